Source: an optimization exercise on an open RTL-to-GDS flow (aim: small area, a short achievable clock period and few clock cycles per item). Production flows keep margins and buffers that such runs may drop.
At most, simulation tests tie the RTL to the original design; equivalence was not proved.
Order is by start time. A run may have started before the one above it ended, and the first run may already hold edits.
Some runs may be left out. An edit can pass the tests and still lose a function that they never use.
No functional check of the RTL was part of runs 5, 12 and 17.

==> design/flow/config.mk <==
export PLATFORM = sky130hd
export DESIGN_NAME = aes_engine
export DESIGN_NICKNAME = aes_engine
export VERILOG_FILES = /design/flow/design.v
export SDC_FILE = /design/flow/constraint.sdc
export NUM_CORES = 4
export LEC_CHECK = 0
export CAP_MARGIN = 20
export CORE_MARGIN = 2
export CORE_UTILIZATION = 40
export SLEW_MARGIN = 20
export SYNTH_HIERARCHICAL = 1
==> design/flow/constraint.sdc <==
create_clock -name core_clock -period 8.0 [get_ports {clk}]
set_input_delay 1.6000 -clock core_clock [delete_from_list [all_inputs] [get_ports {clk}]]
set_output_delay 1.6000 -clock core_clock [all_outputs]
set_load 0.01 [all_outputs]
==> design/flow/design.v <==
module aes_sbox (
    input  wire [7:0] a,
    output wire [7:0] y
);
  wire n1, n2, n3, n4, n5, n6, n7, n8, n9, n10, n11, n12, n13, n14, n15, n16;
  wire n17, n18, n19, n20, n21, n22, n23, n24, n25, n26, n27, n28, n29, n30, n31, n32;
  wire n33, n34, n35, n36, n37, n38, n39, n40, n41, n42, n43, n44, n45, n46, n47, n48;
  wire n49, n50, n51, n52, n53, n54, n55, n56, n57, n58, n59, n60, n61, n62, n63, n64;
  wire n65, n66, n67, n68, n69, n70, n71, n72, n73, n74, n75, n76, n77, n78, n79, n80;
  wire n81, n82, n83, n84, n85, n86, n87, n88, n89, n90, n91, n92, n93, n94, n95, n96;
  wire n97, n98, n99, n100, n101, n102, n103, n104, n105, n106, n107, n108, n109, n110, n111, n112;
  wire n113, n114, n115, n116, n117, n118, n119, n120;
  g_xor2 u0 (.a(a[7]), .b(a[4]), .y(n1));
  g_xor2 u1 (.a(a[7]), .b(a[2]), .y(n2));
  g_xor2 u2 (.a(a[7]), .b(a[1]), .y(n3));
  g_xor2 u3 (.a(a[4]), .b(a[2]), .y(n4));
  g_xor2 u4 (.a(a[3]), .b(a[1]), .y(n5));
  g_xor2 u5 (.a(n1), .b(n5), .y(n6));
  g_xor2 u6 (.a(a[6]), .b(a[5]), .y(n7));
  g_xor2 u7 (.a(a[0]), .b(n6), .y(n8));
  g_xor2 u8 (.a(a[0]), .b(n7), .y(n9));
  g_xor2 u9 (.a(n6), .b(n7), .y(n10));
  g_xor2 u10 (.a(a[6]), .b(a[2]), .y(n11));
  g_xor2 u11 (.a(a[5]), .b(a[2]), .y(n12));
  g_xor2 u12 (.a(n3), .b(n4), .y(n13));
  g_xor2 u13 (.a(n6), .b(n11), .y(n14));
  g_xor2 u14 (.a(n5), .b(n11), .y(n15));
  g_xor2 u15 (.a(n5), .b(n12), .y(n16));
  g_xor2 u16 (.a(n9), .b(n16), .y(n17));
  g_xor2 u17 (.a(a[4]), .b(a[0]), .y(n18));
  g_xor2 u18 (.a(n7), .b(n18), .y(n19));
  g_xor2 u19 (.a(n1), .b(n19), .y(n20));
  g_xor2 u20 (.a(a[1]), .b(a[0]), .y(n21));
  g_xor2 u21 (.a(n7), .b(n21), .y(n22));
  g_xor2 u22 (.a(n2), .b(n22), .y(n23));
  g_xor2 u23 (.a(n2), .b(n10), .y(n24));
  g_xor2 u24 (.a(n20), .b(n17), .y(n25));
  g_xor2 u25 (.a(n3), .b(n16), .y(n26));
  g_xor2 u26 (.a(n1), .b(n12), .y(n27));
  g_nand2 u27 (.a(n13), .b(n6), .y(n28));
  g_nand2 u28 (.a(n23), .b(n8), .y(n29));
  g_xnor2 u29 (.a(n14), .b(n28), .y(n30));
  g_nand2 u30 (.a(n19), .b(a[0]), .y(n31));
  g_xor2 u31 (.a(n31), .b(n28), .y(n32));
  g_nand2 u32 (.a(n3), .b(n16), .y(n33));
  g_nand2 u33 (.a(n22), .b(n9), .y(n34));
  g_xnor2 u34 (.a(n26), .b(n33), .y(n35));
  g_nand2 u35 (.a(n20), .b(n17), .y(n36));
  g_xor2 u36 (.a(n36), .b(n33), .y(n37));
  g_nand2 u37 (.a(n1), .b(n15), .y(n38));
  g_nand2 u38 (.a(n4), .b(n27), .y(n39));
  g_xor2 u39 (.a(n39), .b(n38), .y(n40));
  g_nand2 u40 (.a(n2), .b(n10), .y(n41));
  g_xor2 u41 (.a(n41), .b(n38), .y(n42));
  g_xnor2 u42 (.a(n30), .b(n29), .y(n43));
  g_xor2 u43 (.a(n32), .b(n24), .y(n44));
  g_xnor2 u44 (.a(n35), .b(n34), .y(n45));
  g_xor2 u45 (.a(n37), .b(n42), .y(n46));
  g_xor2 u46 (.a(n43), .b(n40), .y(n47));
  g_xor2 u47 (.a(n44), .b(n42), .y(n48));
  g_xor2 u48 (.a(n45), .b(n40), .y(n49));
  g_xor2 u49 (.a(n46), .b(n25), .y(n50));
  g_xnor2 u50 (.a(n49), .b(n50), .y(n51));
  g_nand2 u51 (.a(n49), .b(n47), .y(n52));
  g_xor2 u52 (.a(n48), .b(n52), .y(n53));
  g_xnor2 u53 (.a(n47), .b(n48), .y(n54));
  g_xor2 u54 (.a(n50), .b(n52), .y(n55));
  g_nor2 u55 (.a(n55), .b(n54), .y(n56));
  g_nor2 u56 (.a(n53), .b(n51), .y(n57));
  g_nand2 u57 (.a(n47), .b(n50), .y(n58));
  g_nor2 u58 (.a(n54), .b(n58), .y(n59));
  g_xor2 u59 (.a(n54), .b(n52), .y(n60));
  g_nand2 u60 (.a(n48), .b(n49), .y(n61));
  g_nor2 u61 (.a(n51), .b(n61), .y(n62));
  g_xor2 u62 (.a(n51), .b(n52), .y(n63));
  g_xor2 u63 (.a(n48), .b(n56), .y(n64));
  g_xor2 u64 (.a(n59), .b(n60), .y(n65));
  g_xor2 u65 (.a(n50), .b(n57), .y(n66));
  g_xor2 u66 (.a(n62), .b(n63), .y(n67));
  g_xor2 u67 (.a(n65), .b(n67), .y(n68));
  g_xor2 u68 (.a(n64), .b(n66), .y(n69));
  g_xor2 u69 (.a(n64), .b(n65), .y(n70));
  g_xor2 u70 (.a(n66), .b(n67), .y(n71));
  g_xor2 u71 (.a(n69), .b(n68), .y(n72));
  g_nand2 u72 (.a(n71), .b(n6), .y(n73));
  g_nand2 u73 (.a(n67), .b(n8), .y(n74));
  g_nand2 u74 (.a(n66), .b(a[0]), .y(n75));
  g_nand2 u75 (.a(n70), .b(n16), .y(n76));
  g_nand2 u76 (.a(n65), .b(n9), .y(n77));
  g_nand2 u77 (.a(n64), .b(n17), .y(n78));
  g_nand2 u78 (.a(n69), .b(n15), .y(n79));
  g_nand2 u79 (.a(n72), .b(n27), .y(n80));
  g_nand2 u80 (.a(n68), .b(n10), .y(n81));
  g_nand2 u81 (.a(n71), .b(n13), .y(n82));
  g_nand2 u82 (.a(n67), .b(n23), .y(n83));
  g_nand2 u83 (.a(n66), .b(n19), .y(n84));
  g_nand2 u84 (.a(n70), .b(n3), .y(n85));
  g_nand2 u85 (.a(n65), .b(n22), .y(n86));
  g_nand2 u86 (.a(n64), .b(n20), .y(n87));
  g_nand2 u87 (.a(n69), .b(n1), .y(n88));
  g_nand2 u88 (.a(n72), .b(n4), .y(n89));
  g_nand2 u89 (.a(n68), .b(n2), .y(n90));
  g_xor2 u90 (.a(n88), .b(n89), .y(n91));
  g_xor2 u91 (.a(n77), .b(n83), .y(n92));
  g_xor2 u92 (.a(n73), .b(n75), .y(n93));
  g_xor2 u93 (.a(n74), .b(n82), .y(n94));
  g_xor2 u94 (.a(n81), .b(n85), .y(n95));
  g_xor2 u95 (.a(n76), .b(n88), .y(n96));
  g_xnor2 u96 (.a(n89), .b(n96), .y(n97));
  g_xnor2 u97 (.a(n73), .b(n94), .y(n98));
  g_xor2 u98 (.a(n78), .b(n86), .y(n99));
  g_xor2 u99 (.a(n79), .b(n80), .y(n100));
  g_xnor2 u100 (.a(n80), .b(n95), .y(n101));
  g_xnor2 u101 (.a(n87), .b(n93), .y(n102));
  g_xor2 u102 (.a(n75), .b(n78), .y(n103));
  g_xnor2 u103 (.a(n77), .b(n91), .y(n104));
  g_xor2 u104 (.a(n79), .b(n88), .y(n105));
  g_xnor2 u105 (.a(n82), .b(n92), .y(n106));
  g_xnor2 u106 (.a(n83), .b(n91), .y(n107));
  g_xnor2 u107 (.a(n84), .b(n92), .y(n108));
  g_xnor2 u108 (.a(n85), .b(n99), .y(n109));
  g_xnor2 u109 (.a(n90), .b(n95), .y(n110));
  g_xor2 u110 (.a(n91), .b(n92), .y(n111));
  g_xor2 u111 (.a(n92), .b(n98), .y(n112));
  g_xor2 u112 (.a(n94), .b(n103), .y(n113));
  g_xor2 u113 (.a(n109), .b(n93), .y(n114));
  g_xor2 u114 (.a(n106), .b(n100), .y(n115));
  g_xor2 u115 (.a(n97), .b(n101), .y(n116));
  g_xor2 u116 (.a(n98), .b(n100), .y(n117));
  g_xor2 u117 (.a(n99), .b(n101), .y(n118));
  g_xor2 u118 (.a(n102), .b(n105), .y(n119));
  g_xor2 u119 (.a(n102), .b(n108), .y(n120));
  g_xor2 u120 (.a(n97), .b(n115), .y(y[7]));
  g_xnor2 u121 (.a(n107), .b(n117), .y(y[6]));
  g_xnor2 u122 (.a(n110), .b(n119), .y(y[5]));
  g_xor2 u123 (.a(n97), .b(n112), .y(y[4]));
  g_xor2 u124 (.a(n111), .b(n113), .y(y[3]));
  g_xor2 u125 (.a(n116), .b(n120), .y(y[2]));
  g_xnor2 u126 (.a(n104), .b(n118), .y(y[1]));
  g_xnor2 u127 (.a(n97), .b(n114), .y(y[0]));
endmodule
module g_xor2 (input wire a, input wire b, output wire y);
  assign y = a ^ b;
endmodule
module g_xnor2 (input wire a, input wire b, output wire y);
  assign y = ~(a ^ b);
endmodule
module g_nand2 (input wire a, input wire b, output wire y);
  assign y = ~(a & b);
endmodule
module g_nor2 (input wire a, input wire b, output wire y);
  assign y = ~(a | b);
endmodule
module g_inv (input wire a, output wire y);
  assign y = ~a;
endmodule
module g_a22o (input wire s0, input wire a, input wire s1, input wire b, output wire y);
  assign y = (s0 & a) | (s1 & b);
endmodule
module g_a222oi (input wire s0, input wire a, input wire s1, input wire b,
                 input wire s2, input wire c, output wire y);
  assign y = ~((s0 & a) | (s1 & b) | (s2 & c));
endmodule
module aes_engine (
    input  wire         clk,
    input  wire         rst,
    input  wire         in_valid,
    output wire         in_ready,
    input  wire         in_aes256,
    input  wire [255:0] in_key,
    input  wire [127:0] in_block,
    output reg          out_valid,
    output wire [127:0] out_block
);
  reg         busy;
  reg         aes256;
  reg         first;       
  reg         last;        
  reg   [3:0] round;       
  reg   [7:0] rcon;
  reg [127:0] state;
  reg [127:0] key_an;      
  reg [127:0] key_b;       
  wire [127:0] state_d, key_an_d, key_b_d;
  wire [127:0] in_key_hi = in_key[255:128];
  wire [127:0] ka_in;
  wire [127:0] sb;
  wire  [31:0] sw;
  assign in_ready  = !busy;
  assign out_block = state;
  wire nbusy     = !busy;
  wire nlast     = !last;
  wire in_aes128 = !in_aes256;
  wire k256      = busy && aes256;
  wire k128      = busy && !aes256;
  wire rot       = !aes256 || !round[0];
  wire rot_e     = rot && !first;
  wire nrot_e    = !rot && !first;
  wire [7:0] rc_e = rot_e ? rcon : 8'h00;
  function [7:0] xtime(input [7:0] b);
    xtime = {b[6:0], 1'b0} ^ (b[7] ? 8'h1b : 8'h00);
  endfunction
  wire w1, w2, w3, w4, w5, w6, w7, w8, w9, w10, w11, w12, w13, w14, w15, w16;
  wire w17, w18, w19, w20, w21, w22, w23, w24, w25, w26, w27, w28, w29, w30, w31, w32;
  wire w33, w34, w35, w36, w37, w38, w39, w40, w41, w42, w43, w44, w45, w46, w47, w48;
  wire w49, w50, w51, w52, w53, w54, w55, w56, w57, w58, w59, w60, w61, w62, w63, w64;
  wire w65, w66, w67, w68, w69, w70, w71, w72, w73, w74, w75, w76, w77, w78, w79, w80;
  wire w81, w82, w83, w84, w85, w86, w87, w88, w89, w90, w91, w92, w93, w94, w95, w96;
  wire w97, w98, w99, w100, w101, w102, w103, w104, w105, w106, w107, w108, w109, w110, w111, w112;
  wire w113, w114, w115, w116, w117, w118, w119, w120, w121, w122, w123, w124, w125, w126, w127, w128;
  wire w129, w130, w131, w132, w133, w134, w135, w136, w137, w138, w139, w140, w141, w142, w143, w144;
  wire w145, w146, w147, w148, w149, w150, w151, w152, w153, w154, w155, w156, w157, w158, w159, w160;
  wire w161, w162, w163, w164, w165, w166, w167, w168, w169, w170, w171, w172, w173, w174, w175, w176;
  wire w177, w178, w179, w180, w181, w182, w183, w184, w185, w186, w187, w188, w189, w190, w191, w192;
  wire w193, w194, w195, w196, w197, w198, w199, w200, w201, w202, w203, w204, w205, w206, w207, w208;
  wire w209, w210, w211, w212, w213, w214, w215, w216, w217, w218, w219, w220, w221, w222, w223, w224;
  wire w225, w226, w227, w228, w229, w230, w231, w232, w233, w234, w235, w236, w237, w238, w239, w240;
  wire w241, w242, w243, w244, w245, w246, w247, w248, w249, w250, w251, w252, w253, w254, w255, w256;
  wire w257, w258, w259, w260, w261, w262, w263, w264, w265, w266, w267, w268, w269, w270, w271, w272;
  wire w273, w274, w275, w276, w277, w278, w279, w280, w281, w282, w283, w284, w285, w286, w287, w288;
  wire w289, w290, w291, w292, w293, w294, w295, w296, w297, w298, w299, w300, w301, w302, w303, w304;
  wire w305, w306, w307, w308, w309, w310, w311, w312, w313, w314, w315, w316, w317, w318, w319, w320;
  wire w321, w322, w323, w324, w325, w326, w327, w328, w329, w330, w331, w332, w333, w334, w335, w336;
  wire w337, w338, w339, w340, w341, w342, w343, w344, w345, w346, w347, w348, w349, w350, w351, w352;
  wire w353, w354, w355, w356, w357, w358, w359, w360, w361, w362, w363, w364, w365, w366, w367, w368;
  wire w369, w370, w371, w372, w373, w374, w375, w376, w377, w378, w379, w380, w381, w382, w383, w384;
  wire w385, w386, w387, w388, w389, w390, w391, w392, w393, w394, w395, w396, w397, w398, w399, w400;
  wire w401, w402, w403, w404, w405, w406, w407, w408, w409, w410, w411, w412, w413, w414, w415, w416;
  wire w417, w418, w419, w420, w421, w422, w423, w424, w425, w426, w427, w428, w429, w430, w431, w432;
  wire w433, w434, w435, w436, w437, w438, w439, w440, w441, w442, w443, w444, w445, w446, w447, w448;
  wire w449, w450, w451, w452, w453, w454, w455, w456, w457, w458, w459, w460, w461, w462, w463, w464;
  wire w465, w466, w467, w468, w469, w470, w471, w472, w473, w474, w475, w476, w477, w478, w479, w480;
  wire w481, w482, w483, w484, w485, w486, w487, w488, w489, w490, w491, w492, w493, w494, w495, w496;
  wire w497, w498, w499, w500, w501, w502, w503, w504, w505, w506, w507, w508, w509, w510, w511, w512;
  wire w513, w514, w515, w516, w517, w518, w519, w520, w521, w522, w523, w524, w525, w526, w527, w528;
  wire w529, w530, w531, w532, w533, w534, w535, w536, w537, w538, w539, w540, w541, w542, w543, w544;
  wire w545, w546, w547, w548, w549, w550, w551, w552, w553, w554, w555, w556, w557, w558, w559, w560;
  wire w561, w562, w563, w564, w565, w566, w567, w568, w569, w570, w571, w572, w573, w574, w575, w576;
  wire w577, w578, w579, w580, w581, w582, w583, w584, w585, w586, w587, w588, w589, w590, w591, w592;
  wire w593, w594, w595, w596, w597, w598, w599, w600, w601, w602, w603, w604, w605, w606, w607, w608;
  wire w609, w610, w611, w612, w613, w614, w615, w616, w617, w618, w619, w620, w621, w622, w623, w624;
  wire w625, w626, w627, w628, w629, w630, w631, w632, w633, w634, w635, w636, w637, w638, w639, w640;
  wire w641, w642, w643, w644, w645, w646, w647, w648, w649, w650, w651, w652, w653, w654, w655, w656;
  wire w657, w658, w659, w660, w661, w662, w663, w664, w665, w666, w667, w668, w669, w670, w671, w672;
  wire w673, w674, w675, w676, w677, w678, w679, w680, w681, w682, w683, w684, w685, w686, w687, w688;
  wire w689, w690, w691, w692, w693, w694, w695, w696, w697, w698, w699, w700, w701, w702, w703, w704;
  wire w705, w706, w707, w708, w709, w710, w711, w712, w713, w714, w715, w716, w717, w718, w719, w720;
  wire w721, w722, w723, w724, w725, w726, w727, w728, w729, w730, w731, w732, w733, w734, w735, w736;
  wire w737, w738, w739, w740, w741, w742, w743, w744, w745, w746, w747, w748, w749, w750, w751, w752;
  wire w753, w754, w755, w756, w757, w758, w759, w760, w761, w762, w763, w764, w765, w766, w767, w768;
  wire w769, w770, w771, w772, w773, w774, w775, w776, w777, w778, w779, w780, w781, w782, w783, w784;
  wire w785, w786, w787, w788, w789, w790, w791, w792, w793, w794, w795, w796, w797, w798, w799, w800;
  wire w801, w802, w803, w804, w805, w806, w807, w808, w809, w810, w811, w812, w813, w814, w815, w816;
  wire w817, w818, w819, w820, w821, w822, w823, w824, w825, w826, w827, w828, w829, w830, w831, w832;
  wire w833, w834, w835, w836, w837, w838, w839, w840, w841, w842, w843, w844, w845, w846, w847, w848;
  wire w849, w850, w851, w852, w853, w854, w855, w856, w857, w858, w859, w860, w861, w862, w863, w864;
  wire w865, w866, w867, w868, w869, w870, w871, w872, w873, w874, w875, w876, w877, w878, w879, w880;
  wire w881, w882, w883, w884, w885, w886, w887, w888, w889, w890, w891, w892, w893, w894, w895, w896;
  wire w897, w898, w899, w900, w901, w902, w903, w904, w905, w906, w907, w908, w909, w910, w911, w912;
  wire w913, w914, w915, w916, w917, w918, w919, w920, w921, w922, w923, w924, w925, w926, w927, w928;
  wire w929, w930, w931, w932, w933, w934, w935, w936, w937, w938, w939, w940, w941, w942, w943, w944;
  wire w945, w946, w947, w948, w949, w950, w951, w952, w953, w954, w955, w956, w957, w958, w959, w960;
  wire w961, w962, w963, w964, w965, w966, w967, w968, w969, w970, w971, w972, w973, w974, w975, w976;
  wire w977, w978, w979, w980, w981, w982, w983, w984, w985, w986, w987, w988, w989, w990, w991, w992;
  wire w993, w994, w995, w996, w997, w998, w999, w1000, w1001, w1002, w1003, w1004, w1005, w1006, w1007, w1008;
  wire w1009, w1010, w1011, w1012, w1013, w1014, w1015, w1016, w1017, w1018, w1019, w1020, w1021, w1022, w1023, w1024;
  wire w1025, w1026, w1027, w1028, w1029, w1030, w1031, w1032, w1033, w1034, w1035, w1036, w1037, w1038, w1039, w1040;
  wire w1041, w1042, w1043, w1044, w1045, w1046, w1047, w1048, w1049, w1050, w1051, w1052, w1053, w1054, w1055, w1056;
  wire w1057, w1058, w1059, w1060, w1061, w1062, w1063, w1064, w1065, w1066, w1067, w1068, w1069, w1070, w1071, w1072;
  wire w1073, w1074, w1075, w1076, w1077, w1078, w1079, w1080, w1081, w1082, w1083, w1084, w1085, w1086, w1087, w1088;
  wire w1089, w1090, w1091, w1092, w1093, w1094, w1095, w1096, w1097, w1098, w1099, w1100, w1101, w1102, w1103, w1104;
  wire w1105, w1106, w1107, w1108, w1109, w1110, w1111, w1112, w1113, w1114, w1115, w1116, w1117, w1118, w1119, w1120;
  wire w1121, w1122, w1123, w1124, w1125, w1126, w1127, w1128, w1129, w1130, w1131, w1132, w1133, w1134, w1135, w1136;
  wire w1137, w1138, w1139, w1140, w1141, w1142, w1143, w1144, w1145, w1146, w1147, w1148, w1149, w1150, w1151, w1152;
  wire w1153, w1154, w1155, w1156, w1157, w1158, w1159, w1160, w1161, w1162, w1163, w1164, w1165, w1166, w1167, w1168;
  wire w1169, w1170, w1171, w1172, w1173, w1174, w1175, w1176, w1177, w1178, w1179, w1180, w1181, w1182, w1183, w1184;
  wire w1185, w1186, w1187, w1188, w1189, w1190, w1191, w1192, w1193, w1194, w1195, w1196, w1197, w1198, w1199, w1200;
  wire w1201, w1202, w1203, w1204, w1205, w1206, w1207, w1208, w1209, w1210, w1211, w1212, w1213, w1214, w1215, w1216;
  wire w1217, w1218, w1219, w1220, w1221, w1222, w1223, w1224, w1225, w1226, w1227, w1228, w1229, w1230, w1231, w1232;
  aes_sbox u_sb0 (.a(state[127:120]), .y(sb[127:120]));
  aes_sbox u_sb1 (.a(state[119:112]), .y(sb[119:112]));
  aes_sbox u_sb2 (.a(state[111:104]), .y(sb[111:104]));
  aes_sbox u_sb3 (.a(state[103:96]), .y(sb[103:96]));
  aes_sbox u_sb4 (.a(state[95:88]), .y(sb[95:88]));
  aes_sbox u_sb5 (.a(state[87:80]), .y(sb[87:80]));
  aes_sbox u_sb6 (.a(state[79:72]), .y(sb[79:72]));
  aes_sbox u_sb7 (.a(state[71:64]), .y(sb[71:64]));
  aes_sbox u_sb8 (.a(state[63:56]), .y(sb[63:56]));
  aes_sbox u_sb9 (.a(state[55:48]), .y(sb[55:48]));
  aes_sbox u_sb10 (.a(state[47:40]), .y(sb[47:40]));
  aes_sbox u_sb11 (.a(state[39:32]), .y(sb[39:32]));
  aes_sbox u_sb12 (.a(state[31:24]), .y(sb[31:24]));
  aes_sbox u_sb13 (.a(state[23:16]), .y(sb[23:16]));
  aes_sbox u_sb14 (.a(state[15:8]), .y(sb[15:8]));
  aes_sbox u_sb15 (.a(state[7:0]), .y(sb[7:0]));
  aes_sbox u_ksb0 (.a(key_b[31:24]), .y(sw[31:24]));
  aes_sbox u_ksb1 (.a(key_b[23:16]), .y(sw[23:16]));
  aes_sbox u_ksb2 (.a(key_b[15:8]), .y(sw[15:8]));
  aes_sbox u_ksb3 (.a(key_b[7:0]), .y(sw[7:0]));
  g_a22o u0 (.s0(rot_e), .a(sw[16]), .s1(nrot_e), .b(sw[24]), .y(w1));
  g_a22o u1 (.s0(rot_e), .a(sw[17]), .s1(nrot_e), .b(sw[25]), .y(w2));
  g_a22o u2 (.s0(rot_e), .a(sw[18]), .s1(nrot_e), .b(sw[26]), .y(w3));
  g_a22o u3 (.s0(rot_e), .a(sw[19]), .s1(nrot_e), .b(sw[27]), .y(w4));
  g_a22o u4 (.s0(rot_e), .a(sw[20]), .s1(nrot_e), .b(sw[28]), .y(w5));
  g_a22o u5 (.s0(rot_e), .a(sw[21]), .s1(nrot_e), .b(sw[29]), .y(w6));
  g_a22o u6 (.s0(rot_e), .a(sw[22]), .s1(nrot_e), .b(sw[30]), .y(w7));
  g_a22o u7 (.s0(rot_e), .a(sw[23]), .s1(nrot_e), .b(sw[31]), .y(w8));
  g_a22o u8 (.s0(rot_e), .a(sw[8]), .s1(nrot_e), .b(sw[16]), .y(w9));
  g_a22o u9 (.s0(rot_e), .a(sw[9]), .s1(nrot_e), .b(sw[17]), .y(w10));
  g_a22o u10 (.s0(rot_e), .a(sw[10]), .s1(nrot_e), .b(sw[18]), .y(w11));
  g_a22o u11 (.s0(rot_e), .a(sw[11]), .s1(nrot_e), .b(sw[19]), .y(w12));
  g_a22o u12 (.s0(rot_e), .a(sw[12]), .s1(nrot_e), .b(sw[20]), .y(w13));
  g_a22o u13 (.s0(rot_e), .a(sw[13]), .s1(nrot_e), .b(sw[21]), .y(w14));
  g_a22o u14 (.s0(rot_e), .a(sw[14]), .s1(nrot_e), .b(sw[22]), .y(w15));
  g_a22o u15 (.s0(rot_e), .a(sw[15]), .s1(nrot_e), .b(sw[23]), .y(w16));
  g_a22o u16 (.s0(rot_e), .a(sw[0]), .s1(nrot_e), .b(sw[8]), .y(w17));
  g_a22o u17 (.s0(rot_e), .a(sw[1]), .s1(nrot_e), .b(sw[9]), .y(w18));
  g_a22o u18 (.s0(rot_e), .a(sw[2]), .s1(nrot_e), .b(sw[10]), .y(w19));
  g_a22o u19 (.s0(rot_e), .a(sw[3]), .s1(nrot_e), .b(sw[11]), .y(w20));
  g_a22o u20 (.s0(rot_e), .a(sw[4]), .s1(nrot_e), .b(sw[12]), .y(w21));
  g_a22o u21 (.s0(rot_e), .a(sw[5]), .s1(nrot_e), .b(sw[13]), .y(w22));
  g_a22o u22 (.s0(rot_e), .a(sw[6]), .s1(nrot_e), .b(sw[14]), .y(w23));
  g_a22o u23 (.s0(rot_e), .a(sw[7]), .s1(nrot_e), .b(sw[15]), .y(w24));
  g_a22o u24 (.s0(rot_e), .a(sw[24]), .s1(nrot_e), .b(sw[0]), .y(w25));
  g_a22o u25 (.s0(rot_e), .a(sw[25]), .s1(nrot_e), .b(sw[1]), .y(w26));
  g_a22o u26 (.s0(rot_e), .a(sw[26]), .s1(nrot_e), .b(sw[2]), .y(w27));
  g_a22o u27 (.s0(rot_e), .a(sw[27]), .s1(nrot_e), .b(sw[3]), .y(w28));
  g_a22o u28 (.s0(rot_e), .a(sw[28]), .s1(nrot_e), .b(sw[4]), .y(w29));
  g_a22o u29 (.s0(rot_e), .a(sw[29]), .s1(nrot_e), .b(sw[5]), .y(w30));
  g_a22o u30 (.s0(rot_e), .a(sw[30]), .s1(nrot_e), .b(sw[6]), .y(w31));
  g_a22o u31 (.s0(rot_e), .a(sw[31]), .s1(nrot_e), .b(sw[7]), .y(w32));
  g_xor2 u32 (.a(key_an[120]), .b(key_an[88]), .y(w33));
  g_xor2 u33 (.a(w33), .b(key_an[56]), .y(w34));
  g_xor2 u34 (.a(w34), .b(key_an[24]), .y(w35));
  g_xnor2 u35 (.a(key_an[120]), .b(rc_e[0]), .y(w36));
  g_xor2 u36 (.a(w36), .b(w1), .y(w37));
  g_xor2 u37 (.a(w33), .b(rc_e[0]), .y(w38));
  g_xor2 u38 (.a(w38), .b(w1), .y(w39));
  g_xnor2 u39 (.a(w34), .b(rc_e[0]), .y(w40));
  g_xor2 u40 (.a(w40), .b(w1), .y(w41));
  g_xor2 u41 (.a(w35), .b(rc_e[0]), .y(w42));
  g_xor2 u42 (.a(w42), .b(w1), .y(w43));
  g_xor2 u43 (.a(key_an[121]), .b(key_an[89]), .y(w44));
  g_xor2 u44 (.a(w44), .b(key_an[57]), .y(w45));
  g_xor2 u45 (.a(w45), .b(key_an[25]), .y(w46));
  g_xnor2 u46 (.a(key_an[121]), .b(rc_e[1]), .y(w47));
  g_xor2 u47 (.a(w47), .b(w2), .y(w48));
  g_xor2 u48 (.a(w44), .b(rc_e[1]), .y(w49));
  g_xor2 u49 (.a(w49), .b(w2), .y(w50));
  g_xnor2 u50 (.a(w45), .b(rc_e[1]), .y(w51));
  g_xor2 u51 (.a(w51), .b(w2), .y(w52));
  g_xor2 u52 (.a(w46), .b(rc_e[1]), .y(w53));
  g_xor2 u53 (.a(w53), .b(w2), .y(w54));
  g_xor2 u54 (.a(key_an[122]), .b(key_an[90]), .y(w55));
  g_xor2 u55 (.a(w55), .b(key_an[58]), .y(w56));
  g_xor2 u56 (.a(w56), .b(key_an[26]), .y(w57));
  g_xnor2 u57 (.a(key_an[122]), .b(rc_e[2]), .y(w58));
  g_xor2 u58 (.a(w58), .b(w3), .y(w59));
  g_xor2 u59 (.a(w55), .b(rc_e[2]), .y(w60));
  g_xor2 u60 (.a(w60), .b(w3), .y(w61));
  g_xnor2 u61 (.a(w56), .b(rc_e[2]), .y(w62));
  g_xor2 u62 (.a(w62), .b(w3), .y(w63));
  g_xor2 u63 (.a(w57), .b(rc_e[2]), .y(w64));
  g_xor2 u64 (.a(w64), .b(w3), .y(w65));
  g_xor2 u65 (.a(key_an[123]), .b(key_an[91]), .y(w66));
  g_xor2 u66 (.a(w66), .b(key_an[59]), .y(w67));
  g_xor2 u67 (.a(w67), .b(key_an[27]), .y(w68));
  g_xnor2 u68 (.a(key_an[123]), .b(rc_e[3]), .y(w69));
  g_xor2 u69 (.a(w69), .b(w4), .y(w70));
  g_xor2 u70 (.a(w66), .b(rc_e[3]), .y(w71));
  g_xor2 u71 (.a(w71), .b(w4), .y(w72));
  g_xnor2 u72 (.a(w67), .b(rc_e[3]), .y(w73));
  g_xor2 u73 (.a(w73), .b(w4), .y(w74));
  g_xor2 u74 (.a(w68), .b(rc_e[3]), .y(w75));
  g_xor2 u75 (.a(w75), .b(w4), .y(w76));
  g_xor2 u76 (.a(key_an[124]), .b(key_an[92]), .y(w77));
  g_xor2 u77 (.a(w77), .b(key_an[60]), .y(w78));
  g_xor2 u78 (.a(w78), .b(key_an[28]), .y(w79));
  g_xnor2 u79 (.a(key_an[124]), .b(rc_e[4]), .y(w80));
  g_xor2 u80 (.a(w80), .b(w5), .y(w81));
  g_xor2 u81 (.a(w77), .b(rc_e[4]), .y(w82));
  g_xor2 u82 (.a(w82), .b(w5), .y(w83));
  g_xnor2 u83 (.a(w78), .b(rc_e[4]), .y(w84));
  g_xor2 u84 (.a(w84), .b(w5), .y(w85));
  g_xor2 u85 (.a(w79), .b(rc_e[4]), .y(w86));
  g_xor2 u86 (.a(w86), .b(w5), .y(w87));
  g_xor2 u87 (.a(key_an[125]), .b(key_an[93]), .y(w88));
  g_xor2 u88 (.a(w88), .b(key_an[61]), .y(w89));
  g_xor2 u89 (.a(w89), .b(key_an[29]), .y(w90));
  g_xnor2 u90 (.a(key_an[125]), .b(rc_e[5]), .y(w91));
  g_xor2 u91 (.a(w91), .b(w6), .y(w92));
  g_xor2 u92 (.a(w88), .b(rc_e[5]), .y(w93));
  g_xor2 u93 (.a(w93), .b(w6), .y(w94));
  g_xnor2 u94 (.a(w89), .b(rc_e[5]), .y(w95));
  g_xor2 u95 (.a(w95), .b(w6), .y(w96));
  g_xor2 u96 (.a(w90), .b(rc_e[5]), .y(w97));
  g_xor2 u97 (.a(w97), .b(w6), .y(w98));
  g_xor2 u98 (.a(key_an[126]), .b(key_an[94]), .y(w99));
  g_xor2 u99 (.a(w99), .b(key_an[62]), .y(w100));
  g_xor2 u100 (.a(w100), .b(key_an[30]), .y(w101));
  g_xnor2 u101 (.a(key_an[126]), .b(rc_e[6]), .y(w102));
  g_xor2 u102 (.a(w102), .b(w7), .y(w103));
  g_xor2 u103 (.a(w99), .b(rc_e[6]), .y(w104));
  g_xor2 u104 (.a(w104), .b(w7), .y(w105));
  g_xnor2 u105 (.a(w100), .b(rc_e[6]), .y(w106));
  g_xor2 u106 (.a(w106), .b(w7), .y(w107));
  g_xor2 u107 (.a(w101), .b(rc_e[6]), .y(w108));
  g_xor2 u108 (.a(w108), .b(w7), .y(w109));
  g_xor2 u109 (.a(key_an[127]), .b(key_an[95]), .y(w110));
  g_xor2 u110 (.a(w110), .b(key_an[63]), .y(w111));
  g_xor2 u111 (.a(w111), .b(key_an[31]), .y(w112));
  g_xnor2 u112 (.a(key_an[127]), .b(rc_e[7]), .y(w113));
  g_xor2 u113 (.a(w113), .b(w8), .y(w114));
  g_xor2 u114 (.a(w110), .b(rc_e[7]), .y(w115));
  g_xor2 u115 (.a(w115), .b(w8), .y(w116));
  g_xnor2 u116 (.a(w111), .b(rc_e[7]), .y(w117));
  g_xor2 u117 (.a(w117), .b(w8), .y(w118));
  g_xor2 u118 (.a(w112), .b(rc_e[7]), .y(w119));
  g_xor2 u119 (.a(w119), .b(w8), .y(w120));
  g_xor2 u120 (.a(key_an[112]), .b(key_an[80]), .y(w121));
  g_xor2 u121 (.a(w121), .b(key_an[48]), .y(w122));
  g_xor2 u122 (.a(w122), .b(key_an[16]), .y(w123));
  g_xnor2 u123 (.a(key_an[112]), .b(w9), .y(w124));
  g_xor2 u124 (.a(w121), .b(w9), .y(w125));
  g_xnor2 u125 (.a(w122), .b(w9), .y(w126));
  g_xor2 u126 (.a(w123), .b(w9), .y(w127));
  g_xor2 u127 (.a(key_an[113]), .b(key_an[81]), .y(w128));
  g_xor2 u128 (.a(w128), .b(key_an[49]), .y(w129));
  g_xor2 u129 (.a(w129), .b(key_an[17]), .y(w130));
  g_xnor2 u130 (.a(key_an[113]), .b(w10), .y(w131));
  g_xor2 u131 (.a(w128), .b(w10), .y(w132));
  g_xnor2 u132 (.a(w129), .b(w10), .y(w133));
  g_xor2 u133 (.a(w130), .b(w10), .y(w134));
  g_xor2 u134 (.a(key_an[114]), .b(key_an[82]), .y(w135));
  g_xor2 u135 (.a(w135), .b(key_an[50]), .y(w136));
  g_xor2 u136 (.a(w136), .b(key_an[18]), .y(w137));
  g_xnor2 u137 (.a(key_an[114]), .b(w11), .y(w138));
  g_xor2 u138 (.a(w135), .b(w11), .y(w139));
  g_xnor2 u139 (.a(w136), .b(w11), .y(w140));
  g_xor2 u140 (.a(w137), .b(w11), .y(w141));
  g_xor2 u141 (.a(key_an[115]), .b(key_an[83]), .y(w142));
  g_xor2 u142 (.a(w142), .b(key_an[51]), .y(w143));
  g_xor2 u143 (.a(w143), .b(key_an[19]), .y(w144));
  g_xnor2 u144 (.a(key_an[115]), .b(w12), .y(w145));
  g_xor2 u145 (.a(w142), .b(w12), .y(w146));
  g_xnor2 u146 (.a(w143), .b(w12), .y(w147));
  g_xor2 u147 (.a(w144), .b(w12), .y(w148));
  g_xor2 u148 (.a(key_an[116]), .b(key_an[84]), .y(w149));
  g_xor2 u149 (.a(w149), .b(key_an[52]), .y(w150));
  g_xor2 u150 (.a(w150), .b(key_an[20]), .y(w151));
  g_xnor2 u151 (.a(key_an[116]), .b(w13), .y(w152));
  g_xor2 u152 (.a(w149), .b(w13), .y(w153));
  g_xnor2 u153 (.a(w150), .b(w13), .y(w154));
  g_xor2 u154 (.a(w151), .b(w13), .y(w155));
  g_xor2 u155 (.a(key_an[117]), .b(key_an[85]), .y(w156));
  g_xor2 u156 (.a(w156), .b(key_an[53]), .y(w157));
  g_xor2 u157 (.a(w157), .b(key_an[21]), .y(w158));
  g_xnor2 u158 (.a(key_an[117]), .b(w14), .y(w159));
  g_xor2 u159 (.a(w156), .b(w14), .y(w160));
  g_xnor2 u160 (.a(w157), .b(w14), .y(w161));
  g_xor2 u161 (.a(w158), .b(w14), .y(w162));
  g_xor2 u162 (.a(key_an[118]), .b(key_an[86]), .y(w163));
  g_xor2 u163 (.a(w163), .b(key_an[54]), .y(w164));
  g_xor2 u164 (.a(w164), .b(key_an[22]), .y(w165));
  g_xnor2 u165 (.a(key_an[118]), .b(w15), .y(w166));
  g_xor2 u166 (.a(w163), .b(w15), .y(w167));
  g_xnor2 u167 (.a(w164), .b(w15), .y(w168));
  g_xor2 u168 (.a(w165), .b(w15), .y(w169));
  g_xor2 u169 (.a(key_an[119]), .b(key_an[87]), .y(w170));
  g_xor2 u170 (.a(w170), .b(key_an[55]), .y(w171));
  g_xor2 u171 (.a(w171), .b(key_an[23]), .y(w172));
  g_xnor2 u172 (.a(key_an[119]), .b(w16), .y(w173));
  g_xor2 u173 (.a(w170), .b(w16), .y(w174));
  g_xnor2 u174 (.a(w171), .b(w16), .y(w175));
  g_xor2 u175 (.a(w172), .b(w16), .y(w176));
  g_xor2 u176 (.a(key_an[104]), .b(key_an[72]), .y(w177));
  g_xor2 u177 (.a(w177), .b(key_an[40]), .y(w178));
  g_xor2 u178 (.a(w178), .b(key_an[8]), .y(w179));
  g_xnor2 u179 (.a(key_an[104]), .b(w17), .y(w180));
  g_xor2 u180 (.a(w177), .b(w17), .y(w181));
  g_xnor2 u181 (.a(w178), .b(w17), .y(w182));
  g_xor2 u182 (.a(w179), .b(w17), .y(w183));
  g_xor2 u183 (.a(key_an[105]), .b(key_an[73]), .y(w184));
  g_xor2 u184 (.a(w184), .b(key_an[41]), .y(w185));
  g_xor2 u185 (.a(w185), .b(key_an[9]), .y(w186));
  g_xnor2 u186 (.a(key_an[105]), .b(w18), .y(w187));
  g_xor2 u187 (.a(w184), .b(w18), .y(w188));
  g_xnor2 u188 (.a(w185), .b(w18), .y(w189));
  g_xor2 u189 (.a(w186), .b(w18), .y(w190));
  g_xor2 u190 (.a(key_an[106]), .b(key_an[74]), .y(w191));
  g_xor2 u191 (.a(w191), .b(key_an[42]), .y(w192));
  g_xor2 u192 (.a(w192), .b(key_an[10]), .y(w193));
  g_xnor2 u193 (.a(key_an[106]), .b(w19), .y(w194));
  g_xor2 u194 (.a(w191), .b(w19), .y(w195));
  g_xnor2 u195 (.a(w192), .b(w19), .y(w196));
  g_xor2 u196 (.a(w193), .b(w19), .y(w197));
  g_xor2 u197 (.a(key_an[107]), .b(key_an[75]), .y(w198));
  g_xor2 u198 (.a(w198), .b(key_an[43]), .y(w199));
  g_xor2 u199 (.a(w199), .b(key_an[11]), .y(w200));
  g_xnor2 u200 (.a(key_an[107]), .b(w20), .y(w201));
  g_xor2 u201 (.a(w198), .b(w20), .y(w202));
  g_xnor2 u202 (.a(w199), .b(w20), .y(w203));
  g_xor2 u203 (.a(w200), .b(w20), .y(w204));
  g_xor2 u204 (.a(key_an[108]), .b(key_an[76]), .y(w205));
  g_xor2 u205 (.a(w205), .b(key_an[44]), .y(w206));
  g_xor2 u206 (.a(w206), .b(key_an[12]), .y(w207));
  g_xnor2 u207 (.a(key_an[108]), .b(w21), .y(w208));
  g_xor2 u208 (.a(w205), .b(w21), .y(w209));
  g_xnor2 u209 (.a(w206), .b(w21), .y(w210));
  g_xor2 u210 (.a(w207), .b(w21), .y(w211));
  g_xor2 u211 (.a(key_an[109]), .b(key_an[77]), .y(w212));
  g_xor2 u212 (.a(w212), .b(key_an[45]), .y(w213));
  g_xor2 u213 (.a(w213), .b(key_an[13]), .y(w214));
  g_xnor2 u214 (.a(key_an[109]), .b(w22), .y(w215));
  g_xor2 u215 (.a(w212), .b(w22), .y(w216));
  g_xnor2 u216 (.a(w213), .b(w22), .y(w217));
  g_xor2 u217 (.a(w214), .b(w22), .y(w218));
  g_xor2 u218 (.a(key_an[110]), .b(key_an[78]), .y(w219));
  g_xor2 u219 (.a(w219), .b(key_an[46]), .y(w220));
  g_xor2 u220 (.a(w220), .b(key_an[14]), .y(w221));
  g_xnor2 u221 (.a(key_an[110]), .b(w23), .y(w222));
  g_xor2 u222 (.a(w219), .b(w23), .y(w223));
  g_xnor2 u223 (.a(w220), .b(w23), .y(w224));
  g_xor2 u224 (.a(w221), .b(w23), .y(w225));
  g_xor2 u225 (.a(key_an[111]), .b(key_an[79]), .y(w226));
  g_xor2 u226 (.a(w226), .b(key_an[47]), .y(w227));
  g_xor2 u227 (.a(w227), .b(key_an[15]), .y(w228));
  g_xnor2 u228 (.a(key_an[111]), .b(w24), .y(w229));
  g_xor2 u229 (.a(w226), .b(w24), .y(w230));
  g_xnor2 u230 (.a(w227), .b(w24), .y(w231));
  g_xor2 u231 (.a(w228), .b(w24), .y(w232));
  g_xor2 u232 (.a(key_an[96]), .b(key_an[64]), .y(w233));
  g_xor2 u233 (.a(w233), .b(key_an[32]), .y(w234));
  g_xor2 u234 (.a(w234), .b(key_an[0]), .y(w235));
  g_xnor2 u235 (.a(key_an[96]), .b(w25), .y(w236));
  g_xor2 u236 (.a(w233), .b(w25), .y(w237));
  g_xnor2 u237 (.a(w234), .b(w25), .y(w238));
  g_xor2 u238 (.a(w235), .b(w25), .y(w239));
  g_xor2 u239 (.a(key_an[97]), .b(key_an[65]), .y(w240));
  g_xor2 u240 (.a(w240), .b(key_an[33]), .y(w241));
  g_xor2 u241 (.a(w241), .b(key_an[1]), .y(w242));
  g_xnor2 u242 (.a(key_an[97]), .b(w26), .y(w243));
  g_xor2 u243 (.a(w240), .b(w26), .y(w244));
  g_xnor2 u244 (.a(w241), .b(w26), .y(w245));
  g_xor2 u245 (.a(w242), .b(w26), .y(w246));
  g_xor2 u246 (.a(key_an[98]), .b(key_an[66]), .y(w247));
  g_xor2 u247 (.a(w247), .b(key_an[34]), .y(w248));
  g_xor2 u248 (.a(w248), .b(key_an[2]), .y(w249));
  g_xnor2 u249 (.a(key_an[98]), .b(w27), .y(w250));
  g_xor2 u250 (.a(w247), .b(w27), .y(w251));
  g_xnor2 u251 (.a(w248), .b(w27), .y(w252));
  g_xor2 u252 (.a(w249), .b(w27), .y(w253));
  g_xor2 u253 (.a(key_an[99]), .b(key_an[67]), .y(w254));
  g_xor2 u254 (.a(w254), .b(key_an[35]), .y(w255));
  g_xor2 u255 (.a(w255), .b(key_an[3]), .y(w256));
  g_xnor2 u256 (.a(key_an[99]), .b(w28), .y(w257));
  g_xor2 u257 (.a(w254), .b(w28), .y(w258));
  g_xnor2 u258 (.a(w255), .b(w28), .y(w259));
  g_xor2 u259 (.a(w256), .b(w28), .y(w260));
  g_xor2 u260 (.a(key_an[100]), .b(key_an[68]), .y(w261));
  g_xor2 u261 (.a(w261), .b(key_an[36]), .y(w262));
  g_xor2 u262 (.a(w262), .b(key_an[4]), .y(w263));
  g_xnor2 u263 (.a(key_an[100]), .b(w29), .y(w264));
  g_xor2 u264 (.a(w261), .b(w29), .y(w265));
  g_xnor2 u265 (.a(w262), .b(w29), .y(w266));
  g_xor2 u266 (.a(w263), .b(w29), .y(w267));
  g_xor2 u267 (.a(key_an[101]), .b(key_an[69]), .y(w268));
  g_xor2 u268 (.a(w268), .b(key_an[37]), .y(w269));
  g_xor2 u269 (.a(w269), .b(key_an[5]), .y(w270));
  g_xnor2 u270 (.a(key_an[101]), .b(w30), .y(w271));
  g_xor2 u271 (.a(w268), .b(w30), .y(w272));
  g_xnor2 u272 (.a(w269), .b(w30), .y(w273));
  g_xor2 u273 (.a(w270), .b(w30), .y(w274));
  g_xor2 u274 (.a(key_an[102]), .b(key_an[70]), .y(w275));
  g_xor2 u275 (.a(w275), .b(key_an[38]), .y(w276));
  g_xor2 u276 (.a(w276), .b(key_an[6]), .y(w277));
  g_xnor2 u277 (.a(key_an[102]), .b(w31), .y(w278));
  g_xor2 u278 (.a(w275), .b(w31), .y(w279));
  g_xnor2 u279 (.a(w276), .b(w31), .y(w280));
  g_xor2 u280 (.a(w277), .b(w31), .y(w281));
  g_xor2 u281 (.a(key_an[103]), .b(key_an[71]), .y(w282));
  g_xor2 u282 (.a(w282), .b(key_an[39]), .y(w283));
  g_xor2 u283 (.a(w283), .b(key_an[7]), .y(w284));
  g_xnor2 u284 (.a(key_an[103]), .b(w32), .y(w285));
  g_xor2 u285 (.a(w282), .b(w32), .y(w286));
  g_xnor2 u286 (.a(w283), .b(w32), .y(w287));
  g_xor2 u287 (.a(w284), .b(w32), .y(w288));
  g_xor2 u288 (.a(sb[120]), .b(sb[80]), .y(w289));
  g_xor2 u289 (.a(sb[121]), .b(sb[81]), .y(w290));
  g_xor2 u290 (.a(sb[122]), .b(sb[82]), .y(w291));
  g_xor2 u291 (.a(sb[123]), .b(sb[83]), .y(w292));
  g_xor2 u292 (.a(sb[124]), .b(sb[84]), .y(w293));
  g_xor2 u293 (.a(sb[125]), .b(sb[85]), .y(w294));
  g_xor2 u294 (.a(sb[126]), .b(sb[86]), .y(w295));
  g_xor2 u295 (.a(sb[127]), .b(sb[87]), .y(w296));
  g_xor2 u296 (.a(sb[80]), .b(sb[40]), .y(w297));
  g_xor2 u297 (.a(sb[81]), .b(sb[41]), .y(w298));
  g_xor2 u298 (.a(sb[82]), .b(sb[42]), .y(w299));
  g_xor2 u299 (.a(sb[83]), .b(sb[43]), .y(w300));
  g_xor2 u300 (.a(sb[84]), .b(sb[44]), .y(w301));
  g_xor2 u301 (.a(sb[85]), .b(sb[45]), .y(w302));
  g_xor2 u302 (.a(sb[86]), .b(sb[46]), .y(w303));
  g_xor2 u303 (.a(sb[87]), .b(sb[47]), .y(w304));
  g_xor2 u304 (.a(sb[40]), .b(sb[0]), .y(w305));
  g_xor2 u305 (.a(sb[41]), .b(sb[1]), .y(w306));
  g_xor2 u306 (.a(sb[42]), .b(sb[2]), .y(w307));
  g_xor2 u307 (.a(sb[43]), .b(sb[3]), .y(w308));
  g_xor2 u308 (.a(sb[44]), .b(sb[4]), .y(w309));
  g_xor2 u309 (.a(sb[45]), .b(sb[5]), .y(w310));
  g_xor2 u310 (.a(sb[46]), .b(sb[6]), .y(w311));
  g_xor2 u311 (.a(sb[47]), .b(sb[7]), .y(w312));
  g_xor2 u312 (.a(sb[0]), .b(sb[120]), .y(w313));
  g_xor2 u313 (.a(sb[1]), .b(sb[121]), .y(w314));
  g_xor2 u314 (.a(sb[2]), .b(sb[122]), .y(w315));
  g_xor2 u315 (.a(sb[3]), .b(sb[123]), .y(w316));
  g_xor2 u316 (.a(sb[4]), .b(sb[124]), .y(w317));
  g_xor2 u317 (.a(sb[5]), .b(sb[125]), .y(w318));
  g_xor2 u318 (.a(sb[6]), .b(sb[126]), .y(w319));
  g_xor2 u319 (.a(sb[7]), .b(sb[127]), .y(w320));
  g_xor2 u320 (.a(w289), .b(w305), .y(w321));
  g_xor2 u321 (.a(w290), .b(w306), .y(w322));
  g_xor2 u322 (.a(w291), .b(w307), .y(w323));
  g_xor2 u323 (.a(w292), .b(w308), .y(w324));
  g_xor2 u324 (.a(w293), .b(w309), .y(w325));
  g_xor2 u325 (.a(w294), .b(w310), .y(w326));
  g_xor2 u326 (.a(w295), .b(w311), .y(w327));
  g_xor2 u327 (.a(w296), .b(w312), .y(w328));
  g_xor2 u328 (.a(w289), .b(w296), .y(w329));
  g_xor2 u329 (.a(w291), .b(w296), .y(w330));
  g_xor2 u330 (.a(w292), .b(w296), .y(w331));
  g_xor2 u331 (.a(w296), .b(w321), .y(w332));
  g_nand2 u332 (.a(nlast), .b(w332), .y(w333));
  g_xor2 u333 (.a(sb[120]), .b(w37), .y(w334));
  g_xnor2 u334 (.a(w334), .b(w333), .y(w335));
  g_xor2 u335 (.a(in_block[120]), .b(in_key_hi[120]), .y(w336));
  g_a22o u336 (.s0(busy), .a(w335), .s1(nbusy), .b(w336), .y(state_d[120]));
  g_xor2 u337 (.a(w329), .b(w322), .y(w337));
  g_nand2 u338 (.a(nlast), .b(w337), .y(w338));
  g_xor2 u339 (.a(sb[121]), .b(w48), .y(w339));
  g_xnor2 u340 (.a(w339), .b(w338), .y(w340));
  g_xor2 u341 (.a(in_block[121]), .b(in_key_hi[121]), .y(w341));
  g_a22o u342 (.s0(busy), .a(w340), .s1(nbusy), .b(w341), .y(state_d[121]));
  g_xor2 u343 (.a(w290), .b(w323), .y(w342));
  g_nand2 u344 (.a(nlast), .b(w342), .y(w343));
  g_xor2 u345 (.a(sb[122]), .b(w59), .y(w344));
  g_xnor2 u346 (.a(w344), .b(w343), .y(w345));
  g_xor2 u347 (.a(in_block[122]), .b(in_key_hi[122]), .y(w346));
  g_a22o u348 (.s0(busy), .a(w345), .s1(nbusy), .b(w346), .y(state_d[122]));
  g_xor2 u349 (.a(w330), .b(w324), .y(w347));
  g_nand2 u350 (.a(nlast), .b(w347), .y(w348));
  g_xor2 u351 (.a(sb[123]), .b(w70), .y(w349));
  g_xnor2 u352 (.a(w349), .b(w348), .y(w350));
  g_xor2 u353 (.a(in_block[123]), .b(in_key_hi[123]), .y(w351));
  g_a22o u354 (.s0(busy), .a(w350), .s1(nbusy), .b(w351), .y(state_d[123]));
  g_xor2 u355 (.a(w331), .b(w325), .y(w352));
  g_nand2 u356 (.a(nlast), .b(w352), .y(w353));
  g_xor2 u357 (.a(sb[124]), .b(w81), .y(w354));
  g_xnor2 u358 (.a(w354), .b(w353), .y(w355));
  g_xor2 u359 (.a(in_block[124]), .b(in_key_hi[124]), .y(w356));
  g_a22o u360 (.s0(busy), .a(w355), .s1(nbusy), .b(w356), .y(state_d[124]));
  g_xor2 u361 (.a(w293), .b(w326), .y(w357));
  g_nand2 u362 (.a(nlast), .b(w357), .y(w358));
  g_xor2 u363 (.a(sb[125]), .b(w92), .y(w359));
  g_xnor2 u364 (.a(w359), .b(w358), .y(w360));
  g_xor2 u365 (.a(in_block[125]), .b(in_key_hi[125]), .y(w361));
  g_a22o u366 (.s0(busy), .a(w360), .s1(nbusy), .b(w361), .y(state_d[125]));
  g_xor2 u367 (.a(w294), .b(w327), .y(w362));
  g_nand2 u368 (.a(nlast), .b(w362), .y(w363));
  g_xor2 u369 (.a(sb[126]), .b(w103), .y(w364));
  g_xnor2 u370 (.a(w364), .b(w363), .y(w365));
  g_xor2 u371 (.a(in_block[126]), .b(in_key_hi[126]), .y(w366));
  g_a22o u372 (.s0(busy), .a(w365), .s1(nbusy), .b(w366), .y(state_d[126]));
  g_xor2 u373 (.a(w295), .b(w328), .y(w367));
  g_nand2 u374 (.a(nlast), .b(w367), .y(w368));
  g_xor2 u375 (.a(sb[127]), .b(w114), .y(w369));
  g_xnor2 u376 (.a(w369), .b(w368), .y(w370));
  g_xor2 u377 (.a(in_block[127]), .b(in_key_hi[127]), .y(w371));
  g_a22o u378 (.s0(busy), .a(w370), .s1(nbusy), .b(w371), .y(state_d[127]));
  g_xor2 u379 (.a(w297), .b(w304), .y(w372));
  g_xor2 u380 (.a(w299), .b(w304), .y(w373));
  g_xor2 u381 (.a(w300), .b(w304), .y(w374));
  g_xor2 u382 (.a(w304), .b(w321), .y(w375));
  g_nand2 u383 (.a(nlast), .b(w375), .y(w376));
  g_xor2 u384 (.a(sb[80]), .b(w124), .y(w377));
  g_xnor2 u385 (.a(w377), .b(w376), .y(w378));
  g_xor2 u386 (.a(in_block[112]), .b(in_key_hi[112]), .y(w379));
  g_a22o u387 (.s0(busy), .a(w378), .s1(nbusy), .b(w379), .y(state_d[112]));
  g_xor2 u388 (.a(w372), .b(w322), .y(w380));
  g_nand2 u389 (.a(nlast), .b(w380), .y(w381));
  g_xor2 u390 (.a(sb[81]), .b(w131), .y(w382));
  g_xnor2 u391 (.a(w382), .b(w381), .y(w383));
  g_xor2 u392 (.a(in_block[113]), .b(in_key_hi[113]), .y(w384));
  g_a22o u393 (.s0(busy), .a(w383), .s1(nbusy), .b(w384), .y(state_d[113]));
  g_xor2 u394 (.a(w298), .b(w323), .y(w385));
  g_nand2 u395 (.a(nlast), .b(w385), .y(w386));
  g_xor2 u396 (.a(sb[82]), .b(w138), .y(w387));
  g_xnor2 u397 (.a(w387), .b(w386), .y(w388));
  g_xor2 u398 (.a(in_block[114]), .b(in_key_hi[114]), .y(w389));
  g_a22o u399 (.s0(busy), .a(w388), .s1(nbusy), .b(w389), .y(state_d[114]));
  g_xor2 u400 (.a(w373), .b(w324), .y(w390));
  g_nand2 u401 (.a(nlast), .b(w390), .y(w391));
  g_xor2 u402 (.a(sb[83]), .b(w145), .y(w392));
  g_xnor2 u403 (.a(w392), .b(w391), .y(w393));
  g_xor2 u404 (.a(in_block[115]), .b(in_key_hi[115]), .y(w394));
  g_a22o u405 (.s0(busy), .a(w393), .s1(nbusy), .b(w394), .y(state_d[115]));
  g_xor2 u406 (.a(w374), .b(w325), .y(w395));
  g_nand2 u407 (.a(nlast), .b(w395), .y(w396));
  g_xor2 u408 (.a(sb[84]), .b(w152), .y(w397));
  g_xnor2 u409 (.a(w397), .b(w396), .y(w398));
  g_xor2 u410 (.a(in_block[116]), .b(in_key_hi[116]), .y(w399));
  g_a22o u411 (.s0(busy), .a(w398), .s1(nbusy), .b(w399), .y(state_d[116]));
  g_xor2 u412 (.a(w301), .b(w326), .y(w400));
  g_nand2 u413 (.a(nlast), .b(w400), .y(w401));
  g_xor2 u414 (.a(sb[85]), .b(w159), .y(w402));
  g_xnor2 u415 (.a(w402), .b(w401), .y(w403));
  g_xor2 u416 (.a(in_block[117]), .b(in_key_hi[117]), .y(w404));
  g_a22o u417 (.s0(busy), .a(w403), .s1(nbusy), .b(w404), .y(state_d[117]));
  g_xor2 u418 (.a(w302), .b(w327), .y(w405));
  g_nand2 u419 (.a(nlast), .b(w405), .y(w406));
  g_xor2 u420 (.a(sb[86]), .b(w166), .y(w407));
  g_xnor2 u421 (.a(w407), .b(w406), .y(w408));
  g_xor2 u422 (.a(in_block[118]), .b(in_key_hi[118]), .y(w409));
  g_a22o u423 (.s0(busy), .a(w408), .s1(nbusy), .b(w409), .y(state_d[118]));
  g_xor2 u424 (.a(w303), .b(w328), .y(w410));
  g_nand2 u425 (.a(nlast), .b(w410), .y(w411));
  g_xor2 u426 (.a(sb[87]), .b(w173), .y(w412));
  g_xnor2 u427 (.a(w412), .b(w411), .y(w413));
  g_xor2 u428 (.a(in_block[119]), .b(in_key_hi[119]), .y(w414));
  g_a22o u429 (.s0(busy), .a(w413), .s1(nbusy), .b(w414), .y(state_d[119]));
  g_xor2 u430 (.a(w305), .b(w312), .y(w415));
  g_xor2 u431 (.a(w307), .b(w312), .y(w416));
  g_xor2 u432 (.a(w308), .b(w312), .y(w417));
  g_xor2 u433 (.a(w312), .b(w321), .y(w418));
  g_nand2 u434 (.a(nlast), .b(w418), .y(w419));
  g_xor2 u435 (.a(sb[40]), .b(w180), .y(w420));
  g_xnor2 u436 (.a(w420), .b(w419), .y(w421));
  g_xor2 u437 (.a(in_block[104]), .b(in_key_hi[104]), .y(w422));
  g_a22o u438 (.s0(busy), .a(w421), .s1(nbusy), .b(w422), .y(state_d[104]));
  g_xor2 u439 (.a(w415), .b(w322), .y(w423));
  g_nand2 u440 (.a(nlast), .b(w423), .y(w424));
  g_xor2 u441 (.a(sb[41]), .b(w187), .y(w425));
  g_xnor2 u442 (.a(w425), .b(w424), .y(w426));
  g_xor2 u443 (.a(in_block[105]), .b(in_key_hi[105]), .y(w427));
  g_a22o u444 (.s0(busy), .a(w426), .s1(nbusy), .b(w427), .y(state_d[105]));
  g_xor2 u445 (.a(w306), .b(w323), .y(w428));
  g_nand2 u446 (.a(nlast), .b(w428), .y(w429));
  g_xor2 u447 (.a(sb[42]), .b(w194), .y(w430));
  g_xnor2 u448 (.a(w430), .b(w429), .y(w431));
  g_xor2 u449 (.a(in_block[106]), .b(in_key_hi[106]), .y(w432));
  g_a22o u450 (.s0(busy), .a(w431), .s1(nbusy), .b(w432), .y(state_d[106]));
  g_xor2 u451 (.a(w416), .b(w324), .y(w433));
  g_nand2 u452 (.a(nlast), .b(w433), .y(w434));
  g_xor2 u453 (.a(sb[43]), .b(w201), .y(w435));
  g_xnor2 u454 (.a(w435), .b(w434), .y(w436));
  g_xor2 u455 (.a(in_block[107]), .b(in_key_hi[107]), .y(w437));
  g_a22o u456 (.s0(busy), .a(w436), .s1(nbusy), .b(w437), .y(state_d[107]));
  g_xor2 u457 (.a(w417), .b(w325), .y(w438));
  g_nand2 u458 (.a(nlast), .b(w438), .y(w439));
  g_xor2 u459 (.a(sb[44]), .b(w208), .y(w440));
  g_xnor2 u460 (.a(w440), .b(w439), .y(w441));
  g_xor2 u461 (.a(in_block[108]), .b(in_key_hi[108]), .y(w442));
  g_a22o u462 (.s0(busy), .a(w441), .s1(nbusy), .b(w442), .y(state_d[108]));
  g_xor2 u463 (.a(w309), .b(w326), .y(w443));
  g_nand2 u464 (.a(nlast), .b(w443), .y(w444));
  g_xor2 u465 (.a(sb[45]), .b(w215), .y(w445));
  g_xnor2 u466 (.a(w445), .b(w444), .y(w446));
  g_xor2 u467 (.a(in_block[109]), .b(in_key_hi[109]), .y(w447));
  g_a22o u468 (.s0(busy), .a(w446), .s1(nbusy), .b(w447), .y(state_d[109]));
  g_xor2 u469 (.a(w310), .b(w327), .y(w448));
  g_nand2 u470 (.a(nlast), .b(w448), .y(w449));
  g_xor2 u471 (.a(sb[46]), .b(w222), .y(w450));
  g_xnor2 u472 (.a(w450), .b(w449), .y(w451));
  g_xor2 u473 (.a(in_block[110]), .b(in_key_hi[110]), .y(w452));
  g_a22o u474 (.s0(busy), .a(w451), .s1(nbusy), .b(w452), .y(state_d[110]));
  g_xor2 u475 (.a(w311), .b(w328), .y(w453));
  g_nand2 u476 (.a(nlast), .b(w453), .y(w454));
  g_xor2 u477 (.a(sb[47]), .b(w229), .y(w455));
  g_xnor2 u478 (.a(w455), .b(w454), .y(w456));
  g_xor2 u479 (.a(in_block[111]), .b(in_key_hi[111]), .y(w457));
  g_a22o u480 (.s0(busy), .a(w456), .s1(nbusy), .b(w457), .y(state_d[111]));
  g_xor2 u481 (.a(w313), .b(w320), .y(w458));
  g_xor2 u482 (.a(w315), .b(w320), .y(w459));
  g_xor2 u483 (.a(w316), .b(w320), .y(w460));
  g_xor2 u484 (.a(w320), .b(w321), .y(w461));
  g_nand2 u485 (.a(nlast), .b(w461), .y(w462));
  g_xor2 u486 (.a(sb[0]), .b(w236), .y(w463));
  g_xnor2 u487 (.a(w463), .b(w462), .y(w464));
  g_xor2 u488 (.a(in_block[96]), .b(in_key_hi[96]), .y(w465));
  g_a22o u489 (.s0(busy), .a(w464), .s1(nbusy), .b(w465), .y(state_d[96]));
  g_xor2 u490 (.a(w458), .b(w322), .y(w466));
  g_nand2 u491 (.a(nlast), .b(w466), .y(w467));
  g_xor2 u492 (.a(sb[1]), .b(w243), .y(w468));
  g_xnor2 u493 (.a(w468), .b(w467), .y(w469));
  g_xor2 u494 (.a(in_block[97]), .b(in_key_hi[97]), .y(w470));
  g_a22o u495 (.s0(busy), .a(w469), .s1(nbusy), .b(w470), .y(state_d[97]));
  g_xor2 u496 (.a(w314), .b(w323), .y(w471));
  g_nand2 u497 (.a(nlast), .b(w471), .y(w472));
  g_xor2 u498 (.a(sb[2]), .b(w250), .y(w473));
  g_xnor2 u499 (.a(w473), .b(w472), .y(w474));
  g_xor2 u500 (.a(in_block[98]), .b(in_key_hi[98]), .y(w475));
  g_a22o u501 (.s0(busy), .a(w474), .s1(nbusy), .b(w475), .y(state_d[98]));
  g_xor2 u502 (.a(w459), .b(w324), .y(w476));
  g_nand2 u503 (.a(nlast), .b(w476), .y(w477));
  g_xor2 u504 (.a(sb[3]), .b(w257), .y(w478));
  g_xnor2 u505 (.a(w478), .b(w477), .y(w479));
  g_xor2 u506 (.a(in_block[99]), .b(in_key_hi[99]), .y(w480));
  g_a22o u507 (.s0(busy), .a(w479), .s1(nbusy), .b(w480), .y(state_d[99]));
  g_xor2 u508 (.a(w460), .b(w325), .y(w481));
  g_nand2 u509 (.a(nlast), .b(w481), .y(w482));
  g_xor2 u510 (.a(sb[4]), .b(w264), .y(w483));
  g_xnor2 u511 (.a(w483), .b(w482), .y(w484));
  g_xor2 u512 (.a(in_block[100]), .b(in_key_hi[100]), .y(w485));
  g_a22o u513 (.s0(busy), .a(w484), .s1(nbusy), .b(w485), .y(state_d[100]));
  g_xor2 u514 (.a(w317), .b(w326), .y(w486));
  g_nand2 u515 (.a(nlast), .b(w486), .y(w487));
  g_xor2 u516 (.a(sb[5]), .b(w271), .y(w488));
  g_xnor2 u517 (.a(w488), .b(w487), .y(w489));
  g_xor2 u518 (.a(in_block[101]), .b(in_key_hi[101]), .y(w490));
  g_a22o u519 (.s0(busy), .a(w489), .s1(nbusy), .b(w490), .y(state_d[101]));
  g_xor2 u520 (.a(w318), .b(w327), .y(w491));
  g_nand2 u521 (.a(nlast), .b(w491), .y(w492));
  g_xor2 u522 (.a(sb[6]), .b(w278), .y(w493));
  g_xnor2 u523 (.a(w493), .b(w492), .y(w494));
  g_xor2 u524 (.a(in_block[102]), .b(in_key_hi[102]), .y(w495));
  g_a22o u525 (.s0(busy), .a(w494), .s1(nbusy), .b(w495), .y(state_d[102]));
  g_xor2 u526 (.a(w319), .b(w328), .y(w496));
  g_nand2 u527 (.a(nlast), .b(w496), .y(w497));
  g_xor2 u528 (.a(sb[7]), .b(w285), .y(w498));
  g_xnor2 u529 (.a(w498), .b(w497), .y(w499));
  g_xor2 u530 (.a(in_block[103]), .b(in_key_hi[103]), .y(w500));
  g_a22o u531 (.s0(busy), .a(w499), .s1(nbusy), .b(w500), .y(state_d[103]));
  g_xor2 u532 (.a(sb[88]), .b(sb[48]), .y(w501));
  g_xor2 u533 (.a(sb[89]), .b(sb[49]), .y(w502));
  g_xor2 u534 (.a(sb[90]), .b(sb[50]), .y(w503));
  g_xor2 u535 (.a(sb[91]), .b(sb[51]), .y(w504));
  g_xor2 u536 (.a(sb[92]), .b(sb[52]), .y(w505));
  g_xor2 u537 (.a(sb[93]), .b(sb[53]), .y(w506));
  g_xor2 u538 (.a(sb[94]), .b(sb[54]), .y(w507));
  g_xor2 u539 (.a(sb[95]), .b(sb[55]), .y(w508));
  g_xor2 u540 (.a(sb[48]), .b(sb[8]), .y(w509));
  g_xor2 u541 (.a(sb[49]), .b(sb[9]), .y(w510));
  g_xor2 u542 (.a(sb[50]), .b(sb[10]), .y(w511));
  g_xor2 u543 (.a(sb[51]), .b(sb[11]), .y(w512));
  g_xor2 u544 (.a(sb[52]), .b(sb[12]), .y(w513));
  g_xor2 u545 (.a(sb[53]), .b(sb[13]), .y(w514));
  g_xor2 u546 (.a(sb[54]), .b(sb[14]), .y(w515));
  g_xor2 u547 (.a(sb[55]), .b(sb[15]), .y(w516));
  g_xor2 u548 (.a(sb[8]), .b(sb[96]), .y(w517));
  g_xor2 u549 (.a(sb[9]), .b(sb[97]), .y(w518));
  g_xor2 u550 (.a(sb[10]), .b(sb[98]), .y(w519));
  g_xor2 u551 (.a(sb[11]), .b(sb[99]), .y(w520));
  g_xor2 u552 (.a(sb[12]), .b(sb[100]), .y(w521));
  g_xor2 u553 (.a(sb[13]), .b(sb[101]), .y(w522));
  g_xor2 u554 (.a(sb[14]), .b(sb[102]), .y(w523));
  g_xor2 u555 (.a(sb[15]), .b(sb[103]), .y(w524));
  g_xor2 u556 (.a(sb[96]), .b(sb[88]), .y(w525));
  g_xor2 u557 (.a(sb[97]), .b(sb[89]), .y(w526));
  g_xor2 u558 (.a(sb[98]), .b(sb[90]), .y(w527));
  g_xor2 u559 (.a(sb[99]), .b(sb[91]), .y(w528));
  g_xor2 u560 (.a(sb[100]), .b(sb[92]), .y(w529));
  g_xor2 u561 (.a(sb[101]), .b(sb[93]), .y(w530));
  g_xor2 u562 (.a(sb[102]), .b(sb[94]), .y(w531));
  g_xor2 u563 (.a(sb[103]), .b(sb[95]), .y(w532));
  g_xor2 u564 (.a(w501), .b(w517), .y(w533));
  g_xor2 u565 (.a(w502), .b(w518), .y(w534));
  g_xor2 u566 (.a(w503), .b(w519), .y(w535));
  g_xor2 u567 (.a(w504), .b(w520), .y(w536));
  g_xor2 u568 (.a(w505), .b(w521), .y(w537));
  g_xor2 u569 (.a(w506), .b(w522), .y(w538));
  g_xor2 u570 (.a(w507), .b(w523), .y(w539));
  g_xor2 u571 (.a(w508), .b(w524), .y(w540));
  g_xor2 u572 (.a(w501), .b(w508), .y(w541));
  g_xor2 u573 (.a(w503), .b(w508), .y(w542));
  g_xor2 u574 (.a(w504), .b(w508), .y(w543));
  g_xor2 u575 (.a(w508), .b(w533), .y(w544));
  g_nand2 u576 (.a(nlast), .b(w544), .y(w545));
  g_xor2 u577 (.a(sb[88]), .b(w39), .y(w546));
  g_xnor2 u578 (.a(w546), .b(w545), .y(w547));
  g_xor2 u579 (.a(in_block[88]), .b(in_key_hi[88]), .y(w548));
  g_a22o u580 (.s0(busy), .a(w547), .s1(nbusy), .b(w548), .y(state_d[88]));
  g_xor2 u581 (.a(w541), .b(w534), .y(w549));
  g_nand2 u582 (.a(nlast), .b(w549), .y(w550));
  g_xor2 u583 (.a(sb[89]), .b(w50), .y(w551));
  g_xnor2 u584 (.a(w551), .b(w550), .y(w552));
  g_xor2 u585 (.a(in_block[89]), .b(in_key_hi[89]), .y(w553));
  g_a22o u586 (.s0(busy), .a(w552), .s1(nbusy), .b(w553), .y(state_d[89]));
  g_xor2 u587 (.a(w502), .b(w535), .y(w554));
  g_nand2 u588 (.a(nlast), .b(w554), .y(w555));
  g_xor2 u589 (.a(sb[90]), .b(w61), .y(w556));
  g_xnor2 u590 (.a(w556), .b(w555), .y(w557));
  g_xor2 u591 (.a(in_block[90]), .b(in_key_hi[90]), .y(w558));
  g_a22o u592 (.s0(busy), .a(w557), .s1(nbusy), .b(w558), .y(state_d[90]));
  g_xor2 u593 (.a(w542), .b(w536), .y(w559));
  g_nand2 u594 (.a(nlast), .b(w559), .y(w560));
  g_xor2 u595 (.a(sb[91]), .b(w72), .y(w561));
  g_xnor2 u596 (.a(w561), .b(w560), .y(w562));
  g_xor2 u597 (.a(in_block[91]), .b(in_key_hi[91]), .y(w563));
  g_a22o u598 (.s0(busy), .a(w562), .s1(nbusy), .b(w563), .y(state_d[91]));
  g_xor2 u599 (.a(w543), .b(w537), .y(w564));
  g_nand2 u600 (.a(nlast), .b(w564), .y(w565));
  g_xor2 u601 (.a(sb[92]), .b(w83), .y(w566));
  g_xnor2 u602 (.a(w566), .b(w565), .y(w567));
  g_xor2 u603 (.a(in_block[92]), .b(in_key_hi[92]), .y(w568));
  g_a22o u604 (.s0(busy), .a(w567), .s1(nbusy), .b(w568), .y(state_d[92]));
  g_xor2 u605 (.a(w505), .b(w538), .y(w569));
  g_nand2 u606 (.a(nlast), .b(w569), .y(w570));
  g_xor2 u607 (.a(sb[93]), .b(w94), .y(w571));
  g_xnor2 u608 (.a(w571), .b(w570), .y(w572));
  g_xor2 u609 (.a(in_block[93]), .b(in_key_hi[93]), .y(w573));
  g_a22o u610 (.s0(busy), .a(w572), .s1(nbusy), .b(w573), .y(state_d[93]));
  g_xor2 u611 (.a(w506), .b(w539), .y(w574));
  g_nand2 u612 (.a(nlast), .b(w574), .y(w575));
  g_xor2 u613 (.a(sb[94]), .b(w105), .y(w576));
  g_xnor2 u614 (.a(w576), .b(w575), .y(w577));
  g_xor2 u615 (.a(in_block[94]), .b(in_key_hi[94]), .y(w578));
  g_a22o u616 (.s0(busy), .a(w577), .s1(nbusy), .b(w578), .y(state_d[94]));
  g_xor2 u617 (.a(w507), .b(w540), .y(w579));
  g_nand2 u618 (.a(nlast), .b(w579), .y(w580));
  g_xor2 u619 (.a(sb[95]), .b(w116), .y(w581));
  g_xnor2 u620 (.a(w581), .b(w580), .y(w582));
  g_xor2 u621 (.a(in_block[95]), .b(in_key_hi[95]), .y(w583));
  g_a22o u622 (.s0(busy), .a(w582), .s1(nbusy), .b(w583), .y(state_d[95]));
  g_xor2 u623 (.a(w509), .b(w516), .y(w584));
  g_xor2 u624 (.a(w511), .b(w516), .y(w585));
  g_xor2 u625 (.a(w512), .b(w516), .y(w586));
  g_xor2 u626 (.a(w516), .b(w533), .y(w587));
  g_nand2 u627 (.a(nlast), .b(w587), .y(w588));
  g_xor2 u628 (.a(sb[48]), .b(w125), .y(w589));
  g_xnor2 u629 (.a(w589), .b(w588), .y(w590));
  g_xor2 u630 (.a(in_block[80]), .b(in_key_hi[80]), .y(w591));
  g_a22o u631 (.s0(busy), .a(w590), .s1(nbusy), .b(w591), .y(state_d[80]));
  g_xor2 u632 (.a(w584), .b(w534), .y(w592));
  g_nand2 u633 (.a(nlast), .b(w592), .y(w593));
  g_xor2 u634 (.a(sb[49]), .b(w132), .y(w594));
  g_xnor2 u635 (.a(w594), .b(w593), .y(w595));
  g_xor2 u636 (.a(in_block[81]), .b(in_key_hi[81]), .y(w596));
  g_a22o u637 (.s0(busy), .a(w595), .s1(nbusy), .b(w596), .y(state_d[81]));
  g_xor2 u638 (.a(w510), .b(w535), .y(w597));
  g_nand2 u639 (.a(nlast), .b(w597), .y(w598));
  g_xor2 u640 (.a(sb[50]), .b(w139), .y(w599));
  g_xnor2 u641 (.a(w599), .b(w598), .y(w600));
  g_xor2 u642 (.a(in_block[82]), .b(in_key_hi[82]), .y(w601));
  g_a22o u643 (.s0(busy), .a(w600), .s1(nbusy), .b(w601), .y(state_d[82]));
  g_xor2 u644 (.a(w585), .b(w536), .y(w602));
  g_nand2 u645 (.a(nlast), .b(w602), .y(w603));
  g_xor2 u646 (.a(sb[51]), .b(w146), .y(w604));
  g_xnor2 u647 (.a(w604), .b(w603), .y(w605));
  g_xor2 u648 (.a(in_block[83]), .b(in_key_hi[83]), .y(w606));
  g_a22o u649 (.s0(busy), .a(w605), .s1(nbusy), .b(w606), .y(state_d[83]));
  g_xor2 u650 (.a(w586), .b(w537), .y(w607));
  g_nand2 u651 (.a(nlast), .b(w607), .y(w608));
  g_xor2 u652 (.a(sb[52]), .b(w153), .y(w609));
  g_xnor2 u653 (.a(w609), .b(w608), .y(w610));
  g_xor2 u654 (.a(in_block[84]), .b(in_key_hi[84]), .y(w611));
  g_a22o u655 (.s0(busy), .a(w610), .s1(nbusy), .b(w611), .y(state_d[84]));
  g_xor2 u656 (.a(w513), .b(w538), .y(w612));
  g_nand2 u657 (.a(nlast), .b(w612), .y(w613));
  g_xor2 u658 (.a(sb[53]), .b(w160), .y(w614));
  g_xnor2 u659 (.a(w614), .b(w613), .y(w615));
  g_xor2 u660 (.a(in_block[85]), .b(in_key_hi[85]), .y(w616));
  g_a22o u661 (.s0(busy), .a(w615), .s1(nbusy), .b(w616), .y(state_d[85]));
  g_xor2 u662 (.a(w514), .b(w539), .y(w617));
  g_nand2 u663 (.a(nlast), .b(w617), .y(w618));
  g_xor2 u664 (.a(sb[54]), .b(w167), .y(w619));
  g_xnor2 u665 (.a(w619), .b(w618), .y(w620));
  g_xor2 u666 (.a(in_block[86]), .b(in_key_hi[86]), .y(w621));
  g_a22o u667 (.s0(busy), .a(w620), .s1(nbusy), .b(w621), .y(state_d[86]));
  g_xor2 u668 (.a(w515), .b(w540), .y(w622));
  g_nand2 u669 (.a(nlast), .b(w622), .y(w623));
  g_xor2 u670 (.a(sb[55]), .b(w174), .y(w624));
  g_xnor2 u671 (.a(w624), .b(w623), .y(w625));
  g_xor2 u672 (.a(in_block[87]), .b(in_key_hi[87]), .y(w626));
  g_a22o u673 (.s0(busy), .a(w625), .s1(nbusy), .b(w626), .y(state_d[87]));
  g_xor2 u674 (.a(w517), .b(w524), .y(w627));
  g_xor2 u675 (.a(w519), .b(w524), .y(w628));
  g_xor2 u676 (.a(w520), .b(w524), .y(w629));
  g_xor2 u677 (.a(w524), .b(w533), .y(w630));
  g_nand2 u678 (.a(nlast), .b(w630), .y(w631));
  g_xor2 u679 (.a(sb[8]), .b(w181), .y(w632));
  g_xnor2 u680 (.a(w632), .b(w631), .y(w633));
  g_xor2 u681 (.a(in_block[72]), .b(in_key_hi[72]), .y(w634));
  g_a22o u682 (.s0(busy), .a(w633), .s1(nbusy), .b(w634), .y(state_d[72]));
  g_xor2 u683 (.a(w627), .b(w534), .y(w635));
  g_nand2 u684 (.a(nlast), .b(w635), .y(w636));
  g_xor2 u685 (.a(sb[9]), .b(w188), .y(w637));
  g_xnor2 u686 (.a(w637), .b(w636), .y(w638));
  g_xor2 u687 (.a(in_block[73]), .b(in_key_hi[73]), .y(w639));
  g_a22o u688 (.s0(busy), .a(w638), .s1(nbusy), .b(w639), .y(state_d[73]));
  g_xor2 u689 (.a(w518), .b(w535), .y(w640));
  g_nand2 u690 (.a(nlast), .b(w640), .y(w641));
  g_xor2 u691 (.a(sb[10]), .b(w195), .y(w642));
  g_xnor2 u692 (.a(w642), .b(w641), .y(w643));
  g_xor2 u693 (.a(in_block[74]), .b(in_key_hi[74]), .y(w644));
  g_a22o u694 (.s0(busy), .a(w643), .s1(nbusy), .b(w644), .y(state_d[74]));
  g_xor2 u695 (.a(w628), .b(w536), .y(w645));
  g_nand2 u696 (.a(nlast), .b(w645), .y(w646));
  g_xor2 u697 (.a(sb[11]), .b(w202), .y(w647));
  g_xnor2 u698 (.a(w647), .b(w646), .y(w648));
  g_xor2 u699 (.a(in_block[75]), .b(in_key_hi[75]), .y(w649));
  g_a22o u700 (.s0(busy), .a(w648), .s1(nbusy), .b(w649), .y(state_d[75]));
  g_xor2 u701 (.a(w629), .b(w537), .y(w650));
  g_nand2 u702 (.a(nlast), .b(w650), .y(w651));
  g_xor2 u703 (.a(sb[12]), .b(w209), .y(w652));
  g_xnor2 u704 (.a(w652), .b(w651), .y(w653));
  g_xor2 u705 (.a(in_block[76]), .b(in_key_hi[76]), .y(w654));
  g_a22o u706 (.s0(busy), .a(w653), .s1(nbusy), .b(w654), .y(state_d[76]));
  g_xor2 u707 (.a(w521), .b(w538), .y(w655));
  g_nand2 u708 (.a(nlast), .b(w655), .y(w656));
  g_xor2 u709 (.a(sb[13]), .b(w216), .y(w657));
  g_xnor2 u710 (.a(w657), .b(w656), .y(w658));
  g_xor2 u711 (.a(in_block[77]), .b(in_key_hi[77]), .y(w659));
  g_a22o u712 (.s0(busy), .a(w658), .s1(nbusy), .b(w659), .y(state_d[77]));
  g_xor2 u713 (.a(w522), .b(w539), .y(w660));
  g_nand2 u714 (.a(nlast), .b(w660), .y(w661));
  g_xor2 u715 (.a(sb[14]), .b(w223), .y(w662));
  g_xnor2 u716 (.a(w662), .b(w661), .y(w663));
  g_xor2 u717 (.a(in_block[78]), .b(in_key_hi[78]), .y(w664));
  g_a22o u718 (.s0(busy), .a(w663), .s1(nbusy), .b(w664), .y(state_d[78]));
  g_xor2 u719 (.a(w523), .b(w540), .y(w665));
  g_nand2 u720 (.a(nlast), .b(w665), .y(w666));
  g_xor2 u721 (.a(sb[15]), .b(w230), .y(w667));
  g_xnor2 u722 (.a(w667), .b(w666), .y(w668));
  g_xor2 u723 (.a(in_block[79]), .b(in_key_hi[79]), .y(w669));
  g_a22o u724 (.s0(busy), .a(w668), .s1(nbusy), .b(w669), .y(state_d[79]));
  g_xor2 u725 (.a(w525), .b(w532), .y(w670));
  g_xor2 u726 (.a(w527), .b(w532), .y(w671));
  g_xor2 u727 (.a(w528), .b(w532), .y(w672));
  g_xor2 u728 (.a(w532), .b(w533), .y(w673));
  g_nand2 u729 (.a(nlast), .b(w673), .y(w674));
  g_xor2 u730 (.a(sb[96]), .b(w237), .y(w675));
  g_xnor2 u731 (.a(w675), .b(w674), .y(w676));
  g_xor2 u732 (.a(in_block[64]), .b(in_key_hi[64]), .y(w677));
  g_a22o u733 (.s0(busy), .a(w676), .s1(nbusy), .b(w677), .y(state_d[64]));
  g_xor2 u734 (.a(w670), .b(w534), .y(w678));
  g_nand2 u735 (.a(nlast), .b(w678), .y(w679));
  g_xor2 u736 (.a(sb[97]), .b(w244), .y(w680));
  g_xnor2 u737 (.a(w680), .b(w679), .y(w681));
  g_xor2 u738 (.a(in_block[65]), .b(in_key_hi[65]), .y(w682));
  g_a22o u739 (.s0(busy), .a(w681), .s1(nbusy), .b(w682), .y(state_d[65]));
  g_xor2 u740 (.a(w526), .b(w535), .y(w683));
  g_nand2 u741 (.a(nlast), .b(w683), .y(w684));
  g_xor2 u742 (.a(sb[98]), .b(w251), .y(w685));
  g_xnor2 u743 (.a(w685), .b(w684), .y(w686));
  g_xor2 u744 (.a(in_block[66]), .b(in_key_hi[66]), .y(w687));
  g_a22o u745 (.s0(busy), .a(w686), .s1(nbusy), .b(w687), .y(state_d[66]));
  g_xor2 u746 (.a(w671), .b(w536), .y(w688));
  g_nand2 u747 (.a(nlast), .b(w688), .y(w689));
  g_xor2 u748 (.a(sb[99]), .b(w258), .y(w690));
  g_xnor2 u749 (.a(w690), .b(w689), .y(w691));
  g_xor2 u750 (.a(in_block[67]), .b(in_key_hi[67]), .y(w692));
  g_a22o u751 (.s0(busy), .a(w691), .s1(nbusy), .b(w692), .y(state_d[67]));
  g_xor2 u752 (.a(w672), .b(w537), .y(w693));
  g_nand2 u753 (.a(nlast), .b(w693), .y(w694));
  g_xor2 u754 (.a(sb[100]), .b(w265), .y(w695));
  g_xnor2 u755 (.a(w695), .b(w694), .y(w696));
  g_xor2 u756 (.a(in_block[68]), .b(in_key_hi[68]), .y(w697));
  g_a22o u757 (.s0(busy), .a(w696), .s1(nbusy), .b(w697), .y(state_d[68]));
  g_xor2 u758 (.a(w529), .b(w538), .y(w698));
  g_nand2 u759 (.a(nlast), .b(w698), .y(w699));
  g_xor2 u760 (.a(sb[101]), .b(w272), .y(w700));
  g_xnor2 u761 (.a(w700), .b(w699), .y(w701));
  g_xor2 u762 (.a(in_block[69]), .b(in_key_hi[69]), .y(w702));
  g_a22o u763 (.s0(busy), .a(w701), .s1(nbusy), .b(w702), .y(state_d[69]));
  g_xor2 u764 (.a(w530), .b(w539), .y(w703));
  g_nand2 u765 (.a(nlast), .b(w703), .y(w704));
  g_xor2 u766 (.a(sb[102]), .b(w279), .y(w705));
  g_xnor2 u767 (.a(w705), .b(w704), .y(w706));
  g_xor2 u768 (.a(in_block[70]), .b(in_key_hi[70]), .y(w707));
  g_a22o u769 (.s0(busy), .a(w706), .s1(nbusy), .b(w707), .y(state_d[70]));
  g_xor2 u770 (.a(w531), .b(w540), .y(w708));
  g_nand2 u771 (.a(nlast), .b(w708), .y(w709));
  g_xor2 u772 (.a(sb[103]), .b(w286), .y(w710));
  g_xnor2 u773 (.a(w710), .b(w709), .y(w711));
  g_xor2 u774 (.a(in_block[71]), .b(in_key_hi[71]), .y(w712));
  g_a22o u775 (.s0(busy), .a(w711), .s1(nbusy), .b(w712), .y(state_d[71]));
  g_xor2 u776 (.a(sb[56]), .b(sb[16]), .y(w713));
  g_xor2 u777 (.a(sb[57]), .b(sb[17]), .y(w714));
  g_xor2 u778 (.a(sb[58]), .b(sb[18]), .y(w715));
  g_xor2 u779 (.a(sb[59]), .b(sb[19]), .y(w716));
  g_xor2 u780 (.a(sb[60]), .b(sb[20]), .y(w717));
  g_xor2 u781 (.a(sb[61]), .b(sb[21]), .y(w718));
  g_xor2 u782 (.a(sb[62]), .b(sb[22]), .y(w719));
  g_xor2 u783 (.a(sb[63]), .b(sb[23]), .y(w720));
  g_xor2 u784 (.a(sb[16]), .b(sb[104]), .y(w721));
  g_xor2 u785 (.a(sb[17]), .b(sb[105]), .y(w722));
  g_xor2 u786 (.a(sb[18]), .b(sb[106]), .y(w723));
  g_xor2 u787 (.a(sb[19]), .b(sb[107]), .y(w724));
  g_xor2 u788 (.a(sb[20]), .b(sb[108]), .y(w725));
  g_xor2 u789 (.a(sb[21]), .b(sb[109]), .y(w726));
  g_xor2 u790 (.a(sb[22]), .b(sb[110]), .y(w727));
  g_xor2 u791 (.a(sb[23]), .b(sb[111]), .y(w728));
  g_xor2 u792 (.a(sb[104]), .b(sb[64]), .y(w729));
  g_xor2 u793 (.a(sb[105]), .b(sb[65]), .y(w730));
  g_xor2 u794 (.a(sb[106]), .b(sb[66]), .y(w731));
  g_xor2 u795 (.a(sb[107]), .b(sb[67]), .y(w732));
  g_xor2 u796 (.a(sb[108]), .b(sb[68]), .y(w733));
  g_xor2 u797 (.a(sb[109]), .b(sb[69]), .y(w734));
  g_xor2 u798 (.a(sb[110]), .b(sb[70]), .y(w735));
  g_xor2 u799 (.a(sb[111]), .b(sb[71]), .y(w736));
  g_xor2 u800 (.a(sb[64]), .b(sb[56]), .y(w737));
  g_xor2 u801 (.a(sb[65]), .b(sb[57]), .y(w738));
  g_xor2 u802 (.a(sb[66]), .b(sb[58]), .y(w739));
  g_xor2 u803 (.a(sb[67]), .b(sb[59]), .y(w740));
  g_xor2 u804 (.a(sb[68]), .b(sb[60]), .y(w741));
  g_xor2 u805 (.a(sb[69]), .b(sb[61]), .y(w742));
  g_xor2 u806 (.a(sb[70]), .b(sb[62]), .y(w743));
  g_xor2 u807 (.a(sb[71]), .b(sb[63]), .y(w744));
  g_xor2 u808 (.a(w713), .b(w729), .y(w745));
  g_xor2 u809 (.a(w714), .b(w730), .y(w746));
  g_xor2 u810 (.a(w715), .b(w731), .y(w747));
  g_xor2 u811 (.a(w716), .b(w732), .y(w748));
  g_xor2 u812 (.a(w717), .b(w733), .y(w749));
  g_xor2 u813 (.a(w718), .b(w734), .y(w750));
  g_xor2 u814 (.a(w719), .b(w735), .y(w751));
  g_xor2 u815 (.a(w720), .b(w736), .y(w752));
  g_xor2 u816 (.a(w713), .b(w720), .y(w753));
  g_xor2 u817 (.a(w715), .b(w720), .y(w754));
  g_xor2 u818 (.a(w716), .b(w720), .y(w755));
  g_xor2 u819 (.a(w720), .b(w745), .y(w756));
  g_nand2 u820 (.a(nlast), .b(w756), .y(w757));
  g_xor2 u821 (.a(sb[56]), .b(w41), .y(w758));
  g_xnor2 u822 (.a(w758), .b(w757), .y(w759));
  g_xor2 u823 (.a(in_block[56]), .b(in_key_hi[56]), .y(w760));
  g_a22o u824 (.s0(busy), .a(w759), .s1(nbusy), .b(w760), .y(state_d[56]));
  g_xor2 u825 (.a(w753), .b(w746), .y(w761));
  g_nand2 u826 (.a(nlast), .b(w761), .y(w762));
  g_xor2 u827 (.a(sb[57]), .b(w52), .y(w763));
  g_xnor2 u828 (.a(w763), .b(w762), .y(w764));
  g_xor2 u829 (.a(in_block[57]), .b(in_key_hi[57]), .y(w765));
  g_a22o u830 (.s0(busy), .a(w764), .s1(nbusy), .b(w765), .y(state_d[57]));
  g_xor2 u831 (.a(w714), .b(w747), .y(w766));
  g_nand2 u832 (.a(nlast), .b(w766), .y(w767));
  g_xor2 u833 (.a(sb[58]), .b(w63), .y(w768));
  g_xnor2 u834 (.a(w768), .b(w767), .y(w769));
  g_xor2 u835 (.a(in_block[58]), .b(in_key_hi[58]), .y(w770));
  g_a22o u836 (.s0(busy), .a(w769), .s1(nbusy), .b(w770), .y(state_d[58]));
  g_xor2 u837 (.a(w754), .b(w748), .y(w771));
  g_nand2 u838 (.a(nlast), .b(w771), .y(w772));
  g_xor2 u839 (.a(sb[59]), .b(w74), .y(w773));
  g_xnor2 u840 (.a(w773), .b(w772), .y(w774));
  g_xor2 u841 (.a(in_block[59]), .b(in_key_hi[59]), .y(w775));
  g_a22o u842 (.s0(busy), .a(w774), .s1(nbusy), .b(w775), .y(state_d[59]));
  g_xor2 u843 (.a(w755), .b(w749), .y(w776));
  g_nand2 u844 (.a(nlast), .b(w776), .y(w777));
  g_xor2 u845 (.a(sb[60]), .b(w85), .y(w778));
  g_xnor2 u846 (.a(w778), .b(w777), .y(w779));
  g_xor2 u847 (.a(in_block[60]), .b(in_key_hi[60]), .y(w780));
  g_a22o u848 (.s0(busy), .a(w779), .s1(nbusy), .b(w780), .y(state_d[60]));
  g_xor2 u849 (.a(w717), .b(w750), .y(w781));
  g_nand2 u850 (.a(nlast), .b(w781), .y(w782));
  g_xor2 u851 (.a(sb[61]), .b(w96), .y(w783));
  g_xnor2 u852 (.a(w783), .b(w782), .y(w784));
  g_xor2 u853 (.a(in_block[61]), .b(in_key_hi[61]), .y(w785));
  g_a22o u854 (.s0(busy), .a(w784), .s1(nbusy), .b(w785), .y(state_d[61]));
  g_xor2 u855 (.a(w718), .b(w751), .y(w786));
  g_nand2 u856 (.a(nlast), .b(w786), .y(w787));
  g_xor2 u857 (.a(sb[62]), .b(w107), .y(w788));
  g_xnor2 u858 (.a(w788), .b(w787), .y(w789));
  g_xor2 u859 (.a(in_block[62]), .b(in_key_hi[62]), .y(w790));
  g_a22o u860 (.s0(busy), .a(w789), .s1(nbusy), .b(w790), .y(state_d[62]));
  g_xor2 u861 (.a(w719), .b(w752), .y(w791));
  g_nand2 u862 (.a(nlast), .b(w791), .y(w792));
  g_xor2 u863 (.a(sb[63]), .b(w118), .y(w793));
  g_xnor2 u864 (.a(w793), .b(w792), .y(w794));
  g_xor2 u865 (.a(in_block[63]), .b(in_key_hi[63]), .y(w795));
  g_a22o u866 (.s0(busy), .a(w794), .s1(nbusy), .b(w795), .y(state_d[63]));
  g_xor2 u867 (.a(w721), .b(w728), .y(w796));
  g_xor2 u868 (.a(w723), .b(w728), .y(w797));
  g_xor2 u869 (.a(w724), .b(w728), .y(w798));
  g_xor2 u870 (.a(w728), .b(w745), .y(w799));
  g_nand2 u871 (.a(nlast), .b(w799), .y(w800));
  g_xor2 u872 (.a(sb[16]), .b(w126), .y(w801));
  g_xnor2 u873 (.a(w801), .b(w800), .y(w802));
  g_xor2 u874 (.a(in_block[48]), .b(in_key_hi[48]), .y(w803));
  g_a22o u875 (.s0(busy), .a(w802), .s1(nbusy), .b(w803), .y(state_d[48]));
  g_xor2 u876 (.a(w796), .b(w746), .y(w804));
  g_nand2 u877 (.a(nlast), .b(w804), .y(w805));
  g_xor2 u878 (.a(sb[17]), .b(w133), .y(w806));
  g_xnor2 u879 (.a(w806), .b(w805), .y(w807));
  g_xor2 u880 (.a(in_block[49]), .b(in_key_hi[49]), .y(w808));
  g_a22o u881 (.s0(busy), .a(w807), .s1(nbusy), .b(w808), .y(state_d[49]));
  g_xor2 u882 (.a(w722), .b(w747), .y(w809));
  g_nand2 u883 (.a(nlast), .b(w809), .y(w810));
  g_xor2 u884 (.a(sb[18]), .b(w140), .y(w811));
  g_xnor2 u885 (.a(w811), .b(w810), .y(w812));
  g_xor2 u886 (.a(in_block[50]), .b(in_key_hi[50]), .y(w813));
  g_a22o u887 (.s0(busy), .a(w812), .s1(nbusy), .b(w813), .y(state_d[50]));
  g_xor2 u888 (.a(w797), .b(w748), .y(w814));
  g_nand2 u889 (.a(nlast), .b(w814), .y(w815));
  g_xor2 u890 (.a(sb[19]), .b(w147), .y(w816));
  g_xnor2 u891 (.a(w816), .b(w815), .y(w817));
  g_xor2 u892 (.a(in_block[51]), .b(in_key_hi[51]), .y(w818));
  g_a22o u893 (.s0(busy), .a(w817), .s1(nbusy), .b(w818), .y(state_d[51]));
  g_xor2 u894 (.a(w798), .b(w749), .y(w819));
  g_nand2 u895 (.a(nlast), .b(w819), .y(w820));
  g_xor2 u896 (.a(sb[20]), .b(w154), .y(w821));
  g_xnor2 u897 (.a(w821), .b(w820), .y(w822));
  g_xor2 u898 (.a(in_block[52]), .b(in_key_hi[52]), .y(w823));
  g_a22o u899 (.s0(busy), .a(w822), .s1(nbusy), .b(w823), .y(state_d[52]));
  g_xor2 u900 (.a(w725), .b(w750), .y(w824));
  g_nand2 u901 (.a(nlast), .b(w824), .y(w825));
  g_xor2 u902 (.a(sb[21]), .b(w161), .y(w826));
  g_xnor2 u903 (.a(w826), .b(w825), .y(w827));
  g_xor2 u904 (.a(in_block[53]), .b(in_key_hi[53]), .y(w828));
  g_a22o u905 (.s0(busy), .a(w827), .s1(nbusy), .b(w828), .y(state_d[53]));
  g_xor2 u906 (.a(w726), .b(w751), .y(w829));
  g_nand2 u907 (.a(nlast), .b(w829), .y(w830));
  g_xor2 u908 (.a(sb[22]), .b(w168), .y(w831));
  g_xnor2 u909 (.a(w831), .b(w830), .y(w832));
  g_xor2 u910 (.a(in_block[54]), .b(in_key_hi[54]), .y(w833));
  g_a22o u911 (.s0(busy), .a(w832), .s1(nbusy), .b(w833), .y(state_d[54]));
  g_xor2 u912 (.a(w727), .b(w752), .y(w834));
  g_nand2 u913 (.a(nlast), .b(w834), .y(w835));
  g_xor2 u914 (.a(sb[23]), .b(w175), .y(w836));
  g_xnor2 u915 (.a(w836), .b(w835), .y(w837));
  g_xor2 u916 (.a(in_block[55]), .b(in_key_hi[55]), .y(w838));
  g_a22o u917 (.s0(busy), .a(w837), .s1(nbusy), .b(w838), .y(state_d[55]));
  g_xor2 u918 (.a(w729), .b(w736), .y(w839));
  g_xor2 u919 (.a(w731), .b(w736), .y(w840));
  g_xor2 u920 (.a(w732), .b(w736), .y(w841));
  g_xor2 u921 (.a(w736), .b(w745), .y(w842));
  g_nand2 u922 (.a(nlast), .b(w842), .y(w843));
  g_xor2 u923 (.a(sb[104]), .b(w182), .y(w844));
  g_xnor2 u924 (.a(w844), .b(w843), .y(w845));
  g_xor2 u925 (.a(in_block[40]), .b(in_key_hi[40]), .y(w846));
  g_a22o u926 (.s0(busy), .a(w845), .s1(nbusy), .b(w846), .y(state_d[40]));
  g_xor2 u927 (.a(w839), .b(w746), .y(w847));
  g_nand2 u928 (.a(nlast), .b(w847), .y(w848));
  g_xor2 u929 (.a(sb[105]), .b(w189), .y(w849));
  g_xnor2 u930 (.a(w849), .b(w848), .y(w850));
  g_xor2 u931 (.a(in_block[41]), .b(in_key_hi[41]), .y(w851));
  g_a22o u932 (.s0(busy), .a(w850), .s1(nbusy), .b(w851), .y(state_d[41]));
  g_xor2 u933 (.a(w730), .b(w747), .y(w852));
  g_nand2 u934 (.a(nlast), .b(w852), .y(w853));
  g_xor2 u935 (.a(sb[106]), .b(w196), .y(w854));
  g_xnor2 u936 (.a(w854), .b(w853), .y(w855));
  g_xor2 u937 (.a(in_block[42]), .b(in_key_hi[42]), .y(w856));
  g_a22o u938 (.s0(busy), .a(w855), .s1(nbusy), .b(w856), .y(state_d[42]));
  g_xor2 u939 (.a(w840), .b(w748), .y(w857));
  g_nand2 u940 (.a(nlast), .b(w857), .y(w858));
  g_xor2 u941 (.a(sb[107]), .b(w203), .y(w859));
  g_xnor2 u942 (.a(w859), .b(w858), .y(w860));
  g_xor2 u943 (.a(in_block[43]), .b(in_key_hi[43]), .y(w861));
  g_a22o u944 (.s0(busy), .a(w860), .s1(nbusy), .b(w861), .y(state_d[43]));
  g_xor2 u945 (.a(w841), .b(w749), .y(w862));
  g_nand2 u946 (.a(nlast), .b(w862), .y(w863));
  g_xor2 u947 (.a(sb[108]), .b(w210), .y(w864));
  g_xnor2 u948 (.a(w864), .b(w863), .y(w865));
  g_xor2 u949 (.a(in_block[44]), .b(in_key_hi[44]), .y(w866));
  g_a22o u950 (.s0(busy), .a(w865), .s1(nbusy), .b(w866), .y(state_d[44]));
  g_xor2 u951 (.a(w733), .b(w750), .y(w867));
  g_nand2 u952 (.a(nlast), .b(w867), .y(w868));
  g_xor2 u953 (.a(sb[109]), .b(w217), .y(w869));
  g_xnor2 u954 (.a(w869), .b(w868), .y(w870));
  g_xor2 u955 (.a(in_block[45]), .b(in_key_hi[45]), .y(w871));
  g_a22o u956 (.s0(busy), .a(w870), .s1(nbusy), .b(w871), .y(state_d[45]));
  g_xor2 u957 (.a(w734), .b(w751), .y(w872));
  g_nand2 u958 (.a(nlast), .b(w872), .y(w873));
  g_xor2 u959 (.a(sb[110]), .b(w224), .y(w874));
  g_xnor2 u960 (.a(w874), .b(w873), .y(w875));
  g_xor2 u961 (.a(in_block[46]), .b(in_key_hi[46]), .y(w876));
  g_a22o u962 (.s0(busy), .a(w875), .s1(nbusy), .b(w876), .y(state_d[46]));
  g_xor2 u963 (.a(w735), .b(w752), .y(w877));
  g_nand2 u964 (.a(nlast), .b(w877), .y(w878));
  g_xor2 u965 (.a(sb[111]), .b(w231), .y(w879));
  g_xnor2 u966 (.a(w879), .b(w878), .y(w880));
  g_xor2 u967 (.a(in_block[47]), .b(in_key_hi[47]), .y(w881));
  g_a22o u968 (.s0(busy), .a(w880), .s1(nbusy), .b(w881), .y(state_d[47]));
  g_xor2 u969 (.a(w737), .b(w744), .y(w882));
  g_xor2 u970 (.a(w739), .b(w744), .y(w883));
  g_xor2 u971 (.a(w740), .b(w744), .y(w884));
  g_xor2 u972 (.a(w744), .b(w745), .y(w885));
  g_nand2 u973 (.a(nlast), .b(w885), .y(w886));
  g_xor2 u974 (.a(sb[64]), .b(w238), .y(w887));
  g_xnor2 u975 (.a(w887), .b(w886), .y(w888));
  g_xor2 u976 (.a(in_block[32]), .b(in_key_hi[32]), .y(w889));
  g_a22o u977 (.s0(busy), .a(w888), .s1(nbusy), .b(w889), .y(state_d[32]));
  g_xor2 u978 (.a(w882), .b(w746), .y(w890));
  g_nand2 u979 (.a(nlast), .b(w890), .y(w891));
  g_xor2 u980 (.a(sb[65]), .b(w245), .y(w892));
  g_xnor2 u981 (.a(w892), .b(w891), .y(w893));
  g_xor2 u982 (.a(in_block[33]), .b(in_key_hi[33]), .y(w894));
  g_a22o u983 (.s0(busy), .a(w893), .s1(nbusy), .b(w894), .y(state_d[33]));
  g_xor2 u984 (.a(w738), .b(w747), .y(w895));
  g_nand2 u985 (.a(nlast), .b(w895), .y(w896));
  g_xor2 u986 (.a(sb[66]), .b(w252), .y(w897));
  g_xnor2 u987 (.a(w897), .b(w896), .y(w898));
  g_xor2 u988 (.a(in_block[34]), .b(in_key_hi[34]), .y(w899));
  g_a22o u989 (.s0(busy), .a(w898), .s1(nbusy), .b(w899), .y(state_d[34]));
  g_xor2 u990 (.a(w883), .b(w748), .y(w900));
  g_nand2 u991 (.a(nlast), .b(w900), .y(w901));
  g_xor2 u992 (.a(sb[67]), .b(w259), .y(w902));
  g_xnor2 u993 (.a(w902), .b(w901), .y(w903));
  g_xor2 u994 (.a(in_block[35]), .b(in_key_hi[35]), .y(w904));
  g_a22o u995 (.s0(busy), .a(w903), .s1(nbusy), .b(w904), .y(state_d[35]));
  g_xor2 u996 (.a(w884), .b(w749), .y(w905));
  g_nand2 u997 (.a(nlast), .b(w905), .y(w906));
  g_xor2 u998 (.a(sb[68]), .b(w266), .y(w907));
  g_xnor2 u999 (.a(w907), .b(w906), .y(w908));
  g_xor2 u1000 (.a(in_block[36]), .b(in_key_hi[36]), .y(w909));
  g_a22o u1001 (.s0(busy), .a(w908), .s1(nbusy), .b(w909), .y(state_d[36]));
  g_xor2 u1002 (.a(w741), .b(w750), .y(w910));
  g_nand2 u1003 (.a(nlast), .b(w910), .y(w911));
  g_xor2 u1004 (.a(sb[69]), .b(w273), .y(w912));
  g_xnor2 u1005 (.a(w912), .b(w911), .y(w913));
  g_xor2 u1006 (.a(in_block[37]), .b(in_key_hi[37]), .y(w914));
  g_a22o u1007 (.s0(busy), .a(w913), .s1(nbusy), .b(w914), .y(state_d[37]));
  g_xor2 u1008 (.a(w742), .b(w751), .y(w915));
  g_nand2 u1009 (.a(nlast), .b(w915), .y(w916));
  g_xor2 u1010 (.a(sb[70]), .b(w280), .y(w917));
  g_xnor2 u1011 (.a(w917), .b(w916), .y(w918));
  g_xor2 u1012 (.a(in_block[38]), .b(in_key_hi[38]), .y(w919));
  g_a22o u1013 (.s0(busy), .a(w918), .s1(nbusy), .b(w919), .y(state_d[38]));
  g_xor2 u1014 (.a(w743), .b(w752), .y(w920));
  g_nand2 u1015 (.a(nlast), .b(w920), .y(w921));
  g_xor2 u1016 (.a(sb[71]), .b(w287), .y(w922));
  g_xnor2 u1017 (.a(w922), .b(w921), .y(w923));
  g_xor2 u1018 (.a(in_block[39]), .b(in_key_hi[39]), .y(w924));
  g_a22o u1019 (.s0(busy), .a(w923), .s1(nbusy), .b(w924), .y(state_d[39]));
  g_xor2 u1020 (.a(sb[24]), .b(sb[112]), .y(w925));
  g_xor2 u1021 (.a(sb[25]), .b(sb[113]), .y(w926));
  g_xor2 u1022 (.a(sb[26]), .b(sb[114]), .y(w927));
  g_xor2 u1023 (.a(sb[27]), .b(sb[115]), .y(w928));
  g_xor2 u1024 (.a(sb[28]), .b(sb[116]), .y(w929));
  g_xor2 u1025 (.a(sb[29]), .b(sb[117]), .y(w930));
  g_xor2 u1026 (.a(sb[30]), .b(sb[118]), .y(w931));
  g_xor2 u1027 (.a(sb[31]), .b(sb[119]), .y(w932));
  g_xor2 u1028 (.a(sb[112]), .b(sb[72]), .y(w933));
  g_xor2 u1029 (.a(sb[113]), .b(sb[73]), .y(w934));
  g_xor2 u1030 (.a(sb[114]), .b(sb[74]), .y(w935));
  g_xor2 u1031 (.a(sb[115]), .b(sb[75]), .y(w936));
  g_xor2 u1032 (.a(sb[116]), .b(sb[76]), .y(w937));
  g_xor2 u1033 (.a(sb[117]), .b(sb[77]), .y(w938));
  g_xor2 u1034 (.a(sb[118]), .b(sb[78]), .y(w939));
  g_xor2 u1035 (.a(sb[119]), .b(sb[79]), .y(w940));
  g_xor2 u1036 (.a(sb[72]), .b(sb[32]), .y(w941));
  g_xor2 u1037 (.a(sb[73]), .b(sb[33]), .y(w942));
  g_xor2 u1038 (.a(sb[74]), .b(sb[34]), .y(w943));
  g_xor2 u1039 (.a(sb[75]), .b(sb[35]), .y(w944));
  g_xor2 u1040 (.a(sb[76]), .b(sb[36]), .y(w945));
  g_xor2 u1041 (.a(sb[77]), .b(sb[37]), .y(w946));
  g_xor2 u1042 (.a(sb[78]), .b(sb[38]), .y(w947));
  g_xor2 u1043 (.a(sb[79]), .b(sb[39]), .y(w948));
  g_xor2 u1044 (.a(sb[32]), .b(sb[24]), .y(w949));
  g_xor2 u1045 (.a(sb[33]), .b(sb[25]), .y(w950));
  g_xor2 u1046 (.a(sb[34]), .b(sb[26]), .y(w951));
  g_xor2 u1047 (.a(sb[35]), .b(sb[27]), .y(w952));
  g_xor2 u1048 (.a(sb[36]), .b(sb[28]), .y(w953));
  g_xor2 u1049 (.a(sb[37]), .b(sb[29]), .y(w954));
  g_xor2 u1050 (.a(sb[38]), .b(sb[30]), .y(w955));
  g_xor2 u1051 (.a(sb[39]), .b(sb[31]), .y(w956));
  g_xor2 u1052 (.a(w925), .b(w941), .y(w957));
  g_xor2 u1053 (.a(w926), .b(w942), .y(w958));
  g_xor2 u1054 (.a(w927), .b(w943), .y(w959));
  g_xor2 u1055 (.a(w928), .b(w944), .y(w960));
  g_xor2 u1056 (.a(w929), .b(w945), .y(w961));
  g_xor2 u1057 (.a(w930), .b(w946), .y(w962));
  g_xor2 u1058 (.a(w931), .b(w947), .y(w963));
  g_xor2 u1059 (.a(w932), .b(w948), .y(w964));
  g_xor2 u1060 (.a(w925), .b(w932), .y(w965));
  g_xor2 u1061 (.a(w927), .b(w932), .y(w966));
  g_xor2 u1062 (.a(w928), .b(w932), .y(w967));
  g_xor2 u1063 (.a(w932), .b(w957), .y(w968));
  g_nand2 u1064 (.a(nlast), .b(w968), .y(w969));
  g_xor2 u1065 (.a(sb[24]), .b(w43), .y(w970));
  g_xnor2 u1066 (.a(w970), .b(w969), .y(w971));
  g_xor2 u1067 (.a(in_block[24]), .b(in_key_hi[24]), .y(w972));
  g_a22o u1068 (.s0(busy), .a(w971), .s1(nbusy), .b(w972), .y(state_d[24]));
  g_xor2 u1069 (.a(w965), .b(w958), .y(w973));
  g_nand2 u1070 (.a(nlast), .b(w973), .y(w974));
  g_xor2 u1071 (.a(sb[25]), .b(w54), .y(w975));
  g_xnor2 u1072 (.a(w975), .b(w974), .y(w976));
  g_xor2 u1073 (.a(in_block[25]), .b(in_key_hi[25]), .y(w977));
  g_a22o u1074 (.s0(busy), .a(w976), .s1(nbusy), .b(w977), .y(state_d[25]));
  g_xor2 u1075 (.a(w926), .b(w959), .y(w978));
  g_nand2 u1076 (.a(nlast), .b(w978), .y(w979));
  g_xor2 u1077 (.a(sb[26]), .b(w65), .y(w980));
  g_xnor2 u1078 (.a(w980), .b(w979), .y(w981));
  g_xor2 u1079 (.a(in_block[26]), .b(in_key_hi[26]), .y(w982));
  g_a22o u1080 (.s0(busy), .a(w981), .s1(nbusy), .b(w982), .y(state_d[26]));
  g_xor2 u1081 (.a(w966), .b(w960), .y(w983));
  g_nand2 u1082 (.a(nlast), .b(w983), .y(w984));
  g_xor2 u1083 (.a(sb[27]), .b(w76), .y(w985));
  g_xnor2 u1084 (.a(w985), .b(w984), .y(w986));
  g_xor2 u1085 (.a(in_block[27]), .b(in_key_hi[27]), .y(w987));
  g_a22o u1086 (.s0(busy), .a(w986), .s1(nbusy), .b(w987), .y(state_d[27]));
  g_xor2 u1087 (.a(w967), .b(w961), .y(w988));
  g_nand2 u1088 (.a(nlast), .b(w988), .y(w989));
  g_xor2 u1089 (.a(sb[28]), .b(w87), .y(w990));
  g_xnor2 u1090 (.a(w990), .b(w989), .y(w991));
  g_xor2 u1091 (.a(in_block[28]), .b(in_key_hi[28]), .y(w992));
  g_a22o u1092 (.s0(busy), .a(w991), .s1(nbusy), .b(w992), .y(state_d[28]));
  g_xor2 u1093 (.a(w929), .b(w962), .y(w993));
  g_nand2 u1094 (.a(nlast), .b(w993), .y(w994));
  g_xor2 u1095 (.a(sb[29]), .b(w98), .y(w995));
  g_xnor2 u1096 (.a(w995), .b(w994), .y(w996));
  g_xor2 u1097 (.a(in_block[29]), .b(in_key_hi[29]), .y(w997));
  g_a22o u1098 (.s0(busy), .a(w996), .s1(nbusy), .b(w997), .y(state_d[29]));
  g_xor2 u1099 (.a(w930), .b(w963), .y(w998));
  g_nand2 u1100 (.a(nlast), .b(w998), .y(w999));
  g_xor2 u1101 (.a(sb[30]), .b(w109), .y(w1000));
  g_xnor2 u1102 (.a(w1000), .b(w999), .y(w1001));
  g_xor2 u1103 (.a(in_block[30]), .b(in_key_hi[30]), .y(w1002));
  g_a22o u1104 (.s0(busy), .a(w1001), .s1(nbusy), .b(w1002), .y(state_d[30]));
  g_xor2 u1105 (.a(w931), .b(w964), .y(w1003));
  g_nand2 u1106 (.a(nlast), .b(w1003), .y(w1004));
  g_xor2 u1107 (.a(sb[31]), .b(w120), .y(w1005));
  g_xnor2 u1108 (.a(w1005), .b(w1004), .y(w1006));
  g_xor2 u1109 (.a(in_block[31]), .b(in_key_hi[31]), .y(w1007));
  g_a22o u1110 (.s0(busy), .a(w1006), .s1(nbusy), .b(w1007), .y(state_d[31]));
  g_xor2 u1111 (.a(w933), .b(w940), .y(w1008));
  g_xor2 u1112 (.a(w935), .b(w940), .y(w1009));
  g_xor2 u1113 (.a(w936), .b(w940), .y(w1010));
  g_xor2 u1114 (.a(w940), .b(w957), .y(w1011));
  g_nand2 u1115 (.a(nlast), .b(w1011), .y(w1012));
  g_xor2 u1116 (.a(sb[112]), .b(w127), .y(w1013));
  g_xnor2 u1117 (.a(w1013), .b(w1012), .y(w1014));
  g_xor2 u1118 (.a(in_block[16]), .b(in_key_hi[16]), .y(w1015));
  g_a22o u1119 (.s0(busy), .a(w1014), .s1(nbusy), .b(w1015), .y(state_d[16]));
  g_xor2 u1120 (.a(w1008), .b(w958), .y(w1016));
  g_nand2 u1121 (.a(nlast), .b(w1016), .y(w1017));
  g_xor2 u1122 (.a(sb[113]), .b(w134), .y(w1018));
  g_xnor2 u1123 (.a(w1018), .b(w1017), .y(w1019));
  g_xor2 u1124 (.a(in_block[17]), .b(in_key_hi[17]), .y(w1020));
  g_a22o u1125 (.s0(busy), .a(w1019), .s1(nbusy), .b(w1020), .y(state_d[17]));
  g_xor2 u1126 (.a(w934), .b(w959), .y(w1021));
  g_nand2 u1127 (.a(nlast), .b(w1021), .y(w1022));
  g_xor2 u1128 (.a(sb[114]), .b(w141), .y(w1023));
  g_xnor2 u1129 (.a(w1023), .b(w1022), .y(w1024));
  g_xor2 u1130 (.a(in_block[18]), .b(in_key_hi[18]), .y(w1025));
  g_a22o u1131 (.s0(busy), .a(w1024), .s1(nbusy), .b(w1025), .y(state_d[18]));
  g_xor2 u1132 (.a(w1009), .b(w960), .y(w1026));
  g_nand2 u1133 (.a(nlast), .b(w1026), .y(w1027));
  g_xor2 u1134 (.a(sb[115]), .b(w148), .y(w1028));
  g_xnor2 u1135 (.a(w1028), .b(w1027), .y(w1029));
  g_xor2 u1136 (.a(in_block[19]), .b(in_key_hi[19]), .y(w1030));
  g_a22o u1137 (.s0(busy), .a(w1029), .s1(nbusy), .b(w1030), .y(state_d[19]));
  g_xor2 u1138 (.a(w1010), .b(w961), .y(w1031));
  g_nand2 u1139 (.a(nlast), .b(w1031), .y(w1032));
  g_xor2 u1140 (.a(sb[116]), .b(w155), .y(w1033));
  g_xnor2 u1141 (.a(w1033), .b(w1032), .y(w1034));
  g_xor2 u1142 (.a(in_block[20]), .b(in_key_hi[20]), .y(w1035));
  g_a22o u1143 (.s0(busy), .a(w1034), .s1(nbusy), .b(w1035), .y(state_d[20]));
  g_xor2 u1144 (.a(w937), .b(w962), .y(w1036));
  g_nand2 u1145 (.a(nlast), .b(w1036), .y(w1037));
  g_xor2 u1146 (.a(sb[117]), .b(w162), .y(w1038));
  g_xnor2 u1147 (.a(w1038), .b(w1037), .y(w1039));
  g_xor2 u1148 (.a(in_block[21]), .b(in_key_hi[21]), .y(w1040));
  g_a22o u1149 (.s0(busy), .a(w1039), .s1(nbusy), .b(w1040), .y(state_d[21]));
  g_xor2 u1150 (.a(w938), .b(w963), .y(w1041));
  g_nand2 u1151 (.a(nlast), .b(w1041), .y(w1042));
  g_xor2 u1152 (.a(sb[118]), .b(w169), .y(w1043));
  g_xnor2 u1153 (.a(w1043), .b(w1042), .y(w1044));
  g_xor2 u1154 (.a(in_block[22]), .b(in_key_hi[22]), .y(w1045));
  g_a22o u1155 (.s0(busy), .a(w1044), .s1(nbusy), .b(w1045), .y(state_d[22]));
  g_xor2 u1156 (.a(w939), .b(w964), .y(w1046));
  g_nand2 u1157 (.a(nlast), .b(w1046), .y(w1047));
  g_xor2 u1158 (.a(sb[119]), .b(w176), .y(w1048));
  g_xnor2 u1159 (.a(w1048), .b(w1047), .y(w1049));
  g_xor2 u1160 (.a(in_block[23]), .b(in_key_hi[23]), .y(w1050));
  g_a22o u1161 (.s0(busy), .a(w1049), .s1(nbusy), .b(w1050), .y(state_d[23]));
  g_xor2 u1162 (.a(w941), .b(w948), .y(w1051));
  g_xor2 u1163 (.a(w943), .b(w948), .y(w1052));
  g_xor2 u1164 (.a(w944), .b(w948), .y(w1053));
  g_xor2 u1165 (.a(w948), .b(w957), .y(w1054));
  g_nand2 u1166 (.a(nlast), .b(w1054), .y(w1055));
  g_xor2 u1167 (.a(sb[72]), .b(w183), .y(w1056));
  g_xnor2 u1168 (.a(w1056), .b(w1055), .y(w1057));
  g_xor2 u1169 (.a(in_block[8]), .b(in_key_hi[8]), .y(w1058));
  g_a22o u1170 (.s0(busy), .a(w1057), .s1(nbusy), .b(w1058), .y(state_d[8]));
  g_xor2 u1171 (.a(w1051), .b(w958), .y(w1059));
  g_nand2 u1172 (.a(nlast), .b(w1059), .y(w1060));
  g_xor2 u1173 (.a(sb[73]), .b(w190), .y(w1061));
  g_xnor2 u1174 (.a(w1061), .b(w1060), .y(w1062));
  g_xor2 u1175 (.a(in_block[9]), .b(in_key_hi[9]), .y(w1063));
  g_a22o u1176 (.s0(busy), .a(w1062), .s1(nbusy), .b(w1063), .y(state_d[9]));
  g_xor2 u1177 (.a(w942), .b(w959), .y(w1064));
  g_nand2 u1178 (.a(nlast), .b(w1064), .y(w1065));
  g_xor2 u1179 (.a(sb[74]), .b(w197), .y(w1066));
  g_xnor2 u1180 (.a(w1066), .b(w1065), .y(w1067));
  g_xor2 u1181 (.a(in_block[10]), .b(in_key_hi[10]), .y(w1068));
  g_a22o u1182 (.s0(busy), .a(w1067), .s1(nbusy), .b(w1068), .y(state_d[10]));
  g_xor2 u1183 (.a(w1052), .b(w960), .y(w1069));
  g_nand2 u1184 (.a(nlast), .b(w1069), .y(w1070));
  g_xor2 u1185 (.a(sb[75]), .b(w204), .y(w1071));
  g_xnor2 u1186 (.a(w1071), .b(w1070), .y(w1072));
  g_xor2 u1187 (.a(in_block[11]), .b(in_key_hi[11]), .y(w1073));
  g_a22o u1188 (.s0(busy), .a(w1072), .s1(nbusy), .b(w1073), .y(state_d[11]));
  g_xor2 u1189 (.a(w1053), .b(w961), .y(w1074));
  g_nand2 u1190 (.a(nlast), .b(w1074), .y(w1075));
  g_xor2 u1191 (.a(sb[76]), .b(w211), .y(w1076));
  g_xnor2 u1192 (.a(w1076), .b(w1075), .y(w1077));
  g_xor2 u1193 (.a(in_block[12]), .b(in_key_hi[12]), .y(w1078));
  g_a22o u1194 (.s0(busy), .a(w1077), .s1(nbusy), .b(w1078), .y(state_d[12]));
  g_xor2 u1195 (.a(w945), .b(w962), .y(w1079));
  g_nand2 u1196 (.a(nlast), .b(w1079), .y(w1080));
  g_xor2 u1197 (.a(sb[77]), .b(w218), .y(w1081));
  g_xnor2 u1198 (.a(w1081), .b(w1080), .y(w1082));
  g_xor2 u1199 (.a(in_block[13]), .b(in_key_hi[13]), .y(w1083));
  g_a22o u1200 (.s0(busy), .a(w1082), .s1(nbusy), .b(w1083), .y(state_d[13]));
  g_xor2 u1201 (.a(w946), .b(w963), .y(w1084));
  g_nand2 u1202 (.a(nlast), .b(w1084), .y(w1085));
  g_xor2 u1203 (.a(sb[78]), .b(w225), .y(w1086));
  g_xnor2 u1204 (.a(w1086), .b(w1085), .y(w1087));
  g_xor2 u1205 (.a(in_block[14]), .b(in_key_hi[14]), .y(w1088));
  g_a22o u1206 (.s0(busy), .a(w1087), .s1(nbusy), .b(w1088), .y(state_d[14]));
  g_xor2 u1207 (.a(w947), .b(w964), .y(w1089));
  g_nand2 u1208 (.a(nlast), .b(w1089), .y(w1090));
  g_xor2 u1209 (.a(sb[79]), .b(w232), .y(w1091));
  g_xnor2 u1210 (.a(w1091), .b(w1090), .y(w1092));
  g_xor2 u1211 (.a(in_block[15]), .b(in_key_hi[15]), .y(w1093));
  g_a22o u1212 (.s0(busy), .a(w1092), .s1(nbusy), .b(w1093), .y(state_d[15]));
  g_xor2 u1213 (.a(w949), .b(w956), .y(w1094));
  g_xor2 u1214 (.a(w951), .b(w956), .y(w1095));
  g_xor2 u1215 (.a(w952), .b(w956), .y(w1096));
  g_xor2 u1216 (.a(w956), .b(w957), .y(w1097));
  g_nand2 u1217 (.a(nlast), .b(w1097), .y(w1098));
  g_xor2 u1218 (.a(sb[32]), .b(w239), .y(w1099));
  g_xnor2 u1219 (.a(w1099), .b(w1098), .y(w1100));
  g_xor2 u1220 (.a(in_block[0]), .b(in_key_hi[0]), .y(w1101));
  g_a22o u1221 (.s0(busy), .a(w1100), .s1(nbusy), .b(w1101), .y(state_d[0]));
  g_xor2 u1222 (.a(w1094), .b(w958), .y(w1102));
  g_nand2 u1223 (.a(nlast), .b(w1102), .y(w1103));
  g_xor2 u1224 (.a(sb[33]), .b(w246), .y(w1104));
  g_xnor2 u1225 (.a(w1104), .b(w1103), .y(w1105));
  g_xor2 u1226 (.a(in_block[1]), .b(in_key_hi[1]), .y(w1106));
  g_a22o u1227 (.s0(busy), .a(w1105), .s1(nbusy), .b(w1106), .y(state_d[1]));
  g_xor2 u1228 (.a(w950), .b(w959), .y(w1107));
  g_nand2 u1229 (.a(nlast), .b(w1107), .y(w1108));
  g_xor2 u1230 (.a(sb[34]), .b(w253), .y(w1109));
  g_xnor2 u1231 (.a(w1109), .b(w1108), .y(w1110));
  g_xor2 u1232 (.a(in_block[2]), .b(in_key_hi[2]), .y(w1111));
  g_a22o u1233 (.s0(busy), .a(w1110), .s1(nbusy), .b(w1111), .y(state_d[2]));
  g_xor2 u1234 (.a(w1095), .b(w960), .y(w1112));
  g_nand2 u1235 (.a(nlast), .b(w1112), .y(w1113));
  g_xor2 u1236 (.a(sb[35]), .b(w260), .y(w1114));
  g_xnor2 u1237 (.a(w1114), .b(w1113), .y(w1115));
  g_xor2 u1238 (.a(in_block[3]), .b(in_key_hi[3]), .y(w1116));
  g_a22o u1239 (.s0(busy), .a(w1115), .s1(nbusy), .b(w1116), .y(state_d[3]));
  g_xor2 u1240 (.a(w1096), .b(w961), .y(w1117));
  g_nand2 u1241 (.a(nlast), .b(w1117), .y(w1118));
  g_xor2 u1242 (.a(sb[36]), .b(w267), .y(w1119));
  g_xnor2 u1243 (.a(w1119), .b(w1118), .y(w1120));
  g_xor2 u1244 (.a(in_block[4]), .b(in_key_hi[4]), .y(w1121));
  g_a22o u1245 (.s0(busy), .a(w1120), .s1(nbusy), .b(w1121), .y(state_d[4]));
  g_xor2 u1246 (.a(w953), .b(w962), .y(w1122));
  g_nand2 u1247 (.a(nlast), .b(w1122), .y(w1123));
  g_xor2 u1248 (.a(sb[37]), .b(w274), .y(w1124));
  g_xnor2 u1249 (.a(w1124), .b(w1123), .y(w1125));
  g_xor2 u1250 (.a(in_block[5]), .b(in_key_hi[5]), .y(w1126));
  g_a22o u1251 (.s0(busy), .a(w1125), .s1(nbusy), .b(w1126), .y(state_d[5]));
  g_xor2 u1252 (.a(w954), .b(w963), .y(w1127));
  g_nand2 u1253 (.a(nlast), .b(w1127), .y(w1128));
  g_xor2 u1254 (.a(sb[38]), .b(w281), .y(w1129));
  g_xnor2 u1255 (.a(w1129), .b(w1128), .y(w1130));
  g_xor2 u1256 (.a(in_block[6]), .b(in_key_hi[6]), .y(w1131));
  g_a22o u1257 (.s0(busy), .a(w1130), .s1(nbusy), .b(w1131), .y(state_d[6]));
  g_xor2 u1258 (.a(w955), .b(w964), .y(w1132));
  g_nand2 u1259 (.a(nlast), .b(w1132), .y(w1133));
  g_xor2 u1260 (.a(sb[39]), .b(w288), .y(w1134));
  g_xnor2 u1261 (.a(w1134), .b(w1133), .y(w1135));
  g_xor2 u1262 (.a(in_block[7]), .b(in_key_hi[7]), .y(w1136));
  g_a22o u1263 (.s0(busy), .a(w1135), .s1(nbusy), .b(w1136), .y(state_d[7]));
  g_a22o u1264 (.s0(busy), .a(w37), .s1(nbusy), .b(in_key_hi[120]), .y(key_b_d[120]));
  g_a222oi u1265 (.s0(nbusy), .a(ka_in[120]), .s1(k256), .b(key_b[120]), .s2(k128), .c(w37), .y(key_an_d[120]));
  g_a22o u1266 (.s0(busy), .a(w48), .s1(nbusy), .b(in_key_hi[121]), .y(key_b_d[121]));
  g_a222oi u1267 (.s0(nbusy), .a(ka_in[121]), .s1(k256), .b(key_b[121]), .s2(k128), .c(w48), .y(key_an_d[121]));
  g_a22o u1268 (.s0(busy), .a(w59), .s1(nbusy), .b(in_key_hi[122]), .y(key_b_d[122]));
  g_a222oi u1269 (.s0(nbusy), .a(ka_in[122]), .s1(k256), .b(key_b[122]), .s2(k128), .c(w59), .y(key_an_d[122]));
  g_a22o u1270 (.s0(busy), .a(w70), .s1(nbusy), .b(in_key_hi[123]), .y(key_b_d[123]));
  g_a222oi u1271 (.s0(nbusy), .a(ka_in[123]), .s1(k256), .b(key_b[123]), .s2(k128), .c(w70), .y(key_an_d[123]));
  g_a22o u1272 (.s0(busy), .a(w81), .s1(nbusy), .b(in_key_hi[124]), .y(key_b_d[124]));
  g_a222oi u1273 (.s0(nbusy), .a(ka_in[124]), .s1(k256), .b(key_b[124]), .s2(k128), .c(w81), .y(key_an_d[124]));
  g_a22o u1274 (.s0(busy), .a(w92), .s1(nbusy), .b(in_key_hi[125]), .y(key_b_d[125]));
  g_a222oi u1275 (.s0(nbusy), .a(ka_in[125]), .s1(k256), .b(key_b[125]), .s2(k128), .c(w92), .y(key_an_d[125]));
  g_a22o u1276 (.s0(busy), .a(w103), .s1(nbusy), .b(in_key_hi[126]), .y(key_b_d[126]));
  g_a222oi u1277 (.s0(nbusy), .a(ka_in[126]), .s1(k256), .b(key_b[126]), .s2(k128), .c(w103), .y(key_an_d[126]));
  g_a22o u1278 (.s0(busy), .a(w114), .s1(nbusy), .b(in_key_hi[127]), .y(key_b_d[127]));
  g_a222oi u1279 (.s0(nbusy), .a(ka_in[127]), .s1(k256), .b(key_b[127]), .s2(k128), .c(w114), .y(key_an_d[127]));
  g_a22o u1280 (.s0(busy), .a(w124), .s1(nbusy), .b(in_key_hi[112]), .y(key_b_d[112]));
  g_a222oi u1281 (.s0(nbusy), .a(ka_in[112]), .s1(k256), .b(key_b[112]), .s2(k128), .c(w124), .y(key_an_d[112]));
  g_a22o u1282 (.s0(busy), .a(w131), .s1(nbusy), .b(in_key_hi[113]), .y(key_b_d[113]));
  g_a222oi u1283 (.s0(nbusy), .a(ka_in[113]), .s1(k256), .b(key_b[113]), .s2(k128), .c(w131), .y(key_an_d[113]));
  g_a22o u1284 (.s0(busy), .a(w138), .s1(nbusy), .b(in_key_hi[114]), .y(key_b_d[114]));
  g_a222oi u1285 (.s0(nbusy), .a(ka_in[114]), .s1(k256), .b(key_b[114]), .s2(k128), .c(w138), .y(key_an_d[114]));
  g_a22o u1286 (.s0(busy), .a(w145), .s1(nbusy), .b(in_key_hi[115]), .y(key_b_d[115]));
  g_a222oi u1287 (.s0(nbusy), .a(ka_in[115]), .s1(k256), .b(key_b[115]), .s2(k128), .c(w145), .y(key_an_d[115]));
  g_a22o u1288 (.s0(busy), .a(w152), .s1(nbusy), .b(in_key_hi[116]), .y(key_b_d[116]));
  g_a222oi u1289 (.s0(nbusy), .a(ka_in[116]), .s1(k256), .b(key_b[116]), .s2(k128), .c(w152), .y(key_an_d[116]));
  g_a22o u1290 (.s0(busy), .a(w159), .s1(nbusy), .b(in_key_hi[117]), .y(key_b_d[117]));
  g_a222oi u1291 (.s0(nbusy), .a(ka_in[117]), .s1(k256), .b(key_b[117]), .s2(k128), .c(w159), .y(key_an_d[117]));
  g_a22o u1292 (.s0(busy), .a(w166), .s1(nbusy), .b(in_key_hi[118]), .y(key_b_d[118]));
  g_a222oi u1293 (.s0(nbusy), .a(ka_in[118]), .s1(k256), .b(key_b[118]), .s2(k128), .c(w166), .y(key_an_d[118]));
  g_a22o u1294 (.s0(busy), .a(w173), .s1(nbusy), .b(in_key_hi[119]), .y(key_b_d[119]));
  g_a222oi u1295 (.s0(nbusy), .a(ka_in[119]), .s1(k256), .b(key_b[119]), .s2(k128), .c(w173), .y(key_an_d[119]));
  g_a22o u1296 (.s0(busy), .a(w180), .s1(nbusy), .b(in_key_hi[104]), .y(key_b_d[104]));
  g_a222oi u1297 (.s0(nbusy), .a(ka_in[104]), .s1(k256), .b(key_b[104]), .s2(k128), .c(w180), .y(key_an_d[104]));
  g_a22o u1298 (.s0(busy), .a(w187), .s1(nbusy), .b(in_key_hi[105]), .y(key_b_d[105]));
  g_a222oi u1299 (.s0(nbusy), .a(ka_in[105]), .s1(k256), .b(key_b[105]), .s2(k128), .c(w187), .y(key_an_d[105]));
  g_a22o u1300 (.s0(busy), .a(w194), .s1(nbusy), .b(in_key_hi[106]), .y(key_b_d[106]));
  g_a222oi u1301 (.s0(nbusy), .a(ka_in[106]), .s1(k256), .b(key_b[106]), .s2(k128), .c(w194), .y(key_an_d[106]));
  g_a22o u1302 (.s0(busy), .a(w201), .s1(nbusy), .b(in_key_hi[107]), .y(key_b_d[107]));
  g_a222oi u1303 (.s0(nbusy), .a(ka_in[107]), .s1(k256), .b(key_b[107]), .s2(k128), .c(w201), .y(key_an_d[107]));
  g_a22o u1304 (.s0(busy), .a(w208), .s1(nbusy), .b(in_key_hi[108]), .y(key_b_d[108]));
  g_a222oi u1305 (.s0(nbusy), .a(ka_in[108]), .s1(k256), .b(key_b[108]), .s2(k128), .c(w208), .y(key_an_d[108]));
  g_a22o u1306 (.s0(busy), .a(w215), .s1(nbusy), .b(in_key_hi[109]), .y(key_b_d[109]));
  g_a222oi u1307 (.s0(nbusy), .a(ka_in[109]), .s1(k256), .b(key_b[109]), .s2(k128), .c(w215), .y(key_an_d[109]));
  g_a22o u1308 (.s0(busy), .a(w222), .s1(nbusy), .b(in_key_hi[110]), .y(key_b_d[110]));
  g_a222oi u1309 (.s0(nbusy), .a(ka_in[110]), .s1(k256), .b(key_b[110]), .s2(k128), .c(w222), .y(key_an_d[110]));
  g_a22o u1310 (.s0(busy), .a(w229), .s1(nbusy), .b(in_key_hi[111]), .y(key_b_d[111]));
  g_a222oi u1311 (.s0(nbusy), .a(ka_in[111]), .s1(k256), .b(key_b[111]), .s2(k128), .c(w229), .y(key_an_d[111]));
  g_a22o u1312 (.s0(busy), .a(w236), .s1(nbusy), .b(in_key_hi[96]), .y(key_b_d[96]));
  g_a222oi u1313 (.s0(nbusy), .a(ka_in[96]), .s1(k256), .b(key_b[96]), .s2(k128), .c(w236), .y(key_an_d[96]));
  g_a22o u1314 (.s0(busy), .a(w243), .s1(nbusy), .b(in_key_hi[97]), .y(key_b_d[97]));
  g_a222oi u1315 (.s0(nbusy), .a(ka_in[97]), .s1(k256), .b(key_b[97]), .s2(k128), .c(w243), .y(key_an_d[97]));
  g_a22o u1316 (.s0(busy), .a(w250), .s1(nbusy), .b(in_key_hi[98]), .y(key_b_d[98]));
  g_a222oi u1317 (.s0(nbusy), .a(ka_in[98]), .s1(k256), .b(key_b[98]), .s2(k128), .c(w250), .y(key_an_d[98]));
  g_a22o u1318 (.s0(busy), .a(w257), .s1(nbusy), .b(in_key_hi[99]), .y(key_b_d[99]));
  g_a222oi u1319 (.s0(nbusy), .a(ka_in[99]), .s1(k256), .b(key_b[99]), .s2(k128), .c(w257), .y(key_an_d[99]));
  g_a22o u1320 (.s0(busy), .a(w264), .s1(nbusy), .b(in_key_hi[100]), .y(key_b_d[100]));
  g_a222oi u1321 (.s0(nbusy), .a(ka_in[100]), .s1(k256), .b(key_b[100]), .s2(k128), .c(w264), .y(key_an_d[100]));
  g_a22o u1322 (.s0(busy), .a(w271), .s1(nbusy), .b(in_key_hi[101]), .y(key_b_d[101]));
  g_a222oi u1323 (.s0(nbusy), .a(ka_in[101]), .s1(k256), .b(key_b[101]), .s2(k128), .c(w271), .y(key_an_d[101]));
  g_a22o u1324 (.s0(busy), .a(w278), .s1(nbusy), .b(in_key_hi[102]), .y(key_b_d[102]));
  g_a222oi u1325 (.s0(nbusy), .a(ka_in[102]), .s1(k256), .b(key_b[102]), .s2(k128), .c(w278), .y(key_an_d[102]));
  g_a22o u1326 (.s0(busy), .a(w285), .s1(nbusy), .b(in_key_hi[103]), .y(key_b_d[103]));
  g_a222oi u1327 (.s0(nbusy), .a(ka_in[103]), .s1(k256), .b(key_b[103]), .s2(k128), .c(w285), .y(key_an_d[103]));
  g_a22o u1328 (.s0(busy), .a(w39), .s1(nbusy), .b(in_key_hi[88]), .y(key_b_d[88]));
  g_a222oi u1329 (.s0(nbusy), .a(ka_in[88]), .s1(k256), .b(key_b[88]), .s2(k128), .c(w39), .y(key_an_d[88]));
  g_a22o u1330 (.s0(busy), .a(w50), .s1(nbusy), .b(in_key_hi[89]), .y(key_b_d[89]));
  g_a222oi u1331 (.s0(nbusy), .a(ka_in[89]), .s1(k256), .b(key_b[89]), .s2(k128), .c(w50), .y(key_an_d[89]));
  g_a22o u1332 (.s0(busy), .a(w61), .s1(nbusy), .b(in_key_hi[90]), .y(key_b_d[90]));
  g_a222oi u1333 (.s0(nbusy), .a(ka_in[90]), .s1(k256), .b(key_b[90]), .s2(k128), .c(w61), .y(key_an_d[90]));
  g_a22o u1334 (.s0(busy), .a(w72), .s1(nbusy), .b(in_key_hi[91]), .y(key_b_d[91]));
  g_a222oi u1335 (.s0(nbusy), .a(ka_in[91]), .s1(k256), .b(key_b[91]), .s2(k128), .c(w72), .y(key_an_d[91]));
  g_a22o u1336 (.s0(busy), .a(w83), .s1(nbusy), .b(in_key_hi[92]), .y(key_b_d[92]));
  g_a222oi u1337 (.s0(nbusy), .a(ka_in[92]), .s1(k256), .b(key_b[92]), .s2(k128), .c(w83), .y(key_an_d[92]));
  g_a22o u1338 (.s0(busy), .a(w94), .s1(nbusy), .b(in_key_hi[93]), .y(key_b_d[93]));
  g_a222oi u1339 (.s0(nbusy), .a(ka_in[93]), .s1(k256), .b(key_b[93]), .s2(k128), .c(w94), .y(key_an_d[93]));
  g_a22o u1340 (.s0(busy), .a(w105), .s1(nbusy), .b(in_key_hi[94]), .y(key_b_d[94]));
  g_a222oi u1341 (.s0(nbusy), .a(ka_in[94]), .s1(k256), .b(key_b[94]), .s2(k128), .c(w105), .y(key_an_d[94]));
  g_a22o u1342 (.s0(busy), .a(w116), .s1(nbusy), .b(in_key_hi[95]), .y(key_b_d[95]));
  g_a222oi u1343 (.s0(nbusy), .a(ka_in[95]), .s1(k256), .b(key_b[95]), .s2(k128), .c(w116), .y(key_an_d[95]));
  g_a22o u1344 (.s0(busy), .a(w125), .s1(nbusy), .b(in_key_hi[80]), .y(key_b_d[80]));
  g_a222oi u1345 (.s0(nbusy), .a(ka_in[80]), .s1(k256), .b(key_b[80]), .s2(k128), .c(w125), .y(key_an_d[80]));
  g_a22o u1346 (.s0(busy), .a(w132), .s1(nbusy), .b(in_key_hi[81]), .y(key_b_d[81]));
  g_a222oi u1347 (.s0(nbusy), .a(ka_in[81]), .s1(k256), .b(key_b[81]), .s2(k128), .c(w132), .y(key_an_d[81]));
  g_a22o u1348 (.s0(busy), .a(w139), .s1(nbusy), .b(in_key_hi[82]), .y(key_b_d[82]));
  g_a222oi u1349 (.s0(nbusy), .a(ka_in[82]), .s1(k256), .b(key_b[82]), .s2(k128), .c(w139), .y(key_an_d[82]));
  g_a22o u1350 (.s0(busy), .a(w146), .s1(nbusy), .b(in_key_hi[83]), .y(key_b_d[83]));
  g_a222oi u1351 (.s0(nbusy), .a(ka_in[83]), .s1(k256), .b(key_b[83]), .s2(k128), .c(w146), .y(key_an_d[83]));
  g_a22o u1352 (.s0(busy), .a(w153), .s1(nbusy), .b(in_key_hi[84]), .y(key_b_d[84]));
  g_a222oi u1353 (.s0(nbusy), .a(ka_in[84]), .s1(k256), .b(key_b[84]), .s2(k128), .c(w153), .y(key_an_d[84]));
  g_a22o u1354 (.s0(busy), .a(w160), .s1(nbusy), .b(in_key_hi[85]), .y(key_b_d[85]));
  g_a222oi u1355 (.s0(nbusy), .a(ka_in[85]), .s1(k256), .b(key_b[85]), .s2(k128), .c(w160), .y(key_an_d[85]));
  g_a22o u1356 (.s0(busy), .a(w167), .s1(nbusy), .b(in_key_hi[86]), .y(key_b_d[86]));
  g_a222oi u1357 (.s0(nbusy), .a(ka_in[86]), .s1(k256), .b(key_b[86]), .s2(k128), .c(w167), .y(key_an_d[86]));
  g_a22o u1358 (.s0(busy), .a(w174), .s1(nbusy), .b(in_key_hi[87]), .y(key_b_d[87]));
  g_a222oi u1359 (.s0(nbusy), .a(ka_in[87]), .s1(k256), .b(key_b[87]), .s2(k128), .c(w174), .y(key_an_d[87]));
  g_a22o u1360 (.s0(busy), .a(w181), .s1(nbusy), .b(in_key_hi[72]), .y(key_b_d[72]));
  g_a222oi u1361 (.s0(nbusy), .a(ka_in[72]), .s1(k256), .b(key_b[72]), .s2(k128), .c(w181), .y(key_an_d[72]));
  g_a22o u1362 (.s0(busy), .a(w188), .s1(nbusy), .b(in_key_hi[73]), .y(key_b_d[73]));
  g_a222oi u1363 (.s0(nbusy), .a(ka_in[73]), .s1(k256), .b(key_b[73]), .s2(k128), .c(w188), .y(key_an_d[73]));
  g_a22o u1364 (.s0(busy), .a(w195), .s1(nbusy), .b(in_key_hi[74]), .y(key_b_d[74]));
  g_a222oi u1365 (.s0(nbusy), .a(ka_in[74]), .s1(k256), .b(key_b[74]), .s2(k128), .c(w195), .y(key_an_d[74]));
  g_a22o u1366 (.s0(busy), .a(w202), .s1(nbusy), .b(in_key_hi[75]), .y(key_b_d[75]));
  g_a222oi u1367 (.s0(nbusy), .a(ka_in[75]), .s1(k256), .b(key_b[75]), .s2(k128), .c(w202), .y(key_an_d[75]));
  g_a22o u1368 (.s0(busy), .a(w209), .s1(nbusy), .b(in_key_hi[76]), .y(key_b_d[76]));
  g_a222oi u1369 (.s0(nbusy), .a(ka_in[76]), .s1(k256), .b(key_b[76]), .s2(k128), .c(w209), .y(key_an_d[76]));
  g_a22o u1370 (.s0(busy), .a(w216), .s1(nbusy), .b(in_key_hi[77]), .y(key_b_d[77]));
  g_a222oi u1371 (.s0(nbusy), .a(ka_in[77]), .s1(k256), .b(key_b[77]), .s2(k128), .c(w216), .y(key_an_d[77]));
  g_a22o u1372 (.s0(busy), .a(w223), .s1(nbusy), .b(in_key_hi[78]), .y(key_b_d[78]));
  g_a222oi u1373 (.s0(nbusy), .a(ka_in[78]), .s1(k256), .b(key_b[78]), .s2(k128), .c(w223), .y(key_an_d[78]));
  g_a22o u1374 (.s0(busy), .a(w230), .s1(nbusy), .b(in_key_hi[79]), .y(key_b_d[79]));
  g_a222oi u1375 (.s0(nbusy), .a(ka_in[79]), .s1(k256), .b(key_b[79]), .s2(k128), .c(w230), .y(key_an_d[79]));
  g_a22o u1376 (.s0(busy), .a(w237), .s1(nbusy), .b(in_key_hi[64]), .y(key_b_d[64]));
  g_a222oi u1377 (.s0(nbusy), .a(ka_in[64]), .s1(k256), .b(key_b[64]), .s2(k128), .c(w237), .y(key_an_d[64]));
  g_a22o u1378 (.s0(busy), .a(w244), .s1(nbusy), .b(in_key_hi[65]), .y(key_b_d[65]));
  g_a222oi u1379 (.s0(nbusy), .a(ka_in[65]), .s1(k256), .b(key_b[65]), .s2(k128), .c(w244), .y(key_an_d[65]));
  g_a22o u1380 (.s0(busy), .a(w251), .s1(nbusy), .b(in_key_hi[66]), .y(key_b_d[66]));
  g_a222oi u1381 (.s0(nbusy), .a(ka_in[66]), .s1(k256), .b(key_b[66]), .s2(k128), .c(w251), .y(key_an_d[66]));
  g_a22o u1382 (.s0(busy), .a(w258), .s1(nbusy), .b(in_key_hi[67]), .y(key_b_d[67]));
  g_a222oi u1383 (.s0(nbusy), .a(ka_in[67]), .s1(k256), .b(key_b[67]), .s2(k128), .c(w258), .y(key_an_d[67]));
  g_a22o u1384 (.s0(busy), .a(w265), .s1(nbusy), .b(in_key_hi[68]), .y(key_b_d[68]));
  g_a222oi u1385 (.s0(nbusy), .a(ka_in[68]), .s1(k256), .b(key_b[68]), .s2(k128), .c(w265), .y(key_an_d[68]));
  g_a22o u1386 (.s0(busy), .a(w272), .s1(nbusy), .b(in_key_hi[69]), .y(key_b_d[69]));
  g_a222oi u1387 (.s0(nbusy), .a(ka_in[69]), .s1(k256), .b(key_b[69]), .s2(k128), .c(w272), .y(key_an_d[69]));
  g_a22o u1388 (.s0(busy), .a(w279), .s1(nbusy), .b(in_key_hi[70]), .y(key_b_d[70]));
  g_a222oi u1389 (.s0(nbusy), .a(ka_in[70]), .s1(k256), .b(key_b[70]), .s2(k128), .c(w279), .y(key_an_d[70]));
  g_a22o u1390 (.s0(busy), .a(w286), .s1(nbusy), .b(in_key_hi[71]), .y(key_b_d[71]));
  g_a222oi u1391 (.s0(nbusy), .a(ka_in[71]), .s1(k256), .b(key_b[71]), .s2(k128), .c(w286), .y(key_an_d[71]));
  g_a22o u1392 (.s0(busy), .a(w41), .s1(nbusy), .b(in_key_hi[56]), .y(key_b_d[56]));
  g_a222oi u1393 (.s0(nbusy), .a(ka_in[56]), .s1(k256), .b(key_b[56]), .s2(k128), .c(w41), .y(key_an_d[56]));
  g_a22o u1394 (.s0(busy), .a(w52), .s1(nbusy), .b(in_key_hi[57]), .y(key_b_d[57]));
  g_a222oi u1395 (.s0(nbusy), .a(ka_in[57]), .s1(k256), .b(key_b[57]), .s2(k128), .c(w52), .y(key_an_d[57]));
  g_a22o u1396 (.s0(busy), .a(w63), .s1(nbusy), .b(in_key_hi[58]), .y(key_b_d[58]));
  g_a222oi u1397 (.s0(nbusy), .a(ka_in[58]), .s1(k256), .b(key_b[58]), .s2(k128), .c(w63), .y(key_an_d[58]));
  g_a22o u1398 (.s0(busy), .a(w74), .s1(nbusy), .b(in_key_hi[59]), .y(key_b_d[59]));
  g_a222oi u1399 (.s0(nbusy), .a(ka_in[59]), .s1(k256), .b(key_b[59]), .s2(k128), .c(w74), .y(key_an_d[59]));
  g_a22o u1400 (.s0(busy), .a(w85), .s1(nbusy), .b(in_key_hi[60]), .y(key_b_d[60]));
  g_a222oi u1401 (.s0(nbusy), .a(ka_in[60]), .s1(k256), .b(key_b[60]), .s2(k128), .c(w85), .y(key_an_d[60]));
  g_a22o u1402 (.s0(busy), .a(w96), .s1(nbusy), .b(in_key_hi[61]), .y(key_b_d[61]));
  g_a222oi u1403 (.s0(nbusy), .a(ka_in[61]), .s1(k256), .b(key_b[61]), .s2(k128), .c(w96), .y(key_an_d[61]));
  g_a22o u1404 (.s0(busy), .a(w107), .s1(nbusy), .b(in_key_hi[62]), .y(key_b_d[62]));
  g_a222oi u1405 (.s0(nbusy), .a(ka_in[62]), .s1(k256), .b(key_b[62]), .s2(k128), .c(w107), .y(key_an_d[62]));
  g_a22o u1406 (.s0(busy), .a(w118), .s1(nbusy), .b(in_key_hi[63]), .y(key_b_d[63]));
  g_a222oi u1407 (.s0(nbusy), .a(ka_in[63]), .s1(k256), .b(key_b[63]), .s2(k128), .c(w118), .y(key_an_d[63]));
  g_a22o u1408 (.s0(busy), .a(w126), .s1(nbusy), .b(in_key_hi[48]), .y(key_b_d[48]));
  g_a222oi u1409 (.s0(nbusy), .a(ka_in[48]), .s1(k256), .b(key_b[48]), .s2(k128), .c(w126), .y(key_an_d[48]));
  g_a22o u1410 (.s0(busy), .a(w133), .s1(nbusy), .b(in_key_hi[49]), .y(key_b_d[49]));
  g_a222oi u1411 (.s0(nbusy), .a(ka_in[49]), .s1(k256), .b(key_b[49]), .s2(k128), .c(w133), .y(key_an_d[49]));
  g_a22o u1412 (.s0(busy), .a(w140), .s1(nbusy), .b(in_key_hi[50]), .y(key_b_d[50]));
  g_a222oi u1413 (.s0(nbusy), .a(ka_in[50]), .s1(k256), .b(key_b[50]), .s2(k128), .c(w140), .y(key_an_d[50]));
  g_a22o u1414 (.s0(busy), .a(w147), .s1(nbusy), .b(in_key_hi[51]), .y(key_b_d[51]));
  g_a222oi u1415 (.s0(nbusy), .a(ka_in[51]), .s1(k256), .b(key_b[51]), .s2(k128), .c(w147), .y(key_an_d[51]));
  g_a22o u1416 (.s0(busy), .a(w154), .s1(nbusy), .b(in_key_hi[52]), .y(key_b_d[52]));
  g_a222oi u1417 (.s0(nbusy), .a(ka_in[52]), .s1(k256), .b(key_b[52]), .s2(k128), .c(w154), .y(key_an_d[52]));
  g_a22o u1418 (.s0(busy), .a(w161), .s1(nbusy), .b(in_key_hi[53]), .y(key_b_d[53]));
  g_a222oi u1419 (.s0(nbusy), .a(ka_in[53]), .s1(k256), .b(key_b[53]), .s2(k128), .c(w161), .y(key_an_d[53]));
  g_a22o u1420 (.s0(busy), .a(w168), .s1(nbusy), .b(in_key_hi[54]), .y(key_b_d[54]));
  g_a222oi u1421 (.s0(nbusy), .a(ka_in[54]), .s1(k256), .b(key_b[54]), .s2(k128), .c(w168), .y(key_an_d[54]));
  g_a22o u1422 (.s0(busy), .a(w175), .s1(nbusy), .b(in_key_hi[55]), .y(key_b_d[55]));
  g_a222oi u1423 (.s0(nbusy), .a(ka_in[55]), .s1(k256), .b(key_b[55]), .s2(k128), .c(w175), .y(key_an_d[55]));
  g_a22o u1424 (.s0(busy), .a(w182), .s1(nbusy), .b(in_key_hi[40]), .y(key_b_d[40]));
  g_a222oi u1425 (.s0(nbusy), .a(ka_in[40]), .s1(k256), .b(key_b[40]), .s2(k128), .c(w182), .y(key_an_d[40]));
  g_a22o u1426 (.s0(busy), .a(w189), .s1(nbusy), .b(in_key_hi[41]), .y(key_b_d[41]));
  g_a222oi u1427 (.s0(nbusy), .a(ka_in[41]), .s1(k256), .b(key_b[41]), .s2(k128), .c(w189), .y(key_an_d[41]));
  g_a22o u1428 (.s0(busy), .a(w196), .s1(nbusy), .b(in_key_hi[42]), .y(key_b_d[42]));
  g_a222oi u1429 (.s0(nbusy), .a(ka_in[42]), .s1(k256), .b(key_b[42]), .s2(k128), .c(w196), .y(key_an_d[42]));
  g_a22o u1430 (.s0(busy), .a(w203), .s1(nbusy), .b(in_key_hi[43]), .y(key_b_d[43]));
  g_a222oi u1431 (.s0(nbusy), .a(ka_in[43]), .s1(k256), .b(key_b[43]), .s2(k128), .c(w203), .y(key_an_d[43]));
  g_a22o u1432 (.s0(busy), .a(w210), .s1(nbusy), .b(in_key_hi[44]), .y(key_b_d[44]));
  g_a222oi u1433 (.s0(nbusy), .a(ka_in[44]), .s1(k256), .b(key_b[44]), .s2(k128), .c(w210), .y(key_an_d[44]));
  g_a22o u1434 (.s0(busy), .a(w217), .s1(nbusy), .b(in_key_hi[45]), .y(key_b_d[45]));
  g_a222oi u1435 (.s0(nbusy), .a(ka_in[45]), .s1(k256), .b(key_b[45]), .s2(k128), .c(w217), .y(key_an_d[45]));
  g_a22o u1436 (.s0(busy), .a(w224), .s1(nbusy), .b(in_key_hi[46]), .y(key_b_d[46]));
  g_a222oi u1437 (.s0(nbusy), .a(ka_in[46]), .s1(k256), .b(key_b[46]), .s2(k128), .c(w224), .y(key_an_d[46]));
  g_a22o u1438 (.s0(busy), .a(w231), .s1(nbusy), .b(in_key_hi[47]), .y(key_b_d[47]));
  g_a222oi u1439 (.s0(nbusy), .a(ka_in[47]), .s1(k256), .b(key_b[47]), .s2(k128), .c(w231), .y(key_an_d[47]));
  g_a22o u1440 (.s0(busy), .a(w238), .s1(nbusy), .b(in_key_hi[32]), .y(key_b_d[32]));
  g_a222oi u1441 (.s0(nbusy), .a(ka_in[32]), .s1(k256), .b(key_b[32]), .s2(k128), .c(w238), .y(key_an_d[32]));
  g_a22o u1442 (.s0(busy), .a(w245), .s1(nbusy), .b(in_key_hi[33]), .y(key_b_d[33]));
  g_a222oi u1443 (.s0(nbusy), .a(ka_in[33]), .s1(k256), .b(key_b[33]), .s2(k128), .c(w245), .y(key_an_d[33]));
  g_a22o u1444 (.s0(busy), .a(w252), .s1(nbusy), .b(in_key_hi[34]), .y(key_b_d[34]));
  g_a222oi u1445 (.s0(nbusy), .a(ka_in[34]), .s1(k256), .b(key_b[34]), .s2(k128), .c(w252), .y(key_an_d[34]));
  g_a22o u1446 (.s0(busy), .a(w259), .s1(nbusy), .b(in_key_hi[35]), .y(key_b_d[35]));
  g_a222oi u1447 (.s0(nbusy), .a(ka_in[35]), .s1(k256), .b(key_b[35]), .s2(k128), .c(w259), .y(key_an_d[35]));
  g_a22o u1448 (.s0(busy), .a(w266), .s1(nbusy), .b(in_key_hi[36]), .y(key_b_d[36]));
  g_a222oi u1449 (.s0(nbusy), .a(ka_in[36]), .s1(k256), .b(key_b[36]), .s2(k128), .c(w266), .y(key_an_d[36]));
  g_a22o u1450 (.s0(busy), .a(w273), .s1(nbusy), .b(in_key_hi[37]), .y(key_b_d[37]));
  g_a222oi u1451 (.s0(nbusy), .a(ka_in[37]), .s1(k256), .b(key_b[37]), .s2(k128), .c(w273), .y(key_an_d[37]));
  g_a22o u1452 (.s0(busy), .a(w280), .s1(nbusy), .b(in_key_hi[38]), .y(key_b_d[38]));
  g_a222oi u1453 (.s0(nbusy), .a(ka_in[38]), .s1(k256), .b(key_b[38]), .s2(k128), .c(w280), .y(key_an_d[38]));
  g_a22o u1454 (.s0(busy), .a(w287), .s1(nbusy), .b(in_key_hi[39]), .y(key_b_d[39]));
  g_a222oi u1455 (.s0(nbusy), .a(ka_in[39]), .s1(k256), .b(key_b[39]), .s2(k128), .c(w287), .y(key_an_d[39]));
  g_a22o u1456 (.s0(busy), .a(w43), .s1(nbusy), .b(in_key_hi[24]), .y(key_b_d[24]));
  g_a222oi u1457 (.s0(nbusy), .a(ka_in[24]), .s1(k256), .b(key_b[24]), .s2(k128), .c(w43), .y(key_an_d[24]));
  g_a22o u1458 (.s0(busy), .a(w54), .s1(nbusy), .b(in_key_hi[25]), .y(key_b_d[25]));
  g_a222oi u1459 (.s0(nbusy), .a(ka_in[25]), .s1(k256), .b(key_b[25]), .s2(k128), .c(w54), .y(key_an_d[25]));
  g_a22o u1460 (.s0(busy), .a(w65), .s1(nbusy), .b(in_key_hi[26]), .y(key_b_d[26]));
  g_a222oi u1461 (.s0(nbusy), .a(ka_in[26]), .s1(k256), .b(key_b[26]), .s2(k128), .c(w65), .y(key_an_d[26]));
  g_a22o u1462 (.s0(busy), .a(w76), .s1(nbusy), .b(in_key_hi[27]), .y(key_b_d[27]));
  g_a222oi u1463 (.s0(nbusy), .a(ka_in[27]), .s1(k256), .b(key_b[27]), .s2(k128), .c(w76), .y(key_an_d[27]));
  g_a22o u1464 (.s0(busy), .a(w87), .s1(nbusy), .b(in_key_hi[28]), .y(key_b_d[28]));
  g_a222oi u1465 (.s0(nbusy), .a(ka_in[28]), .s1(k256), .b(key_b[28]), .s2(k128), .c(w87), .y(key_an_d[28]));
  g_a22o u1466 (.s0(busy), .a(w98), .s1(nbusy), .b(in_key_hi[29]), .y(key_b_d[29]));
  g_a222oi u1467 (.s0(nbusy), .a(ka_in[29]), .s1(k256), .b(key_b[29]), .s2(k128), .c(w98), .y(key_an_d[29]));
  g_a22o u1468 (.s0(busy), .a(w109), .s1(nbusy), .b(in_key_hi[30]), .y(key_b_d[30]));
  g_a222oi u1469 (.s0(nbusy), .a(ka_in[30]), .s1(k256), .b(key_b[30]), .s2(k128), .c(w109), .y(key_an_d[30]));
  g_a22o u1470 (.s0(busy), .a(w120), .s1(nbusy), .b(in_key_hi[31]), .y(key_b_d[31]));
  g_a222oi u1471 (.s0(nbusy), .a(ka_in[31]), .s1(k256), .b(key_b[31]), .s2(k128), .c(w120), .y(key_an_d[31]));
  g_a22o u1472 (.s0(busy), .a(w127), .s1(nbusy), .b(in_key_hi[16]), .y(key_b_d[16]));
  g_a222oi u1473 (.s0(nbusy), .a(ka_in[16]), .s1(k256), .b(key_b[16]), .s2(k128), .c(w127), .y(key_an_d[16]));
  g_a22o u1474 (.s0(busy), .a(w134), .s1(nbusy), .b(in_key_hi[17]), .y(key_b_d[17]));
  g_a222oi u1475 (.s0(nbusy), .a(ka_in[17]), .s1(k256), .b(key_b[17]), .s2(k128), .c(w134), .y(key_an_d[17]));
  g_a22o u1476 (.s0(busy), .a(w141), .s1(nbusy), .b(in_key_hi[18]), .y(key_b_d[18]));
  g_a222oi u1477 (.s0(nbusy), .a(ka_in[18]), .s1(k256), .b(key_b[18]), .s2(k128), .c(w141), .y(key_an_d[18]));
  g_a22o u1478 (.s0(busy), .a(w148), .s1(nbusy), .b(in_key_hi[19]), .y(key_b_d[19]));
  g_a222oi u1479 (.s0(nbusy), .a(ka_in[19]), .s1(k256), .b(key_b[19]), .s2(k128), .c(w148), .y(key_an_d[19]));
  g_a22o u1480 (.s0(busy), .a(w155), .s1(nbusy), .b(in_key_hi[20]), .y(key_b_d[20]));
  g_a222oi u1481 (.s0(nbusy), .a(ka_in[20]), .s1(k256), .b(key_b[20]), .s2(k128), .c(w155), .y(key_an_d[20]));
  g_a22o u1482 (.s0(busy), .a(w162), .s1(nbusy), .b(in_key_hi[21]), .y(key_b_d[21]));
  g_a222oi u1483 (.s0(nbusy), .a(ka_in[21]), .s1(k256), .b(key_b[21]), .s2(k128), .c(w162), .y(key_an_d[21]));
  g_a22o u1484 (.s0(busy), .a(w169), .s1(nbusy), .b(in_key_hi[22]), .y(key_b_d[22]));
  g_a222oi u1485 (.s0(nbusy), .a(ka_in[22]), .s1(k256), .b(key_b[22]), .s2(k128), .c(w169), .y(key_an_d[22]));
  g_a22o u1486 (.s0(busy), .a(w176), .s1(nbusy), .b(in_key_hi[23]), .y(key_b_d[23]));
  g_a222oi u1487 (.s0(nbusy), .a(ka_in[23]), .s1(k256), .b(key_b[23]), .s2(k128), .c(w176), .y(key_an_d[23]));
  g_a22o u1488 (.s0(busy), .a(w183), .s1(nbusy), .b(in_key_hi[8]), .y(key_b_d[8]));
  g_a222oi u1489 (.s0(nbusy), .a(ka_in[8]), .s1(k256), .b(key_b[8]), .s2(k128), .c(w183), .y(key_an_d[8]));
  g_a22o u1490 (.s0(busy), .a(w190), .s1(nbusy), .b(in_key_hi[9]), .y(key_b_d[9]));
  g_a222oi u1491 (.s0(nbusy), .a(ka_in[9]), .s1(k256), .b(key_b[9]), .s2(k128), .c(w190), .y(key_an_d[9]));
  g_a22o u1492 (.s0(busy), .a(w197), .s1(nbusy), .b(in_key_hi[10]), .y(key_b_d[10]));
  g_a222oi u1493 (.s0(nbusy), .a(ka_in[10]), .s1(k256), .b(key_b[10]), .s2(k128), .c(w197), .y(key_an_d[10]));
  g_a22o u1494 (.s0(busy), .a(w204), .s1(nbusy), .b(in_key_hi[11]), .y(key_b_d[11]));
  g_a222oi u1495 (.s0(nbusy), .a(ka_in[11]), .s1(k256), .b(key_b[11]), .s2(k128), .c(w204), .y(key_an_d[11]));
  g_a22o u1496 (.s0(busy), .a(w211), .s1(nbusy), .b(in_key_hi[12]), .y(key_b_d[12]));
  g_a222oi u1497 (.s0(nbusy), .a(ka_in[12]), .s1(k256), .b(key_b[12]), .s2(k128), .c(w211), .y(key_an_d[12]));
  g_a22o u1498 (.s0(busy), .a(w218), .s1(nbusy), .b(in_key_hi[13]), .y(key_b_d[13]));
  g_a222oi u1499 (.s0(nbusy), .a(ka_in[13]), .s1(k256), .b(key_b[13]), .s2(k128), .c(w218), .y(key_an_d[13]));
  g_a22o u1500 (.s0(busy), .a(w225), .s1(nbusy), .b(in_key_hi[14]), .y(key_b_d[14]));
  g_a222oi u1501 (.s0(nbusy), .a(ka_in[14]), .s1(k256), .b(key_b[14]), .s2(k128), .c(w225), .y(key_an_d[14]));
  g_a22o u1502 (.s0(busy), .a(w232), .s1(nbusy), .b(in_key_hi[15]), .y(key_b_d[15]));
  g_a222oi u1503 (.s0(nbusy), .a(ka_in[15]), .s1(k256), .b(key_b[15]), .s2(k128), .c(w232), .y(key_an_d[15]));
  g_a22o u1504 (.s0(busy), .a(w239), .s1(nbusy), .b(in_key_hi[0]), .y(key_b_d[0]));
  g_a222oi u1505 (.s0(nbusy), .a(ka_in[0]), .s1(k256), .b(key_b[0]), .s2(k128), .c(w239), .y(key_an_d[0]));
  g_a22o u1506 (.s0(busy), .a(w246), .s1(nbusy), .b(in_key_hi[1]), .y(key_b_d[1]));
  g_a222oi u1507 (.s0(nbusy), .a(ka_in[1]), .s1(k256), .b(key_b[1]), .s2(k128), .c(w246), .y(key_an_d[1]));
  g_a22o u1508 (.s0(busy), .a(w253), .s1(nbusy), .b(in_key_hi[2]), .y(key_b_d[2]));
  g_a222oi u1509 (.s0(nbusy), .a(ka_in[2]), .s1(k256), .b(key_b[2]), .s2(k128), .c(w253), .y(key_an_d[2]));
  g_a22o u1510 (.s0(busy), .a(w260), .s1(nbusy), .b(in_key_hi[3]), .y(key_b_d[3]));
  g_a222oi u1511 (.s0(nbusy), .a(ka_in[3]), .s1(k256), .b(key_b[3]), .s2(k128), .c(w260), .y(key_an_d[3]));
  g_a22o u1512 (.s0(busy), .a(w267), .s1(nbusy), .b(in_key_hi[4]), .y(key_b_d[4]));
  g_a222oi u1513 (.s0(nbusy), .a(ka_in[4]), .s1(k256), .b(key_b[4]), .s2(k128), .c(w267), .y(key_an_d[4]));
  g_a22o u1514 (.s0(busy), .a(w274), .s1(nbusy), .b(in_key_hi[5]), .y(key_b_d[5]));
  g_a222oi u1515 (.s0(nbusy), .a(ka_in[5]), .s1(k256), .b(key_b[5]), .s2(k128), .c(w274), .y(key_an_d[5]));
  g_a22o u1516 (.s0(busy), .a(w281), .s1(nbusy), .b(in_key_hi[6]), .y(key_b_d[6]));
  g_a222oi u1517 (.s0(nbusy), .a(ka_in[6]), .s1(k256), .b(key_b[6]), .s2(k128), .c(w281), .y(key_an_d[6]));
  g_a22o u1518 (.s0(busy), .a(w288), .s1(nbusy), .b(in_key_hi[7]), .y(key_b_d[7]));
  g_a222oi u1519 (.s0(nbusy), .a(ka_in[7]), .s1(k256), .b(key_b[7]), .s2(k128), .c(w288), .y(key_an_d[7]));
  g_a22o u1520 (.s0(in_aes256), .a(in_key[96]), .s1(in_aes128), .b(in_key_hi[96]), .y(ka_in[96]));
  g_a22o u1521 (.s0(in_aes256), .a(in_key[97]), .s1(in_aes128), .b(in_key_hi[97]), .y(ka_in[97]));
  g_a22o u1522 (.s0(in_aes256), .a(in_key[98]), .s1(in_aes128), .b(in_key_hi[98]), .y(ka_in[98]));
  g_a22o u1523 (.s0(in_aes256), .a(in_key[99]), .s1(in_aes128), .b(in_key_hi[99]), .y(ka_in[99]));
  g_a22o u1524 (.s0(in_aes256), .a(in_key[100]), .s1(in_aes128), .b(in_key_hi[100]), .y(ka_in[100]));
  g_a22o u1525 (.s0(in_aes256), .a(in_key[101]), .s1(in_aes128), .b(in_key_hi[101]), .y(ka_in[101]));
  g_a22o u1526 (.s0(in_aes256), .a(in_key[102]), .s1(in_aes128), .b(in_key_hi[102]), .y(ka_in[102]));
  g_a22o u1527 (.s0(in_aes256), .a(in_key[103]), .s1(in_aes128), .b(in_key_hi[103]), .y(ka_in[103]));
  g_a22o u1528 (.s0(in_aes256), .a(in_key[104]), .s1(in_aes128), .b(in_key_hi[104]), .y(ka_in[104]));
  g_a22o u1529 (.s0(in_aes256), .a(in_key[105]), .s1(in_aes128), .b(in_key_hi[105]), .y(ka_in[105]));
  g_a22o u1530 (.s0(in_aes256), .a(in_key[106]), .s1(in_aes128), .b(in_key_hi[106]), .y(ka_in[106]));
  g_a22o u1531 (.s0(in_aes256), .a(in_key[107]), .s1(in_aes128), .b(in_key_hi[107]), .y(ka_in[107]));
  g_a22o u1532 (.s0(in_aes256), .a(in_key[108]), .s1(in_aes128), .b(in_key_hi[108]), .y(ka_in[108]));
  g_a22o u1533 (.s0(in_aes256), .a(in_key[109]), .s1(in_aes128), .b(in_key_hi[109]), .y(ka_in[109]));
  g_a22o u1534 (.s0(in_aes256), .a(in_key[110]), .s1(in_aes128), .b(in_key_hi[110]), .y(ka_in[110]));
  g_a22o u1535 (.s0(in_aes256), .a(in_key[111]), .s1(in_aes128), .b(in_key_hi[111]), .y(ka_in[111]));
  g_a22o u1536 (.s0(in_aes256), .a(in_key[112]), .s1(in_aes128), .b(in_key_hi[112]), .y(ka_in[112]));
  g_a22o u1537 (.s0(in_aes256), .a(in_key[113]), .s1(in_aes128), .b(in_key_hi[113]), .y(ka_in[113]));
  g_a22o u1538 (.s0(in_aes256), .a(in_key[114]), .s1(in_aes128), .b(in_key_hi[114]), .y(ka_in[114]));
  g_a22o u1539 (.s0(in_aes256), .a(in_key[115]), .s1(in_aes128), .b(in_key_hi[115]), .y(ka_in[115]));
  g_a22o u1540 (.s0(in_aes256), .a(in_key[116]), .s1(in_aes128), .b(in_key_hi[116]), .y(ka_in[116]));
  g_a22o u1541 (.s0(in_aes256), .a(in_key[117]), .s1(in_aes128), .b(in_key_hi[117]), .y(ka_in[117]));
  g_a22o u1542 (.s0(in_aes256), .a(in_key[118]), .s1(in_aes128), .b(in_key_hi[118]), .y(ka_in[118]));
  g_a22o u1543 (.s0(in_aes256), .a(in_key[119]), .s1(in_aes128), .b(in_key_hi[119]), .y(ka_in[119]));
  g_a22o u1544 (.s0(in_aes256), .a(in_key[120]), .s1(in_aes128), .b(in_key_hi[120]), .y(ka_in[120]));
  g_a22o u1545 (.s0(in_aes256), .a(in_key[121]), .s1(in_aes128), .b(in_key_hi[121]), .y(ka_in[121]));
  g_a22o u1546 (.s0(in_aes256), .a(in_key[122]), .s1(in_aes128), .b(in_key_hi[122]), .y(ka_in[122]));
  g_a22o u1547 (.s0(in_aes256), .a(in_key[123]), .s1(in_aes128), .b(in_key_hi[123]), .y(ka_in[123]));
  g_a22o u1548 (.s0(in_aes256), .a(in_key[124]), .s1(in_aes128), .b(in_key_hi[124]), .y(ka_in[124]));
  g_a22o u1549 (.s0(in_aes256), .a(in_key[125]), .s1(in_aes128), .b(in_key_hi[125]), .y(ka_in[125]));
  g_a22o u1550 (.s0(in_aes256), .a(in_key[126]), .s1(in_aes128), .b(in_key_hi[126]), .y(ka_in[126]));
  g_a22o u1551 (.s0(in_aes256), .a(in_key[127]), .s1(in_aes128), .b(in_key_hi[127]), .y(ka_in[127]));
  g_xor2 u1552 (.a(in_key[96]), .b(in_key[64]), .y(w1137));
  g_a22o u1553 (.s0(in_aes256), .a(w1137), .s1(in_aes128), .b(in_key_hi[64]), .y(ka_in[64]));
  g_xor2 u1554 (.a(in_key[97]), .b(in_key[65]), .y(w1138));
  g_a22o u1555 (.s0(in_aes256), .a(w1138), .s1(in_aes128), .b(in_key_hi[65]), .y(ka_in[65]));
  g_xor2 u1556 (.a(in_key[98]), .b(in_key[66]), .y(w1139));
  g_a22o u1557 (.s0(in_aes256), .a(w1139), .s1(in_aes128), .b(in_key_hi[66]), .y(ka_in[66]));
  g_xor2 u1558 (.a(in_key[99]), .b(in_key[67]), .y(w1140));
  g_a22o u1559 (.s0(in_aes256), .a(w1140), .s1(in_aes128), .b(in_key_hi[67]), .y(ka_in[67]));
  g_xor2 u1560 (.a(in_key[100]), .b(in_key[68]), .y(w1141));
  g_a22o u1561 (.s0(in_aes256), .a(w1141), .s1(in_aes128), .b(in_key_hi[68]), .y(ka_in[68]));
  g_xor2 u1562 (.a(in_key[101]), .b(in_key[69]), .y(w1142));
  g_a22o u1563 (.s0(in_aes256), .a(w1142), .s1(in_aes128), .b(in_key_hi[69]), .y(ka_in[69]));
  g_xor2 u1564 (.a(in_key[102]), .b(in_key[70]), .y(w1143));
  g_a22o u1565 (.s0(in_aes256), .a(w1143), .s1(in_aes128), .b(in_key_hi[70]), .y(ka_in[70]));
  g_xor2 u1566 (.a(in_key[103]), .b(in_key[71]), .y(w1144));
  g_a22o u1567 (.s0(in_aes256), .a(w1144), .s1(in_aes128), .b(in_key_hi[71]), .y(ka_in[71]));
  g_xor2 u1568 (.a(in_key[104]), .b(in_key[72]), .y(w1145));
  g_a22o u1569 (.s0(in_aes256), .a(w1145), .s1(in_aes128), .b(in_key_hi[72]), .y(ka_in[72]));
  g_xor2 u1570 (.a(in_key[105]), .b(in_key[73]), .y(w1146));
  g_a22o u1571 (.s0(in_aes256), .a(w1146), .s1(in_aes128), .b(in_key_hi[73]), .y(ka_in[73]));
  g_xor2 u1572 (.a(in_key[106]), .b(in_key[74]), .y(w1147));
  g_a22o u1573 (.s0(in_aes256), .a(w1147), .s1(in_aes128), .b(in_key_hi[74]), .y(ka_in[74]));
  g_xor2 u1574 (.a(in_key[107]), .b(in_key[75]), .y(w1148));
  g_a22o u1575 (.s0(in_aes256), .a(w1148), .s1(in_aes128), .b(in_key_hi[75]), .y(ka_in[75]));
  g_xor2 u1576 (.a(in_key[108]), .b(in_key[76]), .y(w1149));
  g_a22o u1577 (.s0(in_aes256), .a(w1149), .s1(in_aes128), .b(in_key_hi[76]), .y(ka_in[76]));
  g_xor2 u1578 (.a(in_key[109]), .b(in_key[77]), .y(w1150));
  g_a22o u1579 (.s0(in_aes256), .a(w1150), .s1(in_aes128), .b(in_key_hi[77]), .y(ka_in[77]));
  g_xor2 u1580 (.a(in_key[110]), .b(in_key[78]), .y(w1151));
  g_a22o u1581 (.s0(in_aes256), .a(w1151), .s1(in_aes128), .b(in_key_hi[78]), .y(ka_in[78]));
  g_xor2 u1582 (.a(in_key[111]), .b(in_key[79]), .y(w1152));
  g_a22o u1583 (.s0(in_aes256), .a(w1152), .s1(in_aes128), .b(in_key_hi[79]), .y(ka_in[79]));
  g_xor2 u1584 (.a(in_key[112]), .b(in_key[80]), .y(w1153));
  g_a22o u1585 (.s0(in_aes256), .a(w1153), .s1(in_aes128), .b(in_key_hi[80]), .y(ka_in[80]));
  g_xor2 u1586 (.a(in_key[113]), .b(in_key[81]), .y(w1154));
  g_a22o u1587 (.s0(in_aes256), .a(w1154), .s1(in_aes128), .b(in_key_hi[81]), .y(ka_in[81]));
  g_xor2 u1588 (.a(in_key[114]), .b(in_key[82]), .y(w1155));
  g_a22o u1589 (.s0(in_aes256), .a(w1155), .s1(in_aes128), .b(in_key_hi[82]), .y(ka_in[82]));
  g_xor2 u1590 (.a(in_key[115]), .b(in_key[83]), .y(w1156));
  g_a22o u1591 (.s0(in_aes256), .a(w1156), .s1(in_aes128), .b(in_key_hi[83]), .y(ka_in[83]));
  g_xor2 u1592 (.a(in_key[116]), .b(in_key[84]), .y(w1157));
  g_a22o u1593 (.s0(in_aes256), .a(w1157), .s1(in_aes128), .b(in_key_hi[84]), .y(ka_in[84]));
  g_xor2 u1594 (.a(in_key[117]), .b(in_key[85]), .y(w1158));
  g_a22o u1595 (.s0(in_aes256), .a(w1158), .s1(in_aes128), .b(in_key_hi[85]), .y(ka_in[85]));
  g_xor2 u1596 (.a(in_key[118]), .b(in_key[86]), .y(w1159));
  g_a22o u1597 (.s0(in_aes256), .a(w1159), .s1(in_aes128), .b(in_key_hi[86]), .y(ka_in[86]));
  g_xor2 u1598 (.a(in_key[119]), .b(in_key[87]), .y(w1160));
  g_a22o u1599 (.s0(in_aes256), .a(w1160), .s1(in_aes128), .b(in_key_hi[87]), .y(ka_in[87]));
  g_xor2 u1600 (.a(in_key[120]), .b(in_key[88]), .y(w1161));
  g_a22o u1601 (.s0(in_aes256), .a(w1161), .s1(in_aes128), .b(in_key_hi[88]), .y(ka_in[88]));
  g_xor2 u1602 (.a(in_key[121]), .b(in_key[89]), .y(w1162));
  g_a22o u1603 (.s0(in_aes256), .a(w1162), .s1(in_aes128), .b(in_key_hi[89]), .y(ka_in[89]));
  g_xor2 u1604 (.a(in_key[122]), .b(in_key[90]), .y(w1163));
  g_a22o u1605 (.s0(in_aes256), .a(w1163), .s1(in_aes128), .b(in_key_hi[90]), .y(ka_in[90]));
  g_xor2 u1606 (.a(in_key[123]), .b(in_key[91]), .y(w1164));
  g_a22o u1607 (.s0(in_aes256), .a(w1164), .s1(in_aes128), .b(in_key_hi[91]), .y(ka_in[91]));
  g_xor2 u1608 (.a(in_key[124]), .b(in_key[92]), .y(w1165));
  g_a22o u1609 (.s0(in_aes256), .a(w1165), .s1(in_aes128), .b(in_key_hi[92]), .y(ka_in[92]));
  g_xor2 u1610 (.a(in_key[125]), .b(in_key[93]), .y(w1166));
  g_a22o u1611 (.s0(in_aes256), .a(w1166), .s1(in_aes128), .b(in_key_hi[93]), .y(ka_in[93]));
  g_xor2 u1612 (.a(in_key[126]), .b(in_key[94]), .y(w1167));
  g_a22o u1613 (.s0(in_aes256), .a(w1167), .s1(in_aes128), .b(in_key_hi[94]), .y(ka_in[94]));
  g_xor2 u1614 (.a(in_key[127]), .b(in_key[95]), .y(w1168));
  g_a22o u1615 (.s0(in_aes256), .a(w1168), .s1(in_aes128), .b(in_key_hi[95]), .y(ka_in[95]));
  g_xor2 u1616 (.a(in_key[64]), .b(in_key[32]), .y(w1169));
  g_a22o u1617 (.s0(in_aes256), .a(w1169), .s1(in_aes128), .b(in_key_hi[32]), .y(ka_in[32]));
  g_xor2 u1618 (.a(in_key[65]), .b(in_key[33]), .y(w1170));
  g_a22o u1619 (.s0(in_aes256), .a(w1170), .s1(in_aes128), .b(in_key_hi[33]), .y(ka_in[33]));
  g_xor2 u1620 (.a(in_key[66]), .b(in_key[34]), .y(w1171));
  g_a22o u1621 (.s0(in_aes256), .a(w1171), .s1(in_aes128), .b(in_key_hi[34]), .y(ka_in[34]));
  g_xor2 u1622 (.a(in_key[67]), .b(in_key[35]), .y(w1172));
  g_a22o u1623 (.s0(in_aes256), .a(w1172), .s1(in_aes128), .b(in_key_hi[35]), .y(ka_in[35]));
  g_xor2 u1624 (.a(in_key[68]), .b(in_key[36]), .y(w1173));
  g_a22o u1625 (.s0(in_aes256), .a(w1173), .s1(in_aes128), .b(in_key_hi[36]), .y(ka_in[36]));
  g_xor2 u1626 (.a(in_key[69]), .b(in_key[37]), .y(w1174));
  g_a22o u1627 (.s0(in_aes256), .a(w1174), .s1(in_aes128), .b(in_key_hi[37]), .y(ka_in[37]));
  g_xor2 u1628 (.a(in_key[70]), .b(in_key[38]), .y(w1175));
  g_a22o u1629 (.s0(in_aes256), .a(w1175), .s1(in_aes128), .b(in_key_hi[38]), .y(ka_in[38]));
  g_xor2 u1630 (.a(in_key[71]), .b(in_key[39]), .y(w1176));
  g_a22o u1631 (.s0(in_aes256), .a(w1176), .s1(in_aes128), .b(in_key_hi[39]), .y(ka_in[39]));
  g_xor2 u1632 (.a(in_key[72]), .b(in_key[40]), .y(w1177));
  g_a22o u1633 (.s0(in_aes256), .a(w1177), .s1(in_aes128), .b(in_key_hi[40]), .y(ka_in[40]));
  g_xor2 u1634 (.a(in_key[73]), .b(in_key[41]), .y(w1178));
  g_a22o u1635 (.s0(in_aes256), .a(w1178), .s1(in_aes128), .b(in_key_hi[41]), .y(ka_in[41]));
  g_xor2 u1636 (.a(in_key[74]), .b(in_key[42]), .y(w1179));
  g_a22o u1637 (.s0(in_aes256), .a(w1179), .s1(in_aes128), .b(in_key_hi[42]), .y(ka_in[42]));
  g_xor2 u1638 (.a(in_key[75]), .b(in_key[43]), .y(w1180));
  g_a22o u1639 (.s0(in_aes256), .a(w1180), .s1(in_aes128), .b(in_key_hi[43]), .y(ka_in[43]));
  g_xor2 u1640 (.a(in_key[76]), .b(in_key[44]), .y(w1181));
  g_a22o u1641 (.s0(in_aes256), .a(w1181), .s1(in_aes128), .b(in_key_hi[44]), .y(ka_in[44]));
  g_xor2 u1642 (.a(in_key[77]), .b(in_key[45]), .y(w1182));
  g_a22o u1643 (.s0(in_aes256), .a(w1182), .s1(in_aes128), .b(in_key_hi[45]), .y(ka_in[45]));
  g_xor2 u1644 (.a(in_key[78]), .b(in_key[46]), .y(w1183));
  g_a22o u1645 (.s0(in_aes256), .a(w1183), .s1(in_aes128), .b(in_key_hi[46]), .y(ka_in[46]));
  g_xor2 u1646 (.a(in_key[79]), .b(in_key[47]), .y(w1184));
  g_a22o u1647 (.s0(in_aes256), .a(w1184), .s1(in_aes128), .b(in_key_hi[47]), .y(ka_in[47]));
  g_xor2 u1648 (.a(in_key[80]), .b(in_key[48]), .y(w1185));
  g_a22o u1649 (.s0(in_aes256), .a(w1185), .s1(in_aes128), .b(in_key_hi[48]), .y(ka_in[48]));
  g_xor2 u1650 (.a(in_key[81]), .b(in_key[49]), .y(w1186));
  g_a22o u1651 (.s0(in_aes256), .a(w1186), .s1(in_aes128), .b(in_key_hi[49]), .y(ka_in[49]));
  g_xor2 u1652 (.a(in_key[82]), .b(in_key[50]), .y(w1187));
  g_a22o u1653 (.s0(in_aes256), .a(w1187), .s1(in_aes128), .b(in_key_hi[50]), .y(ka_in[50]));
  g_xor2 u1654 (.a(in_key[83]), .b(in_key[51]), .y(w1188));
  g_a22o u1655 (.s0(in_aes256), .a(w1188), .s1(in_aes128), .b(in_key_hi[51]), .y(ka_in[51]));
  g_xor2 u1656 (.a(in_key[84]), .b(in_key[52]), .y(w1189));
  g_a22o u1657 (.s0(in_aes256), .a(w1189), .s1(in_aes128), .b(in_key_hi[52]), .y(ka_in[52]));
  g_xor2 u1658 (.a(in_key[85]), .b(in_key[53]), .y(w1190));
  g_a22o u1659 (.s0(in_aes256), .a(w1190), .s1(in_aes128), .b(in_key_hi[53]), .y(ka_in[53]));
  g_xor2 u1660 (.a(in_key[86]), .b(in_key[54]), .y(w1191));
  g_a22o u1661 (.s0(in_aes256), .a(w1191), .s1(in_aes128), .b(in_key_hi[54]), .y(ka_in[54]));
  g_xor2 u1662 (.a(in_key[87]), .b(in_key[55]), .y(w1192));
  g_a22o u1663 (.s0(in_aes256), .a(w1192), .s1(in_aes128), .b(in_key_hi[55]), .y(ka_in[55]));
  g_xor2 u1664 (.a(in_key[88]), .b(in_key[56]), .y(w1193));
  g_a22o u1665 (.s0(in_aes256), .a(w1193), .s1(in_aes128), .b(in_key_hi[56]), .y(ka_in[56]));
  g_xor2 u1666 (.a(in_key[89]), .b(in_key[57]), .y(w1194));
  g_a22o u1667 (.s0(in_aes256), .a(w1194), .s1(in_aes128), .b(in_key_hi[57]), .y(ka_in[57]));
  g_xor2 u1668 (.a(in_key[90]), .b(in_key[58]), .y(w1195));
  g_a22o u1669 (.s0(in_aes256), .a(w1195), .s1(in_aes128), .b(in_key_hi[58]), .y(ka_in[58]));
  g_xor2 u1670 (.a(in_key[91]), .b(in_key[59]), .y(w1196));
  g_a22o u1671 (.s0(in_aes256), .a(w1196), .s1(in_aes128), .b(in_key_hi[59]), .y(ka_in[59]));
  g_xor2 u1672 (.a(in_key[92]), .b(in_key[60]), .y(w1197));
  g_a22o u1673 (.s0(in_aes256), .a(w1197), .s1(in_aes128), .b(in_key_hi[60]), .y(ka_in[60]));
  g_xor2 u1674 (.a(in_key[93]), .b(in_key[61]), .y(w1198));
  g_a22o u1675 (.s0(in_aes256), .a(w1198), .s1(in_aes128), .b(in_key_hi[61]), .y(ka_in[61]));
  g_xor2 u1676 (.a(in_key[94]), .b(in_key[62]), .y(w1199));
  g_a22o u1677 (.s0(in_aes256), .a(w1199), .s1(in_aes128), .b(in_key_hi[62]), .y(ka_in[62]));
  g_xor2 u1678 (.a(in_key[95]), .b(in_key[63]), .y(w1200));
  g_a22o u1679 (.s0(in_aes256), .a(w1200), .s1(in_aes128), .b(in_key_hi[63]), .y(ka_in[63]));
  g_xor2 u1680 (.a(in_key[32]), .b(in_key[0]), .y(w1201));
  g_a22o u1681 (.s0(in_aes256), .a(w1201), .s1(in_aes128), .b(in_key_hi[0]), .y(ka_in[0]));
  g_xor2 u1682 (.a(in_key[33]), .b(in_key[1]), .y(w1202));
  g_a22o u1683 (.s0(in_aes256), .a(w1202), .s1(in_aes128), .b(in_key_hi[1]), .y(ka_in[1]));
  g_xor2 u1684 (.a(in_key[34]), .b(in_key[2]), .y(w1203));
  g_a22o u1685 (.s0(in_aes256), .a(w1203), .s1(in_aes128), .b(in_key_hi[2]), .y(ka_in[2]));
  g_xor2 u1686 (.a(in_key[35]), .b(in_key[3]), .y(w1204));
  g_a22o u1687 (.s0(in_aes256), .a(w1204), .s1(in_aes128), .b(in_key_hi[3]), .y(ka_in[3]));
  g_xor2 u1688 (.a(in_key[36]), .b(in_key[4]), .y(w1205));
  g_a22o u1689 (.s0(in_aes256), .a(w1205), .s1(in_aes128), .b(in_key_hi[4]), .y(ka_in[4]));
  g_xor2 u1690 (.a(in_key[37]), .b(in_key[5]), .y(w1206));
  g_a22o u1691 (.s0(in_aes256), .a(w1206), .s1(in_aes128), .b(in_key_hi[5]), .y(ka_in[5]));
  g_xor2 u1692 (.a(in_key[38]), .b(in_key[6]), .y(w1207));
  g_a22o u1693 (.s0(in_aes256), .a(w1207), .s1(in_aes128), .b(in_key_hi[6]), .y(ka_in[6]));
  g_xor2 u1694 (.a(in_key[39]), .b(in_key[7]), .y(w1208));
  g_a22o u1695 (.s0(in_aes256), .a(w1208), .s1(in_aes128), .b(in_key_hi[7]), .y(ka_in[7]));
  g_xor2 u1696 (.a(in_key[40]), .b(in_key[8]), .y(w1209));
  g_a22o u1697 (.s0(in_aes256), .a(w1209), .s1(in_aes128), .b(in_key_hi[8]), .y(ka_in[8]));
  g_xor2 u1698 (.a(in_key[41]), .b(in_key[9]), .y(w1210));
  g_a22o u1699 (.s0(in_aes256), .a(w1210), .s1(in_aes128), .b(in_key_hi[9]), .y(ka_in[9]));
  g_xor2 u1700 (.a(in_key[42]), .b(in_key[10]), .y(w1211));
  g_a22o u1701 (.s0(in_aes256), .a(w1211), .s1(in_aes128), .b(in_key_hi[10]), .y(ka_in[10]));
  g_xor2 u1702 (.a(in_key[43]), .b(in_key[11]), .y(w1212));
  g_a22o u1703 (.s0(in_aes256), .a(w1212), .s1(in_aes128), .b(in_key_hi[11]), .y(ka_in[11]));
  g_xor2 u1704 (.a(in_key[44]), .b(in_key[12]), .y(w1213));
  g_a22o u1705 (.s0(in_aes256), .a(w1213), .s1(in_aes128), .b(in_key_hi[12]), .y(ka_in[12]));
  g_xor2 u1706 (.a(in_key[45]), .b(in_key[13]), .y(w1214));
  g_a22o u1707 (.s0(in_aes256), .a(w1214), .s1(in_aes128), .b(in_key_hi[13]), .y(ka_in[13]));
  g_xor2 u1708 (.a(in_key[46]), .b(in_key[14]), .y(w1215));
  g_a22o u1709 (.s0(in_aes256), .a(w1215), .s1(in_aes128), .b(in_key_hi[14]), .y(ka_in[14]));
  g_xor2 u1710 (.a(in_key[47]), .b(in_key[15]), .y(w1216));
  g_a22o u1711 (.s0(in_aes256), .a(w1216), .s1(in_aes128), .b(in_key_hi[15]), .y(ka_in[15]));
  g_xor2 u1712 (.a(in_key[48]), .b(in_key[16]), .y(w1217));
  g_a22o u1713 (.s0(in_aes256), .a(w1217), .s1(in_aes128), .b(in_key_hi[16]), .y(ka_in[16]));
  g_xor2 u1714 (.a(in_key[49]), .b(in_key[17]), .y(w1218));
  g_a22o u1715 (.s0(in_aes256), .a(w1218), .s1(in_aes128), .b(in_key_hi[17]), .y(ka_in[17]));
  g_xor2 u1716 (.a(in_key[50]), .b(in_key[18]), .y(w1219));
  g_a22o u1717 (.s0(in_aes256), .a(w1219), .s1(in_aes128), .b(in_key_hi[18]), .y(ka_in[18]));
  g_xor2 u1718 (.a(in_key[51]), .b(in_key[19]), .y(w1220));
  g_a22o u1719 (.s0(in_aes256), .a(w1220), .s1(in_aes128), .b(in_key_hi[19]), .y(ka_in[19]));
  g_xor2 u1720 (.a(in_key[52]), .b(in_key[20]), .y(w1221));
  g_a22o u1721 (.s0(in_aes256), .a(w1221), .s1(in_aes128), .b(in_key_hi[20]), .y(ka_in[20]));
  g_xor2 u1722 (.a(in_key[53]), .b(in_key[21]), .y(w1222));
  g_a22o u1723 (.s0(in_aes256), .a(w1222), .s1(in_aes128), .b(in_key_hi[21]), .y(ka_in[21]));
  g_xor2 u1724 (.a(in_key[54]), .b(in_key[22]), .y(w1223));
  g_a22o u1725 (.s0(in_aes256), .a(w1223), .s1(in_aes128), .b(in_key_hi[22]), .y(ka_in[22]));
  g_xor2 u1726 (.a(in_key[55]), .b(in_key[23]), .y(w1224));
  g_a22o u1727 (.s0(in_aes256), .a(w1224), .s1(in_aes128), .b(in_key_hi[23]), .y(ka_in[23]));
  g_xor2 u1728 (.a(in_key[56]), .b(in_key[24]), .y(w1225));
  g_a22o u1729 (.s0(in_aes256), .a(w1225), .s1(in_aes128), .b(in_key_hi[24]), .y(ka_in[24]));
  g_xor2 u1730 (.a(in_key[57]), .b(in_key[25]), .y(w1226));
  g_a22o u1731 (.s0(in_aes256), .a(w1226), .s1(in_aes128), .b(in_key_hi[25]), .y(ka_in[25]));
  g_xor2 u1732 (.a(in_key[58]), .b(in_key[26]), .y(w1227));
  g_a22o u1733 (.s0(in_aes256), .a(w1227), .s1(in_aes128), .b(in_key_hi[26]), .y(ka_in[26]));
  g_xor2 u1734 (.a(in_key[59]), .b(in_key[27]), .y(w1228));
  g_a22o u1735 (.s0(in_aes256), .a(w1228), .s1(in_aes128), .b(in_key_hi[27]), .y(ka_in[27]));
  g_xor2 u1736 (.a(in_key[60]), .b(in_key[28]), .y(w1229));
  g_a22o u1737 (.s0(in_aes256), .a(w1229), .s1(in_aes128), .b(in_key_hi[28]), .y(ka_in[28]));
  g_xor2 u1738 (.a(in_key[61]), .b(in_key[29]), .y(w1230));
  g_a22o u1739 (.s0(in_aes256), .a(w1230), .s1(in_aes128), .b(in_key_hi[29]), .y(ka_in[29]));
  g_xor2 u1740 (.a(in_key[62]), .b(in_key[30]), .y(w1231));
  g_a22o u1741 (.s0(in_aes256), .a(w1231), .s1(in_aes128), .b(in_key_hi[30]), .y(ka_in[30]));
  g_xor2 u1742 (.a(in_key[63]), .b(in_key[31]), .y(w1232));
  g_a22o u1743 (.s0(in_aes256), .a(w1232), .s1(in_aes128), .b(in_key_hi[31]), .y(ka_in[31]));
  always @(posedge clk) begin
    if (rst) begin
      busy      <= 1'b0;
      out_valid <= 1'b0;
    end else begin
      out_valid <= busy && last;
      if (in_valid && !busy)
        busy <= 1'b1;
      else if (busy && last)
        busy <= 1'b0;
    end
  end
  always @(posedge clk) begin
    state  <= state_d;
    key_an <= key_an_d;
    key_b  <= key_b_d;
    if (!busy) begin
      aes256 <= in_aes256;
      first  <= in_aes256;
      last   <= 1'b0;
      round  <= 4'd1;
      rcon   <= 8'h01;
    end else begin
      first  <= 1'b0;
      last   <= (round == (aes256 ? 4'd13 : 4'd9));
      round  <= round + 4'd1;
      if (rot_e)
        rcon <= xtime(rcon);
    end
  end
endmodule
==> design/flow/run.sh <==
#!/bin/bash
# synth_recipe.tcl (not shown) runs the flow's synth.tcl, then flattens the netlist and writes it again
# the make line also repeats each setting of config.mk as NAME=value (left out here)
make -C /OpenROAD-flow-scripts/flow DESIGN_CONFIG=/design/flow/config.mk WORK_HOME=/design/flow/orfs CLKGATE_MAP_FILE= SYNTH_SCRIPT=/design/flow/synth_recipe.tcl finish
==> results of run 1 <==
worst paths after layout:
kind | cells after the start | slack [ns] | end
worst max register to register | 23 | 0.50 | state[119]$_DFF_P_
worst min register to register | 1 | 0.35 | key_an[56]$_DFF_P_
worst min-delay path | 1 | 0.35 | key_an[56]$_DFF_P_
worst max-delay path | 23 | 0.50 | state[119]$_DFF_P_
through the flow:
stage / area [µm²] / hold slack, ns / setup slack, ns
after CTS: 51700 / 0.364 / 0.446
after detailed placement: 49700 / 0.398 / 0.506
final: 51700 / 0.355 / 0.496
after global routing: 51700 / 0.393 / 0.0412
after global placement: 49700 / 0.396 / 0.502
after floorplan: 42200 / 0.393 / 0.384
layout make-up:
type,count,area share [%]
clock buffer,73,2.87
clock inverter,25,0.847
inverter,4,0.0533
multi-input combinational,4356,66.1
sequential,401,15.6
tap,1391,3.37
timing repair buffer,596,11.2
layer usage:
metal	track usage (%)	wire [µm]	up-vias
met3	6.60	16800	253
met1	43.5	77700	18000
met5	0	41	-
met2	50.3	79400	1779
li1	-	-	17100
met4	11.2	7200	8
worst max-delay path: stages, from the launching register on:
cell     delay (ns)
dfxtp_1        0.42
xor2_1         0.44
xor2_1         0.52
xor2_1         0.32
nand2_1        0.11
xor2_1         0.26
xor2_1         0.20
xor2_1         0.41
xnor2_1        0.25
xor2_1         0.21
xor2_1         0.36
xor2_1         0.32
xor2_1         0.22
nand2_1        0.12
xor2_1         0.29
xor2_1         0.29
xor2_2         0.39
buf_4          0.24
xor2_2         0.36
xor2_1         0.52
xor2_1         0.23
nand2_1        0.09
xnor2_1        0.34
a22o_1         0.41
per-module statistics from Yosys, one instance, submodules excluded, a selection:
| module | flops+latches | cell area (µm²) | copies in the design |
|---|---|---|---|
| g_nor2 | 0 | 3.75 | 80 |
| aes_engine | 401 | 8390 | 1 |
| g_a222oi | 0 | 10.0 | 128 |
| g_xor2 | 0 | 8.76 | 2360 |
| g_xnor2 | 0 | 8.76 | 592 |
| g_a22o | 0 | 8.76 | 416 |
| g_nand2 | 0 | 3.75 | 728 |
what timing repair did:
| item | CTS | global route |
|---|---|---|
| setup endpoints to repair | 0 | 4 |
| setup buffers | 0 | 0 |
| gates resized for setup | 0 | 3 |
cell usage after synthesis:
cell and number:
nor3_1 1, and2_1 8, nand3_1 6, a22o_1 416, nand2_1 734, buf_2 2
dfxtp_1 400, or3_1 1, xnor2_1 596, nor2b_1 1, ha_1 2, o21ai_0 4
edfxtp_1 1, and2_4 1, inv_1 4, xor2_1 2362, clkbuf_2 1, mux2i_1 1
a21oi_4 1, a211oi_1 3, clkbuf_1 1, nor2_1 91, a222oi_1 128
flip-flops by register name (all words and copies together), names as in the netlist:
signal,count
state,128
last,1
out_valid,1
aes256,1
busy,1
key_an,128
rcon,8
round,4
first,1
key_b,128
kinds of logic after synthesis:
group	count (synthesis)
buffers and inverters	8
AO/OA/AOI/OAI	552
multiplexers	1
adder cells (fa/ha/maj)	2
XOR/XNOR	2958
AND/OR/NAND/NOR	843
flip-flops	401
==> parameters.txt, run 1 <==
Parameter                              Value

Outcome
  Status ... complete, no violations

Place
  Final weighted congestion in routability-driven placement ... 1.02
  Buffers added on ports ... 517
  Half-perimeter wire length after placement ... 148 mm
  Number of cells in the design after placement ... 6748

Floorplan
  Number of placement rows ... 119
  Die extent in y ... 329 µm
  Die Outline Area ... 0.108 mm²
  Core Box Area ... 0.105 mm²
  Starting Density ... 40.2%
  I/O pin total ... 518
  Die boundary width ... 329 µm

Timing
  Hold Vio Cnt, Final ... 0
  RSZ-0062 raised after global routing ... false
  Post-route fraction of the period consumed by the critical path ... 93.8%
  Final clock skew ... 0.0576 ns
  Final total negative setup slack ... 0 ns
  Actual transition at the worst max-transition pin ... 1.10 ns
  Total of endpoints with negative setup slack in the final report ... 0
  Final critical path time including I/O delays and setup ... 7.50 ns
  Number of max-slew violations in the final report ... 0
  Maximum clock frequency ... 0.133 GHz
  Worst slew margin relative to its limit ... 26.8%

Synth
  Post-synthesis share of cell area spent on full adders, half adders and majority gates ... 0.0593%
  Area share of xor/xnor cells in the synthesized design ... 61.4%
  Synth warn ... 7
  Cell area after technology mapping ... 0.0422 mm²
  Post-synth top area cell ... xor2_1
  Share of Yosys cell area claimed by the top area cell type ... 49.0%
  Number of flip-flops and latches in the synthesized netlist ... 401
  Post-Syn Area per Cell ... 8.86 µm²
  Main combinational cell family by area after synthesis ... XOR/XNOR gates
  Share of synthesized cell area in and, or, nand and nor gates ... 7.59%
  Number of nets in the synthesized netlist ... 5155
  Compound-gate portion of the synthesized area ... 11.8%
  Sequential share of the synthesized area ... 19.0%
  Synth cell types ... 23
  Share of synthesized area spent on multiplexers ... 0.0237%
  Cell count after synthesis ... 4765
  Dominant cells by area after synthesis ... xor2_1 49%, dfxtp_1 19%, xnor2_1 12%

Clock tree
  Clock tree root driver cell ... clkbuf_16
  CTS H-tree lvls ... 2
  Clock transition at the registers of the reported paths ... 0.06 ns
  Number of sinks on the clock net ... 401
  Total CTS buffers ... 53
  Insertion delay of the later-clocked pin in the worst-skew pair ... 0.69 ns
  Hold buffer count at CTS ... 0
  Clock tree from TritonCTS ... built
  CTS Buffer Depth ... 3

Setup path
  Setup crit start ... state[44]$_DFF_P_
  Data arrival, critical path ... 8.03 ns
  Worst setup path class ... flip-flop to flip-flop
  Maximum fanout along the worst path ... 5
  Worst setup SP type ... flip-flop
  Kind of end point of the critical path ... flip-flop
  Required time of the worst setup path ... 8.53 ns
  Worst reg2reg startpoint ... state[44]$_DFF_P_

Cells and area
  Number of non-filler instances in the completed layout ... 6846
  Sequential cell area ... 0.00804 mm²
  Number of filler cells placed in the layout ... 10.1k
  Area taken by multi-input logic gates ... 0.0342 mm²
  Layout Utilization ... 49.2%
  Fraction of final layout cells with drive strength greater than 1 ... 3.26%
  ANT cells ... 0
  Commonest non-fill, non-tap cell in the layout ... xor2_1
  Number of nets in the layout ... 5802
  Layout area overhead ... 22.5%
  Commonest non-fill, non-tap cells in the layout ... 2359 x xor2_1, 734 x nand2_1, 596 x xnor2_1

Drt
  Count of nets left with antenna violations after detail routing ... 0
  Final wirelength ... 181 mm
  Vias ... 37.1k
  Routed WL per cell ... 26.5 µm
  Pre-antenna DRT Iters ... 9
  DRC violations left ... 0
  Detailed-route vias per instance ... 5.42
  Starting DRT DRC Count ... 4426

Hold path
  Hold/Removal Path Class ... flip-flop to flip-flop
  Start point of the worst min-delay path ... key_b[56]$_DFF_P_

Global route
  Initial antenna violation count ... 6
  Leftover overflow at the end of global routing ... 0
  Wire length of the first global-routing pass ... 253 mm
  Largest net degree at the start of global routing ... 189
  Global router's overall resource usage ... 32.1%
  Number of global-route vias before repair ... 35.7k

Job
  Count of maximum capacitance violations ... 0
Testbench counts, summed over its fixed seeds: cycles 6,676, blocks 512.
Power of run 1 is not shown: default switching activity piles up to over one toggle a cycle in this logic, so the estimate is an artifact.
==> run 2: changes to the inputs <==
--- a/design/flow/config.mk
+++ b/design/flow/config.mk
@@ -9,3 +9,4 @@
 export CORE_MARGIN = 2
-export CORE_UTILIZATION = 40
+export CORE_UTILIZATION = 60
+export SETUP_SLACK_MARGIN = 3.0
 export SLEW_MARGIN = 20
==> parameters.txt, run 2 <==
Parameter                              Value

Place
  Half-perimeter wire length after placement ... 128 mm
  Buffers added on ports ... 517
  Final weighted congestion in routability-driven placement ... 1.05

Outcome
  Tool error ... [ERROR DPL-0038] Utilization greater than 100%, impossible to legalize
  Terminating stage of the flow ... 4_1_cts
  Status ... did not finish

Synth
  Compound-gate portion of the synthesized area ... 11.8%
  Sequential share of the synthesized area ... 19.0%
  Synth warn ... 7
  Dominant cells by area after synthesis ... xor2_1 49%, dfxtp_1 19%, xnor2_1 12%
  Cell area after technology mapping ... 0.0422 mm²
  Most common flop cell mapped by yosys ... dfxtp_1
  Number of flip-flops and latches in the synthesized netlist ... 401
  Most common cell in the synthesized netlist ... xor2_1
  Synth cell types ... 23
  Number of enable-type register cells in the synthesized netlist ... 1
  FFs w/ async S/R, synth ... 0%
  Share of synthesized cell area in and, or, nand and nor gates ... 7.59%
  Share of Yosys cell area claimed by the top area cell type ... 49.0%
  Post-synthesis share of cell area spent on full adders, half adders and majority gates ... 0.0593%
  Post-synth top area cell ... xor2_1
  Number of nets in the synthesized netlist ... 5155
  Share of synthesized area spent on multiplexers ... 0.0237%
  Most numerous cell types in the synthesized netlist ... 2362 x xor2_1, 734 x nand2_1, 596 x xnor2_1
  Post-Syn Area per Cell ... 8.86 µm²
  Cell count after synthesis ... 4765
  Main combinational cell family by area after synthesis ... XOR/XNOR gates
  Area share of xor/xnor cells in the synthesized design ... 61.4%

Clock tree
  Clock tree root driver cell ... clkbuf_16
  CTS Buffer Depth ... 3
  Total CTS buffers ... 49
  Number of gates given a new drive strength after cts ... 2123
  Number of setup buffers added after CTS ... 871
  CTS H-tree lvls ... 2
  Number of sinks on the clock net ... 401
  Hold buffer count at CTS ... 0

Floorplan
  Starting Density ... 60.5%
  Die boundary width ... 269 µm
  Number of placement rows ... 97
  I/O pin total ... 518
  Die extent in y ... 269 µm
==> run 2: cell counts after synthesis <==
No cell type changed its count.
==> run 2: per-module statistics from Yosys (local to each module, per instance), excerpt <==
module | flops+latches | cells | cell area [µm²]
g_a22o | 0 | 1 | 8.76
g_nand2 | 0 | 1 | 3.75
g_xnor2 | 0 | 1 | 8.76
g_a222oi | 0 | 1 | 10.0
g_xor2 | 0 | 1 | 8.76
aes_engine | 401 | 461 | 8390
==> run 2: cell families after synthesis <==
kind of cell             count (synthesis)
adder cells (fa/ha/maj)                  2
AND/OR/NAND/NOR                        843
buffers and inverters                    8
AO/OA/AOI/OAI                          552
flip-flops                             401
XOR/XNOR                              2958
multiplexers                             1
==> run 2: how the worst max path moves through the flow <==
| stage | startpoint | end | cells after the start |
|---|---|---|---|
| floorplan | state[57]$_DFF_P_ | state[34]$_DFF_P_ | 22 |
| global placement | state[47]$_DFF_P_ | state[107]$_DFF_P_ | 22 |
| detailed placement | state[9]$_DFF_P_ | state[73]$_DFF_P_ | 21 |
==> run 2: through the flow <==
stage	cell area [µm²]	worst slack, ns	hold slack (ns)	utilization, %	instances
2_1_floorplan	43600	2.44	0.393	-	4765
3_3_place_gp	50200	0.936	0.394	72.0	6256
3_5_place_dp	50200	1.10	0.398	72.0	6256
==> run 3: too many edits to list; what changed since run 2 <==
design/flow/design.v: 2074 -> 2114 lines; modules unchanged: 6
  aes_sbox_a: new, 82 lines
  aes_sbox_b: new, 63 lines
  aes_engine: edited, 1911 -> 1950 lines, shown in part
  removed: aes_sbox, g_inv
==> module aes_sbox_a as of run 3 <==
module aes_sbox_a (
    input  wire [7:0] a,
    output wire [21:0] m
);
  wire n1, n2, n3, n4, n5, n6, n7, n8, n9, n10, n11, n12, n13, n14, n15, n16;
  wire n17, n18, n19, n20, n21, n22, n23, n24, n25, n26, n27, n28, n29, n30, n31, n32;
  wire n33, n34, n35, n36, n37, n38, n39, n40, n41, n42, n43, n44, n45, n46, n47, n48;
  wire n49, n50, n51;
  g_xor2 u0 (.a(a[7]), .b(a[4]), .y(m[0]));
  g_xor2 u1 (.a(a[7]), .b(a[2]), .y(m[1]));
  g_xor2 u2 (.a(a[7]), .b(a[1]), .y(m[2]));
  g_xor2 u3 (.a(a[4]), .b(a[2]), .y(m[3]));
  g_xor2 u4 (.a(a[3]), .b(a[1]), .y(n1));
  g_xor2 u5 (.a(m[0]), .b(n1), .y(m[4]));
  g_xor2 u6 (.a(a[6]), .b(a[5]), .y(n2));
  g_xor2 u7 (.a(a[0]), .b(m[4]), .y(m[5]));
  g_xor2 u8 (.a(a[0]), .b(n2), .y(n3));
  g_xor2 u9 (.a(m[4]), .b(n2), .y(m[6]));
  g_xor2 u10 (.a(a[6]), .b(a[2]), .y(n4));
  g_xor2 u11 (.a(a[5]), .b(a[2]), .y(n5));
  g_xor2 u12 (.a(m[2]), .b(m[3]), .y(m[7]));
  g_xor2 u13 (.a(m[4]), .b(n4), .y(n6));
  g_xor2 u14 (.a(n1), .b(n4), .y(m[8]));
  g_xor2 u15 (.a(n1), .b(n5), .y(m[9]));
  g_xor2 u16 (.a(n3), .b(m[9]), .y(n7));
  g_xor2 u17 (.a(a[4]), .b(a[0]), .y(n8));
  g_xor2 u18 (.a(n2), .b(n8), .y(n9));
  g_xor2 u19 (.a(m[0]), .b(n9), .y(n10));
  g_xor2 u20 (.a(a[1]), .b(a[0]), .y(n11));
  g_xor2 u21 (.a(n2), .b(n11), .y(n12));
  g_xor2 u22 (.a(m[1]), .b(n12), .y(m[10]));
  g_xor2 u23 (.a(m[1]), .b(m[6]), .y(n13));
  g_xor2 u24 (.a(n10), .b(n7), .y(n14));
  g_xor2 u25 (.a(m[2]), .b(m[9]), .y(n15));
  g_xor2 u26 (.a(m[0]), .b(n5), .y(m[11]));
  g_nand2 u27 (.a(m[7]), .b(m[4]), .y(n16));
  g_nand2 u28 (.a(m[10]), .b(m[5]), .y(n17));
  g_xnor2 u29 (.a(n6), .b(n16), .y(n18));
  g_nand2 u30 (.a(n9), .b(a[0]), .y(n19));
  g_xor2 u31 (.a(n19), .b(n16), .y(n20));
  g_nand2 u32 (.a(m[2]), .b(m[9]), .y(n21));
  g_nand2 u33 (.a(n12), .b(n3), .y(n22));
  g_xnor2 u34 (.a(n15), .b(n21), .y(n23));
  g_nand2 u35 (.a(n10), .b(n7), .y(n24));
  g_xor2 u36 (.a(n24), .b(n21), .y(n25));
  g_nand2 u37 (.a(m[0]), .b(m[8]), .y(n26));
  g_nand2 u38 (.a(m[3]), .b(m[11]), .y(n27));
  g_xor2 u39 (.a(n27), .b(n26), .y(n28));
  g_nand2 u40 (.a(m[1]), .b(m[6]), .y(n29));
  g_xor2 u41 (.a(n29), .b(n26), .y(n30));
  g_xnor2 u42 (.a(n18), .b(n17), .y(n31));
  g_xor2 u43 (.a(n20), .b(n13), .y(n32));
  g_xnor2 u44 (.a(n23), .b(n22), .y(n33));
  g_xor2 u45 (.a(n25), .b(n30), .y(n34));
  g_xor2 u46 (.a(n31), .b(n28), .y(n35));
  g_xor2 u47 (.a(n32), .b(n30), .y(n36));
  g_xor2 u48 (.a(n33), .b(n28), .y(n37));
  g_xor2 u49 (.a(n34), .b(n14), .y(n38));
  g_xnor2 u50 (.a(n37), .b(n38), .y(n39));
  g_nand2 u51 (.a(n37), .b(n35), .y(n40));
  g_xor2 u52 (.a(n36), .b(n40), .y(n41));
  g_xnor2 u53 (.a(n35), .b(n36), .y(n42));
  g_xor2 u54 (.a(n38), .b(n40), .y(n43));
  g_nor2 u55 (.a(n43), .b(n42), .y(n44));
  g_nor2 u56 (.a(n41), .b(n39), .y(n45));
  g_nand2 u57 (.a(n35), .b(n38), .y(n46));
  g_nor2 u58 (.a(n42), .b(n46), .y(n47));
  g_xor2 u59 (.a(n42), .b(n40), .y(n48));
  g_nand2 u60 (.a(n36), .b(n37), .y(n49));
  g_nor2 u61 (.a(n39), .b(n49), .y(n50));
  g_xor2 u62 (.a(n39), .b(n40), .y(n51));
  g_xor2 u63 (.a(n36), .b(n44), .y(m[12]));
  g_xor2 u64 (.a(n47), .b(n48), .y(m[13]));
  g_xor2 u65 (.a(n38), .b(n45), .y(m[14]));
  g_xor2 u66 (.a(n50), .b(n51), .y(m[15]));
  g_nand2 u67 (.a(m[14]), .b(a[0]), .y(m[16]));
  g_nand2 u68 (.a(m[13]), .b(n3), .y(m[17]));
  g_nand2 u69 (.a(m[12]), .b(n7), .y(m[18]));
  g_nand2 u70 (.a(m[14]), .b(n9), .y(m[19]));
  g_nand2 u71 (.a(m[13]), .b(n12), .y(m[20]));
  g_nand2 u72 (.a(m[12]), .b(n10), .y(m[21]));
endmodule
==> module aes_sbox_b as of run 3 <==
module aes_sbox_b (
    input  wire [21:0] m
    , output wire [7:0] y
);
  wire n1, n2, n3, n4, n5, n6, n7, n8, n9, n10, n11, n12, n13, n14, n15, n16;
  wire n17, n18, n19, n20, n21, n22, n23, n24, n25, n26, n27, n28, n29, n30, n31, n32;
  wire n33, n34, n35, n36, n37, n38, n39, n40, n41, n42, n43, n44, n45, n46, n47;
  g_xor2 u0 (.a(m[13]), .b(m[15]), .y(n1));
  g_xor2 u1 (.a(m[12]), .b(m[14]), .y(n2));
  g_xor2 u2 (.a(m[12]), .b(m[13]), .y(n3));
  g_xor2 u3 (.a(m[14]), .b(m[15]), .y(n4));
  g_xor2 u4 (.a(n2), .b(n1), .y(n5));
  g_nand2 u5 (.a(n4), .b(m[4]), .y(n6));
  g_nand2 u6 (.a(m[15]), .b(m[5]), .y(n7));
  g_nand2 u7 (.a(n3), .b(m[9]), .y(n8));
  g_nand2 u8 (.a(n2), .b(m[8]), .y(n9));
  g_nand2 u9 (.a(n5), .b(m[11]), .y(n10));
  g_nand2 u10 (.a(n1), .b(m[6]), .y(n11));
  g_nand2 u11 (.a(n4), .b(m[7]), .y(n12));
  g_nand2 u12 (.a(m[15]), .b(m[10]), .y(n13));
  g_nand2 u13 (.a(n3), .b(m[2]), .y(n14));
  g_nand2 u14 (.a(n2), .b(m[0]), .y(n15));
  g_nand2 u15 (.a(n5), .b(m[3]), .y(n16));
  g_nand2 u16 (.a(n1), .b(m[1]), .y(n17));
  g_xor2 u17 (.a(n15), .b(n16), .y(n18));
  g_xor2 u18 (.a(m[17]), .b(n13), .y(n19));
  g_xor2 u19 (.a(n6), .b(m[16]), .y(n20));
  g_xor2 u20 (.a(n7), .b(n12), .y(n21));
  g_xor2 u21 (.a(n11), .b(n14), .y(n22));
  g_xor2 u22 (.a(n8), .b(n15), .y(n23));
  g_xnor2 u23 (.a(n16), .b(n23), .y(n24));
  g_xnor2 u24 (.a(n6), .b(n21), .y(n25));
  g_xor2 u25 (.a(m[18]), .b(m[20]), .y(n26));
  g_xor2 u26 (.a(n9), .b(n10), .y(n27));
  g_xnor2 u27 (.a(n10), .b(n22), .y(n28));
  g_xnor2 u28 (.a(m[21]), .b(n20), .y(n29));
  g_xor2 u29 (.a(m[16]), .b(m[18]), .y(n30));
  g_xnor2 u30 (.a(m[17]), .b(n18), .y(n31));
  g_xor2 u31 (.a(n9), .b(n15), .y(n32));
  g_xnor2 u32 (.a(n12), .b(n19), .y(n33));
  g_xnor2 u33 (.a(n13), .b(n18), .y(n34));
  g_xnor2 u34 (.a(m[19]), .b(n19), .y(n35));
  g_xnor2 u35 (.a(n14), .b(n26), .y(n36));
  g_xnor2 u36 (.a(n17), .b(n22), .y(n37));
  g_xor2 u37 (.a(n18), .b(n19), .y(n38));
  g_xor2 u38 (.a(n19), .b(n25), .y(n39));
  g_xor2 u39 (.a(n21), .b(n30), .y(n40));
  g_xor2 u40 (.a(n36), .b(n20), .y(n41));
  g_xor2 u41 (.a(n33), .b(n27), .y(n42));
  g_xor2 u42 (.a(n24), .b(n28), .y(n43));
  g_xor2 u43 (.a(n25), .b(n27), .y(n44));
  g_xor2 u44 (.a(n26), .b(n28), .y(n45));
  g_xor2 u45 (.a(n29), .b(n32), .y(n46));
  g_xor2 u46 (.a(n29), .b(n35), .y(n47));
  g_xor2 u47 (.a(n24), .b(n42), .y(y[7]));
  g_xnor2 u48 (.a(n34), .b(n44), .y(y[6]));
  g_xnor2 u49 (.a(n37), .b(n46), .y(y[5]));
  g_xor2 u50 (.a(n24), .b(n39), .y(y[4]));
  g_xor2 u51 (.a(n38), .b(n40), .y(y[3]));
  g_xor2 u52 (.a(n43), .b(n47), .y(y[2]));
  g_xnor2 u53 (.a(n31), .b(n45), .y(y[1]));
  g_xnor2 u54 (.a(n24), .b(n41), .y(y[0]));
endmodule
==> module aes_engine, changes in run 3, first 57 of 2360 lines <==
@@ -11,27 +11,37 @@
 );
-  reg         busy;
-  reg         aes256;
-  reg         first;       
-  reg         last;        
-  reg   [3:0] round;       
-  reg   [7:0] rcon;
-  reg [127:0] state;
-  reg [127:0] key_an;      
-  reg [127:0] key_b;       
-  wire [127:0] state_d, key_an_d, key_b_d;
-  wire [127:0] in_key_hi = in_key[255:128];
-  wire [127:0] ka_in;
-  wire [127:0] sb;
-  wire  [31:0] sw;
-  assign in_ready  = !busy;
+  localparam NS = 22;    
+  localparam NK = 22;    
+  reg [127:0]    state;
+  reg [127:0]    ka1_n;    
+  reg [127:0]    kb1;      
+  reg            c1_busy, c1_aes256, c1_first, c1_last;
+  reg   [3:0]    c1_round;
+  reg   [7:0]    c1_rcon;
+  reg [16*NS-1:0] mid;
+  reg  [4*NK-1:0] kmid;
+  reg [127:0]    ka2_n;
+  reg [127:0]    kb2;
+  reg            c2_busy, c2_aes256, c2_first, c2_last;
+  reg   [3:0]    c2_round;
+  reg   [7:0]    c2_rcon;
+  wire [127:0]    state_d, ka1_d, kb1_d;
+  wire [16*NS-1:0] mid_d;
+  wire  [4*NK-1:0] kmid_d;
+  wire [127:0]    in_key_hi = in_key[255:128];
+  wire [127:0]    ka_in;
+  wire [127:0]    sb;
+  wire  [31:0]    sw;
+  wire stall = c1_busy && c1_aes256 && (c1_round < 4'd5);
+  assign in_ready  = !c2_busy && !stall;
   assign out_block = state;
-  wire nbusy     = !busy;
-  wire nlast     = !last;
+  wire busy2     = c2_busy;
+  wire nbusy2    = !c2_busy;
+  wire mix_en    = c2_busy && !c2_last;
   wire in_aes128 = !in_aes256;
-  wire k256      = busy && aes256;
-  wire k128      = busy && !aes256;
-  wire rot       = !aes256 || !round[0];
-  wire rot_e     = rot && !first;
-  wire nrot_e    = !rot && !first;
-  wire [7:0] rc_e = rot_e ? rcon : 8'h00;
+  wire k256      = c2_busy && c2_aes256;
+  wire k128      = c2_busy && !c2_aes256;
+  wire rot       = !c2_aes256 || !c2_round[0];
--- a/design/flow/config.mk
+++ b/design/flow/config.mk
@@ -10,3 +10,3 @@
 export CORE_UTILIZATION = 60
-export SETUP_SLACK_MARGIN = 3.0
+export PLACE_DENSITY = 0.75
 export SLEW_MARGIN = 20
==> parameters.txt, run 3 <==
Parameter                              Value

Cells and area
  Fraction of final layout cells with drive strength greater than 1 ... 3.80%
  Number of flip-flops in the largest register ... 352
  Sequential cell area ... 0.0223 mm²
  Layout area overhead ... 19.7%
  Number of filler cells placed in the layout ... 7100
  Commonest non-fill, non-tap cell in the layout ... xor2_1
  Number of nets in the layout ... 6539
  Area taken by multi-input logic gates ... 0.0342 mm²
  Register with the most flip-flops ... mid
  Commonest non-fill, non-tap cells in the layout ... 2362 x xor2_1, 1112 x dfxtp_1, 730 x nand2_1

Drt
  Count of nets left with antenna violations after detail routing ... 0
  Pre-antenna DRT Iters ... 9
  DRC violations left ... 0
  Starting DRT DRC Count ... 4737
  Vias ... 42.4k
  Routed WL per cell ... 25.8 µm
  Final wirelength ... 193 mm
  Detailed-route vias per instance ... 5.65

Setup path
  Worst reg2reg startpoint ... mid[323]$_DFF_P_
  Data arrival, critical path ... 4.68 ns
  Worst setup path class ... flip-flop to flip-flop
  Kind of end point of the critical path ... flip-flop
  FF-to-FF End ... state[90]$_DFF_P_
  Required time of the worst setup path ... 8.61 ns
  FF-to-FF setup slack ... 3.93 ns
  Reg2Reg Depth ... 11
  Worst setup SP type ... flip-flop
  Maximum fanout along the worst path ... 4

Synth
  Main combinational cell family by area after synthesis ... XOR/XNOR gates
  Most numerous cell types in the synthesized netlist ... 2362 x xor2_1, 1113 x dfxtp_1, 730 x nand2_1
  Synth cell types ... 26
  Sequential share of the synthesized area ... 39.5%
  Synth warn ... 7
  Share of synthesized cell area in and, or, nand and nor gates ... 5.70%
  Share of synthesized area spent on multiplexers ... 0.0709%
  Post-Syn Area per Cell ... 10.3 µm²
  Post-synthesis share of cell area spent on full adders, half adders and majority gates ... 0.0443%
  Number of nets in the synthesized netlist ... 5868
  Number of enable-type register cells in the synthesized netlist ... 0
  FFs w/ async S/R, synth ... 0%
  Cell area after technology mapping ... 0.0565 mm²
  Area share of xor/xnor cells in the synthesized design ... 45.9%
  Most common cell in the synthesized netlist ... xor2_1
  Number of flip-flops and latches in the synthesized netlist ... 1113
  Compound-gate portion of the synthesized area ... 8.80%
  Most common flop cell mapped by yosys ... dfxtp_1
  Post-synth top area cell ... dfxtp_1
  Cell count after synthesis ... 5478
  Share of Yosys cell area claimed by the top area cell type ... 39.5%
  Dominant cells by area after synthesis ... dfxtp_1 39%, xor2_1 37%, xnor2_1 9.2%

Global route
  Wire length of the first global-routing pass ... 276 mm
  Largest net degree at the start of global routing ... 149
  Global router's overall resource usage ... 38.5%
  Leftover overflow at the end of global routing ... 0
  Number of global-route vias before repair ... 41.7k
  Initial antenna violation count ... 2

Timing
  Actual transition at the worst max-transition pin ... 1.18 ns
  Number of max-slew violations in the final report ... 0
  Final critical path time including I/O delays and setup ... 4.07 ns
  Total of endpoints with negative setup slack in the final report ... 0
  Final total negative setup slack ... 0 ns
  Post-route fraction of the period consumed by the critical path ... 50.9%
  RSZ-0062 raised after global routing ... false
  Maximum clock frequency ... 0.246 GHz
  Hold Vio Cnt, Final ... 0
  Worst slew margin relative to its limit ... 20.6%
  Final clock skew ... 0.0322 ns

Floorplan
  Die Outline Area ... 0.0966 mm²
  Die boundary width ... 311 µm
  Die extent in y ... 311 µm
  Starting Density ... 60.5%
  I/O pin total ... 518
  Number of placement rows ... 112
  Core Box Area ... 0.0933 mm²

Clock tree
  Insertion delay of the later-clocked pin in the worst-skew pair ... 0.73 ns
  Number of gates given a new drive strength after cts ... 0
  CTS H-tree lvls ... 3
  Number of setup buffers added after CTS ... 0
  Clock transition at the registers of the reported paths ... 0.07 ns
  Hold buffer count at CTS ... 0
  Clock tree from TritonCTS ... built
  CTS Buffer Depth ... 3
  Total CTS buffers ... 113
  Number of sinks on the clock net ... 1113
  Clock tree root driver cell ... clkbuf_16

Place
  Final weighted congestion in routability-driven placement ... 1.03
  Half-perimeter wire length after placement ... 151 mm
  Buffers added on ports ... 517

Hold path
  Start point of the worst min-delay path ... kb1[123]$_DFF_P_
  Destination of the worst hold path ... kb2[123]$_DFF_P_
  Hold/Removal Path Class ... flip-flop to flip-flop
  Hold depth ... 0

Job
  Count of maximum capacitance violations ... 0

Outcome
  Status ... complete, no violations
==> run 3: changes by cell type after synthesis, sizes merged, moves of 2 or more <==
cell	previous run	this run
nand2	734	730
nand3	6	3
o21ai	4	1
nor2	91	96
mux2i	1	4
clkbuf	2	0
dfxtp	400	1113
==> run 3: per-stage QoR <==
step           util (%)  hold slack [ns]  instance area (µm²)  cells  setup slack [ns]
4_1_cts            72.4            0.315                67600   7495              4.01
2_1_floorplan         -            0.310                56500   5478             0.167
3_3_place_gp       68.1            0.310                63600   7287              4.06
3_5_place_dp       68.1            0.312                63600   7287              4.03
6_report           72.4            0.318                67600   7499              3.93
5_1_grt            72.4            0.325                67600   7497              3.75
==> run 3: cell type report <==
type	instances	share of cell area, %
clock inverter	50	1.18
clock buffer	158	4.73
antenna	3	0.0111
sequential	1113	33.0
tap	1254	2.32
timing repair buffer	559	8.19
inverter	4	0.0407
multi-input combinational	4358	50.6
==> run 3: layer usage <==
| layer | up-vias | part of all wire [%] | wire, µm | track usage [%] |
|---|---|---|---|---|
| met5 | - | 0 | 0 | 0 |
| met4 | 0 | 5.2 | 10100 | 18.0 |
| met3 | 352 | 9.4 | 18100 | 8.68 |
| met2 | 2074 | 45 | 86000 | 60.4 |
| met1 | 20600 | 41 | 78900 | 50.3 |
| li1 | 19400 | - | - | - |
==> run 3: logic make-up (layout without fill, tap and decap cells) <==
kind of cell               count (synthesis)  after routing
AOI/OAI and AO/OA                        550            550
xor gates and xnor gates                2958           2958
adders and majority gates                  2              2
buffers and inverters                      7            771
DFF                                     1113           1113
muxes                                      4              4
other                                      0              3
and+or+nand+nor                          844            844
==> run 3: how the worst max path moves through the flow <==
| stage | slack (ns) | cells after the start | from | to |
|---|---|---|---|---|
| 2_1_floorplan | 0.17 | 4 | c2_busy$_SDFF_PP0_ | ka1_n[0]$_DFF_P_ |
| 3_3_place_gp | 4.06 | 10 | mid[59]$_DFF_P_ | state[55]$_DFF_P_ |
| 3_5_place_dp | 4.03 | 10 | mid[59]$_DFF_P_ | state[55]$_DFF_P_ |
| 4_1_cts | 4.01 | 11 | mid[59]$_DFF_P_ | state[55]$_DFF_P_ |
| 5_1_grt | 3.75 | 11 | mid[345]$_DFF_P_ | state[106]$_DFF_P_ |
| 6_report | 3.93 | 11 | mid[323]$_DFF_P_ | state[90]$_DFF_P_ |
==> run 3: worst max-delay path, cell delays in order, from the launching register on <==
cell     delay (ns)
dfxtp_1        0.39
xor2_1         0.27
xor2_1         0.24
nand2_1        0.14
xnor2_1        0.44
xor2_1         0.22
xor2_1         0.84
xor2_1         0.33
xor2_1         0.44
xor2_1         0.36
nand2_1        0.13
xnor2_1        0.15
==> run 3: Yosys stat by module, one instance, submodules excluded, excerpt <==
module	flip-flops and latches	area, µm²	cells inside
g_nand2	0	3.75	1
aes_engine	1113	22700	1174
g_nor2	0	3.75	1
g_a22o	0	8.76	1
g_xor2	0	8.76	1
g_a222oi	0	10.0	1
g_xnor2	0	8.76	1
Testbench counts for the RTL of run 3, summed over its fixed seeds: cycles 6,888, blocks 512.
Power of run 3 is left out for the same reason.
==> run 4: changes to the inputs <==
--- a/design/flow/config.mk
+++ b/design/flow/config.mk
@@ -9,4 +9,3 @@
 export CORE_MARGIN = 2
-export CORE_UTILIZATION = 60
-export PLACE_DENSITY = 0.75
+export CORE_UTILIZATION = 40
 export SLEW_MARGIN = 20
==> parameters.txt, run 4 <==
Parameter                              Value

Outcome
  Status ... complete, no violations

Timing
  Final critical path time including I/O delays and setup ... 4.27 ns
  RSZ-0062 raised after global routing ... false
  Final total negative setup slack ... 0 ns
  Hold Vio Cnt, Final ... 0
  Number of max-slew violations in the final report ... 0
  Final clock skew ... 0.0545 ns
  Worst setup margin ... 3.73 ns
  Worst hold slack after final layout ... 0.292 ns
  Post-route fraction of the period consumed by the critical path ... 53.4%
  Actual transition at the worst max-transition pin ... 1.24 ns
  Total of endpoints with negative setup slack in the final report ... 0
  Worst slew margin relative to its limit ... 17.4%
  Maximum clock frequency ... 0.234 GHz

Floorplan
  I/O pin total ... 518
  Core Box Area ... 0.140 mm²
  Number of placement rows ... 137
  Die extent in y ... 380 µm
  Die boundary width ... 380 µm
  Starting Density ... 40.4%
  Die Outline Area ... 0.144 mm²

Place
  Buffers added on ports ... 517
  Post-place instance area ... 0.0644 mm²
  Final weighted congestion in routability-driven placement ... 0.936
  Half-perimeter wire length after placement ... 168 mm
  Minimum setup slack after placement ... 3.90 ns

Synth
  Synth cell types ... 26
  Synth warn ... 7
  Cell count after synthesis ... 5478
  Number of flip-flops and latches in the synthesized netlist ... 1113
  Post-synth top area cell ... dfxtp_1
  Most numerous cell types in the synthesized netlist ... 2362 x xor2_1, 1113 x dfxtp_1, 730 x nand2_1
  FFs w/ async S/R, synth ... 0%
  Cell area after technology mapping ... 0.0565 mm²
  Sequential share of the synthesized area ... 39.5%
  Most common cell in the synthesized netlist ... xor2_1
  Dominant cells by area after synthesis ... dfxtp_1 39%, xor2_1 37%, xnor2_1 9.2%
  Most common flop cell mapped by yosys ... dfxtp_1
  Post-Syn Area per Cell ... 10.3 µm²
  Share of Yosys cell area claimed by the top area cell type ... 39.5%
  Number of nets in the synthesized netlist ... 5868
  Number of enable-type register cells in the synthesized netlist ... 0

Setup path
  Worst setup path class ... flip-flop to flip-flop
  Data arrival, critical path ... 4.89 ns
  Slowest Stage Delay on Critical Path ... 0.88 ns
  Kind of end point of the critical path ... flip-flop
  List of cells traversed by the critical path ... xor2_1, nand2_1, xor2_1, xnor2_1, xor2_1, xor2_1, xor2_1, xor2_1, nand2_1, xnor2_1
  Worst setup SP type ... flip-flop
  Maximum fanout along the worst path ... 5
  Worst-path cell with the longest stage delay ... xor2_1
  Most frequent cell on the critical path ... xor2_1
  Required time of the worst setup path ... 8.62 ns

Clock tree
  Clock tree from TritonCTS ... built
  Hold buffer count at CTS ... 0
  Total CTS buffers ... 121
  Clock tree root driver cell ... clkbuf_16
  Clock transition at the registers of the reported paths ... 0.06 ns
  Number of gates given a new drive strength after cts ... 0
  CTS H-tree lvls ... 3
  Number of sinks on the clock net ... 1113
  Number of setup buffers added after CTS ... 0
  CTS Buffer Depth ... 3
  Insertion delay of the later-clocked pin in the worst-skew pair ... 0.77 ns

Cells and area
  Number of filler cells placed in the layout ... 13.0k
  Fraction of final layout cells with drive strength greater than 1 ... 4.16%
  Commonest non-fill, non-tap cell in the layout ... xor2_1
  Layout area overhead ... 21.8%
  Number of nets in the layout ... 6546
  Register with the most flip-flops ... mid
  Summed area of non-filler cells in the final layout ... 0.0688 mm²
  Number of flip-flops in the largest register ... 352
  Commonest non-fill, non-tap cells in the layout ... 2362 x xor2_1, 1112 x dfxtp_1, 730 x nand2_1

Global route
  Initial antenna violation count ... 3
  Leftover overflow at the end of global routing ... 0
  Number of global-route vias before repair ... 41.5k
  Global router's overall resource usage ... 28.3%
  Largest net degree at the start of global routing ... 130
  Wire length of the first global-routing pass ... 298 mm

Drt
  Routed WL per cell ... 26.0 µm
  DRC violations left ... 0
  Pre-antenna DRT Iters ... 7
  Count of nets left with antenna violations after detail routing ... 0
  Detailed-route vias per instance ... 5.11
  Starting DRT DRC Count ... 4215
  Vias ... 41.5k
  Final wirelength ... 211 mm

Hold path
  Hold/Removal Path Class ... flip-flop to flip-flop

Job
  Count of maximum capacitance violations ... 0
[run 4: stage by stage]
stage / std cells / util [%]
final: 8130 / 49.2
after floorplan: 5478 / -
after detailed placement: 7909 / 46.0
after CTS: 8126 / 49.1
after global routing: 8126 / 49.2
after global placement: 7909 / 46.0
[run 4: final cells by class]
cell class | count | area (µm²) | area share, %
diodes | 4 | 10.0 | 0.0146
clock buffers | 158 | 3440 | 5.00
clock inverters | 59 | 906 | 1.32
inverters | 4 | 27.5 | 0.0400
multi-input cells | 4358 | 34200 | 49.7
flip-flops and latches | 1113 | 22300 | 32.4
well taps | 1876 | 2350 | 3.41
repair buffers | 558 | 5550 | 8.07
[run 4: worst paths after layout]
path                      from                end  slack, ns  cells past startpoint
max reg2reg   mid[144]$_DFF_P_  state[15]$_DFF_P_       3.73                     10
min          ka1_n[95]$_DFF_P_  ka2_n[95]$_DFF_P_       0.29                      0
max           mid[144]$_DFF_P_  state[15]$_DFF_P_       3.73                     10
min reg2reg  ka1_n[95]$_DFF_P_  ka2_n[95]$_DFF_P_       0.29                      0
[run 4: cell families after synthesis]
logic type | share of synthesized area (%)
AOI/OAI and AO/OA | 8.80
xor gates and xnor gates | 45.9
adders and majority gates | 0.0443
buffers and inverters | 0.0620
DFF | 39.5
muxes | 0.0709
and+or+nand+nor | 5.70
[run 4: per-module statistics from Yosys (local to each module, per instance), excerpt]
module	copies in the design	cells inside	area, µm²	flip-flops and latches
aes_engine	1	1174	22700	1113
g_a222oi	128	1	10.0	0
g_a22o	416	1	8.76	0
g_nand2	728	1	3.75	0
g_nor2	80	1	3.75	0
g_xnor2	592	1	8.76	0
g_xor2	2360	1	8.76	0
[run 4: critical path: cells and delay by family, from the launching register on]
kind	cells	cell delay, ns
and+or+nand+nor	2	0.39
DFF	1	0.36
xor gates and xnor gates	8	3.40
[run 4: layer usage]
| layer | part of all wire [%] | wire (µm) | global-route usage, % | vias to the layer above |
|---|---|---|---|---|
| met1 | 45 | 94200 | 38.5 | 20300 |
| met3 | 6.7 | 14100 | 4.50 | 276 |
| met4 | 3.6 | 7530 | 9.52 | 0 |
| met2 | 45 | 95500 | 45.4 | 1570 |
| met5 | 0 | 0 | 0 | - |
| li1 | - | - | - | 19400 |
Power of run 4 is left out for the same reason.
==> run 5: changes to the inputs <==
--- a/design/flow/design.v
+++ b/design/flow/design.v
@@ -2,3 +2,3 @@
     input  wire [7:0] a,
-    output wire [21:0] m
+    output wire [22:0] m
 );
@@ -7,3 +7,3 @@
   wire n33, n34, n35, n36, n37, n38, n39, n40, n41, n42, n43, n44, n45, n46, n47, n48;
-  wire n49, n50, n51;
+  wire n49, n50, n51, n52, n53, n54;
   g_xor2 u0 (.a(a[7]), .b(a[4]), .y(m[0]));
@@ -15,71 +15,75 @@
   g_xor2 u6 (.a(a[6]), .b(a[5]), .y(n2));
-  g_xor2 u7 (.a(a[0]), .b(m[4]), .y(m[5]));
-  g_xor2 u8 (.a(a[0]), .b(n2), .y(n3));
-  g_xor2 u9 (.a(m[4]), .b(n2), .y(m[6]));
-  g_xor2 u10 (.a(a[6]), .b(a[2]), .y(n4));
-  g_xor2 u11 (.a(a[5]), .b(a[2]), .y(n5));
-  g_xor2 u12 (.a(m[2]), .b(m[3]), .y(m[7]));
-  g_xor2 u13 (.a(m[4]), .b(n4), .y(n6));
-  g_xor2 u14 (.a(n1), .b(n4), .y(m[8]));
-  g_xor2 u15 (.a(n1), .b(n5), .y(m[9]));
-  g_xor2 u16 (.a(n3), .b(m[9]), .y(n7));
-  g_xor2 u17 (.a(a[4]), .b(a[0]), .y(n8));
-  g_xor2 u18 (.a(n2), .b(n8), .y(n9));
-  g_xor2 u19 (.a(m[0]), .b(n9), .y(n10));
-  g_xor2 u20 (.a(a[1]), .b(a[0]), .y(n11));
-  g_xor2 u21 (.a(n2), .b(n11), .y(n12));
-  g_xor2 u22 (.a(m[1]), .b(n12), .y(m[10]));
-  g_xor2 u23 (.a(m[1]), .b(m[6]), .y(n13));
-  g_xor2 u24 (.a(n10), .b(n7), .y(n14));
-  g_xor2 u25 (.a(m[2]), .b(m[9]), .y(n15));
-  g_xor2 u26 (.a(m[0]), .b(n5), .y(m[11]));
-  g_nand2 u27 (.a(m[7]), .b(m[4]), .y(n16));
-  g_nand2 u28 (.a(m[10]), .b(m[5]), .y(n17));
-  g_xnor2 u29 (.a(n6), .b(n16), .y(n18));
-  g_nand2 u30 (.a(n9), .b(a[0]), .y(n19));
-  g_xor2 u31 (.a(n19), .b(n16), .y(n20));
-  g_nand2 u32 (.a(m[2]), .b(m[9]), .y(n21));
-  g_nand2 u33 (.a(n12), .b(n3), .y(n22));
-  g_xnor2 u34 (.a(n15), .b(n21), .y(n23));
-  g_nand2 u35 (.a(n10), .b(n7), .y(n24));
-  g_xor2 u36 (.a(n24), .b(n21), .y(n25));
-  g_nand2 u37 (.a(m[0]), .b(m[8]), .y(n26));
-  g_nand2 u38 (.a(m[3]), .b(m[11]), .y(n27));
-  g_xor2 u39 (.a(n27), .b(n26), .y(n28));
-  g_nand2 u40 (.a(m[1]), .b(m[6]), .y(n29));
-  g_xor2 u41 (.a(n29), .b(n26), .y(n30));
-  g_xnor2 u42 (.a(n18), .b(n17), .y(n31));
-  g_xor2 u43 (.a(n20), .b(n13), .y(n32));
-  g_xnor2 u44 (.a(n23), .b(n22), .y(n33));
-  g_xor2 u45 (.a(n25), .b(n30), .y(n34));
-  g_xor2 u46 (.a(n31), .b(n28), .y(n35));
-  g_xor2 u47 (.a(n32), .b(n30), .y(n36));
-  g_xor2 u48 (.a(n33), .b(n28), .y(n37));
-  g_xor2 u49 (.a(n34), .b(n14), .y(n38));
-  g_xnor2 u50 (.a(n37), .b(n38), .y(n39));
-  g_nand2 u51 (.a(n37), .b(n35), .y(n40));
-  g_xor2 u52 (.a(n36), .b(n40), .y(n41));
-  g_xnor2 u53 (.a(n35), .b(n36), .y(n42));
-  g_xor2 u54 (.a(n38), .b(n40), .y(n43));
-  g_nor2 u55 (.a(n43), .b(n42), .y(n44));
-  g_nor2 u56 (.a(n41), .b(n39), .y(n45));
-  g_nand2 u57 (.a(n35), .b(n38), .y(n46));
-  g_nor2 u58 (.a(n42), .b(n46), .y(n47));
-  g_xor2 u59 (.a(n42), .b(n40), .y(n48));
-  g_nand2 u60 (.a(n36), .b(n37), .y(n49));
-  g_nor2 u61 (.a(n39), .b(n49), .y(n50));
-  g_xor2 u62 (.a(n39), .b(n40), .y(n51));
-  g_xor2 u63 (.a(n36), .b(n44), .y(m[12]));
-  g_xor2 u64 (.a(n47), .b(n48), .y(m[13]));
-  g_xor2 u65 (.a(n38), .b(n45), .y(m[14]));
-  g_xor2 u66 (.a(n50), .b(n51), .y(m[15]));
-  g_nand2 u67 (.a(m[14]), .b(a[0]), .y(m[16]));
-  g_nand2 u68 (.a(m[13]), .b(n3), .y(m[17]));
-  g_nand2 u69 (.a(m[12]), .b(n7), .y(m[18]));
-  g_nand2 u70 (.a(m[14]), .b(n9), .y(m[19]));
-  g_nand2 u71 (.a(m[13]), .b(n12), .y(m[20]));
-  g_nand2 u72 (.a(m[12]), .b(n10), .y(m[21]));
+  g_xor2 u7 (.a(a[0]), .b(m[4]), .y(n3));
+  g_xor2 u8 (.a(a[0]), .b(n2), .y(n4));
+  g_xor2 u9 (.a(m[4]), .b(n2), .y(m[5]));
+  g_xor2 u10 (.a(a[6]), .b(a[2]), .y(n5));
+  g_xor2 u11 (.a(a[5]), .b(a[2]), .y(n6));
+  g_xor2 u12 (.a(m[2]), .b(m[3]), .y(m[6]));
+  g_xor2 u13 (.a(m[4]), .b(n5), .y(n7));
+  g_xor2 u14 (.a(n1), .b(n5), .y(m[7]));
+  g_xor2 u15 (.a(n1), .b(n6), .y(m[8]));
+  g_xor2 u16 (.a(n4), .b(m[8]), .y(n8));
+  g_xor2 u17 (.a(a[4]), .b(a[0]), .y(n9));
+  g_xor2 u18 (.a(n2), .b(n9), .y(n10));
+  g_xor2 u19 (.a(m[0]), .b(n10), .y(n11));
+  g_xor2 u20 (.a(a[1]), .b(a[0]), .y(n12));
+  g_xor2 u21 (.a(n2), .b(n12), .y(n13));
+  g_xor2 u22 (.a(m[1]), .b(n13), .y(n14));
+  g_xor2 u23 (.a(m[1]), .b(m[5]), .y(n15));
+  g_xor2 u24 (.a(n11), .b(n8), .y(n16));
+  g_xor2 u25 (.a(m[2]), .b(m[8]), .y(n17));
+  g_xor2 u26 (.a(m[0]), .b(n6), .y(m[9]));
+  g_nand2 u27 (.a(m[6]), .b(m[4]), .y(n18));
+  g_nand2 u28 (.a(n14), .b(n3), .y(n19));
+  g_xnor2 u29 (.a(n7), .b(n18), .y(n20));
+  g_nand2 u30 (.a(n10), .b(a[0]), .y(n21));
+  g_xor2 u31 (.a(n21), .b(n18), .y(n22));
+  g_nand2 u32 (.a(m[2]), .b(m[8]), .y(n23));
+  g_nand2 u33 (.a(n13), .b(n4), .y(n24));
+  g_xnor2 u34 (.a(n17), .b(n23), .y(n25));
+  g_nand2 u35 (.a(n11), .b(n8), .y(n26));
+  g_xor2 u36 (.a(n26), .b(n23), .y(n27));
+  g_nand2 u37 (.a(m[0]), .b(m[7]), .y(n28));
+  g_nand2 u38 (.a(m[3]), .b(m[9]), .y(n29));
+  g_xor2 u39 (.a(n29), .b(n28), .y(n30));
+  g_nand2 u40 (.a(m[1]), .b(m[5]), .y(n31));
+  g_xor2 u41 (.a(n31), .b(n28), .y(n32));
+  g_xnor2 u42 (.a(n20), .b(n19), .y(n33));
+  g_xor2 u43 (.a(n22), .b(n15), .y(n34));
+  g_xnor2 u44 (.a(n25), .b(n24), .y(n35));
+  g_xor2 u45 (.a(n27), .b(n32), .y(n36));
+  g_xor2 u46 (.a(n33), .b(n30), .y(n37));
+  g_xor2 u47 (.a(n34), .b(n32), .y(n38));
+  g_xor2 u48 (.a(n35), .b(n30), .y(n39));
+  g_xor2 u49 (.a(n36), .b(n16), .y(n40));
+  g_xnor2 u50 (.a(n39), .b(n40), .y(n41));
+  g_nand2 u51 (.a(n39), .b(n37), .y(n42));
+  g_xor2 u52 (.a(n38), .b(n42), .y(n43));
+  g_xnor2 u53 (.a(n37), .b(n38), .y(n44));
+  g_xor2 u54 (.a(n40), .b(n42), .y(n45));
+  g_nor2 u55 (.a(n45), .b(n44), .y(n46));
+  g_nor2 u56 (.a(n43), .b(n41), .y(n47));
+  g_nand2 u57 (.a(n37), .b(n40), .y(n48));
+  g_nor2 u58 (.a(n44), .b(n48), .y(n49));
+  g_xor2 u59 (.a(n44), .b(n42), .y(n50));
+  g_nand2 u60 (.a(n38), .b(n39), .y(n51));
+  g_nor2 u61 (.a(n41), .b(n51), .y(n52));
+  g_xor2 u62 (.a(n41), .b(n42), .y(n53));
+  g_xor2 u63 (.a(n38), .b(n46), .y(n54));
+  g_xor2 u64 (.a(n49), .b(n50), .y(m[10]));
+  g_xor2 u65 (.a(n40), .b(n47), .y(m[11]));
+  g_xor2 u66 (.a(n52), .b(n53), .y(m[12]));
+  g_xor2 u67 (.a(n54), .b(m[11]), .y(m[13]));
+  g_xor2 u68 (.a(n54), .b(m[10]), .y(m[14]));
+  g_nand2 u69 (.a(m[12]), .b(n3), .y(m[15]));
+  g_nand2 u70 (.a(m[11]), .b(a[0]), .y(m[16]));
+  g_nand2 u71 (.a(m[10]), .b(n4), .y(m[17]));
+  g_nand2 u72 (.a(n54), .b(n8), .y(m[18]));
+  g_nand2 u73 (.a(m[12]), .b(n14), .y(m[19]));
+  g_nand2 u74 (.a(m[11]), .b(n10), .y(m[20]));
+  g_nand2 u75 (.a(m[10]), .b(n13), .y(m[21]));
+  g_nand2 u76 (.a(n54), .b(n11), .y(m[22]));
 endmodule
 module aes_sbox_b (
-    input  wire [21:0] m
+    input  wire [22:0] m
     , output wire [7:0] y
@@ -88,58 +92,54 @@
   wire n17, n18, n19, n20, n21, n22, n23, n24, n25, n26, n27, n28, n29, n30, n31, n32;
-  wire n33, n34, n35, n36, n37, n38, n39, n40, n41, n42, n43, n44, n45, n46, n47;
-  g_xor2 u0 (.a(m[13]), .b(m[15]), .y(n1));
-  g_xor2 u1 (.a(m[12]), .b(m[14]), .y(n2));
-  g_xor2 u2 (.a(m[12]), .b(m[13]), .y(n3));
-  g_xor2 u3 (.a(m[14]), .b(m[15]), .y(n4));
-  g_xor2 u4 (.a(n2), .b(n1), .y(n5));
-  g_nand2 u5 (.a(n4), .b(m[4]), .y(n6));
-  g_nand2 u6 (.a(m[15]), .b(m[5]), .y(n7));
-  g_nand2 u7 (.a(n3), .b(m[9]), .y(n8));
-  g_nand2 u8 (.a(n2), .b(m[8]), .y(n9));
-  g_nand2 u9 (.a(n5), .b(m[11]), .y(n10));
-  g_nand2 u10 (.a(n1), .b(m[6]), .y(n11));
-  g_nand2 u11 (.a(n4), .b(m[7]), .y(n12));
-  g_nand2 u12 (.a(m[15]), .b(m[10]), .y(n13));
-  g_nand2 u13 (.a(n3), .b(m[2]), .y(n14));
-  g_nand2 u14 (.a(n2), .b(m[0]), .y(n15));
-  g_nand2 u15 (.a(n5), .b(m[3]), .y(n16));
-  g_nand2 u16 (.a(n1), .b(m[1]), .y(n17));
-  g_xor2 u17 (.a(n15), .b(n16), .y(n18));
-  g_xor2 u18 (.a(m[17]), .b(n13), .y(n19));
-  g_xor2 u19 (.a(n6), .b(m[16]), .y(n20));
-  g_xor2 u20 (.a(n7), .b(n12), .y(n21));
-  g_xor2 u21 (.a(n11), .b(n14), .y(n22));
-  g_xor2 u22 (.a(n8), .b(n15), .y(n23));
-  g_xnor2 u23 (.a(n16), .b(n23), .y(n24));
-  g_xnor2 u24 (.a(n6), .b(n21), .y(n25));
-  g_xor2 u25 (.a(m[18]), .b(m[20]), .y(n26));
-  g_xor2 u26 (.a(n9), .b(n10), .y(n27));
-  g_xnor2 u27 (.a(n10), .b(n22), .y(n28));
-  g_xnor2 u28 (.a(m[21]), .b(n20), .y(n29));
-  g_xor2 u29 (.a(m[16]), .b(m[18]), .y(n30));
-  g_xnor2 u30 (.a(m[17]), .b(n18), .y(n31));
-  g_xor2 u31 (.a(n9), .b(n15), .y(n32));
-  g_xnor2 u32 (.a(n12), .b(n19), .y(n33));
-  g_xnor2 u33 (.a(n13), .b(n18), .y(n34));
-  g_xnor2 u34 (.a(m[19]), .b(n19), .y(n35));
-  g_xnor2 u35 (.a(n14), .b(n26), .y(n36));
-  g_xnor2 u36 (.a(n17), .b(n22), .y(n37));
-  g_xor2 u37 (.a(n18), .b(n19), .y(n38));
-  g_xor2 u38 (.a(n19), .b(n25), .y(n39));
-  g_xor2 u39 (.a(n21), .b(n30), .y(n40));
-  g_xor2 u40 (.a(n36), .b(n20), .y(n41));
-  g_xor2 u41 (.a(n33), .b(n27), .y(n42));
-  g_xor2 u42 (.a(n24), .b(n28), .y(n43));
-  g_xor2 u43 (.a(n25), .b(n27), .y(n44));
-  g_xor2 u44 (.a(n26), .b(n28), .y(n45));
-  g_xor2 u45 (.a(n29), .b(n32), .y(n46));
-  g_xor2 u46 (.a(n29), .b(n35), .y(n47));
-  g_xor2 u47 (.a(n24), .b(n42), .y(y[7]));
-  g_xnor2 u48 (.a(n34), .b(n44), .y(y[6]));
-  g_xnor2 u49 (.a(n37), .b(n46), .y(y[5]));
-  g_xor2 u50 (.a(n24), .b(n39), .y(y[4]));
-  g_xor2 u51 (.a(n38), .b(n40), .y(y[3]));
-  g_xor2 u52 (.a(n43), .b(n47), .y(y[2]));
-  g_xnor2 u53 (.a(n31), .b(n45), .y(y[1]));
-  g_xnor2 u54 (.a(n24), .b(n41), .y(y[0]));
+  wire n33, n34, n35, n36, n37, n38, n39, n40, n41, n42, n43;
+  g_xor2 u0 (.a(m[10]), .b(m[12]), .y(n1));
+  g_xor2 u1 (.a(m[11]), .b(m[12]), .y(n2));
+  g_xor2 u2 (.a(m[13]), .b(n1), .y(n3));
+  g_nand2 u3 (.a(n2), .b(m[4]), .y(n4));
+  g_nand2 u4 (.a(m[14]), .b(m[8]), .y(n5));
+  g_nand2 u5 (.a(m[13]), .b(m[7]), .y(n6));
+  g_nand2 u6 (.a(n3), .b(m[9]), .y(n7));
+  g_nand2 u7 (.a(n1), .b(m[5]), .y(n8));
+  g_nand2 u8 (.a(n2), .b(m[6]), .y(n9));
+  g_nand2 u9 (.a(m[14]), .b(m[2]), .y(n10));
+  g_nand2 u10 (.a(m[13]), .b(m[0]), .y(n11));
+  g_nand2 u11 (.a(n3), .b(m[3]), .y(n12));
+  g_nand2 u12 (.a(n1), .b(m[1]), .y(n13));
+  g_xor2 u13 (.a(n11), .b(n12), .y(n14));
+  g_xor2 u14 (.a(m[17]), .b(m[19]), .y(n15));
+  g_xor2 u15 (.a(n4), .b(m[16]), .y(n16));
+  g_xor2 u16 (.a(m[15]), .b(n9), .y(n17));
+  g_xor2 u17 (.a(n8), .b(n10), .y(n18));
+  g_xor2 u18 (.a(n5), .b(n11), .y(n19));
+  g_xnor2 u19 (.a(n12), .b(n19), .y(n20));
+  g_xnor2 u20 (.a(n4), .b(n17), .y(n21));
+  g_xor2 u21 (.a(m[18]), .b(m[21]), .y(n22));
+  g_xor2 u22 (.a(n6), .b(n7), .y(n23));
+  g_xnor2 u23 (.a(n7), .b(n18), .y(n24));
+  g_xnor2 u24 (.a(m[22]), .b(n16), .y(n25));
+  g_xor2 u25 (.a(m[16]), .b(m[18]), .y(n26));
+  g_xnor2 u26 (.a(m[17]), .b(n14), .y(n27));
+  g_xor2 u27 (.a(n6), .b(n11), .y(n28));
+  g_xnor2 u28 (.a(n9), .b(n15), .y(n29));
+  g_xnor2 u29 (.a(m[19]), .b(n14), .y(n30));
+  g_xnor2 u30 (.a(m[20]), .b(n15), .y(n31));
+  g_xnor2 u31 (.a(n10), .b(n22), .y(n32));
+  g_xnor2 u32 (.a(n13), .b(n18), .y(n33));
+  g_xor2 u33 (.a(n14), .b(n15), .y(n34));
+  g_xor2 u34 (.a(n15), .b(n21), .y(n35));
+  g_xor2 u35 (.a(n17), .b(n26), .y(n36));
+  g_xor2 u36 (.a(n32), .b(n16), .y(n37));
+  g_xor2 u37 (.a(n29), .b(n23), .y(n38));
+  g_xor2 u38 (.a(n20), .b(n24), .y(n39));
+  g_xor2 u39 (.a(n21), .b(n23), .y(n40));
+  g_xor2 u40 (.a(n22), .b(n24), .y(n41));
+  g_xor2 u41 (.a(n25), .b(n28), .y(n42));
+  g_xor2 u42 (.a(n25), .b(n31), .y(n43));
+  g_xor2 u43 (.a(n20), .b(n38), .y(y[7]));
+  g_xnor2 u44 (.a(n30), .b(n40), .y(y[6]));
+  g_xnor2 u45 (.a(n33), .b(n42), .y(y[5]));
+  g_xor2 u46 (.a(n20), .b(n35), .y(y[4]));
+  g_xor2 u47 (.a(n34), .b(n36), .y(y[3]));
+  g_xor2 u48 (.a(n39), .b(n43), .y(y[2]));
+  g_xnor2 u49 (.a(n27), .b(n41), .y(y[1]));
+  g_xnor2 u50 (.a(n20), .b(n37), .y(y[0]));
 endmodule
@@ -175,4 +175,4 @@
 );
-  localparam NS = 22;    
-  localparam NK = 22;    
+  localparam NS = 23;    
+  localparam NK = 23;    
   reg [127:0]    state;
@@ -290,42 +290,42 @@
   wire w1217, w1218, w1219, w1220, w1221, w1222, w1223, w1224, w1225, w1226, w1227, w1228, w1229, w1230, w1231, w1232;
-  aes_sbox_a u_sa0 (.a(state[127:120]), .m(mid_d[21:0]));
-  aes_sbox_a u_sa1 (.a(state[119:112]), .m(mid_d[43:22]));
-  aes_sbox_a u_sa2 (.a(state[111:104]), .m(mid_d[65:44]));
-  aes_sbox_a u_sa3 (.a(state[103:96]), .m(mid_d[87:66]));
-  aes_sbox_a u_sa4 (.a(state[95:88]), .m(mid_d[109:88]));
-  aes_sbox_a u_sa5 (.a(state[87:80]), .m(mid_d[131:110]));
-  aes_sbox_a u_sa6 (.a(state[79:72]), .m(mid_d[153:132]));
-  aes_sbox_a u_sa7 (.a(state[71:64]), .m(mid_d[175:154]));
-  aes_sbox_a u_sa8 (.a(state[63:56]), .m(mid_d[197:176]));
-  aes_sbox_a u_sa9 (.a(state[55:48]), .m(mid_d[219:198]));
-  aes_sbox_a u_sa10 (.a(state[47:40]), .m(mid_d[241:220]));
-  aes_sbox_a u_sa11 (.a(state[39:32]), .m(mid_d[263:242]));
-  aes_sbox_a u_sa12 (.a(state[31:24]), .m(mid_d[285:264]));
-  aes_sbox_a u_sa13 (.a(state[23:16]), .m(mid_d[307:286]));
-  aes_sbox_a u_sa14 (.a(state[15:8]), .m(mid_d[329:308]));
-  aes_sbox_a u_sa15 (.a(state[7:0]), .m(mid_d[351:330]));
-  aes_sbox_a u_ka0 (.a(kb1[31:24]), .m(kmid_d[21:0]));
-  aes_sbox_a u_ka1 (.a(kb1[23:16]), .m(kmid_d[43:22]));
-  aes_sbox_a u_ka2 (.a(kb1[15:8]), .m(kmid_d[65:44]));
-  aes_sbox_a u_ka3 (.a(kb1[7:0]), .m(kmid_d[87:66]));
-  aes_sbox_b u_sb0 (.m(mid[21:0]), .y(sb[127:120]));
-  aes_sbox_b u_sb1 (.m(mid[43:22]), .y(sb[119:112]));
-  aes_sbox_b u_sb2 (.m(mid[65:44]), .y(sb[111:104]));
-  aes_sbox_b u_sb3 (.m(mid[87:66]), .y(sb[103:96]));
-  aes_sbox_b u_sb4 (.m(mid[109:88]), .y(sb[95:88]));
-  aes_sbox_b u_sb5 (.m(mid[131:110]), .y(sb[87:80]));
-  aes_sbox_b u_sb6 (.m(mid[153:132]), .y(sb[79:72]));
-  aes_sbox_b u_sb7 (.m(mid[175:154]), .y(sb[71:64]));
-  aes_sbox_b u_sb8 (.m(mid[197:176]), .y(sb[63:56]));
-  aes_sbox_b u_sb9 (.m(mid[219:198]), .y(sb[55:48]));
-  aes_sbox_b u_sb10 (.m(mid[241:220]), .y(sb[47:40]));
-  aes_sbox_b u_sb11 (.m(mid[263:242]), .y(sb[39:32]));
-  aes_sbox_b u_sb12 (.m(mid[285:264]), .y(sb[31:24]));
-  aes_sbox_b u_sb13 (.m(mid[307:286]), .y(sb[23:16]));
-  aes_sbox_b u_sb14 (.m(mid[329:308]), .y(sb[15:8]));
-  aes_sbox_b u_sb15 (.m(mid[351:330]), .y(sb[7:0]));
-  aes_sbox_b u_kb0 (.m(kmid[21:0]), .y(sw[31:24]));
-  aes_sbox_b u_kb1 (.m(kmid[43:22]), .y(sw[23:16]));
-  aes_sbox_b u_kb2 (.m(kmid[65:44]), .y(sw[15:8]));
-  aes_sbox_b u_kb3 (.m(kmid[87:66]), .y(sw[7:0]));
+  aes_sbox_a u_sa0 (.a(state[127:120]), .m(mid_d[22:0]));
+  aes_sbox_a u_sa1 (.a(state[119:112]), .m(mid_d[45:23]));
+  aes_sbox_a u_sa2 (.a(state[111:104]), .m(mid_d[68:46]));
+  aes_sbox_a u_sa3 (.a(state[103:96]), .m(mid_d[91:69]));
+  aes_sbox_a u_sa4 (.a(state[95:88]), .m(mid_d[114:92]));
+  aes_sbox_a u_sa5 (.a(state[87:80]), .m(mid_d[137:115]));
+  aes_sbox_a u_sa6 (.a(state[79:72]), .m(mid_d[160:138]));
+  aes_sbox_a u_sa7 (.a(state[71:64]), .m(mid_d[183:161]));
+  aes_sbox_a u_sa8 (.a(state[63:56]), .m(mid_d[206:184]));
+  aes_sbox_a u_sa9 (.a(state[55:48]), .m(mid_d[229:207]));
+  aes_sbox_a u_sa10 (.a(state[47:40]), .m(mid_d[252:230]));
+  aes_sbox_a u_sa11 (.a(state[39:32]), .m(mid_d[275:253]));
+  aes_sbox_a u_sa12 (.a(state[31:24]), .m(mid_d[298:276]));
+  aes_sbox_a u_sa13 (.a(state[23:16]), .m(mid_d[321:299]));
+  aes_sbox_a u_sa14 (.a(state[15:8]), .m(mid_d[344:322]));
+  aes_sbox_a u_sa15 (.a(state[7:0]), .m(mid_d[367:345]));
+  aes_sbox_a u_ka0 (.a(kb1[31:24]), .m(kmid_d[22:0]));
+  aes_sbox_a u_ka1 (.a(kb1[23:16]), .m(kmid_d[45:23]));
+  aes_sbox_a u_ka2 (.a(kb1[15:8]), .m(kmid_d[68:46]));
+  aes_sbox_a u_ka3 (.a(kb1[7:0]), .m(kmid_d[91:69]));
+  aes_sbox_b u_sb0 (.m(mid[22:0]), .y(sb[127:120]));
+  aes_sbox_b u_sb1 (.m(mid[45:23]), .y(sb[119:112]));
+  aes_sbox_b u_sb2 (.m(mid[68:46]), .y(sb[111:104]));
+  aes_sbox_b u_sb3 (.m(mid[91:69]), .y(sb[103:96]));
+  aes_sbox_b u_sb4 (.m(mid[114:92]), .y(sb[95:88]));
+  aes_sbox_b u_sb5 (.m(mid[137:115]), .y(sb[87:80]));
+  aes_sbox_b u_sb6 (.m(mid[160:138]), .y(sb[79:72]));
+  aes_sbox_b u_sb7 (.m(mid[183:161]), .y(sb[71:64]));
+  aes_sbox_b u_sb8 (.m(mid[206:184]), .y(sb[63:56]));
+  aes_sbox_b u_sb9 (.m(mid[229:207]), .y(sb[55:48]));
+  aes_sbox_b u_sb10 (.m(mid[252:230]), .y(sb[47:40]));
+  aes_sbox_b u_sb11 (.m(mid[275:253]), .y(sb[39:32]));
+  aes_sbox_b u_sb12 (.m(mid[298:276]), .y(sb[31:24]));
+  aes_sbox_b u_sb13 (.m(mid[321:299]), .y(sb[23:16]));
+  aes_sbox_b u_sb14 (.m(mid[344:322]), .y(sb[15:8]));
+  aes_sbox_b u_sb15 (.m(mid[367:345]), .y(sb[7:0]));
+  aes_sbox_b u_kb0 (.m(kmid[22:0]), .y(sw[31:24]));
+  aes_sbox_b u_kb1 (.m(kmid[45:23]), .y(sw[23:16]));
+  aes_sbox_b u_kb2 (.m(kmid[68:46]), .y(sw[15:8]));
+  aes_sbox_b u_kb3 (.m(kmid[91:69]), .y(sw[7:0]));
   g_a22o u0 (.s0(rot_e), .a(sw[16]), .s1(nrot_e), .b(sw[24]), .y(w1));
--- a/design/flow/config.mk
+++ b/design/flow/config.mk
@@ -9,3 +9,4 @@
 export CORE_MARGIN = 2
-export CORE_UTILIZATION = 40
+export CORE_UTILIZATION = 60
+export PLACE_DENSITY = 0.75
 export SLEW_MARGIN = 20
==> parameters.txt, run 5 <==
Parameter                              Value

Timing
  Post-route fraction of the period consumed by the critical path ... 54.8%
  Number of max-slew violations in the final report ... 0
  Maximum clock frequency ... 0.228 GHz
  Actual transition at the worst max-transition pin ... 1.19 ns
  Worst slew margin relative to its limit ... 20.6%
  Final clock skew ... 0.0266 ns
  Hold Vio Cnt, Final ... 0
  Final total negative setup slack ... 0 ns
  Total of endpoints with negative setup slack in the final report ... 0
  Final critical path time including I/O delays and setup ... 4.38 ns
  RSZ-0062 raised after global routing ... false
  Worst setup margin ... 3.62 ns

Clock tree
  Clock tree root driver cell ... clkbuf_16
  Number of sinks on the clock net ... 1133
  CTS Buffer Depth ... 3
  Clock transition at the registers of the reported paths ... 0.06 ns
  Number of setup buffers added after CTS ... 0
  CTS H-tree lvls ... 3
  Hold buffer count at CTS ... 0
  Number of gates given a new drive strength after cts ... 0
  Clock tree from TritonCTS ... built
  Total CTS buffers ... 115
  Insertion delay of the later-clocked pin in the worst-skew pair ... 0.70 ns

Global route
  Most Crowded Layer GR ... met2
  Global router's overall resource usage ... 38.4%
  Wire length of the first global-routing pass ... 278 mm
  GRT met1 Usage ... 50.5%
  Met2 capacity usage during global routing ... 61.0%
  GR Layer Usage met3 ... 7.24%
  Number of global-route vias before repair ... 42.0k
  Largest net degree at the start of global routing ... 146
  Initial antenna violation count ... 6
  Leftover overflow at the end of global routing ... 0

Drt
  DRC violations left ... 0
  Final wirelength ... 194 mm
  Routed WL per cell ... 25.7 µm
  Vias ... 42.7k
  Pre-antenna DRT Iters ... 9
  Count of nets left with antenna violations after detail routing ... 0
  Starting DRT DRC Count ... 4811
  Detailed-route vias per instance ... 5.67

Floorplan
  Die extent in y ... 312 µm
  I/O pin total ... 518
  Die Outline Area ... 0.0973 mm²
  Die boundary width ... 312 µm
  Starting Density ... 60.8%
  Core Box Area ... 0.0936 mm²
  Number of placement rows ... 112

Place
  Final weighted congestion in routability-driven placement ... 1.02
  Number of cells in the design after placement ... 7315
  Minimum setup slack after placement ... 3.77 ns
  Half-perimeter wire length after placement ... 152 mm
  Buffers added on ports ... 517

Synth
  Most common flop cell mapped by yosys ... dfxtp_1
  Post-Syn Area per Cell ... 10.3 µm²
  Most numerous cell types in the synthesized netlist ... 2362 x xor2_1, 1133 x dfxtp_1, 730 x nand2_1
  Post-synth top area cell ... dfxtp_1
  Number of flip-flops and latches in the synthesized netlist ... 1133
  Cell count after synthesis ... 5498
  Number of nets in the synthesized netlist ... 5888
  Sequential share of the synthesized area ... 39.9%
  Number of enable-type register cells in the synthesized netlist ... 0
  Most common cell in the synthesized netlist ... xor2_1
  Dominant cells by area after synthesis ... dfxtp_1 40%, xor2_1 36%, xnor2_1 9.2%
  Synth cell types ... 26
  Cell area after technology mapping ... 0.0569 mm²
  FFs w/ async S/R, synth ... 0%
  Synth warn ... 7
  Share of Yosys cell area claimed by the top area cell type ... 39.9%

Cells and area
  Number of flip-flops in the largest register ... 368
  Number of nets in the layout ... 6568
  Commonest non-fill, non-tap cells in the layout ... 2362 x xor2_1, 1132 x dfxtp_1, 730 x nand2_1
  Fraction of final layout cells with drive strength greater than 1 ... 4.08%
  Layout area overhead ... 19.8%
  Layout Utilization ... 72.8%
  Register with the most flip-flops ... mid
  Commonest non-fill, non-tap cell in the layout ... xor2_1
  Number of non-filler instances in the completed layout ... 7535

Setup path
  Worst-path cell with the longest stage delay ... xor2_1
  Required time of the worst setup path ... 8.53 ns
  Maximum fanout along the worst path ... 5
  Worst setup path class ... flip-flop to flip-flop
  Most frequent cell on the critical path ... xor2_1
  Slowest Stage Delay on Critical Path ... 0.73 ns
  Worst setup SP type ... flip-flop
  Worst path bufs/invs ... 0
  List of cells traversed by the critical path ... xor2_1, xor2_1, nand2_1, xor2_1, xor2_1, xor2_1, xor2_1, xor2_1, xor2_1, nand2_1, xnor2_1
  Kind of end point of the critical path ... flip-flop
  Data arrival, critical path ... 4.91 ns
  Top Family by Delay on Critical Path ... XOR/XNOR gates

Job
  Count of maximum capacitance violations ... 0

Outcome
  Status ... complete, no violations

Hold path
  Hold/Removal Path Class ... flip-flop to flip-flop
-- run 5: cell count changes after synthesis, sizes merged --
cell / before / now
dfxtp: 1113 / 1133
-- run 5: Yosys stat by module (local to each module, per instance), excerpt --
module / copies in the design / cell area, µm² / flip-flops and latches
g_xnor2: 592 / 8.76 / 0
g_a222oi: 128 / 10.0 / 0
aes_engine: 1 / 23100 / 1133
g_xor2: 2360 / 8.76 / 0
g_a22o: 416 / 8.76 / 0
g_nor2: 80 / 3.75 / 0
-- run 5: kinds of logic (layout without fill, tap and decap cells) --
| family | after synthesis | in the layout | synth area share, % |
|---|---|---|---|
| multiplexers | 4 | 4 | 0.0704 |
| AO/OA/AOI/OAI | 550 | 550 | 8.74 |
| AND/OR/NAND/NOR | 844 | 844 | 5.66 |
| flip-flops | 1133 | 1133 | 39.9 |
| adder cells (fa/ha/maj) | 2 | 2 | 0.0440 |
| buffers and inverters | 7 | 787 | 0.0616 |
| XOR/XNOR | 2958 | 2958 | 45.6 |
| other | 0 | 3 | 0 |
-- run 5: per-layer routing --
metal / routed length (µm) / up-vias
met3: 17600 / 390
met1: 79100 / 20800
li1: - / 19400
met5: 39 / -
met2: 87000 / 2107
met4: 9990 / 6
-- run 5: cell type report --
class                           count  area, µm²
Multi-Input combinational cell   4358      34200
Inverter                            4       27.5
Sequential cell                  1133      22700
Clock inverter                     52        693
Tap cell                         1254       1570
Timing Repair Buffer              566       5560
Fill cell                        7146      25500
Clock buffer                      165       3380
Antenna cell                        3       7.51
-- run 5: worst paths after layout --
kind | from | end | slack, ns | cells after the start
worst max register to register | mid[242]$_DFF_P_ | state[119]$_DFF_P_ | 3.62 | 11
worst min-delay path | kb1[70]$_DFF_P_ | kb2[70]$_DFF_P_ | 0.32 | 0
worst max-delay path | mid[242]$_DFF_P_ | state[119]$_DFF_P_ | 3.62 | 11
worst min register to register | kb1[70]$_DFF_P_ | kb2[70]$_DFF_P_ | 0.32 | 0
-- run 5: through the flow --
stage | cell area, µm² | hold slack (ns)
2_1_floorplan | 56900 | 0.310
3_3_place_gp | 64000 | 0.310
3_5_place_dp | 64000 | 0.312
4_1_cts | 68100 | 0.323
5_1_grt | 68100 | 0.326
6_report | 68100 | 0.322
Power of run 5 is left out for the same reason.
==> run 6: changes to the inputs <==
==> design/flow/design.v: back to that of run 3 <==
--- a/design/flow/config.mk
+++ b/design/flow/config.mk
@@ -11,2 +11,3 @@
 export PLACE_DENSITY = 0.75
+export SETUP_SLACK_MARGIN = 4.4
 export SLEW_MARGIN = 20
==> parameters.txt, run 6 <==
Parameter                              Value

Cells and area
  Number of nets in the layout ... 6598
  Commonest non-fill, non-tap cell in the layout ... xor2_1
  Number of flip-flops in the largest register ... 352
  Commonest non-fill, non-tap cells in the layout ... 2125 x xor2_1, 1083 x dfxtp_1, 727 x nand2_1
  ANT cells ... 0
  Layout area overhead ... 25.3%
  Fraction of final layout cells with drive strength greater than 1 ... 10.6%
  Register with the most flip-flops ... mid

Setup path
  Worst setup SP type ... flip-flop
  Termination of the worst setup path ... state[119]$_DFF_P_
  Setup crit start ... kmid[59]$_DFF_P_
  Maximum fanout along the worst path ... 4
  Kind of end point of the critical path ... flip-flop
  Worst reg2reg startpoint ... kmid[59]$_DFF_P_
  Reg2Reg Depth ... 11
  Worst setup path class ... flip-flop to flip-flop
  FF-to-FF End ... state[119]$_DFF_P_
  Data arrival, critical path ... 4.28 ns
  Required time of the worst setup path ... 8.60 ns
  FF-to-FF setup slack ... 4.32 ns

Timing
  Final clock skew ... 0.0243 ns
  Hold Vio Cnt, Final ... 0
  Total of endpoints with negative setup slack in the final report ... 0
  Final critical path time including I/O delays and setup ... 3.68 ns
  RSZ-0062 raised after global routing ... true
  Worst slew margin relative to its limit ... 30.8%
  Post-route fraction of the period consumed by the critical path ... 46.0%
  Actual transition at the worst max-transition pin ... 1.04 ns
  Final total negative setup slack ... 0 ns
  Maximum clock frequency ... 0.272 GHz
  Number of max-slew violations in the final report ... 0

Clock tree
  Clock tree from TritonCTS ... built
  Insertion delay of the later-clocked pin in the worst-skew pair ... 0.72 ns
  Number of sinks on the clock net ... 1113
  CTS H-tree lvls ... 3
  Clock tree root driver cell ... clkbuf_16
  CTS Buffer Depth ... 3
  Total CTS buffers ... 110
  Hold buffer count at CTS ... 0
  Clock transition at the registers of the reported paths ... 0.06 ns

Global route
  Number of global-route vias before repair ... 41.5k
  Global router's overall resource usage ... 38.8%
  Initial antenna violation count ... 2
  Largest net degree at the start of global routing ... 130
  Leftover overflow at the end of global routing ... 0
  Wire length of the first global-routing pass ... 277 mm

Synth
  Sequential share of the synthesized area ... 39.5%
  Number of flip-flops and latches in the synthesized netlist ... 1113
  Most numerous cell types in the synthesized netlist ... 2362 x xor2_1, 1113 x dfxtp_1, 730 x nand2_1
  Cell area after technology mapping ... 0.0565 mm²
  Number of enable-type register cells in the synthesized netlist ... 0
  Cell count after synthesis ... 5478
  Synth cell types ... 26
  Post-synth top area cell ... dfxtp_1
  Most common flop cell mapped by yosys ... dfxtp_1
  Post-Syn Area per Cell ... 10.3 µm²
  Most common cell in the synthesized netlist ... xor2_1
  Number of nets in the synthesized netlist ... 5868
  Share of Yosys cell area claimed by the top area cell type ... 39.5%
  Synth warn ... 7
  Dominant cells by area after synthesis ... dfxtp_1 39%, xor2_1 37%, xnor2_1 9.2%
  FFs w/ async S/R, synth ... 0%

Floorplan
  Number of placement rows ... 112
  Die Outline Area ... 0.0966 mm²
  I/O pin total ... 518
  Core Box Area ... 0.0933 mm²
  Starting Density ... 60.5%
  Die extent in y ... 311 µm
  Die boundary width ... 311 µm

Job
  Count of maximum capacitance violations ... 0

Drt
  Pre-antenna DRT Iters ... 6
  Starting DRT DRC Count ... 4982
  Count of nets left with antenna violations after detail routing ... 0
  Final wirelength ... 198 mm
  DRC violations left ... 0
  Detailed-route vias per instance ... 5.66
  Routed WL per cell ... 26.1 µm
  Vias ... 42.8k

Place
  Final weighted congestion in routability-driven placement ... 1.00
  Half-perimeter wire length after placement ... 152 mm
  Buffers added on ports ... 517

Outcome
  Status ... complete, no violations

Hold path
  Hold/Removal Path Class ... flip-flop to flip-flop
## run 6: cell types whose count changed in the layout (fill, tap and decap cells not counted), sizes merged
cell / change
dlymetal6s2s: +1
bufinv: -1
inv: +1
dfxtp: -20
buf: +55
clkbuf: -18
clkdlybuf4s50: -2
diode: -3
clkinv: +7
dlygate4sd2: +1
## run 6: worst min path at each step
stage / start / to / cells past startpoint
after floorplan: c1_first$_SDFF_PP0_ / c2_first$_DFF_P_ / 0
after global placement: kb1[110]$_DFF_P_ / kb2[110]$_DFF_P_ / 0
after detailed placement: ka1_n[119]$_DFF_P_ / ka2_n[119]$_DFF_P_ / 0
after CTS: kb1[71]$_DFF_P_ / kb2[71]$_DFF_P_ / 0
after global routing: ka1_n[31]$_DFF_P_ / ka2_n[31]$_DFF_P_ / 0
final: kb1[103]$_DFF_P_ / kb2[103]$_DFF_P_ / 0
## run 6: per-layer routing
layer	up-vias	part of all wire, %	track usage, %
met5	-	0.0066	0
met4	2	5.6	18.0
met3	423	9.8	8.30
met2	2216	45	60.9
met1	20800	40	51.1
li1	19300	-	-
## run 6: modules after synthesis, one instance, submodules excluded, excerpt
module      flops+latches  cells inside  area (µm²)
aes_engine           1113          1174       22700
g_a222oi                0             1        10.0
g_a22o                  0             1        8.76
g_nand2                 0             1        3.75
g_nor2                  0             1        3.75
g_xnor2                 0             1        8.76
g_xor2                  0             1        8.76
## run 6: area by class of cell
type	instances	area (µm²)
tap	1254	1570
timing repair buffer	621	6050
fill	6719	22600
clock inverter	59	738
clock buffer	147	3100
inverter	4	26.3
multi-input combinational	4358	36900
sequential	1113	22300
## run 6: worst max-delay path, stage by stage (launching register included)
cell     delay [ns]
dfxtp_1        0.40
xor2_1         0.27
xor2_1         0.22
nand2_1        0.13
xor2_1         0.28
xor2_1         0.30
xor2_2         0.37
a22o_1         0.49
xnor2_1        0.26
xor2_1         0.22
a22o_1         0.29
xnor2_4        0.32
## run 6: timing repair
item,CTS,global route
pin swaps,6,30
resized for setup,157,242
endpoints found under the hold margin,0,0
setup buffers,11,53
setup endpoints to repair,157,270
## run 6: stage by stage
| step | std cells | worst slack (ns) | area, µm² | utilization [%] | hold slack (ns) |
|---|---|---|---|---|---|
| after detailed placement | 7286 | 3.59 | 63600 | 68.1 | 0.312 |
| after floorplan | 5478 | 3.44 | 56500 | - | 0.310 |
| after global routing | 7556 | 4.23 | 70700 | 75.8 | 0.329 |
| after CTS | 7503 | 4.16 | 68600 | 73.5 | 0.320 |
| after global placement | 7286 | 3.62 | 63600 | 68.1 | 0.309 |
| final | 7556 | 4.32 | 70700 | 75.8 | 0.322 |
## run 6: cell families (layout without fill, tap and decap cells)
family                     count (synthesis)  after routing  synth area share [%]
muxes                                      4              4                0.0709
xor gates and xnor gates                2958           2958                  45.9
adders and majority gates                  2              2                0.0443
buffers and inverters                      7            831                0.0620
DFF                                     1113           1113                  39.5
and+or+nand+nor                          844            844                  5.70
AOI/OAI and AO/OA                        550            550                  8.80
Testbench counts for the RTL of run 6, summed over its fixed seeds: cycles 6,888, blocks 512.
Power of run 6 is left out for the same reason.
==> run 7: changes to the inputs <==
--- a/design/flow/config.mk
+++ b/design/flow/config.mk
@@ -10,4 +10,5 @@
 export CORE_UTILIZATION = 60
+export CTS_BUF_LIST = sky130_fd_sc_hd__clkbuf_8
+export CTS_CLUSTER_SIZE = 20
 export PLACE_DENSITY = 0.75
-export SETUP_SLACK_MARGIN = 4.4
 export SLEW_MARGIN = 20
==> parameters.txt, run 7 <==
Parameter                              Value

Global route
  Initial antenna violation count ... 7
  Leftover overflow at the end of global routing ... 0
  Wire length of the first global-routing pass ... 276 mm
  Global router's overall resource usage ... 38.6%
  Largest net degree at the start of global routing ... 149
  Number of global-route vias before repair ... 42.0k

Setup path
  Top Family by Delay on Critical Path ... XOR/XNOR gates
  Worst-path cell with the longest stage delay ... xor2_1
  FF-to-FF setup slack ... 3.91 ns
  Kind of end point of the critical path ... flip-flop
  List of cells traversed by the critical path ... xor2_1, nand2_1, xor2_1, xnor2_1, xor2_1, xor2_1, xor2_1, xor2_1, nand2_1, xnor2_1
  Most frequent cell on the critical path ... xor2_1
  Worst path bufs/invs ... 0
  Data arrival, critical path ... 4.83 ns
  Required time of the worst setup path ... 8.75 ns
  Maximum fanout along the worst path ... 5
  Worst setup path class ... flip-flop to flip-flop
  Slowest Stage Delay on Critical Path ... 0.79 ns
  Worst setup SP type ... flip-flop

Timing
  Worst slew margin relative to its limit ... 16.8%
  Hold Vio Cnt, Final ... 0
  Final total negative setup slack ... 0 ns
  Maximum clock frequency ... 0.245 GHz
  Total of endpoints with negative setup slack in the final report ... 0
  Number of max-slew violations in the final report ... 0
  Post-route fraction of the period consumed by the critical path ... 51.1%
  Final clock skew ... 0.0573 ns
  RSZ-0062 raised after global routing ... false
  Actual transition at the worst max-transition pin ... 1.24 ns
  Final critical path time including I/O delays and setup ... 4.09 ns

Synth
  Synth warn ... 7
  Share of Yosys cell area claimed by the top area cell type ... 39.5%
  Post-Syn Area per Cell ... 10.3 µm²
  Most common cell in the synthesized netlist ... xor2_1
  Synth cell types ... 26
  Dominant cells by area after synthesis ... dfxtp_1 39%, xor2_1 37%, xnor2_1 9.2%
  Number of flip-flops and latches in the synthesized netlist ... 1113
  Number of nets in the synthesized netlist ... 5868
  Number of enable-type register cells in the synthesized netlist ... 0
  Post-synth top area cell ... dfxtp_1
  Sequential share of the synthesized area ... 39.5%
  FFs w/ async S/R, synth ... 0%
  Most common flop cell mapped by yosys ... dfxtp_1
  Most numerous cell types in the synthesized netlist ... 2362 x xor2_1, 1113 x dfxtp_1, 730 x nand2_1
  Cell area after technology mapping ... 0.0565 mm²
  Cell count after synthesis ... 5478

Cells and area
  Fraction of final layout cells with drive strength greater than 1 ... 5.14%
  Layout area overhead ... 19.3%
  Number of flip-flops in the largest register ... 352
  Commonest non-fill, non-tap cell in the layout ... xor2_1
  Commonest non-fill, non-tap cells in the layout ... 2362 x xor2_1, 1112 x dfxtp_1, 730 x nand2_1
  Register with the most flip-flops ... mid
  Number of nets in the layout ... 6607

Floorplan
  I/O pin total ... 518
  Number of placement rows ... 112
  Starting Density ... 60.5%
  Die Outline Area ... 0.0966 mm²
  Core Box Area ... 0.0933 mm²
  Die boundary width ... 311 µm
  Die extent in y ... 311 µm

Hold path
  Hold/Removal Path Class ... flip-flop to flip-flop

Drt
  Routed WL per cell ... 25.4 µm
  Vias ... 42.7k
  Count of nets left with antenna violations after detail routing ... 0
  Final wirelength ... 193 mm
  Starting DRT DRC Count ... 4784
  Detailed-route vias per instance ... 5.61
  Pre-antenna DRT Iters ... 9
  DRC violations left ... 0

Clock tree
  Clock transition at the registers of the reported paths ... 0.06 ns
  Insertion delay of the later-clocked pin in the worst-skew pair ... 0.88 ns
  Number of sinks on the clock net ... 1113
  Clock tree from TritonCTS ... built
  CTS Buffer Depth ... 3
  Total CTS buffers ... 181
  Clock tree root driver cell ... clkbuf_8
  Number of gates given a new drive strength after cts ... 0
  Hold buffer count at CTS ... 0
  Number of setup buffers added after CTS ... 0
  CTS H-tree lvls ... 4

Place
  Final weighted congestion in routability-driven placement ... 1.03
  Buffers added on ports ... 517
  Half-perimeter wire length after placement ... 151 mm

Job
  Count of maximum capacitance violations ... 0

Outcome
  Status ... complete, no violations
run 7: cell count changes in the layout (fill, tap and decap cells not counted), moves of 17 or more:
cell,previous run,this run
clkbuf_8,19,216
dfxtp_2,29,0
a22o_1,395,416
xnor2_1,523,595
xor2_1,2125,2362
a22o_2,18,0
clkbuf_1,17,0
xor2_4,21,0
xor2_2,216,0
xnor2_2,62,1
buf_4,97,39
inv_1,2,57
clkbuf_16,111,0
dfxtp_1,1083,1112
run 7: final cells by class:
type,instances,area (µm²)
fill,7198,25900
antenna,5,12.5
sequential,1113,22300
inverter,4,27.5
timing repair buffer,559,5540
multi-input combinational,4358,34200
clock buffer,216,2970
clock inverter,112,792
tap,1254,1570
run 7: metal layers:
metal	share of wire, %	GRT usage, %
met1	41	50.4
met2	45	61.2
met3	9.4	8.83
met4	4.6	16.7
met5	0.014	0
run 7: kinds of logic (layout without fill, tap and decap cells):
family,Yosys count,count (layout),share of synthesized area [%]
AO/OA/AOI/OAI,550,550,8.80
buffers and inverters,7,891,0.0620
AND/OR/NAND/NOR,844,844,5.70
flip-flops,1113,1113,39.5
XOR/XNOR,2958,2958,45.9
other,0,5,0
adder cells (fa/ha/maj),2,2,0.0443
multiplexers,4,4,0.0709
run 7: stage by stage:
stage | cell area, µm² | cells | hold slack [ns] | worst slack (ns) | utilization, %
floorplan | 56500 | 5478 | 0.310 | 0.167 | -
global route | 67400 | 7619 | 0.306 | 3.76 | 72.2
finish | 67400 | 7621 | 0.299 | 3.91 | 72.2
global placement | 63600 | 7287 | 0.310 | 4.06 | 68.1
detailed placement | 63600 | 7287 | 0.312 | 4.03 | 68.1
CTS | 67300 | 7615 | 0.306 | 4.01 | 72.2
run 7: final timing paths:
path                                         from  depth (start not counted)                end
worst max-delay path              mid[58]$_DFF_P_                         10  state[55]$_DFF_P_
worst min-delay path            ka1_n[21]$_DFF_P_                          0  ka2_n[21]$_DFF_P_
worst max register to register    mid[58]$_DFF_P_                         10  state[55]$_DFF_P_
worst min register to register  ka1_n[21]$_DFF_P_                          0  ka2_n[21]$_DFF_P_
run 7: Yosys stat by module, one instance, submodules excluded, a selection:
module | cell area [µm²] | copies in the design | cells inside
aes_engine | 22700 | 1 | 1174
g_a222oi | 10.0 | 128 | 1
g_a22o | 8.76 | 416 | 1
g_xnor2 | 8.76 | 592 | 1
g_xor2 | 8.76 | 2360 | 1
g_nand2 | 3.75 | 728 | 1
g_nor2 | 3.75 | 80 | 1
Power of run 7 is left out for the same reason.
==> run 8: changes to the inputs <==
--- a/design/flow/config.mk
+++ b/design/flow/config.mk
@@ -10,5 +10,4 @@
 export CORE_UTILIZATION = 60
-export CTS_BUF_LIST = sky130_fd_sc_hd__clkbuf_8
-export CTS_CLUSTER_SIZE = 20
 export PLACE_DENSITY = 0.75
+export SETUP_SLACK_MARGIN = 5.0
 export SLEW_MARGIN = 20
==> parameters.txt, run 8 <==
Parameter                              Value

Outcome
  Status ... did not finish
  Terminating stage of the flow ... 5_1_grt
  Tool error ... [ERROR DPL-0038] Utilization greater than 100%, impossible to legalize

Place
  Half-perimeter wire length after placement ... 150 mm
  Number of cells in the design after placement ... 7297
  Final weighted congestion in routability-driven placement ... 1.00
  Buffers added on ports ... 517

Clock tree
  CTS Buffer Depth ... 3
  Number of sinks on the clock net ... 1113
  Total CTS buffers ... 112
  CTS H-tree lvls ... 3
  Clock tree root driver cell ... clkbuf_16

Floorplan
  Number of placement rows ... 112
  Die extent in y ... 311 µm
  Starting Density ... 60.5%
  I/O pin total ... 518
  Die boundary width ... 311 µm

Synth
  Sequential share of the synthesized area ... 39.5%
  Share of Yosys cell area claimed by the top area cell type ... 39.5%
  Most common cell in the synthesized netlist ... xor2_1
  Synth cell types ... 26
  Number of enable-type register cells in the synthesized netlist ... 0
  Cell area after technology mapping ... 0.0565 mm²
  Number of flip-flops and latches in the synthesized netlist ... 1113
  Synth warn ... 7
  Post-synth top area cell ... dfxtp_1
  Cell count after synthesis ... 5478
  Post-Syn Area per Cell ... 10.3 µm²
  Dominant cells by area after synthesis ... dfxtp_1 39%, xor2_1 37%, xnor2_1 9.2%
  Number of nets in the synthesized netlist ... 5868
  Most numerous cell types in the synthesized netlist ... 2362 x xor2_1, 1113 x dfxtp_1, 730 x nand2_1
  FFs w/ async S/R, synth ... 0%
  Most common flop cell mapped by yosys ... dfxtp_1

Global route
  Largest net degree at the start of global routing ... 90

Timing
  Category of the worst endpoint ... register input
  Last worst endpoint in the global-route repair_timing ... state[106]$_DFF_P_/D
run 8: cell counts after synthesis:
Identical to the previous run, type by type.
run 8: metrics by stage:
stage	worst slack [ns]	hold slack (ns)	utilization (%)	cell area [µm²]
4_1_cts	4.75	0.320	86.3	80500
3_3_place_gp	3.81	0.310	68.2	63600
2_1_floorplan	3.44	0.310	-	56500
3_5_place_dp	3.81	0.312	68.2	63600
run 8: worst min path at each step:
stage	slack, ns	start	cells after the start	to
4_1_cts	0.32	ka1_n[51]$_DFF_P_	0	ka2_n[51]$_DFF_P_
3_5_place_dp	0.31	ka1_n[0]$_DFF_P_	0	ka2_n[0]$_DFF_P_
3_3_place_gp	0.31	ka1_n[36]$_DFF_P_	0	ka2_n[36]$_DFF_P_
2_1_floorplan	0.31	c1_first$_SDFF_PP0_	0	c2_first$_DFF_P_
run 8: what timing repair did:
item / 4_1_cts
resized for setup: 1856
cloned: 1
hold endpoints to repair: 0
setup buffers: 388
hold buffers: 0
pin swaps: 380
endpoints found under the setup margin: 670
run 8: modules after synthesis, one instance, submodules excluded, a selection:
module / cell area (µm²) / cells inside / flip-flops and latches
aes_engine: 22700 / 1174 / 1113
g_nand2: 3.75 / 1 / 0
g_nor2: 3.75 / 1 / 0
g_xnor2: 8.76 / 1 / 0
g_a222oi: 10.0 / 1 / 0
g_a22o: 8.76 / 1 / 0
g_xor2: 8.76 / 1 / 0
run 8: kinds of logic after synthesis:
family	after synthesis	share of synthesized area, %
AO/OA/AOI/OAI	550	8.80
AND/OR/NAND/NOR	844	5.70
flip-flops	1113	39.5
buffers and inverters	7	0.0620
multiplexers	4	0.0709
XOR/XNOR	2958	45.9
adder cells (fa/ha/maj)	2	0.0443
==> run 9: changes to the inputs <==
==> design/flow/flow/run.sh (new file) <==
#!/bin/bash
# Standard layout, with the ports buffered by a plain buffer cell.
set -e
export BUFFER_PORTS_ARGS="-buffer_cell sky130_fd_sc_hd__buf_2"
bash standard.sh > standard.log 2>&1
==> design/flow/standard.sh (new file) <==
#!/bin/bash
# synth_recipe.tcl (not shown) runs the flow's synth.tcl, then flattens the netlist and writes it again
# the make line also repeats each setting of config.mk as NAME=value (left out here)
make -C /OpenROAD-flow-scripts/flow DESIGN_CONFIG=/design/flow/config.mk WORK_HOME=/design/flow/orfs CLKGATE_MAP_FILE= SYNTH_SCRIPT=/design/flow/synth_recipe.tcl "${@:-finish}"
--- a/design/flow/config.mk
+++ b/design/flow/config.mk
@@ -11,3 +11,3 @@
 export PLACE_DENSITY = 0.75
-export SETUP_SLACK_MARGIN = 5.0
+export SETUP_SLACK_MARGIN = 4.4
 export SLEW_MARGIN = 20
removed: design/flow/run.sh
==> parameters.txt, run 9 <==
Parameter                              Value

Outcome
  Status ... complete, no violations

Setup path
  Worst-path cell with the longest stage delay ... xor2_4
  Setup crit start ... mid[147]$_DFF_P_
  Data arrival, critical path ... 4.20 ns
  Reg2Reg Depth ... 11
  Maximum fanout along the worst path ... 5
  Most frequent cell on the critical path ... xor2_1
  Kind of end point of the critical path ... flip-flop
  FF-to-FF setup slack ... 4.38 ns
  List of cells traversed by the critical path ... xor2_1, xor2_1, nand2_1, xor2_1, xor2_1, xor2_4, xor2_4, xor2_2, xor2_1, nand2_1, xnor2_1
  Worst setup SP type ... flip-flop
  FF-to-FF End ... state[15]$_DFF_P_
  Worst setup path class ... flip-flop to flip-flop
  Required time of the worst setup path ... 8.58 ns
  Slowest Stage Delay on Critical Path ... 0.45 ns
  Worst reg2reg startpoint ... mid[147]$_DFF_P_

Clock tree
  CTS H-tree lvls ... 3
  Number of sinks on the clock net ... 1113
  Clock tree from TritonCTS ... built
  Clock tree root driver cell ... clkbuf_16
  Hold buffer count at CTS ... 0
  Insertion delay of the later-clocked pin in the worst-skew pair ... 0.72 ns
  Clock transition at the registers of the reported paths ... 0.06 ns
  CTS Buffer Depth ... 3
  Total CTS buffers ... 113

Hold path
  Destination of the worst hold path ... ka2_n[63]$_DFF_P_
  Start point of the worst min-delay path ... ka1_n[63]$_DFF_P_
  Hold/Removal Path Class ... flip-flop to flip-flop
  Hold depth ... 0

Global route
  Wire length of the first global-routing pass ... 275 mm
  Leftover overflow at the end of global routing ... 0
  Global router's overall resource usage ... 38.3%
  Number of global-route vias before repair ... 41.8k
  Largest net degree at the start of global routing ... 164
  Initial antenna violation count ... 3

Synth
  Synth warn ... 7
  Most common flop cell mapped by yosys ... dfxtp_1
  Post-synth top area cell ... dfxtp_1
  Most numerous cell types in the synthesized netlist ... 2362 x xor2_1, 1113 x dfxtp_1, 730 x nand2_1
  Cell count after synthesis ... 5478
  Share of Yosys cell area claimed by the top area cell type ... 39.5%
  Post-Syn Area per Cell ... 10.3 µm²
  FFs w/ async S/R, synth ... 0%
  Number of enable-type register cells in the synthesized netlist ... 0
  Most common cell in the synthesized netlist ... xor2_1
  Cell area after technology mapping ... 0.0565 mm²
  Number of nets in the synthesized netlist ... 5868
  Dominant cells by area after synthesis ... dfxtp_1 39%, xor2_1 37%, xnor2_1 9.2%
  Sequential share of the synthesized area ... 39.5%
  Number of flip-flops and latches in the synthesized netlist ... 1113
  Synth cell types ... 26

Place
  Half-perimeter wire length after placement ... 150 mm
  Post-place instance area ... 0.0610 mm²
  Buffers added on ports ... 517
  Final weighted congestion in routability-driven placement ... 1.00

Timing
  Final total negative setup slack ... 0 ns
  Post-route fraction of the period consumed by the critical path ... 45.2%
  RSZ-0062 raised after global routing ... true
  Actual transition at the worst max-transition pin ... 1.22 ns
  Worst slew margin relative to its limit ... 18.5%
  Hold Vio Cnt, Final ... 0
  Total of endpoints with negative setup slack in the final report ... 0
  Number of max-slew violations in the final report ... 0
  Maximum clock frequency ... 0.276 GHz
  Final critical path time including I/O delays and setup ... 3.62 ns
  Final clock skew ... 0.0278 ns

Cells and area
  Commonest non-fill, non-tap cell in the layout ... xor2_1
  Number of flip-flops in the largest register ... 352
  Number of filler cells placed in the layout ... 6859
  Number of nets in the layout ... 6589
  Register with the most flip-flops ... mid
  Layout area overhead ... 20.6%
  Summed area of non-filler cells in the final layout ... 0.0681 mm²
  Fraction of final layout cells with drive strength greater than 1 ... 18.7%
  Commonest non-fill, non-tap cells in the layout ... 2126 x xor2_1, 1097 x dfxtp_1, 730 x nand2_1

Drt
  Routed WL per cell ... 25.7 µm
  Starting DRT DRC Count ... 5276
  Count of nets left with antenna violations after detail routing ... 0
  Vias ... 42.9k
  DRC violations left ... 0
  Pre-antenna DRT Iters ... 10
  Final wirelength ... 194 mm
  Detailed-route vias per instance ... 5.69

Floorplan
  I/O pin total ... 518
  Starting Density ... 60.5%
  Number of placement rows ... 112
  Die Outline Area ... 0.0966 mm²
  Core Box Area ... 0.0933 mm²
  Die extent in y ... 311 µm
  Die boundary width ... 311 µm

Job
  Count of maximum capacitance violations ... 0
[run 9: cell counts after synthesis]
No cell type changed its count.
[run 9: metal layers]
layer / track usage [%] / vias to the layer above / part of all wire, %
met2: 59.2 / 2296 / 44
met3: 7.10 / 420 / 9.7
met5: 0 / - / 0.0067
li1: - / 19300 / -
met1: 51.3 / 21000 / 40
met4: 19.3 / 2 / 6.0
[run 9: final cells by class]
| cell class | instances | area, µm² | area share, % |
|---|---|---|---|
| clock inverters | 68 | 880 | 1.29 |
| diodes | 2 | 5.00 | 0.00735 |
| flip-flops and latches | 1113 | 22300 | 32.7 |
| well taps | 1254 | 1570 | 2.30 |
| multi-input cells | 4358 | 36900 | 54.2 |
| repair buffers | 608 | 3300 | 4.85 |
| repair inverters | 1 | 7.51 | 0.0110 |
| inverters | 4 | 26.3 | 0.0386 |
| clock buffers | 141 | 3100 | 4.55 |
[run 9: cell families after synthesis]
| logic type | Yosys count | share of synthesized area [%] |
|---|---|---|
| buffers and inverters | 7 | 0.0620 |
| flip-flops | 1113 | 39.5 |
| AND/OR/NAND/NOR | 844 | 5.70 |
| adder cells (fa/ha/maj) | 2 | 0.0443 |
| AO/OA/AOI/OAI | 550 | 8.80 |
| multiplexers | 4 | 0.0709 |
| XOR/XNOR | 2958 | 45.9 |
[run 9: how the worst max path moves through the flow]
stage                         end  slack, ns  cells past startpoint
3_3_place_gp   ka1_n[107]$_DFF_P_       3.71                      5
4_1_cts         state[15]$_DFF_P_       4.25                     11
6_report        state[15]$_DFF_P_       4.38                     11
5_1_grt         state[42]$_DFF_P_       4.25                     11
2_1_floorplan    ka1_n[0]$_DFF_P_       3.44                      4
3_5_place_dp   ka1_n[108]$_DFF_P_       3.63                      5
[run 9: what timing repair did]
item,CTS,global route
cloned,1,0
gates resized for setup,131,258
setup buffers,4,50
endpoints found under the setup margin,138,281
pin swaps,2,31
endpoints found under the hold margin,0,0
[run 9: per-module statistics from Yosys (local to each module, per instance), a selection]
module	cell area (µm²)	cells	flops+latches	copies in the design
aes_engine	22700	1174	1113	1
g_a222oi	10.0	1	0	128
g_a22o	8.76	1	0	416
g_xnor2	8.76	1	0	592
g_xor2	8.76	1	0	2360
g_nand2	3.75	1	0	728
g_nor2	3.75	1	0	80
[run 9: per-stage QoR]
| step | std cells | utilization, % | setup WS (ns) | hold WS (ns) |
|---|---|---|---|---|
| final | 7549 | 73.0 | 4.38 | 0.314 |
| after global routing | 7548 | 73.0 | 4.25 | 0.324 |
| after CTS | 7497 | 70.6 | 4.25 | 0.316 |
| after detailed placement | 7283 | 65.3 | 3.63 | 0.312 |
| after global placement | 7283 | 65.3 | 3.71 | 0.310 |
| after floorplan | 5478 | - | 3.44 | 0.310 |
[run 9: worst max-delay path: cells and delay by family, from the launching register on]
family	cells	cell delay (ns)
AND/OR/NAND/NOR	2	0.36
flip-flops	1	0.41
XOR/XNOR	9	2.71
Power of run 9 is left out for the same reason.
==> run 10: too many edits to list; what changed since run 9 <==
design/flow/design.v: 2114 -> 1824 lines; modules unchanged: 8
  aes_engine: edited, 1950 -> 1660 lines, shown in part
==> module aes_engine as of run 10, first 50 of 1660 lines <==
module aes_engine (
    input  wire         clk,
    input  wire         rst,
    input  wire         in_valid,
    output wire         in_ready,
    input  wire         in_aes256,
    input  wire [255:0] in_key,
    input  wire [127:0] in_block,
    output reg          out_valid,
    output wire [127:0] out_block
);
  localparam NS = 22;    
  localparam NK = 22;    
  reg [127:0]    state;
  reg [127:0]    ka1_n;    
  reg [127:0]    kb1;      
  reg            c1_busy, c1_aes256, c1_first, c1_last;
  reg   [3:0]    c1_round;
  reg   [7:0]    c1_rcon;
  reg [16*NS-1:0] mid;
  reg  [4*NK-1:0] kmid;
  reg [127:0]    ka2_n;
  reg [127:0]    kb2;
  reg            c2_busy, c2_aes256, c2_first, c2_last;
  reg   [3:0]    c2_round;
  reg   [7:0]    c2_rcon;
  wire [127:0]    state_d, ka1_d, kb1_d;
  wire [16*NS-1:0] mid_d;
  wire  [4*NK-1:0] kmid_d;
  wire [127:0]    in_key_hi = in_key[255:128];
  wire [127:0]    sb;
  wire  [31:0]    sw;
  wire stall = c1_busy && c1_aes256 && (c1_round < 4'd5);
  assign in_ready  = !c2_busy && !stall;
  assign out_block = state;
  wire busy2     = c2_busy;
  wire nbusy2    = !c2_busy;
  wire mix_en    = c2_busy && !c2_last;
  wire k256      = c2_busy && c2_aes256;
  wire ld256     = !c2_busy && in_aes256;
  wire kpass     = !(k256 || ld256);
  wire rot       = !c2_aes256 || !c2_round[0];
  wire rot_e     = rot && !c2_first;
  wire nrot_e    = !rot && !c2_first;
  wire [7:0] rc_e = rot_e ? c2_rcon : 8'h00;
  function [7:0] xtime(input [7:0] b);
    xtime = {b[6:0], 1'b0} ^ (b[7] ? 8'h1b : 8'h00);
  endfunction
  wire w1, w2, w3, w4, w5, w6, w7, w8, w9, w10, w11, w12, w13, w14, w15, w16;
  wire w17, w18, w19, w20, w21, w22, w23, w24, w25, w26, w27, w28, w29, w30, w31, w32;
removed: design/flow/flow/run.sh
removed: design/flow/standard.sh
==> design/flow/run.sh (new file) <==
#!/bin/bash
# synth_recipe.tcl (not shown) runs the flow's synth.tcl, then flattens the netlist and writes it again
# the make line also repeats each setting of config.mk as NAME=value (left out here)
make -C /OpenROAD-flow-scripts/flow DESIGN_CONFIG=/design/flow/config.mk WORK_HOME=/design/flow/orfs CLKGATE_MAP_FILE= SYNTH_SCRIPT=/design/flow/synth_recipe.tcl finish
==> parameters.txt, run 10 <==
Parameter                              Value

Setup path
  Required time of the worst setup path ... 8.53 ns
  Worst path bufs/invs ... 0
  Top Family by Delay on Critical Path ... XOR/XNOR gates
  Worst-path cell with the longest stage delay ... xnor2_1
  Worst setup SP type ... flip-flop
  Maximum fanout along the worst path ... 4
  Slowest Stage Delay on Critical Path ... 0.56 ns
  Number of cells on the critical path ... 10
  Reg2Reg Depth ... 10
  Most frequent cell on the critical path ... xor2_1
  Data arrival, critical path ... 4.18 ns
  List of cells traversed by the critical path ... xor2_1, nand2_1, xor2_1, xnor2_2, xnor2_1, xor2_1, xor2_2, xor2_1, nand2_1, xnor2_1
  Kind of end point of the critical path ... flip-flop
  Worst setup path class ... flip-flop to flip-flop

Synth
  Most common flop cell mapped by yosys ... dfxtp_1
  Synth warn ... 7
  Number of flip-flops and latches in the synthesized netlist ... 1113
  Most numerous cell types in the synthesized netlist ... 2202 x xor2_1, 1113 x dfxtp_1, 730 x nand2_1
  Number of enable-type register cells in the synthesized netlist ... 0
  FFs w/ async S/R, synth ... 0%
  Post-Syn Area per Cell ... 10.4 µm²
  Share of Yosys cell area claimed by the top area cell type ... 41.2%
  Synth cell types ... 26
  Number of nets in the synthesized netlist ... 5588
  Cell area after technology mapping ... 0.0540 mm²
  Most common cell in the synthesized netlist ... xor2_1
  Post-synth top area cell ... dfxtp_1
  Cell count after synthesis ... 5198
  Dominant cells by area after synthesis ... dfxtp_1 41%, xor2_1 36%, xnor2_1 9.8%
  Sequential share of the synthesized area ... 41.2%

Global route
  GR Layer Usage met3 ... 6.22%
  Met2 capacity usage during global routing ... 58.9%
  Wire length of the first global-routing pass ... 248 mm
  Leftover overflow at the end of global routing ... 0
  Global router's overall resource usage ... 36.1%
  Most Crowded Layer GR ... met2
  Largest net degree at the start of global routing ... 129
  GRT met1 Usage ... 46.8%
  Number of global-route vias before repair ... 38.7k
  Initial antenna violation count ... 7

Clock tree
  Total CTS buffers ... 110
  Insertion delay of the later-clocked pin in the worst-skew pair ... 0.71 ns
  Clock tree from TritonCTS ... built
  Clock tree root driver cell ... clkbuf_16
  Clock transition at the registers of the reported paths ... 0.06 ns
  CTS Buffer Depth ... 3
  CTS H-tree lvls ... 3
  Number of sinks on the clock net ... 1113
  Hold buffer count at CTS ... 0

Outcome
  Status ... complete, no violations

Floorplan
  I/O pin total ... 518
  Core Box Area ... 0.0896 mm²
  Die Outline Area ... 0.0925 mm²
  Starting Density ... 60.3%
  Number of placement rows ... 110
  Die extent in y ... 304 µm
  Die boundary width ... 304 µm

Place
  Post-place instance area ... 0.0609 mm²
  Buffers added on ports ... 517
  Half-perimeter wire length after placement ... 135 mm
  Final weighted congestion in routability-driven placement ... 0.988

Timing
  Number of max-slew violations in the final report ... 0
  Final clock skew ... 0.0283 ns
  Final total negative setup slack ... 0 ns
  Hold Vio Cnt, Final ... 0
  Worst slew margin relative to its limit ... 36.1%
  Final critical path time including I/O delays and setup ... 3.65 ns
  Total of endpoints with negative setup slack in the final report ... 0
  Post-route fraction of the period consumed by the critical path ... 45.6%
  Maximum clock frequency ... 0.274 GHz
  RSZ-0062 raised after global routing ... true
  Actual transition at the worst max-transition pin ... 0.959 ns

Cells and area
  Fraction of final layout cells with drive strength greater than 1 ... 9.01%
  Commonest non-fill, non-tap cell in the layout ... xor2_1
  Layout area overhead ... 24.0%
  Register with the most flip-flops ... mid
  Number of flip-flops in the largest register ... 352
  Layout Utilization ... 74.8%
  Commonest non-fill, non-tap cells in the layout ... 2012 x xor2_1, 1091 x dfxtp_1, 730 x nand2_1
  Number of nets in the layout ... 6258
  Summed area of non-filler cells in the final layout ... 0.0670 mm²

Drt
  Detailed-route vias per instance ... 5.48
  Starting DRT DRC Count ... 3994
  Pre-antenna DRT Iters ... 9
  Vias ... 39.1k
  Final wirelength ... 175 mm
  Count of nets left with antenna violations after detail routing ... 0
  DRC violations left ... 0
  Routed WL per cell ... 24.5 µm

Hold path
  Hold/Removal Path Class ... flip-flop to flip-flop
  Hold depth ... 0

Job
  Count of maximum capacitance violations ... 0
-- run 10: final timing paths --
kind / from / endpoint / slack [ns]
max: mid[144]$_DFF_P_ / state[0]$_DFF_P_ / 4.35
min reg2reg: kb1[95]$_DFF_P_ / kb2[95]$_DFF_P_ / 0.31
max reg2reg: mid[144]$_DFF_P_ / state[0]$_DFF_P_ / 4.35
min: kb1[95]$_DFF_P_ / kb2[95]$_DFF_P_ / 0.31
-- run 10: stage by stage --
step,instances,worst slack (ns),hold slack (ns)
floorplan,5198,0.0355,0.310
global placement,6906,3.78,0.310
detailed placement,6906,3.71,0.312
CTS,7109,4.32,0.313
global route,7141,4.26,0.317
finish,7141,4.35,0.315
-- run 10: per-module statistics from Yosys, one instance, submodules excluded, a selection --
module | times used | cells inside
g_xnor2 | 600 | 1
g_xor2 | 2200 | 1
aes_engine | 1 | 1174
g_nand2 | 728 | 1
g_nor2 | 80 | 1
g_a222oi | 128 | 1
g_a22o | 288 | 1
-- run 10: cell families (layout without fill, tap and decap cells) --
| group | Yosys count | in the layout | share of synthesized area [%] |
|---|---|---|---|
| multiplexers | 4 | 4 | 0.0741 |
| other | 0 | 6 | 0 |
| adder cells (fa/ha/maj) | 2 | 2 | 0.0463 |
| AND/OR/NAND/NOR | 844 | 844 | 5.96 |
| flip-flops | 1113 | 1113 | 41.2 |
| XOR/XNOR | 2806 | 2806 | 45.5 |
| AO/OA/AOI/OAI | 422 | 422 | 7.12 |
| buffers and inverters | 7 | 768 | 0.0648 |
-- run 10: area by class of cell --
cell class / count / area [µm²]
Inverter: 4 / 25.0
Fill cell: 6479 / 22600
Clock inverter: 49 / 638
Antenna cell: 6 / 15.0
Tap cell: 1176 / 1470
Multi-Input combinational cell: 4078 / 33800
Timing Repair Buffer: 561 / 5530
Sequential cell: 1113 / 22300
Clock buffer: 154 / 3160
-- run 10: timing repair --
| item | CTS | global route |
|---|---|---|
| resized for setup | 74 | 246 |
| setup buffers | 0 | 26 |
| pin swaps | 0 | 18 |
| setup endpoints to repair | 116 | 362 |
| cloned | 0 | 0 |
-- run 10: metal layers --
| metal | vias up | share of wire, % |
|---|---|---|
| met5 | - | 0.014 |
| met4 | 4 | 5.0 |
| met3 | 326 | 7.8 |
| met2 | 1605 | 46 |
| met1 | 19100 | 41 |
| li1 | 18100 | - |
Testbench counts for the RTL of run 10, summed over its fixed seeds: cycles 6,888, blocks 512.
Power of run 10 is left out for the same reason.
==> run 11: changes to the inputs <==
==> design/flow/flow/run.sh (new file) <==
#!/bin/bash
# Standard layout, with the ports buffered by a plain buffer cell.
set -e
export BUFFER_PORTS_ARGS="-buffer_cell sky130_fd_sc_hd__buf_2"
bash standard.sh > standard.log 2>&1
==> design/flow/standard.sh (new file) <==
#!/bin/bash
# synth_recipe.tcl (not shown) runs the flow's synth.tcl, then flattens the netlist and writes it again
# the make line also repeats each setting of config.mk as NAME=value (left out here)
make -C /OpenROAD-flow-scripts/flow DESIGN_CONFIG=/design/flow/config.mk WORK_HOME=/design/flow/orfs CLKGATE_MAP_FILE= SYNTH_SCRIPT=/design/flow/synth_recipe.tcl "${@:-finish}"
removed: design/flow/run.sh
==> parameters.txt, run 11 <==
Parameter                              Value

Synth
  Cell area after technology mapping ... 0.0540 mm²
  Post-Syn Area per Cell ... 10.4 µm²
  Cell count after synthesis ... 5198
  Synth cell types ... 26
  FFs w/ async S/R, synth ... 0%
  Most common flop cell mapped by yosys ... dfxtp_1
  Synth warn ... 7
  Most numerous cell types in the synthesized netlist ... 2202 x xor2_1, 1113 x dfxtp_1, 730 x nand2_1
  Most common cell in the synthesized netlist ... xor2_1
  Post-synth top area cell ... dfxtp_1
  Dominant cells by area after synthesis ... dfxtp_1 41%, xor2_1 36%, xnor2_1 9.8%
  Share of Yosys cell area claimed by the top area cell type ... 41.2%
  Sequential share of the synthesized area ... 41.2%
  Number of nets in the synthesized netlist ... 5588
  Number of flip-flops and latches in the synthesized netlist ... 1113
  Number of enable-type register cells in the synthesized netlist ... 0

Floorplan
  Core Box Area ... 0.0896 mm²
  Number of placement rows ... 110
  I/O pin total ... 518
  Die extent in y ... 304 µm
  Starting Density ... 60.3%
  Die boundary width ... 304 µm
  Die Outline Area ... 0.0925 mm²

Setup path
  Maximum fanout along the worst path ... 4
  List of cells traversed by the critical path ... xor2_1, nand2_1, xor2_1, xnor2_1, xor2_1, xor2_2, xor2_1, xor2_2, xor2_1, nand2_1, xnor2_1
  Most frequent cell on the critical path ... xor2_1
  Worst setup path class ... flip-flop to flip-flop
  Slowest Stage Delay on Critical Path ... 0.47 ns
  Required time of the worst setup path ... 8.57 ns
  Worst-path cell with the longest stage delay ... dfxtp_1
  Worst setup SP type ... flip-flop
  Kind of end point of the critical path ... flip-flop
  Data arrival, critical path ... 4.28 ns
  Reg2Reg Depth ... 11

Clock tree
  CTS Buffer Depth ... 3
  Clock tree root driver cell ... clkbuf_16
  Clock transition at the registers of the reported paths ... 0.06 ns
  Total CTS buffers ... 109
  CTS H-tree lvls ... 3
  Hold buffer count at CTS ... 0
  Insertion delay of the later-clocked pin in the worst-skew pair ... 0.72 ns
  Clock tree from TritonCTS ... built
  Number of sinks on the clock net ... 1113

Place
  Final weighted congestion in routability-driven placement ... 0.992
  Buffers added on ports ... 517
  Half-perimeter wire length after placement ... 136 mm

Global route
  Initial antenna violation count ... 20
  Leftover overflow at the end of global routing ... 0
  Wire length of the first global-routing pass ... 247 mm
  Largest net degree at the start of global routing ... 153
  Global router's overall resource usage ... 36.1%
  Number of global-route vias before repair ... 38.9k

Outcome
  Status ... complete, no violations

Cells and area
  Register with the most flip-flops ... mid
  Commonest non-fill, non-tap cells in the layout ... 2007 x xor2_1, 1100 x dfxtp_1, 730 x nand2_1
  Layout area overhead ... 19.2%
  Number of flip-flops in the largest register ... 352
  Number of filler cells placed in the layout ... 6579
  Commonest non-fill, non-tap cell in the layout ... xor2_1
  Number of nets in the layout ... 6262
  Fraction of final layout cells with drive strength greater than 1 ... 17.8%

Drt
  Routed WL per cell ... 24.5 µm
  Starting DRT DRC Count ... 3697
  Detailed-route vias per instance ... 5.52
  DRC violations left ... 0
  Final wirelength ... 175 mm
  Count of nets left with antenna violations after detail routing ... 0
  Pre-antenna DRT Iters ... 8
  Vias ... 39.4k

Timing
  RSZ-0062 raised after global routing ... true
  Worst hold slack after final layout ... 0.308 ns
  Final clock skew ... 0.0324 ns
  Total of endpoints with negative setup slack in the final report ... 0
  Maximum clock frequency ... 0.270 GHz
  Actual transition at the worst max-transition pin ... 1.01 ns
  Number of max-slew violations in the final report ... 0
  Hold Vio Cnt, Final ... 0
  Post-route fraction of the period consumed by the critical path ... 46.3%
  Final total negative setup slack ... 0 ns
  Worst slew margin relative to its limit ... 32.8%
  Final critical path time including I/O delays and setup ... 3.71 ns

Job
  Count of maximum capacitance violations ... 0

Hold path
  Hold depth ... 0
  Hold/Removal Path Class ... flip-flop to flip-flop
-- run 11: cell families after synthesis --
group	synth area share (%)
AO/OA/AOI/OAI	7.12
AND/OR/NAND/NOR	5.96
XOR/XNOR	45.5
buffers and inverters	0.0648
adder cells (fa/ha/maj)	0.0463
flip-flops	41.2
multiplexers	0.0741
-- run 11: stage by stage --
stage	setup slack, ns	instances	util (%)	area, µm²
3_5_place_dp	4.12	6903	65.0	58200
2_1_floorplan	0.0355	5198	-	54000
3_3_place_gp	4.17	6903	65.0	58200
6_report	4.29	7148	71.9	64400
5_1_grt	4.24	7145	71.9	64400
4_1_cts	4.32	7102	69.6	62400
-- run 11: Yosys stat by module (local to each module, per instance), excerpt --
module      cells inside  flip-flops and latches  cell area (µm²)  times used
aes_engine          1174                    1113            22700           1
g_nand2                1                       0             3.75         728
g_a222oi               1                       0             10.0         128
g_xnor2                1                       0             8.76         600
g_a22o                 1                       0             8.76         288
g_nor2                 1                       0             3.75          80
g_xor2                 1                       0             8.76        2200
-- run 11: repair_timing --
item | in CTS | in global routing
setup buffers | 2 | 32
endpoints found under the setup margin | 95 | 273
endpoints found under the hold margin | 0 | 0
resized for setup | 62 | 255
pin swaps | 1 | 17
-- run 11: worst paths after layout --
| path | from | end | slack, ns |
|---|---|---|---|
| setup / recovery | mid[323]$_DFF_P_ | state[76]$_DFF_P_ | 4.29 |
| setup reg to reg | mid[323]$_DFF_P_ | state[76]$_DFF_P_ | 4.29 |
| hold reg to reg | ka1_n[23]$_DFF_P_ | ka2_n[23]$_DFF_P_ | 0.31 |
| hold / removal | ka1_n[23]$_DFF_P_ | ka2_n[23]$_DFF_P_ | 0.31 |
-- run 11: cell type report --
| class | instances | area [µm²] | share of cell area, % |
|---|---|---|---|
| diodes | 14 | 35.0 | 0.0544 |
| flip-flops and latches | 1113 | 22300 | 34.6 |
| clock inverters | 48 | 594 | 0.923 |
| inverters | 4 | 25.0 | 0.0388 |
| repair buffers | 566 | 3000 | 4.65 |
| clock buffers | 149 | 3140 | 4.88 |
| multi-input cells | 4078 | 33900 | 52.6 |
| well taps | 1176 | 1470 | 2.28 |
-- run 11: metal layers --
| metal | global-route usage (%) | vias up | share of wire (%) |
|---|---|---|---|
| met5 | 0 | - | 0.026 |
| met4 | 20.4 | 8 | 6.2 |
| met3 | 8.27 | 392 | 8.9 |
| met2 | 56.4 | 1787 | 45 |
| met1 | 46.2 | 19200 | 40 |
| li1 | - | 18100 | - |
-- run 11: worst max-delay path: cells and delay by family (launching register included) --
family,cells,cell delay [ns]
and+or+nand+nor,2,0.29
xor gates and xnor gates,9,2.79
DFF,1,0.47
Power of run 11 is left out for the same reason.
==> run 12: changes to the inputs <==
--- a/design/flow/design.v
+++ b/design/flow/design.v
@@ -2,3 +2,3 @@
     input  wire [7:0] a,
-    output wire [21:0] m
+    output wire [20:0] m
 );
@@ -7,79 +7,91 @@
   wire n33, n34, n35, n36, n37, n38, n39, n40, n41, n42, n43, n44, n45, n46, n47, n48;
-  wire n49, n50, n51;
-  g_xor2 u0 (.a(a[7]), .b(a[4]), .y(m[0]));
-  g_xor2 u1 (.a(a[7]), .b(a[2]), .y(m[1]));
-  g_xor2 u2 (.a(a[7]), .b(a[1]), .y(m[2]));
-  g_xor2 u3 (.a(a[4]), .b(a[2]), .y(m[3]));
-  g_xor2 u4 (.a(a[3]), .b(a[1]), .y(n1));
-  g_xor2 u5 (.a(m[0]), .b(n1), .y(m[4]));
-  g_xor2 u6 (.a(a[6]), .b(a[5]), .y(n2));
-  g_xor2 u7 (.a(a[0]), .b(m[4]), .y(m[5]));
-  g_xor2 u8 (.a(a[0]), .b(n2), .y(n3));
-  g_xor2 u9 (.a(m[4]), .b(n2), .y(m[6]));
-  g_xor2 u10 (.a(a[6]), .b(a[2]), .y(n4));
-  g_xor2 u11 (.a(a[5]), .b(a[2]), .y(n5));
-  g_xor2 u12 (.a(m[2]), .b(m[3]), .y(m[7]));
-  g_xor2 u13 (.a(m[4]), .b(n4), .y(n6));
-  g_xor2 u14 (.a(n1), .b(n4), .y(m[8]));
-  g_xor2 u15 (.a(n1), .b(n5), .y(m[9]));
-  g_xor2 u16 (.a(n3), .b(m[9]), .y(n7));
-  g_xor2 u17 (.a(a[4]), .b(a[0]), .y(n8));
-  g_xor2 u18 (.a(n2), .b(n8), .y(n9));
-  g_xor2 u19 (.a(m[0]), .b(n9), .y(n10));
-  g_xor2 u20 (.a(a[1]), .b(a[0]), .y(n11));
-  g_xor2 u21 (.a(n2), .b(n11), .y(n12));
-  g_xor2 u22 (.a(m[1]), .b(n12), .y(m[10]));
-  g_xor2 u23 (.a(m[1]), .b(m[6]), .y(n13));
-  g_xor2 u24 (.a(n10), .b(n7), .y(n14));
-  g_xor2 u25 (.a(m[2]), .b(m[9]), .y(n15));
-  g_xor2 u26 (.a(m[0]), .b(n5), .y(m[11]));
-  g_nand2 u27 (.a(m[7]), .b(m[4]), .y(n16));
-  g_nand2 u28 (.a(m[10]), .b(m[5]), .y(n17));
-  g_xnor2 u29 (.a(n6), .b(n16), .y(n18));
-  g_nand2 u30 (.a(n9), .b(a[0]), .y(n19));
-  g_xor2 u31 (.a(n19), .b(n16), .y(n20));
-  g_nand2 u32 (.a(m[2]), .b(m[9]), .y(n21));
-  g_nand2 u33 (.a(n12), .b(n3), .y(n22));
-  g_xnor2 u34 (.a(n15), .b(n21), .y(n23));
-  g_nand2 u35 (.a(n10), .b(n7), .y(n24));
-  g_xor2 u36 (.a(n24), .b(n21), .y(n25));
-  g_nand2 u37 (.a(m[0]), .b(m[8]), .y(n26));
-  g_nand2 u38 (.a(m[3]), .b(m[11]), .y(n27));
-  g_xor2 u39 (.a(n27), .b(n26), .y(n28));
-  g_nand2 u40 (.a(m[1]), .b(m[6]), .y(n29));
-  g_xor2 u41 (.a(n29), .b(n26), .y(n30));
-  g_xnor2 u42 (.a(n18), .b(n17), .y(n31));
-  g_xor2 u43 (.a(n20), .b(n13), .y(n32));
-  g_xnor2 u44 (.a(n23), .b(n22), .y(n33));
-  g_xor2 u45 (.a(n25), .b(n30), .y(n34));
-  g_xor2 u46 (.a(n31), .b(n28), .y(n35));
-  g_xor2 u47 (.a(n32), .b(n30), .y(n36));
-  g_xor2 u48 (.a(n33), .b(n28), .y(n37));
-  g_xor2 u49 (.a(n34), .b(n14), .y(n38));
-  g_xnor2 u50 (.a(n37), .b(n38), .y(n39));
-  g_nand2 u51 (.a(n37), .b(n35), .y(n40));
-  g_xor2 u52 (.a(n36), .b(n40), .y(n41));
-  g_xnor2 u53 (.a(n35), .b(n36), .y(n42));
-  g_xor2 u54 (.a(n38), .b(n40), .y(n43));
-  g_nor2 u55 (.a(n43), .b(n42), .y(n44));
-  g_nor2 u56 (.a(n41), .b(n39), .y(n45));
-  g_nand2 u57 (.a(n35), .b(n38), .y(n46));
-  g_nor2 u58 (.a(n42), .b(n46), .y(n47));
-  g_xor2 u59 (.a(n42), .b(n40), .y(n48));
-  g_nand2 u60 (.a(n36), .b(n37), .y(n49));
-  g_nor2 u61 (.a(n39), .b(n49), .y(n50));
-  g_xor2 u62 (.a(n39), .b(n40), .y(n51));
-  g_xor2 u63 (.a(n36), .b(n44), .y(m[12]));
-  g_xor2 u64 (.a(n47), .b(n48), .y(m[13]));
-  g_xor2 u65 (.a(n38), .b(n45), .y(m[14]));
-  g_xor2 u66 (.a(n50), .b(n51), .y(m[15]));
-  g_nand2 u67 (.a(m[14]), .b(a[0]), .y(m[16]));
-  g_nand2 u68 (.a(m[13]), .b(n3), .y(m[17]));
-  g_nand2 u69 (.a(m[12]), .b(n7), .y(m[18]));
-  g_nand2 u70 (.a(m[14]), .b(n9), .y(m[19]));
-  g_nand2 u71 (.a(m[13]), .b(n12), .y(m[20]));
-  g_nand2 u72 (.a(m[12]), .b(n10), .y(m[21]));
+  wire n49, n50, n51, n52, n53, n54, n55, n56, n57, n58, n59, n60, n61, n62, n63, n64;
+  g_xor2 u0 (.a(a[7]), .b(a[4]), .y(n1));
+  g_xor2 u1 (.a(a[7]), .b(a[2]), .y(m[0]));
+  g_xor2 u2 (.a(a[7]), .b(a[1]), .y(n2));
+  g_xor2 u3 (.a(a[4]), .b(a[2]), .y(m[1]));
+  g_xor2 u4 (.a(a[3]), .b(a[1]), .y(n3));
+  g_xor2 u5 (.a(n1), .b(n3), .y(m[2]));
+  g_xor2 u6 (.a(a[6]), .b(a[5]), .y(n4));
+  g_xor2 u7 (.a(a[0]), .b(m[2]), .y(n5));
+  g_xor2 u8 (.a(a[0]), .b(n4), .y(n6));
+  g_xor2 u9 (.a(m[2]), .b(n4), .y(m[3]));
+  g_xor2 u10 (.a(a[6]), .b(a[2]), .y(n7));
+  g_xor2 u11 (.a(a[5]), .b(a[2]), .y(n8));
+  g_xor2 u12 (.a(n2), .b(m[1]), .y(m[4]));
+  g_xor2 u13 (.a(m[2]), .b(n7), .y(n9));
+  g_xor2 u14 (.a(n3), .b(n7), .y(n10));
+  g_xor2 u15 (.a(n3), .b(n8), .y(n11));
+  g_xor2 u16 (.a(n6), .b(n11), .y(n12));
+  g_xor2 u17 (.a(a[4]), .b(a[0]), .y(n13));
+  g_xor2 u18 (.a(n4), .b(n13), .y(n14));
+  g_xor2 u19 (.a(n1), .b(n14), .y(n15));
+  g_xor2 u20 (.a(a[1]), .b(a[0]), .y(n16));
+  g_xor2 u21 (.a(n4), .b(n16), .y(n17));
+  g_xor2 u22 (.a(m[0]), .b(n17), .y(n18));
+  g_xor2 u23 (.a(m[0]), .b(m[3]), .y(n19));
+  g_xor2 u24 (.a(n15), .b(n12), .y(n20));
+  g_xor2 u25 (.a(n2), .b(n11), .y(n21));
+  g_xor2 u26 (.a(n1), .b(n8), .y(m[5]));
+  g_nand2 u27 (.a(m[4]), .b(m[2]), .y(n22));
+  g_nand2 u28 (.a(n18), .b(n5), .y(n23));
+  g_xnor2 u29 (.a(n9), .b(n22), .y(n24));
+  g_nand2 u30 (.a(n14), .b(a[0]), .y(n25));
+  g_xor2 u31 (.a(n25), .b(n22), .y(n26));
+  g_nand2 u32 (.a(n2), .b(n11), .y(n27));
+  g_nand2 u33 (.a(n17), .b(n6), .y(n28));
+  g_xnor2 u34 (.a(n21), .b(n27), .y(n29));
+  g_nand2 u35 (.a(n15), .b(n12), .y(n30));
+  g_xor2 u36 (.a(n30), .b(n27), .y(n31));
+  g_nand2 u37 (.a(n1), .b(n10), .y(n32));
+  g_nand2 u38 (.a(m[1]), .b(m[5]), .y(n33));
+  g_xor2 u39 (.a(n33), .b(n32), .y(n34));
+  g_nand2 u40 (.a(m[0]), .b(m[3]), .y(n35));
+  g_xor2 u41 (.a(n35), .b(n32), .y(n36));
+  g_xnor2 u42 (.a(n24), .b(n23), .y(n37));
+  g_xor2 u43 (.a(n26), .b(n19), .y(n38));
+  g_xnor2 u44 (.a(n29), .b(n28), .y(n39));
+  g_xor2 u45 (.a(n31), .b(n36), .y(n40));
+  g_xor2 u46 (.a(n37), .b(n34), .y(n41));
+  g_xor2 u47 (.a(n38), .b(n36), .y(n42));
+  g_xor2 u48 (.a(n39), .b(n34), .y(n43));
+  g_xor2 u49 (.a(n40), .b(n20), .y(n44));
+  g_xnor2 u50 (.a(n43), .b(n44), .y(n45));
+  g_nand2 u51 (.a(n43), .b(n41), .y(n46));
+  g_xor2 u52 (.a(n42), .b(n46), .y(n47));
+  g_xnor2 u53 (.a(n41), .b(n42), .y(n48));
+  g_xor2 u54 (.a(n44), .b(n46), .y(n49));
+  g_nor2 u55 (.a(n49), .b(n48), .y(n50));
+  g_nor2 u56 (.a(n47), .b(n45), .y(n51));
+  g_nand2 u57 (.a(n41), .b(n44), .y(n52));
+  g_nor2 u58 (.a(n48), .b(n52), .y(n53));
+  g_xor2 u59 (.a(n48), .b(n46), .y(n54));
+  g_nand2 u60 (.a(n42), .b(n43), .y(n55));
+  g_nor2 u61 (.a(n45), .b(n55), .y(n56));
+  g_xor2 u62 (.a(n45), .b(n46), .y(n57));
+  g_xor2 u63 (.a(n42), .b(n50), .y(n58));
+  g_xor2 u64 (.a(n53), .b(n54), .y(n59));
+  g_xor2 u65 (.a(n44), .b(n51), .y(n60));
+  g_xor2 u66 (.a(n56), .b(n57), .y(n61));
+  g_xor2 u67 (.a(n59), .b(n61), .y(m[6]));
+  g_xor2 u68 (.a(n58), .b(n60), .y(m[7]));
+  g_xor2 u69 (.a(n58), .b(n59), .y(n62));
+  g_xor2 u70 (.a(n60), .b(n61), .y(m[8]));
+  g_nand2 u71 (.a(n61), .b(n5), .y(m[9]));
+  g_nand2 u72 (.a(n60), .b(a[0]), .y(m[10]));
+  g_nand2 u73 (.a(n62), .b(n11), .y(m[11]));
+  g_nand2 u74 (.a(n59), .b(n6), .y(m[12]));
+  g_nand2 u75 (.a(n58), .b(n12), .y(n63));
+  g_nand2 u76 (.a(m[7]), .b(n10), .y(m[13]));
+  g_nand2 u77 (.a(n61), .b(n18), .y(m[14]));
+  g_nand2 u78 (.a(n60), .b(n14), .y(m[15]));
+  g_nand2 u79 (.a(n62), .b(n2), .y(m[16]));
+  g_nand2 u80 (.a(n59), .b(n17), .y(n64));
+  g_nand2 u81 (.a(n58), .b(n15), .y(m[17]));
+  g_nand2 u82 (.a(m[7]), .b(n1), .y(m[18]));
+  g_xor2 u83 (.a(n63), .b(n64), .y(m[19]));
+  g_xor2 u84 (.a(m[10]), .b(n63), .y(m[20]));
 endmodule
 module aes_sbox_b (
-    input  wire [21:0] m
+    input  wire [20:0] m
     , output wire [7:0] y
@@ -88,58 +100,46 @@
   wire n17, n18, n19, n20, n21, n22, n23, n24, n25, n26, n27, n28, n29, n30, n31, n32;
-  wire n33, n34, n35, n36, n37, n38, n39, n40, n41, n42, n43, n44, n45, n46, n47;
-  g_xor2 u0 (.a(m[13]), .b(m[15]), .y(n1));
-  g_xor2 u1 (.a(m[12]), .b(m[14]), .y(n2));
-  g_xor2 u2 (.a(m[12]), .b(m[13]), .y(n3));
-  g_xor2 u3 (.a(m[14]), .b(m[15]), .y(n4));
-  g_xor2 u4 (.a(n2), .b(n1), .y(n5));
-  g_nand2 u5 (.a(n4), .b(m[4]), .y(n6));
-  g_nand2 u6 (.a(m[15]), .b(m[5]), .y(n7));
-  g_nand2 u7 (.a(n3), .b(m[9]), .y(n8));
-  g_nand2 u8 (.a(n2), .b(m[8]), .y(n9));
-  g_nand2 u9 (.a(n5), .b(m[11]), .y(n10));
-  g_nand2 u10 (.a(n1), .b(m[6]), .y(n11));
-  g_nand2 u11 (.a(n4), .b(m[7]), .y(n12));
-  g_nand2 u12 (.a(m[15]), .b(m[10]), .y(n13));
-  g_nand2 u13 (.a(n3), .b(m[2]), .y(n14));
-  g_nand2 u14 (.a(n2), .b(m[0]), .y(n15));
-  g_nand2 u15 (.a(n5), .b(m[3]), .y(n16));
-  g_nand2 u16 (.a(n1), .b(m[1]), .y(n17));
-  g_xor2 u17 (.a(n15), .b(n16), .y(n18));
-  g_xor2 u18 (.a(m[17]), .b(n13), .y(n19));
-  g_xor2 u19 (.a(n6), .b(m[16]), .y(n20));
-  g_xor2 u20 (.a(n7), .b(n12), .y(n21));
-  g_xor2 u21 (.a(n11), .b(n14), .y(n22));
-  g_xor2 u22 (.a(n8), .b(n15), .y(n23));
-  g_xnor2 u23 (.a(n16), .b(n23), .y(n24));
-  g_xnor2 u24 (.a(n6), .b(n21), .y(n25));
-  g_xor2 u25 (.a(m[18]), .b(m[20]), .y(n26));
-  g_xor2 u26 (.a(n9), .b(n10), .y(n27));
-  g_xnor2 u27 (.a(n10), .b(n22), .y(n28));
-  g_xnor2 u28 (.a(m[21]), .b(n20), .y(n29));
-  g_xor2 u29 (.a(m[16]), .b(m[18]), .y(n30));
-  g_xnor2 u30 (.a(m[17]), .b(n18), .y(n31));
-  g_xor2 u31 (.a(n9), .b(n15), .y(n32));
-  g_xnor2 u32 (.a(n12), .b(n19), .y(n33));
-  g_xnor2 u33 (.a(n13), .b(n18), .y(n34));
-  g_xnor2 u34 (.a(m[19]), .b(n19), .y(n35));
-  g_xnor2 u35 (.a(n14), .b(n26), .y(n36));
-  g_xnor2 u36 (.a(n17), .b(n22), .y(n37));
-  g_xor2 u37 (.a(n18), .b(n19), .y(n38));
-  g_xor2 u38 (.a(n19), .b(n25), .y(n39));
-  g_xor2 u39 (.a(n21), .b(n30), .y(n40));
-  g_xor2 u40 (.a(n36), .b(n20), .y(n41));
-  g_xor2 u41 (.a(n33), .b(n27), .y(n42));
-  g_xor2 u42 (.a(n24), .b(n28), .y(n43));
-  g_xor2 u43 (.a(n25), .b(n27), .y(n44));
-  g_xor2 u44 (.a(n26), .b(n28), .y(n45));
-  g_xor2 u45 (.a(n29), .b(n32), .y(n46));
-  g_xor2 u46 (.a(n29), .b(n35), .y(n47));
-  g_xor2 u47 (.a(n24), .b(n42), .y(y[7]));
-  g_xnor2 u48 (.a(n34), .b(n44), .y(y[6]));
-  g_xnor2 u49 (.a(n37), .b(n46), .y(y[5]));
-  g_xor2 u50 (.a(n24), .b(n39), .y(y[4]));
-  g_xor2 u51 (.a(n38), .b(n40), .y(y[3]));
-  g_xor2 u52 (.a(n43), .b(n47), .y(y[2]));
-  g_xnor2 u53 (.a(n31), .b(n45), .y(y[1]));
-  g_xnor2 u54 (.a(n24), .b(n41), .y(y[0]));
+  wire n33, n34, n35;
+  g_xor2 u0 (.a(m[7]), .b(m[6]), .y(n1));
+  g_nand2 u1 (.a(m[8]), .b(m[2]), .y(n2));
+  g_nand2 u2 (.a(n1), .b(m[5]), .y(n3));
+  g_nand2 u3 (.a(m[6]), .b(m[3]), .y(n4));
+  g_nand2 u4 (.a(m[8]), .b(m[4]), .y(n5));
+  g_nand2 u5 (.a(n1), .b(m[1]), .y(n6));
+  g_nand2 u6 (.a(m[6]), .b(m[0]), .y(n7));
+  g_xor2 u7 (.a(m[18]), .b(n6), .y(n8));
+  g_xor2 u8 (.a(m[12]), .b(m[14]), .y(n9));
+  g_xor2 u9 (.a(n2), .b(m[10]), .y(n10));
+  g_xor2 u10 (.a(m[9]), .b(n5), .y(n11));
+  g_xor2 u11 (.a(n4), .b(m[16]), .y(n12));
+  g_xor2 u12 (.a(m[11]), .b(m[18]), .y(n13));
+  g_xnor2 u13 (.a(n6), .b(n13), .y(n14));
+  g_xnor2 u14 (.a(n2), .b(n11), .y(n15));
+  g_xor2 u15 (.a(m[13]), .b(n3), .y(n16));
+  g_xnor2 u16 (.a(n3), .b(n12), .y(n17));
+  g_xnor2 u17 (.a(m[17]), .b(n10), .y(n18));
+  g_xnor2 u18 (.a(m[12]), .b(n8), .y(n19));
+  g_xor2 u19 (.a(m[13]), .b(m[18]), .y(n20));
+  g_xnor2 u20 (.a(n5), .b(n9), .y(n21));
+  g_xnor2 u21 (.a(m[14]), .b(n8), .y(n22));
+  g_xnor2 u22 (.a(m[15]), .b(n9), .y(n23));
+  g_xnor2 u23 (.a(m[16]), .b(m[19]), .y(n24));
+  g_xnor2 u24 (.a(n7), .b(n12), .y(n25));
+  g_xor2 u25 (.a(n8), .b(n9), .y(n26));
+  g_xor2 u26 (.a(n9), .b(n15), .y(n27));
+  g_xor2 u27 (.a(n11), .b(m[20]), .y(n28));
+  g_xor2 u28 (.a(n24), .b(n10), .y(n29));
+  g_xor2 u29 (.a(n21), .b(n16), .y(n30));
+  g_xor2 u30 (.a(n14), .b(n17), .y(n31));
+  g_xor2 u31 (.a(n15), .b(n16), .y(n32));
+  g_xor2 u32 (.a(m[19]), .b(n17), .y(n33));
+  g_xor2 u33 (.a(n18), .b(n20), .y(n34));
+  g_xor2 u34 (.a(n18), .b(n23), .y(n35));
+  g_xor2 u35 (.a(n14), .b(n30), .y(y[7]));
+  g_xnor2 u36 (.a(n22), .b(n32), .y(y[6]));
+  g_xnor2 u37 (.a(n25), .b(n34), .y(y[5]));
+  g_xor2 u38 (.a(n14), .b(n27), .y(y[4]));
+  g_xor2 u39 (.a(n26), .b(n28), .y(y[3]));
+  g_xor2 u40 (.a(n31), .b(n35), .y(y[2]));
+  g_xnor2 u41 (.a(n19), .b(n33), .y(y[1]));
+  g_xnor2 u42 (.a(n14), .b(n29), .y(y[0]));
 endmodule
@@ -175,4 +175,4 @@
 );
-  localparam NS = 22;    
-  localparam NK = 22;    
+  localparam NS = 21;    
+  localparam NK = 21;    
   reg [127:0]    state;
@@ -280,42 +280,42 @@
   wire w1073, w1074, w1075, w1076, w1077, w1078, w1079, w1080;
-  aes_sbox_a u_sa0 (.a(state[127:120]), .m(mid_d[21:0]));
-  aes_sbox_a u_sa1 (.a(state[119:112]), .m(mid_d[43:22]));
-  aes_sbox_a u_sa2 (.a(state[111:104]), .m(mid_d[65:44]));
-  aes_sbox_a u_sa3 (.a(state[103:96]), .m(mid_d[87:66]));
-  aes_sbox_a u_sa4 (.a(state[95:88]), .m(mid_d[109:88]));
-  aes_sbox_a u_sa5 (.a(state[87:80]), .m(mid_d[131:110]));
-  aes_sbox_a u_sa6 (.a(state[79:72]), .m(mid_d[153:132]));
-  aes_sbox_a u_sa7 (.a(state[71:64]), .m(mid_d[175:154]));
-  aes_sbox_a u_sa8 (.a(state[63:56]), .m(mid_d[197:176]));
-  aes_sbox_a u_sa9 (.a(state[55:48]), .m(mid_d[219:198]));
-  aes_sbox_a u_sa10 (.a(state[47:40]), .m(mid_d[241:220]));
-  aes_sbox_a u_sa11 (.a(state[39:32]), .m(mid_d[263:242]));
-  aes_sbox_a u_sa12 (.a(state[31:24]), .m(mid_d[285:264]));
-  aes_sbox_a u_sa13 (.a(state[23:16]), .m(mid_d[307:286]));
-  aes_sbox_a u_sa14 (.a(state[15:8]), .m(mid_d[329:308]));
-  aes_sbox_a u_sa15 (.a(state[7:0]), .m(mid_d[351:330]));
-  aes_sbox_a u_ka0 (.a(kb1[31:24]), .m(kmid_d[21:0]));
-  aes_sbox_a u_ka1 (.a(kb1[23:16]), .m(kmid_d[43:22]));
-  aes_sbox_a u_ka2 (.a(kb1[15:8]), .m(kmid_d[65:44]));
-  aes_sbox_a u_ka3 (.a(kb1[7:0]), .m(kmid_d[87:66]));
-  aes_sbox_b u_sb0 (.m(mid[21:0]), .y(sb[127:120]));
-  aes_sbox_b u_sb1 (.m(mid[43:22]), .y(sb[119:112]));
-  aes_sbox_b u_sb2 (.m(mid[65:44]), .y(sb[111:104]));
-  aes_sbox_b u_sb3 (.m(mid[87:66]), .y(sb[103:96]));
-  aes_sbox_b u_sb4 (.m(mid[109:88]), .y(sb[95:88]));
-  aes_sbox_b u_sb5 (.m(mid[131:110]), .y(sb[87:80]));
-  aes_sbox_b u_sb6 (.m(mid[153:132]), .y(sb[79:72]));
-  aes_sbox_b u_sb7 (.m(mid[175:154]), .y(sb[71:64]));
-  aes_sbox_b u_sb8 (.m(mid[197:176]), .y(sb[63:56]));
-  aes_sbox_b u_sb9 (.m(mid[219:198]), .y(sb[55:48]));
-  aes_sbox_b u_sb10 (.m(mid[241:220]), .y(sb[47:40]));
-  aes_sbox_b u_sb11 (.m(mid[263:242]), .y(sb[39:32]));
-  aes_sbox_b u_sb12 (.m(mid[285:264]), .y(sb[31:24]));
-  aes_sbox_b u_sb13 (.m(mid[307:286]), .y(sb[23:16]));
-  aes_sbox_b u_sb14 (.m(mid[329:308]), .y(sb[15:8]));
-  aes_sbox_b u_sb15 (.m(mid[351:330]), .y(sb[7:0]));
-  aes_sbox_b u_kb0 (.m(kmid[21:0]), .y(sw[31:24]));
-  aes_sbox_b u_kb1 (.m(kmid[43:22]), .y(sw[23:16]));
-  aes_sbox_b u_kb2 (.m(kmid[65:44]), .y(sw[15:8]));
-  aes_sbox_b u_kb3 (.m(kmid[87:66]), .y(sw[7:0]));
+  aes_sbox_a u_sa0 (.a(state[127:120]), .m(mid_d[20:0]));
+  aes_sbox_a u_sa1 (.a(state[119:112]), .m(mid_d[41:21]));
+  aes_sbox_a u_sa2 (.a(state[111:104]), .m(mid_d[62:42]));
+  aes_sbox_a u_sa3 (.a(state[103:96]), .m(mid_d[83:63]));
+  aes_sbox_a u_sa4 (.a(state[95:88]), .m(mid_d[104:84]));
+  aes_sbox_a u_sa5 (.a(state[87:80]), .m(mid_d[125:105]));
+  aes_sbox_a u_sa6 (.a(state[79:72]), .m(mid_d[146:126]));
+  aes_sbox_a u_sa7 (.a(state[71:64]), .m(mid_d[167:147]));
+  aes_sbox_a u_sa8 (.a(state[63:56]), .m(mid_d[188:168]));
+  aes_sbox_a u_sa9 (.a(state[55:48]), .m(mid_d[209:189]));
+  aes_sbox_a u_sa10 (.a(state[47:40]), .m(mid_d[230:210]));
+  aes_sbox_a u_sa11 (.a(state[39:32]), .m(mid_d[251:231]));
+  aes_sbox_a u_sa12 (.a(state[31:24]), .m(mid_d[272:252]));
+  aes_sbox_a u_sa13 (.a(state[23:16]), .m(mid_d[293:273]));
+  aes_sbox_a u_sa14 (.a(state[15:8]), .m(mid_d[314:294]));
+  aes_sbox_a u_sa15 (.a(state[7:0]), .m(mid_d[335:315]));
+  aes_sbox_a u_ka0 (.a(kb1[31:24]), .m(kmid_d[20:0]));
+  aes_sbox_a u_ka1 (.a(kb1[23:16]), .m(kmid_d[41:21]));
+  aes_sbox_a u_ka2 (.a(kb1[15:8]), .m(kmid_d[62:42]));
+  aes_sbox_a u_ka3 (.a(kb1[7:0]), .m(kmid_d[83:63]));
+  aes_sbox_b u_sb0 (.m(mid[20:0]), .y(sb[127:120]));
+  aes_sbox_b u_sb1 (.m(mid[41:21]), .y(sb[119:112]));
+  aes_sbox_b u_sb2 (.m(mid[62:42]), .y(sb[111:104]));
+  aes_sbox_b u_sb3 (.m(mid[83:63]), .y(sb[103:96]));
+  aes_sbox_b u_sb4 (.m(mid[104:84]), .y(sb[95:88]));
+  aes_sbox_b u_sb5 (.m(mid[125:105]), .y(sb[87:80]));
+  aes_sbox_b u_sb6 (.m(mid[146:126]), .y(sb[79:72]));
+  aes_sbox_b u_sb7 (.m(mid[167:147]), .y(sb[71:64]));
+  aes_sbox_b u_sb8 (.m(mid[188:168]), .y(sb[63:56]));
+  aes_sbox_b u_sb9 (.m(mid[209:189]), .y(sb[55:48]));
+  aes_sbox_b u_sb10 (.m(mid[230:210]), .y(sb[47:40]));
+  aes_sbox_b u_sb11 (.m(mid[251:231]), .y(sb[39:32]));
+  aes_sbox_b u_sb12 (.m(mid[272:252]), .y(sb[31:24]));
+  aes_sbox_b u_sb13 (.m(mid[293:273]), .y(sb[23:16]));
+  aes_sbox_b u_sb14 (.m(mid[314:294]), .y(sb[15:8]));
+  aes_sbox_b u_sb15 (.m(mid[335:315]), .y(sb[7:0]));
+  aes_sbox_b u_kb0 (.m(kmid[20:0]), .y(sw[31:24]));
+  aes_sbox_b u_kb1 (.m(kmid[41:21]), .y(sw[23:16]));
+  aes_sbox_b u_kb2 (.m(kmid[62:42]), .y(sw[15:8]));
+  aes_sbox_b u_kb3 (.m(kmid[83:63]), .y(sw[7:0]));
   g_a22o u0 (.s0(rot_e), .a(sw[16]), .s1(nrot_e), .b(sw[24]), .y(w1));
--- a/design/flow/config.mk
+++ b/design/flow/config.mk
@@ -9,5 +9,5 @@
 export CORE_MARGIN = 2
-export CORE_UTILIZATION = 60
-export PLACE_DENSITY = 0.75
-export SETUP_SLACK_MARGIN = 4.4
+export CORE_UTILIZATION = 70
+export PLACE_DENSITY = 0.85
+export SETUP_SLACK_MARGIN = 4.5
 export SLEW_MARGIN = 20
==> parameters.txt, run 12 <==
Parameter                              Value

Outcome
  Status ... complete, no violations

Timing
  Post-route fraction of the period consumed by the critical path ... 49.3%
  Worst slew margin relative to its limit ... 25.1%
  Actual transition at the worst max-transition pin ... 1.11 ns
  Maximum clock frequency ... 0.254 GHz
  Final total negative setup slack ... 0 ns
  Number of max-slew violations in the final report ... 0
  Final clock skew ... 0.0312 ns
  Total of endpoints with negative setup slack in the final report ... 0
  Hold Vio Cnt, Final ... 0
  RSZ-0062 raised after global routing ... true
  Final critical path time including I/O delays and setup ... 3.94 ns

Cells and area
  Area taken by multi-input logic gates ... 0.0360 mm²
  Number of filler cells placed in the layout ... 3582
  Fraction of final layout cells with drive strength greater than 1 ... 23.6%
  Number of flip-flops in the largest register ... 336
  Commonest non-fill, non-tap cell in the layout ... xor2_1
  Layout area overhead ... 24.8%
  Commonest non-fill, non-tap cells in the layout ... 1792 x xor2_1, 959 x dfxtp_1, 727 x nand2_1
  Summed area of non-filler cells in the final layout ... 0.0669 mm²
  Register with the most flip-flops ... mid
  Number of non-filler instances in the completed layout ... 7087
  Sequential cell area ... 0.0221 mm²
  Number of nets in the layout ... 6348

Floorplan
  Starting Density ... 70.6%
  I/O pin total ... 518
  Core Box Area ... 0.0759 mm²
  Die extent in y ... 281 µm
  Die boundary width ... 281 µm
  Number of placement rows ... 101
  Die Outline Area ... 0.0788 mm²

Synth
  Cell count after synthesis ... 5178
  Number of flip-flops and latches in the synthesized netlist ... 1093
  Share of Yosys cell area claimed by the top area cell type ... 40.8%
  Synth cell types ... 26
  Most common flop cell mapped by yosys ... dfxtp_1
  FFs w/ async S/R, synth ... 0%
  Most common cell in the synthesized netlist ... xor2_1
  Cell area after technology mapping ... 0.0536 mm²
  Number of nets in the synthesized netlist ... 5568
  Dominant cells by area after synthesis ... dfxtp_1 41%, xor2_1 36%, xnor2_1 9.9%
  Post-synth top area cell ... dfxtp_1
  Synth warn ... 7
  Number of enable-type register cells in the synthesized netlist ... 0
  Sequential share of the synthesized area ... 40.8%
  Post-Syn Area per Cell ... 10.4 µm²
  Most numerous cell types in the synthesized netlist ... 2202 x xor2_1, 1093 x dfxtp_1, 730 x nand2_1

Global route
  Number of global-route vias before repair ... 40.1k
  Initial antenna violation count ... 20
  Wire length of the first global-routing pass ... 246 mm
  Largest net degree at the start of global routing ... 73
  Leftover overflow at the end of global routing ... 0
  Global router's overall resource usage ... 42.1%

Hold path
  Start point of the worst min-delay path ... kb1[69]$_DFF_P_
  Destination of the worst hold path ... kb2[69]$_DFF_P_
  Hold/Removal Path Class ... flip-flop to flip-flop
  Hold depth ... 0

Setup path
  Worst setup path class ... flip-flop to flip-flop
  FF-to-FF setup slack ... 4.06 ns
  Reg2Reg Depth ... 13
  Worst setup SP type ... flip-flop
  Data arrival, critical path ... 4.48 ns
  Maximum fanout along the worst path ... 4
  Kind of end point of the critical path ... flip-flop
  Worst reg2reg startpoint ... state[54]$_DFF_P_
  FF-to-FF End ... mid[200]$_DFF_P_
  Required time of the worst setup path ... 8.54 ns

Place
  Buffers added on ports ... 517
  Final weighted congestion in routability-driven placement ... 1.00
  Number of cells in the design after placement ... 6755
  Post-place instance area ... 0.0578 mm²
  Half-perimeter wire length after placement ... 129 mm

Drt
  Starting DRT DRC Count ... 5303
  Pre-antenna DRT Iters ... 9
  Detailed-route vias per instance ... 6.00
  Vias ... 42.5k
  DRC violations left ... 0
  Count of nets left with antenna violations after detail routing ... 0
  Final wirelength ... 188 mm
  Routed WL per cell ... 26.5 µm

Clock tree
  Number of sinks on the clock net ... 1093
  CTS Buffer Depth ... 3
  Total CTS buffers ... 103
  Clock tree root driver cell ... clkbuf_16
  Clock tree from TritonCTS ... built
  Clock transition at the registers of the reported paths ... 0.07 ns
  Insertion delay of the later-clocked pin in the worst-skew pair ... 0.70 ns
  CTS H-tree lvls ... 3

Job
  Count of maximum capacitance violations ... 0
-- run 12: cell types whose count changed in the layout (fill, tap and decap cells not counted), sizes merged --
cell / before / now
buf: 566 / 678
bufinv: 10 / 12
dfxtp: 1113 / 1093
clkbuf: 149 / 146
clkinv: 27 / 20
clkinvlp: 6 / 7
-- run 12: critical path: stages (launching register included) --
cell and delay [ns]:
dfxtp_1 0.55, xor2_4 0.35, xor2_1 0.38, xor2_1 0.27
nand2_1 0.12, xnor2_1 0.42, xor2_2 0.31, nand2_2 0.17
xor2_1 0.19, nor2_1 0.21, xor2_2 0.19, buf_4 0.19
xor2_1 0.30, nand2_1 0.15
-- run 12: repair_timing --
action / CTS / global route
hold buffers: 0 / 0
pin swaps: 27 / 97
gates resized for setup: 228 / 453
hold endpoints to repair: 0 / 0
endpoints found under the setup margin: 447 / 400
setup buffers: 11 / 117
-- run 12: layout make-up --
| class | instances | area share, % |
|---|---|---|
| multi-input cells | 4078 | 53.8 |
| flip-flops and latches | 1093 | 33.0 |
| repair buffers | 678 | 5.83 |
| clock buffers | 146 | 4.41 |
| well taps | 1030 | 1.93 |
| clock inverters | 44 | 0.963 |
| diodes | 14 | 0.0523 |
| inverters | 4 | 0.0411 |
-- run 12: cells by family (layout without fill, tap and decap cells) --
family	after synthesis	count (layout)	share of synthesized area, %
DFF	1093	1093	40.8
muxes	4	4	0.0747
other	0	14	0
AOI/OAI and AO/OA	422	422	7.18
adders and majority gates	2	2	0.0467
buffers and inverters	7	872	0.0653
xor gates and xnor gates	2806	2806	45.8
and+or+nand+nor	844	844	6.01
-- run 12: metrics by stage --
stage	util, %	setup WS, ns	hold slack [ns]
after floorplan	-	0.0355	0.310
after global placement	76.1	3.53	0.310
after detailed placement	76.1	3.48	0.312
after CTS	83.1	4.43	0.321
after global routing	88.1	4.16	0.325
final	88.1	4.06	0.319
-- run 12: worst max path at each step --
stage | startpoint | endpoint | slack, ns | depth (start not counted)
after detailed placement | in_aes256 | ka1_n[98]$_DFF_P_ | 3.48 | 7
final | state[54]$_DFF_P_ | mid[200]$_DFF_P_ | 4.06 | 13
after CTS | state[68]$_DFF_P_ | mid[160]$_DFF_P_ | 4.43 | 12
after floorplan | in_aes256 | ka1_n[0]$_DFF_P_ | 0.04 | 4
after global placement | in_aes256 | ka1_n[65]$_DFF_P_ | 3.53 | 7
after global routing | state[62]$_DFF_P_ | mid[186]$_DFF_P_ | 4.16 | 12
-- run 12: Yosys stat by module (local to each module, per instance), excerpt --
module,cells,flip-flops and latches,cell area (µm²)
g_a22o,1,0,8.76
g_xnor2,1,0,8.76
g_nor2,1,0,3.75
g_xor2,1,0,8.76
aes_engine,1154,1093,22300
g_nand2,1,0,3.75
g_a222oi,1,0,10.0
-- run 12: per-layer routing --
| metal | vias to the layer above | share of wire (%) | global-route usage [%] |
|---|---|---|---|
| met5 | - | 0.030 | 0 |
| met4 | 8 | 8.0 | 26.5 |
| met3 | 683 | 10 | 9.31 |
| met2 | 2931 | 45 | 66.1 |
| met1 | 20800 | 36 | 52.6 |
| li1 | 18100 | - | - |
Power of run 12 is left out for the same reason.
==> run 13: changes to the inputs <==
==> design/flow/design.v: back to that of run 10 <==
==> design/flow/flow/run.sh (replaced) <==
#!/bin/bash
# Standard layout, with the ports buffered by a plain buffer cell and no
# dummy loads added to the clock tree.
set -e
export BUFFER_PORTS_ARGS="-buffer_cell sky130_fd_sc_hd__buf_2"
export CTS_ARGS="-sink_clustering_enable -repair_clock_nets -dont_use_dummy_load"
bash standard.sh > standard.log 2>&1
--- a/design/flow/config.mk
+++ b/design/flow/config.mk
@@ -9,4 +9,4 @@
 export CORE_MARGIN = 2
-export CORE_UTILIZATION = 70
-export PLACE_DENSITY = 0.85
+export CORE_UTILIZATION = 60
+export PLACE_DENSITY = 0.75
 export SETUP_SLACK_MARGIN = 4.5
==> parameters.txt, run 13 <==
Parameter                              Value

Outcome
  Status ... complete, no violations

Timing
  Final total negative setup slack ... 0 ns
  Number of max-slew violations in the final report ... 0
  RSZ-0062 raised after global routing ... true
  Total of endpoints with negative setup slack in the final report ... 0
  Maximum clock frequency ... 0.279 GHz
  Post-route fraction of the period consumed by the critical path ... 44.7%
  Final critical path time including I/O delays and setup ... 3.58 ns
  Hold Vio Cnt, Final ... 0
  Worst slew margin relative to its limit ... 32.3%
  Final clock skew ... 0.0526 ns
  Actual transition at the worst max-transition pin ... 1.02 ns

Setup path
  Most frequent cell on the critical path ... xor2_1
  Required time of the worst setup path ... 8.55 ns
  Maximum fanout along the worst path ... 4
  Worst-path cell with the longest stage delay ... xor2_1
  Slowest Stage Delay on Critical Path ... 0.42 ns
  List of cells traversed by the critical path ... xor2_1, nand2_1, xor2_1, xnor2_4, xor2_1, xor2_2, xor2_2, xor2_2, xor2_1, nand2_1, xnor2_1
  FF-to-FF setup slack ... 4.42 ns
  Reg2Reg Depth ... 11
  Worst setup SP type ... flip-flop
  Setup crit start ... mid[256]$_DFF_P_
  Worst reg2reg startpoint ... mid[256]$_DFF_P_
  Worst setup path class ... flip-flop to flip-flop
  Data arrival, critical path ... 4.13 ns
  Kind of end point of the critical path ... flip-flop
  FF-to-FF End ... state[10]$_DFF_P_

Hold path
  Destination of the worst hold path ... ka2_n[23]$_DFF_P_
  Hold depth ... 0
  Start point of the worst min-delay path ... ka1_n[23]$_DFF_P_
  Hold/Removal Path Class ... flip-flop to flip-flop

Clock tree
  CTS H-tree lvls ... 3
  Clock transition at the registers of the reported paths ... 0.06 ns
  CTS Buffer Depth ... 3
  Total CTS buffers ... 109
  Insertion delay of the later-clocked pin in the worst-skew pair ... 0.71 ns
  Clock tree from TritonCTS ... built
  Number of sinks on the clock net ... 1113
  Clock tree root driver cell ... clkbuf_16

Global route
  Largest net degree at the start of global routing ... 153
  Leftover overflow at the end of global routing ... 0
  Number of global-route vias before repair ... 38.8k
  Wire length of the first global-routing pass ... 247 mm
  Initial antenna violation count ... 23
  Global router's overall resource usage ... 36.1%

Place
  Buffers added on ports ... 517
  Half-perimeter wire length after placement ... 136 mm
  Final weighted congestion in routability-driven placement ... 0.992

Synth
  Post-Syn Area per Cell ... 10.4 µm²
  Sequential share of the synthesized area ... 41.2%
  Cell count after synthesis ... 5198
  Synth warn ... 7
  Most common flop cell mapped by yosys ... dfxtp_1
  Cell area after technology mapping ... 0.0540 mm²
  FFs w/ async S/R, synth ... 0%
  Most numerous cell types in the synthesized netlist ... 2202 x xor2_1, 1113 x dfxtp_1, 730 x nand2_1
  Post-synth top area cell ... dfxtp_1
  Share of Yosys cell area claimed by the top area cell type ... 41.2%
  Synth cell types ... 26
  Most common cell in the synthesized netlist ... xor2_1
  Number of flip-flops and latches in the synthesized netlist ... 1113
  Dominant cells by area after synthesis ... dfxtp_1 41%, xor2_1 36%, xnor2_1 9.8%
  Number of nets in the synthesized netlist ... 5588
  Number of enable-type register cells in the synthesized netlist ... 0

Job
  Count of maximum capacitance violations ... 0

Floorplan
  Die extent in y ... 304 µm
  I/O pin total ... 518
  Number of placement rows ... 110
  Core Box Area ... 0.0896 mm²
  Die boundary width ... 304 µm
  Starting Density ... 60.3%
  Die Outline Area ... 0.0925 mm²

Drt
  Pre-antenna DRT Iters ... 6
  Vias ... 39.4k
  Detailed-route vias per instance ... 5.55
  DRC violations left ... 0
  Starting DRT DRC Count ... 3763
  Routed WL per cell ... 24.8 µm
  Count of nets left with antenna violations after detail routing ... 0
  Final wirelength ... 176 mm

Cells and area
  Number of nets in the layout ... 6301
  Fraction of final layout cells with drive strength greater than 1 ... 19.3%
  Register with the most flip-flops ... mid
  Layout area overhead ... 19.6%
  Commonest non-fill, non-tap cells in the layout ... 1942 x xor2_1, 1085 x dfxtp_1, 730 x nand2_1
  Number of flip-flops in the largest register ... 352
  Commonest non-fill, non-tap cell in the layout ... xor2_1
## run 13: cell count changes after synthesis
| cell | before | now |
|---|---|---|
| dfxtp_1 | 1093 | 1113 |
## run 13: how the worst max path moves through the flow
stage / end / depth (start not counted) / slack, ns
6_report: state[10]$_DFF_P_ / 11 / 4.42
5_1_grt: state[10]$_DFF_P_ / 11 / 4.33
4_1_cts: state[10]$_DFF_P_ / 11 / 4.43
3_5_place_dp: ka1_n[3]$_DFF_P_ / 7 / 4.12
3_3_place_gp: ka1_n[99]$_DFF_P_ / 7 / 4.17
2_1_floorplan: ka1_n[0]$_DFF_P_ / 4 / 0.04
## run 13: Yosys stat by module, one instance, submodules excluded, excerpt
module | cells inside | area, µm² | copies in the design | flops+latches
g_a222oi | 1 | 10.0 | 128 | 0
g_nor2 | 1 | 3.75 | 80 | 0
g_xnor2 | 1 | 8.76 | 600 | 0
g_nand2 | 1 | 3.75 | 728 | 0
g_xor2 | 1 | 8.76 | 2200 | 0
aes_engine | 1174 | 22700 | 1 | 1113
g_a22o | 1 | 8.76 | 288 | 0
## run 13: cell type report
class,count,area (µm²)
Multi-Input combinational cell,4078,34800
Fill cell,6565,25000
Inverter,4,25.0
Sequential cell,1113,22300
Clock buffer,109,2730
Timing Repair Buffer,605,3280
Tap cell,1176,1470
Antenna cell,15,37.5
## run 13: kinds of logic (layout without fill, tap and decap cells)
| kind of cell | Yosys count | after routing | share of synthesized area [%] |
|---|---|---|---|
| AO/OA/AOI/OAI | 422 | 422 | 7.12 |
| XOR/XNOR | 2806 | 2806 | 45.5 |
| adder cells (fa/ha/maj) | 2 | 2 | 0.0463 |
| buffers and inverters | 7 | 718 | 0.0648 |
| flip-flops | 1113 | 1113 | 41.2 |
| multiplexers | 4 | 4 | 0.0741 |
| other | 0 | 15 | 0 |
| AND/OR/NAND/NOR | 844 | 844 | 5.96 |
## run 13: routing by layer
layer  vias to the layer above  part of all wire (%)  track usage (%)  wire (µm)
met4                        10                   5.7             18.9      10100
met3                       391                   8.7             7.99      15200
met2                      1748                    46             57.1      80200
met1                     19200                    40             46.4      70400
li1                      18000                     -                -          -
met5                         -                 0.037                0         65
## run 13: critical path, delay by kind of cell (launching register included)
family	cells	cell delay, ns
flip-flops	1	0.37
AND/OR/NAND/NOR	2	0.36
XOR/XNOR	9	2.72
## run 13: timing repair
action                                  CTS  global route
endpoints found under the setup margin  174           302
setup buffers                             6            67
pin swaps                                 1            34
hold buffers                              0             0
resized for setup                       136           319
## run 13: metrics by stage
| step | setup slack (ns) | area, µm² | hold slack, ns | utilization [%] | std cells |
|---|---|---|---|---|---|
| 3_3_place_gp | 4.17 | 58200 | 0.310 | 65.0 | 6903 |
| 2_1_floorplan | 0.0355 | 54000 | 0.310 | - | 5198 |
| 4_1_cts | 4.43 | 61900 | 0.300 | 69.1 | 7018 |
| 3_5_place_dp | 4.12 | 58200 | 0.312 | 65.0 | 6903 |
| 5_1_grt | 4.33 | 64600 | 0.308 | 72.1 | 7097 |
| 6_report | 4.42 | 64600 | 0.298 | 72.1 | 7100 |
Testbench counts for the RTL of run 13, summed over its fixed seeds: cycles 6,888, blocks 512.
Power of run 13 is left out for the same reason.
==> run 14: changes to the inputs <==
--- a/design/flow/design.v
+++ b/design/flow/design.v
@@ -180,5 +180,4 @@
   reg [127:0]    kb1;      
-  reg            c1_busy, c1_aes256, c1_first, c1_last;
+  reg            c1_busy, c1_aes256;
   reg   [3:0]    c1_round;
-  reg   [7:0]    c1_rcon;
   reg [16*NS-1:0] mid;
@@ -187,5 +186,4 @@
   reg [127:0]    kb2;
-  reg            c2_busy, c2_aes256, c2_first, c2_last;
+  reg            c2_busy, c2_aes256;
   reg   [3:0]    c2_round;
-  reg   [7:0]    c2_rcon;
   wire [127:0]    state_d, ka1_d, kb1_d;
@@ -199,2 +197,21 @@
   assign out_block = state;
+  wire c2_first  = c2_aes256 && (c2_round == 4'd1);
+  wire c2_last   = (c2_round == (c2_aes256 ? 4'd14 : 4'd10));
+  wire [3:0] rc_idx = c2_aes256 ? {1'b0, c2_round[3:1]} : c2_round;
+  reg  [7:0] c2_rcon;
+  always @(*) begin
+    case (rc_idx)
+      4'd1:    c2_rcon = 8'h01;
+      4'd2:    c2_rcon = 8'h02;
+      4'd3:    c2_rcon = 8'h04;
+      4'd4:    c2_rcon = 8'h08;
+      4'd5:    c2_rcon = 8'h10;
+      4'd6:    c2_rcon = 8'h20;
+      4'd7:    c2_rcon = 8'h40;
+      4'd8:    c2_rcon = 8'h80;
+      4'd9:    c2_rcon = 8'h1b;
+      4'd10:   c2_rcon = 8'h36;
+      default: c2_rcon = 8'h00;
+    endcase
+  end
   wire busy2     = c2_busy;
@@ -209,5 +226,2 @@
   wire [7:0] rc_e = rot_e ? c2_rcon : 8'h00;
-  function [7:0] xtime(input [7:0] b);
-    xtime = {b[6:0], 1'b0} ^ (b[7] ? 8'h1b : 8'h00);
-  endfunction
   wire w1, w2, w3, w4, w5, w6, w7, w8, w9, w10, w11, w12, w13, w14, w15, w16;
@@ -1805,18 +1819,9 @@
     c2_aes256 <= c1_aes256;
-    c2_first  <= c1_first;
-    c2_last   <= c1_last;
     c2_round  <= c1_round;
-    c2_rcon   <= c1_rcon;
     if (!c2_busy) begin
       c1_aes256 <= in_aes256;
-      c1_first  <= in_aes256;
-      c1_last   <= 1'b0;
       c1_round  <= 4'd1;
-      c1_rcon   <= 8'h01;
     end else begin
       c1_aes256 <= c2_aes256;
-      c1_first  <= 1'b0;
-      c1_last   <= (c2_round == (c2_aes256 ? 4'd13 : 4'd9));
       c1_round  <= c2_round + 4'd1;
-      c1_rcon   <= rot_e ? xtime(c2_rcon) : c2_rcon;
     end
==> design/flow/flow/run.sh (replaced) <==
#!/bin/bash
# Standard layout, with the ports buffered by a plain buffer cell.
set -e
export BUFFER_PORTS_ARGS="-buffer_cell sky130_fd_sc_hd__buf_2"
bash standard.sh > standard.log 2>&1
--- a/design/flow/config.mk
+++ b/design/flow/config.mk
@@ -11,3 +11,3 @@
 export PLACE_DENSITY = 0.75
-export SETUP_SLACK_MARGIN = 4.5
+export SETUP_SLACK_MARGIN = 4.4
 export SLEW_MARGIN = 20
==> parameters.txt, run 14 <==
Parameter                              Value

Outcome
  Status ... complete, no violations

Setup path
  Maximum fanout along the worst path ... 4
  Worst setup SP type ... flip-flop
  Kind of end point of the critical path ... flip-flop
  Required time of the worst setup path ... 8.58 ns
  FF-to-FF setup slack ... 4.39 ns
  Data arrival, critical path ... 4.19 ns
  Worst setup path class ... flip-flop to flip-flop

Timing
  Total of endpoints with negative setup slack in the final report ... 0
  Actual transition at the worst max-transition pin ... 0.981 ns
  Final clock skew ... 0.0216 ns
  Number of max-slew violations in the final report ... 0
  Hold Vio Cnt, Final ... 0
  Worst setup margin ... 4.39 ns
  Post-route fraction of the period consumed by the critical path ... 45.2%
  Worst slew margin relative to its limit ... 34.6%
  Final critical path time including I/O delays and setup ... 3.61 ns
  RSZ-0062 raised after global routing ... true
  Maximum clock frequency ... 0.277 GHz
  Worst hold slack after final layout ... 0.321 ns

Synth
  Most common flop cell mapped by yosys ... dfxtp_1
  Synth cell types ... 30
  Post-synth top area cell ... dfxtp_1
  Most numerous cell types in the synthesized netlist ... 2200 x xor2_1, 1093 x dfxtp_1, 736 x nand2_1
  Sequential share of the synthesized area ... 40.7%
  Share of Yosys cell area claimed by the top area cell type ... 40.7%
  Dominant cells by area after synthesis ... dfxtp_1 41%, xor2_1 36%, xnor2_1 9.8%
  Most common cell in the synthesized netlist ... xor2_1
  Number of flip-flops and latches in the synthesized netlist ... 1093
  Synth warn ... 7
  Number of nets in the synthesized netlist ... 5586
  Cell area after technology mapping ... 0.0537 mm²
  Cell count after synthesis ... 5191
  Post-Syn Area per Cell ... 10.3 µm²
  Number of enable-type register cells in the synthesized netlist ... 0
  FFs w/ async S/R, synth ... 0%

Global route
  Initial antenna violation count ... 7
  Leftover overflow at the end of global routing ... 0
  Number of global-route vias before repair ... 38.6k
  Largest net degree at the start of global routing ... 91
  Global router's overall resource usage ... 36.5%
  Wire length of the first global-routing pass ... 247 mm

Floorplan
  Die Outline Area ... 0.0919 mm²
  Die boundary width ... 303 µm
  Number of placement rows ... 109
  Die extent in y ... 303 µm
  I/O pin total ... 518
  Starting Density ... 60.7%
  Core Box Area ... 0.0885 mm²

Place
  Half-perimeter wire length after placement ... 136 mm
  Buffers added on ports ... 517
  Final weighted congestion in routability-driven placement ... 1.04
  Number of cells in the design after placement ... 6896
  Minimum setup slack after placement ... 3.39 ns

Drt
  Starting DRT DRC Count ... 4082
  Post-Route M1 WL ... 71.5 mm
  DRC violations left ... 0
  Wire length on met2 ... 78.0 mm
  Routed WL per cell ... 24.5 µm
  Final wirelength ... 174 mm
  Vias ... 39.4k
  Detailed-route vias per instance ... 5.53
  Count of nets left with antenna violations after detail routing ... 0
  Pre-antenna DRT Iters ... 8
  Highest metal layer used by the detailed router ... met5
  Routed length on met3 ... 14.0 mm

Cells and area
  Number of nets in the layout ... 6258
  Fraction of final layout cells with drive strength greater than 1 ... 17.4%
  Number of flip-flops in the largest register ... 352
  Commonest non-fill, non-tap cell in the layout ... xor2_1
  Commonest non-fill, non-tap cells in the layout ... 2014 x xor2_1, 1077 x dfxtp_1, 736 x nand2_1
  Number of filler cells placed in the layout ... 6559
  Layout area overhead ... 19.1%
  Number of non-filler instances in the completed layout ... 7124
  Register with the most flip-flops ... mid

Clock tree
  Insertion delay of the later-clocked pin in the worst-skew pair ... 0.70 ns
  Hold buffer count at CTS ... 0
  Clock tree from TritonCTS ... built
  Number of sinks on the clock net ... 1093
  CTS Buffer Depth ... 3
  Total CTS buffers ... 111
  CTS H-tree lvls ... 3
  Clock transition at the registers of the reported paths ... 0.06 ns
  Clock tree root driver cell ... clkbuf_16

Job
  Count of maximum capacitance violations ... 0

Hold path
  Hold/Removal Path Class ... flip-flop to flip-flop
## run 14: cell count changes after synthesis, sizes merged, moves of 5 or more
cell,before,now
o21a,0,5
and2,9,2
nand2,730,736
dfxtp,1113,1093
ha,2,7
inv,4,9
## run 14: routing by layer
| layer | vias to the layer above | global-route usage [%] |
|---|---|---|
| li1 | 18100 | - |
| met1 | 19300 | 48.2 |
| met2 | 1682 | 57.0 |
| met3 | 365 | 5.63 |
| met4 | 2 | 20.7 |
| met5 | - | 0 |
## run 14: path summary, 6_finish.rpt
path	from	end	cells past startpoint
worst min register to register	kb1[55]$_DFF_P_	kb2[55]$_DFF_P_	0
worst min-delay path	kb1[55]$_DFF_P_	kb2[55]$_DFF_P_	0
worst max register to register	mid[232]$_DFF_P_	state[112]$_DFF_P_	10
worst max-delay path	mid[232]$_DFF_P_	state[112]$_DFF_P_	10
## run 14: kinds of logic (layout without fill, tap and decap cells)
family,Yosys count,count (layout),share of synthesized area [%]
compound gates,428,428,7.24
xor+xnor,2803,2803,45.7
fa+ha+maj,7,7,0.163
buf+inv,13,779,0.121
flops,1093,1093,40.7
other cells,0,2,0
simple gates,847,847,6.02
## run 14: layout make-up
class	instances	area, µm²	share of cell area (%)
antenna	2	5.00	0.00782
inverter	9	46.3	0.0724
clock buffer	146	3120	4.88
tap	1165	1460	2.28
sequential	1093	21900	34.2
clock inverter	61	806	1.26
multi-input combinational	4085	33700	52.7
timing repair buffer	563	2960	4.62
## run 14: critical path, stage by stage (launching register included)
cell and delay [ns]:
dfxtp_1 0.36, xor2_1 0.32, nand2_1 0.21, xor2_1 0.39, xnor2_4 0.16, xnor2_1 0.69
xor2_1 0.30, xor2_1 0.46, xor2_1 0.22, nand2_1 0.18, xnor2_1 0.20
## run 14: per-stage QoR
stage                     instance area (µm²)  setup TNS [ns]  util, %
after floorplan                         53700         -326.14        -
after global placement                  58000               0     65.5
after detailed placement                58000               0     65.5
after CTS                               62300               0     70.4
after global routing                    64000               0     72.3
final                                   64000               0     72.3
## run 14: Yosys stat by module, one instance, submodules excluded, excerpt
module / flip-flops and latches / cell area [µm²] / cells inside
aes_engine: 1093 / 22300 / 1167
g_a222oi: 0 / 10.0 / 1
g_a22o: 0 / 8.76 / 1
g_nand2: 0 / 3.75 / 1
g_nor2: 0 / 3.75 / 1
g_xnor2: 0 / 8.76 / 1
g_xor2: 0 / 8.76 / 1
## run 14: repair_timing
item | CTS | global route
setup endpoints to repair | 158 | 286
setup buffers | 1 | 18
pin swaps | 0 | 7
gates resized for setup | 63 | 219
Testbench counts for the RTL of run 14, summed over its fixed seeds: cycles 6,888, blocks 512.
Power of run 14 is left out for the same reason.
==> run 15: changes to the inputs <==
==> design/flow/flow/run.sh (replaced) <==
#!/bin/bash
# Standard layout, with the ports buffered by a plain buffer cell and no
# dummy loads added to the clock tree.
set -e
export BUFFER_PORTS_ARGS="-buffer_cell sky130_fd_sc_hd__buf_2"
export CTS_ARGS="-sink_clustering_enable -repair_clock_nets -dont_use_dummy_load"
bash standard.sh > standard.log 2>&1
--- a/design/flow/config.mk
+++ b/design/flow/config.mk
@@ -11,3 +11,3 @@
 export PLACE_DENSITY = 0.75
-export SETUP_SLACK_MARGIN = 4.4
+export SETUP_SLACK_MARGIN = 4.5
 export SLEW_MARGIN = 20
==> parameters.txt, run 15 <==
Parameter                              Value

Synth
  Number of enable-type register cells in the synthesized netlist ... 0
  Share of Yosys cell area claimed by the top area cell type ... 40.7%
  Sequential share of the synthesized area ... 40.7%
  Cell area after technology mapping ... 0.0537 mm²
  FFs w/ async S/R, synth ... 0%
  Number of nets in the synthesized netlist ... 5586
  Dominant cells by area after synthesis ... dfxtp_1 41%, xor2_1 36%, xnor2_1 9.8%
  Synth warn ... 7
  Most common flop cell mapped by yosys ... dfxtp_1
  Most common cell in the synthesized netlist ... xor2_1
  Post-synth top area cell ... dfxtp_1
  Post-Syn Area per Cell ... 10.3 µm²
  Most numerous cell types in the synthesized netlist ... 2200 x xor2_1, 1093 x dfxtp_1, 736 x nand2_1
  Cell count after synthesis ... 5191
  Synth cell types ... 30
  Number of flip-flops and latches in the synthesized netlist ... 1093

Cells and area
  Fraction of final layout cells with drive strength greater than 1 ... 18.8%
  Number of nets in the layout ... 6283
  Layout Utilization ... 72.4%
  Layout area overhead ... 19.3%
  Number of flip-flops in the largest register ... 352
  Commonest non-fill, non-tap cell in the layout ... xor2_1
  Summed area of non-filler cells in the final layout ... 0.0641 mm²
  Commonest non-fill, non-tap cells in the layout ... 1939 x xor2_1, 1063 x dfxtp_1, 736 x nand2_1
  Register with the most flip-flops ... mid

Floorplan
  Die Outline Area ... 0.0919 mm²
  Number of placement rows ... 109
  Die boundary width ... 303 µm
  Core Box Area ... 0.0885 mm²
  Starting Density ... 60.7%
  I/O pin total ... 518
  Die extent in y ... 303 µm

Timing
  Final critical path time including I/O delays and setup ... 3.52 ns
  Worst slew margin relative to its limit ... 32.6%
  Final clock skew ... 0.0638 ns
  Maximum clock frequency ... 0.284 GHz
  Post-route fraction of the period consumed by the critical path ... 43.9%
  Number of max-slew violations in the final report ... 0
  Hold Vio Cnt, Final ... 0
  RSZ-0062 raised after global routing ... true
  Actual transition at the worst max-transition pin ... 1.01 ns
  Worst setup margin ... 4.48 ns
  Total of endpoints with negative setup slack in the final report ... 0

Drt
  DRC violations left ... 0
  Final wirelength ... 175 mm
  Count of nets left with antenna violations after detail routing ... 0
  Starting DRT DRC Count ... 4192
  Pre-antenna DRT Iters ... 10
  Detailed-route vias per instance ... 5.60
  Routed WL per cell ... 24.9 µm
  Vias ... 39.5k

Job
  Count of maximum capacitance violations ... 0

Setup path
  Worst setup path class ... flip-flop to flip-flop
  FF-to-FF setup slack ... 4.48 ns
  Worst path bufs/invs ... 1
  Most frequent cell on the critical path ... xor2_1
  Kind of end point of the critical path ... flip-flop
  Top Family by Delay on Critical Path ... XOR/XNOR gates
  Data arrival, critical path ... 4.04 ns
  Maximum fanout along the worst path ... 4
  Worst-path cell with the longest stage delay ... xor2_1
  Worst setup SP type ... flip-flop
  Required time of the worst setup path ... 8.52 ns
  Slowest Stage Delay on Critical Path ... 0.46 ns
  List of cells traversed by the critical path ... xor2_1, xor2_1, nand2_1, xnor2_2, xor2_1, xor2_1, xor2_2, buf_4, xor2_1, nand2_1, xnor2_1

Clock tree
  Clock tree root driver cell ... clkbuf_16
  Number of sinks on the clock net ... 1093
  Clock transition at the registers of the reported paths ... 0.06 ns
  Hold buffer count at CTS ... 0
  CTS H-tree lvls ... 3
  Clock tree from TritonCTS ... built
  CTS Buffer Depth ... 3
  Total CTS buffers ... 111
  Insertion delay of the later-clocked pin in the worst-skew pair ... 0.70 ns

Place
  Final weighted congestion in routability-driven placement ... 1.04
  Half-perimeter wire length after placement ... 136 mm
  Post-place instance area ... 0.0580 mm²
  Buffers added on ports ... 517
  Minimum setup slack after placement ... 3.39 ns

Hold path
  Hold/Removal Path Class ... flip-flop to flip-flop

Outcome
  Status ... complete, no violations

Global route
  Leftover overflow at the end of global routing ... 0
  Global router's overall resource usage ... 36.4%
  Number of global-route vias before repair ... 38.5k
  Initial antenna violation count ... 7
  Wire length of the first global-routing pass ... 246 mm
  Largest net degree at the start of global routing ... 91
## run 15: cell count changes in the layout (fill, tap and decap cells not counted), sizes merged
cell      change
clkinvlp     -10
inv           -7
clkbuf       -35
diode         +3
buf          +25
clkinv       -31
bufinv       -13
## run 15: kinds of logic after synthesis
group,count (synthesis),synth area share [%]
xor gates and xnor gates,2803,45.7
and+or+nand+nor,847,6.02
adders and majority gates,7,0.163
buffers and inverters,13,0.121
DFF,1093,40.7
AOI/OAI and AO/OA,428,7.24
## run 15: Yosys stat by module (local to each module, per instance), excerpt
module / cell area [µm²] / flops+latches
g_nand2: 3.75 / 0
g_a222oi: 10.0 / 0
aes_engine: 22300 / 1093
g_a22o: 8.76 / 0
g_xor2: 8.76 / 0
g_nor2: 3.75 / 0
g_xnor2: 8.76 / 0
## run 15: cell type report
type	instances	area (µm²)
Inverter	9	46.3
Antenna cell	5	12.5
Tap cell	1165	1460
Timing Repair Buffer	588	3160
Clock buffer	111	2780
Sequential cell	1093	21900
Fill cell	6532	24400
Multi-Input combinational cell	4085	34700
## run 15: timing repair
action,CTS,global route
gates resized for setup,137,300
pin swaps,0,29
setup buffers,2,42
setup endpoints to repair,253,368
## run 15: layer usage
layer	part of all wire [%]	routed length [µm]	up-vias	global-route usage, %
li1	-	-	18000	-
met2	45	78700	1746	57.1
met3	8.3	14500	357	5.27
met4	6.2	10900	2	20.1
met1	41	71200	19500	48.5
met5	0.011	20	-	0
## run 15: final timing paths
check,start,to,cells past startpoint
setup / recovery,mid[169]$_DFF_P_,state[44]$_DFF_P_,11
hold reg to reg,ka1_n[67]$_DFF_P_,ka2_n[67]$_DFF_P_,0
hold / removal,ka1_n[67]$_DFF_P_,ka2_n[67]$_DFF_P_,0
setup reg to reg,mid[169]$_DFF_P_,state[44]$_DFF_P_,11
## run 15: stage by stage
stage,hold WS (ns),instances,TNS (ns)
final,0.281,7056,0
after global routing,0.298,7053,0
after CTS,0.282,7009,0
after detailed placement,0.312,6896,0
after global placement,0.310,6896,0
after floorplan,0.310,5191,-326.14
Power of run 15 is left out for the same reason.
==> run 16: changes to the inputs <==
--- a/design/flow/config.mk
+++ b/design/flow/config.mk
@@ -11,3 +11,3 @@
 export PLACE_DENSITY = 0.75
-export SETUP_SLACK_MARGIN = 4.5
+export SETUP_SLACK_MARGIN = 4.7
 export SLEW_MARGIN = 20
==> parameters.txt, run 16 <==
Parameter                              Value

Outcome
  Status ... complete, no violations

Clock tree
  Clock tree root driver cell ... clkbuf_16
  Number of sinks on the clock net ... 1093
  Insertion delay of the later-clocked pin in the worst-skew pair ... 0.68 ns
  Clock tree from TritonCTS ... built
  Total CTS buffers ... 107
  CTS Buffer Depth ... 3
  CTS H-tree lvls ... 3
  Clock transition at the registers of the reported paths ... 0.06 ns

Timing
  Maximum clock frequency ... 0.281 GHz
  Number of max-slew violations in the final report ... 0
  Final critical path time including I/O delays and setup ... 3.56 ns
  Final clock skew ... 0.0615 ns
  Total of endpoints with negative setup slack in the final report ... 0
  Worst slew margin relative to its limit ... 31.6%
  Actual transition at the worst max-transition pin ... 1.03 ns
  Worst setup margin ... 4.44 ns
  Post-route fraction of the period consumed by the critical path ... 44.5%
  Final total negative setup slack ... 0 ns
  RSZ-0062 raised after global routing ... true
  Hold Vio Cnt, Final ... 0

Floorplan
  Die extent in y ... 303 µm
  Die Outline Area ... 0.0919 mm²
  Number of placement rows ... 109
  I/O pin total ... 518
  Core Box Area ... 0.0885 mm²
  Starting Density ... 60.7%
  Die boundary width ... 303 µm

Synth
  Number of flip-flops and latches in the synthesized netlist ... 1093
  Share of Yosys cell area claimed by the top area cell type ... 40.7%
  Most common flop cell mapped by yosys ... dfxtp_1
  FFs w/ async S/R, synth ... 0%
  Sequential share of the synthesized area ... 40.7%
  Post-synth top area cell ... dfxtp_1
  Most numerous cell types in the synthesized netlist ... 2200 x xor2_1, 1093 x dfxtp_1, 736 x nand2_1
  Synth warn ... 7
  Synth cell types ... 30
  Number of nets in the synthesized netlist ... 5586
  Post-Syn Area per Cell ... 10.3 µm²
  Cell count after synthesis ... 5191
  Cell area after technology mapping ... 0.0537 mm²
  Number of enable-type register cells in the synthesized netlist ... 0
  Dominant cells by area after synthesis ... dfxtp_1 41%, xor2_1 36%, xnor2_1 9.8%
  Most common cell in the synthesized netlist ... xor2_1

Place
  Half-perimeter wire length after placement ... 136 mm
  Minimum setup slack after placement ... 3.59 ns
  Buffers added on ports ... 517
  Final weighted congestion in routability-driven placement ... 1.02

Drt
  Routed WL per cell ... 25.8 µm
  Pre-antenna DRT Iters ... 7
  Count of nets left with antenna violations after detail routing ... 0
  Starting DRT DRC Count ... 4556
  Final wirelength ... 187 mm
  Detailed-route vias per instance ... 5.70
  DRC violations left ... 0
  Vias ... 41.3k

Cells and area
  Layout area overhead ... 28.1%
  Number of nets in the layout ... 6470
  Area taken by multi-input logic gates ... 0.0379 mm²
  Number of filler cells placed in the layout ... 5582
  Fraction of final layout cells with drive strength greater than 1 ... 28.5%
  Register with the most flip-flops ... mid
  Number of flip-flops in the largest register ... 352
  Sequential cell area ... 0.0220 mm²
  Commonest non-fill, non-tap cells in the layout ... 1720 x xor2_1, 978 x dfxtp_1, 717 x nand2_1
  Commonest non-fill, non-tap cell in the layout ... xor2_1

Setup path
  Most frequent cell on the critical path ... xor2_1
  List of cells traversed by the critical path ... xor2_1, nand2_1, xor2_1, xor2_1, xnor2_2, xor2_2, xor2_4, xor2_1, nand2_1, xnor2_1
  Worst-path cell with the longest stage delay ... xnor2_2
  Slowest Stage Delay on Critical Path ... 0.50 ns
  Required time of the worst setup path ... 8.51 ns
  Data arrival, critical path ... 4.07 ns
  Maximum fanout along the worst path ... 4
  Worst setup SP type ... flip-flop
  Worst setup path class ... flip-flop to flip-flop
  Kind of end point of the critical path ... flip-flop

Global route
  Wire length of the first global-routing pass ... 251 mm
  Initial antenna violation count ... 19
  Largest net degree at the start of global routing ... 86
  Global router's overall resource usage ... 37.3%
  Leftover overflow at the end of global routing ... 0
  Number of global-route vias before repair ... 39.5k

Job
  Count of maximum capacitance violations ... 0

Hold path
  Hold/Removal Path Class ... flip-flop to flip-flop
## run 16: timing repair
| action | CTS | global route |
|---|---|---|
| hold buffers | 0 | 0 |
| setup buffers | 57 | 184 |
| endpoints found under the setup margin | 438 | 388 |
| pin swaps | 37 | 148 |
| resized for setup | 415 | 557 |
| cloned | 1 | 0 |
## run 16: kinds of logic after synthesis
kind of cell,synth area share (%)
and+or+nand+nor,6.02
buffers and inverters,0.121
DFF,40.7
adders and majority gates,0.163
xor gates and xnor gates,45.7
AOI/OAI and AO/OA,7.24
## run 16: area by class of cell
type,count,area share (%)
Clock buffer,107,3.89
Timing Repair Buffer,778,6.72
Inverter,9,0.0710
Tap cell,1165,2.12
Sequential cell,1093,32.0
Multi-Input combinational cell,4086,55.1
Antenna cell,10,0.0364
## run 16: layer usage
metal  GRT usage (%)  vias up  routed length [µm]
li1                -    18200                   -
met1            49.1    20300               71700
met3            5.30      543               16900
met2            59.2     2226               85000
met4            21.1        6               13000
met5               0        -                  36
## run 16: per-stage QoR
step                      utilization [%]  cells  hold WS (ns)  instance area, µm²
final                                77.7   7248         0.319               68800
after global routing                 77.7   7246         0.322               68800
after CTS                            72.1   7054         0.318               63800
after detailed placement             65.4   6889         0.312               57900
after global placement               65.4   6889         0.310               57900
after floorplan                         -   5191         0.310               53700
## run 16: worst max-delay path, delay by kind of cell (launching register included)
family                    cells  cell delay, ns
xor gates and xnor gates      8            2.70
DFF                           1            0.41
and+or+nand+nor               2            0.28
## run 16: path summary, 6_finish.rpt
check / slack (ns) / cells after the start / start / endpoint
worst max-delay path: 4.44 / 10 / mid[257]$_DFF_P_ / state[16]$_DFF_P_
worst min-delay path: 0.32 / 0 / ka1_n[127]$_DFF_P_ / ka2_n[127]$_DFF_P_
worst max register to register: 4.44 / 10 / mid[257]$_DFF_P_ / state[16]$_DFF_P_
worst min register to register: 0.32 / 0 / ka1_n[127]$_DFF_P_ / ka2_n[127]$_DFF_P_
## run 16: modules after synthesis (local to each module, per instance), a selection
| module | area [µm²] | copies in the design |
|---|---|---|
| aes_engine | 22300 | 1 |
| g_xor2 | 8.76 | 2200 |
| g_a222oi | 10.0 | 128 |
| g_a22o | 8.76 | 288 |
| g_nand2 | 3.75 | 728 |
| g_xnor2 | 8.76 | 600 |
| g_nor2 | 3.75 | 80 |
Power of run 16 is left out for the same reason.
==> run 17: changes to the inputs <==
--- a/design/flow/design.v
+++ b/design/flow/design.v
@@ -2,3 +2,3 @@
     input  wire [7:0] a,
-    output wire [21:0] m
+    output wire [22:0] m
 );
@@ -7,3 +7,3 @@
   wire n33, n34, n35, n36, n37, n38, n39, n40, n41, n42, n43, n44, n45, n46, n47, n48;
-  wire n49, n50, n51;
+  wire n49, n50, n51, n52, n53, n54;
   g_xor2 u0 (.a(a[7]), .b(a[4]), .y(m[0]));
@@ -15,71 +15,75 @@
   g_xor2 u6 (.a(a[6]), .b(a[5]), .y(n2));
-  g_xor2 u7 (.a(a[0]), .b(m[4]), .y(m[5]));
-  g_xor2 u8 (.a(a[0]), .b(n2), .y(n3));
-  g_xor2 u9 (.a(m[4]), .b(n2), .y(m[6]));
-  g_xor2 u10 (.a(a[6]), .b(a[2]), .y(n4));
-  g_xor2 u11 (.a(a[5]), .b(a[2]), .y(n5));
-  g_xor2 u12 (.a(m[2]), .b(m[3]), .y(m[7]));
-  g_xor2 u13 (.a(m[4]), .b(n4), .y(n6));
-  g_xor2 u14 (.a(n1), .b(n4), .y(m[8]));
-  g_xor2 u15 (.a(n1), .b(n5), .y(m[9]));
-  g_xor2 u16 (.a(n3), .b(m[9]), .y(n7));
-  g_xor2 u17 (.a(a[4]), .b(a[0]), .y(n8));
-  g_xor2 u18 (.a(n2), .b(n8), .y(n9));
-  g_xor2 u19 (.a(m[0]), .b(n9), .y(n10));
-  g_xor2 u20 (.a(a[1]), .b(a[0]), .y(n11));
-  g_xor2 u21 (.a(n2), .b(n11), .y(n12));
-  g_xor2 u22 (.a(m[1]), .b(n12), .y(m[10]));
-  g_xor2 u23 (.a(m[1]), .b(m[6]), .y(n13));
-  g_xor2 u24 (.a(n10), .b(n7), .y(n14));
-  g_xor2 u25 (.a(m[2]), .b(m[9]), .y(n15));
-  g_xor2 u26 (.a(m[0]), .b(n5), .y(m[11]));
-  g_nand2 u27 (.a(m[7]), .b(m[4]), .y(n16));
-  g_nand2 u28 (.a(m[10]), .b(m[5]), .y(n17));
-  g_xnor2 u29 (.a(n6), .b(n16), .y(n18));
-  g_nand2 u30 (.a(n9), .b(a[0]), .y(n19));
-  g_xor2 u31 (.a(n19), .b(n16), .y(n20));
-  g_nand2 u32 (.a(m[2]), .b(m[9]), .y(n21));
-  g_nand2 u33 (.a(n12), .b(n3), .y(n22));
-  g_xnor2 u34 (.a(n15), .b(n21), .y(n23));
-  g_nand2 u35 (.a(n10), .b(n7), .y(n24));
-  g_xor2 u36 (.a(n24), .b(n21), .y(n25));
-  g_nand2 u37 (.a(m[0]), .b(m[8]), .y(n26));
-  g_nand2 u38 (.a(m[3]), .b(m[11]), .y(n27));
-  g_xor2 u39 (.a(n27), .b(n26), .y(n28));
-  g_nand2 u40 (.a(m[1]), .b(m[6]), .y(n29));
-  g_xor2 u41 (.a(n29), .b(n26), .y(n30));
-  g_xnor2 u42 (.a(n18), .b(n17), .y(n31));
-  g_xor2 u43 (.a(n20), .b(n13), .y(n32));
-  g_xnor2 u44 (.a(n23), .b(n22), .y(n33));
-  g_xor2 u45 (.a(n25), .b(n30), .y(n34));
-  g_xor2 u46 (.a(n31), .b(n28), .y(n35));
-  g_xor2 u47 (.a(n32), .b(n30), .y(n36));
-  g_xor2 u48 (.a(n33), .b(n28), .y(n37));
-  g_xor2 u49 (.a(n34), .b(n14), .y(n38));
-  g_xnor2 u50 (.a(n37), .b(n38), .y(n39));
-  g_nand2 u51 (.a(n37), .b(n35), .y(n40));
-  g_xor2 u52 (.a(n36), .b(n40), .y(n41));
-  g_xnor2 u53 (.a(n35), .b(n36), .y(n42));
-  g_xor2 u54 (.a(n38), .b(n40), .y(n43));
-  g_nor2 u55 (.a(n43), .b(n42), .y(n44));
-  g_nor2 u56 (.a(n41), .b(n39), .y(n45));
-  g_nand2 u57 (.a(n35), .b(n38), .y(n46));
-  g_nor2 u58 (.a(n42), .b(n46), .y(n47));
-  g_xor2 u59 (.a(n42), .b(n40), .y(n48));
-  g_nand2 u60 (.a(n36), .b(n37), .y(n49));
-  g_nor2 u61 (.a(n39), .b(n49), .y(n50));
-  g_xor2 u62 (.a(n39), .b(n40), .y(n51));
-  g_xor2 u63 (.a(n36), .b(n44), .y(m[12]));
-  g_xor2 u64 (.a(n47), .b(n48), .y(m[13]));
-  g_xor2 u65 (.a(n38), .b(n45), .y(m[14]));
-  g_xor2 u66 (.a(n50), .b(n51), .y(m[15]));
-  g_nand2 u67 (.a(m[14]), .b(a[0]), .y(m[16]));
-  g_nand2 u68 (.a(m[13]), .b(n3), .y(m[17]));
-  g_nand2 u69 (.a(m[12]), .b(n7), .y(m[18]));
-  g_nand2 u70 (.a(m[14]), .b(n9), .y(m[19]));
-  g_nand2 u71 (.a(m[13]), .b(n12), .y(m[20]));
-  g_nand2 u72 (.a(m[12]), .b(n10), .y(m[21]));
+  g_xor2 u7 (.a(a[0]), .b(m[4]), .y(n3));
+  g_xor2 u8 (.a(a[0]), .b(n2), .y(n4));
+  g_xor2 u9 (.a(m[4]), .b(n2), .y(m[5]));
+  g_xor2 u10 (.a(a[6]), .b(a[2]), .y(n5));
+  g_xor2 u11 (.a(a[5]), .b(a[2]), .y(n6));
+  g_xor2 u12 (.a(m[2]), .b(m[3]), .y(m[6]));
+  g_xor2 u13 (.a(m[4]), .b(n5), .y(n7));
+  g_xor2 u14 (.a(n1), .b(n5), .y(m[7]));
+  g_xor2 u15 (.a(n1), .b(n6), .y(m[8]));
+  g_xor2 u16 (.a(n4), .b(m[8]), .y(n8));
+  g_xor2 u17 (.a(a[4]), .b(a[0]), .y(n9));
+  g_xor2 u18 (.a(n2), .b(n9), .y(n10));
+  g_xor2 u19 (.a(m[0]), .b(n10), .y(n11));
+  g_xor2 u20 (.a(a[1]), .b(a[0]), .y(n12));
+  g_xor2 u21 (.a(n2), .b(n12), .y(n13));
+  g_xor2 u22 (.a(m[1]), .b(n13), .y(n14));
+  g_xor2 u23 (.a(m[1]), .b(m[5]), .y(n15));
+  g_xor2 u24 (.a(n11), .b(n8), .y(n16));
+  g_xor2 u25 (.a(m[2]), .b(m[8]), .y(n17));
+  g_xor2 u26 (.a(m[0]), .b(n6), .y(m[9]));
+  g_nand2 u27 (.a(m[6]), .b(m[4]), .y(n18));
+  g_nand2 u28 (.a(n14), .b(n3), .y(n19));
+  g_xnor2 u29 (.a(n7), .b(n18), .y(n20));
+  g_nand2 u30 (.a(n10), .b(a[0]), .y(n21));
+  g_xor2 u31 (.a(n21), .b(n18), .y(n22));
+  g_nand2 u32 (.a(m[2]), .b(m[8]), .y(n23));
+  g_nand2 u33 (.a(n13), .b(n4), .y(n24));
+  g_xnor2 u34 (.a(n17), .b(n23), .y(n25));
+  g_nand2 u35 (.a(n11), .b(n8), .y(n26));
+  g_xor2 u36 (.a(n26), .b(n23), .y(n27));
+  g_nand2 u37 (.a(m[0]), .b(m[7]), .y(n28));
+  g_nand2 u38 (.a(m[3]), .b(m[9]), .y(n29));
+  g_xor2 u39 (.a(n29), .b(n28), .y(n30));
+  g_nand2 u40 (.a(m[1]), .b(m[5]), .y(n31));
+  g_xor2 u41 (.a(n31), .b(n28), .y(n32));
+  g_xnor2 u42 (.a(n20), .b(n19), .y(n33));
+  g_xor2 u43 (.a(n22), .b(n15), .y(n34));
+  g_xnor2 u44 (.a(n25), .b(n24), .y(n35));
+  g_xor2 u45 (.a(n27), .b(n32), .y(n36));
+  g_xor2 u46 (.a(n33), .b(n30), .y(n37));
+  g_xor2 u47 (.a(n34), .b(n32), .y(n38));
+  g_xor2 u48 (.a(n35), .b(n30), .y(n39));
+  g_xor2 u49 (.a(n36), .b(n16), .y(n40));
+  g_xnor2 u50 (.a(n39), .b(n40), .y(n41));
+  g_nand2 u51 (.a(n39), .b(n37), .y(n42));
+  g_xor2 u52 (.a(n38), .b(n42), .y(n43));
+  g_xnor2 u53 (.a(n37), .b(n38), .y(n44));
+  g_xor2 u54 (.a(n40), .b(n42), .y(n45));
+  g_nor2 u55 (.a(n45), .b(n44), .y(n46));
+  g_nor2 u56 (.a(n43), .b(n41), .y(n47));
+  g_nand2 u57 (.a(n37), .b(n40), .y(n48));
+  g_nor2 u58 (.a(n44), .b(n48), .y(n49));
+  g_xor2 u59 (.a(n44), .b(n42), .y(n50));
+  g_nand2 u60 (.a(n38), .b(n39), .y(n51));
+  g_nor2 u61 (.a(n41), .b(n51), .y(n52));
+  g_xor2 u62 (.a(n41), .b(n42), .y(n53));
+  g_xor2 u63 (.a(n38), .b(n46), .y(n54));
+  g_xor2 u64 (.a(n49), .b(n50), .y(m[10]));
+  g_xor2 u65 (.a(n40), .b(n47), .y(m[11]));
+  g_xor2 u66 (.a(n52), .b(n53), .y(m[12]));
+  g_xor2 u67 (.a(n54), .b(m[11]), .y(m[13]));
+  g_xor2 u68 (.a(n54), .b(m[10]), .y(m[14]));
+  g_nand2 u69 (.a(m[12]), .b(n3), .y(m[15]));
+  g_nand2 u70 (.a(m[11]), .b(a[0]), .y(m[16]));
+  g_nand2 u71 (.a(m[10]), .b(n4), .y(m[17]));
+  g_nand2 u72 (.a(n54), .b(n8), .y(m[18]));
+  g_nand2 u73 (.a(m[12]), .b(n14), .y(m[19]));
+  g_nand2 u74 (.a(m[11]), .b(n10), .y(m[20]));
+  g_nand2 u75 (.a(m[10]), .b(n13), .y(m[21]));
+  g_nand2 u76 (.a(n54), .b(n11), .y(m[22]));
 endmodule
 module aes_sbox_b (
-    input  wire [21:0] m
+    input  wire [22:0] m
     , output wire [7:0] y
@@ -88,58 +92,54 @@
   wire n17, n18, n19, n20, n21, n22, n23, n24, n25, n26, n27, n28, n29, n30, n31, n32;
-  wire n33, n34, n35, n36, n37, n38, n39, n40, n41, n42, n43, n44, n45, n46, n47;
-  g_xor2 u0 (.a(m[13]), .b(m[15]), .y(n1));
-  g_xor2 u1 (.a(m[12]), .b(m[14]), .y(n2));
-  g_xor2 u2 (.a(m[12]), .b(m[13]), .y(n3));
-  g_xor2 u3 (.a(m[14]), .b(m[15]), .y(n4));
-  g_xor2 u4 (.a(n2), .b(n1), .y(n5));
-  g_nand2 u5 (.a(n4), .b(m[4]), .y(n6));
-  g_nand2 u6 (.a(m[15]), .b(m[5]), .y(n7));
-  g_nand2 u7 (.a(n3), .b(m[9]), .y(n8));
-  g_nand2 u8 (.a(n2), .b(m[8]), .y(n9));
-  g_nand2 u9 (.a(n5), .b(m[11]), .y(n10));
-  g_nand2 u10 (.a(n1), .b(m[6]), .y(n11));
-  g_nand2 u11 (.a(n4), .b(m[7]), .y(n12));
-  g_nand2 u12 (.a(m[15]), .b(m[10]), .y(n13));
-  g_nand2 u13 (.a(n3), .b(m[2]), .y(n14));
-  g_nand2 u14 (.a(n2), .b(m[0]), .y(n15));
-  g_nand2 u15 (.a(n5), .b(m[3]), .y(n16));
-  g_nand2 u16 (.a(n1), .b(m[1]), .y(n17));
-  g_xor2 u17 (.a(n15), .b(n16), .y(n18));
-  g_xor2 u18 (.a(m[17]), .b(n13), .y(n19));
-  g_xor2 u19 (.a(n6), .b(m[16]), .y(n20));
-  g_xor2 u20 (.a(n7), .b(n12), .y(n21));
-  g_xor2 u21 (.a(n11), .b(n14), .y(n22));
-  g_xor2 u22 (.a(n8), .b(n15), .y(n23));
-  g_xnor2 u23 (.a(n16), .b(n23), .y(n24));
-  g_xnor2 u24 (.a(n6), .b(n21), .y(n25));
-  g_xor2 u25 (.a(m[18]), .b(m[20]), .y(n26));
-  g_xor2 u26 (.a(n9), .b(n10), .y(n27));
-  g_xnor2 u27 (.a(n10), .b(n22), .y(n28));
-  g_xnor2 u28 (.a(m[21]), .b(n20), .y(n29));
-  g_xor2 u29 (.a(m[16]), .b(m[18]), .y(n30));
-  g_xnor2 u30 (.a(m[17]), .b(n18), .y(n31));
-  g_xor2 u31 (.a(n9), .b(n15), .y(n32));
-  g_xnor2 u32 (.a(n12), .b(n19), .y(n33));
-  g_xnor2 u33 (.a(n13), .b(n18), .y(n34));
-  g_xnor2 u34 (.a(m[19]), .b(n19), .y(n35));
-  g_xnor2 u35 (.a(n14), .b(n26), .y(n36));
-  g_xnor2 u36 (.a(n17), .b(n22), .y(n37));
-  g_xor2 u37 (.a(n18), .b(n19), .y(n38));
-  g_xor2 u38 (.a(n19), .b(n25), .y(n39));
-  g_xor2 u39 (.a(n21), .b(n30), .y(n40));
-  g_xor2 u40 (.a(n36), .b(n20), .y(n41));
-  g_xor2 u41 (.a(n33), .b(n27), .y(n42));
-  g_xor2 u42 (.a(n24), .b(n28), .y(n43));
-  g_xor2 u43 (.a(n25), .b(n27), .y(n44));
-  g_xor2 u44 (.a(n26), .b(n28), .y(n45));
-  g_xor2 u45 (.a(n29), .b(n32), .y(n46));
-  g_xor2 u46 (.a(n29), .b(n35), .y(n47));
-  g_xor2 u47 (.a(n24), .b(n42), .y(y[7]));
-  g_xnor2 u48 (.a(n34), .b(n44), .y(y[6]));
-  g_xnor2 u49 (.a(n37), .b(n46), .y(y[5]));
-  g_xor2 u50 (.a(n24), .b(n39), .y(y[4]));
-  g_xor2 u51 (.a(n38), .b(n40), .y(y[3]));
-  g_xor2 u52 (.a(n43), .b(n47), .y(y[2]));
-  g_xnor2 u53 (.a(n31), .b(n45), .y(y[1]));
-  g_xnor2 u54 (.a(n24), .b(n41), .y(y[0]));
+  wire n33, n34, n35, n36, n37, n38, n39, n40, n41, n42, n43;
+  g_xor2 u0 (.a(m[10]), .b(m[12]), .y(n1));
+  g_xor2 u1 (.a(m[11]), .b(m[12]), .y(n2));
+  g_xor2 u2 (.a(m[13]), .b(n1), .y(n3));
+  g_nand2 u3 (.a(n2), .b(m[4]), .y(n4));
+  g_nand2 u4 (.a(m[14]), .b(m[8]), .y(n5));
+  g_nand2 u5 (.a(m[13]), .b(m[7]), .y(n6));
+  g_nand2 u6 (.a(n3), .b(m[9]), .y(n7));
+  g_nand2 u7 (.a(n1), .b(m[5]), .y(n8));
+  g_nand2 u8 (.a(n2), .b(m[6]), .y(n9));
+  g_nand2 u9 (.a(m[14]), .b(m[2]), .y(n10));
+  g_nand2 u10 (.a(m[13]), .b(m[0]), .y(n11));
+  g_nand2 u11 (.a(n3), .b(m[3]), .y(n12));
+  g_nand2 u12 (.a(n1), .b(m[1]), .y(n13));
+  g_xor2 u13 (.a(n11), .b(n12), .y(n14));
+  g_xor2 u14 (.a(m[17]), .b(m[19]), .y(n15));
+  g_xor2 u15 (.a(n4), .b(m[16]), .y(n16));
+  g_xor2 u16 (.a(m[15]), .b(n9), .y(n17));
+  g_xor2 u17 (.a(n8), .b(n10), .y(n18));
+  g_xor2 u18 (.a(n5), .b(n11), .y(n19));
+  g_xnor2 u19 (.a(n12), .b(n19), .y(n20));
+  g_xnor2 u20 (.a(n4), .b(n17), .y(n21));
+  g_xor2 u21 (.a(m[18]), .b(m[21]), .y(n22));
+  g_xor2 u22 (.a(n6), .b(n7), .y(n23));
+  g_xnor2 u23 (.a(n7), .b(n18), .y(n24));
+  g_xnor2 u24 (.a(m[22]), .b(n16), .y(n25));
+  g_xor2 u25 (.a(m[16]), .b(m[18]), .y(n26));
+  g_xnor2 u26 (.a(m[17]), .b(n14), .y(n27));
+  g_xor2 u27 (.a(n6), .b(n11), .y(n28));
+  g_xnor2 u28 (.a(n9), .b(n15), .y(n29));
+  g_xnor2 u29 (.a(m[19]), .b(n14), .y(n30));
+  g_xnor2 u30 (.a(m[20]), .b(n15), .y(n31));
+  g_xnor2 u31 (.a(n10), .b(n22), .y(n32));
+  g_xnor2 u32 (.a(n13), .b(n18), .y(n33));
+  g_xor2 u33 (.a(n14), .b(n15), .y(n34));
+  g_xor2 u34 (.a(n15), .b(n21), .y(n35));
+  g_xor2 u35 (.a(n17), .b(n26), .y(n36));
+  g_xor2 u36 (.a(n32), .b(n16), .y(n37));
+  g_xor2 u37 (.a(n29), .b(n23), .y(n38));
+  g_xor2 u38 (.a(n20), .b(n24), .y(n39));
+  g_xor2 u39 (.a(n21), .b(n23), .y(n40));
+  g_xor2 u40 (.a(n22), .b(n24), .y(n41));
+  g_xor2 u41 (.a(n25), .b(n28), .y(n42));
+  g_xor2 u42 (.a(n25), .b(n31), .y(n43));
+  g_xor2 u43 (.a(n20), .b(n38), .y(y[7]));
+  g_xnor2 u44 (.a(n30), .b(n40), .y(y[6]));
+  g_xnor2 u45 (.a(n33), .b(n42), .y(y[5]));
+  g_xor2 u46 (.a(n20), .b(n35), .y(y[4]));
+  g_xor2 u47 (.a(n34), .b(n36), .y(y[3]));
+  g_xor2 u48 (.a(n39), .b(n43), .y(y[2]));
+  g_xnor2 u49 (.a(n27), .b(n41), .y(y[1]));
+  g_xnor2 u50 (.a(n20), .b(n37), .y(y[0]));
 endmodule
@@ -175,4 +175,4 @@
 );
-  localparam NS = 22;    
-  localparam NK = 22;    
+  localparam NS = 23;    
+  localparam NK = 23;    
   reg [127:0]    state;
@@ -294,42 +294,42 @@
   wire w1073, w1074, w1075, w1076, w1077, w1078, w1079, w1080;
-  aes_sbox_a u_sa0 (.a(state[127:120]), .m(mid_d[21:0]));
-  aes_sbox_a u_sa1 (.a(state[119:112]), .m(mid_d[43:22]));
-  aes_sbox_a u_sa2 (.a(state[111:104]), .m(mid_d[65:44]));
-  aes_sbox_a u_sa3 (.a(state[103:96]), .m(mid_d[87:66]));
-  aes_sbox_a u_sa4 (.a(state[95:88]), .m(mid_d[109:88]));
-  aes_sbox_a u_sa5 (.a(state[87:80]), .m(mid_d[131:110]));
-  aes_sbox_a u_sa6 (.a(state[79:72]), .m(mid_d[153:132]));
-  aes_sbox_a u_sa7 (.a(state[71:64]), .m(mid_d[175:154]));
-  aes_sbox_a u_sa8 (.a(state[63:56]), .m(mid_d[197:176]));
-  aes_sbox_a u_sa9 (.a(state[55:48]), .m(mid_d[219:198]));
-  aes_sbox_a u_sa10 (.a(state[47:40]), .m(mid_d[241:220]));
-  aes_sbox_a u_sa11 (.a(state[39:32]), .m(mid_d[263:242]));
-  aes_sbox_a u_sa12 (.a(state[31:24]), .m(mid_d[285:264]));
-  aes_sbox_a u_sa13 (.a(state[23:16]), .m(mid_d[307:286]));
-  aes_sbox_a u_sa14 (.a(state[15:8]), .m(mid_d[329:308]));
-  aes_sbox_a u_sa15 (.a(state[7:0]), .m(mid_d[351:330]));
-  aes_sbox_a u_ka0 (.a(kb1[31:24]), .m(kmid_d[21:0]));
-  aes_sbox_a u_ka1 (.a(kb1[23:16]), .m(kmid_d[43:22]));
-  aes_sbox_a u_ka2 (.a(kb1[15:8]), .m(kmid_d[65:44]));
-  aes_sbox_a u_ka3 (.a(kb1[7:0]), .m(kmid_d[87:66]));
-  aes_sbox_b u_sb0 (.m(mid[21:0]), .y(sb[127:120]));
-  aes_sbox_b u_sb1 (.m(mid[43:22]), .y(sb[119:112]));
-  aes_sbox_b u_sb2 (.m(mid[65:44]), .y(sb[111:104]));
-  aes_sbox_b u_sb3 (.m(mid[87:66]), .y(sb[103:96]));
-  aes_sbox_b u_sb4 (.m(mid[109:88]), .y(sb[95:88]));
-  aes_sbox_b u_sb5 (.m(mid[131:110]), .y(sb[87:80]));
-  aes_sbox_b u_sb6 (.m(mid[153:132]), .y(sb[79:72]));
-  aes_sbox_b u_sb7 (.m(mid[175:154]), .y(sb[71:64]));
-  aes_sbox_b u_sb8 (.m(mid[197:176]), .y(sb[63:56]));
-  aes_sbox_b u_sb9 (.m(mid[219:198]), .y(sb[55:48]));
-  aes_sbox_b u_sb10 (.m(mid[241:220]), .y(sb[47:40]));
-  aes_sbox_b u_sb11 (.m(mid[263:242]), .y(sb[39:32]));
-  aes_sbox_b u_sb12 (.m(mid[285:264]), .y(sb[31:24]));
-  aes_sbox_b u_sb13 (.m(mid[307:286]), .y(sb[23:16]));
-  aes_sbox_b u_sb14 (.m(mid[329:308]), .y(sb[15:8]));
-  aes_sbox_b u_sb15 (.m(mid[351:330]), .y(sb[7:0]));
-  aes_sbox_b u_kb0 (.m(kmid[21:0]), .y(sw[31:24]));
-  aes_sbox_b u_kb1 (.m(kmid[43:22]), .y(sw[23:16]));
-  aes_sbox_b u_kb2 (.m(kmid[65:44]), .y(sw[15:8]));
-  aes_sbox_b u_kb3 (.m(kmid[87:66]), .y(sw[7:0]));
+  aes_sbox_a u_sa0 (.a(state[127:120]), .m(mid_d[22:0]));
+  aes_sbox_a u_sa1 (.a(state[119:112]), .m(mid_d[45:23]));
+  aes_sbox_a u_sa2 (.a(state[111:104]), .m(mid_d[68:46]));
+  aes_sbox_a u_sa3 (.a(state[103:96]), .m(mid_d[91:69]));
+  aes_sbox_a u_sa4 (.a(state[95:88]), .m(mid_d[114:92]));
+  aes_sbox_a u_sa5 (.a(state[87:80]), .m(mid_d[137:115]));
+  aes_sbox_a u_sa6 (.a(state[79:72]), .m(mid_d[160:138]));
+  aes_sbox_a u_sa7 (.a(state[71:64]), .m(mid_d[183:161]));
+  aes_sbox_a u_sa8 (.a(state[63:56]), .m(mid_d[206:184]));
+  aes_sbox_a u_sa9 (.a(state[55:48]), .m(mid_d[229:207]));
+  aes_sbox_a u_sa10 (.a(state[47:40]), .m(mid_d[252:230]));
+  aes_sbox_a u_sa11 (.a(state[39:32]), .m(mid_d[275:253]));
+  aes_sbox_a u_sa12 (.a(state[31:24]), .m(mid_d[298:276]));
+  aes_sbox_a u_sa13 (.a(state[23:16]), .m(mid_d[321:299]));
+  aes_sbox_a u_sa14 (.a(state[15:8]), .m(mid_d[344:322]));
+  aes_sbox_a u_sa15 (.a(state[7:0]), .m(mid_d[367:345]));
+  aes_sbox_a u_ka0 (.a(kb1[31:24]), .m(kmid_d[22:0]));
+  aes_sbox_a u_ka1 (.a(kb1[23:16]), .m(kmid_d[45:23]));
+  aes_sbox_a u_ka2 (.a(kb1[15:8]), .m(kmid_d[68:46]));
+  aes_sbox_a u_ka3 (.a(kb1[7:0]), .m(kmid_d[91:69]));
+  aes_sbox_b u_sb0 (.m(mid[22:0]), .y(sb[127:120]));
+  aes_sbox_b u_sb1 (.m(mid[45:23]), .y(sb[119:112]));
+  aes_sbox_b u_sb2 (.m(mid[68:46]), .y(sb[111:104]));
+  aes_sbox_b u_sb3 (.m(mid[91:69]), .y(sb[103:96]));
+  aes_sbox_b u_sb4 (.m(mid[114:92]), .y(sb[95:88]));
+  aes_sbox_b u_sb5 (.m(mid[137:115]), .y(sb[87:80]));
+  aes_sbox_b u_sb6 (.m(mid[160:138]), .y(sb[79:72]));
+  aes_sbox_b u_sb7 (.m(mid[183:161]), .y(sb[71:64]));
+  aes_sbox_b u_sb8 (.m(mid[206:184]), .y(sb[63:56]));
+  aes_sbox_b u_sb9 (.m(mid[229:207]), .y(sb[55:48]));
+  aes_sbox_b u_sb10 (.m(mid[252:230]), .y(sb[47:40]));
+  aes_sbox_b u_sb11 (.m(mid[275:253]), .y(sb[39:32]));
+  aes_sbox_b u_sb12 (.m(mid[298:276]), .y(sb[31:24]));
+  aes_sbox_b u_sb13 (.m(mid[321:299]), .y(sb[23:16]));
+  aes_sbox_b u_sb14 (.m(mid[344:322]), .y(sb[15:8]));
+  aes_sbox_b u_sb15 (.m(mid[367:345]), .y(sb[7:0]));
+  aes_sbox_b u_kb0 (.m(kmid[22:0]), .y(sw[31:24]));
+  aes_sbox_b u_kb1 (.m(kmid[45:23]), .y(sw[23:16]));
+  aes_sbox_b u_kb2 (.m(kmid[68:46]), .y(sw[15:8]));
+  aes_sbox_b u_kb3 (.m(kmid[91:69]), .y(sw[7:0]));
   g_a22o u0 (.s0(rot_e), .a(sw[16]), .s1(nrot_e), .b(sw[24]), .y(w1));
--- a/design/flow/config.mk
+++ b/design/flow/config.mk
@@ -11,3 +11,3 @@
 export PLACE_DENSITY = 0.75
-export SETUP_SLACK_MARGIN = 4.7
+export SETUP_SLACK_MARGIN = 4.5
 export SLEW_MARGIN = 20
==> parameters.txt, run 17 <==
Parameter                              Value

Setup path
  Maximum fanout along the worst path ... 4
  Required time of the worst setup path ... 8.62 ns
  Worst reg2reg startpoint ... mid[150]$_DFF_P_
  List of cells traversed by the critical path ... xor2_1, nand2_1, xor2_1, xnor2_1, xor2_1, xor2_2, xor2_2, xor2_2, xor2_1, nand2_1, xnor2_1
  Reg2Reg Depth ... 11
  Worst-path cell with the longest stage delay ... xor2_1
  Most frequent cell on the critical path ... xor2_1
  Kind of end point of the critical path ... flip-flop
  FF-to-FF End ... state[4]$_DFF_P_
  Worst setup path class ... flip-flop to flip-flop
  Data arrival, critical path ... 4.30 ns
  Top Family by Delay on Critical Path ... XOR/XNOR gates
  Slowest Stage Delay on Critical Path ... 0.56 ns
  Worst setup SP type ... flip-flop
  Worst path bufs/invs ... 0
  FF-to-FF setup slack ... 4.32 ns

Cells and area
  Layout area overhead ... 21.1%
  Number of nets in the layout ... 6323
  Area taken by multi-input logic gates ... 0.0355 mm²
  Number of flip-flops in the largest register ... 368
  Register with the most flip-flops ... mid
  Commonest non-fill, non-tap cell in the layout ... xor2_1
  Commonest non-fill, non-tap cells in the layout ... 1880 x xor2_1, 1046 x dfxtp_1, 736 x nand2_1
  Fraction of final layout cells with drive strength greater than 1 ... 20.7%
  Number of filler cells placed in the layout ... 6535
  Sequential cell area ... 0.0224 mm²

Hold path
  Destination of the worst hold path ... ka2_n[83]$_DFF_P_
  Hold depth ... 0
  Start point of the worst min-delay path ... ka1_n[83]$_DFF_P_
  Hold/Removal Path Class ... flip-flop to flip-flop

Floorplan
  Die boundary width ... 304 µm
  I/O pin total ... 518
  Number of placement rows ... 110
  Starting Density ... 60.3%
  Die extent in y ... 304 µm
  Core Box Area ... 0.0897 mm²
  Die Outline Area ... 0.0926 mm²

Timing
  Number of max-slew violations in the final report ... 0
  Final clock skew ... 0.0620 ns
  Worst setup margin ... 4.32 ns
  Total of endpoints with negative setup slack in the final report ... 0
  Maximum clock frequency ... 0.272 GHz
  Post-route fraction of the period consumed by the critical path ... 46.0%
  RSZ-0062 raised after global routing ... true
  Worst slew margin relative to its limit ... 33.7%
  Hold Vio Cnt, Final ... 0
  Final critical path time including I/O delays and setup ... 3.68 ns
  Final total negative setup slack ... 0 ns
  Actual transition at the worst max-transition pin ... 0.995 ns

Drt
  DRC violations left ... 0
  Pre-antenna DRT Iters ... 8
  Vias ... 39.9k
  Detailed-route vias per instance ... 5.61
  Count of nets left with antenna violations after detail routing ... 0
  Routed WL per cell ... 25.2 µm
  Starting DRT DRC Count ... 4137
  Final wirelength ... 179 mm

Global route
  Leftover overflow at the end of global routing ... 0
  Met2 capacity usage during global routing ... 58.5%
  Wire length of the first global-routing pass ... 251 mm
  Number of global-route vias before repair ... 38.9k
  GRT met1 Usage ... 48.2%
  Global router's overall resource usage ... 36.5%
  GR Layer Usage met3 ... 5.36%
  Most Crowded Layer GR ... met2
  Initial antenna violation count ... 17
  Largest net degree at the start of global routing ... 75

Synth
  Post-Syn Area per Cell ... 10.4 µm²
  Number of flip-flops and latches in the synthesized netlist ... 1113
  Number of enable-type register cells in the synthesized netlist ... 0
  Share of synthesized area spent on multiplexers ... 0%
  Most common flop cell mapped by yosys ... dfxtp_1
  Synth cell types ... 30
  Post-synth top area cell ... dfxtp_1
  Cell area after technology mapping ... 0.0541 mm²
  FFs w/ async S/R, synth ... 0%
  Share of synthesized cell area in and, or, nand and nor gates ... 5.98%
  Main combinational cell family by area after synthesis ... XOR/XNOR gates
  Cell count after synthesis ... 5211
  Area share of xor/xnor cells in the synthesized design ... 45.4%
  Most numerous cell types in the synthesized netlist ... 2200 x xor2_1, 1113 x dfxtp_1, 736 x nand2_1
  Sequential share of the synthesized area ... 41.2%
  Dominant cells by area after synthesis ... dfxtp_1 41%, xor2_1 36%, xnor2_1 9.8%
  Compound-gate portion of the synthesized area ... 7.19%
  Post-synthesis share of cell area spent on full adders, half adders and majority gates ... 0.162%
  Share of Yosys cell area claimed by the top area cell type ... 41.2%
  Number of nets in the synthesized netlist ... 5606
  Most common cell in the synthesized netlist ... xor2_1
  Synth warn ... 7

Outcome
  Status ... complete, no violations

Place
  Half-perimeter wire length after placement ... 136 mm
  Minimum setup slack after placement ... 3.98 ns
  Buffers added on ports ... 517
  Final weighted congestion in routability-driven placement ... 1.03

Clock tree
  Clock tree from TritonCTS ... built
  Insertion delay of the later-clocked pin in the worst-skew pair ... 0.70 ns
  Clock tree root driver cell ... clkbuf_16
  Hold buffer count at CTS ... 0
  Total CTS buffers ... 111
  Clock transition at the registers of the reported paths ... 0.06 ns
  CTS H-tree lvls ... 3
  CTS Buffer Depth ... 3
  Number of sinks on the clock net ... 1113

Job
  Count of maximum capacitance violations ... 0
## run 17: changes by cell type in the layout (fill, tap and decap cells not counted), sizes merged
cell	previous run	this run
and2	3	2
buf	778	608
clkbuf	107	111
dfxtp	1093	1113
diode	10	13
## run 17: Yosys stat by module, one instance, submodules excluded, excerpt
module / cells / times used
g_a22o: 1 / 288
g_xor2: 1 / 2200
aes_engine: 1187 / 1
g_nand2: 1 / 728
g_xnor2: 1 / 600
g_nor2: 1 / 80
g_a222oi: 1 / 128
## run 17: cells by family (layout without fill, tap and decap cells)
family / Yosys count / in the layout
xor+xnor: 2803 / 2803
flops: 1113 / 1113
simple gates: 847 / 847
compound gates: 428 / 428
buf+inv: 13 / 728
fa+ha+maj: 7 / 7
other cells: 0 / 13
## run 17: worst register-to-register path, cell delays in order, from the launching register on
cell and delay (ns):
dfxtp_1 0.36, xor2_1 0.22, nand2_1 0.15, xor2_1 0.21, xnor2_1 0.32, xor2_1 0.31
xor2_2 0.50, xor2_2 0.32, xor2_2 0.34, xor2_1 0.56, nand2_1 0.15, xnor2_1 0.21
## run 17: through the flow
stage | cells | hold slack (ns) | util, % | cell area, µm²
after floorplan | 5211 | 0.310 | - | 54100
after global placement | 6922 | 0.310 | 65.0 | 58300
after detailed placement | 6922 | 0.312 | 65.0 | 58300
after CTS | 7037 | 0.279 | 69.3 | 62200
after global routing | 7114 | 0.287 | 73.0 | 65500
final | 7115 | 0.281 | 73.0 | 65500
## run 17: what timing repair did
item                                    in CTS  in global routing
gates cloned                                 0                  0
resized for setup                          152                417
endpoints found under the setup margin     283                387
pin swaps                                    2                 50
setup buffers                                4                 65
endpoints found under the hold margin        0                  0
## run 17: how the worst max path moves through the flow
stage | start | endpoint | depth (start not counted)
after floorplan | c2_busy$_SDFF_PP0_ | state[0]$_DFF_P_ | 4
after global placement | in_aes256 | ka1_n[125]$_DFF_P_ | 6
after detailed placement | in_aes256 | ka1_n[31]$_DFF_P_ | 6
after CTS | mid[35]$_DFF_P_ | state[4]$_DFF_P_ | 10
after global routing | mid[265]$_DFF_P_ | state[4]$_DFF_P_ | 11
final | mid[150]$_DFF_P_ | state[4]$_DFF_P_ | 11
## run 17: cell type report
type	count	area share (%)
multi-input cells	4085	54.2
flip-flops and latches	1113	34.1
repair buffers	608	5.06
clock buffers	111	4.24
well taps	1176	2.25
inverters	9	0.0668
diodes	13	0.0497
## run 17: per-layer routing
metal	vias to the layer above	share of wire, %
met1	19600	40
met4	4	6.2
li1	18000	-
met2	1849	46
met5	-	0.018
met3	389	7.6
Power of run 17 is left out for the same reason.
==> run 18: changes to the inputs <==
==> design/flow/design.v: back to that of run 14 <==
--- a/design/flow/config.mk
+++ b/design/flow/config.mk
@@ -10,3 +10,3 @@
 export CORE_UTILIZATION = 60
-export PLACE_DENSITY = 0.75
+export PLACE_DENSITY = 0.68
 export SETUP_SLACK_MARGIN = 4.5
==> parameters.txt, run 18 <==
Parameter                              Value

Cells and area
  Layout area overhead ... 20.6%
  Layout Utilization ... 73.2%
  Number of nets in the layout ... 6310
  Summed area of non-filler cells in the final layout ... 0.0647 mm²
  Number of flip-flops in the largest register ... 352
  Commonest non-fill, non-tap cells in the layout ... 1920 x xor2_1, 1062 x dfxtp_1, 736 x nand2_1
  Fraction of final layout cells with drive strength greater than 1 ... 20.1%
  Sequential cell area ... 0.0219 mm²
  Register with the most flip-flops ... mid
  Commonest non-fill, non-tap cell in the layout ... xor2_1
  Area taken by multi-input logic gates ... 0.0351 mm²
  Number of filler cells placed in the layout ... 6550

Timing
  RSZ-0062 raised after global routing ... true
  Worst hold slack after final layout ... 0.308 ns
  Final total negative setup slack ... 0 ns
  Post-route fraction of the period consumed by the critical path ... 44.0%
  Hold Vio Cnt, Final ... 0
  Worst slew margin relative to its limit ... 41.3%
  Number of max-slew violations in the final report ... 0
  Final critical path time including I/O delays and setup ... 3.52 ns
  Maximum clock frequency ... 0.284 GHz
  Actual transition at the worst max-transition pin ... 0.881 ns
  Total of endpoints with negative setup slack in the final report ... 0
  Final clock skew ... 0.0373 ns

Drt
  Pre-antenna DRT Iters ... 9
  DRC violations left ... 0
  Count of nets left with antenna violations after detail routing ... 0
  Final wirelength ... 177 mm
  Vias ... 39.1k
  Detailed-route vias per instance ... 5.52
  Starting DRT DRC Count ... 3698
  Routed WL per cell ... 25.0 µm

Synth
  Synth warn ... 7
  Number of nets in the synthesized netlist ... 5586
  Number of enable-type register cells in the synthesized netlist ... 0
  Most numerous cell types in the synthesized netlist ... 2200 x xor2_1, 1093 x dfxtp_1, 736 x nand2_1
  Most common flop cell mapped by yosys ... dfxtp_1
  Dominant cells by area after synthesis ... dfxtp_1 41%, xor2_1 36%, xnor2_1 9.8%
  Sequential share of the synthesized area ... 40.7%
  Cell area after technology mapping ... 0.0537 mm²
  Share of Yosys cell area claimed by the top area cell type ... 40.7%
  Number of flip-flops and latches in the synthesized netlist ... 1093
  Cell count after synthesis ... 5191
  Post-Syn Area per Cell ... 10.3 µm²
  FFs w/ async S/R, synth ... 0%
  Post-synth top area cell ... dfxtp_1
  Synth cell types ... 30
  Most common cell in the synthesized netlist ... xor2_1

Setup path
  Most frequent cell on the critical path ... xor2_1
  Worst setup SP type ... flip-flop
  Slowest Stage Delay on Critical Path ... 0.42 ns
  List of cells traversed by the critical path ... inv_1, o21a_1, inv_1, ha_1, nand4b_1, a31oi_2, xnor2_1, xor2_2, xor2_1, xor2_1, a22o_2, xor2_1, xnor2_1
  Worst-path cell with the longest stage delay ... dfxtp_2
  Required time of the worst setup path ... 8.53 ns
  Worst setup path class ... flip-flop to flip-flop
  Kind of end point of the critical path ... flip-flop
  Data arrival, critical path ... 4.05 ns
  Reg2Reg Depth ... 13
  Maximum fanout along the worst path ... 8

Place
  Half-perimeter wire length after placement ... 135 mm
  Post-place instance area ... 0.0579 mm²
  Final weighted congestion in routability-driven placement ... 0.979
  Buffers added on ports ... 517

Hold path
  Hold depth ... 0
  Hold/Removal Path Class ... flip-flop to flip-flop

Job
  Count of maximum capacitance violations ... 0

Clock tree
  Insertion delay of the later-clocked pin in the worst-skew pair ... 0.68 ns
  Clock tree from TritonCTS ... built
  Clock tree root driver cell ... clkbuf_16
  Number of sinks on the clock net ... 1093
  CTS H-tree lvls ... 3
  Total CTS buffers ... 109
  CTS Buffer Depth ... 3
  Clock transition at the registers of the reported paths ... 0.06 ns
  Hold buffer count at CTS ... 0

Floorplan
  Die boundary width ... 303 µm
  Die extent in y ... 303 µm
  Die Outline Area ... 0.0919 mm²
  Starting Density ... 60.7%
  I/O pin total ... 518
  Number of placement rows ... 109
  Core Box Area ... 0.0885 mm²

Global route
  Initial antenna violation count ... 19
  Largest net degree at the start of global routing ... 161
  Number of global-route vias before repair ... 38.2k
  Leftover overflow at the end of global routing ... 0
  Global router's overall resource usage ... 36.4%
  Wire length of the first global-routing pass ... 245 mm

Outcome
  Status ... complete, no violations
[run 18: cell count changes after synthesis, sizes merged]
cell	delta
dfxtp	-20
[run 18: logic make-up (layout without fill, tap and decap cells)]
logic type / count (synthesis) / in the layout / share of synthesized area (%)
fa+ha+maj: 7 / 7 / 0.163
simple gates: 847 / 848 / 6.02
other cells: 0 / 10 / 0
buf+inv: 13 / 734 / 0.121
flops: 1093 / 1093 / 40.7
compound gates: 428 / 428 / 7.24
xor+xnor: 2803 / 2803 / 45.7
[run 18: repair_timing]
item	CTS	global route
setup buffers	4	82
setup endpoints to repair	271	360
resized for setup	174	329
gates cloned	0	2
pin swaps	1	49
[run 18: worst max-delay path: cells and delay by family, from the launching register on]
kind,cells,cell delay [ns]
flip-flops,1,0.42
XOR/XNOR,6,1.49
adder cells (fa/ha/maj),1,0.25
AO/OA/AOI/OAI,3,0.89
AND/OR/NAND/NOR,1,0.14
buffers and inverters,2,0.18
[run 18: worst paths after layout]
kind,slack [ns],startpoint,endpoint
worst max-delay path,4.48,c2_round[0]$_DFF_P_,state[60]$_DFF_P_
worst min-delay path,0.31,ka1_n[126]$_DFF_P_,ka2_n[126]$_DFF_P_
worst max register to register,4.48,c2_round[0]$_DFF_P_,state[60]$_DFF_P_
worst min register to register,0.31,ka1_n[126]$_DFF_P_,ka2_n[126]$_DFF_P_
[run 18: metal layers]
metal	vias up	track usage (%)	part of all wire [%]
li1	18000	-	-
met1	19200	48.0	41
met2	1545	58.5	46
met3	352	5.45	7.2
met4	4	18.3	5.6
met5	-	0	0.013
[run 18: area by class of cell]
cell class | instances | area share [%]
Inverter | 9 | 0.0792
Multi-Input combinational cell | 4086 | 54.3
Clock buffer | 109 | 4.21
Antenna cell | 10 | 0.0386
Tap cell | 1165 | 2.25
Sequential cell | 1093 | 33.9
Timing Repair Buffer | 616 | 5.30
[run 18: per-module statistics from Yosys (local to each module, per instance), a selection]
module | area [µm²] | times used | flops+latches
g_a222oi | 10.0 | 128 | 0
g_xor2 | 8.76 | 2200 | 0
g_a22o | 8.76 | 288 | 0
g_nand2 | 3.75 | 728 | 0
aes_engine | 22300 | 1 | 1093
g_nor2 | 3.75 | 80 | 0
[run 18: metrics by stage]
step	worst slack (ns)	instances
finish	4.48	7088
global route	4.36	7086
CTS	4.44	6994
detailed placement	3.64	6881
global placement	3.73	6881
floorplan	-2.55	5191
Testbench counts for the RTL of run 18, summed over its fixed seeds: cycles 6,888, blocks 512.
Power of run 18 is left out for the same reason.
==> run 19: changes to the inputs <==
--- a/design/flow/config.mk
+++ b/design/flow/config.mk
@@ -10,3 +10,3 @@
 export CORE_UTILIZATION = 60
-export PLACE_DENSITY = 0.68
+export PLACE_DENSITY = 0.75
 export SETUP_SLACK_MARGIN = 4.5
@@ -14 +14,2 @@
 export SYNTH_HIERARCHICAL = 1
+export TNS_END_PERCENT = 30
==> parameters.txt, run 19 <==
Parameter                              Value

Outcome
  Status ... complete, no violations

Place
  Minimum setup slack after placement ... 3.74 ns
  Number of cells in the design after placement ... 6882
  Buffers added on ports ... 517
  Half-perimeter wire length after placement ... 135 mm
  Final weighted congestion in routability-driven placement ... 1.01
  Post-place instance area ... 0.0579 mm²

Synth
  Number of enable-type register cells in the synthesized netlist ... 0
  Most common cell in the synthesized netlist ... xor2_1
  Most numerous cell types in the synthesized netlist ... 2200 x xor2_1, 1093 x dfxtp_1, 736 x nand2_1
  Post-Syn Area per Cell ... 10.3 µm²
  Share of synthesized area spent on multiplexers ... 0%
  Post-synth top area cell ... dfxtp_1
  FFs w/ async S/R, synth ... 0%
  Cell area after technology mapping ... 0.0537 mm²
  Most common flop cell mapped by yosys ... dfxtp_1
  Compound-gate portion of the synthesized area ... 7.24%
  Sequential share of the synthesized area ... 40.7%
  Area share of xor/xnor cells in the synthesized design ... 45.7%
  Dominant cells by area after synthesis ... dfxtp_1 41%, xor2_1 36%, xnor2_1 9.8%
  Share of synthesized cell area in and, or, nand and nor gates ... 6.02%
  Number of flip-flops and latches in the synthesized netlist ... 1093
  Cell count after synthesis ... 5191
  Number of nets in the synthesized netlist ... 5586
  Synth warn ... 7
  Main combinational cell family by area after synthesis ... XOR/XNOR gates
  Share of Yosys cell area claimed by the top area cell type ... 40.7%
  Post-synthesis share of cell area spent on full adders, half adders and majority gates ... 0.163%
  Synth cell types ... 30

Setup path
  Maximum fanout along the worst path ... 4
  Required time of the worst setup path ... 8.50 ns
  Worst setup path class ... flip-flop to flip-flop
  Worst reg2reg startpoint ... mid[15]$_DFF_P_
  Most frequent cell on the critical path ... xor2_1
  Data arrival, critical path ... 4.12 ns
  Slowest Stage Delay on Critical Path ... 0.44 ns
  Top Family by Delay on Critical Path ... XOR/XNOR gates
  Setup crit start ... mid[15]$_DFF_P_
  Worst path bufs/invs ... 0
  Worst-path cell with the longest stage delay ... dfxtp_1
  Kind of end point of the critical path ... flip-flop
  List of cells traversed by the critical path ... xor2_1, xor2_1, nand2_1, xnor2_2, xor2_1, xor2_1, xor2_1, xor2_2, xor2_1, nand2_1, xnor2_1
  Worst setup SP type ... flip-flop

Clock tree
  Total CTS buffers ... 109
  Insertion delay of the later-clocked pin in the worst-skew pair ... 0.69 ns
  Clock tree from TritonCTS ... built
  Hold buffer count at CTS ... 0
  Clock transition at the registers of the reported paths ... 0.05 ns
  CTS Buffer Depth ... 3
  Number of sinks on the clock net ... 1093
  Clock tree root driver cell ... clkbuf_16
  CTS H-tree lvls ... 3

Hold path
  Start point of the worst min-delay path ... ka1_n[114]$_DFF_P_
  Hold/Removal Path Class ... flip-flop to flip-flop

Floorplan
  Die extent in y ... 303 µm
  Core Box Area ... 0.0885 mm²
  I/O pin total ... 518
  Die boundary width ... 303 µm
  Number of placement rows ... 109
  Die Outline Area ... 0.0919 mm²
  Starting Density ... 60.7%

Drt
  DRC violations left ... 0
  Detailed-route vias per instance ... 5.59
  Routed WL per cell ... 24.8 µm
  Final wirelength ... 174 mm
  Vias ... 39.3k
  Count of nets left with antenna violations after detail routing ... 0
  Pre-antenna DRT Iters ... 7
  Starting DRT DRC Count ... 3979

Global route
  Most Crowded Layer GR ... met2
  Wire length of the first global-routing pass ... 243 mm
  Leftover overflow at the end of global routing ... 0
  GRT met1 Usage ... 46.8%
  Global router's overall resource usage ... 36.0%
  GR Layer Usage met3 ... 6.67%
  Met2 capacity usage during global routing ... 58.0%
  Largest net degree at the start of global routing ... 148
  Initial antenna violation count ... 14
  Number of global-route vias before repair ... 38.2k

Timing
  Actual transition at the worst max-transition pin ... 1.15 ns
  Maximum clock frequency ... 0.277 GHz
  Final clock skew ... 0.0790 ns
  RSZ-0062 raised after global routing ... true
  Worst slew margin relative to its limit ... 23.2%
  Post-route fraction of the period consumed by the critical path ... 45.2%
  Number of max-slew violations in the final report ... 0
  Worst hold slack after final layout ... 0.297 ns
  Total of endpoints with negative setup slack in the final report ... 0
  Hold Vio Cnt, Final ... 0
  Final critical path time including I/O delays and setup ... 3.61 ns
  Worst setup margin ... 4.39 ns

Cells and area
  Commonest non-fill, non-tap cells in the layout ... 1980 x xor2_1, 1073 x dfxtp_1, 736 x nand2_1
  Number of filler cells placed in the layout ... 6545
  Number of flip-flops in the largest register ... 352
  Summed area of non-filler cells in the final layout ... 0.0636 mm²
  Number of nets in the layout ... 6269
  Layout area overhead ... 18.4%
  Register with the most flip-flops ... mid
  Fraction of final layout cells with drive strength greater than 1 ... 17.9%
  Sequential cell area ... 0.0219 mm²
  Commonest non-fill, non-tap cell in the layout ... xor2_1
  Number of non-filler instances in the completed layout ... 7043
  Area taken by multi-input logic gates ... 0.0344 mm²

Job
  Count of maximum capacitance violations ... 0
==> run 19: cell counts after synthesis <==
No cell type changed its count.
==> run 19: timing repair <==
item,in CTS,in global routing
setup buffers,0,45
gates cloned,0,0
resized for setup,90,296
setup endpoints to repair,160,349
pin swaps,0,29
==> run 19: stage by stage <==
stage	util [%]	TNS, ns
final	71.9	0
after global routing	71.9	0
after global placement	65.4	0
after detailed placement	65.4	0
after CTS	69.2	0
after floorplan	-	-326.20
==> run 19: Yosys stat by module, one instance, submodules excluded, a selection <==
module      cells inside  times used  cell area [µm²]
aes_engine          1167           1            22300
g_a222oi               1         128             10.0
g_a22o                 1         288             8.76
g_xnor2                1         600             8.76
g_xor2                 1        2200             8.76
g_nand2                1         728             3.75
g_nor2                 1          80             3.75
==> run 19: path summary, 6_finish.rpt <==
check	to	slack, ns	cells after the start
worst min register to register	ka2_n[114]$_DFF_P_	0.30	0
worst max-delay path	state[106]$_DFF_P_	4.39	11
worst max register to register	state[106]$_DFF_P_	4.39	11
worst min-delay path	ka2_n[114]$_DFF_P_	0.30	0
==> run 19: layer usage <==
layer	vias up	share of wire, %
met3	358	7.9
met5	-	0.040
met4	10	5.2
met1	19200	41
met2	1747	46
li1	18000	-
==> run 19: kinds of logic after synthesis <==
| kind of cell | Yosys count |
|---|---|
| AOI/OAI and AO/OA | 428 |
| adders and majority gates | 7 |
| DFF | 1093 |
| and+or+nand+nor | 847 |
| buffers and inverters | 13 |
| xor gates and xnor gates | 2803 |
==> run 19: layout make-up <==
cell class | count | area share (%)
Multi-Input combinational cell | 4085 | 54.0
Sequential cell | 1093 | 34.4
Timing Repair Buffer | 576 | 4.85
Clock buffer | 109 | 4.29
Tap cell | 1165 | 2.29
Inverter | 9 | 0.0688
Antenna cell | 6 | 0.0236
Power of run 19 is left out for the same reason.
==> run 20: changes to the inputs <==
--- a/design/flow/flow/run.sh
+++ b/design/flow/flow/run.sh
@@ -4,3 +4,3 @@
 set -e
-export BUFFER_PORTS_ARGS="-buffer_cell sky130_fd_sc_hd__buf_2"
+export BUFFER_PORTS_ARGS="-buffer_cell sky130_fd_sc_hd__buf_1"
 export CTS_ARGS="-sink_clustering_enable -repair_clock_nets -dont_use_dummy_load"
--- a/design/flow/config.mk
+++ b/design/flow/config.mk
@@ -14,2 +14 @@
 export SYNTH_HIERARCHICAL = 1
-export TNS_END_PERCENT = 30
==> parameters.txt, run 20 <==
Parameter                              Value

Clock tree
  Number of sinks on the clock net ... 1093
  Total CTS buffers ... 109
  CTS Buffer Depth ... 3
  Insertion delay of the later-clocked pin in the worst-skew pair ... 0.70 ns
  CTS H-tree lvls ... 3
  Hold buffer count at CTS ... 0
  Clock tree from TritonCTS ... built
  Clock transition at the registers of the reported paths ... 0.06 ns
  Clock tree root driver cell ... clkbuf_16

Cells and area
  Summed area of non-filler cells in the final layout ... 0.0635 mm²
  Register with the most flip-flops ... mid
  Layout area overhead ... 18.2%
  Number of filler cells placed in the layout ... 6527
  Fraction of final layout cells with drive strength greater than 1 ... 10.3%
  Number of flip-flops in the largest register ... 352
  Layout Utilization ... 71.7%
  Commonest non-fill, non-tap cell in the layout ... xor2_1
  Number of nets in the layout ... 6272
  Commonest non-fill, non-tap cells in the layout ... 1947 x xor2_1, 1063 x dfxtp_1, 736 x nand2_1

Synth
  Dominant cells by area after synthesis ... dfxtp_1 41%, xor2_1 36%, xnor2_1 9.8%
  Most common flop cell mapped by yosys ... dfxtp_1
  Most common cell in the synthesized netlist ... xor2_1
  Share of Yosys cell area claimed by the top area cell type ... 40.7%
  Number of enable-type register cells in the synthesized netlist ... 0
  Most numerous cell types in the synthesized netlist ... 2200 x xor2_1, 1093 x dfxtp_1, 736 x nand2_1
  Cell count after synthesis ... 5191
  FFs w/ async S/R, synth ... 0%
  Synth warn ... 7
  Synth cell types ... 30
  Sequential share of the synthesized area ... 40.7%
  Post-Syn Area per Cell ... 10.3 µm²
  Number of nets in the synthesized netlist ... 5586
  Post-synth top area cell ... dfxtp_1
  Cell area after technology mapping ... 0.0537 mm²
  Number of flip-flops and latches in the synthesized netlist ... 1093

Floorplan
  Starting Density ... 60.7%
  Die boundary width ... 303 µm
  I/O pin total ... 518
  Core Box Area ... 0.0885 mm²
  Die Outline Area ... 0.0919 mm²
  Die extent in y ... 303 µm
  Number of placement rows ... 109

Timing
  Actual transition at the worst max-transition pin ... 0.980 ns
  Total of endpoints with negative setup slack in the final report ... 0
  Final critical path time including I/O delays and setup ... 3.54 ns
  Worst slew margin relative to its limit ... 34.6%
  Post-route fraction of the period consumed by the critical path ... 44.2%
  Maximum clock frequency ... 0.283 GHz
  Worst hold slack after final layout ... 0.289 ns
  Final clock skew ... 0.0648 ns
  RSZ-0062 raised after global routing ... true
  Hold Vio Cnt, Final ... 0
  Number of max-slew violations in the final report ... 0

Drt
  Pre-antenna DRT Iters ... 9
  Starting DRT DRC Count ... 3924
  Count of nets left with antenna violations after detail routing ... 0
  Final wirelength ... 174 mm
  Detailed-route vias per instance ... 5.59
  Vias ... 39.4k
  DRC violations left ... 0
  Routed WL per cell ... 24.6 µm

Global route
  Largest net degree at the start of global routing ... 90
  Wire length of the first global-routing pass ... 244 mm
  GRT met1 Usage ... 47.4%
  Initial antenna violation count ... 10
  Number of global-route vias before repair ... 38.4k
  Met2 capacity usage during global routing ... 57.2%
  Leftover overflow at the end of global routing ... 0
  Most Crowded Layer GR ... met2
  Global router's overall resource usage ... 36.1%
  GR Layer Usage met3 ... 6.13%

Setup path
  Data arrival, critical path ... 4.06 ns
  Worst setup path class ... flip-flop to flip-flop
  Worst reg2reg startpoint ... kmid[37]$_DFF_P_
  FF-to-FF setup slack ... 4.46 ns
  Reg2Reg Depth ... 10
  Maximum fanout along the worst path ... 4
  Required time of the worst setup path ... 8.53 ns
  Kind of end point of the critical path ... flip-flop
  Worst setup SP type ... flip-flop
  FF-to-FF End ... state[120]$_DFF_P_

Place
  Post-place instance area ... 0.0573 mm²
  Half-perimeter wire length after placement ... 134 mm
  Buffers added on ports ... 517
  Final weighted congestion in routability-driven placement ... 1.01

Hold path
  Start point of the worst min-delay path ... kb1[116]$_DFF_P_
  Hold/Removal Path Class ... flip-flop to flip-flop
  Destination of the worst hold path ... kb2[116]$_DFF_P_
  Hold depth ... 0

Outcome
  Status ... complete, no violations

Job
  Count of maximum capacitance violations ... 0
[run 20: critical path, stage by stage (launching register included)]
cell,delay [ns]
dfxtp_1,0.41
xor2_1,0.35
xor2_1,0.25
nand2_1,0.17
xnor2_2,0.23
xnor2_1,0.50
a22o_1,0.49
xor2_1,0.21
a22o_1,0.44
xor2_1,0.21
xnor2_1,0.09
[run 20: Yosys stat by module, one instance, submodules excluded, a selection]
module      copies in the design  cells  area (µm²)
g_nor2                        80      1        3.75
aes_engine                     1   1167       22300
g_a22o                       288      1        8.76
g_xor2                      2200      1        8.76
g_nand2                      728      1        3.75
g_a222oi                     128      1        10.0
g_xnor2                      600      1        8.76
[run 20: cell families (layout without fill, tap and decap cells)]
kind of cell	count (synthesis)	count (layout)	synth area share, %
compound gates	428	428	7.24
xor+xnor	2803	2803	45.7
fa+ha+maj	7	7	0.163
buf+inv	13	697	0.121
flops	1093	1093	40.7
other cells	0	7	0
simple gates	847	847	6.02
[run 20: layer usage]
metal	share of wire (%)	wire length, µm
met2	45	78300
met3	8.3	14300
met5	0.024	41
met4	6.1	10600
met1	41	70400
[run 20: worst max path at each step]
stage,startpoint,end,slack [ns],cells after the start
6_report,kmid[37]$_DFF_P_,state[120]$_DFF_P_,4.46,10
4_1_cts,mid[166]$_DFF_P_,state[58]$_DFF_P_,4.40,11
3_5_place_dp,in_aes256,ka1_n[91]$_DFF_P_,3.40,7
2_1_floorplan,c2_busy$_SDFF_PP0_,state[0]$_DFF_P_,-2.55,4
5_1_grt,mid[279]$_DFF_P_,state[4]$_DFF_P_,4.33,11
3_3_place_gp,in_aes256,ka1_n[91]$_DFF_P_,3.42,7
[run 20: per-stage QoR]
step	instances	TNS [ns]	setup slack, ns
after floorplan	5191	-326.14	-2.55
after global placement	6890	0	3.42
after detailed placement	6890	0	3.40
after CTS	6999	0	4.40
after global routing	7044	0	4.33
final	7047	0	4.46
[run 20: final cells by class]
| type | count | area [µm²] | area share, % |
|---|---|---|---|
| flip-flops and latches | 1093 | 21900 | 34.5 |
| well taps | 1165 | 1460 | 2.30 |
| multi-input cells | 4085 | 34900 | 54.9 |
| clock buffers | 109 | 2730 | 4.30 |
| repair buffers | 579 | 2420 | 3.82 |
| diodes | 7 | 17.5 | 0.0276 |
| inverters | 9 | 48.8 | 0.0769 |
[run 20: repair_timing]
item	CTS	global route
pin swaps	0	32
setup buffers	0	41
setup endpoints to repair	232	372
gates resized for setup	137	340
Power of run 20 is left out for the same reason.
==> run 21: changes to the inputs <==
--- a/design/flow/config.mk
+++ b/design/flow/config.mk
@@ -11,3 +11,3 @@
 export PLACE_DENSITY = 0.75
-export SETUP_SLACK_MARGIN = 4.5
+export SETUP_SLACK_MARGIN = 4.6
 export SLEW_MARGIN = 20
==> parameters.txt, run 21 <==
Parameter                              Value

Synth
  Most common flop cell mapped by yosys ... dfxtp_1
  Number of flip-flops and latches in the synthesized netlist ... 1093
  Synth warn ... 7
  Most numerous cell types in the synthesized netlist ... 2200 x xor2_1, 1093 x dfxtp_1, 736 x nand2_1
  Post-Syn Area per Cell ... 10.3 µm²
  FFs w/ async S/R, synth ... 0%
  Number of nets in the synthesized netlist ... 5586
  Dominant cells by area after synthesis ... dfxtp_1 41%, xor2_1 36%, xnor2_1 9.8%
  Post-synth top area cell ... dfxtp_1
  Most common cell in the synthesized netlist ... xor2_1
  Sequential share of the synthesized area ... 40.7%
  Cell area after technology mapping ... 0.0537 mm²
  Number of enable-type register cells in the synthesized netlist ... 0
  Share of Yosys cell area claimed by the top area cell type ... 40.7%
  Cell count after synthesis ... 5191
  Synth cell types ... 30

Place
  Minimum setup slack after placement ... 3.89 ns
  Final weighted congestion in routability-driven placement ... 0.996
  Post-place instance area ... 0.0573 mm²
  Buffers added on ports ... 517
  Half-perimeter wire length after placement ... 138 mm

Timing
  Worst slew margin relative to its limit ... 27.7%
  Actual transition at the worst max-transition pin ... 1.08 ns
  Final total negative setup slack ... 0 ns
  Final critical path time including I/O delays and setup ... 3.55 ns
  Hold Vio Cnt, Final ... 0
  Total of endpoints with negative setup slack in the final report ... 0
  RSZ-0062 raised after global routing ... true
  Maximum clock frequency ... 0.281 GHz
  Final clock skew ... 0.0618 ns
  Worst setup margin ... 4.45 ns
  Number of max-slew violations in the final report ... 0
  Post-route fraction of the period consumed by the critical path ... 44.4%

Setup path
  Worst setup SP type ... flip-flop
  Reg2Reg Depth ... 11
  Kind of end point of the critical path ... flip-flop
  Required time of the worst setup path ... 8.51 ns
  Data arrival, critical path ... 4.07 ns
  FF-to-FF setup slack ... 4.45 ns
  FF-to-FF End ... state[76]$_DFF_P_
  Worst reg2reg startpoint ... mid[323]$_DFF_P_
  Worst setup path class ... flip-flop to flip-flop
  Maximum fanout along the worst path ... 4

Cells and area
  Layout Utilization ... 74.4%
  Commonest non-fill, non-tap cell in the layout ... xor2_1
  Commonest non-fill, non-tap cells in the layout ... 1825 x xor2_1, 1019 x dfxtp_1, 729 x nand2_1
  Number of nets in the layout ... 6370
  Fraction of final layout cells with drive strength greater than 1 ... 15.0%
  Number of flip-flops in the largest register ... 352
  Register with the most flip-flops ... mid
  Layout area overhead ... 22.7%
  Summed area of non-filler cells in the final layout ... 0.0659 mm²

Floorplan
  Die extent in y ... 303 µm
  Number of placement rows ... 109
  Die Outline Area ... 0.0919 mm²
  Starting Density ... 60.7%
  I/O pin total ... 518
  Core Box Area ... 0.0885 mm²
  Die boundary width ... 303 µm

Clock tree
  Clock transition at the registers of the reported paths ... 0.07 ns
  CTS H-tree lvls ... 3
  Hold buffer count at CTS ... 0
  CTS Buffer Depth ... 3
  Insertion delay of the later-clocked pin in the worst-skew pair ... 0.70 ns
  Clock tree from TritonCTS ... built
  Clock tree root driver cell ... clkbuf_16
  Total CTS buffers ... 107
  Number of sinks on the clock net ... 1093

Drt
  Count of nets left with antenna violations after detail routing ... 0
  Pre-antenna DRT Iters ... 6
  Detailed-route vias per instance ... 5.70
  Routed WL per cell ... 25.8 µm
  Vias ... 40.7k
  Final wirelength ... 185 mm
  Starting DRT DRC Count ... 4891
  DRC violations left ... 0

Hold path
  Destination of the worst hold path ... kb2[73]$_DFF_P_
  Start point of the worst min-delay path ... kb1[73]$_DFF_P_
  Hold depth ... 0
  Hold/Removal Path Class ... flip-flop to flip-flop

Global route
  Number of global-route vias before repair ... 39.0k
  Initial antenna violation count ... 16
  Wire length of the first global-routing pass ... 251 mm
  Largest net degree at the start of global routing ... 107
  Global router's overall resource usage ... 37.3%
  Leftover overflow at the end of global routing ... 0

Job
  Count of maximum capacitance violations ... 0

Outcome
  Status ... complete, no violations
[run 21: cell types whose count changed in the layout (fill, tap and decap cells not counted), sizes merged]
cell | previous run | this run
diode | 7 | 9
buf | 579 | 677
[run 21: cell type report]
cell class	count	area, µm²
antenna	9	22.5
clock buffer	107	2680
fill	6110	22600
inverter	9	46.3
multi-input combinational	4085	36400
sequential	1093	22000
tap	1165	1460
timing repair buffer	679	3310
[run 21: metrics by stage]
step           hold slack (ns)  instances
6_report                 0.275       7147
4_1_cts                  0.271       7012
5_1_grt                  0.275       7147
3_3_place_gp             0.310       6890
3_5_place_dp             0.312       6890
2_1_floorplan            0.310       5191
[run 21: per-module statistics from Yosys (local to each module, per instance), excerpt]
module      cells inside  flops+latches  cell area, µm²
aes_engine          1167           1093           22300
g_a222oi               1              0            10.0
g_a22o                 1              0            8.76
g_nand2                1              0            3.75
g_nor2                 1              0            3.75
g_xnor2                1              0            8.76
g_xor2                 1              0            8.76
[run 21: per-layer routing]
layer,vias up,global-route usage (%),wire length [µm]
met2,2157,57.5,82400
met3,496,5.65,15900
li1,18100,-,-
met4,2,22.6,12800
met5,-,0,13
met1,20000,49.6,73500
[run 21: worst max-delay path, stage by stage, from the launching register on]
cell and delay [ns]:
dfxtp_1 0.40, xor2_1 0.34, xor2_1 0.25, nand2_1 0.22, xor2_2 0.30, xor2_1 0.25, xor2_2 0.38, xor2_2 0.30
xor2_1 0.25, xor2_1 0.19, nand2_1 0.11, xnor2_2 0.40
[run 21: kinds of logic after synthesis]
family                   count (synthesis)  synth area share [%]
adder cells (fa/ha/maj)                  7                 0.163
buffers and inverters                   13                 0.121
AO/OA/AOI/OAI                          428                  7.24
XOR/XNOR                              2803                  45.7
flip-flops                            1093                  40.7
AND/OR/NAND/NOR                        847                  6.02
[run 21: how the worst max path moves through the flow]
| stage | from | endpoint | slack [ns] | depth (start not counted) |
|---|---|---|---|---|
| floorplan | c2_busy$_SDFF_PP0_ | state[0]$_DFF_P_ | -2.55 | 4 |
| global route | mid[103]$_DFF_P_ | state[86]$_DFF_P_ | 4.39 | 11 |
| CTS | mid[124]$_DFF_P_ | state[106]$_DFF_P_ | 4.47 | 11 |
| finish | mid[323]$_DFF_P_ | state[76]$_DFF_P_ | 4.45 | 11 |
| detailed placement | in_aes256 | ka1_n[11]$_DFF_P_ | 3.89 | 6 |
| global placement | in_aes256 | ka1_n[0]$_DFF_P_ | 3.94 | 6 |
[run 21: timing repair]
item / in CTS / in global routing
setup buffers: 15 / 125
endpoints found under the setup margin: 330 / 379
resized for setup: 272 / 444
pin swaps: 8 / 91
cloned: 0 / 1
Power of run 21 is left out for the same reason.

re-timing with driven ports:
The results above use ideal ports. As a check the final layouts listed here were re-extracted and re-timed, cells and wires unchanged.
Step 1 sets driving cells, clkbuf_16 on the clock port and buf_2 on the other inputs (assumed; they add their load-dependent delay and slew).
Step 2 also shifts input and output timing later by t, the mid clock arrival at the registers, as if the neighbouring blocks saw the same clock.
Three values: no drivers, after step 1, after step 2; two values: the first two.
run	t, ns	setup slack, ns	hold slack, ns
run 1	0.736	0.496 / 0.496 / 0.496	0.355 / 0.355 / 0.355
run 3	0.792	3.928 / 3.928 / 3.928	0.318 / 0.318 / 0.318
run 4	0.831	3.728 / 3.728 / 3.728	0.292 / 0.292 / 0.292
run 5	0.762	3.617 / 3.617 / 3.617	0.322 / 0.322 / 0.322
run 6	0.786	4.319 / 4.319 / 4.137	0.322 / 0.322 / 0.322
run 7	0.924	3.915 / 3.915 / 3.915	0.299 / 0.299 / 0.299
run 9	0.782	4.381 / 4.381 / 3.735	0.314 / 0.314 / 0.314
run 10	0.765	4.353 / 4.301 / 3.825	0.315 / 0.315 / 0.315
run 11	0.776	4.294 / 4.294 / 4.043	0.308 / 0.308 / 0.308
run 12	0.755	4.057 / 4.057 / 3.745	0.319 / 0.319 / 0.319
run 13	0.758	4.420 / 4.420 / 4.049	0.298 / 0.298 / 0.298
run 14	0.764	4.388 / 4.388 / 3.739	0.321 / 0.321 / 0.321
run 15	0.734	4.485 / 4.485 / 3.861	0.281 / 0.281 / 0.281
run 16	0.720	4.439 / 4.439 / 4.109	0.319 / 0.319 / 0.319
run 17	0.744	4.320 / 4.320 / 3.879	0.281 / 0.281 / 0.281
run 18	0.726	4.478 / 4.478 / 4.043	0.308 / 0.308 / 0.308
run 19	0.725	4.386 / 4.386 / 4.040	0.297 / 0.297 / 0.297
run 20	0.734	4.463 / 4.463 / 3.916	0.289 / 0.289 / 0.289
run 21	0.735	4.445 / 4.445 / 4.084	0.275 / 0.275 / 0.275
After both steps every run listed still meets setup and hold. The setup slack of run 14, which loses most, moves by 0.000 ns with the drivers and by -0.649 ns with both steps.
